Context: an optimization exercise on an open-source flow, tuned for small area, a short achievable clock period and few clock cycles per item. The choices shown serve that exercise and are no tape-out recipe.
Where RTL was checked, it was by simulation tests only, not by an equivalence proof against the original.
Order is by start time. A run may have started before the one above it ended, and the first run may already hold edits.
Some runs may be left out. An edit can pass the tests and still lose a function that they never use.
For run 3, only the layout was checked, not whether the RTL still works.

File: flow/design.v
module srcvt_mixer_round (
    input  wire [31:0] k0,
    input  wire [31:0] k1,
    input  wire [31:0] c,
    input  wire [31:0] x0,
    input  wire [31:0] x1,
    input  wire [31:0] x2,
    input  wire [31:0] x3,
    output wire [31:0] y0,
    output wire [31:0] y1,
    output wire [31:0] y2,
    output wire [31:0] y3
);
    wire [31:0] a  = (x0 + (k0 ^ c)) * 32'hB5E3_1D27;
    wire [31:0] b  = (x1 ^ (k1 + c)) * 32'hD1A6_4F93;
    wire [31:0] t2 = x2 ^ {a[18:0], a[31:19]};           
    wire [31:0] t3 = x3 + {b[12:0], b[31:13]};           
    wire [31:0] t0 = a ^ {16'd0, t3[31:16]};
    wire [31:0] t1 = b ^ {15'd0, t2[31:15]};
    assign y0 = t2;
    assign y1 = t3;
    assign y2 = t1;
    assign y3 = t0;
endmodule
module srcvt_round (
    input  wire [31:0] value,
    input  wire [1:0]  fmt,
    input  wire [1:0]  rnd,
    input  wire        sat,
    input  wire [15:0] r16,
    output reg  [15:0] result,
    output reg         sat_clamp,
    output reg         flush_zero
);
    localparam RNE = 2'd0, RZ = 2'd1, STOCH = 2'd2;
    wire        sign    = value[31];
    wire [7:0]  ef      = value[30:23];
    wire [22:0] mant    = value[22:0];
    wire        is_zero = (ef == 8'd0) && (mant == 23'd0);
    wire        is_inf  = (ef == 8'hFF) && (mant == 23'd0);
    wire        is_nan  = (ef == 8'hFF) && (mant != 23'd0);
    reg  [4:0]  m_bits;       
    reg  [7:0]  bias;
    reg  [15:0] max_code;     
    reg  [15:0] inf_code;     
    reg  [15:0] nan_code;     
    reg  [15:0] sign_bit;
    reg         has_inf;
    always @(*) begin
        case (fmt)
            2'd0: begin m_bits = 5'd7;  bias = 8'd127; max_code = 16'h7F7F; inf_code = 16'h7F80;
                        nan_code = 16'h7FC0; sign_bit = 16'h8000; has_inf = 1'b1; end
            2'd1: begin m_bits = 5'd10; bias = 8'd15;  max_code = 16'h7BFF; inf_code = 16'h7C00;
                        nan_code = 16'h7E00; sign_bit = 16'h8000; has_inf = 1'b1; end
            2'd2: begin m_bits = 5'd2;  bias = 8'd15;  max_code = 16'h007B; inf_code = 16'h007C;
                        nan_code = 16'h007E; sign_bit = 16'h0080; has_inf = 1'b1; end
            default: begin m_bits = 5'd3; bias = 8'd7; max_code = 16'h007E; inf_code = 16'h007E;
                        nan_code = 16'h007F; sign_bit = 16'h0080; has_inf = 1'b0; end
        endcase
    end
    wire [23:0]       sig  = {ef != 8'd0, mant};
    wire signed [9:0] e_in = (ef == 8'd0) ? -10'sd126 : $signed({2'b00, ef}) - 10'sd127;
    wire signed [9:0] emin = 10'sd1 - $signed({2'b00, bias});
    wire signed [9:0] below = (e_in < emin) ? (emin - e_in) : 10'sd0;
    wire [9:0]        sh_full = 10'd23 - {5'd0, m_bits} + below;
    wire [5:0]        sh = (sh_full > 10'd63) ? 6'd63 : sh_full[5:0];
    wire [63:0] wide = {sig, 40'd0} >> sh;
    wire [23:0] kept = wide[63:40];
    wire [39:0] frac = wide[39:0];
    wire [15:0] d16  = frac[39:24];
    wire        half = frac[39];
    wire        rest = |frac[38:0];
    reg inc;
    always @(*) begin
        case (rnd)
            RNE:     inc = half && (rest || kept[0]);
            STOCH:   inc = r16 < d16;
            default: inc = 1'b0;
        endcase
    end
    wire [24:0] kept_r = {1'b0, kept} + {24'd0, inc};
    wire signed [9:0] eb_m1  = e_in + $signed({2'b00, bias}) - 10'sd1;
    wire [9:0]        eb_pos = (eb_m1 < 0) ? 10'd0 : eb_m1;
    wire [25:0]       mag    = ({16'd0, eb_pos} << m_bits) + {1'b0, kept_r};
    wire              ovf    = mag > {10'd0, max_code};
    always @(*) begin
        result     = 16'd0;
        sat_clamp  = 1'b0;
        flush_zero = 1'b0;
        if (is_nan) begin
            result = nan_code;
        end else if (is_inf) begin
            if (has_inf) begin
                result = (sign ? sign_bit : 16'd0) | inf_code;
            end else if (sat == 1'b0) begin
                result    = (sign ? sign_bit : 16'd0) | max_code;
                sat_clamp = 1'b1;
            end else begin
                result = nan_code;
            end
        end else if (is_zero) begin
            result = sign ? sign_bit : 16'd0;
        end else if (ovf) begin
            if (rnd == RZ || sat == 1'b0) begin
                result    = (sign ? sign_bit : 16'd0) | max_code;
                sat_clamp = 1'b1;
            end else if (has_inf) begin
                result = (sign ? sign_bit : 16'd0) | inf_code;
            end else begin
                result = nan_code;
            end
        end else begin
            result     = (sign ? sign_bit : 16'd0) | mag[15:0];
            flush_zero = (mag == 26'd0);
        end
    end
endmodule
module srcvt_lane (
    input  wire        clk,
    input  wire        rst,
    input  wire        in_valid,
    output wire        in_ready,
    input  wire [31:0] in_value,
    input  wire [1:0]  in_fmt,
    input  wire [1:0]  in_rnd,
    input  wire        in_sat,
    input  wire [63:0] in_seed,
    input  wire [47:0] in_index,
    input  wire [31:0] in_step,
    input  wire [31:0] in_tensor,
    input  wire [7:0]  in_site,
    input  wire [7:0]  in_seq,
    output wire        out_valid,
    input  wire        out_ready,
    output wire [15:0] out_bits,
    output wire        out_sat_clamp,
    output wire        out_flush_zero
);
    localparam [31:0] C_STEP = 32'h6A5D_39E9;
    localparam [1:0] S_IDLE = 2'd0, S_RUN = 2'd1, S_DONE = 2'd2;
    reg [1:0]  state;
    reg [3:0]  round;
    reg [31:0] value_q;
    reg [1:0]  fmt_q;
    reg [1:0]  rnd_q;
    reg        sat_q;
    reg [31:0] k0, k1;
    reg [31:0] c;
    reg [31:0] x0, x1, x2, x3;
    wire [31:0] y0, y1, y2, y3;
    srcvt_mixer_round u_round (
        .k0(k0), .k1(k1), .c(c),
        .x0(x0), .x1(x1), .x2(x2), .x3(x3),
        .y0(y0), .y1(y1), .y2(y2), .y3(y3)
    );
    assign in_ready  = (state == S_IDLE);
    assign out_valid = (state == S_DONE);
    always @(posedge clk) begin
        if (rst) begin
            state <= S_IDLE;
            round <= 4'd0;
        end else begin
            case (state)
                S_IDLE: if (in_valid) begin
                    state <= S_RUN;
                    round <= 4'd0;
                end
                S_RUN: begin
                    round <= round + 4'd1;
                    if (round == 4'd9)
                        state <= S_DONE;
                end
                S_DONE: if (out_ready)
                    state <= S_IDLE;
                default: state <= S_IDLE;
            endcase
        end
    end
    always @(posedge clk) begin
        if (state == S_IDLE && in_valid) begin
            value_q <= in_value;
            fmt_q   <= in_fmt;
            rnd_q   <= in_rnd;
            sat_q   <= in_sat;
            k0      <= in_seed[31:0];
            k1      <= in_seed[63:32];
            c       <= C_STEP;
            x0      <= in_index[31:0];
            x1      <= {in_step[15:0], in_index[47:32]};
            x2      <= {in_tensor[15:0], in_step[31:16]};
            x3      <= {in_seq, in_site, in_tensor[31:16]};
        end else if (state == S_RUN) begin
            c  <= c + C_STEP;
            x0 <= y0;
            x1 <= y1;
            x2 <= y2;
            x3 <= y3;
        end
    end
    srcvt_round u_cvt (
        .value(value_q),
        .fmt(fmt_q),
        .rnd(rnd_q),
        .sat(sat_q),
        .r16(x0[15:0]),
        .result(out_bits),
        .sat_clamp(out_sat_clamp),
        .flush_zero(out_flush_zero)
    );
endmodule
File: flow/run.sh
#!/bin/bash
# synth_recipe.tcl (not shown) runs the flow's synth.tcl, then flattens the netlist and writes it again
# the make line also repeats each setting of config.mk as NAME=value (left out here)
make -C /OpenROAD-flow-scripts/flow DESIGN_CONFIG=/design/flow/config.mk WORK_HOME=/design/flow/orfs CLKGATE_MAP_FILE= SYNTH_SCRIPT=/design/flow/synth_recipe.tcl finish
File: flow/config.mk
export PLATFORM = sky130hd
export DESIGN_NAME = srcvt_lane
export DESIGN_NICKNAME = srcvt_lane
export VERILOG_FILES = /design/flow/design.v
export SDC_FILE = /design/flow/constraint.sdc
export NUM_CORES = 4
export LEC_CHECK = 0
export CAP_MARGIN = 20
export CORE_MARGIN = 2
export CORE_UTILIZATION = 40
export PLACE_DENSITY = 0.6
export SLEW_MARGIN = 20
File: flow/constraint.sdc
create_clock -name core_clock -period 16.0 [get_ports {clk}]
set_input_delay 3.2000 -clock core_clock [delete_from_list [all_inputs] [get_ports {clk}]]
set_output_delay 3.2000 -clock core_clock [all_outputs]
set_load 0.01 [all_outputs]
==> results.yml, run 1 <==
synthesis:
  synthArstFlopShare_pct: 0
  yosysTopAreaCell: "fa_1"
  yosysUniqueCellTypes: 97
  synth-simple-area-share_pct: 11.93
  synthAdderAreaFrac_pct: 38.60
  synth_xor_area_share_pct: 8.805
  yosys-top-cells-count: "inv_1, ha_1, fa_1"
  synth_nets: 5192
  synth-compound-area-share_pct: 11.23
  synth_area_per_cell_sq_um: 9.503
  synth_flop_cell: "edfxtp_1"
  synth_seq_cells: 267
  synth.cell_area_sq_um: 38120
  synth_comb_area_leader: "adder cells"
  synth_top_cell_area_share_pct: 20.06
  seq_area_frac_synth_pct: 20.03
  netlist_instances: 4012
  ys.warnings.count: 2
  yosysMostFrequentCell: "inv_1"
  synth-edff-count: 229
  synthTopCellsByArea: "fa_1, ha_1, edfxtp_1, inv_1, xnor2_1"
  synth.area.mux_share_pct: 2.248
die:
  fp.coreArea_sq_um: 94730
  die_h_um: 312.7
  rows: 113
  start_util_pct: 40.25
  io_pins: 253
  fp.dieW_um: 312.7
  fp.dieArea_sq_um: 97800
place:
  dp_cells: 5530
  pre_cts_ws_ns: -0.06755
  port_buffers: 252
  hpwl_um: 112900
  gp_congestion: 0.9687
sta:
  period_minus_slack_ns: 15.37
  skew_ns: 0.04042
  setup_viol: 0
  tightest_slew_ns: 1.125
  setup_ws_ns: 0.6322
  slew_headroom_pct: 24.47
  hold_viol: 0
  timing.final.crit_share_pct: 96.05
  drv_slew: 0
  fin_tns_setup_ns: 0
  fmax_ghz: 0.06507
cts:
  cts_buffer_depth: 3
  path_clk_slew_ns: 0.05
  clock_latency_ns: 0.63
  cts_tree: "built"
  cts_buffers: 38
  htree_levels: 2
  root_buffer: "clkbuf_16"
  cts_sinks: 267
route:
  viasPerCell: 5.383
  initialDrtViolationCount: 2707
  avgRoutedWirePerCell_um: 23.69
  drtPass1Iterations: 5
  ant_nets: 0
  vias: 30350
  drt_wl_total_um: 133600
  drc_errors: 0
worst_setup_path:
  crit_type: "flop to primary output"
  cp.arrival_ns: 12.17
  worst_setup_path_end_kind: "primary output"
  reg2reg_depth: 51
  crit_fanout: 12
  required_ns: 12.80
  worst-path-stages: 60
  cp_top_family: "compound AO/OA/AOI/OAI gates"
  critPathBufInv: 10
  critPathMostFrequentCell: "a21oi_2"
  cp-start-kind: "flop"
  cpPeakStageDelay_ns: 0.49
  cp_slowest_cell: "nor4_1"
cells_and_area:
  final-instance-count-excl-fill: 5639
  final_layout_size_suffix_gt1_share_pct: 7.095
  syn2layout_area_growth_pct: 16.69
  fin_nets: 5519
  fillCellCount: 9126
status:
  status: "complete, no violations"
grt:
  antenna_found_initial: 13
  grt_remaining_overflow: 0
  grt_start_max_net_pins: 94
  first_global_vias: 30170
  track_usage_pct: 27.17
  grt_pass1_wl_um: 195700
min_path:
  hold_path_depth: 1
  hold_path_class: "flop to flop"
run:
  maxCapViolations: 0
[layer usage]
metal | track usage, % | vias to the layer above | wire length (um)
li1 | - | 14230 | -
met4 | 9.102 | 8 | 5291
met5 | 0 | - | 50
met3 | 4.182 | 205 | 9842
met2 | 44.56 | 1108 | 62220
met1 | 36.67 | 14810 | 56160
[through the flow]
stage / utilization [%] / cell area (sq um) / hold slack [ns]
6_report: 46.96 / 44490 / 0.4742
4_1_cts: 46.53 / 44070 / 0.4766
3_5_place_dp: 44.95 / 42580 / 0.4691
2_1_floorplan: - / 38120 / 0.4429
3_3_place_gp: 44.95 / 42580 / 0.4713
5_1_grt: 46.95 / 44470 / 0.4877
[placed cells by master (no fill, tap or decap), types with 106 or more instances in the layout]
| cell type | synthesis | routed |
|---|---|---|
| edfxtp_1 | 229 | 229 |
| fa_1 | 382 | 382 |
| buf_4 | 2 | 106 |
| nand2_1 | 339 | 336 |
| inv_1 | 639 | 635 |
| xor2_1 | 146 | 144 |
| ha_1 | 565 | 558 |
| xnor2_1 | 229 | 226 |
| nor2_1 | 271 | 269 |
| clkdlybuf4s50_1 | 0 | 235 |
| o21ai_0 | 137 | 130 |
| a21oi_1 | 184 | 174 |
[logic make-up (layout without fill, tap and decap cells)]
family          after synthesis  count (layout)
mux                          76              76
flops                       267             267
compound gates              646             646
simple gates                979             979
other cells                   0               5
buf+inv                     719            1076
fa+ha+maj                   947             947
xor+xnor                    378             378
[final timing paths]
| kind | startpoint | slack, ns | end |
|---|---|---|---|
| worst max-delay path | value_q[23]$_DFFE_PP_ | 0.63 | out_bits[1] |
| worst min-delay path | round[3]$_SDFFE_PP0P_ | 0.47 | round[3]$_SDFFE_PP0P_ |
| worst max register to register | c[0]$_SDFFE_PP1P_ | 1.96 | x3[14]$_DFFE_PP_ |
| worst min register to register | round[3]$_SDFFE_PP0P_ | 0.47 | round[3]$_SDFFE_PP0P_ |
[state kept, by name, indices dropped and copies added, names as in the netlist]
| register | cells |
|---|---|
| round | 4 |
| value_q | 32 |
| state | 2 |
| x2 | 32 |
| rnd_q | 2 |
| x0 | 32 |
| k0 | 32 |
| sat_q | 1 |
| x3 | 32 |
| k1 | 32 |
| x1 | 32 |
| fmt_q | 2 |
| c | 32 |
[what timing repair did]
action | in CTS | in global routing
hold buffers | 0 | 0
gates cloned | 1 | 1
pin swaps | 8 | 31
gates resized for setup | 22 | 80
setup buffers | 12 | 19
setup endpoints to repair | 17 | 17
[cell type report]
class                   instances  area [sq um]  area share (%)
diodes                          5         12.51         0.02813
clock buffers                  44         973.4           2.188
clock inverters                26         346.6          0.7791
inverters                     642          2421           5.442
multi-input cells            3026         28080           63.12
flip-flops and latches        267          7637           17.17
well taps                    1265          1583           3.558
repair buffers                364          3433           7.718
[worst reg2reg max path, delay by kind of cell (launching register included)]
family | cells | cell delay, ns
adders and majority gates | 11 | 5.12
and+or+nand+nor | 3 | 0.36
xor gates and xnor gates | 15 | 3.53
AOI/OAI and AO/OA | 18 | 4.12
buffers and inverters | 4 | 0.31
DFF | 1 | 0.36
Testbench counts, summed over its fixed seeds: cycles 30,720, items 2,560.
Power of run 1 is left out: the tool's default activity adds up to more than one toggle a clock period on the data nets, which glitch-free logic cannot reach.
==> run 2, diff against run 1 <==
==> flow/design.v (replaced) <==
module srcvt_mixer_round #(
    parameter [31:0] C     = 32'h6A5D_39E9,
    parameter        FIRST = 0
) (
    input  wire [31:0] k0,
    input  wire [31:0] k1c,
    input  wire [31:0] pt2,
    input  wire [31:0] pa,
    input  wire [31:0] pb,
    input  wire [31:0] px3,
    output wire [31:0] t2,
    output wire [31:0] a,
    output wire [31:0] b,
    output wire [31:0] x3
);
    wire [31:0] x0 = pt2;
    wire [31:0] x1 = FIRST ? pb  : (px3 + {pb[12:0], pb[31:13]});    
    wire [31:0] x2 = FIRST ? pa  : (pb ^ {15'd0, pt2[31:15]});
    assign      x3 = FIRST ? px3 : (pa ^ {16'd0, x1[31:16]});
    wire [31:0] ma = x0 + (k0 ^ C);
    wire [31:0] mb = x1 ^ k1c;
    wire [31:0] a0, a1, b0, b1;
    srcvt_mul_a u_ma (.x(ma), .r0(a0), .r1(a1));
    srcvt_mul_b u_mb (.x(mb), .r0(b0), .r1(b1));
    assign a = a0 + a1;                                   
    assign b = b0 + b1;                                   
    assign t2 = x2 ^ {a[18:0], a[31:19]};                 
endmodule
module srcvt_mul_a (
    input  wire [31:0] x,
    output wire [31:0] r0,
    output wire [31:0] r1
);
    wire s0, c0, s1, c1, s2, c2, s3, c3;
    wire s4, c4, s5, c5, s6, c6, s7, c7;
    wire s8, c8, s9, c9, s10, c10, s11, c11;
    wire s12, c12, s13, c13, s14, c14, s15, c15;
    wire s16, c16, s17, c17, s18, c18, s19, c19;
    wire s20, c20, s21, c21, s22, c22, s23, c23;
    wire s24, c24, s25, c25, s26, c26, s27, c27;
    wire s28, c28, s29, c29, s30, c30, s31, c31;
    wire s32, c32, s33, c33, s34, c34, s35, c35;
    wire s36, c36, s37, c37, s38, c38, s39, c39;
    wire s40, c40, s41, c41, s42, c42, s43, c43;
    wire s44, c44, s45, c45, s46, c46, s47, c47;
    wire s48, c48, s49, c49, s50, c50, s51, c51;
    wire s52, c52, s53, c53, s54, c54, s55, c55;
    wire s56, c56, s57, c57, s58, c58, s59, c59;
    wire s60, c60, s61, c61, s62, c62, s63, c63;
    wire s64, c64, s65, c65, s66, c66, s67, c67;
    wire s68, c68, s69, c69, s70, c70, s71, c71;
    wire s72, c72, s73, c73, s74, c74, s75, c75;
    wire s76, c76, s77, c77, s78, c78, s79, c79;
    wire s80, c80, s81, c81, s82, c82, s83, c83;
    wire s84, c84, s85, c85, s86, c86, s87, c87;
    wire s88, c88, s89, c89, s90, c90, s91, c91;
    wire s92, c92, s93, c93, s94, c94, s95, c95;
    wire s96, c96, s97, c97, s98, c98, s99, c99;
    wire s100, c100, s101, c101, s102, c102, s103, c103;
    wire s104, c104, s105, c105, s106, c106, s107, c107;
    wire s108, c108, s109, c109, s110, c110, s111, c111;
    wire s112, c112, s113, c113, s114, c114, s115, c115;
    wire s116, c116, s117, c117, s118, c118, s119, c119;
    wire s120, c120, s121, c121, s122, c122, s123, c123;
    wire s124, c124, s125, c125, s126, c126, s127, c127;
    wire s128, c128, s129, c129, s130, c130, s131, c131;
    wire s132, c132, s133, c133, s134, c134, s135, c135;
    wire s136, c136, s137, c137, s138, c138, s139, c139;
    wire s140, c140, s141, c141, s142, c142, s143, c143;
    wire s144, c144, s145, c145, s146, c146;
    assign s0 = x[2] ^ x[0] ^ ~x[5];
    assign c0 = (x[2] & x[0]) | (x[2] & ~x[5]) | (x[0] & ~x[5]);
    assign s1 = x[3] ^ x[1] ^ ~x[6];
    assign c1 = (x[3] & x[1]) | (x[3] & ~x[6]) | (x[1] & ~x[6]);
    assign s2 = x[4] ^ x[2] ^ ~x[7];
    assign c2 = (x[4] & x[2]) | (x[4] & ~x[7]) | (x[2] & ~x[7]);
    assign s3 = x[5] ^ x[3] ^ x[0];
    assign c3 = (x[5] & x[3]) | (x[5] & x[0]) | (x[3] & x[0]);
    assign s4 = ~x[8] ^ c2 ^ s3;
    assign c4 = (~x[8] & c2) | (~x[8] & s3) | (c2 & s3);
    assign s5 = x[6] ^ x[4] ^ x[1];
    assign c5 = (x[6] & x[4]) | (x[6] & x[1]) | (x[4] & x[1]);
    assign s6 = ~x[9] ^ c3 ^ s5;
    assign c6 = (~x[9] & c3) | (~x[9] & s5) | (c3 & s5);
    assign s7 = 1'b1 ^ x[7] ^ x[5];
    assign c7 = (1'b1 & x[7]) | (1'b1 & x[5]) | (x[7] & x[5]);
    assign s8 = x[2] ^ ~x[10] ^ ~x[0];
    assign c8 = (x[2] & ~x[10]) | (x[2] & ~x[0]) | (~x[10] & ~x[0]);
    assign s9 = c5 ^ s7 ^ s8;
    assign c9 = (c5 & s7) | (c5 & s8) | (s7 & s8);
    assign s10 = x[8] ^ x[6] ^ x[3];
    assign c10 = (x[8] & x[6]) | (x[8] & x[3]) | (x[6] & x[3]);
    assign s11 = ~x[11] ^ ~x[1] ^ c7;
    assign c11 = (~x[11] & ~x[1]) | (~x[11] & c7) | (~x[1] & c7);
    assign s12 = c8 ^ s10 ^ s11;
    assign c12 = (c8 & s10) | (c8 & s11) | (s10 & s11);
    assign s13 = x[9] ^ x[7] ^ x[4];
    assign c13 = (x[9] & x[7]) | (x[9] & x[4]) | (x[7] & x[4]);
    assign s14 = ~x[12] ^ ~x[2] ^ c10;
    assign c14 = (~x[12] & ~x[2]) | (~x[12] & c10) | (~x[2] & c10);
    assign s15 = s13 ^ c11 ^ s14;
    assign c15 = (s13 & c11) | (s13 & s14) | (c11 & s14);
    assign s16 = x[10] ^ x[8] ^ x[5];
    assign c16 = (x[10] & x[8]) | (x[10] & x[5]) | (x[8] & x[5]);
    assign s17 = x[0] ^ ~x[13] ^ ~x[3];
    assign c17 = (x[0] & ~x[13]) | (x[0] & ~x[3]) | (~x[13] & ~x[3]);
    assign s18 = c13 ^ s16 ^ s17;
    assign c18 = (c13 & s16) | (c13 & s17) | (s16 & s17);
    assign s19 = c14 ^ s18 ^ c15;
    assign c19 = (c14 & s18) | (c14 & c15) | (s18 & c15);
    assign s20 = x[11] ^ x[9] ^ x[6];
    assign c20 = (x[11] & x[9]) | (x[11] & x[6]) | (x[9] & x[6]);
    assign s21 = x[1] ^ ~x[14] ^ ~x[4];
    assign c21 = (x[1] & ~x[14]) | (x[1] & ~x[4]) | (~x[14] & ~x[4]);
    assign s22 = c16 ^ c17 ^ s20;
    assign c22 = (c16 & c17) | (c16 & s20) | (c17 & s20);
    assign s23 = s21 ^ c18 ^ s22;
    assign c23 = (s21 & c18) | (s21 & s22) | (c18 & s22);
    assign s24 = x[12] ^ x[10] ^ x[7];
    assign c24 = (x[12] & x[10]) | (x[12] & x[7]) | (x[10] & x[7]);
    assign s25 = x[2] ^ ~x[15] ^ ~x[5];
    assign c25 = (x[2] & ~x[15]) | (x[2] & ~x[5]) | (~x[15] & ~x[5]);
    assign s26 = c20 ^ c21 ^ s24;
    assign c26 = (c20 & c21) | (c20 & s24) | (c21 & s24);
    assign s27 = s25 ^ c22 ^ s26;
    assign c27 = (s25 & c22) | (s25 & s26) | (c22 & s26);
    assign s28 = 1'b1 ^ x[13] ^ x[11];
    assign c28 = (1'b1 & x[13]) | (1'b1 & x[11]) | (x[13] & x[11]);
    assign s29 = x[8] ^ x[3] ^ ~x[16];
    assign c29 = (x[8] & x[3]) | (x[8] & ~x[16]) | (x[3] & ~x[16]);
    assign s30 = ~x[6] ^ ~x[0] ^ c24;
    assign c30 = (~x[6] & ~x[0]) | (~x[6] & c24) | (~x[0] & c24);
    assign s31 = c25 ^ s28 ^ s29;
    assign c31 = (c25 & s28) | (c25 & s29) | (s28 & s29);
    assign s32 = c26 ^ s30 ^ s31;
    assign c32 = (c26 & s30) | (c26 & s31) | (s30 & s31);
    assign s33 = x[14] ^ x[12] ^ x[9];
    assign c33 = (x[14] & x[12]) | (x[14] & x[9]) | (x[12] & x[9]);
    assign s34 = x[4] ^ ~x[17] ^ ~x[7];
    assign c34 = (x[4] & ~x[17]) | (x[4] & ~x[7]) | (~x[17] & ~x[7]);
    assign s35 = ~x[1] ^ c28 ^ c29;
    assign c35 = (~x[1] & c28) | (~x[1] & c29) | (c28 & c29);
    assign s36 = s33 ^ s34 ^ c30;
    assign c36 = (s33 & s34) | (s33 & c30) | (s34 & c30);
    assign s37 = c31 ^ s35 ^ s36;
    assign c37 = (c31 & s35) | (c31 & s36) | (s35 & s36);
    assign s38 = x[15] ^ x[13] ^ x[10];
    assign c38 = (x[15] & x[13]) | (x[15] & x[10]) | (x[13] & x[10]);
    assign s39 = x[5] ^ x[0] ^ ~x[18];
    assign c39 = (x[5] & x[0]) | (x[5] & ~x[18]) | (x[0] & ~x[18]);
    assign s40 = ~x[8] ^ ~x[2] ^ c33;
    assign c40 = (~x[8] & ~x[2]) | (~x[8] & c33) | (~x[2] & c33);
    assign s41 = c34 ^ s38 ^ s39;
    assign c41 = (c34 & s38) | (c34 & s39) | (s38 & s39);
    assign s42 = c35 ^ s40 ^ s41;
    assign c42 = (c35 & s40) | (c35 & s41) | (s40 & s41);
    assign s43 = c36 ^ s42 ^ c37;
    assign c43 = (c36 & s42) | (c36 & c37) | (s42 & c37);
    assign s44 = x[16] ^ x[14] ^ x[11];
    assign c44 = (x[16] & x[14]) | (x[16] & x[11]) | (x[14] & x[11]);
    assign s45 = x[6] ^ x[1] ^ ~x[19];
    assign c45 = (x[6] & x[1]) | (x[6] & ~x[19]) | (x[1] & ~x[19]);
    assign s46 = ~x[9] ^ ~x[3] ^ c38;
    assign c46 = (~x[9] & ~x[3]) | (~x[9] & c38) | (~x[3] & c38);
    assign s47 = c39 ^ s44 ^ s45;
    assign c47 = (c39 & s44) | (c39 & s45) | (s44 & s45);
    assign s48 = c40 ^ s46 ^ c41;
    assign c48 = (c40 & s46) | (c40 & c41) | (s46 & c41);
    assign s49 = s47 ^ c42 ^ s48;
    assign c49 = (s47 & c42) | (s47 & s48) | (c42 & s48);
    assign s50 = x[17] ^ x[15] ^ x[12];
    assign c50 = (x[17] & x[15]) | (x[17] & x[12]) | (x[15] & x[12]);
    assign s51 = x[7] ^ x[2] ^ ~x[20];
    assign c51 = (x[7] & x[2]) | (x[7] & ~x[20]) | (x[2] & ~x[20]);
    assign s52 = ~x[10] ^ ~x[4] ^ c44;
    assign c52 = (~x[10] & ~x[4]) | (~x[10] & c44) | (~x[4] & c44);
    assign s53 = c45 ^ s50 ^ s51;
    assign c53 = (c45 & s50) | (c45 & s51) | (s50 & s51);
    assign s54 = c46 ^ s52 ^ c47;
    assign c54 = (c46 & s52) | (c46 & c47) | (s52 & c47);
    assign s55 = s53 ^ c48 ^ s54;
    assign c55 = (s53 & c48) | (s53 & s54) | (c48 & s54);
    assign s56 = 1'b1 ^ x[18] ^ x[16];
    assign c56 = (1'b1 & x[18]) | (1'b1 & x[16]) | (x[18] & x[16]);
    assign s57 = x[13] ^ x[8] ^ x[3];
    assign c57 = (x[13] & x[8]) | (x[13] & x[3]) | (x[8] & x[3]);
    assign s58 = ~x[21] ^ ~x[11] ^ ~x[5];
    assign c58 = (~x[21] & ~x[11]) | (~x[21] & ~x[5]) | (~x[11] & ~x[5]);
    assign s59 = ~x[0] ^ c50 ^ c51;
    assign c59 = (~x[0] & c50) | (~x[0] & c51) | (c50 & c51);
    assign s60 = s56 ^ s57 ^ s58;
    assign c60 = (s56 & s57) | (s56 & s58) | (s57 & s58);
    assign s61 = c52 ^ c53 ^ s59;
    assign c61 = (c52 & c53) | (c52 & s59) | (c53 & s59);
    assign s62 = s60 ^ c54 ^ s61;
    assign c62 = (s60 & c54) | (s60 & s61) | (c54 & s61);
    assign s63 = x[19] ^ x[17] ^ x[14];
    assign c63 = (x[19] & x[17]) | (x[19] & x[14]) | (x[17] & x[14]);
    assign s64 = x[9] ^ x[4] ^ ~x[22];
    assign c64 = (x[9] & x[4]) | (x[9] & ~x[22]) | (x[4] & ~x[22]);
    assign s65 = ~x[12] ^ ~x[6] ^ ~x[1];
    assign c65 = (~x[12] & ~x[6]) | (~x[12] & ~x[1]) | (~x[6] & ~x[1]);
    assign s66 = c56 ^ c57 ^ c58;
    assign c66 = (c56 & c57) | (c56 & c58) | (c57 & c58);
    assign s67 = s63 ^ s64 ^ s65;
    assign c67 = (s63 & s64) | (s63 & s65) | (s64 & s65);
    assign s68 = c59 ^ c60 ^ s66;
    assign c68 = (c59 & c60) | (c59 & s66) | (c60 & s66);
    assign s69 = s67 ^ c61 ^ s68;
    assign c69 = (s67 & c61) | (s67 & s68) | (c61 & s68);
    assign s70 = x[20] ^ x[18] ^ x[15];
    assign c70 = (x[20] & x[18]) | (x[20] & x[15]) | (x[18] & x[15]);
    assign s71 = x[10] ^ x[5] ^ ~x[23];
    assign c71 = (x[10] & x[5]) | (x[10] & ~x[23]) | (x[5] & ~x[23]);
    assign s72 = ~x[13] ^ ~x[7] ^ ~x[2];
    assign c72 = (~x[13] & ~x[7]) | (~x[13] & ~x[2]) | (~x[7] & ~x[2]);
    assign s73 = c63 ^ c64 ^ c65;
    assign c73 = (c63 & c64) | (c63 & c65) | (c64 & c65);
    assign s74 = s70 ^ s71 ^ s72;
    assign c74 = (s70 & s71) | (s70 & s72) | (s71 & s72);
    assign s75 = c66 ^ c67 ^ s73;
    assign c75 = (c66 & c67) | (c66 & s73) | (c67 & s73);
    assign s76 = s74 ^ c68 ^ s75;
    assign c76 = (s74 & c68) | (s74 & s75) | (c68 & s75);
    assign s77 = x[21] ^ x[19] ^ x[16];
    assign c77 = (x[21] & x[19]) | (x[21] & x[16]) | (x[19] & x[16]);
    assign s78 = x[11] ^ x[6] ^ ~x[24];
    assign c78 = (x[11] & x[6]) | (x[11] & ~x[24]) | (x[6] & ~x[24]);
    assign s79 = ~x[14] ^ ~x[8] ^ ~x[3];
    assign c79 = (~x[14] & ~x[8]) | (~x[14] & ~x[3]) | (~x[8] & ~x[3]);
    assign s80 = c70 ^ c71 ^ c72;
    assign c80 = (c70 & c71) | (c70 & c72) | (c71 & c72);
    assign s81 = s77 ^ s78 ^ s79;
    assign c81 = (s77 & s78) | (s77 & s79) | (s78 & s79);
    assign s82 = c73 ^ c74 ^ s80;
    assign c82 = (c73 & c74) | (c73 & s80) | (c74 & s80);
    assign s83 = s81 ^ c75 ^ s82;
    assign c83 = (s81 & c75) | (s81 & s82) | (c75 & s82);
    assign s84 = 1'b1 ^ x[22] ^ x[20];
    assign c84 = (1'b1 & x[22]) | (1'b1 & x[20]) | (x[22] & x[20]);
    assign s85 = x[17] ^ x[12] ^ x[7];
    assign c85 = (x[17] & x[12]) | (x[17] & x[7]) | (x[12] & x[7]);
    assign s86 = ~x[25] ^ ~x[15] ^ ~x[9];
    assign c86 = (~x[25] & ~x[15]) | (~x[25] & ~x[9]) | (~x[15] & ~x[9]);
    assign s87 = ~x[4] ^ ~x[0] ^ c77;
    assign c87 = (~x[4] & ~x[0]) | (~x[4] & c77) | (~x[0] & c77);
    assign s88 = c78 ^ c79 ^ s84;
    assign c88 = (c78 & c79) | (c78 & s84) | (c79 & s84);
    assign s89 = s85 ^ s86 ^ c80;
    assign c89 = (s85 & s86) | (s85 & c80) | (s86 & c80);
    assign s90 = s87 ^ c81 ^ s88;
    assign c90 = (s87 & c81) | (s87 & s88) | (c81 & s88);
    assign s91 = c82 ^ s89 ^ s90;
    assign c91 = (c82 & s89) | (c82 & s90) | (s89 & s90);
    assign s92 = x[23] ^ x[21] ^ x[18];
    assign c92 = (x[23] & x[21]) | (x[23] & x[18]) | (x[21] & x[18]);
    assign s93 = x[13] ^ x[8] ^ ~x[26];
    assign c93 = (x[13] & x[8]) | (x[13] & ~x[26]) | (x[8] & ~x[26]);
    assign s94 = ~x[16] ^ ~x[10] ^ ~x[5];
    assign c94 = (~x[16] & ~x[10]) | (~x[16] & ~x[5]) | (~x[10] & ~x[5]);
    assign s95 = ~x[1] ^ c84 ^ c85;
    assign c95 = (~x[1] & c84) | (~x[1] & c85) | (c84 & c85);
    assign s96 = c86 ^ s92 ^ s93;
    assign c96 = (c86 & s92) | (c86 & s93) | (s92 & s93);
    assign s97 = s94 ^ c87 ^ c88;
    assign c97 = (s94 & c87) | (s94 & c88) | (c87 & c88);
    assign s98 = s95 ^ s96 ^ c89;
    assign c98 = (s95 & s96) | (s95 & c89) | (s96 & c89);
    assign s99 = c90 ^ s97 ^ s98;
    assign c99 = (c90 & s97) | (c90 & s98) | (s97 & s98);
    assign s100 = 1'b1 ^ x[24] ^ x[22];
    assign c100 = (1'b1 & x[24]) | (1'b1 & x[22]) | (x[24] & x[22]);
    assign s101 = x[19] ^ x[14] ^ x[9];
    assign c101 = (x[19] & x[14]) | (x[19] & x[9]) | (x[14] & x[9]);
    assign s102 = ~x[27] ^ ~x[17] ^ ~x[11];
    assign c102 = (~x[27] & ~x[17]) | (~x[27] & ~x[11]) | (~x[17] & ~x[11]);
    assign s103 = ~x[6] ^ ~x[2] ^ ~x[0];
    assign c103 = (~x[6] & ~x[2]) | (~x[6] & ~x[0]) | (~x[2] & ~x[0]);
    assign s104 = c92 ^ c93 ^ c94;
    assign c104 = (c92 & c93) | (c92 & c94) | (c93 & c94);
    assign s105 = s100 ^ s101 ^ s102;
    assign c105 = (s100 & s101) | (s100 & s102) | (s101 & s102);
    assign s106 = s103 ^ c95 ^ c96;
    assign c106 = (s103 & c95) | (s103 & c96) | (c95 & c96);
    assign s107 = s104 ^ s105 ^ c97;
    assign c107 = (s104 & s105) | (s104 & c97) | (s105 & c97);
    assign s108 = s106 ^ c98 ^ s107;
    assign c108 = (s106 & c98) | (s106 & s107) | (c98 & s107);
    assign s109 = x[25] ^ x[23] ^ x[20];
    assign c109 = (x[25] & x[23]) | (x[25] & x[20]) | (x[23] & x[20]);
    assign s110 = x[15] ^ x[10] ^ ~x[28];
    assign c110 = (x[15] & x[10]) | (x[15] & ~x[28]) | (x[10] & ~x[28]);
    assign s111 = ~x[18] ^ ~x[12] ^ ~x[7];
    assign c111 = (~x[18] & ~x[12]) | (~x[18] & ~x[7]) | (~x[12] & ~x[7]);
    assign s112 = ~x[3] ^ ~x[1] ^ c100;
    assign c112 = (~x[3] & ~x[1]) | (~x[3] & c100) | (~x[1] & c100);
    assign s113 = c101 ^ c102 ^ c103;
    assign c113 = (c101 & c102) | (c101 & c103) | (c102 & c103);
    assign s114 = s109 ^ s110 ^ s111;
    assign c114 = (s109 & s110) | (s109 & s111) | (s110 & s111);
    assign s115 = c104 ^ s112 ^ c105;
    assign c115 = (c104 & s112) | (c104 & c105) | (s112 & c105);
    assign s116 = s113 ^ s114 ^ c106;
    assign c116 = (s113 & s114) | (s113 & c106) | (s114 & c106);
    assign s117 = s115 ^ c107 ^ s116;
    assign c117 = (s115 & c107) | (s115 & s116) | (c107 & s116);
    assign s118 = x[26] ^ x[24] ^ x[21];
    assign c118 = (x[26] & x[24]) | (x[26] & x[21]) | (x[24] & x[21]);
    assign s119 = x[16] ^ x[11] ^ ~x[29];
    assign c119 = (x[16] & x[11]) | (x[16] & ~x[29]) | (x[11] & ~x[29]);
    assign s120 = ~x[19] ^ ~x[13] ^ ~x[8];
    assign c120 = (~x[19] & ~x[13]) | (~x[19] & ~x[8]) | (~x[13] & ~x[8]);
    assign s121 = ~x[4] ^ ~x[2] ^ c109;
    assign c121 = (~x[4] & ~x[2]) | (~x[4] & c109) | (~x[2] & c109);
    assign s122 = c110 ^ c111 ^ s118;
    assign c122 = (c110 & c111) | (c110 & s118) | (c111 & s118);
    assign s123 = s119 ^ s120 ^ c112;
    assign c123 = (s119 & s120) | (s119 & c112) | (s120 & c112);
    assign s124 = c113 ^ s121 ^ c114;
    assign c124 = (c113 & s121) | (c113 & c114) | (s121 & c114);
    assign s125 = s122 ^ s123 ^ c115;
    assign c125 = (s122 & s123) | (s122 & c115) | (s123 & c115);
    assign s126 = s124 ^ c116 ^ s125;
    assign c126 = (s124 & c116) | (s124 & s125) | (c116 & s125);
    assign s127 = 1'b1 ^ x[27] ^ x[25];
    assign c127 = (1'b1 & x[27]) | (1'b1 & x[25]) | (x[27] & x[25]);
    assign s128 = x[22] ^ x[17] ^ x[12];
    assign c128 = (x[22] & x[17]) | (x[22] & x[12]) | (x[17] & x[12]);
    assign s129 = ~x[30] ^ ~x[20] ^ ~x[14];
    assign c129 = (~x[30] & ~x[20]) | (~x[30] & ~x[14]) | (~x[20] & ~x[14]);
    assign s130 = ~x[9] ^ ~x[5] ^ ~x[3];
    assign c130 = (~x[9] & ~x[5]) | (~x[9] & ~x[3]) | (~x[5] & ~x[3]);
    assign s131 = ~x[0] ^ c118 ^ c119;
    assign c131 = (~x[0] & c118) | (~x[0] & c119) | (c118 & c119);
    assign s132 = c120 ^ s127 ^ s128;
    assign c132 = (c120 & s127) | (c120 & s128) | (s127 & s128);
    assign s133 = s129 ^ s130 ^ c121;
    assign c133 = (s129 & s130) | (s129 & c121) | (s130 & c121);
    assign s134 = c122 ^ s131 ^ s132;
    assign c134 = (c122 & s131) | (c122 & s132) | (s131 & s132);
    assign s135 = c123 ^ s133 ^ c124;
    assign c135 = (c123 & s133) | (c123 & c124) | (s133 & c124);
    assign s136 = s134 ^ c125 ^ s135;
    assign c136 = (s134 & c125) | (s134 & s135) | (c125 & s135);
    assign s137 = x[28] ^ x[26] ^ x[23];
    assign c137 = (x[28] & x[26]) | (x[28] & x[23]) | (x[26] & x[23]);
    assign s138 = x[18] ^ x[13] ^ ~x[31];
    assign c138 = (x[18] & x[13]) | (x[18] & ~x[31]) | (x[13] & ~x[31]);
    assign s139 = ~x[21] ^ ~x[15] ^ ~x[10];
    assign c139 = (~x[21] & ~x[15]) | (~x[21] & ~x[10]) | (~x[15] & ~x[10]);
    assign s140 = ~x[6] ^ ~x[4] ^ ~x[1];
    assign c140 = (~x[6] & ~x[4]) | (~x[6] & ~x[1]) | (~x[4] & ~x[1]);
    assign s141 = c127 ^ c128 ^ c129;
    assign c141 = (c127 & c128) | (c127 & c129) | (c128 & c129);
    assign s142 = c130 ^ s137 ^ s138;
    assign c142 = (c130 & s137) | (c130 & s138) | (s137 & s138);
    assign s143 = s139 ^ s140 ^ c131;
    assign c143 = (s139 & s140) | (s139 & c131) | (s140 & c131);
    assign s144 = c132 ^ s141 ^ s142;
    assign c144 = (c132 & s141) | (c132 & s142) | (s141 & s142);
    assign s145 = c133 ^ c134 ^ s143;
    assign c145 = (c133 & c134) | (c133 & s143) | (c134 & s143);
    assign s146 = s144 ^ c135 ^ s145;
    assign c146 = (s144 & c135) | (s144 & s145) | (c135 & s145);
    assign r0 = {c136, c126, c117, c108, c99, c91, c83, c76, c69, c62, c55, c49, c43, s43, c32, c27, c23, c19, s19, c12, c9, c6, c4, s4, c1, c0, s0, ~x[4], ~x[3], ~x[2], ~x[1], ~x[0]};
    assign r1 = {s146, s136, s126, s117, s108, s99, s91, s83, s76, s69, s62, s55, s49, 1'b0, s37, s32, s27, s23, 1'b0, s15, s12, s9, s6, 1'b0, s2, s1, 1'b0, x[1], x[0], 1'b0, 1'b0, 1'b1};
endmodule
module srcvt_mul_b (
    input  wire [31:0] x,
    output wire [31:0] r0,
    output wire [31:0] r1
);
    wire s0, c0, s1, c1, s2, c2, s3, c3;
    wire s4, c4, s5, c5, s6, c6, s7, c7;
    wire s8, c8, s9, c9, s10, c10, s11, c11;
    wire s12, c12, s13, c13, s14, c14, s15, c15;
    wire s16, c16, s17, c17, s18, c18, s19, c19;
    wire s20, c20, s21, c21, s22, c22, s23, c23;
    wire s24, c24, s25, c25, s26, c26, s27, c27;
    wire s28, c28, s29, c29, s30, c30, s31, c31;
    wire s32, c32, s33, c33, s34, c34, s35, c35;
    wire s36, c36, s37, c37, s38, c38, s39, c39;
    wire s40, c40, s41, c41, s42, c42, s43, c43;
    wire s44, c44, s45, c45, s46, c46, s47, c47;
    wire s48, c48, s49, c49, s50, c50, s51, c51;
    wire s52, c52, s53, c53, s54, c54, s55, c55;
    wire s56, c56, s57, c57, s58, c58, s59, c59;
    wire s60, c60, s61, c61, s62, c62, s63, c63;
    wire s64, c64, s65, c65, s66, c66, s67, c67;
    wire s68, c68, s69, c69, s70, c70, s71, c71;
    wire s72, c72, s73, c73, s74, c74, s75, c75;
    wire s76, c76, s77, c77, s78, c78, s79, c79;
    wire s80, c80, s81, c81, s82, c82, s83, c83;
    wire s84, c84, s85, c85, s86, c86, s87, c87;
    wire s88, c88, s89, c89, s90, c90, s91, c91;
    wire s92, c92, s93, c93, s94, c94, s95, c95;
    wire s96, c96, s97, c97, s98, c98, s99, c99;
    wire s100, c100, s101, c101, s102, c102, s103, c103;
    wire s104, c104, s105, c105, s106, c106, s107, c107;
    wire s108, c108, s109, c109, s110, c110, s111, c111;
    wire s112, c112, s113, c113, s114, c114, s115, c115;
    wire s116, c116, s117, c117, s118, c118, s119, c119;
    wire s120, c120, s121, c121, s122, c122, s123, c123;
    wire s124, c124, s125, c125, s126, c126, s127, c127;
    wire s128, c128, s129, c129, s130, c130, s131, c131;
    wire s132, c132, s133, c133, s134, c134, s135, c135;
    wire s136, c136, s137, c137, s138, c138, s139, c139;
    wire s140, c140, s141, c141, s142, c142, s143, c143;
    wire s144, c144, s145, c145, s146, c146, s147, c147;
    wire s148, c148, s149, c149, s150, c150, s151, c151;
    assign s0 = x[2] ^ x[0] ^ ~x[4];
    assign c0 = (x[2] & x[0]) | (x[2] & ~x[4]) | (x[0] & ~x[4]);
    assign s1 = x[3] ^ x[1] ^ ~x[5];
    assign c1 = (x[3] & x[1]) | (x[3] & ~x[5]) | (x[1] & ~x[5]);
    assign s2 = x[4] ^ x[2] ^ ~x[6];
    assign c2 = (x[4] & x[2]) | (x[4] & ~x[6]) | (x[2] & ~x[6]);
    assign s3 = 1'b1 ^ x[5] ^ x[3];
    assign c3 = (1'b1 & x[5]) | (1'b1 & x[3]) | (x[5] & x[3]);
    assign s4 = ~x[7] ^ ~x[0] ^ c2;
    assign c4 = (~x[7] & ~x[0]) | (~x[7] & c2) | (~x[0] & c2);
    assign s5 = x[6] ^ x[4] ^ ~x[8];
    assign c5 = (x[6] & x[4]) | (x[6] & ~x[8]) | (x[4] & ~x[8]);
    assign s6 = ~x[1] ^ c3 ^ s5;
    assign c6 = (~x[1] & c3) | (~x[1] & s5) | (c3 & s5);
    assign s7 = x[7] ^ x[5] ^ ~x[9];
    assign c7 = (x[7] & x[5]) | (x[7] & ~x[9]) | (x[5] & ~x[9]);
    assign s8 = ~x[2] ^ c5 ^ s7;
    assign c8 = (~x[2] & c5) | (~x[2] & s7) | (c5 & s7);
    assign s9 = x[8] ^ x[6] ^ ~x[10];
    assign c9 = (x[8] & x[6]) | (x[8] & ~x[10]) | (x[6] & ~x[10]);
    assign s10 = ~x[3] ^ c7 ^ s9;
    assign c10 = (~x[3] & c7) | (~x[3] & s9) | (c7 & s9);
    assign s11 = x[9] ^ x[7] ^ ~x[11];
    assign c11 = (x[9] & x[7]) | (x[9] & ~x[11]) | (x[7] & ~x[11]);
    assign s12 = ~x[4] ^ c9 ^ s11;
    assign c12 = (~x[4] & c9) | (~x[4] & s11) | (c9 & s11);
    assign s13 = x[10] ^ x[8] ^ x[0];
    assign c13 = (x[10] & x[8]) | (x[10] & x[0]) | (x[8] & x[0]);
    assign s14 = ~x[12] ^ ~x[5] ^ c11;
    assign c14 = (~x[12] & ~x[5]) | (~x[12] & c11) | (~x[5] & c11);
    assign s15 = s13 ^ c12 ^ s14;
    assign c15 = (s13 & c12) | (s13 & s14) | (c12 & s14);
    assign s16 = x[11] ^ x[9] ^ x[1];
    assign c16 = (x[11] & x[9]) | (x[11] & x[1]) | (x[9] & x[1]);
    assign s17 = ~x[13] ^ ~x[6] ^ c13;
    assign c17 = (~x[13] & ~x[6]) | (~x[13] & c13) | (~x[6] & c13);
    assign s18 = s16 ^ c14 ^ s17;
    assign c18 = (s16 & c14) | (s16 & s17) | (c14 & s17);
    assign s19 = x[12] ^ x[10] ^ x[2];
    assign c19 = (x[12] & x[10]) | (x[12] & x[2]) | (x[10] & x[2]);
    assign s20 = x[0] ^ ~x[14] ^ ~x[7];
    assign c20 = (x[0] & ~x[14]) | (x[0] & ~x[7]) | (~x[14] & ~x[7]);
    assign s21 = c16 ^ s19 ^ s20;
    assign c21 = (c16 & s19) | (c16 & s20) | (s19 & s20);
    assign s22 = c17 ^ s21 ^ c18;
    assign c22 = (c17 & s21) | (c17 & c18) | (s21 & c18);
    assign s23 = x[13] ^ x[11] ^ x[3];
    assign c23 = (x[13] & x[11]) | (x[13] & x[3]) | (x[11] & x[3]);
    assign s24 = x[1] ^ ~x[15] ^ ~x[8];
    assign c24 = (x[1] & ~x[15]) | (x[1] & ~x[8]) | (~x[15] & ~x[8]);
    assign s25 = c19 ^ c20 ^ s23;
    assign c25 = (c19 & c20) | (c19 & s23) | (c20 & s23);
    assign s26 = s24 ^ c21 ^ s25;
    assign c26 = (s24 & c21) | (s24 & s25) | (c21 & s25);
    assign s27 = x[14] ^ x[12] ^ x[4];
    assign c27 = (x[14] & x[12]) | (x[14] & x[4]) | (x[12] & x[4]);
    assign s28 = x[2] ^ ~x[16] ^ ~x[9];
    assign c28 = (x[2] & ~x[16]) | (x[2] & ~x[9]) | (~x[16] & ~x[9]);
    assign s29 = c23 ^ c24 ^ s27;
    assign c29 = (c23 & c24) | (c23 & s27) | (c24 & s27);
    assign s30 = s28 ^ c25 ^ s29;
    assign c30 = (s28 & c25) | (s28 & s29) | (c25 & s29);
    assign s31 = 1'b1 ^ x[15] ^ x[13];
    assign c31 = (1'b1 & x[15]) | (1'b1 & x[13]) | (x[15] & x[13]);
    assign s32 = x[5] ^ x[3] ^ ~x[17];
    assign c32 = (x[5] & x[3]) | (x[5] & ~x[17]) | (x[3] & ~x[17]);
    assign s33 = ~x[10] ^ ~x[0] ^ c27;
    assign c33 = (~x[10] & ~x[0]) | (~x[10] & c27) | (~x[0] & c27);
    assign s34 = c28 ^ s31 ^ s32;
    assign c34 = (c28 & s31) | (c28 & s32) | (s31 & s32);
    assign s35 = c29 ^ s33 ^ s34;
    assign c35 = (c29 & s33) | (c29 & s34) | (s33 & s34);
    assign s36 = x[16] ^ x[14] ^ x[6];
    assign c36 = (x[16] & x[14]) | (x[16] & x[6]) | (x[14] & x[6]);
    assign s37 = x[4] ^ ~x[18] ^ ~x[11];
    assign c37 = (x[4] & ~x[18]) | (x[4] & ~x[11]) | (~x[18] & ~x[11]);
    assign s38 = ~x[1] ^ c31 ^ c32;
    assign c38 = (~x[1] & c31) | (~x[1] & c32) | (c31 & c32);
    assign s39 = s36 ^ s37 ^ c33;
    assign c39 = (s36 & s37) | (s36 & c33) | (s37 & c33);
    assign s40 = c34 ^ s38 ^ s39;
    assign c40 = (c34 & s38) | (c34 & s39) | (s38 & s39);
    assign s41 = x[17] ^ x[15] ^ x[7];
    assign c41 = (x[17] & x[15]) | (x[17] & x[7]) | (x[15] & x[7]);
    assign s42 = x[5] ^ x[0] ^ ~x[19];
    assign c42 = (x[5] & x[0]) | (x[5] & ~x[19]) | (x[0] & ~x[19]);
    assign s43 = ~x[12] ^ ~x[2] ^ c36;
    assign c43 = (~x[12] & ~x[2]) | (~x[12] & c36) | (~x[2] & c36);
    assign s44 = c37 ^ s41 ^ s42;
    assign c44 = (c37 & s41) | (c37 & s42) | (s41 & s42);
    assign s45 = c38 ^ s43 ^ s44;
    assign c45 = (c38 & s43) | (c38 & s44) | (s43 & s44);
    assign s46 = c39 ^ s45 ^ c40;
    assign c46 = (c39 & s45) | (c39 & c40) | (s45 & c40);
    assign s47 = x[18] ^ x[16] ^ x[8];
    assign c47 = (x[18] & x[16]) | (x[18] & x[8]) | (x[16] & x[8]);
    assign s48 = x[6] ^ x[1] ^ ~x[20];
    assign c48 = (x[6] & x[1]) | (x[6] & ~x[20]) | (x[1] & ~x[20]);
    assign s49 = ~x[13] ^ ~x[3] ^ c41;
    assign c49 = (~x[13] & ~x[3]) | (~x[13] & c41) | (~x[3] & c41);
    assign s50 = c42 ^ s47 ^ s48;
    assign c50 = (c42 & s47) | (c42 & s48) | (s47 & s48);
    assign s51 = c43 ^ s49 ^ c44;
    assign c51 = (c43 & s49) | (c43 & c44) | (s49 & c44);
    assign s52 = s50 ^ c45 ^ s51;
    assign c52 = (s50 & c45) | (s50 & s51) | (c45 & s51);
    assign s53 = x[19] ^ x[17] ^ x[9];
    assign c53 = (x[19] & x[17]) | (x[19] & x[9]) | (x[17] & x[9]);
    assign s54 = x[7] ^ x[2] ^ x[0];
    assign c54 = (x[7] & x[2]) | (x[7] & x[0]) | (x[2] & x[0]);
    assign s55 = ~x[21] ^ ~x[14] ^ ~x[4];
    assign c55 = (~x[21] & ~x[14]) | (~x[21] & ~x[4]) | (~x[14] & ~x[4]);
    assign s56 = c47 ^ c48 ^ s53;
    assign c56 = (c47 & c48) | (c47 & s53) | (c48 & s53);
    assign s57 = s54 ^ s55 ^ c49;
    assign c57 = (s54 & s55) | (s54 & c49) | (s55 & c49);
    assign s58 = c50 ^ s56 ^ s57;
    assign c58 = (c50 & s56) | (c50 & s57) | (s56 & s57);
    assign s59 = c51 ^ s58 ^ c52;
    assign c59 = (c51 & s58) | (c51 & c52) | (s58 & c52);
    assign s60 = x[20] ^ x[18] ^ x[10];
    assign c60 = (x[20] & x[18]) | (x[20] & x[10]) | (x[18] & x[10]);
    assign s61 = x[8] ^ x[3] ^ x[1];
    assign c61 = (x[8] & x[3]) | (x[8] & x[1]) | (x[3] & x[1]);
    assign s62 = ~x[22] ^ ~x[15] ^ ~x[5];
    assign c62 = (~x[22] & ~x[15]) | (~x[22] & ~x[5]) | (~x[15] & ~x[5]);
    assign s63 = c53 ^ c54 ^ c55;
    assign c63 = (c53 & c54) | (c53 & c55) | (c54 & c55);
    assign s64 = s60 ^ s61 ^ s62;
    assign c64 = (s60 & s61) | (s60 & s62) | (s61 & s62);
    assign s65 = c56 ^ s63 ^ s64;
    assign c65 = (c56 & s63) | (c56 & s64) | (s63 & s64);
    assign s66 = c57 ^ s65 ^ c58;
    assign c66 = (c57 & s65) | (c57 & c58) | (s65 & c58);
    assign s67 = 1'b1 ^ x[21] ^ x[19];
    assign c67 = (1'b1 & x[21]) | (1'b1 & x[19]) | (x[21] & x[19]);
    assign s68 = x[11] ^ x[9] ^ x[4];
    assign c68 = (x[11] & x[9]) | (x[11] & x[4]) | (x[9] & x[4]);
    assign s69 = x[2] ^ ~x[23] ^ ~x[16];
    assign c69 = (x[2] & ~x[23]) | (x[2] & ~x[16]) | (~x[23] & ~x[16]);
    assign s70 = ~x[6] ^ ~x[0] ^ c60;
    assign c70 = (~x[6] & ~x[0]) | (~x[6] & c60) | (~x[0] & c60);
    assign s71 = c61 ^ c62 ^ s67;
    assign c71 = (c61 & c62) | (c61 & s67) | (c62 & s67);
    assign s72 = s68 ^ s69 ^ c63;
    assign c72 = (s68 & s69) | (s68 & c63) | (s69 & c63);
    assign s73 = s70 ^ c64 ^ s71;
    assign c73 = (s70 & c64) | (s70 & s71) | (c64 & s71);
    assign s74 = s72 ^ c65 ^ s73;
    assign c74 = (s72 & c65) | (s72 & s73) | (c65 & s73);
    assign s75 = x[22] ^ x[20] ^ x[12];
    assign c75 = (x[22] & x[20]) | (x[22] & x[12]) | (x[20] & x[12]);
    assign s76 = x[10] ^ x[5] ^ x[3];
    assign c76 = (x[10] & x[5]) | (x[10] & x[3]) | (x[5] & x[3]);
    assign s77 = ~x[24] ^ ~x[17] ^ ~x[7];
    assign c77 = (~x[24] & ~x[17]) | (~x[24] & ~x[7]) | (~x[17] & ~x[7]);
    assign s78 = ~x[1] ^ c67 ^ c68;
    assign c78 = (~x[1] & c67) | (~x[1] & c68) | (c67 & c68);
    assign s79 = c69 ^ s75 ^ s76;
    assign c79 = (c69 & s75) | (c69 & s76) | (s75 & s76);
    assign s80 = s77 ^ c70 ^ c71;
    assign c80 = (s77 & c70) | (s77 & c71) | (c70 & c71);
    assign s81 = s78 ^ s79 ^ c72;
    assign c81 = (s78 & s79) | (s78 & c72) | (s79 & c72);
    assign s82 = c73 ^ s80 ^ s81;
    assign c82 = (c73 & s80) | (c73 & s81) | (s80 & s81);
    assign s83 = x[23] ^ x[21] ^ x[13];
    assign c83 = (x[23] & x[21]) | (x[23] & x[13]) | (x[21] & x[13]);
    assign s84 = x[11] ^ x[6] ^ x[4];
    assign c84 = (x[11] & x[6]) | (x[11] & x[4]) | (x[6] & x[4]);
    assign s85 = x[0] ^ ~x[25] ^ ~x[18];
    assign c85 = (x[0] & ~x[25]) | (x[0] & ~x[18]) | (~x[25] & ~x[18]);
    assign s86 = ~x[8] ^ ~x[2] ^ c75;
    assign c86 = (~x[8] & ~x[2]) | (~x[8] & c75) | (~x[2] & c75);
    assign s87 = c76 ^ c77 ^ s83;
    assign c87 = (c76 & c77) | (c76 & s83) | (c77 & s83);
    assign s88 = s84 ^ s85 ^ c78;
    assign c88 = (s84 & s85) | (s84 & c78) | (s85 & c78);
    assign s89 = c79 ^ s86 ^ s87;
    assign c89 = (c79 & s86) | (c79 & s87) | (s86 & s87);
    assign s90 = c80 ^ s88 ^ s89;
    assign c90 = (c80 & s88) | (c80 & s89) | (s88 & s89);
    assign s91 = c81 ^ s90 ^ c82;
    assign c91 = (c81 & s90) | (c81 & c82) | (s90 & c82);
    assign s92 = x[24] ^ x[22] ^ x[14];
    assign c92 = (x[24] & x[22]) | (x[24] & x[14]) | (x[22] & x[14]);
    assign s93 = x[12] ^ x[7] ^ x[5];
    assign c93 = (x[12] & x[7]) | (x[12] & x[5]) | (x[7] & x[5]);
    assign s94 = x[1] ^ ~x[26] ^ ~x[19];
    assign c94 = (x[1] & ~x[26]) | (x[1] & ~x[19]) | (~x[26] & ~x[19]);
    assign s95 = ~x[9] ^ ~x[3] ^ c83;
    assign c95 = (~x[9] & ~x[3]) | (~x[9] & c83) | (~x[3] & c83);
    assign s96 = c84 ^ c85 ^ s92;
    assign c96 = (c84 & c85) | (c84 & s92) | (c85 & s92);
    assign s97 = s93 ^ s94 ^ c86;
    assign c97 = (s93 & s94) | (s93 & c86) | (s94 & c86);
    assign s98 = c87 ^ s95 ^ s96;
    assign c98 = (c87 & s95) | (c87 & s96) | (s95 & s96);
    assign s99 = c88 ^ s97 ^ c89;
    assign c99 = (c88 & s97) | (c88 & c89) | (s97 & c89);
    assign s100 = s98 ^ s99 ^ c90;
    assign c100 = (s98 & s99) | (s98 & c90) | (s99 & c90);
    assign s101 = x[25] ^ x[23] ^ x[15];
    assign c101 = (x[25] & x[23]) | (x[25] & x[15]) | (x[23] & x[15]);
    assign s102 = x[13] ^ x[8] ^ x[6];
    assign c102 = (x[13] & x[8]) | (x[13] & x[6]) | (x[8] & x[6]);
    assign s103 = x[2] ^ ~x[27] ^ ~x[20];
    assign c103 = (x[2] & ~x[27]) | (x[2] & ~x[20]) | (~x[27] & ~x[20]);
    assign s104 = ~x[10] ^ ~x[4] ^ c92;
    assign c104 = (~x[10] & ~x[4]) | (~x[10] & c92) | (~x[4] & c92);
    assign s105 = c93 ^ c94 ^ s101;
    assign c105 = (c93 & c94) | (c93 & s101) | (c94 & s101);
    assign s106 = s102 ^ s103 ^ c95;
    assign c106 = (s102 & s103) | (s102 & c95) | (s103 & c95);
    assign s107 = c96 ^ s104 ^ s105;
    assign c107 = (c96 & s104) | (c96 & s105) | (s104 & s105);
    assign s108 = c97 ^ s106 ^ c98;
    assign c108 = (c97 & s106) | (c97 & c98) | (s106 & c98);
    assign s109 = s107 ^ c99 ^ s108;
    assign c109 = (s107 & c99) | (s107 & s108) | (c99 & s108);
    assign s110 = x[26] ^ x[24] ^ x[16];
    assign c110 = (x[26] & x[24]) | (x[26] & x[16]) | (x[24] & x[16]);
    assign s111 = x[14] ^ x[9] ^ x[7];
    assign c111 = (x[14] & x[9]) | (x[14] & x[7]) | (x[9] & x[7]);
    assign s112 = x[3] ^ x[0] ^ ~x[28];
    assign c112 = (x[3] & x[0]) | (x[3] & ~x[28]) | (x[0] & ~x[28]);
    assign s113 = ~x[21] ^ ~x[11] ^ ~x[5];
    assign c113 = (~x[21] & ~x[11]) | (~x[21] & ~x[5]) | (~x[11] & ~x[5]);
    assign s114 = c101 ^ c102 ^ c103;
    assign c114 = (c101 & c102) | (c101 & c103) | (c102 & c103);
    assign s115 = s110 ^ s111 ^ s112;
    assign c115 = (s110 & s111) | (s110 & s112) | (s111 & s112);
    assign s116 = s113 ^ c104 ^ c105;
    assign c116 = (s113 & c104) | (s113 & c105) | (c104 & c105);
    assign s117 = s114 ^ s115 ^ c106;
    assign c117 = (s114 & s115) | (s114 & c106) | (s115 & c106);
    assign s118 = c107 ^ s116 ^ s117;
    assign c118 = (c107 & s116) | (c107 & s117) | (s116 & s117);
    assign s119 = c108 ^ s118 ^ c109;
    assign c119 = (c108 & s118) | (c108 & c109) | (s118 & c109);
    assign s120 = x[27] ^ x[25] ^ x[17];
    assign c120 = (x[27] & x[25]) | (x[27] & x[17]) | (x[25] & x[17]);
    assign s121 = x[15] ^ x[10] ^ x[8];
    assign c121 = (x[15] & x[10]) | (x[15] & x[8]) | (x[10] & x[8]);
    assign s122 = x[4] ^ x[1] ^ ~x[29];
    assign c122 = (x[4] & x[1]) | (x[4] & ~x[29]) | (x[1] & ~x[29]);
    assign s123 = ~x[22] ^ ~x[12] ^ ~x[6];
    assign c123 = (~x[22] & ~x[12]) | (~x[22] & ~x[6]) | (~x[12] & ~x[6]);
    assign s124 = c110 ^ c111 ^ c112;
    assign c124 = (c110 & c111) | (c110 & c112) | (c111 & c112);
    assign s125 = c113 ^ s120 ^ s121;
    assign c125 = (c113 & s120) | (c113 & s121) | (s120 & s121);
    assign s126 = s122 ^ s123 ^ c114;
    assign c126 = (s122 & s123) | (s122 & c114) | (s123 & c114);
    assign s127 = c115 ^ s124 ^ s125;
    assign c127 = (c115 & s124) | (c115 & s125) | (s124 & s125);
    assign s128 = c116 ^ s126 ^ s127;
    assign c128 = (c116 & s126) | (c116 & s127) | (s126 & s127);
    assign s129 = c117 ^ s128 ^ c118;
    assign c129 = (c117 & s128) | (c117 & c118) | (s128 & c118);
    assign s130 = 1'b1 ^ x[28] ^ x[26];
    assign c130 = (1'b1 & x[28]) | (1'b1 & x[26]) | (x[28] & x[26]);
    assign s131 = x[18] ^ x[16] ^ x[11];
    assign c131 = (x[18] & x[16]) | (x[18] & x[11]) | (x[16] & x[11]);
    assign s132 = x[9] ^ x[5] ^ x[2];
    assign c132 = (x[9] & x[5]) | (x[9] & x[2]) | (x[5] & x[2]);
    assign s133 = ~x[30] ^ ~x[23] ^ ~x[13];
    assign c133 = (~x[30] & ~x[23]) | (~x[30] & ~x[13]) | (~x[23] & ~x[13]);
    assign s134 = ~x[7] ^ ~x[0] ^ c120;
    assign c134 = (~x[7] & ~x[0]) | (~x[7] & c120) | (~x[0] & c120);
    assign s135 = c121 ^ c122 ^ c123;
    assign c135 = (c121 & c122) | (c121 & c123) | (c122 & c123);
    assign s136 = s130 ^ s131 ^ s132;
    assign c136 = (s130 & s131) | (s130 & s132) | (s131 & s132);
    assign s137 = s133 ^ c124 ^ c125;
    assign c137 = (s133 & c124) | (s133 & c125) | (c124 & c125);
    assign s138 = s134 ^ s135 ^ s136;
    assign c138 = (s134 & s135) | (s134 & s136) | (s135 & s136);
    assign s139 = c126 ^ c127 ^ s137;
    assign c139 = (c126 & c127) | (c126 & s137) | (c127 & s137);
    assign s140 = s138 ^ s139 ^ c128;
    assign c140 = (s138 & s139) | (s138 & c128) | (s139 & c128);
    assign s141 = x[29] ^ x[27] ^ x[19];
    assign c141 = (x[29] & x[27]) | (x[29] & x[19]) | (x[27] & x[19]);
    assign s142 = x[17] ^ x[12] ^ x[10];
    assign c142 = (x[17] & x[12]) | (x[17] & x[10]) | (x[12] & x[10]);
    assign s143 = x[6] ^ x[3] ^ ~x[31];
    assign c143 = (x[6] & x[3]) | (x[6] & ~x[31]) | (x[3] & ~x[31]);
    assign s144 = ~x[24] ^ ~x[14] ^ ~x[8];
    assign c144 = (~x[24] & ~x[14]) | (~x[24] & ~x[8]) | (~x[14] & ~x[8]);
    assign s145 = ~x[1] ^ c130 ^ c131;
    assign c145 = (~x[1] & c130) | (~x[1] & c131) | (c130 & c131);
    assign s146 = c132 ^ c133 ^ s141;
    assign c146 = (c132 & c133) | (c132 & s141) | (c133 & s141);
    assign s147 = s142 ^ s143 ^ s144;
    assign c147 = (s142 & s143) | (s142 & s144) | (s143 & s144);
    assign s148 = c134 ^ c135 ^ c136;
    assign c148 = (c134 & c135) | (c134 & c136) | (c135 & c136);
    assign s149 = s145 ^ s146 ^ s147;
    assign c149 = (s145 & s146) | (s145 & s147) | (s146 & s147);
    assign s150 = c137 ^ c138 ^ s148;
    assign c150 = (c137 & c138) | (c137 & s148) | (c138 & s148);
    assign s151 = s149 ^ c139 ^ s150;
    assign c151 = (s149 & c139) | (s149 & s150) | (c139 & s150);
    assign r0 = {c140, c129, c119, s119, c100, c91, s91, c74, c66, c59, s59, c46, s46, c35, c30, c26, c22, s22, c15, s15, c10, c8, c6, c4, s3, c1, c0, s0, ~x[3], ~x[2], ~x[1], ~x[0]};
    assign r1 = {s151, s140, s129, 1'b0, s109, s100, 1'b0, s82, s74, s66, 1'b0, s52, 1'b0, s40, s35, s30, s26, 1'b0, s18, 1'b0, s12, s10, s8, s6, s4, s2, s1, 1'b0, x[1], x[0], 1'b0, 1'b1};
endmodule
module srcvt_cvt1 (
    input  wire [31:0] value,
    input  wire [1:0]  fmt,
    input  wire [1:0]  rnd,
    input  wire        sat,
    output wire [45:0] q
);
    wire        sign    = value[31];
    wire [7:0]  ef      = value[30:23];
    wire [22:0] mant    = value[22:0];
    wire        ef_zero = (ef == 8'd0);
    wire        ef_ones = (ef == 8'hFF);
    wire        m_zero  = (mant == 23'd0);
    wire        is_zero = ef_zero && m_zero;
    wire        is_inf  = ef_ones && m_zero;
    wire        is_nan  = ef_ones && !m_zero;
    wire       n15  = (ef >= 8'd113);
    wire       n7   = (ef >= 8'd121);
    wire [4:0] bl15 = (ef < 8'd87) ? 5'd27 : (5'd17 - ef[4:0]);    
    wire [4:0] bl7  = (ef < 8'd95) ? 5'd27 : (5'd25 - ef[4:0]);    
    reg [5:0] u;
    reg [7:0] ebn;
    always @(*) begin
        case (fmt)
            2'd0:    begin u = 6'd3;                                   ebn = ef;                       end
            2'd1:    begin u = n15 ? 6'd0 : {1'b0, bl15};             ebn = n15 ? ef - 8'd112 : 8'd0; end
            2'd2:    begin u = n15 ? 6'd8 : ({1'b0, bl15} + 6'd8);    ebn = n15 ? ef - 8'd112 : 8'd0; end
            default: begin u = n7  ? 6'd7 : ({1'b0, bl7} + 6'd7);     ebn = n7  ? ef - 8'd120 : 8'd0; end
        endcase
    end
    wire [4:0] sh = (u > 6'd27) ? 5'd27 : u[4:0];
    assign q = {sign, fmt, rnd, sat, is_nan, is_inf, is_zero, !ef_zero, mant, sh, ebn};
endmodule
module srcvt_cvt2 (
    input  wire [45:0] p,
    output wire [44:0] q
);
    wire [26:0] sig3   = {p[36:13], 3'b000};
    wire [4:0]  sh     = p[12:8];
    wire [26:0] win    = sig3 >> sh;
    wire        sticky = |(sig3 & ~({27{1'b1}} << sh));
    assign q = {p[45:37], win, sticky, p[7:0]};
endmodule
module srcvt_cvt3 (
    input  wire [44:0] p,
    output wire [51:0] q
);
    localparam RNE = 2'd0, RZ = 2'd1, STOCH = 2'd2;
    wire        sign    = p[44];
    wire [1:0]  fmt     = p[43:42];
    wire [1:0]  rnd     = p[41:40];
    wire        sat     = p[39];
    wire        is_nan  = p[38];
    wire        is_inf  = p[37];
    wire        is_zero = p[36];
    wire [26:0] win     = p[35:9];
    wire        sticky  = p[8];
    wire [7:0]  ebn     = p[7:0];
    wire [10:0] kept = win[26:16];
    wire [15:0] d16  = win[15:0];
    reg  [15:0] max_code, inf_code, nan_code, sign_bit;
    reg         has_inf;
    reg  [17:0] magb;
    always @(*) begin
        case (fmt)
            2'd0: begin max_code = 16'h7F7F; inf_code = 16'h7F80; nan_code = 16'h7FC0;
                        sign_bit = 16'h8000; has_inf = 1'b1; magb = {3'd0, ebn, kept[6:0]}; end
            2'd1: begin max_code = 16'h7BFF; inf_code = 16'h7C00; nan_code = 16'h7E00;
                        sign_bit = 16'h8000; has_inf = 1'b1; magb = {ebn, kept[9:0]}; end
            2'd2: begin max_code = 16'h007B; inf_code = 16'h007C; nan_code = 16'h007E;
                        sign_bit = 16'h0080; has_inf = 1'b1; magb = {8'd0, ebn, kept[1:0]}; end
            default: begin max_code = 16'h007E; inf_code = 16'h007E; nan_code = 16'h007F;
                        sign_bit = 16'h0080; has_inf = 1'b0; magb = {7'd0, ebn, kept[2:0]}; end
        endcase
    end
    wire        half = d16[15];
    wire        rest = (|d16[14:0]) | sticky;
    wire        inc0 = (rnd == RNE) && half && (rest || kept[0]);
    wire [17:0] mag0 = magb + {17'd0, inc0};
    wire [17:0] mag1 = magb + 18'd1;
    wire [15:0] sgn  = sign ? sign_bit : 16'd0;
    function [17:0] fin(input [17:0] mag);
        begin
            if (is_nan)
                fin = {2'b00, nan_code};
            else if (is_inf) begin
                if (has_inf)       fin = {2'b00, sgn | inf_code};
                else if (!sat)     fin = {2'b10, sgn | max_code};
                else               fin = {2'b00, nan_code};
            end else if (is_zero)
                fin = {2'b00, sgn};
            else if (mag > {2'd0, max_code}) begin
                if (rnd == RZ || !sat) fin = {2'b10, sgn | max_code};
                else if (has_inf)      fin = {2'b00, sgn | inf_code};
                else                   fin = {2'b00, nan_code};
            end else
                fin = {1'b0, mag == 18'd0, sgn | mag[15:0]};
        end
    endfunction
    assign q = {fin(mag0), fin(mag1), (rnd == STOCH) ? d16 : 16'd0};
endmodule
module srcvt_lane (
    input  wire        clk,
    input  wire        rst,
    input  wire        in_valid,
    output wire        in_ready,
    input  wire [31:0] in_value,
    input  wire [1:0]  in_fmt,
    input  wire [1:0]  in_rnd,
    input  wire        in_sat,
    input  wire [63:0] in_seed,
    input  wire [47:0] in_index,
    input  wire [31:0] in_step,
    input  wire [31:0] in_tensor,
    input  wire [7:0]  in_site,
    input  wire [7:0]  in_seq,
    output wire        out_valid,
    input  wire        out_ready,
    output wire [15:0] out_bits,
    output wire        out_sat_clamp,
    output wire        out_flush_zero
);
    localparam [31:0] C_STEP = 32'h6A5D_39E9;
    localparam        CAP    = 13;             
    localparam        DEPTH  = CAP - 1;        
    reg         in_ready_q;
    reg  [3:0]  cnt;                           
    reg         ov_q;                          
    wire        acc  = in_valid && in_ready_q && !rst;
    wire        take = ov_q && out_ready && !rst;
    assign in_ready  = in_ready_q;
    assign out_valid = ov_q;
    always @(posedge clk) begin
        if (rst) begin
            cnt        <= 4'd0;
            in_ready_q <= 1'b1;
        end else begin
            case ({acc, take})
                2'b10:   begin cnt <= cnt + 4'd1; in_ready_q <= (cnt + 4'd1 < CAP); end
                2'b01:   begin cnt <= cnt - 4'd1; in_ready_q <= (cnt - 4'd1 < CAP); end
                default: begin                    in_ready_q <= (cnt < CAP);        end
            endcase
        end
    end
    reg         v   [0:10];
    reg [31:0]  t2  [0:10];
    reg [31:0]  pa  [0:10];
    reg [31:0]  pb  [0:10];
    reg [31:0]  px3 [0:10];
    reg [31:0]  k0  [0:10];
    reg [31:0]  k1c [0:10];
    reg [36:0]  val [0:7];                     
    always @(posedge clk) begin
        v[0]   <= acc;
        t2[0]  <= in_index[31:0];                         
        pb[0]  <= {in_step[15:0], in_index[47:32]};       
        pa[0]  <= {in_tensor[15:0], in_step[31:16]};      
        px3[0] <= {in_seq, in_site, in_tensor[31:16]};    
        k0[0]  <= in_seed[31:0];
        k1c[0] <= in_seed[63:32] + C_STEP;
        val[0] <= {in_value, in_fmt, in_rnd, in_sat};
    end
    genvar i;
    generate
        for (i = 0; i < 10; i = i + 1) begin : g_round
            wire [31:0] yt2, ya, yb, yx3;
            srcvt_mixer_round #(.C((i + 1) * C_STEP), .FIRST(i == 0)) u_round (
                .k0(k0[i]), .k1c(k1c[i]), .pt2(t2[i]), .pa(pa[i]), .pb(pb[i]), .px3(px3[i]),
                .t2(yt2), .a(ya), .b(yb), .x3(yx3)
            );
            always @(posedge clk) begin
                v[i+1]   <= v[i] && !rst;
                t2[i+1]  <= yt2;
                pa[i+1]  <= ya;
                pb[i+1]  <= yb;
                px3[i+1] <= yx3;
                k0[i+1]  <= k0[i];
                k1c[i+1] <= k1c[i] + C_STEP;
            end
            if (i < 7) begin : g_val
                always @(posedge clk) val[i+1] <= val[i];
            end
        end
    endgenerate
    wire [45:0] c1;
    wire [44:0] c2;
    wire [51:0] c3;
    reg  [45:0] c1_q;                          
    reg  [44:0] c2_q;                          
    reg  [51:0] c3_q;                          
    srcvt_cvt1 u_c1 (.value(val[7][36:5]), .fmt(val[7][4:3]), .rnd(val[7][2:1]),
                     .sat(val[7][0]), .q(c1));
    srcvt_cvt2 u_c2 (.p(c1_q), .q(c2));
    srcvt_cvt3 u_c3 (.p(c2_q), .q(c3));
    always @(posedge clk) begin
        c1_q <= c1;
        c2_q <= c2;
        c3_q <= c3;
    end
    wire        up  = t2[10][15:0] < c3_q[15:0];
    wire [17:0] res = up ? c3_q[33:16] : c3_q[51:34];
    wire        res_v = v[10];
    reg  [17:0] fifo [0:DEPTH-1];
    reg  [3:0]  wp, rp, fc;
    reg  [17:0] out_q;
    wire        free = !ov_q || out_ready;
    wire        fne  = (fc != 4'd0);
    wire        pop  = free && fne;
    wire        byp  = free && !fne && res_v;
    wire        push = res_v && !byp;
    always @(posedge clk) begin
        if (res_v)
            fifo[wp] <= res;
        if (free)
            out_q <= fne ? fifo[rp] : res;
    end
    always @(posedge clk) begin
        if (rst) begin
            ov_q <= 1'b0;
            wp   <= 4'd0;
            rp   <= 4'd0;
            fc   <= 4'd0;
        end else begin
            if (free)
                ov_q <= fne || res_v;
            if (push)
                wp <= (wp == DEPTH - 1) ? 4'd0 : wp + 4'd1;
            if (pop)
                rp <= (rp == DEPTH - 1) ? 4'd0 : rp + 4'd1;
            fc <= fc + {3'd0, push} - {3'd0, pop};
        end
    end
    assign {out_sat_clamp, out_flush_zero, out_bits} = out_q;
endmodule
==> results.yml, run 2 <==
sta:
  slew_headroom_pct: 18.95
  skew_ns: 0.07275
  timing.final.crit_share_pct: 54.89
  tightest_slew_ns: 1.207
  fin_tns_setup_ns: 0
  fmax_ghz: 0.1139
  period_minus_slack_ns: 8.782
  rsz0062_at_grt: "false"
  setup_viol: 0
  drv_slew: 0
  hold_viol: 0
synthesis:
  synth_nets: 21320
  seq_area_frac_synth_pct: 28.12
  synth.cell_area_sq_um: 182700
  synthArstFlopShare_pct: 0
  synth_seq_cells: 2449
  ys.warnings.count: 19
  synth_flop_cell: "dfxtp_1"
  yosysTopAreaCell: "fa_1"
  synth_top_cell_area_share_pct: 26.25
  synthTopCellsByArea: "fa_1, dfxtp_1, ha_1, xnor2_1, inv_1"
  yosys-top-cells-count: "inv_1, fa_1, dfxtp_1"
  yosysUniqueCellTypes: 105
  synth_area_per_cell_sq_um: 10.47
  synth-edff-count: 234
  netlist_instances: 17450
  yosysMostFrequentCell: "inv_1"
worst_setup_path:
  cp-start-kind: "flop"
  worst_setup_path_end_kind: "flop"
  crit_fanout: 3
  critPathMostFrequentCell: "xnor2_1"
  cpPeakStageDelay_ns: 0.75
  reg2reg_depth: 31
  r2r_setup_slack_ns: 7.22
  cp.arrival_ns: 9.65
  required_ns: 16.87
  worstReg2RegEnd: "pb[6][31]$_DFF_P_"
  cp_slowest_cell: "xnor2_1"
  crit_type: "flop to flop"
  r2r_start: "px3[5][1]$_DFF_P_"
die:
  fp.dieW_um: 679.8
  fp.coreArea_sq_um: 455500
  io_pins: 253
  fp.dieArea_sq_um: 462100
  die_h_um: 679.8
  rows: 248
  start_util_pct: 40.10
cts:
  htree_levels: 5
  cts_sinks: 2449
  cts_tree: "built"
  cts_setup_buffers: 0
  cts_buffers: 278
  cts_resized: 0
  cts_buffer_depth: 4
  clock_latency_ns: 1.01
  root_buffer: "clkbuf_16"
  path_clk_slew_ns: 0.06
  ctsHoldBuffers: 0
route:
  avgRoutedWirePerCell_um: 24.20
  ant_nets: 0
  initialDrtViolationCount: 7303
  drt_wl_total_um: 589500
  viasPerCell: 5.037
  drc_errors: 0
  drtPass1Iterations: 6
  vias: 122700
cells_and_area:
  fillCellCount: 43150
  fin_nets: 22000
  largest_reg_flops: 336
  syn2layout_area_growth_pct: 11.84
  final_layout_size_suffix_gt1_share_pct: 5.507
  final_common_cell: "inv_1"
  largest-register: "t2"
  layout_common_cells: "inv_1, fa_1, dfxtp_1"
  reg_top3: "t2 (336), k0 (320), pb (304)"
grt:
  grt_remaining_overflow: 0
  first_global_vias: 129300
  grt_start_max_net_pins: 55
  grt_pass1_wl_um: 858000
  track_usage_pct: 25.36
  antenna_found_initial: 22
place:
  port_buffers: 252
  gp_congestion: 0.9971
  hpwl_um: 508500
status:
  status: "complete, no violations"
min_path:
  hold_path_depth: 0
  min_to: "val[2][28]$_DFF_P_"
  hold_path_class: "flop to flop"
  hp-start: "val[1][28]$_DFF_P_"
run:
  maxCapViolations: 0
==> run 2: cell type report <==
class | instances | area (sq um) | share of cell area, %
Sequential cell | 2449 | 51380 | 25.15
Inverter | 3310 | 12420 | 6.082
Tap cell | 6000 | 7507 | 3.675
Clock buffer | 363 | 7801 | 3.819
Multi-Input combinational cell | 11590 | 118800 | 58.13
Timing Repair Buffer | 506 | 4429 | 2.168
Antenna cell | 9 | 22.52 | 0.01102
Clock inverter | 140 | 1978 | 0.9683
==> run 2: critical path, delay by kind of cell (launching register included) <==
kind / cells / cell delay (ns)
compound gates: 6 / 1.51
xor+xnor: 14 / 3.45
buf+inv: 3 / 0.18
simple gates: 2 / 0.40
fa+ha+maj: 6 / 2.81
flops: 1 / 0.32
==> run 2: layer usage <==
| layer | global-route usage, % | wire [um] |
|---|---|---|
| met1 | 27.96 | 219000 |
| met2 | 45.20 | 294200 |
| met3 | 2.684 | 23150 |
| met4 | 18.71 | 53150 |
| met5 | 0 | 30 |
==> run 2: cells by family after synthesis <==
| group | share of synthesized area (%) |
|---|---|
| flops | 28.12 |
| simple gates | 6.324 |
| compound gates | 9.809 |
| fa+ha+maj | 34.74 |
| mux | 1.385 |
| buf+inv | 7.024 |
| xor+xnor | 12.60 |
==> run 2: worst max path at each step <==
stage	startpoint	to	cells after the start
after floorplan	pb[4][13]$_DFF_P_	pb[5][31]$_DFF_P_	33
after global placement	pb[3][13]$_DFF_P_	pb[4][31]$_DFF_P_	35
after CTS	px3[5][1]$_DFF_P_	pb[6][31]$_DFF_P_	31
after global routing	pb[2][13]$_DFF_P_	pb[3][31]$_DFF_P_	34
after detailed placement	pb[5][14]$_DFF_P_	pb[6][31]$_DFF_P_	31
final	px3[5][1]$_DFF_P_	pb[6][31]$_DFF_P_	31
==> run 2: per-stage QoR <==
step	instances	setup WS, ns	hold slack (ns)	instance area (sq um)	util [%]
finish	24370	7.218	0.2853	204300	44.85
CTS	24360	7.182	0.2759	204300	44.84
global placement	23850	7.278	0.3102	194500	42.69
detailed placement	23850	7.266	0.3121	194500	42.70
floorplan	17450	8.366	0.3096	182700	-
global route	24360	6.671	0.2701	204300	44.85
Testbench counts for the RTL of run 2, summed over its fixed seeds: cycles 2,656, items 2,560.
Power of run 2 is left out for the same reason.
==> run 3, diff against run 2 <==
==> flow/design.v (replaced) <==
module srcvt_mixer_round #(
    parameter [31:0] C     = 32'h6A5D_39E9,
    parameter        FIRST = 0
) (
    input  wire [31:0] k0,
    input  wire [31:0] k1c,
    input  wire [31:0] pt2,
    input  wire [31:0] pa,
    input  wire [31:0] pb,
    input  wire [31:0] px3,
    output wire [31:0] t2,
    output wire [31:0] a,
    output wire [31:0] b,
    output wire [31:0] x3
);
    wire [31:0] x0 = pt2;
    wire [31:0] x1 = FIRST ? pb  : (px3 + {pb[12:0], pb[31:13]});    
    wire [31:0] x2 = FIRST ? pa  : (pb ^ {15'd0, pt2[31:15]});
    assign      x3 = FIRST ? px3 : (pa ^ {16'd0, x1[31:16]});
    wire [31:0] ma = x0 + (k0 ^ C);
    wire [31:0] mb = x1 ^ k1c;
    wire [31:0] a0, a1, b0, b1;
    srcvt_mul_a u_ma (.x(ma), .r0(a0), .r1(a1));
    srcvt_mul_b u_mb (.x(mb), .r0(b0), .r1(b1));
    assign a = a0 + a1;                                   
    assign b = b0 + b1;                                   
    assign t2 = x2 ^ {a[18:0], a[31:19]};                 
endmodule
module srcvt_mul_a (
    input  wire [31:0] x,
    output wire [31:0] r0,
    output wire [31:0] r1
);
    wire iv0, fs0, fc0, iv1, fs1, fc1, iv2, fs2;
    wire fc2, fs3, fc3, iv3, fs4, fc4, fs5, fc5;
    wire iv4, fs6, fc6, fs7, fc7, fs8, fc8, iv5;
    wire fs9, fc9, fs10, fc10, fs11, fc11, fs12, fc12;
    wire fs13, fc13, iv6, fs14, fc14, iv7, fs15, fc15;
    wire fs16, fc16, iv8, fs17, fc17, iv9, fs18, fc18;
    wire iv10, fs19, fc19, fs20, fc20, iv11, fs21, fc21;
    wire iv12, fs22, fc22, iv13, fs23, fc23, fs24, fc24;
    wire iv14, fs25, fc25, iv15, fs26, fc26, iv16, fs27;
    wire fc27, fs28, fc28, fs29, fc29, fs30, fc30, fs31;
    wire fc31, iv17, fs32, fc32, fs33, fc33, fs34, fc34;
    wire fs35, fc35, fs36, fc36, fs37, fc37, fs38, fc38;
    wire fs39, fc39, fs40, fc40, iv18, fs41, fc41, iv19;
    wire fs42, fc42, iv20, fs43, fc43, fs44, fc44, fs45;
    wire fc45, fs46, fc46, iv21, fs47, fc47, iv22, fs48;
    wire fc48, iv23, fs49, fc49, fs50, fc50, fs51, fc51;
    wire fs52, fc52, iv24, fs53, fc53, iv25, fs54, fc54;
    wire iv26, fs55, fc55, fs56, fc56, fs57, fc57, iv27;
    wire fs58, fc58, fs59, fc59, fs60, fc60, iv28, fs61;
    wire fc61, iv29, fs62, fc62, fs63, fc63, fs64, fc64;
    wire iv30, fs65, fc65, fs66, fc66, iv31, fs67, fc67;
    wire iv32, fs68, fc68, iv33, fs69, fc69, fs70, fc70;
    wire fs71, fc71, iv34, fs72, fc72, fs73, fc73, iv35;
    wire fs74, fc74, iv36, fs75, fc75, iv37, fs76, fc76;
    wire fs77, fc77, fs78, fc78, iv38, fs79, fc79, fs80;
    wire fc80, iv39, fs81, fc81, iv40, fs82, fc82, iv41;
    wire fs83, fc83, fs84, fc84, fs85, fc85, fs86, fc86;
    wire fs87, fc87, fs88, fc88, fs89, fc89, iv42, fs90;
    wire fc90, iv43, fs91, fc91, fs92, fc92, fs93, fc93;
    wire iv44, fs94, fc94, fs95, fc95, fs96, fc96, fs97;
    wire fc97, fs98, fc98, iv45, fs99, fc99, fs100, fc100;
    wire fs101, fc101, fs102, fc102, iv46, fs103, fc103, fs104;
    wire fc104, fs105, fc105, fs106, fc106, fs107, fc107, iv47;
    wire fs108, fc108, fs109, fc109, fs110, fc110, fs111, fc111;
    wire fs112, fc112, fs113, fc113, iv48, fs114, fc114, fs115;
    wire fc115, iv49, fs116, fc116, iv50, fs117, fc117, fs118;
    wire fc118, fs119, fc119, fs120, fc120, fs121, fc121, fs122;
    wire fc122, fs123, fc123, fs124, fc124, fs125, fc125, iv51;
    wire fs126, fc126, fs127, fc127, fs128, fc128, fs129, fc129;
    wire iv52, fs130, fc130, fs131, fc131, fs132, fc132, fs133;
    wire fc133, iv53, fs134, fc134, iv54, fs135, fc135, iv55;
    wire fs136, fc136, fs137, fc137, fs138, fc138, fs139, fc139;
    wire iv56, fs140, fc140, fs141, fc141, fs142, fc142, fs143;
    wire fc143, fs144, fc144, iv57, fs145, fc145, iv58, fs146;
    wire fc146;
    assign iv0 = ~x[5];
    assign fs0 = iv0 ^ x[2] ^ x[0];
    assign fc0 = (iv0 & x[2]) | (iv0 & x[0]) | (x[2] & x[0]);
    assign iv1 = ~x[6];
    assign fs1 = iv1 ^ x[3] ^ x[1];
    assign fc1 = (iv1 & x[3]) | (iv1 & x[1]) | (x[3] & x[1]);
    assign iv2 = ~x[7];
    assign fs2 = iv2 ^ x[4] ^ x[2];
    assign fc2 = (iv2 & x[4]) | (iv2 & x[2]) | (x[4] & x[2]);
    assign fs3 = x[5] ^ x[3] ^ x[0];
    assign fc3 = (x[5] & x[3]) | (x[5] & x[0]) | (x[3] & x[0]);
    assign iv3 = ~x[8];
    assign fs4 = iv3 ^ fs3 ^ fc2;
    assign fc4 = (iv3 & fs3) | (iv3 & fc2) | (fs3 & fc2);
    assign fs5 = x[6] ^ x[4] ^ x[1];
    assign fc5 = (x[6] & x[4]) | (x[6] & x[1]) | (x[4] & x[1]);
    assign iv4 = ~x[9];
    assign fs6 = iv4 ^ fc3 ^ fs5;
    assign fc6 = (iv4 & fc3) | (iv4 & fs5) | (fc3 & fs5);
    assign fs7 = x[7] ^ x[5] ^ x[2];
    assign fc7 = (x[7] & x[5]) | (x[7] & x[2]) | (x[5] & x[2]);
    assign fs8 = 1'b0 ^ x[10] ^ x[0];
    assign fc8 = (1'b0 & x[10]) | (1'b0 & x[0]) | (x[10] & x[0]);
    assign iv5 = ~fs8;
    assign fs9 = fc5 ^ fs7 ^ iv5;
    assign fc9 = (fc5 & fs7) | (fc5 & iv5) | (fs7 & iv5);
    assign fs10 = x[8] ^ x[6] ^ x[3];
    assign fc10 = (x[8] & x[6]) | (x[8] & x[3]) | (x[6] & x[3]);
    assign fs11 = x[11] ^ x[1] ^ fc8;
    assign fc11 = (x[11] & x[1]) | (x[11] & fc8) | (x[1] & fc8);
    assign fs12 = fc7 ^ fs10 ^ fc9;
    assign fc12 = (fc7 & fs10) | (fc7 & fc9) | (fs10 & fc9);
    assign fs13 = x[9] ^ x[7] ^ x[4];
    assign fc13 = (x[9] & x[7]) | (x[9] & x[4]) | (x[7] & x[4]);
    assign iv6 = ~fc10;
    assign fs14 = x[12] ^ x[2] ^ iv6;
    assign fc14 = (x[12] & x[2]) | (x[12] & iv6) | (x[2] & iv6);
    assign iv7 = ~fs13;
    assign fs15 = iv7 ^ fc11 ^ fs14;
    assign fc15 = (iv7 & fc11) | (iv7 & fs14) | (fc11 & fs14);
    assign fs16 = x[10] ^ x[8] ^ x[5];
    assign fc16 = (x[10] & x[8]) | (x[10] & x[5]) | (x[8] & x[5]);
    assign iv8 = ~x[0];
    assign fs17 = x[13] ^ x[3] ^ iv8;
    assign fc17 = (x[13] & x[3]) | (x[13] & iv8) | (x[3] & iv8);
    assign iv9 = ~fs17;
    assign fs18 = fc13 ^ fs16 ^ iv9;
    assign fc18 = (fc13 & fs16) | (fc13 & iv9) | (fs16 & iv9);
    assign iv10 = ~fs18;
    assign fs19 = fc14 ^ iv10 ^ fc15;
    assign fc19 = (fc14 & iv10) | (fc14 & fc15) | (iv10 & fc15);
    assign fs20 = x[11] ^ x[9] ^ x[6];
    assign fc20 = (x[11] & x[9]) | (x[11] & x[6]) | (x[9] & x[6]);
    assign iv11 = ~x[1];
    assign fs21 = x[14] ^ x[4] ^ iv11;
    assign fc21 = (x[14] & x[4]) | (x[14] & iv11) | (x[4] & iv11);
    assign iv12 = ~fc17;
    assign fs22 = fc16 ^ fs20 ^ iv12;
    assign fc22 = (fc16 & fs20) | (fc16 & iv12) | (fs20 & iv12);
    assign iv13 = ~fs21;
    assign fs23 = iv13 ^ fc18 ^ fs22;
    assign fc23 = (iv13 & fc18) | (iv13 & fs22) | (fc18 & fs22);
    assign fs24 = x[12] ^ x[10] ^ x[7];
    assign fc24 = (x[12] & x[10]) | (x[12] & x[7]) | (x[10] & x[7]);
    assign iv14 = ~x[2];
    assign fs25 = x[15] ^ x[5] ^ iv14;
    assign fc25 = (x[15] & x[5]) | (x[15] & iv14) | (x[5] & iv14);
    assign iv15 = ~fc21;
    assign fs26 = fc20 ^ fs24 ^ iv15;
    assign fc26 = (fc20 & fs24) | (fc20 & iv15) | (fs24 & iv15);
    assign iv16 = ~fs25;
    assign fs27 = iv16 ^ fc22 ^ fs26;
    assign fc27 = (iv16 & fc22) | (iv16 & fs26) | (fc22 & fs26);
    assign fs28 = x[13] ^ x[11] ^ x[8];
    assign fc28 = (x[13] & x[11]) | (x[13] & x[8]) | (x[11] & x[8]);
    assign fs29 = 1'b0 ^ x[16] ^ x[6];
    assign fc29 = (1'b0 & x[16]) | (1'b0 & x[6]) | (x[16] & x[6]);
    assign fs30 = x[3] ^ fc24 ^ fs28;
    assign fc30 = (x[3] & fc24) | (x[3] & fs28) | (fc24 & fs28);
    assign fs31 = x[0] ^ fs29 ^ fc25;
    assign fc31 = (x[0] & fs29) | (x[0] & fc25) | (fs29 & fc25);
    assign iv17 = ~fs31;
    assign fs32 = fs30 ^ iv17 ^ fc26;
    assign fc32 = (fs30 & iv17) | (fs30 & fc26) | (iv17 & fc26);
    assign fs33 = x[14] ^ x[12] ^ x[9];
    assign fc33 = (x[14] & x[12]) | (x[14] & x[9]) | (x[12] & x[9]);
    assign fs34 = x[17] ^ x[7] ^ x[1];
    assign fc34 = (x[17] & x[7]) | (x[17] & x[1]) | (x[7] & x[1]);
    assign fs35 = x[4] ^ fc28 ^ fs33;
    assign fc35 = (x[4] & fc28) | (x[4] & fs33) | (fc28 & fs33);
    assign fs36 = fc29 ^ fs34 ^ fc31;
    assign fc36 = (fc29 & fs34) | (fc29 & fc31) | (fs34 & fc31);
    assign fs37 = fc30 ^ fs35 ^ fc32;
    assign fc37 = (fc30 & fs35) | (fc30 & fc32) | (fs35 & fc32);
    assign fs38 = x[15] ^ x[13] ^ x[10];
    assign fc38 = (x[15] & x[13]) | (x[15] & x[10]) | (x[13] & x[10]);
    assign fs39 = x[18] ^ x[8] ^ x[2];
    assign fc39 = (x[18] & x[8]) | (x[18] & x[2]) | (x[8] & x[2]);
    assign fs40 = x[5] ^ x[0] ^ fc33;
    assign fc40 = (x[5] & x[0]) | (x[5] & fc33) | (x[0] & fc33);
    assign iv18 = ~fs38;
    assign fs41 = fc34 ^ iv18 ^ fs39;
    assign fc41 = (fc34 & iv18) | (fc34 & fs39) | (iv18 & fs39);
    assign iv19 = ~fs41;
    assign fs42 = fc35 ^ fs40 ^ iv19;
    assign fc42 = (fc35 & fs40) | (fc35 & iv19) | (fs40 & iv19);
    assign iv20 = ~fc36;
    assign fs43 = iv20 ^ fs42 ^ fc37;
    assign fc43 = (iv20 & fs42) | (iv20 & fc37) | (fs42 & fc37);
    assign fs44 = x[16] ^ x[14] ^ x[11];
    assign fc44 = (x[16] & x[14]) | (x[16] & x[11]) | (x[14] & x[11]);
    assign fs45 = x[19] ^ x[9] ^ x[3];
    assign fc45 = (x[19] & x[9]) | (x[19] & x[3]) | (x[9] & x[3]);
    assign fs46 = x[6] ^ x[1] ^ fc38;
    assign fc46 = (x[6] & x[1]) | (x[6] & fc38) | (x[1] & fc38);
    assign iv21 = ~fs44;
    assign fs47 = fc39 ^ iv21 ^ fs45;
    assign fc47 = (fc39 & iv21) | (fc39 & fs45) | (iv21 & fs45);
    assign iv22 = ~fc41;
    assign fs48 = fc40 ^ fs46 ^ iv22;
    assign fc48 = (fc40 & fs46) | (fc40 & iv22) | (fs46 & iv22);
    assign iv23 = ~fs47;
    assign fs49 = iv23 ^ fc42 ^ fs48;
    assign fc49 = (iv23 & fc42) | (iv23 & fs48) | (fc42 & fs48);
    assign fs50 = x[17] ^ x[15] ^ x[12];
    assign fc50 = (x[17] & x[15]) | (x[17] & x[12]) | (x[15] & x[12]);
    assign fs51 = x[20] ^ x[10] ^ x[4];
    assign fc51 = (x[20] & x[10]) | (x[20] & x[4]) | (x[10] & x[4]);
    assign fs52 = x[7] ^ x[2] ^ fc44;
    assign fc52 = (x[7] & x[2]) | (x[7] & fc44) | (x[2] & fc44);
    assign iv24 = ~fs50;
    assign fs53 = fc45 ^ iv24 ^ fs51;
    assign fc53 = (fc45 & iv24) | (fc45 & fs51) | (iv24 & fs51);
    assign iv25 = ~fc47;
    assign fs54 = fc46 ^ fs52 ^ iv25;
    assign fc54 = (fc46 & fs52) | (fc46 & iv25) | (fs52 & iv25);
    assign iv26 = ~fs53;
    assign fs55 = iv26 ^ fc48 ^ fs54;
    assign fc55 = (iv26 & fc48) | (iv26 & fs54) | (fc48 & fs54);
    assign fs56 = x[18] ^ x[16] ^ x[13];
    assign fc56 = (x[18] & x[16]) | (x[18] & x[13]) | (x[16] & x[13]);
    assign fs57 = 1'b0 ^ x[21] ^ x[11];
    assign fc57 = (1'b0 & x[21]) | (1'b0 & x[11]) | (x[21] & x[11]);
    assign iv27 = ~x[5];
    assign fs58 = x[8] ^ iv27 ^ x[3];
    assign fc58 = (x[8] & iv27) | (x[8] & x[3]) | (iv27 & x[3]);
    assign fs59 = x[0] ^ fc51 ^ fs57;
    assign fc59 = (x[0] & fc51) | (x[0] & fs57) | (fc51 & fs57);
    assign fs60 = fc50 ^ fs56 ^ fs58;
    assign fc60 = (fc50 & fs56) | (fc50 & fs58) | (fs56 & fs58);
    assign iv28 = ~fc52;
    assign fs61 = iv28 ^ fs59 ^ fc53;
    assign fc61 = (iv28 & fs59) | (iv28 & fc53) | (fs59 & fc53);
    assign iv29 = ~fs61;
    assign fs62 = fs60 ^ iv29 ^ fc54;
    assign fc62 = (fs60 & iv29) | (fs60 & fc54) | (iv29 & fc54);
    assign fs63 = x[19] ^ x[17] ^ x[14];
    assign fc63 = (x[19] & x[17]) | (x[19] & x[14]) | (x[17] & x[14]);
    assign fs64 = x[22] ^ x[12] ^ x[6];
    assign fc64 = (x[22] & x[12]) | (x[22] & x[6]) | (x[12] & x[6]);
    assign iv30 = ~x[1];
    assign fs65 = x[9] ^ x[4] ^ iv30;
    assign fc65 = (x[9] & x[4]) | (x[9] & iv30) | (x[4] & iv30);
    assign fs66 = fc56 ^ fs63 ^ fc58;
    assign fc66 = (fc56 & fs63) | (fc56 & fc58) | (fs63 & fc58);
    assign iv31 = ~fs65;
    assign fs67 = fc57 ^ fs64 ^ iv31;
    assign fc67 = (fc57 & fs64) | (fc57 & iv31) | (fs64 & iv31);
    assign iv32 = ~fc59;
    assign fs68 = iv32 ^ fc60 ^ fs66;
    assign fc68 = (iv32 & fc60) | (iv32 & fs66) | (fc60 & fs66);
    assign iv33 = ~fs68;
    assign fs69 = fs67 ^ fc61 ^ iv33;
    assign fc69 = (fs67 & fc61) | (fs67 & iv33) | (fc61 & iv33);
    assign fs70 = x[20] ^ x[18] ^ x[15];
    assign fc70 = (x[20] & x[18]) | (x[20] & x[15]) | (x[18] & x[15]);
    assign fs71 = x[23] ^ x[13] ^ x[7];
    assign fc71 = (x[23] & x[13]) | (x[23] & x[7]) | (x[13] & x[7]);
    assign iv34 = ~x[2];
    assign fs72 = x[10] ^ x[5] ^ iv34;
    assign fc72 = (x[10] & x[5]) | (x[10] & iv34) | (x[5] & iv34);
    assign fs73 = fc63 ^ fs70 ^ fc65;
    assign fc73 = (fc63 & fs70) | (fc63 & fc65) | (fs70 & fc65);
    assign iv35 = ~fs72;
    assign fs74 = fc64 ^ fs71 ^ iv35;
    assign fc74 = (fc64 & fs71) | (fc64 & iv35) | (fs71 & iv35);
    assign iv36 = ~fc67;
    assign fs75 = fc66 ^ fs73 ^ iv36;
    assign fc75 = (fc66 & fs73) | (fc66 & iv36) | (fs73 & iv36);
    assign iv37 = ~fs74;
    assign fs76 = iv37 ^ fc68 ^ fs75;
    assign fc76 = (iv37 & fc68) | (iv37 & fs75) | (fc68 & fs75);
    assign fs77 = x[21] ^ x[19] ^ x[16];
    assign fc77 = (x[21] & x[19]) | (x[21] & x[16]) | (x[19] & x[16]);
    assign fs78 = x[24] ^ x[14] ^ x[8];
    assign fc78 = (x[24] & x[14]) | (x[24] & x[8]) | (x[14] & x[8]);
    assign iv38 = ~x[3];
    assign fs79 = x[11] ^ x[6] ^ iv38;
    assign fc79 = (x[11] & x[6]) | (x[11] & iv38) | (x[6] & iv38);
    assign fs80 = fc70 ^ fs77 ^ fc72;
    assign fc80 = (fc70 & fs77) | (fc70 & fc72) | (fs77 & fc72);
    assign iv39 = ~fs79;
    assign fs81 = fc71 ^ fs78 ^ iv39;
    assign fc81 = (fc71 & fs78) | (fc71 & iv39) | (fs78 & iv39);
    assign iv40 = ~fc74;
    assign fs82 = fc73 ^ fs80 ^ iv40;
    assign fc82 = (fc73 & fs80) | (fc73 & iv40) | (fs80 & iv40);
    assign iv41 = ~fs81;
    assign fs83 = iv41 ^ fc75 ^ fs82;
    assign fc83 = (iv41 & fc75) | (iv41 & fs82) | (fc75 & fs82);
    assign fs84 = x[22] ^ x[20] ^ x[17];
    assign fc84 = (x[22] & x[20]) | (x[22] & x[17]) | (x[20] & x[17]);
    assign fs85 = 1'b0 ^ x[25] ^ x[15];
    assign fc85 = (1'b0 & x[25]) | (1'b0 & x[15]) | (x[25] & x[15]);
    assign fs86 = x[9] ^ x[4] ^ x[0];
    assign fc86 = (x[9] & x[4]) | (x[9] & x[0]) | (x[4] & x[0]);
    assign fs87 = x[12] ^ x[7] ^ fc77;
    assign fc87 = (x[12] & x[7]) | (x[12] & fc77) | (x[7] & fc77);
    assign fs88 = fc78 ^ fs85 ^ fs86;
    assign fc88 = (fc78 & fs85) | (fc78 & fs86) | (fs85 & fs86);
    assign fs89 = fs84 ^ fc79 ^ fs87;
    assign fc89 = (fs84 & fc79) | (fs84 & fs87) | (fc79 & fs87);
    assign iv42 = ~fc80;
    assign fs90 = iv42 ^ fs88 ^ fc81;
    assign fc90 = (iv42 & fs88) | (iv42 & fc81) | (fs88 & fc81);
    assign iv43 = ~fs90;
    assign fs91 = fs89 ^ iv43 ^ fc82;
    assign fc91 = (fs89 & iv43) | (fs89 & fc82) | (iv43 & fc82);
    assign fs92 = x[23] ^ x[21] ^ x[18];
    assign fc92 = (x[23] & x[21]) | (x[23] & x[18]) | (x[21] & x[18]);
    assign fs93 = x[26] ^ x[16] ^ x[10];
    assign fc93 = (x[26] & x[16]) | (x[26] & x[10]) | (x[16] & x[10]);
    assign iv44 = ~x[5];
    assign fs94 = x[13] ^ x[8] ^ iv44;
    assign fc94 = (x[13] & x[8]) | (x[13] & iv44) | (x[8] & iv44);
    assign fs95 = x[1] ^ fc85 ^ fc86;
    assign fc95 = (x[1] & fc85) | (x[1] & fc86) | (fc85 & fc86);
    assign fs96 = fc84 ^ fs92 ^ fs94;
    assign fc96 = (fc84 & fs92) | (fc84 & fs94) | (fs92 & fs94);
    assign fs97 = fs93 ^ fc88 ^ fs95;
    assign fc97 = (fs93 & fc88) | (fs93 & fs95) | (fc88 & fs95);
    assign fs98 = fc87 ^ fs96 ^ fc89;
    assign fc98 = (fc87 & fs96) | (fc87 & fc89) | (fs96 & fc89);
    assign iv45 = ~fs98;
    assign fs99 = fs97 ^ fc90 ^ iv45;
    assign fc99 = (fs97 & fc90) | (fs97 & iv45) | (fc90 & iv45);
    assign fs100 = x[24] ^ x[22] ^ x[19];
    assign fc100 = (x[24] & x[22]) | (x[24] & x[19]) | (x[22] & x[19]);
    assign fs101 = 1'b0 ^ x[27] ^ x[17];
    assign fc101 = (1'b0 & x[27]) | (1'b0 & x[17]) | (x[27] & x[17]);
    assign fs102 = x[11] ^ x[6] ^ x[2];
    assign fc102 = (x[11] & x[6]) | (x[11] & x[2]) | (x[6] & x[2]);
    assign iv46 = ~x[0];
    assign fs103 = x[14] ^ x[9] ^ iv46;
    assign fc103 = (x[14] & x[9]) | (x[14] & iv46) | (x[9] & iv46);
    assign fs104 = fc93 ^ fs101 ^ fs102;
    assign fc104 = (fc93 & fs101) | (fc93 & fs102) | (fs101 & fs102);
    assign fs105 = fc92 ^ fs100 ^ fc94;
    assign fc105 = (fc92 & fs100) | (fc92 & fc94) | (fs100 & fc94);
    assign fs106 = fs103 ^ fc96 ^ fs105;
    assign fc106 = (fs103 & fc96) | (fs103 & fs105) | (fc96 & fs105);
    assign fs107 = fc95 ^ fs104 ^ fc97;
    assign fc107 = (fc95 & fs104) | (fc95 & fc97) | (fs104 & fc97);
    assign iv47 = ~fs107;
    assign fs108 = fs106 ^ fc98 ^ iv47;
    assign fc108 = (fs106 & fc98) | (fs106 & iv47) | (fc98 & iv47);
    assign fs109 = x[25] ^ x[23] ^ x[20];
    assign fc109 = (x[25] & x[23]) | (x[25] & x[20]) | (x[23] & x[20]);
    assign fs110 = x[28] ^ x[18] ^ x[12];
    assign fc110 = (x[28] & x[18]) | (x[28] & x[12]) | (x[18] & x[12]);
    assign fs111 = x[7] ^ x[3] ^ x[1];
    assign fc111 = (x[7] & x[3]) | (x[7] & x[1]) | (x[3] & x[1]);
    assign fs112 = x[15] ^ x[10] ^ fc100;
    assign fc112 = (x[15] & x[10]) | (x[15] & fc100) | (x[10] & fc100);
    assign fs113 = fc101 ^ fc102 ^ fs110;
    assign fc113 = (fc101 & fc102) | (fc101 & fs110) | (fc102 & fs110);
    assign iv48 = ~fs111;
    assign fs114 = fs109 ^ iv48 ^ fc103;
    assign fc114 = (fs109 & iv48) | (fs109 & fc103) | (iv48 & fc103);
    assign fs115 = fs112 ^ fc105 ^ fs114;
    assign fc115 = (fs112 & fc105) | (fs112 & fs114) | (fc105 & fs114);
    assign iv49 = ~fc106;
    assign fs116 = fc104 ^ fs113 ^ iv49;
    assign fc116 = (fc104 & fs113) | (fc104 & iv49) | (fs113 & iv49);
    assign iv50 = ~fs115;
    assign fs117 = iv50 ^ fc107 ^ fs116;
    assign fc117 = (iv50 & fc107) | (iv50 & fs116) | (fc107 & fs116);
    assign fs118 = x[26] ^ x[24] ^ x[21];
    assign fc118 = (x[26] & x[24]) | (x[26] & x[21]) | (x[24] & x[21]);
    assign fs119 = x[29] ^ x[19] ^ x[13];
    assign fc119 = (x[29] & x[19]) | (x[29] & x[13]) | (x[19] & x[13]);
    assign fs120 = x[8] ^ x[4] ^ x[2];
    assign fc120 = (x[8] & x[4]) | (x[8] & x[2]) | (x[4] & x[2]);
    assign fs121 = x[16] ^ x[11] ^ fc109;
    assign fc121 = (x[16] & x[11]) | (x[16] & fc109) | (x[11] & fc109);
    assign fs122 = fc110 ^ fc111 ^ fs119;
    assign fc122 = (fc110 & fc111) | (fc110 & fs119) | (fc111 & fs119);
    assign fs123 = fs118 ^ fc112 ^ fs121;
    assign fc123 = (fs118 & fc112) | (fs118 & fs121) | (fc112 & fs121);
    assign fs124 = fs120 ^ fc113 ^ fs122;
    assign fc124 = (fs120 & fc113) | (fs120 & fs122) | (fc113 & fs122);
    assign fs125 = fc114 ^ fs123 ^ fc115;
    assign fc125 = (fc114 & fs123) | (fc114 & fc115) | (fs123 & fc115);
    assign iv51 = ~fs125;
    assign fs126 = fs124 ^ fc116 ^ iv51;
    assign fc126 = (fs124 & fc116) | (fs124 & iv51) | (fc116 & iv51);
    assign fs127 = x[27] ^ x[25] ^ x[22];
    assign fc127 = (x[27] & x[25]) | (x[27] & x[22]) | (x[25] & x[22]);
    assign fs128 = 1'b0 ^ x[30] ^ x[20];
    assign fc128 = (1'b0 & x[30]) | (1'b0 & x[20]) | (x[30] & x[20]);
    assign fs129 = x[14] ^ x[9] ^ x[5];
    assign fc129 = (x[14] & x[9]) | (x[14] & x[5]) | (x[9] & x[5]);
    assign iv52 = ~x[3];
    assign fs130 = x[17] ^ x[12] ^ iv52;
    assign fc130 = (x[17] & x[12]) | (x[17] & iv52) | (x[12] & iv52);
    assign fs131 = x[0] ^ fc119 ^ fc120;
    assign fc131 = (x[0] & fc119) | (x[0] & fc120) | (fc119 & fc120);
    assign fs132 = fc118 ^ fs127 ^ fs130;
    assign fc132 = (fc118 & fs127) | (fc118 & fs130) | (fs127 & fs130);
    assign fs133 = fs128 ^ fs129 ^ fc122;
    assign fc133 = (fs128 & fs129) | (fs128 & fc122) | (fs129 & fc122);
    assign iv53 = ~fs131;
    assign fs134 = fc121 ^ iv53 ^ fs132;
    assign fc134 = (fc121 & iv53) | (fc121 & fs132) | (iv53 & fs132);
    assign iv54 = ~fc123;
    assign fs135 = iv54 ^ fc124 ^ fs133;
    assign fc135 = (iv54 & fc124) | (iv54 & fs133) | (fc124 & fs133);
    assign iv55 = ~fs135;
    assign fs136 = fs134 ^ fc125 ^ iv55;
    assign fc136 = (fs134 & fc125) | (fs134 & iv55) | (fc125 & iv55);
    assign fs137 = x[28] ^ x[26] ^ x[23];
    assign fc137 = (x[28] & x[26]) | (x[28] & x[23]) | (x[26] & x[23]);
    assign fs138 = x[31] ^ x[21] ^ x[15];
    assign fc138 = (x[31] & x[21]) | (x[31] & x[15]) | (x[21] & x[15]);
    assign fs139 = x[10] ^ x[6] ^ x[4];
    assign fc139 = (x[10] & x[6]) | (x[10] & x[4]) | (x[6] & x[4]);
    assign iv56 = ~x[1];
    assign fs140 = x[18] ^ x[13] ^ iv56;
    assign fc140 = (x[18] & x[13]) | (x[18] & iv56) | (x[13] & iv56);
    assign fs141 = fc128 ^ fc129 ^ fs138;
    assign fc141 = (fc128 & fc129) | (fc128 & fs138) | (fc129 & fs138);
    assign fs142 = fc127 ^ fs137 ^ fc130;
    assign fc142 = (fc127 & fs137) | (fc127 & fc130) | (fs137 & fc130);
    assign fs143 = fs139 ^ fc131 ^ fs141;
    assign fc143 = (fs139 & fc131) | (fs139 & fs141) | (fc131 & fs141);
    assign fs144 = fs140 ^ fc132 ^ fs142;
    assign fc144 = (fs140 & fc132) | (fs140 & fs142) | (fc132 & fs142);
    assign iv57 = ~fc134;
    assign fs145 = fc133 ^ fs143 ^ iv57;
    assign fc145 = (fc133 & fs143) | (fc133 & iv57) | (fs143 & iv57);
    assign iv58 = ~fs144;
    assign fs146 = iv58 ^ fc135 ^ fs145;
    assign fc146 = (iv58 & fc135) | (iv58 & fs145) | (fc135 & fs145);
    assign r0 = {fc136, ~fc126, ~fc117, fc108, ~fc99, fc91, fc83, fc76, ~fc69, fc62, fc55, fc49, fc43, fs43, ~fs36, fc27, fc23, ~fc19, ~fs19, fc12, ~fs11, fc6, fc4, fs4, fc1, fc0, fs0, ~x[4], ~x[3], ~x[2], ~x[1], ~x[0]};
    assign r1 = {~fs146, fs136, ~fs126, ~fs117, fs108, ~fs99, fs91, fs83, fs76, ~fs69, fs62, fs55, fs49, 1'b0, fs37, fs32, fs27, fs23, 1'b0, ~fs15, fs12, fs9, fs6, 1'b0, fs2, fs1, 1'b0, x[1], x[0], 1'b0, 1'b0, 1'b1};
endmodule
module srcvt_mul_b (
    input  wire [31:0] x,
    output wire [31:0] r0,
    output wire [31:0] r1
);
    wire iv0, fs0, fc0, iv1, fs1, fc1, iv2, fs2;
    wire fc2, fs3, fc3, fs4, fc4, iv3, fs5, fc5;
    wire iv4, fs6, fc6, iv5, fs7, fc7, iv6, fs8;
    wire fc8, iv7, fs9, fc9, iv8, fs10, fc10, iv9;
    wire fs11, fc11, iv10, fs12, fc12, fs13, fc13, iv11;
    wire fs14, fc14, iv12, fs15, fc15, fs16, fc16, iv13;
    wire fs17, fc17, iv14, fs18, fc18, fs19, fc19, iv15;
    wire fs20, fc20, iv16, fs21, fc21, iv17, fs22, fc22;
    wire fs23, fc23, iv18, fs24, fc24, iv19, fs25, fc25;
    wire iv20, fs26, fc26, fs27, fc27, iv21, fs28, fc28;
    wire iv22, fs29, fc29, iv23, fs30, fc30, fs31, fc31;
    wire fs32, fc32, fs33, fc33, fs34, fc34, iv24, fs35;
    wire fc35, fs36, fc36, fs37, fc37, fs38, fc38, fs39;
    wire fc39, fs40, fc40, fs41, fc41, fs42, fc42, fs43;
    wire fc43, iv25, fs44, fc44, iv26, fs45, fc45, iv27;
    wire fs46, fc46, fs47, fc47, fs48, fc48, fs49, fc49;
    wire iv28, fs50, fc50, iv29, fs51, fc51, iv30, fs52;
    wire fc52, fs53, fc53, fs54, fc54, fs55, fc55, fs56;
    wire fc56, iv31, fs57, fc57, iv32, fs58, fc58, iv33;
    wire fs59, fc59, fs60, fc60, fs61, fc61, fs62, fc62;
    wire fs63, fc63, iv34, fs64, fc64, iv35, fs65, fc65;
    wire iv36, fs66, fc66, fs67, fc67, fs68, fc68, fs69;
    wire fc69, fs70, fc70, fs71, fc71, fs72, fc72, fs73;
    wire fc73, iv37, fs74, fc74, fs75, fc75, fs76, fc76;
    wire fs77, fc77, fs78, fc78, fs79, fc79, fs80, fc80;
    wire fs81, fc81, fs82, fc82, fs83, fc83, fs84, fc84;
    wire fs85, fc85, fs86, fc86, fs87, fc87, fs88, fc88;
    wire iv38, fs89, fc89, iv39, fs90, fc90, iv40, fs91;
    wire fc91, fs92, fc92, fs93, fc93, fs94, fc94, fs95;
    wire fc95, fs96, fc96, fs97, fc97, iv41, fs98, fc98;
    wire iv42, fs99, fc99, iv43, fs100, fc100, fs101, fc101;
    wire fs102, fc102, fs103, fc103, fs104, fc104, fs105, fc105;
    wire fs106, fc106, iv44, fs107, fc107, iv45, fs108, fc108;
    wire iv46, fs109, fc109, fs110, fc110, fs111, fc111, fs112;
    wire fc112, iv47, fs113, fc113, fs114, fc114, iv48, fs115;
    wire fc115, fs116, fc116, iv49, fs117, fc117, iv50, fs118;
    wire fc118, iv51, fs119, fc119, fs120, fc120, fs121, fc121;
    wire fs122, fc122, iv52, fs123, fc123, fs124, fc124, fs125;
    wire fc125, fs126, fc126, fs127, fc127, iv53, fs128, fc128;
    wire iv54, fs129, fc129, fs130, fc130, fs131, fc131, fs132;
    wire fc132, fs133, fc133, fs134, fc134, fs135, fc135, fs136;
    wire fc136, fs137, fc137, iv55, fs138, fc138, fs139, fc139;
    wire iv56, fs140, fc140, fs141, fc141, fs142, fc142, fs143;
    wire fc143, iv57, fs144, fc144, fs145, fc145, fs146, fc146;
    wire iv58, fs147, fc147, fs148, fc148, iv59, fs149, fc149;
    wire fs150, fc150, iv60, fs151, fc151;
    assign iv0 = ~x[4];
    assign fs0 = iv0 ^ x[2] ^ x[0];
    assign fc0 = (iv0 & x[2]) | (iv0 & x[0]) | (x[2] & x[0]);
    assign iv1 = ~x[5];
    assign fs1 = iv1 ^ x[3] ^ x[1];
    assign fc1 = (iv1 & x[3]) | (iv1 & x[1]) | (x[3] & x[1]);
    assign iv2 = ~x[6];
    assign fs2 = iv2 ^ x[4] ^ x[2];
    assign fc2 = (iv2 & x[4]) | (iv2 & x[2]) | (x[4] & x[2]);
    assign fs3 = 1'b0 ^ x[7] ^ x[0];
    assign fc3 = (1'b0 & x[7]) | (1'b0 & x[0]) | (x[7] & x[0]);
    assign fs4 = x[5] ^ x[3] ^ fc2;
    assign fc4 = (x[5] & x[3]) | (x[5] & fc2) | (x[3] & fc2);
    assign iv3 = ~x[8];
    assign fs5 = iv3 ^ x[6] ^ x[4];
    assign fc5 = (iv3 & x[6]) | (iv3 & x[4]) | (x[6] & x[4]);
    assign iv4 = ~fs5;
    assign fs6 = x[1] ^ fc3 ^ iv4;
    assign fc6 = (x[1] & fc3) | (x[1] & iv4) | (fc3 & iv4);
    assign iv5 = ~x[9];
    assign fs7 = iv5 ^ x[7] ^ x[5];
    assign fc7 = (iv5 & x[7]) | (iv5 & x[5]) | (x[7] & x[5]);
    assign iv6 = ~x[2];
    assign fs8 = iv6 ^ fc5 ^ fs7;
    assign fc8 = (iv6 & fc5) | (iv6 & fs7) | (fc5 & fs7);
    assign iv7 = ~x[10];
    assign fs9 = iv7 ^ x[8] ^ x[6];
    assign fc9 = (iv7 & x[8]) | (iv7 & x[6]) | (x[8] & x[6]);
    assign iv8 = ~x[3];
    assign fs10 = iv8 ^ fc7 ^ fs9;
    assign fc10 = (iv8 & fc7) | (iv8 & fs9) | (fc7 & fs9);
    assign iv9 = ~x[11];
    assign fs11 = iv9 ^ x[9] ^ x[7];
    assign fc11 = (iv9 & x[9]) | (iv9 & x[7]) | (x[9] & x[7]);
    assign iv10 = ~x[4];
    assign fs12 = iv10 ^ fc9 ^ fs11;
    assign fc12 = (iv10 & fc9) | (iv10 & fs11) | (fc9 & fs11);
    assign fs13 = x[10] ^ x[8] ^ x[0];
    assign fc13 = (x[10] & x[8]) | (x[10] & x[0]) | (x[8] & x[0]);
    assign iv11 = ~fs13;
    assign fs14 = x[12] ^ x[5] ^ iv11;
    assign fc14 = (x[12] & x[5]) | (x[12] & iv11) | (x[5] & iv11);
    assign iv12 = ~fs14;
    assign fs15 = fc11 ^ fc12 ^ iv12;
    assign fc15 = (fc11 & fc12) | (fc11 & iv12) | (fc12 & iv12);
    assign fs16 = x[11] ^ x[9] ^ x[1];
    assign fc16 = (x[11] & x[9]) | (x[11] & x[1]) | (x[9] & x[1]);
    assign iv13 = ~fc13;
    assign fs17 = x[13] ^ x[6] ^ iv13;
    assign fc17 = (x[13] & x[6]) | (x[13] & iv13) | (x[6] & iv13);
    assign iv14 = ~fs16;
    assign fs18 = iv14 ^ fc14 ^ fs17;
    assign fc18 = (iv14 & fc14) | (iv14 & fs17) | (fc14 & fs17);
    assign fs19 = x[12] ^ x[10] ^ x[2];
    assign fc19 = (x[12] & x[10]) | (x[12] & x[2]) | (x[10] & x[2]);
    assign iv15 = ~x[0];
    assign fs20 = x[14] ^ x[7] ^ iv15;
    assign fc20 = (x[14] & x[7]) | (x[14] & iv15) | (x[7] & iv15);
    assign iv16 = ~fs20;
    assign fs21 = fc16 ^ fs19 ^ iv16;
    assign fc21 = (fc16 & fs19) | (fc16 & iv16) | (fs19 & iv16);
    assign iv17 = ~fs21;
    assign fs22 = fc17 ^ iv17 ^ fc18;
    assign fc22 = (fc17 & iv17) | (fc17 & fc18) | (iv17 & fc18);
    assign fs23 = x[13] ^ x[11] ^ x[3];
    assign fc23 = (x[13] & x[11]) | (x[13] & x[3]) | (x[11] & x[3]);
    assign iv18 = ~x[1];
    assign fs24 = x[15] ^ x[8] ^ iv18;
    assign fc24 = (x[15] & x[8]) | (x[15] & iv18) | (x[8] & iv18);
    assign iv19 = ~fc20;
    assign fs25 = fc19 ^ fs23 ^ iv19;
    assign fc25 = (fc19 & fs23) | (fc19 & iv19) | (fs23 & iv19);
    assign iv20 = ~fs24;
    assign fs26 = iv20 ^ fc21 ^ fs25;
    assign fc26 = (iv20 & fc21) | (iv20 & fs25) | (fc21 & fs25);
    assign fs27 = x[14] ^ x[12] ^ x[4];
    assign fc27 = (x[14] & x[12]) | (x[14] & x[4]) | (x[12] & x[4]);
    assign iv21 = ~x[2];
    assign fs28 = x[16] ^ x[9] ^ iv21;
    assign fc28 = (x[16] & x[9]) | (x[16] & iv21) | (x[9] & iv21);
    assign iv22 = ~fc24;
    assign fs29 = fc23 ^ fs27 ^ iv22;
    assign fc29 = (fc23 & fs27) | (fc23 & iv22) | (fs27 & iv22);
    assign iv23 = ~fs28;
    assign fs30 = iv23 ^ fc25 ^ fs29;
    assign fc30 = (iv23 & fc25) | (iv23 & fs29) | (fc25 & fs29);
    assign fs31 = x[15] ^ x[13] ^ x[5];
    assign fc31 = (x[15] & x[13]) | (x[15] & x[5]) | (x[13] & x[5]);
    assign fs32 = 1'b0 ^ x[17] ^ x[10];
    assign fc32 = (1'b0 & x[17]) | (1'b0 & x[10]) | (x[17] & x[10]);
    assign fs33 = x[3] ^ fc27 ^ fs31;
    assign fc33 = (x[3] & fc27) | (x[3] & fs31) | (fc27 & fs31);
    assign fs34 = x[0] ^ fs32 ^ fc28;
    assign fc34 = (x[0] & fs32) | (x[0] & fc28) | (fs32 & fc28);
    assign iv24 = ~fs34;
    assign fs35 = fs33 ^ iv24 ^ fc29;
    assign fc35 = (fs33 & iv24) | (fs33 & fc29) | (iv24 & fc29);
    assign fs36 = x[16] ^ x[14] ^ x[6];
    assign fc36 = (x[16] & x[14]) | (x[16] & x[6]) | (x[14] & x[6]);
    assign fs37 = x[18] ^ x[11] ^ x[1];
    assign fc37 = (x[18] & x[11]) | (x[18] & x[1]) | (x[11] & x[1]);
    assign fs38 = x[4] ^ fc31 ^ fs36;
    assign fc38 = (x[4] & fc31) | (x[4] & fs36) | (fc31 & fs36);
    assign fs39 = fc32 ^ fs37 ^ fc34;
    assign fc39 = (fc32 & fs37) | (fc32 & fc34) | (fs37 & fc34);
    assign fs40 = fc33 ^ fs38 ^ fc35;
    assign fc40 = (fc33 & fs38) | (fc33 & fc35) | (fs38 & fc35);
    assign fs41 = x[17] ^ x[15] ^ x[7];
    assign fc41 = (x[17] & x[15]) | (x[17] & x[7]) | (x[15] & x[7]);
    assign fs42 = x[19] ^ x[12] ^ x[2];
    assign fc42 = (x[19] & x[12]) | (x[19] & x[2]) | (x[12] & x[2]);
    assign fs43 = x[5] ^ x[0] ^ fc36;
    assign fc43 = (x[5] & x[0]) | (x[5] & fc36) | (x[0] & fc36);
    assign iv25 = ~fs41;
    assign fs44 = fc37 ^ iv25 ^ fs42;
    assign fc44 = (fc37 & iv25) | (fc37 & fs42) | (iv25 & fs42);
    assign iv26 = ~fs44;
    assign fs45 = fc38 ^ fs43 ^ iv26;
    assign fc45 = (fc38 & fs43) | (fc38 & iv26) | (fs43 & iv26);
    assign iv27 = ~fc39;
    assign fs46 = iv27 ^ fs45 ^ fc40;
    assign fc46 = (iv27 & fs45) | (iv27 & fc40) | (fs45 & fc40);
    assign fs47 = x[18] ^ x[16] ^ x[8];
    assign fc47 = (x[18] & x[16]) | (x[18] & x[8]) | (x[16] & x[8]);
    assign fs48 = x[20] ^ x[13] ^ x[3];
    assign fc48 = (x[20] & x[13]) | (x[20] & x[3]) | (x[13] & x[3]);
    assign fs49 = x[6] ^ x[1] ^ fc41;
    assign fc49 = (x[6] & x[1]) | (x[6] & fc41) | (x[1] & fc41);
    assign iv28 = ~fs47;
    assign fs50 = fc42 ^ iv28 ^ fs48;
    assign fc50 = (fc42 & iv28) | (fc42 & fs48) | (iv28 & fs48);
    assign iv29 = ~fc44;
    assign fs51 = fc43 ^ fs49 ^ iv29;
    assign fc51 = (fc43 & fs49) | (fc43 & iv29) | (fs49 & iv29);
    assign iv30 = ~fs50;
    assign fs52 = iv30 ^ fc45 ^ fs51;
    assign fc52 = (iv30 & fc45) | (iv30 & fs51) | (fc45 & fs51);
    assign fs53 = x[19] ^ x[17] ^ x[9];
    assign fc53 = (x[19] & x[17]) | (x[19] & x[9]) | (x[17] & x[9]);
    assign fs54 = x[7] ^ x[2] ^ x[0];
    assign fc54 = (x[7] & x[2]) | (x[7] & x[0]) | (x[2] & x[0]);
    assign fs55 = x[21] ^ x[14] ^ x[4];
    assign fc55 = (x[21] & x[14]) | (x[21] & x[4]) | (x[14] & x[4]);
    assign fs56 = fc47 ^ fs53 ^ fs54;
    assign fc56 = (fc47 & fs53) | (fc47 & fs54) | (fs53 & fs54);
    assign iv31 = ~fc49;
    assign fs57 = fc48 ^ fs55 ^ iv31;
    assign fc57 = (fc48 & fs55) | (fc48 & iv31) | (fs55 & iv31);
    assign iv32 = ~fs56;
    assign fs58 = iv32 ^ fc50 ^ fs57;
    assign fc58 = (iv32 & fc50) | (iv32 & fs57) | (fc50 & fs57);
    assign iv33 = ~fs58;
    assign fs59 = fc51 ^ iv33 ^ fc52;
    assign fc59 = (fc51 & iv33) | (fc51 & fc52) | (iv33 & fc52);
    assign fs60 = x[20] ^ x[18] ^ x[10];
    assign fc60 = (x[20] & x[18]) | (x[20] & x[10]) | (x[18] & x[10]);
    assign fs61 = x[8] ^ x[3] ^ x[1];
    assign fc61 = (x[8] & x[3]) | (x[8] & x[1]) | (x[3] & x[1]);
    assign fs62 = x[22] ^ x[15] ^ x[5];
    assign fc62 = (x[22] & x[15]) | (x[22] & x[5]) | (x[15] & x[5]);
    assign fs63 = fc53 ^ fc54 ^ fs60;
    assign fc63 = (fc53 & fc54) | (fc53 & fs60) | (fc54 & fs60);
    assign iv34 = ~fs61;
    assign fs64 = fc55 ^ iv34 ^ fs62;
    assign fc64 = (fc55 & iv34) | (fc55 & fs62) | (iv34 & fs62);
    assign iv35 = ~fs64;
    assign fs65 = fc56 ^ fs63 ^ iv35;
    assign fc65 = (fc56 & fs63) | (fc56 & iv35) | (fs63 & iv35);
    assign iv36 = ~fs65;
    assign fs66 = fc57 ^ iv36 ^ fc58;
    assign fc66 = (fc57 & iv36) | (fc57 & fc58) | (iv36 & fc58);
    assign fs67 = x[21] ^ x[19] ^ x[11];
    assign fc67 = (x[21] & x[19]) | (x[21] & x[11]) | (x[19] & x[11]);
    assign fs68 = x[9] ^ x[4] ^ x[2];
    assign fc68 = (x[9] & x[4]) | (x[9] & x[2]) | (x[4] & x[2]);
    assign fs69 = 1'b0 ^ x[23] ^ x[16];
    assign fc69 = (1'b0 & x[23]) | (1'b0 & x[16]) | (x[23] & x[16]);
    assign fs70 = x[6] ^ x[0] ^ fc62;
    assign fc70 = (x[6] & x[0]) | (x[6] & fc62) | (x[0] & fc62);
    assign fs71 = fc60 ^ fc61 ^ fs67;
    assign fc71 = (fc60 & fc61) | (fc60 & fs67) | (fc61 & fs67);
    assign fs72 = fs68 ^ fc63 ^ fs71;
    assign fc72 = (fs68 & fc63) | (fs68 & fs71) | (fc63 & fs71);
    assign fs73 = fs69 ^ fs70 ^ fc64;
    assign fc73 = (fs69 & fs70) | (fs69 & fc64) | (fs70 & fc64);
    assign iv37 = ~fs73;
    assign fs74 = fs72 ^ iv37 ^ fc65;
    assign fc74 = (fs72 & iv37) | (fs72 & fc65) | (iv37 & fc65);
    assign fs75 = x[22] ^ x[20] ^ x[12];
    assign fc75 = (x[22] & x[20]) | (x[22] & x[12]) | (x[20] & x[12]);
    assign fs76 = x[10] ^ x[5] ^ x[3];
    assign fc76 = (x[10] & x[5]) | (x[10] & x[3]) | (x[5] & x[3]);
    assign fs77 = x[24] ^ x[17] ^ x[7];
    assign fc77 = (x[24] & x[17]) | (x[24] & x[7]) | (x[17] & x[7]);
    assign fs78 = fc67 ^ fc68 ^ fs75;
    assign fc78 = (fc67 & fc68) | (fc67 & fs75) | (fc68 & fs75);
    assign fs79 = x[1] ^ fc69 ^ fs77;
    assign fc79 = (x[1] & fc69) | (x[1] & fs77) | (fc69 & fs77);
    assign fs80 = fs76 ^ fc71 ^ fs78;
    assign fc80 = (fs76 & fc71) | (fs76 & fs78) | (fc71 & fs78);
    assign fs81 = fc70 ^ fs79 ^ fc73;
    assign fc81 = (fc70 & fs79) | (fc70 & fc73) | (fs79 & fc73);
    assign fs82 = fc72 ^ fs80 ^ fc74;
    assign fc82 = (fc72 & fs80) | (fc72 & fc74) | (fs80 & fc74);
    assign fs83 = x[23] ^ x[21] ^ x[13];
    assign fc83 = (x[23] & x[21]) | (x[23] & x[13]) | (x[21] & x[13]);
    assign fs84 = x[11] ^ x[6] ^ x[4];
    assign fc84 = (x[11] & x[6]) | (x[11] & x[4]) | (x[6] & x[4]);
    assign fs85 = x[25] ^ x[18] ^ x[8];
    assign fc85 = (x[25] & x[18]) | (x[25] & x[8]) | (x[18] & x[8]);
    assign fs86 = x[0] ^ fc75 ^ fc76;
    assign fc86 = (x[0] & fc75) | (x[0] & fc76) | (fc75 & fc76);
    assign fs87 = x[2] ^ fc77 ^ fs85;
    assign fc87 = (x[2] & fc77) | (x[2] & fs85) | (fc77 & fs85);
    assign fs88 = fs83 ^ fs84 ^ fc78;
    assign fc88 = (fs83 & fs84) | (fs83 & fc78) | (fs84 & fc78);
    assign iv38 = ~fs86;
    assign fs89 = fc79 ^ iv38 ^ fs87;
    assign fc89 = (fc79 & iv38) | (fc79 & fs87) | (iv38 & fs87);
    assign iv39 = ~fs89;
    assign fs90 = fc80 ^ fs88 ^ iv39;
    assign fc90 = (fc80 & fs88) | (fc80 & iv39) | (fs88 & iv39);
    assign iv40 = ~fc81;
    assign fs91 = iv40 ^ fs90 ^ fc82;
    assign fc91 = (iv40 & fs90) | (iv40 & fc82) | (fs90 & fc82);
    assign fs92 = x[24] ^ x[22] ^ x[14];
    assign fc92 = (x[24] & x[22]) | (x[24] & x[14]) | (x[22] & x[14]);
    assign fs93 = x[12] ^ x[7] ^ x[5];
    assign fc93 = (x[12] & x[7]) | (x[12] & x[5]) | (x[7] & x[5]);
    assign fs94 = x[26] ^ x[19] ^ x[9];
    assign fc94 = (x[26] & x[19]) | (x[26] & x[9]) | (x[19] & x[9]);
    assign fs95 = x[1] ^ fc83 ^ fc84;
    assign fc95 = (x[1] & fc83) | (x[1] & fc84) | (fc83 & fc84);
    assign fs96 = x[3] ^ fc85 ^ fs94;
    assign fc96 = (x[3] & fc85) | (x[3] & fs94) | (fc85 & fs94);
    assign fs97 = fs92 ^ fs93 ^ fc86;
    assign fc97 = (fs92 & fs93) | (fs92 & fc86) | (fs93 & fc86);
    assign iv41 = ~fs95;
    assign fs98 = fc87 ^ iv41 ^ fs96;
    assign fc98 = (fc87 & iv41) | (fc87 & fs96) | (iv41 & fs96);
    assign iv42 = ~fc89;
    assign fs99 = fc88 ^ fs97 ^ iv42;
    assign fc99 = (fc88 & fs97) | (fc88 & iv42) | (fs97 & iv42);
    assign iv43 = ~fs98;
    assign fs100 = iv43 ^ fs99 ^ fc90;
    assign fc100 = (iv43 & fs99) | (iv43 & fc90) | (fs99 & fc90);
    assign fs101 = x[25] ^ x[23] ^ x[15];
    assign fc101 = (x[25] & x[23]) | (x[25] & x[15]) | (x[23] & x[15]);
    assign fs102 = x[13] ^ x[8] ^ x[6];
    assign fc102 = (x[13] & x[8]) | (x[13] & x[6]) | (x[8] & x[6]);
    assign fs103 = x[27] ^ x[20] ^ x[10];
    assign fc103 = (x[27] & x[20]) | (x[27] & x[10]) | (x[20] & x[10]);
    assign fs104 = x[2] ^ fc92 ^ fc93;
    assign fc104 = (x[2] & fc92) | (x[2] & fc93) | (fc92 & fc93);
    assign fs105 = x[4] ^ fc94 ^ fs103;
    assign fc105 = (x[4] & fc94) | (x[4] & fs103) | (fc94 & fs103);
    assign fs106 = fs101 ^ fs102 ^ fc95;
    assign fc106 = (fs101 & fs102) | (fs101 & fc95) | (fs102 & fc95);
    assign iv44 = ~fs104;
    assign fs107 = fc96 ^ iv44 ^ fs105;
    assign fc107 = (fc96 & iv44) | (fc96 & fs105) | (iv44 & fs105);
    assign iv45 = ~fc98;
    assign fs108 = fc97 ^ fs106 ^ iv45;
    assign fc108 = (fc97 & fs106) | (fc97 & iv45) | (fs106 & iv45);
    assign iv46 = ~fs107;
    assign fs109 = iv46 ^ fc99 ^ fs108;
    assign fc109 = (iv46 & fc99) | (iv46 & fs108) | (fc99 & fs108);
    assign fs110 = x[26] ^ x[24] ^ x[16];
    assign fc110 = (x[26] & x[24]) | (x[26] & x[16]) | (x[24] & x[16]);
    assign fs111 = x[14] ^ x[9] ^ x[7];
    assign fc111 = (x[14] & x[9]) | (x[14] & x[7]) | (x[9] & x[7]);
    assign fs112 = x[28] ^ x[21] ^ x[11];
    assign fc112 = (x[28] & x[21]) | (x[28] & x[11]) | (x[21] & x[11]);
    assign iv47 = ~x[5];
    assign fs113 = iv47 ^ x[3] ^ x[0];
    assign fc113 = (iv47 & x[3]) | (iv47 & x[0]) | (x[3] & x[0]);
    assign fs114 = fc101 ^ fc102 ^ fs110;
    assign fc114 = (fc101 & fc102) | (fc101 & fs110) | (fc102 & fs110);
    assign iv48 = ~fs111;
    assign fs115 = fc103 ^ iv48 ^ fs112;
    assign fc115 = (fc103 & iv48) | (fc103 & fs112) | (iv48 & fs112);
    assign fs116 = fs113 ^ fc104 ^ fs114;
    assign fc116 = (fs113 & fc104) | (fs113 & fs114) | (fc104 & fs114);
    assign iv49 = ~fc106;
    assign fs117 = fc105 ^ fs115 ^ iv49;
    assign fc117 = (fc105 & fs115) | (fc105 & iv49) | (fs115 & iv49);
    assign iv50 = ~fs116;
    assign fs118 = fc107 ^ iv50 ^ fs117;
    assign fc118 = (fc107 & iv50) | (fc107 & fs117) | (iv50 & fs117);
    assign iv51 = ~fs118;
    assign fs119 = fc108 ^ iv51 ^ fc109;
    assign fc119 = (fc108 & iv51) | (fc108 & fc109) | (iv51 & fc109);
    assign fs120 = x[27] ^ x[25] ^ x[17];
    assign fc120 = (x[27] & x[25]) | (x[27] & x[17]) | (x[25] & x[17]);
    assign fs121 = x[15] ^ x[10] ^ x[8];
    assign fc121 = (x[15] & x[10]) | (x[15] & x[8]) | (x[10] & x[8]);
    assign fs122 = x[29] ^ x[22] ^ x[12];
    assign fc122 = (x[29] & x[22]) | (x[29] & x[12]) | (x[22] & x[12]);
    assign iv52 = ~x[6];
    assign fs123 = iv52 ^ x[4] ^ x[1];
    assign fc123 = (iv52 & x[4]) | (iv52 & x[1]) | (x[4] & x[1]);
    assign fs124 = fc110 ^ fc111 ^ fs120;
    assign fc124 = (fc110 & fc111) | (fc110 & fs120) | (fc111 & fs120);
    assign fs125 = fs121 ^ fc113 ^ fs123;
    assign fc125 = (fs121 & fc113) | (fs121 & fs123) | (fc113 & fs123);
    assign fs126 = fc112 ^ fs122 ^ fc115;
    assign fc126 = (fc112 & fs122) | (fc112 & fc115) | (fs122 & fc115);
    assign fs127 = fc114 ^ fs124 ^ fs125;
    assign fc127 = (fc114 & fs124) | (fc114 & fs125) | (fs124 & fs125);
    assign iv53 = ~fs126;
    assign fs128 = fc116 ^ iv53 ^ fs127;
    assign fc128 = (fc116 & iv53) | (fc116 & fs127) | (iv53 & fs127);
    assign iv54 = ~fs128;
    assign fs129 = fc117 ^ iv54 ^ fc118;
    assign fc129 = (fc117 & iv54) | (fc117 & fc118) | (iv54 & fc118);
    assign fs130 = x[28] ^ x[26] ^ x[18];
    assign fc130 = (x[28] & x[26]) | (x[28] & x[18]) | (x[26] & x[18]);
    assign fs131 = x[16] ^ x[11] ^ x[9];
    assign fc131 = (x[16] & x[11]) | (x[16] & x[9]) | (x[11] & x[9]);
    assign fs132 = 1'b0 ^ x[30] ^ x[23];
    assign fc132 = (1'b0 & x[30]) | (1'b0 & x[23]) | (x[30] & x[23]);
    assign fs133 = x[13] ^ x[7] ^ x[0];
    assign fc133 = (x[13] & x[7]) | (x[13] & x[0]) | (x[7] & x[0]);
    assign fs134 = x[5] ^ x[2] ^ fc120;
    assign fc134 = (x[5] & x[2]) | (x[5] & fc120) | (x[2] & fc120);
    assign fs135 = fc121 ^ fs130 ^ fs131;
    assign fc135 = (fc121 & fs130) | (fc121 & fs131) | (fs130 & fs131);
    assign fs136 = fc122 ^ fs132 ^ fs133;
    assign fc136 = (fc122 & fs132) | (fc122 & fs133) | (fs132 & fs133);
    assign fs137 = fc123 ^ fc124 ^ fs134;
    assign fc137 = (fc123 & fc124) | (fc123 & fs134) | (fc124 & fs134);
    assign iv55 = ~fs136;
    assign fs138 = fs135 ^ iv55 ^ fc125;
    assign fc138 = (fs135 & iv55) | (fs135 & fc125) | (iv55 & fc125);
    assign fs139 = fs137 ^ fc127 ^ fs138;
    assign fc139 = (fs137 & fc127) | (fs137 & fs138) | (fc127 & fs138);
    assign iv56 = ~fc126;
    assign fs140 = iv56 ^ fc128 ^ fs139;
    assign fc140 = (iv56 & fc128) | (iv56 & fs139) | (fc128 & fs139);
    assign fs141 = x[29] ^ x[27] ^ x[19];
    assign fc141 = (x[29] & x[27]) | (x[29] & x[19]) | (x[27] & x[19]);
    assign fs142 = x[17] ^ x[12] ^ x[10];
    assign fc142 = (x[17] & x[12]) | (x[17] & x[10]) | (x[12] & x[10]);
    assign fs143 = x[31] ^ x[24] ^ x[14];
    assign fc143 = (x[31] & x[24]) | (x[31] & x[14]) | (x[24] & x[14]);
    assign iv57 = ~x[8];
    assign fs144 = iv57 ^ x[6] ^ x[3];
    assign fc144 = (iv57 & x[6]) | (iv57 & x[3]) | (x[6] & x[3]);
    assign fs145 = x[1] ^ fc132 ^ fc133;
    assign fc145 = (x[1] & fc132) | (x[1] & fc133) | (fc132 & fc133);
    assign fs146 = fc130 ^ fc131 ^ fs141;
    assign fc146 = (fc130 & fc131) | (fc130 & fs141) | (fc131 & fs141);
    assign iv58 = ~fs143;
    assign fs147 = fs142 ^ iv58 ^ fs144;
    assign fc147 = (fs142 & iv58) | (fs142 & fs144) | (iv58 & fs144);
    assign fs148 = fc134 ^ fc135 ^ fs146;
    assign fc148 = (fc134 & fc135) | (fc134 & fs146) | (fc135 & fs146);
    assign iv59 = ~fs147;
    assign fs149 = fc136 ^ fs145 ^ iv59;
    assign fc149 = (fc136 & fs145) | (fc136 & iv59) | (fs145 & iv59);
    assign fs150 = fc137 ^ fs148 ^ fc138;
    assign fc150 = (fc137 & fs148) | (fc137 & fc138) | (fs148 & fc138);
    assign iv60 = ~fs149;
    assign fs151 = iv60 ^ fs150 ^ fc139;
    assign fc151 = (iv60 & fs150) | (iv60 & fc139) | (fs150 & fc139);
    assign r0 = {fc140, ~fc129, fc119, fs119, fc100, fc91, fs91, ~fs81, ~fc66, fc59, fs59, fc46, fs46, ~fs39, fc30, fc26, ~fc22, ~fs22, fc15, fs15, fc10, fc8, ~fc6, fc4, ~fs3, fc1, fc0, fs0, ~x[3], ~x[2], ~x[1], ~x[0]};
    assign r1 = {fs151, fs140, ~fs129, 1'b0, fs109, fs100, 1'b0, fs82, fs74, ~fs66, 1'b0, fs52, 1'b0, fs40, fs35, fs30, fs26, 1'b0, ~fs18, 1'b0, fs12, fs10, fs8, ~fs6, fs4, fs2, fs1, 1'b0, x[1], x[0], 1'b0, 1'b1};
endmodule
module srcvt_cvt1 (
    input  wire [31:0] value,
    input  wire [1:0]  fmt,
    input  wire [1:0]  rnd,
    input  wire        sat,
    output wire [45:0] q
);
    wire        sign    = value[31];
    wire [7:0]  ef      = value[30:23];
    wire [22:0] mant    = value[22:0];
    wire        ef_zero = (ef == 8'd0);
    wire        ef_ones = (ef == 8'hFF);
    wire        m_zero  = (mant == 23'd0);
    wire        is_zero = ef_zero && m_zero;
    wire        is_inf  = ef_ones && m_zero;
    wire        is_nan  = ef_ones && !m_zero;
    wire       n15  = (ef >= 8'd113);
    wire       n7   = (ef >= 8'd121);
    wire [4:0] bl15 = (ef < 8'd87) ? 5'd27 : (5'd17 - ef[4:0]);    
    wire [4:0] bl7  = (ef < 8'd95) ? 5'd27 : (5'd25 - ef[4:0]);    
    reg [5:0] u;
    reg [7:0] ebn;
    always @(*) begin
        case (fmt)
            2'd0:    begin u = 6'd3;                                   ebn = ef;                       end
            2'd1:    begin u = n15 ? 6'd0 : {1'b0, bl15};             ebn = n15 ? ef - 8'd112 : 8'd0; end
            2'd2:    begin u = n15 ? 6'd8 : ({1'b0, bl15} + 6'd8);    ebn = n15 ? ef - 8'd112 : 8'd0; end
            default: begin u = n7  ? 6'd7 : ({1'b0, bl7} + 6'd7);     ebn = n7  ? ef - 8'd120 : 8'd0; end
        endcase
    end
    wire [4:0] sh = (u > 6'd27) ? 5'd27 : u[4:0];
    assign q = {sign, fmt, rnd, sat, is_nan, is_inf, is_zero, !ef_zero, mant, sh, ebn};
endmodule
module srcvt_cvt2 (
    input  wire [45:0] p,
    output wire [44:0] q
);
    wire [26:0] sig3   = {p[36:13], 3'b000};
    wire [4:0]  sh     = p[12:8];
    wire [26:0] win    = sig3 >> sh;
    wire        sticky = |(sig3 & ~({27{1'b1}} << sh));
    assign q = {p[45:37], win, sticky, p[7:0]};
endmodule
module srcvt_cvt3 (
    input  wire [44:0] p,
    output wire [51:0] q
);
    localparam RNE = 2'd0, RZ = 2'd1, STOCH = 2'd2;
    wire        sign    = p[44];
    wire [1:0]  fmt     = p[43:42];
    wire [1:0]  rnd     = p[41:40];
    wire        sat     = p[39];
    wire        is_nan  = p[38];
    wire        is_inf  = p[37];
    wire        is_zero = p[36];
    wire [26:0] win     = p[35:9];
    wire        sticky  = p[8];
    wire [7:0]  ebn     = p[7:0];
    wire [10:0] kept = win[26:16];
    wire [15:0] d16  = win[15:0];
    reg  [15:0] max_code, inf_code, nan_code, sign_bit;
    reg         has_inf;
    reg  [17:0] magb;
    always @(*) begin
        case (fmt)
            2'd0: begin max_code = 16'h7F7F; inf_code = 16'h7F80; nan_code = 16'h7FC0;
                        sign_bit = 16'h8000; has_inf = 1'b1; magb = {3'd0, ebn, kept[6:0]}; end
            2'd1: begin max_code = 16'h7BFF; inf_code = 16'h7C00; nan_code = 16'h7E00;
                        sign_bit = 16'h8000; has_inf = 1'b1; magb = {ebn, kept[9:0]}; end
            2'd2: begin max_code = 16'h007B; inf_code = 16'h007C; nan_code = 16'h007E;
                        sign_bit = 16'h0080; has_inf = 1'b1; magb = {8'd0, ebn, kept[1:0]}; end
            default: begin max_code = 16'h007E; inf_code = 16'h007E; nan_code = 16'h007F;
                        sign_bit = 16'h0080; has_inf = 1'b0; magb = {7'd0, ebn, kept[2:0]}; end
        endcase
    end
    wire        half = d16[15];
    wire        rest = (|d16[14:0]) | sticky;
    wire        inc0 = (rnd == RNE) && half && (rest || kept[0]);
    wire [17:0] mag0 = magb + {17'd0, inc0};
    wire [17:0] mag1 = magb + 18'd1;
    wire [15:0] sgn  = sign ? sign_bit : 16'd0;
    function [17:0] fin(input [17:0] mag);
        begin
            if (is_nan)
                fin = {2'b00, nan_code};
            else if (is_inf) begin
                if (has_inf)       fin = {2'b00, sgn | inf_code};
                else if (!sat)     fin = {2'b10, sgn | max_code};
                else               fin = {2'b00, nan_code};
            end else if (is_zero)
                fin = {2'b00, sgn};
            else if (mag > {2'd0, max_code}) begin
                if (rnd == RZ || !sat) fin = {2'b10, sgn | max_code};
                else if (has_inf)      fin = {2'b00, sgn | inf_code};
                else                   fin = {2'b00, nan_code};
            end else
                fin = {1'b0, mag == 18'd0, sgn | mag[15:0]};
        end
    endfunction
    assign q = {fin(mag0), fin(mag1), (rnd == STOCH) ? d16 : 16'd0};
endmodule
module srcvt_lane (
    input  wire        clk,
    input  wire        rst,
    input  wire        in_valid,
    output wire        in_ready,
    input  wire [31:0] in_value,
    input  wire [1:0]  in_fmt,
    input  wire [1:0]  in_rnd,
    input  wire        in_sat,
    input  wire [63:0] in_seed,
    input  wire [47:0] in_index,
    input  wire [31:0] in_step,
    input  wire [31:0] in_tensor,
    input  wire [7:0]  in_site,
    input  wire [7:0]  in_seq,
    output wire        out_valid,
    input  wire        out_ready,
    output wire [15:0] out_bits,
    output wire        out_sat_clamp,
    output wire        out_flush_zero
);
    localparam [31:0] C_STEP = 32'h6A5D_39E9;
    localparam        CAP    = 13;             
    localparam        DEPTH  = CAP - 1;        
    reg         in_ready_q;
    reg  [3:0]  cnt;                           
    reg         ov_q;                          
    wire        acc  = in_valid && in_ready_q && !rst;
    wire        take = ov_q && out_ready && !rst;
    assign in_ready  = in_ready_q;
    assign out_valid = ov_q;
    always @(posedge clk) begin
        if (rst) begin
            cnt        <= 4'd0;
            in_ready_q <= 1'b1;
        end else begin
            case ({acc, take})
                2'b10:   begin cnt <= cnt + 4'd1; in_ready_q <= (cnt + 4'd1 < CAP); end
                2'b01:   begin cnt <= cnt - 4'd1; in_ready_q <= (cnt - 4'd1 < CAP); end
                default: begin                    in_ready_q <= (cnt < CAP);        end
            endcase
        end
    end
    reg         v   [0:10];
    reg [31:0]  t2  [0:10];
    reg [31:0]  pa  [0:10];
    reg [31:0]  pb  [0:10];
    reg [31:0]  px3 [0:10];
    reg [31:0]  k0  [0:10];
    reg [31:0]  k1c [0:10];
    reg [36:0]  val [0:7];                     
    always @(posedge clk) begin
        v[0]   <= acc;
        t2[0]  <= in_index[31:0];                         
        pb[0]  <= {in_step[15:0], in_index[47:32]};       
        pa[0]  <= {in_tensor[15:0], in_step[31:16]};      
        px3[0] <= {in_seq, in_site, in_tensor[31:16]};    
        k0[0]  <= in_seed[31:0];
        k1c[0] <= in_seed[63:32] + C_STEP;
        val[0] <= {in_value, in_fmt, in_rnd, in_sat};
    end
    genvar i;
    generate
        for (i = 0; i < 10; i = i + 1) begin : g_round
            wire [31:0] yt2, ya, yb, yx3;
            srcvt_mixer_round #(.C((i + 1) * C_STEP), .FIRST(i == 0)) u_round (
                .k0(k0[i]), .k1c(k1c[i]), .pt2(t2[i]), .pa(pa[i]), .pb(pb[i]), .px3(px3[i]),
                .t2(yt2), .a(ya), .b(yb), .x3(yx3)
            );
            always @(posedge clk) begin
                v[i+1]   <= v[i] && !rst;
                t2[i+1]  <= yt2;
                pa[i+1]  <= ya;
                pb[i+1]  <= yb;
                px3[i+1] <= yx3;
                k0[i+1]  <= k0[i];
                k1c[i+1] <= k1c[i] + C_STEP;
            end
            if (i < 7) begin : g_val
                always @(posedge clk) val[i+1] <= val[i];
            end
        end
    endgenerate
    wire [45:0] c1;
    wire [44:0] c2;
    wire [51:0] c3;
    reg  [45:0] c1_q;                          
    reg  [44:0] c2_q;                          
    reg  [51:0] c3_q;                          
    srcvt_cvt1 u_c1 (.value(val[7][36:5]), .fmt(val[7][4:3]), .rnd(val[7][2:1]),
                     .sat(val[7][0]), .q(c1));
    srcvt_cvt2 u_c2 (.p(c1_q), .q(c2));
    srcvt_cvt3 u_c3 (.p(c2_q), .q(c3));
    always @(posedge clk) begin
        c1_q <= c1;
        c2_q <= c2;
        c3_q <= c3;
    end
    wire        up  = t2[10][15:0] < c3_q[15:0];
    wire [17:0] res = up ? c3_q[33:16] : c3_q[51:34];
    wire        res_v = v[10];
    reg  [17:0] fifo [0:DEPTH-1];
    reg  [3:0]  wp, rp, fc;
    reg  [17:0] out_q;
    wire        free = !ov_q || out_ready;
    wire        fne  = (fc != 4'd0);
    wire        pop  = free && fne;
    wire        byp  = free && !fne && res_v;
    wire        push = res_v && !byp;
    always @(posedge clk) begin
        if (res_v)
            fifo[wp] <= res;
        if (free)
            out_q <= fne ? fifo[rp] : res;
    end
    always @(posedge clk) begin
        if (rst) begin
            ov_q <= 1'b0;
            wp   <= 4'd0;
            rp   <= 4'd0;
            fc   <= 4'd0;
        end else begin
            if (free)
                ov_q <= fne || res_v;
            if (push)
                wp <= (wp == DEPTH - 1) ? 4'd0 : wp + 4'd1;
            if (pop)
                rp <= (rp == DEPTH - 1) ? 4'd0 : rp + 4'd1;
            fc <= fc + {3'd0, push} - {3'd0, pop};
        end
    end
    assign {out_sat_clamp, out_flush_zero, out_bits} = out_q;
endmodule
==> flow/flow/run.sh (new file) <==
#!/bin/bash
# Standard layout, with the resizer's setup repair aiming for slack of at least
# 9 ns at the design's clock (so it shortens the register paths rather than
# stopping once they meet the clock). The make output goes to make_finish.log;
# each ORFS step keeps its own log under orfs/logs.
set -euo pipefail
bash standard.sh SETUP_SLACK_MARGIN=9 finish > make_finish.log 2>&1
==> flow/standard.sh (new file) <==
#!/bin/bash
# synth_recipe.tcl (not shown) runs the flow's synth.tcl, then flattens the netlist and writes it again
# the make line also repeats each setting of config.mk as NAME=value (left out here)
make -C /OpenROAD-flow-scripts/flow DESIGN_CONFIG=/design/flow/config.mk WORK_HOME=/design/flow/orfs CLKGATE_MAP_FILE= SYNTH_SCRIPT=/design/flow/synth_recipe.tcl "${@:-finish}"
removed: flow/run.sh
==> results.yml, run 3 <==
worst_setup_path:
  cpPeakStageDelay_ns: 0.50
  reg2reg_depth: 34
  critPathBufInv: 4
  worstSetupEndpoint: "pb[8][31]$_DFF_P_"
  crit_fanout: 6
  cp_top_family: "XOR/XNOR gates"
  crit_start: "pb[7][28]$_DFF_P_"
  cp_slowest_cell: "fa_1"
  critPathMostFrequentCell: "xnor2_1"
  worst-path-stages: 34
  worst_setup_path_end_kind: "flop"
  cp-start-kind: "flop"
  required_ns: 16.81
  cp.arrival_ns: 9.09
  r2r_setup_slack_ns: 7.72
  worstReg2RegEnd: "pb[8][31]$_DFF_P_"
  r2r_start: "pb[7][28]$_DFF_P_"
  crit_type: "flop to flop"
route:
  drtPass1Iterations: 7
  drc_errors: 0
  avgRoutedWirePerCell_um: 25.12
  initialDrtViolationCount: 8298
  ant_nets: 0
  drt_wl_total_um: 621200
  viasPerCell: 5.119
  vias: 126600
synthesis:
  synth_nets: 21000
  synthArstFlopShare_pct: 0
  yosysMostFrequentCell: "inv_1"
  synth_seq_cells: 2449
  synth_flop_cell: "dfxtp_1"
  seq_area_frac_synth_pct: 28.23
  netlist_instances: 17110
  synth_top_cell_area_share_pct: 26.77
  yosysTopAreaCell: "fa_1"
  yosysUniqueCellTypes: 113
  ys.warnings.count: 19
  synthTopCellsByArea: "fa_1, dfxtp_1, ha_1, xnor2_1, inv_1"
  synth_area_per_cell_sq_um: 10.64
  synth.cell_area_sq_um: 182000
  yosys-top-cells-count: "inv_1, fa_1, dfxtp_1"
  synth-edff-count: 234
grt:
  track_usage_pct: 26.52
  antenna_found_initial: 66
  grt_remaining_overflow: 0
  first_global_vias: 132300
  grt_start_max_net_pins: 55
  grt_pass1_wl_um: 892100
sta:
  rsz0062_at_grt: "true"
  fmax_ghz: 0.1208
  setup_viol: 0
  hold_viol: 0
  period_minus_slack_ns: 8.276
  skew_ns: 0.05628
  fin_tns_setup_ns: 0
  timing.final.crit_share_pct: 51.73
  slew_headroom_pct: 7.839
  drv_slew: 0
  tightest_slew_ns: 1.382
place:
  hpwl_um: 518600
  gp_congestion: 0.9983
  port_buffers: 252
die:
  die_h_um: 678.5
  rows: 247
  start_util_pct: 40.20
  io_pins: 253
  fp.dieW_um: 678.5
  fp.coreArea_sq_um: 452800
  fp.dieArea_sq_um: 460400
cts:
  clock_latency_ns: 0.99
  cts_sinks: 2449
  htree_levels: 5
  path_clk_slew_ns: 0.07
  root_buffer: "clkbuf_16"
  cts_buffers: 280
  cts_buffer_depth: 4
  cts_tree: "built"
cells_and_area:
  final-seq-area_sq_um: 51620
  largest-register: "t2"
  final_layout_size_suffix_gt1_share_pct: 17.47
  multi_input_area_sq_um: 129400
  syn2layout_area_growth_pct: 20.64
  largest_reg_flops: 336
  fin_nets: 22310
  fillCellCount: 41070
  final_common_cell: "inv_1"
  reg_top3: "t2 (336), k0 (320), pb (304)"
  layout_common_cells: "inv_1, fa_1, dfxtp_1"
min_path:
  hold_path_class: "flop to flop"
status:
  status: "complete, no violations"
run:
  maxCapViolations: 0
-- run 3: logic make-up after synthesis --
group,after synthesis,share of synthesized area [%]
adder cells (fa/ha/maj),3660,35.20
buffers and inverters,3112,6.425
AO/OA/AOI/OAI,2815,10.00
XOR/XNOR,2497,12.40
flip-flops,2449,28.23
AND/OR/NAND/NOR,2415,6.420
multiplexers,162,1.323
-- run 3: metal layers --
metal | track usage (%) | up-vias | wire (um)
li1 | - | 57840 | -
met1 | 29.57 | 63270 | 229300
met2 | 45.97 | 3911 | 303800
met3 | 3.300 | 1527 | 28050
met4 | 20.77 | 18 | 59940
met5 | 0 | - | 123
-- run 3: worst min path at each step --
stage / from / endpoint / cells past startpoint
2_1_floorplan: val[7][0]$_DFF_P_ / c1_q[40]$_DFF_P_ / 0
3_3_place_gp: pa[4][20]$_DFF_P_ / px3[5][20]$_DFF_P_ / 0
3_5_place_dp: px3[0][31]$_DFF_P_ / px3[1][31]$_DFF_P_ / 0
4_1_cts: val[6][11]$_DFF_P_ / val[7][11]$_DFF_P_ / 0
5_1_grt: pa[1][18]$_DFF_P_ / px3[2][18]$_DFF_P_ / 0
6_report: pa[1][18]$_DFF_P_ / px3[2][18]$_DFF_P_ / 0
-- run 3: timing repair --
| action | CTS | global route |
|---|---|---|
| hold buffers | 0 | 0 |
| pin swaps | 773 | 680 |
| setup endpoints to repair | 216 | 182 |
| resized for setup | 1159 | 719 |
| setup buffers | 396 | 244 |
-- run 3: metrics by stage --
step | area [sq um] | std cells | utilization (%) | worst slack, ns | hold WS (ns)
floorplan | 183300 | 17110 | - | 8.294 | 0.3096
global placement | 195000 | 23470 | 43.08 | 7.185 | 0.3103
detailed placement | 195000 | 23470 | 43.08 | 7.183 | 0.3121
CTS | 214000 | 24380 | 47.27 | 7.782 | 0.3093
global route | 219500 | 24710 | 48.49 | 7.449 | 0.3135
finish | 219600 | 24730 | 48.49 | 7.724 | 0.3179
-- run 3: cell type report --
type / instances / share of cell area [%]
diodes: 106 / 0.1208
clock buffers: 374 / 3.618
clock inverters: 133 / 0.8092
inverters: 2985 / 5.154
multi-input cells: 11550 / 58.95
flip-flops and latches: 2449 / 23.51
well taps: 5976 / 3.406
repair buffers: 1154 / 4.428
Power of run 3 is left out for the same reason.
==> run 4, diff against run 3 <==
==> flow/design.v: back to that of run 2 <==
==> flow/run.sh (new file) <==
#!/bin/bash
# synth_recipe.tcl (not shown) runs the flow's synth.tcl, then flattens the netlist and writes it again
# the make line also repeats each setting of config.mk as NAME=value (left out here)
make -C /OpenROAD-flow-scripts/flow DESIGN_CONFIG=/design/flow/config.mk WORK_HOME=/design/flow/orfs CLKGATE_MAP_FILE= SYNTH_SCRIPT=/design/flow/synth_recipe.tcl finish
--- a/flow/config.mk
+++ b/flow/config.mk
@@ -8,5 +8,5 @@
 export CAP_MARGIN = 20
 export CORE_MARGIN = 2
-export CORE_UTILIZATION = 40
-export PLACE_DENSITY = 0.6
+export CORE_UTILIZATION = 65
+export PLACE_DENSITY = 0.75
 export SLEW_MARGIN = 20
removed: flow/flow/run.sh
removed: flow/standard.sh
==> results.yml, run 4 <==
place:
  pre_cts_ws_ns: 7.141
  port_buffers: 252
  gp_congestion: 1.045
  placed_cell_area_sq_um: 191600
  dp_cells: 21580
  hpwl_um: 499900
cts:
  ctsHoldBuffers: 0
  cts_buffer_depth: 4
  cts_resized: 0
  cts_tree: "built"
  cts_buffers: 268
  clock_latency_ns: 0.97
  htree_levels: 5
  cts_sinks: 2449
  path_clk_slew_ns: 0.07
  root_buffer: "clkbuf_16"
  cts_setup_buffers: 0
sta:
  hold_viol: 0
  tightest_slew_ns: 1.250
  drv_slew: 0
  setup_ws_ns: 6.962
  timing.final.crit_share_pct: 56.49
  rsz0062_at_grt: "false"
  slew_headroom_pct: 16.06
  fmax_ghz: 0.1106
  skew_ns: 0.06886
  period_minus_slack_ns: 9.038
  setup_viol: 0
  fin_tns_setup_ns: 0
synthesis:
  synth_seq_cells: 2449
  synthTopCellsByArea: "fa_1, dfxtp_1, ha_1, xnor2_1, inv_1"
  netlist_instances: 17450
  yosysUniqueCellTypes: 105
  synth_flop_cell: "dfxtp_1"
  yosysMostFrequentCell: "inv_1"
  synth.cell_area_sq_um: 182700
  synth_top_cell_area_share_pct: 26.25
  yosys-top-cells-count: "inv_1, fa_1, dfxtp_1"
  yosysTopAreaCell: "fa_1"
  synth_area_per_cell_sq_um: 10.47
  synth_nets: 21320
  synth-edff-count: 234
  seq_area_frac_synth_pct: 28.12
  ys.warnings.count: 19
  synthArstFlopShare_pct: 0
route:
  drc_errors: 0
  avgRoutedWirePerCell_um: 26.99
  vias: 127700
  drt_wl_total_um: 596100
  ant_nets: 0
  viasPerCell: 5.785
  initialDrtViolationCount: 10440
  drtPass1Iterations: 6
grt:
  first_global_vias: 132600
  grt_remaining_overflow: 0
  track_usage_pct: 42.10
  grt_start_max_net_pins: 55
  antenna_found_initial: 34
  grt_pass1_wl_um: 868900
cells_and_area:
  layout_common_cells: "inv_1, fa_1, dfxtp_1"
  syn2layout_area_growth_pct: 10.05
  final_common_cell: "inv_1"
  reg_top3: "t2 (336), k0 (320), pb (304)"
  final-instance-count-excl-fill: 22080
  fillCellCount: 20470
  largest_reg_flops: 336
  final_layout_size_suffix_gt1_share_pct: 5.416
  final_area_sq_um: 201000
  fin_nets: 21990
  largest-register: "t2"
die:
  fp.dieArea_sq_um: 285300
  fp.dieW_um: 534.1
  start_util_pct: 65.38
  rows: 194
  die_h_um: 534.1
  fp.coreArea_sq_um: 279400
  io_pins: 253
worst_setup_path:
  crit_fanout: 5
  cp-start-kind: "flop"
  cpPeakStageDelay_ns: 0.86
  cp_slowest_cell: "xnor2_1"
  cp.arrival_ns: 9.84
  worst_setup_path_end_kind: "flop"
  crit_type: "flop to flop"
  required_ns: 16.80
status:
  status: "complete, no violations"
min_path:
  hold_path_class: "flop to flop"
run:
  maxCapViolations: 0
[run 4: stage by stage]
stage               util, %  hold WS [ns]
global placement      68.57        0.3098
floorplan                 -        0.3096
detailed placement    68.57        0.3121
global route          71.95        0.2964
CTS                   71.90        0.3039
finish                71.96        0.3038
[run 4: final timing paths]
| path | start | to | slack (ns) | cells past startpoint |
|---|---|---|---|---|
| worst max-delay path | pb[1][15]$_DFF_P_ | pb[2][28]$_DFF_P_ | 6.96 | 27 |
| worst min-delay path | k0[5][0]$_DFF_P_ | k0[6][0]$_DFF_P_ | 0.30 | 0 |
| worst max register to register | pb[1][15]$_DFF_P_ | pb[2][28]$_DFF_P_ | 6.96 | 27 |
| worst min register to register | k0[5][0]$_DFF_P_ | k0[6][0]$_DFF_P_ | 0.30 | 0 |
[run 4: cell families after synthesis]
family | count (synthesis) | synth area share [%]
multiplexers | 172 | 1.385
adder cells (fa/ha/maj) | 3635 | 34.74
XOR/XNOR | 2573 | 12.60
buffers and inverters | 3415 | 7.024
AO/OA/AOI/OAI | 2819 | 9.809
AND/OR/NAND/NOR | 2390 | 6.324
flip-flops | 2449 | 28.12
[run 4: cell type report]
class | instances | area, sq um | share of cell area, %
multi-input cells | 11590 | 118800 | 59.10
repair buffers | 505 | 4425 | 2.201
clock buffers | 335 | 7367 | 3.665
clock inverters | 148 | 1914 | 0.9523
flip-flops and latches | 2449 | 51380 | 25.56
inverters | 3310 | 12420 | 6.180
well taps | 3724 | 4659 | 2.318
diodes | 24 | 60.06 | 0.02987
[run 4: layer usage]
layer | vias up | part of all wire [%] | track usage (%)
met5 | - | 0.016 | 0
met4 | 14 | 12 | 40.37
met3 | 2132 | 6.4 | 6.696
met2 | 5977 | 47 | 69.83
met1 | 62480 | 34 | 45.93
li1 | 57150 | - | -
[run 4: worst max-delay path, delay by kind of cell (launching register included)]
kind | cells | cell delay (ns)
AO/OA/AOI/OAI | 10 | 2.26
XOR/XNOR | 4 | 1.81
adder cells (fa/ha/maj) | 6 | 2.59
buffers and inverters | 1 | 0.25
flip-flops | 1 | 0.65
AND/OR/NAND/NOR | 6 | 1.37
Testbench counts for the RTL of run 4, summed over its fixed seeds: cycles 2,656, items 2,560.
Power of run 4 is left out for the same reason.
==> run 5, diff against run 4 <==
--- a/flow/config.mk
+++ b/flow/config.mk
@@ -6,7 +6,8 @@
 export NUM_CORES = 4
 export LEC_CHECK = 0
+export ABC_AREA = 1
 export CAP_MARGIN = 20
 export CORE_MARGIN = 2
-export CORE_UTILIZATION = 65
-export PLACE_DENSITY = 0.75
+export CORE_UTILIZATION = 40
+export PLACE_DENSITY = 0.6
 export SLEW_MARGIN = 20
==> results.yml, run 5 <==
place:
  hpwl_um: 609200
  dp_cells: 29190
  port_buffers: 252
  gp_congestion: 1.024
cells_and_area:
  syn2layout_area_growth_pct: 11.39
  final_common_cell: "inv_1"
  reg_top3: "t2 (336), k0 (320), pb (304)"
  layout_common_cells: "inv_1, nand2_1, fa_1"
  final-instance-count-excl-fill: 29770
  fillCellCount: 47930
  largest-register: "t2"
  fin_nets: 26890
  final_layout_size_suffix_gt1_share_pct: 3.706
  largest_reg_flops: 336
cts:
  root_buffer: "clkbuf_16"
  cts_tree: "built"
  path_clk_slew_ns: 0.07
  ctsHoldBuffers: 0
  cts_setup_buffers: 0
  cts_buffer_depth: 4
  cts_resized: 0
  htree_levels: 5
  cts_buffers: 284
  cts_sinks: 2449
  clock_latency_ns: 1.01
synthesis:
  netlist_instances: 22380
  seq_area_frac_synth_pct: 26.31
  synth.cell_area_sq_um: 195300
  synth-edff-count: 234
  synth_flop_cell: "dfxtp_1"
  synth_top_cell_area_share_pct: 24.56
  yosysMostFrequentCell: "inv_1"
  synth_seq_cells: 2449
  synth_area_per_cell_sq_um: 8.723
  synthTopCellsByArea: "fa_1, dfxtp_1, inv_1, ha_1, nand2_1"
  ys.warnings.count: 19
  yosys-top-cells-count: "inv_1, nand2_1, fa_1"
  yosysTopAreaCell: "fa_1"
  synth_nets: 26250
  yosysUniqueCellTypes: 76
  synthArstFlopShare_pct: 0
sta:
  rsz0062_at_grt: "false"
  tightest_slew_ns: 1.157
  slew_headroom_pct: 22.32
  hold_viol: 0
  fmax_ghz: 0.1210
  fin_tns_setup_ns: 0
  skew_ns: 0.09610
  timing.final.crit_share_pct: 51.65
  drv_slew: 0
  period_minus_slack_ns: 8.265
  setup_viol: 0
route:
  ant_nets: 0
  drtPass1Iterations: 6
  vias: 149700
  avgRoutedWirePerCell_um: 23.57
  drt_wl_total_um: 701600
  viasPerCell: 5.027
  initialDrtViolationCount: 10650
  drc_errors: 0
worst_setup_path:
  worst_setup_path_end_kind: "flop"
  critPathBufInv: 7
  cp_slowest_cell: "xor2_1"
  cp.arrival_ns: 9.16
  required_ns: 16.90
  cp-start-kind: "flop"
  cpPeakStageDelay_ns: 0.83
  crit_fanout: 5
  cp_top_family: "adder cells"
  crit_type: "flop to flop"
  critPathMostFrequentCell: "inv_1"
die:
  rows: 256
  fp.dieArea_sq_um: 493700
  start_util_pct: 40.16
  fp.coreArea_sq_um: 486200
  die_h_um: 702.7
  fp.dieW_um: 702.7
  io_pins: 253
grt:
  first_global_vias: 153700
  track_usage_pct: 28.15
  grt_pass1_wl_um: 1017000
  grt_remaining_overflow: 0
  grt_start_max_net_pins: 73
  antenna_found_initial: 30
status:
  status: "complete, no violations"
run:
  maxCapViolations: 0
min_path:
  hold_path_class: "flop to flop"
-- run 5: worst paths after layout --
kind	from	end	slack, ns	cells past startpoint
max	k0[3][0]$_DFF_P_	t2[4][11]$_DFF_P_	7.74	31
min	pa[5][23]$_DFF_P_	px3[6][23]$_DFF_P_	0.31	0
max reg2reg	k0[3][0]$_DFF_P_	t2[4][11]$_DFF_P_	7.74	31
min reg2reg	pa[5][23]$_DFF_P_	px3[6][23]$_DFF_P_	0.31	0
-- run 5: worst register-to-register path: cells and delay by family, from the launching register on --
family          cells  cell delay, ns
compound gates      6            1.55
xor+xnor            1            0.83
fa+ha+maj           8            3.13
buf+inv             7            0.94
flops               1            0.50
simple gates        9            1.23
-- run 5: layout make-up --
| class | instances | area, sq um | share of cell area, % |
|---|---|---|---|
| diodes | 62 | 155.1 | 0.07134 |
| clock buffers | 383 | 8044 | 3.699 |
| clock inverters | 134 | 2034 | 0.9354 |
| inverters | 4900 | 18390 | 8.457 |
| multi-input cells | 14920 | 125300 | 57.60 |
| flip-flops and latches | 2449 | 51370 | 23.62 |
| well taps | 6450 | 8070 | 3.711 |
| repair buffers | 469 | 4151 | 1.909 |
-- run 5: per-layer routing --
metal | GRT usage (%) | vias to the layer above | part of all wire, %
li1 | - | 70600 | -
met1 | 31.57 | 72680 | 37
met2 | 49.13 | 4785 | 48
met3 | 3.095 | 1586 | 4.6
met4 | 21.47 | 6 | 9.5
met5 | 0 | - | 0.0060
-- run 5: kinds of logic after synthesis --
kind of cell	synth area share [%]
AND/OR/NAND/NOR	13.55
AO/OA/AOI/OAI	8.090
buffers and inverters	9.658
multiplexers	0.02051
adder cells (fa/ha/maj)	32.48
XOR/XNOR	9.900
flip-flops	26.31
-- run 5: through the flow --
stage | hold slack, ns | area (sq um) | utilization [%] | setup WS (ns)
after global routing | 0.3110 | 217400 | 44.72 | 7.173
after global placement | 0.3099 | 207200 | 42.62 | 7.826
after CTS | 0.3065 | 217300 | 44.70 | 7.784
after detailed placement | 0.3121 | 207200 | 42.62 | 7.835
final | 0.3065 | 217500 | 44.73 | 7.735
after floorplan | 0.3096 | 195300 | - | 9.333
Power of run 5 is left out for the same reason.
==> run 6, diff against run 5 <==
--- a/flow/config.mk
+++ b/flow/config.mk
@@ -7,7 +7,7 @@
 export LEC_CHECK = 0
 export ABC_AREA = 1
-export CAP_MARGIN = 20
+export CAP_MARGIN = 50
 export CORE_MARGIN = 2
 export CORE_UTILIZATION = 40
 export PLACE_DENSITY = 0.6
-export SLEW_MARGIN = 20
+export SLEW_MARGIN = 70
==> results.yml, run 6 <==
synthesis:
  synthArstFlopShare_pct: 0
  yosysUniqueCellTypes: 76
  netlist_instances: 22380
  ys.warnings.count: 19
  synth_flop_cell: "dfxtp_1"
  synth_seq_cells: 2449
  synth_area_per_cell_sq_um: 8.723
  synthTopCellsByArea: "fa_1, dfxtp_1, inv_1, ha_1, nand2_1"
  synth_nets: 26250
  synth_top_cell_area_share_pct: 24.56
  seq_area_frac_synth_pct: 26.31
  yosysMostFrequentCell: "inv_1"
  synth.cell_area_sq_um: 195300
  synth-edff-count: 234
  yosysTopAreaCell: "fa_1"
  yosys-top-cells-count: "inv_1, nand2_1, fa_1"
worst_setup_path:
  worstSetupEndpoint: "pb[4][29]$_DFF_P_"
  required_ns: 16.80
  cp.arrival_ns: 8.55
  crit_fanout: 5
  cp-start-kind: "flop"
  crit_start: "pb[3][17]$_DFF_P_"
  worst_setup_path_end_kind: "flop"
  r2r_start: "pb[3][17]$_DFF_P_"
  crit_type: "flop to flop"
  worstReg2RegEnd: "pb[4][29]$_DFF_P_"
  reg2reg_depth: 22
  r2r_setup_slack_ns: 8.25
cts:
  htree_levels: 5
  cts_setup_buffers: 0
  cts_resized: 0
  cts_buffers: 285
  cts_tree: "built"
  cts_sinks: 2449
  path_clk_slew_ns: 0.07
  clock_latency_ns: 1.02
  cts_buffer_depth: 4
  ctsHoldBuffers: 0
  root_buffer: "clkbuf_16"
grt:
  busiest_layer: "met2"
  grt_start_max_net_pins: 73
  grtUsageMet3_pct: 3.021
  track_usage_pct: 28.30
  use_met2_pct: 49.32
  grt_remaining_overflow: 0
  first_global_vias: 155000
  antenna_found_initial: 34
  grtUsageMet1_pct: 31.90
  grt_pass1_wl_um: 1024000
place:
  gp_congestion: 1.024
  hpwl_um: 611300
  port_buffers: 252
  pre_cts_ws_ns: 8.170
route:
  viasPerCell: 5.027
  drtPass1Iterations: 7
  avgRoutedWirePerCell_um: 23.55
  ant_nets: 0
  drc_errors: 0
  drt_wl_total_um: 703500
  vias: 150200
  initialDrtViolationCount: 10700
cells_and_area:
  syn2layout_area_growth_pct: 15.45
  final_common_cell: "inv_1"
  largest_reg_flops: 336
  final_layout_size_suffix_gt1_share_pct: 8.350
  reg_top3: "t2 (336), k0 (320), pb (304)"
  fin_nets: 27000
  largest-register: "t2"
  layout_common_cells: "inv_1, nand2_1, fa_1"
status:
  status: "complete, no violations"
min_path:
  hold_path_class: "flop to flop"
sta:
  slew_headroom_pct: 65.63
  drv_slew: 0
  skew_ns: 0.1025
  tightest_slew_ns: 0.5148
  fin_tns_setup_ns: 0
  rsz0062_at_grt: "false"
  hold_viol: 0
  fmax_ghz: 0.1290
  timing.final.crit_share_pct: 48.46
  setup_viol: 0
  period_minus_slack_ns: 7.754
  setup_ws_ns: 8.246
run:
  maxCapViolations: 0
die:
  die_h_um: 702.7
  start_util_pct: 40.16
  io_pins: 253
  fp.coreArea_sq_um: 486200
  fp.dieW_um: 702.7
  fp.dieArea_sq_um: 493700
  rows: 256
-- run 6: cell counts after synthesis --
Identical to the previous run, type by type.
-- run 6: how the worst min path moves through the flow --
stage | from | endpoint | slack [ns] | depth (start not counted)
2_1_floorplan | val[7][0]$_DFF_P_ | c1_q[40]$_DFF_P_ | 0.31 | 0
3_3_place_gp | val[0][5]$_DFF_P_ | val[1][5]$_DFF_P_ | 0.31 | 0
3_5_place_dp | px3[0][14]$_DFF_P_ | px3[1][14]$_DFF_P_ | 0.31 | 0
4_1_cts | pa[4][20]$_DFF_P_ | px3[5][20]$_DFF_P_ | 0.28 | 0
5_1_grt | pa[4][20]$_DFF_P_ | px3[5][20]$_DFF_P_ | 0.28 | 0
6_report | pa[4][20]$_DFF_P_ | px3[5][20]$_DFF_P_ | 0.28 | 0
-- run 6: cell type report --
| type | instances | area [sq um] |
|---|---|---|
| diodes | 58 | 145.1 |
| clock buffers | 351 | 7764 |
| clock inverters | 170 | 2325 |
| fillers | 47040 | 260800 |
| inverters | 4900 | 18410 |
| multi-input cells | 14920 | 132400 |
| flip-flops and latches | 2449 | 51490 |
| well taps | 6450 | 8070 |
| repair buffers | 572 | 4870 |
-- run 6: critical path, cell delays in order (launching register included) --
cell      delay [ns]
dfxtp_1         0.51
ha_1            0.36
a21oi_1         0.17
a21boi_1        0.31
o21bai_1        0.21
nand2_1         0.10
nand2_1         0.10
a31oi_1         0.31
xor2_2          0.40
xor2_2          0.39
inv_1           0.18
fa_1            0.48
fa_1            0.46
fa_1            0.53
fa_1            0.53
inv_1           0.06
fa_1            0.45
fa_1            0.79
nand2_1         0.13
nor4_1          0.39
nand2_1         0.08
o21ai_0         0.29
xor2_2          0.38
-- run 6: kinds of logic (layout without fill, tap and decap cells) --
logic type | Yosys count | count (layout) | synth area share (%)
AND/OR/NAND/NOR | 6340 | 6340 | 13.55
buffers and inverters | 5011 | 5993 | 9.658
adder cells (fa/ha/maj) | 3631 | 3631 | 32.48
AO/OA/AOI/OAI | 2775 | 2775 | 8.090
flip-flops | 2449 | 2449 | 26.31
XOR/XNOR | 2174 | 2174 | 9.900
multiplexers | 4 | 4 | 0.02051
other | 0 | 58 | 0
-- run 6: layer usage --
metal	up-vias	share of wire, %	routed length, um
li1	70580	-	-
met1	73230	37	262900
met2	4733	49	342200
met3	1614	4.5	31630
met4	14	9.5	66660
met5	-	0.013	89
-- run 6: metrics by stage --
| step | util (%) | hold slack, ns | area, sq um | instances |
|---|---|---|---|---|
| 6_report | 46.36 | 0.2837 | 225400 | 29870 |
| 3_3_place_gp | 42.62 | 0.3099 | 207200 | 29190 |
| 4_1_cts | 46.18 | 0.2782 | 224500 | 29810 |
| 3_5_place_dp | 44.10 | 0.3121 | 214400 | 29290 |
| 2_1_floorplan | - | 0.3096 | 195300 | 22380 |
| 5_1_grt | 46.35 | 0.2772 | 225400 | 29860 |
Power of run 6 is left out for the same reason.
==> run 7, diff against run 6 <==
==> flow/design.v (replaced) <==
module srcvt_rnd_a #(
    parameter [31:0] C     = 32'h6A5D_39E9,    
    parameter        FIRST = 0
) (
    input  wire [31:0] k0,
    input  wire [31:0] k1,
    input  wire [31:0] pt2,
    input  wire [31:0] pa,
    input  wire [31:0] pb,
    input  wire [31:0] px3,
    output wire [31:0] ma,        
    output wire [31:0] mb,        
    output wire [31:0] x2,
    output wire [31:0] x3
);
    wire [31:0] x1 = FIRST ? pb  : (px3 + {pb[12:0], pb[31:13]});    
    assign      x2 = FIRST ? pa  : (pb ^ {15'd0, pt2[31:15]});
    assign      x3 = FIRST ? px3 : (pa ^ {16'd0, x1[31:16]});
    assign      ma = pt2 + (k0 ^ C);
    assign      mb = x1 ^ (k1 + C);
endmodule
module srcvt_rnd_c (
    input  wire [31:0] a0,
    input  wire [31:0] a1,
    input  wire [31:0] b0,
    input  wire [31:0] b1,
    input  wire [31:0] x2,
    output wire [31:0] t2,
    output wire [31:0] a,
    output wire [31:0] b
);
    assign a  = a0 + a1;                                  
    assign b  = b0 + b1;                                  
    assign t2 = x2 ^ {a[18:0], a[31:19]};                 
endmodule
module srcvt_mul_a (
    input  wire [31:0] x,
    output wire [31:0] r0,
    output wire [31:0] r1
);
    wire iv0, fs0, fc0, iv1, fs1, fc1, iv2, fs2;
    wire fc2, fs3, fc3, iv3, fs4, fc4, fs5, fc5;
    wire iv4, fs6, fc6, fs7, fc7, fs8, fc8, iv5;
    wire fs9, fc9, fs10, fc10, fs11, fc11, fs12, fc12;
    wire fs13, fc13, iv6, fs14, fc14, iv7, fs15, fc15;
    wire fs16, fc16, iv8, fs17, fc17, iv9, fs18, fc18;
    wire iv10, fs19, fc19, fs20, fc20, iv11, fs21, fc21;
    wire iv12, fs22, fc22, iv13, fs23, fc23, fs24, fc24;
    wire iv14, fs25, fc25, iv15, fs26, fc26, iv16, fs27;
    wire fc27, fs28, fc28, fs29, fc29, fs30, fc30, fs31;
    wire fc31, iv17, fs32, fc32, fs33, fc33, fs34, fc34;
    wire fs35, fc35, fs36, fc36, fs37, fc37, fs38, fc38;
    wire fs39, fc39, fs40, fc40, iv18, fs41, fc41, iv19;
    wire fs42, fc42, iv20, fs43, fc43, fs44, fc44, fs45;
    wire fc45, fs46, fc46, iv21, fs47, fc47, iv22, fs48;
    wire fc48, iv23, fs49, fc49, fs50, fc50, fs51, fc51;
    wire fs52, fc52, iv24, fs53, fc53, iv25, fs54, fc54;
    wire iv26, fs55, fc55, fs56, fc56, fs57, fc57, iv27;
    wire fs58, fc58, fs59, fc59, fs60, fc60, iv28, fs61;
    wire fc61, iv29, fs62, fc62, fs63, fc63, fs64, fc64;
    wire iv30, fs65, fc65, fs66, fc66, iv31, fs67, fc67;
    wire iv32, fs68, fc68, iv33, fs69, fc69, fs70, fc70;
    wire fs71, fc71, iv34, fs72, fc72, fs73, fc73, iv35;
    wire fs74, fc74, iv36, fs75, fc75, iv37, fs76, fc76;
    wire fs77, fc77, fs78, fc78, iv38, fs79, fc79, fs80;
    wire fc80, iv39, fs81, fc81, iv40, fs82, fc82, iv41;
    wire fs83, fc83, fs84, fc84, fs85, fc85, fs86, fc86;
    wire fs87, fc87, fs88, fc88, fs89, fc89, iv42, fs90;
    wire fc90, iv43, fs91, fc91, fs92, fc92, fs93, fc93;
    wire iv44, fs94, fc94, fs95, fc95, fs96, fc96, fs97;
    wire fc97, fs98, fc98, iv45, fs99, fc99, fs100, fc100;
    wire fs101, fc101, fs102, fc102, iv46, fs103, fc103, fs104;
    wire fc104, fs105, fc105, fs106, fc106, fs107, fc107, iv47;
    wire fs108, fc108, fs109, fc109, fs110, fc110, fs111, fc111;
    wire fs112, fc112, fs113, fc113, iv48, fs114, fc114, fs115;
    wire fc115, iv49, fs116, fc116, iv50, fs117, fc117, fs118;
    wire fc118, fs119, fc119, fs120, fc120, fs121, fc121, fs122;
    wire fc122, fs123, fc123, fs124, fc124, fs125, fc125, iv51;
    wire fs126, fc126, fs127, fc127, fs128, fc128, fs129, fc129;
    wire iv52, fs130, fc130, fs131, fc131, fs132, fc132, fs133;
    wire fc133, iv53, fs134, fc134, iv54, fs135, fc135, iv55;
    wire fs136, fc136, px56, px57, px58, px59, px60, px61;
    wire px62, px63, px64, px65, px66, px67, px68, px69;
    wire px70, px71, px72, px73, px74, px75, px76;
    assign iv0 = ~x[5];
    assign fs0 = iv0 ^ x[2] ^ x[0];
    assign fc0 = (iv0 & x[2]) | (iv0 & x[0]) | (x[2] & x[0]);
    assign iv1 = ~x[6];
    assign fs1 = iv1 ^ x[3] ^ x[1];
    assign fc1 = (iv1 & x[3]) | (iv1 & x[1]) | (x[3] & x[1]);
    assign iv2 = ~x[7];
    assign fs2 = iv2 ^ x[4] ^ x[2];
    assign fc2 = (iv2 & x[4]) | (iv2 & x[2]) | (x[4] & x[2]);
    assign fs3 = x[5] ^ x[3] ^ x[0];
    assign fc3 = (x[5] & x[3]) | (x[5] & x[0]) | (x[3] & x[0]);
    assign iv3 = ~x[8];
    assign fs4 = iv3 ^ fs3 ^ fc2;
    assign fc4 = (iv3 & fs3) | (iv3 & fc2) | (fs3 & fc2);
    assign fs5 = x[6] ^ x[4] ^ x[1];
    assign fc5 = (x[6] & x[4]) | (x[6] & x[1]) | (x[4] & x[1]);
    assign iv4 = ~x[9];
    assign fs6 = iv4 ^ fc3 ^ fs5;
    assign fc6 = (iv4 & fc3) | (iv4 & fs5) | (fc3 & fs5);
    assign fs7 = x[7] ^ x[5] ^ x[2];
    assign fc7 = (x[7] & x[5]) | (x[7] & x[2]) | (x[5] & x[2]);
    assign fs8 = 1'b0 ^ x[10] ^ x[0];
    assign fc8 = (1'b0 & x[10]) | (1'b0 & x[0]) | (x[10] & x[0]);
    assign iv5 = ~fs8;
    assign fs9 = fc5 ^ fs7 ^ iv5;
    assign fc9 = (fc5 & fs7) | (fc5 & iv5) | (fs7 & iv5);
    assign fs10 = x[8] ^ x[6] ^ x[3];
    assign fc10 = (x[8] & x[6]) | (x[8] & x[3]) | (x[6] & x[3]);
    assign fs11 = x[11] ^ x[1] ^ fc8;
    assign fc11 = (x[11] & x[1]) | (x[11] & fc8) | (x[1] & fc8);
    assign fs12 = fc7 ^ fs10 ^ fc9;
    assign fc12 = (fc7 & fs10) | (fc7 & fc9) | (fs10 & fc9);
    assign fs13 = x[9] ^ x[7] ^ x[4];
    assign fc13 = (x[9] & x[7]) | (x[9] & x[4]) | (x[7] & x[4]);
    assign iv6 = ~fc10;
    assign fs14 = x[12] ^ x[2] ^ iv6;
    assign fc14 = (x[12] & x[2]) | (x[12] & iv6) | (x[2] & iv6);
    assign iv7 = ~fs13;
    assign fs15 = iv7 ^ fc11 ^ fs14;
    assign fc15 = (iv7 & fc11) | (iv7 & fs14) | (fc11 & fs14);
    assign fs16 = x[10] ^ x[8] ^ x[5];
    assign fc16 = (x[10] & x[8]) | (x[10] & x[5]) | (x[8] & x[5]);
    assign iv8 = ~x[0];
    assign fs17 = x[13] ^ x[3] ^ iv8;
    assign fc17 = (x[13] & x[3]) | (x[13] & iv8) | (x[3] & iv8);
    assign iv9 = ~fs17;
    assign fs18 = fc13 ^ fs16 ^ iv9;
    assign fc18 = (fc13 & fs16) | (fc13 & iv9) | (fs16 & iv9);
    assign iv10 = ~fs18;
    assign fs19 = fc14 ^ iv10 ^ fc15;
    assign fc19 = (fc14 & iv10) | (fc14 & fc15) | (iv10 & fc15);
    assign fs20 = x[11] ^ x[9] ^ x[6];
    assign fc20 = (x[11] & x[9]) | (x[11] & x[6]) | (x[9] & x[6]);
    assign iv11 = ~x[1];
    assign fs21 = x[14] ^ x[4] ^ iv11;
    assign fc21 = (x[14] & x[4]) | (x[14] & iv11) | (x[4] & iv11);
    assign iv12 = ~fc17;
    assign fs22 = fc16 ^ fs20 ^ iv12;
    assign fc22 = (fc16 & fs20) | (fc16 & iv12) | (fs20 & iv12);
    assign iv13 = ~fs21;
    assign fs23 = iv13 ^ fc18 ^ fs22;
    assign fc23 = (iv13 & fc18) | (iv13 & fs22) | (fc18 & fs22);
    assign fs24 = x[12] ^ x[10] ^ x[7];
    assign fc24 = (x[12] & x[10]) | (x[12] & x[7]) | (x[10] & x[7]);
    assign iv14 = ~x[2];
    assign fs25 = x[15] ^ x[5] ^ iv14;
    assign fc25 = (x[15] & x[5]) | (x[15] & iv14) | (x[5] & iv14);
    assign iv15 = ~fc21;
    assign fs26 = fc20 ^ fs24 ^ iv15;
    assign fc26 = (fc20 & fs24) | (fc20 & iv15) | (fs24 & iv15);
    assign iv16 = ~fs25;
    assign fs27 = iv16 ^ fc22 ^ fs26;
    assign fc27 = (iv16 & fc22) | (iv16 & fs26) | (fc22 & fs26);
    assign fs28 = x[13] ^ x[11] ^ x[8];
    assign fc28 = (x[13] & x[11]) | (x[13] & x[8]) | (x[11] & x[8]);
    assign fs29 = 1'b0 ^ x[16] ^ x[6];
    assign fc29 = (1'b0 & x[16]) | (1'b0 & x[6]) | (x[16] & x[6]);
    assign fs30 = x[3] ^ fc24 ^ fs28;
    assign fc30 = (x[3] & fc24) | (x[3] & fs28) | (fc24 & fs28);
    assign fs31 = x[0] ^ fs29 ^ fc25;
    assign fc31 = (x[0] & fs29) | (x[0] & fc25) | (fs29 & fc25);
    assign iv17 = ~fs31;
    assign fs32 = fs30 ^ iv17 ^ fc26;
    assign fc32 = (fs30 & iv17) | (fs30 & fc26) | (iv17 & fc26);
    assign fs33 = x[14] ^ x[12] ^ x[9];
    assign fc33 = (x[14] & x[12]) | (x[14] & x[9]) | (x[12] & x[9]);
    assign fs34 = x[17] ^ x[7] ^ x[1];
    assign fc34 = (x[17] & x[7]) | (x[17] & x[1]) | (x[7] & x[1]);
    assign fs35 = x[4] ^ fc28 ^ fs33;
    assign fc35 = (x[4] & fc28) | (x[4] & fs33) | (fc28 & fs33);
    assign fs36 = fc29 ^ fs34 ^ fc31;
    assign fc36 = (fc29 & fs34) | (fc29 & fc31) | (fs34 & fc31);
    assign fs37 = fc30 ^ fs35 ^ fc32;
    assign fc37 = (fc30 & fs35) | (fc30 & fc32) | (fs35 & fc32);
    assign fs38 = x[15] ^ x[13] ^ x[10];
    assign fc38 = (x[15] & x[13]) | (x[15] & x[10]) | (x[13] & x[10]);
    assign fs39 = x[18] ^ x[8] ^ x[2];
    assign fc39 = (x[18] & x[8]) | (x[18] & x[2]) | (x[8] & x[2]);
    assign fs40 = x[5] ^ x[0] ^ fc33;
    assign fc40 = (x[5] & x[0]) | (x[5] & fc33) | (x[0] & fc33);
    assign iv18 = ~fs38;
    assign fs41 = fc34 ^ iv18 ^ fs39;
    assign fc41 = (fc34 & iv18) | (fc34 & fs39) | (iv18 & fs39);
    assign iv19 = ~fs41;
    assign fs42 = fc35 ^ fs40 ^ iv19;
    assign fc42 = (fc35 & fs40) | (fc35 & iv19) | (fs40 & iv19);
    assign iv20 = ~fc36;
    assign fs43 = iv20 ^ fs42 ^ fc37;
    assign fc43 = (iv20 & fs42) | (iv20 & fc37) | (fs42 & fc37);
    assign fs44 = x[16] ^ x[14] ^ x[11];
    assign fc44 = (x[16] & x[14]) | (x[16] & x[11]) | (x[14] & x[11]);
    assign fs45 = x[19] ^ x[9] ^ x[3];
    assign fc45 = (x[19] & x[9]) | (x[19] & x[3]) | (x[9] & x[3]);
    assign fs46 = x[6] ^ x[1] ^ fc38;
    assign fc46 = (x[6] & x[1]) | (x[6] & fc38) | (x[1] & fc38);
    assign iv21 = ~fs44;
    assign fs47 = fc39 ^ iv21 ^ fs45;
    assign fc47 = (fc39 & iv21) | (fc39 & fs45) | (iv21 & fs45);
    assign iv22 = ~fc41;
    assign fs48 = fc40 ^ fs46 ^ iv22;
    assign fc48 = (fc40 & fs46) | (fc40 & iv22) | (fs46 & iv22);
    assign iv23 = ~fs47;
    assign fs49 = iv23 ^ fc42 ^ fs48;
    assign fc49 = (iv23 & fc42) | (iv23 & fs48) | (fc42 & fs48);
    assign fs50 = x[17] ^ x[15] ^ x[12];
    assign fc50 = (x[17] & x[15]) | (x[17] & x[12]) | (x[15] & x[12]);
    assign fs51 = x[20] ^ x[10] ^ x[4];
    assign fc51 = (x[20] & x[10]) | (x[20] & x[4]) | (x[10] & x[4]);
    assign fs52 = x[7] ^ x[2] ^ fc44;
    assign fc52 = (x[7] & x[2]) | (x[7] & fc44) | (x[2] & fc44);
    assign iv24 = ~fs50;
    assign fs53 = fc45 ^ iv24 ^ fs51;
    assign fc53 = (fc45 & iv24) | (fc45 & fs51) | (iv24 & fs51);
    assign iv25 = ~fc47;
    assign fs54 = fc46 ^ fs52 ^ iv25;
    assign fc54 = (fc46 & fs52) | (fc46 & iv25) | (fs52 & iv25);
    assign iv26 = ~fs53;
    assign fs55 = iv26 ^ fc48 ^ fs54;
    assign fc55 = (iv26 & fc48) | (iv26 & fs54) | (fc48 & fs54);
    assign fs56 = x[18] ^ x[16] ^ x[13];
    assign fc56 = (x[18] & x[16]) | (x[18] & x[13]) | (x[16] & x[13]);
    assign fs57 = 1'b0 ^ x[21] ^ x[11];
    assign fc57 = (1'b0 & x[21]) | (1'b0 & x[11]) | (x[21] & x[11]);
    assign iv27 = ~x[5];
    assign fs58 = x[8] ^ iv27 ^ x[3];
    assign fc58 = (x[8] & iv27) | (x[8] & x[3]) | (iv27 & x[3]);
    assign fs59 = x[0] ^ fc51 ^ fs57;
    assign fc59 = (x[0] & fc51) | (x[0] & fs57) | (fc51 & fs57);
    assign fs60 = fc50 ^ fs56 ^ fs58;
    assign fc60 = (fc50 & fs56) | (fc50 & fs58) | (fs56 & fs58);
    assign iv28 = ~fc52;
    assign fs61 = iv28 ^ fs59 ^ fc53;
    assign fc61 = (iv28 & fs59) | (iv28 & fc53) | (fs59 & fc53);
    assign iv29 = ~fs61;
    assign fs62 = fs60 ^ iv29 ^ fc54;
    assign fc62 = (fs60 & iv29) | (fs60 & fc54) | (iv29 & fc54);
    assign fs63 = x[19] ^ x[17] ^ x[14];
    assign fc63 = (x[19] & x[17]) | (x[19] & x[14]) | (x[17] & x[14]);
    assign fs64 = x[22] ^ x[12] ^ x[6];
    assign fc64 = (x[22] & x[12]) | (x[22] & x[6]) | (x[12] & x[6]);
    assign iv30 = ~x[1];
    assign fs65 = x[9] ^ x[4] ^ iv30;
    assign fc65 = (x[9] & x[4]) | (x[9] & iv30) | (x[4] & iv30);
    assign fs66 = fc56 ^ fs63 ^ fc58;
    assign fc66 = (fc56 & fs63) | (fc56 & fc58) | (fs63 & fc58);
    assign iv31 = ~fs65;
    assign fs67 = fc57 ^ fs64 ^ iv31;
    assign fc67 = (fc57 & fs64) | (fc57 & iv31) | (fs64 & iv31);
    assign iv32 = ~fc59;
    assign fs68 = iv32 ^ fc60 ^ fs66;
    assign fc68 = (iv32 & fc60) | (iv32 & fs66) | (fc60 & fs66);
    assign iv33 = ~fs68;
    assign fs69 = fs67 ^ fc61 ^ iv33;
    assign fc69 = (fs67 & fc61) | (fs67 & iv33) | (fc61 & iv33);
    assign fs70 = x[20] ^ x[18] ^ x[15];
    assign fc70 = (x[20] & x[18]) | (x[20] & x[15]) | (x[18] & x[15]);
    assign fs71 = x[23] ^ x[13] ^ x[7];
    assign fc71 = (x[23] & x[13]) | (x[23] & x[7]) | (x[13] & x[7]);
    assign iv34 = ~x[2];
    assign fs72 = x[10] ^ x[5] ^ iv34;
    assign fc72 = (x[10] & x[5]) | (x[10] & iv34) | (x[5] & iv34);
    assign fs73 = fc63 ^ fs70 ^ fc65;
    assign fc73 = (fc63 & fs70) | (fc63 & fc65) | (fs70 & fc65);
    assign iv35 = ~fs72;
    assign fs74 = fc64 ^ fs71 ^ iv35;
    assign fc74 = (fc64 & fs71) | (fc64 & iv35) | (fs71 & iv35);
    assign iv36 = ~fc67;
    assign fs75 = fc66 ^ fs73 ^ iv36;
    assign fc75 = (fc66 & fs73) | (fc66 & iv36) | (fs73 & iv36);
    assign iv37 = ~fs74;
    assign fs76 = iv37 ^ fc68 ^ fs75;
    assign fc76 = (iv37 & fc68) | (iv37 & fs75) | (fc68 & fs75);
    assign fs77 = x[21] ^ x[19] ^ x[16];
    assign fc77 = (x[21] & x[19]) | (x[21] & x[16]) | (x[19] & x[16]);
    assign fs78 = x[24] ^ x[14] ^ x[8];
    assign fc78 = (x[24] & x[14]) | (x[24] & x[8]) | (x[14] & x[8]);
    assign iv38 = ~x[3];
    assign fs79 = x[11] ^ x[6] ^ iv38;
    assign fc79 = (x[11] & x[6]) | (x[11] & iv38) | (x[6] & iv38);
    assign fs80 = fc70 ^ fs77 ^ fc72;
    assign fc80 = (fc70 & fs77) | (fc70 & fc72) | (fs77 & fc72);
    assign iv39 = ~fs79;
    assign fs81 = fc71 ^ fs78 ^ iv39;
    assign fc81 = (fc71 & fs78) | (fc71 & iv39) | (fs78 & iv39);
    assign iv40 = ~fc74;
    assign fs82 = fc73 ^ fs80 ^ iv40;
    assign fc82 = (fc73 & fs80) | (fc73 & iv40) | (fs80 & iv40);
    assign iv41 = ~fs81;
    assign fs83 = iv41 ^ fc75 ^ fs82;
    assign fc83 = (iv41 & fc75) | (iv41 & fs82) | (fc75 & fs82);
    assign fs84 = x[22] ^ x[20] ^ x[17];
    assign fc84 = (x[22] & x[20]) | (x[22] & x[17]) | (x[20] & x[17]);
    assign fs85 = 1'b0 ^ x[25] ^ x[15];
    assign fc85 = (1'b0 & x[25]) | (1'b0 & x[15]) | (x[25] & x[15]);
    assign fs86 = x[9] ^ x[4] ^ x[0];
    assign fc86 = (x[9] & x[4]) | (x[9] & x[0]) | (x[4] & x[0]);
    assign fs87 = x[12] ^ x[7] ^ fc77;
    assign fc87 = (x[12] & x[7]) | (x[12] & fc77) | (x[7] & fc77);
    assign fs88 = fc78 ^ fs85 ^ fs86;
    assign fc88 = (fc78 & fs85) | (fc78 & fs86) | (fs85 & fs86);
    assign fs89 = fs84 ^ fc79 ^ fs87;
    assign fc89 = (fs84 & fc79) | (fs84 & fs87) | (fc79 & fs87);
    assign iv42 = ~fc80;
    assign fs90 = iv42 ^ fs88 ^ fc81;
    assign fc90 = (iv42 & fs88) | (iv42 & fc81) | (fs88 & fc81);
    assign iv43 = ~fs90;
    assign fs91 = fs89 ^ iv43 ^ fc82;
    assign fc91 = (fs89 & iv43) | (fs89 & fc82) | (iv43 & fc82);
    assign fs92 = x[23] ^ x[21] ^ x[18];
    assign fc92 = (x[23] & x[21]) | (x[23] & x[18]) | (x[21] & x[18]);
    assign fs93 = x[26] ^ x[16] ^ x[10];
    assign fc93 = (x[26] & x[16]) | (x[26] & x[10]) | (x[16] & x[10]);
    assign iv44 = ~x[5];
    assign fs94 = x[13] ^ x[8] ^ iv44;
    assign fc94 = (x[13] & x[8]) | (x[13] & iv44) | (x[8] & iv44);
    assign fs95 = x[1] ^ fc85 ^ fc86;
    assign fc95 = (x[1] & fc85) | (x[1] & fc86) | (fc85 & fc86);
    assign fs96 = fc84 ^ fs92 ^ fs94;
    assign fc96 = (fc84 & fs92) | (fc84 & fs94) | (fs92 & fs94);
    assign fs97 = fs93 ^ fc88 ^ fs95;
    assign fc97 = (fs93 & fc88) | (fs93 & fs95) | (fc88 & fs95);
    assign fs98 = fc87 ^ fs96 ^ fc89;
    assign fc98 = (fc87 & fs96) | (fc87 & fc89) | (fs96 & fc89);
    assign iv45 = ~fs98;
    assign fs99 = fs97 ^ fc90 ^ iv45;
    assign fc99 = (fs97 & fc90) | (fs97 & iv45) | (fc90 & iv45);
    assign fs100 = x[24] ^ x[22] ^ x[19];
    assign fc100 = (x[24] & x[22]) | (x[24] & x[19]) | (x[22] & x[19]);
    assign fs101 = 1'b0 ^ x[27] ^ x[17];
    assign fc101 = (1'b0 & x[27]) | (1'b0 & x[17]) | (x[27] & x[17]);
    assign fs102 = x[11] ^ x[6] ^ x[2];
    assign fc102 = (x[11] & x[6]) | (x[11] & x[2]) | (x[6] & x[2]);
    assign iv46 = ~x[0];
    assign fs103 = x[14] ^ x[9] ^ iv46;
    assign fc103 = (x[14] & x[9]) | (x[14] & iv46) | (x[9] & iv46);
    assign fs104 = fc93 ^ fs101 ^ fs102;
    assign fc104 = (fc93 & fs101) | (fc93 & fs102) | (fs101 & fs102);
    assign fs105 = fc92 ^ fs100 ^ fc94;
    assign fc105 = (fc92 & fs100) | (fc92 & fc94) | (fs100 & fc94);
    assign fs106 = fs103 ^ fc96 ^ fs105;
    assign fc106 = (fs103 & fc96) | (fs103 & fs105) | (fc96 & fs105);
    assign fs107 = fc95 ^ fs104 ^ fc97;
    assign fc107 = (fc95 & fs104) | (fc95 & fc97) | (fs104 & fc97);
    assign iv47 = ~fs107;
    assign fs108 = fs106 ^ fc98 ^ iv47;
    assign fc108 = (fs106 & fc98) | (fs106 & iv47) | (fc98 & iv47);
    assign fs109 = x[25] ^ x[23] ^ x[20];
    assign fc109 = (x[25] & x[23]) | (x[25] & x[20]) | (x[23] & x[20]);
    assign fs110 = x[28] ^ x[18] ^ x[12];
    assign fc110 = (x[28] & x[18]) | (x[28] & x[12]) | (x[18] & x[12]);
    assign fs111 = x[7] ^ x[3] ^ x[1];
    assign fc111 = (x[7] & x[3]) | (x[7] & x[1]) | (x[3] & x[1]);
    assign fs112 = x[15] ^ x[10] ^ fc100;
    assign fc112 = (x[15] & x[10]) | (x[15] & fc100) | (x[10] & fc100);
    assign fs113 = fc101 ^ fc102 ^ fs110;
    assign fc113 = (fc101 & fc102) | (fc101 & fs110) | (fc102 & fs110);
    assign iv48 = ~fs111;
    assign fs114 = fs109 ^ iv48 ^ fc103;
    assign fc114 = (fs109 & iv48) | (fs109 & fc103) | (iv48 & fc103);
    assign fs115 = fs112 ^ fc105 ^ fs114;
    assign fc115 = (fs112 & fc105) | (fs112 & fs114) | (fc105 & fs114);
    assign iv49 = ~fc106;
    assign fs116 = fc104 ^ fs113 ^ iv49;
    assign fc116 = (fc104 & fs113) | (fc104 & iv49) | (fs113 & iv49);
    assign iv50 = ~fs115;
    assign fs117 = iv50 ^ fc107 ^ fs116;
    assign fc117 = (iv50 & fc107) | (iv50 & fs116) | (fc107 & fs116);
    assign fs118 = x[26] ^ x[24] ^ x[21];
    assign fc118 = (x[26] & x[24]) | (x[26] & x[21]) | (x[24] & x[21]);
    assign fs119 = x[29] ^ x[19] ^ x[13];
    assign fc119 = (x[29] & x[19]) | (x[29] & x[13]) | (x[19] & x[13]);
    assign fs120 = x[8] ^ x[4] ^ x[2];
    assign fc120 = (x[8] & x[4]) | (x[8] & x[2]) | (x[4] & x[2]);
    assign fs121 = x[16] ^ x[11] ^ fc109;
    assign fc121 = (x[16] & x[11]) | (x[16] & fc109) | (x[11] & fc109);
    assign fs122 = fc110 ^ fc111 ^ fs119;
    assign fc122 = (fc110 & fc111) | (fc110 & fs119) | (fc111 & fs119);
    assign fs123 = fs118 ^ fc112 ^ fs121;
    assign fc123 = (fs118 & fc112) | (fs118 & fs121) | (fc112 & fs121);
    assign fs124 = fs120 ^ fc113 ^ fs122;
    assign fc124 = (fs120 & fc113) | (fs120 & fs122) | (fc113 & fs122);
    assign fs125 = fc114 ^ fs123 ^ fc115;
    assign fc125 = (fc114 & fs123) | (fc114 & fc115) | (fs123 & fc115);
    assign iv51 = ~fs125;
    assign fs126 = fs124 ^ fc116 ^ iv51;
    assign fc126 = (fs124 & fc116) | (fs124 & iv51) | (fc116 & iv51);
    assign fs127 = x[27] ^ x[25] ^ x[22];
    assign fc127 = (x[27] & x[25]) | (x[27] & x[22]) | (x[25] & x[22]);
    assign fs128 = 1'b0 ^ x[30] ^ x[20];
    assign fc128 = (1'b0 & x[30]) | (1'b0 & x[20]) | (x[30] & x[20]);
    assign fs129 = x[14] ^ x[9] ^ x[5];
    assign fc129 = (x[14] & x[9]) | (x[14] & x[5]) | (x[9] & x[5]);
    assign iv52 = ~x[3];
    assign fs130 = x[17] ^ x[12] ^ iv52;
    assign fc130 = (x[17] & x[12]) | (x[17] & iv52) | (x[12] & iv52);
    assign fs131 = x[0] ^ fc119 ^ fc120;
    assign fc131 = (x[0] & fc119) | (x[0] & fc120) | (fc119 & fc120);
    assign fs132 = fc118 ^ fs127 ^ fs130;
    assign fc132 = (fc118 & fs127) | (fc118 & fs130) | (fs127 & fs130);
    assign fs133 = fs128 ^ fs129 ^ fc122;
    assign fc133 = (fs128 & fs129) | (fs128 & fc122) | (fs129 & fc122);
    assign iv53 = ~fs131;
    assign fs134 = fc121 ^ iv53 ^ fs132;
    assign fc134 = (fc121 & iv53) | (fc121 & fs132) | (iv53 & fs132);
    assign iv54 = ~fc123;
    assign fs135 = iv54 ^ fc124 ^ fs133;
    assign fc135 = (iv54 & fc124) | (iv54 & fs133) | (fc124 & fs133);
    assign iv55 = ~fs135;
    assign fs136 = fs134 ^ fc125 ^ iv55;
    assign fc136 = (fs134 & fc125) | (fs134 & iv55) | (fc125 & iv55);
    assign px56 = x[31] ^ x[28];
    assign px57 = x[26] ^ x[23];
    assign px58 = x[21] ^ x[18];
    assign px59 = x[15] ^ x[13];
    assign px60 = x[10] ^ x[6];
    assign px61 = x[4] ^ x[1];
    assign px62 = px56 ^ px57;
    assign px63 = px58 ^ px59;
    assign px64 = px60 ^ px61;
    assign px65 = fc127 ^ fc128;
    assign px66 = fc129 ^ px62;
    assign px67 = px63 ^ px64;
    assign px68 = fc130 ^ px65;
    assign px69 = px66 ^ px67;
    assign px70 = fc131 ^ px68;
    assign px71 = px69 ^ fc132;
    assign px72 = px70 ^ px71;
    assign px73 = fc133 ^ px72;
    assign px74 = fc134 ^ px73;
    assign px75 = fc135 ^ px74;
    assign px76 = px75 ^ fc136;
    assign r0 = {px76, ~fc126, ~fc117, fc108, ~fc99, fc91, fc83, fc76, ~fc69, fc62, fc55, fc49, fc43, fs43, ~fs36, fc27, fc23, ~fc19, ~fs19, fc12, ~fs11, fc6, fc4, fs4, fc1, fc0, fs0, ~x[4], ~x[3], ~x[2], ~x[1], ~x[0]};
    assign r1 = {1'b0, fs136, ~fs126, ~fs117, fs108, ~fs99, fs91, fs83, fs76, ~fs69, fs62, fs55, fs49, 1'b0, fs37, fs32, fs27, fs23, 1'b0, ~fs15, fs12, fs9, fs6, 1'b0, fs2, fs1, 1'b0, x[1], x[0], 1'b0, 1'b0, 1'b1};
endmodule
module srcvt_mul_b (
    input  wire [31:0] x,
    output wire [31:0] r0,
    output wire [31:0] r1
);
    wire iv0, fs0, fc0, iv1, fs1, fc1, iv2, fs2;
    wire fc2, fs3, fc3, fs4, fc4, iv3, fs5, fc5;
    wire iv4, fs6, fc6, iv5, fs7, fc7, iv6, fs8;
    wire fc8, iv7, fs9, fc9, iv8, fs10, fc10, iv9;
    wire fs11, fc11, iv10, fs12, fc12, fs13, fc13, iv11;
    wire fs14, fc14, iv12, fs15, fc15, fs16, fc16, iv13;
    wire fs17, fc17, iv14, fs18, fc18, fs19, fc19, iv15;
    wire fs20, fc20, iv16, fs21, fc21, iv17, fs22, fc22;
    wire fs23, fc23, iv18, fs24, fc24, iv19, fs25, fc25;
    wire iv20, fs26, fc26, fs27, fc27, iv21, fs28, fc28;
    wire iv22, fs29, fc29, iv23, fs30, fc30, fs31, fc31;
    wire fs32, fc32, fs33, fc33, fs34, fc34, iv24, fs35;
    wire fc35, fs36, fc36, fs37, fc37, fs38, fc38, fs39;
    wire fc39, fs40, fc40, fs41, fc41, fs42, fc42, fs43;
    wire fc43, iv25, fs44, fc44, iv26, fs45, fc45, iv27;
    wire fs46, fc46, fs47, fc47, fs48, fc48, fs49, fc49;
    wire iv28, fs50, fc50, iv29, fs51, fc51, iv30, fs52;
    wire fc52, fs53, fc53, fs54, fc54, fs55, fc55, fs56;
    wire fc56, iv31, fs57, fc57, iv32, fs58, fc58, iv33;
    wire fs59, fc59, fs60, fc60, fs61, fc61, fs62, fc62;
    wire fs63, fc63, iv34, fs64, fc64, iv35, fs65, fc65;
    wire iv36, fs66, fc66, fs67, fc67, fs68, fc68, fs69;
    wire fc69, fs70, fc70, fs71, fc71, fs72, fc72, fs73;
    wire fc73, iv37, fs74, fc74, fs75, fc75, fs76, fc76;
    wire fs77, fc77, fs78, fc78, fs79, fc79, fs80, fc80;
    wire fs81, fc81, fs82, fc82, fs83, fc83, fs84, fc84;
    wire fs85, fc85, fs86, fc86, fs87, fc87, fs88, fc88;
    wire iv38, fs89, fc89, iv39, fs90, fc90, iv40, fs91;
    wire fc91, fs92, fc92, fs93, fc93, fs94, fc94, fs95;
    wire fc95, fs96, fc96, fs97, fc97, iv41, fs98, fc98;
    wire iv42, fs99, fc99, iv43, fs100, fc100, fs101, fc101;
    wire fs102, fc102, fs103, fc103, fs104, fc104, fs105, fc105;
    wire fs106, fc106, iv44, fs107, fc107, iv45, fs108, fc108;
    wire iv46, fs109, fc109, fs110, fc110, fs111, fc111, fs112;
    wire fc112, iv47, fs113, fc113, fs114, fc114, iv48, fs115;
    wire fc115, fs116, fc116, iv49, fs117, fc117, iv50, fs118;
    wire fc118, iv51, fs119, fc119, fs120, fc120, fs121, fc121;
    wire fs122, fc122, iv52, fs123, fc123, fs124, fc124, fs125;
    wire fc125, fs126, fc126, fs127, fc127, iv53, fs128, fc128;
    wire iv54, fs129, fc129, fs130, fc130, fs131, fc131, fs132;
    wire fc132, fs133, fc133, fs134, fc134, fs135, fc135, fs136;
    wire fc136, fs137, fc137, iv55, fs138, fc138, fs139, fc139;
    wire iv56, fs140, fc140, px57, px58, px59, px60, px61;
    wire px62, px63, px64, px65, px66, px67, px68, px69;
    wire px70, px71, px72, px73, px74, px75, px76, px77;
    wire px78, px79;
    assign iv0 = ~x[4];
    assign fs0 = iv0 ^ x[2] ^ x[0];
    assign fc0 = (iv0 & x[2]) | (iv0 & x[0]) | (x[2] & x[0]);
    assign iv1 = ~x[5];
    assign fs1 = iv1 ^ x[3] ^ x[1];
    assign fc1 = (iv1 & x[3]) | (iv1 & x[1]) | (x[3] & x[1]);
    assign iv2 = ~x[6];
    assign fs2 = iv2 ^ x[4] ^ x[2];
    assign fc2 = (iv2 & x[4]) | (iv2 & x[2]) | (x[4] & x[2]);
    assign fs3 = 1'b0 ^ x[7] ^ x[0];
    assign fc3 = (1'b0 & x[7]) | (1'b0 & x[0]) | (x[7] & x[0]);
    assign fs4 = x[5] ^ x[3] ^ fc2;
    assign fc4 = (x[5] & x[3]) | (x[5] & fc2) | (x[3] & fc2);
    assign iv3 = ~x[8];
    assign fs5 = iv3 ^ x[6] ^ x[4];
    assign fc5 = (iv3 & x[6]) | (iv3 & x[4]) | (x[6] & x[4]);
    assign iv4 = ~fs5;
    assign fs6 = x[1] ^ fc3 ^ iv4;
    assign fc6 = (x[1] & fc3) | (x[1] & iv4) | (fc3 & iv4);
    assign iv5 = ~x[9];
    assign fs7 = iv5 ^ x[7] ^ x[5];
    assign fc7 = (iv5 & x[7]) | (iv5 & x[5]) | (x[7] & x[5]);
    assign iv6 = ~x[2];
    assign fs8 = iv6 ^ fc5 ^ fs7;
    assign fc8 = (iv6 & fc5) | (iv6 & fs7) | (fc5 & fs7);
    assign iv7 = ~x[10];
    assign fs9 = iv7 ^ x[8] ^ x[6];
    assign fc9 = (iv7 & x[8]) | (iv7 & x[6]) | (x[8] & x[6]);
    assign iv8 = ~x[3];
    assign fs10 = iv8 ^ fc7 ^ fs9;
    assign fc10 = (iv8 & fc7) | (iv8 & fs9) | (fc7 & fs9);
    assign iv9 = ~x[11];
    assign fs11 = iv9 ^ x[9] ^ x[7];
    assign fc11 = (iv9 & x[9]) | (iv9 & x[7]) | (x[9] & x[7]);
    assign iv10 = ~x[4];
    assign fs12 = iv10 ^ fc9 ^ fs11;
    assign fc12 = (iv10 & fc9) | (iv10 & fs11) | (fc9 & fs11);
    assign fs13 = x[10] ^ x[8] ^ x[0];
    assign fc13 = (x[10] & x[8]) | (x[10] & x[0]) | (x[8] & x[0]);
    assign iv11 = ~fs13;
    assign fs14 = x[12] ^ x[5] ^ iv11;
    assign fc14 = (x[12] & x[5]) | (x[12] & iv11) | (x[5] & iv11);
    assign iv12 = ~fs14;
    assign fs15 = fc11 ^ fc12 ^ iv12;
    assign fc15 = (fc11 & fc12) | (fc11 & iv12) | (fc12 & iv12);
    assign fs16 = x[11] ^ x[9] ^ x[1];
    assign fc16 = (x[11] & x[9]) | (x[11] & x[1]) | (x[9] & x[1]);
    assign iv13 = ~fc13;
    assign fs17 = x[13] ^ x[6] ^ iv13;
    assign fc17 = (x[13] & x[6]) | (x[13] & iv13) | (x[6] & iv13);
    assign iv14 = ~fs16;
    assign fs18 = iv14 ^ fc14 ^ fs17;
    assign fc18 = (iv14 & fc14) | (iv14 & fs17) | (fc14 & fs17);
    assign fs19 = x[12] ^ x[10] ^ x[2];
    assign fc19 = (x[12] & x[10]) | (x[12] & x[2]) | (x[10] & x[2]);
    assign iv15 = ~x[0];
    assign fs20 = x[14] ^ x[7] ^ iv15;
    assign fc20 = (x[14] & x[7]) | (x[14] & iv15) | (x[7] & iv15);
    assign iv16 = ~fs20;
    assign fs21 = fc16 ^ fs19 ^ iv16;
    assign fc21 = (fc16 & fs19) | (fc16 & iv16) | (fs19 & iv16);
    assign iv17 = ~fs21;
    assign fs22 = fc17 ^ iv17 ^ fc18;
    assign fc22 = (fc17 & iv17) | (fc17 & fc18) | (iv17 & fc18);
    assign fs23 = x[13] ^ x[11] ^ x[3];
    assign fc23 = (x[13] & x[11]) | (x[13] & x[3]) | (x[11] & x[3]);
    assign iv18 = ~x[1];
    assign fs24 = x[15] ^ x[8] ^ iv18;
    assign fc24 = (x[15] & x[8]) | (x[15] & iv18) | (x[8] & iv18);
    assign iv19 = ~fc20;
    assign fs25 = fc19 ^ fs23 ^ iv19;
    assign fc25 = (fc19 & fs23) | (fc19 & iv19) | (fs23 & iv19);
    assign iv20 = ~fs24;
    assign fs26 = iv20 ^ fc21 ^ fs25;
    assign fc26 = (iv20 & fc21) | (iv20 & fs25) | (fc21 & fs25);
    assign fs27 = x[14] ^ x[12] ^ x[4];
    assign fc27 = (x[14] & x[12]) | (x[14] & x[4]) | (x[12] & x[4]);
    assign iv21 = ~x[2];
    assign fs28 = x[16] ^ x[9] ^ iv21;
    assign fc28 = (x[16] & x[9]) | (x[16] & iv21) | (x[9] & iv21);
    assign iv22 = ~fc24;
    assign fs29 = fc23 ^ fs27 ^ iv22;
    assign fc29 = (fc23 & fs27) | (fc23 & iv22) | (fs27 & iv22);
    assign iv23 = ~fs28;
    assign fs30 = iv23 ^ fc25 ^ fs29;
    assign fc30 = (iv23 & fc25) | (iv23 & fs29) | (fc25 & fs29);
    assign fs31 = x[15] ^ x[13] ^ x[5];
    assign fc31 = (x[15] & x[13]) | (x[15] & x[5]) | (x[13] & x[5]);
    assign fs32 = 1'b0 ^ x[17] ^ x[10];
    assign fc32 = (1'b0 & x[17]) | (1'b0 & x[10]) | (x[17] & x[10]);
    assign fs33 = x[3] ^ fc27 ^ fs31;
    assign fc33 = (x[3] & fc27) | (x[3] & fs31) | (fc27 & fs31);
    assign fs34 = x[0] ^ fs32 ^ fc28;
    assign fc34 = (x[0] & fs32) | (x[0] & fc28) | (fs32 & fc28);
    assign iv24 = ~fs34;
    assign fs35 = fs33 ^ iv24 ^ fc29;
    assign fc35 = (fs33 & iv24) | (fs33 & fc29) | (iv24 & fc29);
    assign fs36 = x[16] ^ x[14] ^ x[6];
    assign fc36 = (x[16] & x[14]) | (x[16] & x[6]) | (x[14] & x[6]);
    assign fs37 = x[18] ^ x[11] ^ x[1];
    assign fc37 = (x[18] & x[11]) | (x[18] & x[1]) | (x[11] & x[1]);
    assign fs38 = x[4] ^ fc31 ^ fs36;
    assign fc38 = (x[4] & fc31) | (x[4] & fs36) | (fc31 & fs36);
    assign fs39 = fc32 ^ fs37 ^ fc34;
    assign fc39 = (fc32 & fs37) | (fc32 & fc34) | (fs37 & fc34);
    assign fs40 = fc33 ^ fs38 ^ fc35;
    assign fc40 = (fc33 & fs38) | (fc33 & fc35) | (fs38 & fc35);
    assign fs41 = x[17] ^ x[15] ^ x[7];
    assign fc41 = (x[17] & x[15]) | (x[17] & x[7]) | (x[15] & x[7]);
    assign fs42 = x[19] ^ x[12] ^ x[2];
    assign fc42 = (x[19] & x[12]) | (x[19] & x[2]) | (x[12] & x[2]);
    assign fs43 = x[5] ^ x[0] ^ fc36;
    assign fc43 = (x[5] & x[0]) | (x[5] & fc36) | (x[0] & fc36);
    assign iv25 = ~fs41;
    assign fs44 = fc37 ^ iv25 ^ fs42;
    assign fc44 = (fc37 & iv25) | (fc37 & fs42) | (iv25 & fs42);
    assign iv26 = ~fs44;
    assign fs45 = fc38 ^ fs43 ^ iv26;
    assign fc45 = (fc38 & fs43) | (fc38 & iv26) | (fs43 & iv26);
    assign iv27 = ~fc39;
    assign fs46 = iv27 ^ fs45 ^ fc40;
    assign fc46 = (iv27 & fs45) | (iv27 & fc40) | (fs45 & fc40);
    assign fs47 = x[18] ^ x[16] ^ x[8];
    assign fc47 = (x[18] & x[16]) | (x[18] & x[8]) | (x[16] & x[8]);
    assign fs48 = x[20] ^ x[13] ^ x[3];
    assign fc48 = (x[20] & x[13]) | (x[20] & x[3]) | (x[13] & x[3]);
    assign fs49 = x[6] ^ x[1] ^ fc41;
    assign fc49 = (x[6] & x[1]) | (x[6] & fc41) | (x[1] & fc41);
    assign iv28 = ~fs47;
    assign fs50 = fc42 ^ iv28 ^ fs48;
    assign fc50 = (fc42 & iv28) | (fc42 & fs48) | (iv28 & fs48);
    assign iv29 = ~fc44;
    assign fs51 = fc43 ^ fs49 ^ iv29;
    assign fc51 = (fc43 & fs49) | (fc43 & iv29) | (fs49 & iv29);
    assign iv30 = ~fs50;
    assign fs52 = iv30 ^ fc45 ^ fs51;
    assign fc52 = (iv30 & fc45) | (iv30 & fs51) | (fc45 & fs51);
    assign fs53 = x[19] ^ x[17] ^ x[9];
    assign fc53 = (x[19] & x[17]) | (x[19] & x[9]) | (x[17] & x[9]);
    assign fs54 = x[7] ^ x[2] ^ x[0];
    assign fc54 = (x[7] & x[2]) | (x[7] & x[0]) | (x[2] & x[0]);
    assign fs55 = x[21] ^ x[14] ^ x[4];
    assign fc55 = (x[21] & x[14]) | (x[21] & x[4]) | (x[14] & x[4]);
    assign fs56 = fc47 ^ fs53 ^ fs54;
    assign fc56 = (fc47 & fs53) | (fc47 & fs54) | (fs53 & fs54);
    assign iv31 = ~fc49;
    assign fs57 = fc48 ^ fs55 ^ iv31;
    assign fc57 = (fc48 & fs55) | (fc48 & iv31) | (fs55 & iv31);
    assign iv32 = ~fs56;
    assign fs58 = iv32 ^ fc50 ^ fs57;
    assign fc58 = (iv32 & fc50) | (iv32 & fs57) | (fc50 & fs57);
    assign iv33 = ~fs58;
    assign fs59 = fc51 ^ iv33 ^ fc52;
    assign fc59 = (fc51 & iv33) | (fc51 & fc52) | (iv33 & fc52);
    assign fs60 = x[20] ^ x[18] ^ x[10];
    assign fc60 = (x[20] & x[18]) | (x[20] & x[10]) | (x[18] & x[10]);
    assign fs61 = x[8] ^ x[3] ^ x[1];
    assign fc61 = (x[8] & x[3]) | (x[8] & x[1]) | (x[3] & x[1]);
    assign fs62 = x[22] ^ x[15] ^ x[5];
    assign fc62 = (x[22] & x[15]) | (x[22] & x[5]) | (x[15] & x[5]);
    assign fs63 = fc53 ^ fc54 ^ fs60;
    assign fc63 = (fc53 & fc54) | (fc53 & fs60) | (fc54 & fs60);
    assign iv34 = ~fs61;
    assign fs64 = fc55 ^ iv34 ^ fs62;
    assign fc64 = (fc55 & iv34) | (fc55 & fs62) | (iv34 & fs62);
    assign iv35 = ~fs64;
    assign fs65 = fc56 ^ fs63 ^ iv35;
    assign fc65 = (fc56 & fs63) | (fc56 & iv35) | (fs63 & iv35);
    assign iv36 = ~fs65;
    assign fs66 = fc57 ^ iv36 ^ fc58;
    assign fc66 = (fc57 & iv36) | (fc57 & fc58) | (iv36 & fc58);
    assign fs67 = x[21] ^ x[19] ^ x[11];
    assign fc67 = (x[21] & x[19]) | (x[21] & x[11]) | (x[19] & x[11]);
    assign fs68 = x[9] ^ x[4] ^ x[2];
    assign fc68 = (x[9] & x[4]) | (x[9] & x[2]) | (x[4] & x[2]);
    assign fs69 = 1'b0 ^ x[23] ^ x[16];
    assign fc69 = (1'b0 & x[23]) | (1'b0 & x[16]) | (x[23] & x[16]);
    assign fs70 = x[6] ^ x[0] ^ fc62;
    assign fc70 = (x[6] & x[0]) | (x[6] & fc62) | (x[0] & fc62);
    assign fs71 = fc60 ^ fc61 ^ fs67;
    assign fc71 = (fc60 & fc61) | (fc60 & fs67) | (fc61 & fs67);
    assign fs72 = fs68 ^ fc63 ^ fs71;
    assign fc72 = (fs68 & fc63) | (fs68 & fs71) | (fc63 & fs71);
    assign fs73 = fs69 ^ fs70 ^ fc64;
    assign fc73 = (fs69 & fs70) | (fs69 & fc64) | (fs70 & fc64);
    assign iv37 = ~fs73;
    assign fs74 = fs72 ^ iv37 ^ fc65;
    assign fc74 = (fs72 & iv37) | (fs72 & fc65) | (iv37 & fc65);
    assign fs75 = x[22] ^ x[20] ^ x[12];
    assign fc75 = (x[22] & x[20]) | (x[22] & x[12]) | (x[20] & x[12]);
    assign fs76 = x[10] ^ x[5] ^ x[3];
    assign fc76 = (x[10] & x[5]) | (x[10] & x[3]) | (x[5] & x[3]);
    assign fs77 = x[24] ^ x[17] ^ x[7];
    assign fc77 = (x[24] & x[17]) | (x[24] & x[7]) | (x[17] & x[7]);
    assign fs78 = fc67 ^ fc68 ^ fs75;
    assign fc78 = (fc67 & fc68) | (fc67 & fs75) | (fc68 & fs75);
    assign fs79 = x[1] ^ fc69 ^ fs77;
    assign fc79 = (x[1] & fc69) | (x[1] & fs77) | (fc69 & fs77);
    assign fs80 = fs76 ^ fc71 ^ fs78;
    assign fc80 = (fs76 & fc71) | (fs76 & fs78) | (fc71 & fs78);
    assign fs81 = fc70 ^ fs79 ^ fc73;
    assign fc81 = (fc70 & fs79) | (fc70 & fc73) | (fs79 & fc73);
    assign fs82 = fc72 ^ fs80 ^ fc74;
    assign fc82 = (fc72 & fs80) | (fc72 & fc74) | (fs80 & fc74);
    assign fs83 = x[23] ^ x[21] ^ x[13];
    assign fc83 = (x[23] & x[21]) | (x[23] & x[13]) | (x[21] & x[13]);
    assign fs84 = x[11] ^ x[6] ^ x[4];
    assign fc84 = (x[11] & x[6]) | (x[11] & x[4]) | (x[6] & x[4]);
    assign fs85 = x[25] ^ x[18] ^ x[8];
    assign fc85 = (x[25] & x[18]) | (x[25] & x[8]) | (x[18] & x[8]);
    assign fs86 = x[0] ^ fc75 ^ fc76;
    assign fc86 = (x[0] & fc75) | (x[0] & fc76) | (fc75 & fc76);
    assign fs87 = x[2] ^ fc77 ^ fs85;
    assign fc87 = (x[2] & fc77) | (x[2] & fs85) | (fc77 & fs85);
    assign fs88 = fs83 ^ fs84 ^ fc78;
    assign fc88 = (fs83 & fs84) | (fs83 & fc78) | (fs84 & fc78);
    assign iv38 = ~fs86;
    assign fs89 = fc79 ^ iv38 ^ fs87;
    assign fc89 = (fc79 & iv38) | (fc79 & fs87) | (iv38 & fs87);
    assign iv39 = ~fs89;
    assign fs90 = fc80 ^ fs88 ^ iv39;
    assign fc90 = (fc80 & fs88) | (fc80 & iv39) | (fs88 & iv39);
    assign iv40 = ~fc81;
    assign fs91 = iv40 ^ fs90 ^ fc82;
    assign fc91 = (iv40 & fs90) | (iv40 & fc82) | (fs90 & fc82);
    assign fs92 = x[24] ^ x[22] ^ x[14];
    assign fc92 = (x[24] & x[22]) | (x[24] & x[14]) | (x[22] & x[14]);
    assign fs93 = x[12] ^ x[7] ^ x[5];
    assign fc93 = (x[12] & x[7]) | (x[12] & x[5]) | (x[7] & x[5]);
    assign fs94 = x[26] ^ x[19] ^ x[9];
    assign fc94 = (x[26] & x[19]) | (x[26] & x[9]) | (x[19] & x[9]);
    assign fs95 = x[1] ^ fc83 ^ fc84;
    assign fc95 = (x[1] & fc83) | (x[1] & fc84) | (fc83 & fc84);
    assign fs96 = x[3] ^ fc85 ^ fs94;
    assign fc96 = (x[3] & fc85) | (x[3] & fs94) | (fc85 & fs94);
    assign fs97 = fs92 ^ fs93 ^ fc86;
    assign fc97 = (fs92 & fs93) | (fs92 & fc86) | (fs93 & fc86);
    assign iv41 = ~fs95;
    assign fs98 = fc87 ^ iv41 ^ fs96;
    assign fc98 = (fc87 & iv41) | (fc87 & fs96) | (iv41 & fs96);
    assign iv42 = ~fc89;
    assign fs99 = fc88 ^ fs97 ^ iv42;
    assign fc99 = (fc88 & fs97) | (fc88 & iv42) | (fs97 & iv42);
    assign iv43 = ~fs98;
    assign fs100 = iv43 ^ fs99 ^ fc90;
    assign fc100 = (iv43 & fs99) | (iv43 & fc90) | (fs99 & fc90);
    assign fs101 = x[25] ^ x[23] ^ x[15];
    assign fc101 = (x[25] & x[23]) | (x[25] & x[15]) | (x[23] & x[15]);
    assign fs102 = x[13] ^ x[8] ^ x[6];
    assign fc102 = (x[13] & x[8]) | (x[13] & x[6]) | (x[8] & x[6]);
    assign fs103 = x[27] ^ x[20] ^ x[10];
    assign fc103 = (x[27] & x[20]) | (x[27] & x[10]) | (x[20] & x[10]);
    assign fs104 = x[2] ^ fc92 ^ fc93;
    assign fc104 = (x[2] & fc92) | (x[2] & fc93) | (fc92 & fc93);
    assign fs105 = x[4] ^ fc94 ^ fs103;
    assign fc105 = (x[4] & fc94) | (x[4] & fs103) | (fc94 & fs103);
    assign fs106 = fs101 ^ fs102 ^ fc95;
    assign fc106 = (fs101 & fs102) | (fs101 & fc95) | (fs102 & fc95);
    assign iv44 = ~fs104;
    assign fs107 = fc96 ^ iv44 ^ fs105;
    assign fc107 = (fc96 & iv44) | (fc96 & fs105) | (iv44 & fs105);
    assign iv45 = ~fc98;
    assign fs108 = fc97 ^ fs106 ^ iv45;
    assign fc108 = (fc97 & fs106) | (fc97 & iv45) | (fs106 & iv45);
    assign iv46 = ~fs107;
    assign fs109 = iv46 ^ fc99 ^ fs108;
    assign fc109 = (iv46 & fc99) | (iv46 & fs108) | (fc99 & fs108);
    assign fs110 = x[26] ^ x[24] ^ x[16];
    assign fc110 = (x[26] & x[24]) | (x[26] & x[16]) | (x[24] & x[16]);
    assign fs111 = x[14] ^ x[9] ^ x[7];
    assign fc111 = (x[14] & x[9]) | (x[14] & x[7]) | (x[9] & x[7]);
    assign fs112 = x[28] ^ x[21] ^ x[11];
    assign fc112 = (x[28] & x[21]) | (x[28] & x[11]) | (x[21] & x[11]);
    assign iv47 = ~x[5];
    assign fs113 = iv47 ^ x[3] ^ x[0];
    assign fc113 = (iv47 & x[3]) | (iv47 & x[0]) | (x[3] & x[0]);
    assign fs114 = fc101 ^ fc102 ^ fs110;
    assign fc114 = (fc101 & fc102) | (fc101 & fs110) | (fc102 & fs110);
    assign iv48 = ~fs111;
    assign fs115 = fc103 ^ iv48 ^ fs112;
    assign fc115 = (fc103 & iv48) | (fc103 & fs112) | (iv48 & fs112);
    assign fs116 = fs113 ^ fc104 ^ fs114;
    assign fc116 = (fs113 & fc104) | (fs113 & fs114) | (fc104 & fs114);
    assign iv49 = ~fc106;
    assign fs117 = fc105 ^ fs115 ^ iv49;
    assign fc117 = (fc105 & fs115) | (fc105 & iv49) | (fs115 & iv49);
    assign iv50 = ~fs116;
    assign fs118 = fc107 ^ iv50 ^ fs117;
    assign fc118 = (fc107 & iv50) | (fc107 & fs117) | (iv50 & fs117);
    assign iv51 = ~fs118;
    assign fs119 = fc108 ^ iv51 ^ fc109;
    assign fc119 = (fc108 & iv51) | (fc108 & fc109) | (iv51 & fc109);
    assign fs120 = x[27] ^ x[25] ^ x[17];
    assign fc120 = (x[27] & x[25]) | (x[27] & x[17]) | (x[25] & x[17]);
    assign fs121 = x[15] ^ x[10] ^ x[8];
    assign fc121 = (x[15] & x[10]) | (x[15] & x[8]) | (x[10] & x[8]);
    assign fs122 = x[29] ^ x[22] ^ x[12];
    assign fc122 = (x[29] & x[22]) | (x[29] & x[12]) | (x[22] & x[12]);
    assign iv52 = ~x[6];
    assign fs123 = iv52 ^ x[4] ^ x[1];
    assign fc123 = (iv52 & x[4]) | (iv52 & x[1]) | (x[4] & x[1]);
    assign fs124 = fc110 ^ fc111 ^ fs120;
    assign fc124 = (fc110 & fc111) | (fc110 & fs120) | (fc111 & fs120);
    assign fs125 = fs121 ^ fc113 ^ fs123;
    assign fc125 = (fs121 & fc113) | (fs121 & fs123) | (fc113 & fs123);
    assign fs126 = fc112 ^ fs122 ^ fc115;
    assign fc126 = (fc112 & fs122) | (fc112 & fc115) | (fs122 & fc115);
    assign fs127 = fc114 ^ fs124 ^ fs125;
    assign fc127 = (fc114 & fs124) | (fc114 & fs125) | (fs124 & fs125);
    assign iv53 = ~fs126;
    assign fs128 = fc116 ^ iv53 ^ fs127;
    assign fc128 = (fc116 & iv53) | (fc116 & fs127) | (iv53 & fs127);
    assign iv54 = ~fs128;
    assign fs129 = fc117 ^ iv54 ^ fc118;
    assign fc129 = (fc117 & iv54) | (fc117 & fc118) | (iv54 & fc118);
    assign fs130 = x[28] ^ x[26] ^ x[18];
    assign fc130 = (x[28] & x[26]) | (x[28] & x[18]) | (x[26] & x[18]);
    assign fs131 = x[16] ^ x[11] ^ x[9];
    assign fc131 = (x[16] & x[11]) | (x[16] & x[9]) | (x[11] & x[9]);
    assign fs132 = 1'b0 ^ x[30] ^ x[23];
    assign fc132 = (1'b0 & x[30]) | (1'b0 & x[23]) | (x[30] & x[23]);
    assign fs133 = x[13] ^ x[7] ^ x[0];
    assign fc133 = (x[13] & x[7]) | (x[13] & x[0]) | (x[7] & x[0]);
    assign fs134 = x[5] ^ x[2] ^ fc120;
    assign fc134 = (x[5] & x[2]) | (x[5] & fc120) | (x[2] & fc120);
    assign fs135 = fc121 ^ fs130 ^ fs131;
    assign fc135 = (fc121 & fs130) | (fc121 & fs131) | (fs130 & fs131);
    assign fs136 = fc122 ^ fs132 ^ fs133;
    assign fc136 = (fc122 & fs132) | (fc122 & fs133) | (fs132 & fs133);
    assign fs137 = fc123 ^ fc124 ^ fs134;
    assign fc137 = (fc123 & fc124) | (fc123 & fs134) | (fc124 & fs134);
    assign iv55 = ~fs136;
    assign fs138 = fs135 ^ iv55 ^ fc125;
    assign fc138 = (fs135 & iv55) | (fs135 & fc125) | (iv55 & fc125);
    assign fs139 = fs137 ^ fc127 ^ fs138;
    assign fc139 = (fs137 & fc127) | (fs137 & fs138) | (fc127 & fs138);
    assign iv56 = ~fc126;
    assign fs140 = iv56 ^ fc128 ^ fs139;
    assign fc140 = (iv56 & fc128) | (iv56 & fs139) | (fc128 & fs139);
    assign px57 = x[31] ^ x[29];
    assign px58 = x[27] ^ x[24];
    assign px59 = x[19] ^ x[17];
    assign px60 = x[14] ^ x[12];
    assign px61 = x[10] ^ x[8];
    assign px62 = x[6] ^ x[3];
    assign px63 = x[1] ^ px57;
    assign px64 = px58 ^ px59;
    assign px65 = px60 ^ px61;
    assign px66 = px62 ^ fc130;
    assign px67 = fc131 ^ fc132;
    assign px68 = fc133 ^ px63;
    assign px69 = px64 ^ px65;
    assign px70 = px66 ^ px67;
    assign px71 = px68 ^ px69;
    assign px72 = fc134 ^ px70;
    assign px73 = fc135 ^ fc136;
    assign px74 = px71 ^ px72;
    assign px75 = px73 ^ fc137;
    assign px76 = px74 ^ fc138;
    assign px77 = px75 ^ px76;
    assign px78 = px77 ^ fc139;
    assign px79 = px78 ^ fc140;
    assign r0 = {px79, ~fc129, fc119, fs119, fc100, fc91, fs91, ~fs81, ~fc66, fc59, fs59, fc46, fs46, ~fs39, fc30, fc26, ~fc22, ~fs22, fc15, fs15, fc10, fc8, ~fc6, fc4, ~fs3, fc1, fc0, fs0, ~x[3], ~x[2], ~x[1], ~x[0]};
    assign r1 = {1'b0, fs140, ~fs129, 1'b0, fs109, fs100, 1'b0, fs82, fs74, ~fs66, 1'b0, fs52, 1'b0, fs40, fs35, fs30, fs26, 1'b0, ~fs18, 1'b0, fs12, fs10, fs8, ~fs6, fs4, fs2, fs1, 1'b0, x[1], x[0], 1'b0, 1'b1};
endmodule
module srcvt_cvt1 (
    input  wire [31:0] value,
    input  wire [1:0]  fmt,
    input  wire [1:0]  rnd,
    input  wire        sat,
    output wire [45:0] q
);
    wire        sign    = value[31];
    wire [7:0]  ef      = value[30:23];
    wire [22:0] mant    = value[22:0];
    wire        ef_zero = (ef == 8'd0);
    wire        ef_ones = (ef == 8'hFF);
    wire        m_zero  = (mant == 23'd0);
    wire        is_zero = ef_zero && m_zero;
    wire        is_inf  = ef_ones && m_zero;
    wire        is_nan  = ef_ones && !m_zero;
    wire       n15 = (ef >= 8'd113);
    wire       n7  = (ef >= 8'd121);
    reg  [4:0] sh;
    reg  [7:0] ebn;
    always @(*) begin
        case (fmt)
            2'd0:    begin sh = 5'd3;                                              ebn = ef; end
            2'd1:    begin sh = n15 ? 5'd0 : ((ef < 8'd87)  ? 5'd27 : 5'd17 - ef[4:0]); ebn = n15 ? ef - 8'd112 : 8'd0; end
            2'd2:    begin sh = n15 ? 5'd8 : ((ef < 8'd95)  ? 5'd27 : 5'd25 - ef[4:0]); ebn = n15 ? ef - 8'd112 : 8'd0; end
            default: begin sh = n7  ? 5'd7 : ((ef < 8'd102) ? 5'd27 : 5'd0  - ef[4:0]); ebn = n7  ? ef - 8'd120 : 8'd0; end
        endcase
    end
    assign q = {sign, fmt, rnd, sat, is_nan, is_inf, is_zero, !ef_zero, mant, sh, ebn};
endmodule
module srcvt_cvt2 (
    input  wire [45:0] p,
    output wire [44:0] q
);
    wire [26:0] sig3   = {p[36:13], 3'b000};
    wire [4:0]  sh     = p[12:8];
    wire [26:0] win    = sig3 >> sh;
    wire        sticky = |(sig3 & ~({27{1'b1}} << sh));
    assign q = {p[45:37], win, sticky, p[7:0]};
endmodule
module srcvt_cvt3 (
    input  wire [44:0] p,
    output wire [44:0] q
);
    localparam RNE = 2'd0, STOCH = 2'd2;
    wire [1:0]  fmt    = p[43:42];
    wire [1:0]  rnd    = p[41:40];
    wire [26:0] win    = p[35:9];
    wire        sticky = p[8];
    wire [7:0]  ebn    = p[7:0];
    wire [10:0] kept   = win[26:16];
    wire [15:0] d16    = win[15:0];
    reg  [17:0] magb;
    reg  [17:0] maxc;
    always @(*) begin
        case (fmt)
            2'd0:    begin magb = {3'd0, ebn, kept[6:0]}; maxc = 18'h07F7F; end
            2'd1:    begin magb = {ebn, kept[9:0]};       maxc = 18'h07BFF; end
            2'd2:    begin magb = {8'd0, ebn, kept[1:0]}; maxc = 18'h0007B; end
            default: begin magb = {7'd0, ebn, kept[2:0]}; maxc = 18'h0007E; end
        endcase
    end
    wire half = d16[15];
    wire rest = (|d16[14:0]) | sticky;
    wire inc0 = (rnd == RNE) && half && (rest || kept[0]);
    assign q = {p[44:36], magb[15:0], magb > maxc, magb == maxc, magb == 18'd0, inc0,
                (rnd == STOCH) ? d16 : 16'd0};
endmodule
module srcvt_cvt4 (
    input  wire [44:0] p,
    output wire [51:0] q
);
    localparam RZ = 2'd1;
    wire        sign    = p[44];
    wire [1:0]  fmt     = p[43:42];
    wire [1:0]  rnd     = p[41:40];
    wire        sat     = p[39];
    wire        is_nan  = p[38];
    wire        is_inf  = p[37];
    wire        is_zero = p[36];
    wire [15:0] magb    = p[35:20];
    wire        gt      = p[19];
    wire        eq      = p[18];
    wire        z       = p[17];
    wire        inc0    = p[16];
    reg  [15:0] max_code, inf_code, nan_code, sign_bit;
    reg         has_inf;
    always @(*) begin
        case (fmt)
            2'd0: begin max_code = 16'h7F7F; inf_code = 16'h7F80; nan_code = 16'h7FC0;
                        sign_bit = 16'h8000; has_inf = 1'b1; end
            2'd1: begin max_code = 16'h7BFF; inf_code = 16'h7C00; nan_code = 16'h7E00;
                        sign_bit = 16'h8000; has_inf = 1'b1; end
            2'd2: begin max_code = 16'h007B; inf_code = 16'h007C; nan_code = 16'h007E;
                        sign_bit = 16'h0080; has_inf = 1'b1; end
            default: begin max_code = 16'h007E; inf_code = 16'h007E; nan_code = 16'h007F;
                        sign_bit = 16'h0080; has_inf = 1'b0; end
        endcase
    end
    wire [15:0] sgn = sign ? sign_bit : 16'd0;
    function [17:0] fin(input [15:0] mag, input ovf, input flush);
        begin
            if (is_nan)
                fin = {2'b00, nan_code};
            else if (is_inf) begin
                if (has_inf)       fin = {2'b00, sgn | inf_code};
                else if (!sat)     fin = {2'b10, sgn | max_code};
                else               fin = {2'b00, nan_code};
            end else if (is_zero)
                fin = {2'b00, sgn};
            else if (ovf) begin
                if (rnd == RZ || !sat) fin = {2'b10, sgn | max_code};
                else if (has_inf)      fin = {2'b00, sgn | inf_code};
                else                   fin = {2'b00, nan_code};
            end else
                fin = {1'b0, flush, sgn | mag};
        end
    endfunction
    assign q = {fin(magb + {15'd0, inc0}, gt | (eq & inc0), z & !inc0),
                fin(magb + 16'd1, gt | eq, 1'b0),
                p[15:0]};
endmodule
module srcvt_lane (
    input  wire        clk,
    input  wire        rst,
    input  wire        in_valid,
    output wire        in_ready,
    input  wire [31:0] in_value,
    input  wire [1:0]  in_fmt,
    input  wire [1:0]  in_rnd,
    input  wire        in_sat,
    input  wire [63:0] in_seed,
    input  wire [47:0] in_index,
    input  wire [31:0] in_step,
    input  wire [31:0] in_tensor,
    input  wire [7:0]  in_site,
    input  wire [7:0]  in_seq,
    output wire        out_valid,
    input  wire        out_ready,
    output wire [15:0] out_bits,
    output wire        out_sat_clamp,
    output wire        out_flush_zero
);
    localparam [31:0] C_STEP = 32'h6A5D_39E9;
    localparam        NS     = 20;             
    localparam        CAP    = NS + 3;         
    localparam        DEPTH  = CAP - 1;        
    reg         in_ready_q;
    reg  [4:0]  cnt;                           
    reg         ov_q;                          
    wire        acc  = in_valid && in_ready_q && !rst;
    wire        take = ov_q && out_ready && !rst;
    assign in_ready  = in_ready_q;
    assign out_valid = ov_q;
    always @(posedge clk) begin
        if (rst) begin
            cnt        <= 5'd0;
            in_ready_q <= 1'b1;
        end else begin
            case ({acc, take})
                2'b10:   begin cnt <= cnt + 5'd1; in_ready_q <= (cnt + 5'd1 < CAP); end
                2'b01:   begin cnt <= cnt - 5'd1; in_ready_q <= (cnt - 5'd1 < CAP); end
                default: begin                    in_ready_q <= (cnt < CAP);        end
            endcase
        end
    end
    reg         v   [0:NS];
    reg [31:0]  k0  [0:NS];
    reg [31:0]  k1  [0:NS];
    reg [31:0]  w0  [0:NS];
    reg [31:0]  w1  [0:NS];
    reg [31:0]  w2  [0:NS];
    reg [31:0]  w3  [0:NS];
    reg [36:0]  val [0:16];                    
    always @(posedge clk) begin
        v[0]   <= acc;
        w0[0]  <= in_index[31:0];                         
        w2[0]  <= {in_step[15:0], in_index[47:32]};       
        w1[0]  <= {in_tensor[15:0], in_step[31:16]};      
        w3[0]  <= {in_seq, in_site, in_tensor[31:16]};    
        k0[0]  <= in_seed[31:0];
        k1[0]  <= in_seed[63:32];
        val[0] <= {in_value, in_fmt, in_rnd, in_sat};
    end
    genvar s;
    generate
        for (s = 1; s <= NS; s = s + 1) begin : g_stage
            localparam R = (s - 1) / 2;
            wire [31:0] y0, y1, y2, y3;
            if ((s - 1) % 2 == 0) begin : g_a
                srcvt_rnd_a #(.C((R + 1) * C_STEP), .FIRST(R == 0)) u_a (
                    .k0(k0[s-1]), .k1(k1[s-1]), .pt2(w0[s-1]), .pa(w1[s-1]), .pb(w2[s-1]),
                    .px3(w3[s-1]), .ma(y0), .mb(y1), .x2(y2), .x3(y3));
            end else begin : g_tc
                wire [31:0] a0, a1, b0, b1;
                srcvt_mul_a u_ta (.x(w0[s-1]), .r0(a0), .r1(a1));
                srcvt_mul_b u_tb (.x(w1[s-1]), .r0(b0), .r1(b1));
                srcvt_rnd_c u_c (.a0(a0), .a1(a1), .b0(b0), .b1(b1), .x2(w2[s-1]),
                                 .t2(y0), .a(y1), .b(y2));
                assign y3 = w3[s-1];
            end
            always @(posedge clk) begin
                v[s]  <= v[s-1] && !rst;
                k0[s] <= k0[s-1];
                k1[s] <= k1[s-1];
                w0[s] <= y0;
                w1[s] <= y1;
                w2[s] <= y2;
                w3[s] <= y3;
            end
            if (s < 17) begin : g_val
                always @(posedge clk) val[s] <= val[s-1];
            end
        end
    endgenerate
    wire [45:0] c1;
    wire [44:0] c2, c3;
    wire [51:0] c4;
    reg  [45:0] c1_q;                          
    reg  [44:0] c2_q;                          
    reg  [44:0] c3_q;                          
    reg  [51:0] c4_q;                          
    srcvt_cvt1 u_c1 (.value(val[16][36:5]), .fmt(val[16][4:3]), .rnd(val[16][2:1]),
                     .sat(val[16][0]), .q(c1));
    srcvt_cvt2 u_c2 (.p(c1_q), .q(c2));
    srcvt_cvt3 u_c3 (.p(c2_q), .q(c3));
    srcvt_cvt4 u_c4 (.p(c3_q), .q(c4));
    always @(posedge clk) begin
        c1_q <= c1;
        c2_q <= c2;
        c3_q <= c3;
        c4_q <= c4;
    end
    wire        up  = w0[NS][15:0] < c4_q[15:0];
    wire [17:0] res = up ? c4_q[33:16] : c4_q[51:34];
    wire        res_v = v[NS];
    reg  [17:0] fifo [0:DEPTH-1];
    reg  [4:0]  wp, rp, fc;
    reg  [17:0] out_q;
    wire        free = !ov_q || out_ready;
    wire        fne  = (fc != 5'd0);
    wire        pop  = free && fne;
    wire        byp  = free && !fne && res_v;
    wire        push = res_v && !byp;
    always @(posedge clk) begin
        if (res_v)
            fifo[wp] <= res;
        if (free)
            out_q <= fne ? fifo[rp] : res;
    end
    always @(posedge clk) begin
        if (rst) begin
            ov_q <= 1'b0;
            wp   <= 5'd0;
            rp   <= 5'd0;
            fc   <= 5'd0;
        end else begin
            if (free)
                ov_q <= fne || res_v;
            if (push)
                wp <= (wp == DEPTH - 1) ? 5'd0 : wp + 5'd1;
            if (pop)
                rp <= (rp == DEPTH - 1) ? 5'd0 : rp + 5'd1;
            fc <= fc + {4'd0, push} - {4'd0, pop};
        end
    end
    assign {out_sat_clamp, out_flush_zero, out_bits} = out_q;
endmodule
==> results.yml, run 7 <==
cts:
  cts_resized: 0
  cts_buffers: 520
  cts_tree: "built"
  root_buffer: "clkbuf_16"
  cts_sinks: 4685
  clock_latency_ns: 1.09
  path_clk_slew_ns: 0.06
  ctsHoldBuffers: 0
  htree_levels: 6
  cts_buffer_depth: 4
  cts_setup_buffers: 0
sta:
  rsz0062_at_grt: "false"
  slew_headroom_pct: 66.51
  period_minus_slack_ns: 5.444
  fmax_ghz: 0.1837
  hold_viol: 0
  timing.final.crit_share_pct: 34.03
  skew_ns: 0.05344
  setup_viol: 0
  fin_tns_setup_ns: 0
  drv_slew: 0
  tightest_slew_ns: 0.5007
place:
  gp_congestion: 0.9996
  port_buffers: 252
  hpwl_um: 789300
  dp_cells: 37310
route:
  drt_wl_total_um: 923900
  vias: 189000
  drtPass1Iterations: 6
  avgRoutedWirePerCell_um: 24.08
  ant_nets: 0
  initialDrtViolationCount: 13540
  viasPerCell: 4.927
  drc_errors: 0
synthesis:
  synth_seq_cells: 4685
  yosysMostFrequentCell: "inv_1"
  synth_flop_cell: "dfxtp_1"
  ys.warnings.count: 20
  synth_top_cell_area_share_pct: 33.17
  synthTopCellsByArea: "dfxtp_1, fa_1, inv_1, nand2_1, ha_1"
  synth-edff-count: 414
  netlist_instances: 28480
  yosys-top-cells-count: "inv_1, nand2_1, dfxtp_1"
  synthArstFlopShare_pct: 0
  yosysTopAreaCell: "dfxtp_1"
  yosysUniqueCellTypes: 78
  synth.cell_area_sq_um: 257800
  synth_nets: 32380
  seq_area_frac_synth_pct: 37.99
  synth_area_per_cell_sq_um: 9.052
die:
  fp.dieArea_sq_um: 650900
  io_pins: 253
  fp.dieW_um: 806.8
  start_util_pct: 40.18
  die_h_um: 806.8
  fp.coreArea_sq_um: 641500
  rows: 294
cells_and_area:
  fin_nets: 33150
  fillCellCount: 62000
  final_layout_size_suffix_gt1_share_pct: 6.731
  largest-register: "w0"
  final-instance-count-excl-fill: 38360
  largest_reg_flops: 656
  layout_common_cells: "inv_1, nand2_1, dfxtp_1"
  syn2layout_area_growth_pct: 13.66
  final_common_cell: "inv_1"
  reg_top3: "w0 (656), val (629)"
grt:
  track_usage_pct: 27.98
  busiest_layer: "met2"
  antenna_found_initial: 76
  use_met2_pct: 48.86
  grt_pass1_wl_um: 1329000
  grtUsageMet1_pct: 31.93
  grt_start_max_net_pins: 67
  first_global_vias: 194800
  grtUsageMet3_pct: 2.984
  grt_remaining_overflow: 0
worst_setup_path:
  r2r_setup_slack_ns: 10.56
  cp-start-kind: "flop"
  required_ns: 16.95
  cp.arrival_ns: 6.39
  crit_fanout: 7
  crit_type: "flop to flop"
  worst_setup_path_end_kind: "flop"
min_path:
  hold_path_class: "flop to flop"
run:
  maxCapViolations: 0
status:
  status: "complete, no violations"
-- run 7: changes by cell type in the layout (fill, tap and decap cells not counted), moves of 180 or more --
cell,change
nand2_1,+1377
dfxtp_2,+313
nor2_1,+818
clkbuf_16,+243
edfxtp_1,+180
nand3_1,+474
inv_1,+782
o21ai_0,+367
dfxtp_1,+1712
-- run 7: logic make-up after synthesis --
logic type	share of synthesized area [%]
AND/OR/NAND/NOR	14.89
multiplexers	0.01553
adder cells (fa/ha/maj)	24.94
XOR/XNOR	6.464
AO/OA/AOI/OAI	7.258
flip-flops	37.99
buffers and inverters	8.437
-- run 7: stage by stage --
step,hold WS (ns),util (%),setup WS [ns],instance area [sq um]
2_1_floorplan,0.3096,-,10.89,257800
3_3_place_gp,0.3095,42.27,9.925,271200
3_5_place_dp,0.3120,42.76,9.923,274300
4_1_cts,0.2938,45.59,10.63,292500
5_1_grt,0.3008,45.66,10.25,292900
6_report,0.2976,45.67,10.56,293000
-- run 7: cell type report --
class | instances | area, sq um | share of cell area, %
inverter | 5642 | 21200 | 7.235
multi-input combinational | 18020 | 140500 | 47.96
sequential | 4685 | 98560 | 33.64
antenna | 108 | 270.3 | 0.09224
clock buffer | 674 | 14440 | 4.926
timing repair buffer | 377 | 3622 | 1.236
clock inverter | 269 | 3669 | 1.252
tap | 8584 | 10740 | 3.665
-- run 7: metal layers --
metal / up-vias / wire (um)
li1: 90170 / -
met1: 91600 / 353300
met2: 5411 / 449900
met3: 1800 / 38160
met4: 8 / 82480
met5: - / 59
-- run 7: final timing paths --
check	from	to	depth (start not counted)
worst max-delay path	w1[11][5]$_DFF_P_	w2[12][31]$_DFF_P_	16
worst min-delay path	k1[9][17]$_DFF_P_	k1[10][17]$_DFF_P_	0
worst max register to register	w1[11][5]$_DFF_P_	w2[12][31]$_DFF_P_	16
worst min register to register	k1[9][17]$_DFF_P_	k1[10][17]$_DFF_P_	0
-- run 7: worst max-delay path: stages, from the launching register on --
cell	delay, ns
dfxtp_2	0.55
clkinv_1	0.42
fa_1	0.62
fa_1	0.52
fa_1	0.46
fa_1	0.48
fa_1	0.46
fa_1	0.45
ha_1	0.37
nand2_1	0.12
o21ai_0	0.14
a21oi_1	0.19
o21ai_0	0.13
a21oi_1	0.20
inv_1	0.06
nand2_1	0.07
nand2_1	0.06
Testbench counts for the RTL of run 7, summed over its fixed seeds: cycles 2,736, items 2,560.
Power of run 7 is left out for the same reason.
==> run 8, diff against run 7 <==
==> flow/design.v: back to that of run 2 <==
==> flow/flow/run.sh (new file) <==
#!/bin/bash
# Standard layout, with the resizer's setup repair aiming for slack of at least
# 9 ns at the design's clock (so it shortens the register paths rather than
# stopping once they meet the clock). The make output goes to make_finish.log;
# each ORFS step keeps its own log under orfs/logs.
set -euo pipefail
bash standard.sh SETUP_SLACK_MARGIN=9 finish > make_finish.log 2>&1
==> flow/standard.sh (new file) <==
#!/bin/bash
# synth_recipe.tcl (not shown) runs the flow's synth.tcl, then flattens the netlist and writes it again
# the make line also repeats each setting of config.mk as NAME=value (left out here)
make -C /OpenROAD-flow-scripts/flow DESIGN_CONFIG=/design/flow/config.mk WORK_HOME=/design/flow/orfs CLKGATE_MAP_FILE= SYNTH_SCRIPT=/design/flow/synth_recipe.tcl "${@:-finish}"
removed: flow/run.sh
==> results.yml, run 8 <==
status:
  status: "complete, no violations"
cells_and_area:
  final-instance-count-excl-fill: 30060
  final_layout_size_suffix_gt1_share_pct: 11.02
  fin_nets: 27190
  largest_reg_flops: 336
  final_common_cell: "inv_1"
  syn2layout_area_growth_pct: 17.48
  reg_top3: "t2 (336), k0 (320), pb (304)"
  layout_common_cells: "inv_1, nand2_1, fa_1"
  largest-register: "t2"
place:
  pre_cts_ws_ns: 8.170
  gp_congestion: 1.024
  dp_cells: 29290
  port_buffers: 252
  hpwl_um: 611300
cts:
  root_buffer: "clkbuf_16"
  cts_buffer_depth: 4
  cts_sinks: 2449
  htree_levels: 5
  cts_tree: "built"
  cts_buffers: 285
  ctsHoldBuffers: 0
  path_clk_slew_ns: 0.07
  clock_latency_ns: 1.02
route:
  drt_wl_total_um: 707500
  viasPerCell: 5.031
  drc_errors: 0
  vias: 151200
  drtPass1Iterations: 7
  initialDrtViolationCount: 10750
  ant_nets: 0
  avgRoutedWirePerCell_um: 23.54
die:
  rows: 256
  die_h_um: 702.7
  fp.dieArea_sq_um: 493700
  fp.coreArea_sq_um: 486200
  io_pins: 253
  start_util_pct: 40.16
  fp.dieW_um: 702.7
grt:
  track_usage_pct: 28.36
  grt_pass1_wl_um: 1026000
  first_global_vias: 155400
  antenna_found_initial: 33
  grt_remaining_overflow: 0
  grt_start_max_net_pins: 73
min_path:
  hold_path_class: "flop to flop"
  hold_path_depth: 0
sta:
  tightest_slew_ns: 0.5388
  setup_ws_ns: 9.062
  fin_hold_ws_ns: 0.2849
  drv_slew: 0
  slew_headroom_pct: 63.95
  timing.final.crit_share_pct: 43.36
  skew_ns: 0.1073
  hold_viol: 0
  fin_tns_setup_ns: 0
  fmax_ghz: 0.1441
  rsz0062_at_grt: "true"
  period_minus_slack_ns: 6.938
  setup_viol: 0
synthesis:
  synthAdderAreaFrac_pct: 32.48
  yosysTopAreaCell: "fa_1"
  synth_top_cell_area_share_pct: 24.56
  synth.area.mux_share_pct: 0.02051
  synth_xor_area_share_pct: 9.900
  yosysUniqueCellTypes: 76
  synthArstFlopShare_pct: 0
  seq_area_frac_synth_pct: 26.31
  synth.cell_area_sq_um: 195300
  synth-edff-count: 234
  synth-simple-area-share_pct: 13.55
  synth_comb_area_leader: "adder cells"
  yosys-top-cells-count: "inv_1, nand2_1, fa_1"
  yosysMostFrequentCell: "inv_1"
  ys.warnings.count: 19
  netlist_instances: 22380
  synthTopCellsByArea: "fa_1, dfxtp_1, inv_1, ha_1, nand2_1"
  synth_area_per_cell_sq_um: 8.723
  synth-compound-area-share_pct: 8.090
  synth_nets: 26250
  synth_flop_cell: "dfxtp_1"
  synth_seq_cells: 2449
worst_setup_path:
  cp.arrival_ns: 7.73
  crit_fanout: 5
  cpPeakStageDelay_ns: 0.54
  cp-start-kind: "flop"
  crit_type: "flop to flop"
  required_ns: 16.79
  worst_setup_path_end_kind: "flop"
  cp_slowest_cell: "fa_1"
  reg2reg_depth: 30
  critPathMostFrequentCell: "nand2_1"
run:
  maxCapViolations: 0
[run 8: changes by cell type in the layout (fill, tap and decap cells not counted), sizes merged, moves of 321 or more]
| cell | delta |
|---|---|
| inv | -787 |
| clkbuf | -321 |
| o21ai | -361 |
| nor2 | -825 |
| nand2 | -1357 |
| buf | +381 |
| dfxtp | -2056 |
| nand3 | -480 |
[run 8: logic make-up after synthesis]
group / Yosys count
xor+xnor: 2174
flops: 2449
buf+inv: 5011
simple gates: 6340
compound gates: 2775
mux: 4
fa+ha+maj: 3631
[run 8: final timing paths]
kind | from | to | slack, ns
min | pa[4][20]$_DFF_P_ | px3[5][20]$_DFF_P_ | 0.28
min reg2reg | pa[4][20]$_DFF_P_ | px3[5][20]$_DFF_P_ | 0.28
max | pb[3][16]$_DFF_P_ | pb[4][29]$_DFF_P_ | 9.06
max reg2reg | pb[3][16]$_DFF_P_ | pb[4][29]$_DFF_P_ | 9.06
[run 8: layer usage]
metal,track usage [%],share of wire [%],vias up
met4,21.56,9.6,8
met2,49.42,49,4812
li1,-,-,70940
met5,0,0.0073,-
met3,3.018,4.5,1670
met1,31.99,37,73780
[run 8: cell type report]
class | count | area, sq um
fill | 46780 | 256800
timing repair buffer | 763 | 6396
tap | 6450 | 8070
clock buffer | 351 | 7764
clock inverter | 170 | 2325
inverter | 4900 | 18470
antenna | 48 | 120.1
multi-input combinational | 14920 | 134700
sequential | 2449 | 51560
[run 8: per-stage QoR]
step | utilization (%) | instance area (sq um)
2_1_floorplan | - | 195300
3_3_place_gp | 42.62 | 207200
3_5_place_dp | 44.10 | 214400
4_1_cts | 46.40 | 225600
5_1_grt | 47.17 | 229400
6_report | 47.18 | 229400
[run 8: critical path, delay by kind of cell (launching register included)]
kind                     cells  cell delay, ns
AO/OA/AOI/OAI                5            1.02
buffers and inverters        4            0.19
AND/OR/NAND/NOR             14            1.96
flip-flops                   1            0.47
XOR/XNOR                     1            0.37
adder cells (fa/ha/maj)      6            2.75
[run 8: repair_timing]
item / CTS / global route
resized for setup: 150 / 457
setup buffers: 51 / 139
endpoints found under the setup margin: 71 / 114
gates cloned: 0 / 0
endpoints found under the hold margin: 0 / 0
pin swaps: 40 / 86
Testbench counts for the RTL of run 8, summed over its fixed seeds: cycles 2,656, items 2,560.
Power of run 8 is left out for the same reason.
==> run 9, diff against run 8 <==
==> flow/design.v (replaced) <==
module srcvt_rnd_a #(
    parameter [31:0] C     = 32'h6A5D_39E9,    
    parameter        FIRST = 0
) (
    input  wire [31:0] k0,
    input  wire [31:0] k1,
    input  wire [31:0] pt2,
    input  wire [31:0] pa,
    input  wire [31:0] pb,
    input  wire [31:0] px3,
    output wire [31:0] ma,        
    output wire [31:0] mb,        
    output wire [31:0] x2,
    output wire [31:0] x3
);
    wire [31:0] x1 = FIRST ? pb  : (px3 + {pb[12:0], pb[31:13]});    
    assign      x2 = FIRST ? pa  : (pb ^ {15'd0, pt2[31:15]});
    assign      x3 = FIRST ? px3 : (pa ^ {16'd0, x1[31:16]});
    assign      ma = pt2 + (k0 ^ C);
    assign      mb = x1 ^ (k1 + C);
endmodule
module srcvt_rnd_c (
    input  wire [31:0] a0,
    input  wire [31:0] a1,
    input  wire [31:0] b0,
    input  wire [31:0] b1,
    input  wire [31:0] x2,
    output wire [31:0] t2,
    output wire [31:0] a,
    output wire [31:0] b
);
    assign a  = a0 + a1;                                  
    assign b  = b0 + b1;                                  
    assign t2 = x2 ^ {a[18:0], a[31:19]};                 
endmodule
module srcvt_mul_a (
    input  wire [31:0] x,
    output wire [31:0] r0,
    output wire [31:0] r1
);
    wire iv0, fs0, fc0, iv1, fs1, fc1, iv2, fs2;
    wire fc2, fs3, fc3, iv3, fs4, fc4, fs5, fc5;
    wire iv4, fs6, fc6, fs7, fc7, fs8, fc8, iv5;
    wire fs9, fc9, fs10, fc10, fs11, fc11, fs12, fc12;
    wire fs13, fc13, iv6, fs14, fc14, iv7, fs15, fc15;
    wire fs16, fc16, iv8, fs17, fc17, iv9, fs18, fc18;
    wire iv10, fs19, fc19, fs20, fc20, iv11, fs21, fc21;
    wire iv12, fs22, fc22, iv13, fs23, fc23, fs24, fc24;
    wire iv14, fs25, fc25, iv15, fs26, fc26, iv16, fs27;
    wire fc27, fs28, fc28, fs29, fc29, fs30, fc30, fs31;
    wire fc31, iv17, fs32, fc32, fs33, fc33, fs34, fc34;
    wire fs35, fc35, fs36, fc36, fs37, fc37, fs38, fc38;
    wire fs39, fc39, fs40, fc40, iv18, fs41, fc41, iv19;
    wire fs42, fc42, iv20, fs43, fc43, fs44, fc44, fs45;
    wire fc45, fs46, fc46, iv21, fs47, fc47, iv22, fs48;
    wire fc48, iv23, fs49, fc49, fs50, fc50, fs51, fc51;
    wire fs52, fc52, iv24, fs53, fc53, iv25, fs54, fc54;
    wire iv26, fs55, fc55, fs56, fc56, fs57, fc57, iv27;
    wire fs58, fc58, fs59, fc59, fs60, fc60, iv28, fs61;
    wire fc61, iv29, fs62, fc62, fs63, fc63, fs64, fc64;
    wire iv30, fs65, fc65, fs66, fc66, iv31, fs67, fc67;
    wire iv32, fs68, fc68, iv33, fs69, fc69, fs70, fc70;
    wire fs71, fc71, iv34, fs72, fc72, fs73, fc73, iv35;
    wire fs74, fc74, iv36, fs75, fc75, iv37, fs76, fc76;
    wire fs77, fc77, fs78, fc78, iv38, fs79, fc79, fs80;
    wire fc80, iv39, fs81, fc81, iv40, fs82, fc82, iv41;
    wire fs83, fc83, fs84, fc84, fs85, fc85, fs86, fc86;
    wire fs87, fc87, fs88, fc88, fs89, fc89, iv42, fs90;
    wire fc90, iv43, fs91, fc91, fs92, fc92, fs93, fc93;
    wire iv44, fs94, fc94, fs95, fc95, fs96, fc96, fs97;
    wire fc97, fs98, fc98, iv45, fs99, fc99, fs100, fc100;
    wire fs101, fc101, fs102, fc102, iv46, fs103, fc103, fs104;
    wire fc104, fs105, fc105, fs106, fc106, fs107, fc107, iv47;
    wire fs108, fc108, fs109, fc109, fs110, fc110, fs111, fc111;
    wire fs112, fc112, fs113, fc113, iv48, fs114, fc114, fs115;
    wire fc115, iv49, fs116, fc116, iv50, fs117, fc117, fs118;
    wire fc118, fs119, fc119, fs120, fc120, fs121, fc121, fs122;
    wire fc122, fs123, fc123, fs124, fc124, fs125, fc125, iv51;
    wire fs126, fc126, fs127, fc127, fs128, fc128, fs129, fc129;
    wire iv52, fs130, fc130, fs131, fc131, fs132, fc132, fs133;
    wire fc133, iv53, fs134, fc134, iv54, fs135, fc135, iv55;
    wire fs136, fc136, px56, px57, px58, px59, px60, px61;
    wire px62, px63, px64, px65, px66, px67, px68, px69;
    wire px70, px71, px72, px73, px74, px75, px76;
    assign iv0 = ~x[5];
    assign fs0 = iv0 ^ x[2] ^ x[0];
    assign fc0 = (iv0 & x[2]) | (iv0 & x[0]) | (x[2] & x[0]);
    assign iv1 = ~x[6];
    assign fs1 = iv1 ^ x[3] ^ x[1];
    assign fc1 = (iv1 & x[3]) | (iv1 & x[1]) | (x[3] & x[1]);
    assign iv2 = ~x[7];
    assign fs2 = iv2 ^ x[4] ^ x[2];
    assign fc2 = (iv2 & x[4]) | (iv2 & x[2]) | (x[4] & x[2]);
    assign fs3 = x[5] ^ x[3] ^ x[0];
    assign fc3 = (x[5] & x[3]) | (x[5] & x[0]) | (x[3] & x[0]);
    assign iv3 = ~x[8];
    assign fs4 = iv3 ^ fs3 ^ fc2;
    assign fc4 = (iv3 & fs3) | (iv3 & fc2) | (fs3 & fc2);
    assign fs5 = x[6] ^ x[4] ^ x[1];
    assign fc5 = (x[6] & x[4]) | (x[6] & x[1]) | (x[4] & x[1]);
    assign iv4 = ~x[9];
    assign fs6 = iv4 ^ fc3 ^ fs5;
    assign fc6 = (iv4 & fc3) | (iv4 & fs5) | (fc3 & fs5);
    assign fs7 = x[7] ^ x[5] ^ x[2];
    assign fc7 = (x[7] & x[5]) | (x[7] & x[2]) | (x[5] & x[2]);
    assign fs8 = 1'b0 ^ x[10] ^ x[0];
    assign fc8 = (1'b0 & x[10]) | (1'b0 & x[0]) | (x[10] & x[0]);
    assign iv5 = ~fs8;
    assign fs9 = fc5 ^ fs7 ^ iv5;
    assign fc9 = (fc5 & fs7) | (fc5 & iv5) | (fs7 & iv5);
    assign fs10 = x[8] ^ x[6] ^ x[3];
    assign fc10 = (x[8] & x[6]) | (x[8] & x[3]) | (x[6] & x[3]);
    assign fs11 = x[11] ^ x[1] ^ fc8;
    assign fc11 = (x[11] & x[1]) | (x[11] & fc8) | (x[1] & fc8);
    assign fs12 = fc7 ^ fs10 ^ fc9;
    assign fc12 = (fc7 & fs10) | (fc7 & fc9) | (fs10 & fc9);
    assign fs13 = x[9] ^ x[7] ^ x[4];
    assign fc13 = (x[9] & x[7]) | (x[9] & x[4]) | (x[7] & x[4]);
    assign iv6 = ~fc10;
    assign fs14 = x[12] ^ x[2] ^ iv6;
    assign fc14 = (x[12] & x[2]) | (x[12] & iv6) | (x[2] & iv6);
    assign iv7 = ~fs13;
    assign fs15 = iv7 ^ fc11 ^ fs14;
    assign fc15 = (iv7 & fc11) | (iv7 & fs14) | (fc11 & fs14);
    assign fs16 = x[10] ^ x[8] ^ x[5];
    assign fc16 = (x[10] & x[8]) | (x[10] & x[5]) | (x[8] & x[5]);
    assign iv8 = ~x[0];
    assign fs17 = x[13] ^ x[3] ^ iv8;
    assign fc17 = (x[13] & x[3]) | (x[13] & iv8) | (x[3] & iv8);
    assign iv9 = ~fs17;
    assign fs18 = fc13 ^ fs16 ^ iv9;
    assign fc18 = (fc13 & fs16) | (fc13 & iv9) | (fs16 & iv9);
    assign iv10 = ~fs18;
    assign fs19 = fc14 ^ iv10 ^ fc15;
    assign fc19 = (fc14 & iv10) | (fc14 & fc15) | (iv10 & fc15);
    assign fs20 = x[11] ^ x[9] ^ x[6];
    assign fc20 = (x[11] & x[9]) | (x[11] & x[6]) | (x[9] & x[6]);
    assign iv11 = ~x[1];
    assign fs21 = x[14] ^ x[4] ^ iv11;
    assign fc21 = (x[14] & x[4]) | (x[14] & iv11) | (x[4] & iv11);
    assign iv12 = ~fc17;
    assign fs22 = fc16 ^ fs20 ^ iv12;
    assign fc22 = (fc16 & fs20) | (fc16 & iv12) | (fs20 & iv12);
    assign iv13 = ~fs21;
    assign fs23 = iv13 ^ fc18 ^ fs22;
    assign fc23 = (iv13 & fc18) | (iv13 & fs22) | (fc18 & fs22);
    assign fs24 = x[12] ^ x[10] ^ x[7];
    assign fc24 = (x[12] & x[10]) | (x[12] & x[7]) | (x[10] & x[7]);
    assign iv14 = ~x[2];
    assign fs25 = x[15] ^ x[5] ^ iv14;
    assign fc25 = (x[15] & x[5]) | (x[15] & iv14) | (x[5] & iv14);
    assign iv15 = ~fc21;
    assign fs26 = fc20 ^ fs24 ^ iv15;
    assign fc26 = (fc20 & fs24) | (fc20 & iv15) | (fs24 & iv15);
    assign iv16 = ~fs25;
    assign fs27 = iv16 ^ fc22 ^ fs26;
    assign fc27 = (iv16 & fc22) | (iv16 & fs26) | (fc22 & fs26);
    assign fs28 = x[13] ^ x[11] ^ x[8];
    assign fc28 = (x[13] & x[11]) | (x[13] & x[8]) | (x[11] & x[8]);
    assign fs29 = 1'b0 ^ x[16] ^ x[6];
    assign fc29 = (1'b0 & x[16]) | (1'b0 & x[6]) | (x[16] & x[6]);
    assign fs30 = x[3] ^ fc24 ^ fs28;
    assign fc30 = (x[3] & fc24) | (x[3] & fs28) | (fc24 & fs28);
    assign fs31 = x[0] ^ fs29 ^ fc25;
    assign fc31 = (x[0] & fs29) | (x[0] & fc25) | (fs29 & fc25);
    assign iv17 = ~fs31;
    assign fs32 = fs30 ^ iv17 ^ fc26;
    assign fc32 = (fs30 & iv17) | (fs30 & fc26) | (iv17 & fc26);
    assign fs33 = x[14] ^ x[12] ^ x[9];
    assign fc33 = (x[14] & x[12]) | (x[14] & x[9]) | (x[12] & x[9]);
    assign fs34 = x[17] ^ x[7] ^ x[1];
    assign fc34 = (x[17] & x[7]) | (x[17] & x[1]) | (x[7] & x[1]);
    assign fs35 = x[4] ^ fc28 ^ fs33;
    assign fc35 = (x[4] & fc28) | (x[4] & fs33) | (fc28 & fs33);
    assign fs36 = fc29 ^ fs34 ^ fc31;
    assign fc36 = (fc29 & fs34) | (fc29 & fc31) | (fs34 & fc31);
    assign fs37 = fc30 ^ fs35 ^ fc32;
    assign fc37 = (fc30 & fs35) | (fc30 & fc32) | (fs35 & fc32);
    assign fs38 = x[15] ^ x[13] ^ x[10];
    assign fc38 = (x[15] & x[13]) | (x[15] & x[10]) | (x[13] & x[10]);
    assign fs39 = x[18] ^ x[8] ^ x[2];
    assign fc39 = (x[18] & x[8]) | (x[18] & x[2]) | (x[8] & x[2]);
    assign fs40 = x[5] ^ x[0] ^ fc33;
    assign fc40 = (x[5] & x[0]) | (x[5] & fc33) | (x[0] & fc33);
    assign iv18 = ~fs38;
    assign fs41 = fc34 ^ iv18 ^ fs39;
    assign fc41 = (fc34 & iv18) | (fc34 & fs39) | (iv18 & fs39);
    assign iv19 = ~fs41;
    assign fs42 = fc35 ^ fs40 ^ iv19;
    assign fc42 = (fc35 & fs40) | (fc35 & iv19) | (fs40 & iv19);
    assign iv20 = ~fc36;
    assign fs43 = iv20 ^ fs42 ^ fc37;
    assign fc43 = (iv20 & fs42) | (iv20 & fc37) | (fs42 & fc37);
    assign fs44 = x[16] ^ x[14] ^ x[11];
    assign fc44 = (x[16] & x[14]) | (x[16] & x[11]) | (x[14] & x[11]);
    assign fs45 = x[19] ^ x[9] ^ x[3];
    assign fc45 = (x[19] & x[9]) | (x[19] & x[3]) | (x[9] & x[3]);
    assign fs46 = x[6] ^ x[1] ^ fc38;
    assign fc46 = (x[6] & x[1]) | (x[6] & fc38) | (x[1] & fc38);
    assign iv21 = ~fs44;
    assign fs47 = fc39 ^ iv21 ^ fs45;
    assign fc47 = (fc39 & iv21) | (fc39 & fs45) | (iv21 & fs45);
    assign iv22 = ~fc41;
    assign fs48 = fc40 ^ fs46 ^ iv22;
    assign fc48 = (fc40 & fs46) | (fc40 & iv22) | (fs46 & iv22);
    assign iv23 = ~fs47;
    assign fs49 = iv23 ^ fc42 ^ fs48;
    assign fc49 = (iv23 & fc42) | (iv23 & fs48) | (fc42 & fs48);
    assign fs50 = x[17] ^ x[15] ^ x[12];
    assign fc50 = (x[17] & x[15]) | (x[17] & x[12]) | (x[15] & x[12]);
    assign fs51 = x[20] ^ x[10] ^ x[4];
    assign fc51 = (x[20] & x[10]) | (x[20] & x[4]) | (x[10] & x[4]);
    assign fs52 = x[7] ^ x[2] ^ fc44;
    assign fc52 = (x[7] & x[2]) | (x[7] & fc44) | (x[2] & fc44);
    assign iv24 = ~fs50;
    assign fs53 = fc45 ^ iv24 ^ fs51;
    assign fc53 = (fc45 & iv24) | (fc45 & fs51) | (iv24 & fs51);
    assign iv25 = ~fc47;
    assign fs54 = fc46 ^ fs52 ^ iv25;
    assign fc54 = (fc46 & fs52) | (fc46 & iv25) | (fs52 & iv25);
    assign iv26 = ~fs53;
    assign fs55 = iv26 ^ fc48 ^ fs54;
    assign fc55 = (iv26 & fc48) | (iv26 & fs54) | (fc48 & fs54);
    assign fs56 = x[18] ^ x[16] ^ x[13];
    assign fc56 = (x[18] & x[16]) | (x[18] & x[13]) | (x[16] & x[13]);
    assign fs57 = 1'b0 ^ x[21] ^ x[11];
    assign fc57 = (1'b0 & x[21]) | (1'b0 & x[11]) | (x[21] & x[11]);
    assign iv27 = ~x[5];
    assign fs58 = x[8] ^ iv27 ^ x[3];
    assign fc58 = (x[8] & iv27) | (x[8] & x[3]) | (iv27 & x[3]);
    assign fs59 = x[0] ^ fc51 ^ fs57;
    assign fc59 = (x[0] & fc51) | (x[0] & fs57) | (fc51 & fs57);
    assign fs60 = fc50 ^ fs56 ^ fs58;
    assign fc60 = (fc50 & fs56) | (fc50 & fs58) | (fs56 & fs58);
    assign iv28 = ~fc52;
    assign fs61 = iv28 ^ fs59 ^ fc53;
    assign fc61 = (iv28 & fs59) | (iv28 & fc53) | (fs59 & fc53);
    assign iv29 = ~fs61;
    assign fs62 = fs60 ^ iv29 ^ fc54;
    assign fc62 = (fs60 & iv29) | (fs60 & fc54) | (iv29 & fc54);
    assign fs63 = x[19] ^ x[17] ^ x[14];
    assign fc63 = (x[19] & x[17]) | (x[19] & x[14]) | (x[17] & x[14]);
    assign fs64 = x[22] ^ x[12] ^ x[6];
    assign fc64 = (x[22] & x[12]) | (x[22] & x[6]) | (x[12] & x[6]);
    assign iv30 = ~x[1];
    assign fs65 = x[9] ^ x[4] ^ iv30;
    assign fc65 = (x[9] & x[4]) | (x[9] & iv30) | (x[4] & iv30);
    assign fs66 = fc56 ^ fs63 ^ fc58;
    assign fc66 = (fc56 & fs63) | (fc56 & fc58) | (fs63 & fc58);
    assign iv31 = ~fs65;
    assign fs67 = fc57 ^ fs64 ^ iv31;
    assign fc67 = (fc57 & fs64) | (fc57 & iv31) | (fs64 & iv31);
    assign iv32 = ~fc59;
    assign fs68 = iv32 ^ fc60 ^ fs66;
    assign fc68 = (iv32 & fc60) | (iv32 & fs66) | (fc60 & fs66);
    assign iv33 = ~fs68;
    assign fs69 = fs67 ^ fc61 ^ iv33;
    assign fc69 = (fs67 & fc61) | (fs67 & iv33) | (fc61 & iv33);
    assign fs70 = x[20] ^ x[18] ^ x[15];
    assign fc70 = (x[20] & x[18]) | (x[20] & x[15]) | (x[18] & x[15]);
    assign fs71 = x[23] ^ x[13] ^ x[7];
    assign fc71 = (x[23] & x[13]) | (x[23] & x[7]) | (x[13] & x[7]);
    assign iv34 = ~x[2];
    assign fs72 = x[10] ^ x[5] ^ iv34;
    assign fc72 = (x[10] & x[5]) | (x[10] & iv34) | (x[5] & iv34);
    assign fs73 = fc63 ^ fs70 ^ fc65;
    assign fc73 = (fc63 & fs70) | (fc63 & fc65) | (fs70 & fc65);
    assign iv35 = ~fs72;
    assign fs74 = fc64 ^ fs71 ^ iv35;
    assign fc74 = (fc64 & fs71) | (fc64 & iv35) | (fs71 & iv35);
    assign iv36 = ~fc67;
    assign fs75 = fc66 ^ fs73 ^ iv36;
    assign fc75 = (fc66 & fs73) | (fc66 & iv36) | (fs73 & iv36);
    assign iv37 = ~fs74;
    assign fs76 = iv37 ^ fc68 ^ fs75;
    assign fc76 = (iv37 & fc68) | (iv37 & fs75) | (fc68 & fs75);
    assign fs77 = x[21] ^ x[19] ^ x[16];
    assign fc77 = (x[21] & x[19]) | (x[21] & x[16]) | (x[19] & x[16]);
    assign fs78 = x[24] ^ x[14] ^ x[8];
    assign fc78 = (x[24] & x[14]) | (x[24] & x[8]) | (x[14] & x[8]);
    assign iv38 = ~x[3];
    assign fs79 = x[11] ^ x[6] ^ iv38;
    assign fc79 = (x[11] & x[6]) | (x[11] & iv38) | (x[6] & iv38);
    assign fs80 = fc70 ^ fs77 ^ fc72;
    assign fc80 = (fc70 & fs77) | (fc70 & fc72) | (fs77 & fc72);
    assign iv39 = ~fs79;
    assign fs81 = fc71 ^ fs78 ^ iv39;
    assign fc81 = (fc71 & fs78) | (fc71 & iv39) | (fs78 & iv39);
    assign iv40 = ~fc74;
    assign fs82 = fc73 ^ fs80 ^ iv40;
    assign fc82 = (fc73 & fs80) | (fc73 & iv40) | (fs80 & iv40);
    assign iv41 = ~fs81;
    assign fs83 = iv41 ^ fc75 ^ fs82;
    assign fc83 = (iv41 & fc75) | (iv41 & fs82) | (fc75 & fs82);
    assign fs84 = x[22] ^ x[20] ^ x[17];
    assign fc84 = (x[22] & x[20]) | (x[22] & x[17]) | (x[20] & x[17]);
    assign fs85 = 1'b0 ^ x[25] ^ x[15];
    assign fc85 = (1'b0 & x[25]) | (1'b0 & x[15]) | (x[25] & x[15]);
    assign fs86 = x[9] ^ x[4] ^ x[0];
    assign fc86 = (x[9] & x[4]) | (x[9] & x[0]) | (x[4] & x[0]);
    assign fs87 = x[12] ^ x[7] ^ fc77;
    assign fc87 = (x[12] & x[7]) | (x[12] & fc77) | (x[7] & fc77);
    assign fs88 = fc78 ^ fs85 ^ fs86;
    assign fc88 = (fc78 & fs85) | (fc78 & fs86) | (fs85 & fs86);
    assign fs89 = fs84 ^ fc79 ^ fs87;
    assign fc89 = (fs84 & fc79) | (fs84 & fs87) | (fc79 & fs87);
    assign iv42 = ~fc80;
    assign fs90 = iv42 ^ fs88 ^ fc81;
    assign fc90 = (iv42 & fs88) | (iv42 & fc81) | (fs88 & fc81);
    assign iv43 = ~fs90;
    assign fs91 = fs89 ^ iv43 ^ fc82;
    assign fc91 = (fs89 & iv43) | (fs89 & fc82) | (iv43 & fc82);
    assign fs92 = x[23] ^ x[21] ^ x[18];
    assign fc92 = (x[23] & x[21]) | (x[23] & x[18]) | (x[21] & x[18]);
    assign fs93 = x[26] ^ x[16] ^ x[10];
    assign fc93 = (x[26] & x[16]) | (x[26] & x[10]) | (x[16] & x[10]);
    assign iv44 = ~x[5];
    assign fs94 = x[13] ^ x[8] ^ iv44;
    assign fc94 = (x[13] & x[8]) | (x[13] & iv44) | (x[8] & iv44);
    assign fs95 = x[1] ^ fc85 ^ fc86;
    assign fc95 = (x[1] & fc85) | (x[1] & fc86) | (fc85 & fc86);
    assign fs96 = fc84 ^ fs92 ^ fs94;
    assign fc96 = (fc84 & fs92) | (fc84 & fs94) | (fs92 & fs94);
    assign fs97 = fs93 ^ fc88 ^ fs95;
    assign fc97 = (fs93 & fc88) | (fs93 & fs95) | (fc88 & fs95);
    assign fs98 = fc87 ^ fs96 ^ fc89;
    assign fc98 = (fc87 & fs96) | (fc87 & fc89) | (fs96 & fc89);
    assign iv45 = ~fs98;
    assign fs99 = fs97 ^ fc90 ^ iv45;
    assign fc99 = (fs97 & fc90) | (fs97 & iv45) | (fc90 & iv45);
    assign fs100 = x[24] ^ x[22] ^ x[19];
    assign fc100 = (x[24] & x[22]) | (x[24] & x[19]) | (x[22] & x[19]);
    assign fs101 = 1'b0 ^ x[27] ^ x[17];
    assign fc101 = (1'b0 & x[27]) | (1'b0 & x[17]) | (x[27] & x[17]);
    assign fs102 = x[11] ^ x[6] ^ x[2];
    assign fc102 = (x[11] & x[6]) | (x[11] & x[2]) | (x[6] & x[2]);
    assign iv46 = ~x[0];
    assign fs103 = x[14] ^ x[9] ^ iv46;
    assign fc103 = (x[14] & x[9]) | (x[14] & iv46) | (x[9] & iv46);
    assign fs104 = fc93 ^ fs101 ^ fs102;
    assign fc104 = (fc93 & fs101) | (fc93 & fs102) | (fs101 & fs102);
    assign fs105 = fc92 ^ fs100 ^ fc94;
    assign fc105 = (fc92 & fs100) | (fc92 & fc94) | (fs100 & fc94);
    assign fs106 = fs103 ^ fc96 ^ fs105;
    assign fc106 = (fs103 & fc96) | (fs103 & fs105) | (fc96 & fs105);
    assign fs107 = fc95 ^ fs104 ^ fc97;
    assign fc107 = (fc95 & fs104) | (fc95 & fc97) | (fs104 & fc97);
    assign iv47 = ~fs107;
    assign fs108 = fs106 ^ fc98 ^ iv47;
    assign fc108 = (fs106 & fc98) | (fs106 & iv47) | (fc98 & iv47);
    assign fs109 = x[25] ^ x[23] ^ x[20];
    assign fc109 = (x[25] & x[23]) | (x[25] & x[20]) | (x[23] & x[20]);
    assign fs110 = x[28] ^ x[18] ^ x[12];
    assign fc110 = (x[28] & x[18]) | (x[28] & x[12]) | (x[18] & x[12]);
    assign fs111 = x[7] ^ x[3] ^ x[1];
    assign fc111 = (x[7] & x[3]) | (x[7] & x[1]) | (x[3] & x[1]);
    assign fs112 = x[15] ^ x[10] ^ fc100;
    assign fc112 = (x[15] & x[10]) | (x[15] & fc100) | (x[10] & fc100);
    assign fs113 = fc101 ^ fc102 ^ fs110;
    assign fc113 = (fc101 & fc102) | (fc101 & fs110) | (fc102 & fs110);
    assign iv48 = ~fs111;
    assign fs114 = fs109 ^ iv48 ^ fc103;
    assign fc114 = (fs109 & iv48) | (fs109 & fc103) | (iv48 & fc103);
    assign fs115 = fs112 ^ fc105 ^ fs114;
    assign fc115 = (fs112 & fc105) | (fs112 & fs114) | (fc105 & fs114);
    assign iv49 = ~fc106;
    assign fs116 = fc104 ^ fs113 ^ iv49;
    assign fc116 = (fc104 & fs113) | (fc104 & iv49) | (fs113 & iv49);
    assign iv50 = ~fs115;
    assign fs117 = iv50 ^ fc107 ^ fs116;
    assign fc117 = (iv50 & fc107) | (iv50 & fs116) | (fc107 & fs116);
    assign fs118 = x[26] ^ x[24] ^ x[21];
    assign fc118 = (x[26] & x[24]) | (x[26] & x[21]) | (x[24] & x[21]);
    assign fs119 = x[29] ^ x[19] ^ x[13];
    assign fc119 = (x[29] & x[19]) | (x[29] & x[13]) | (x[19] & x[13]);
    assign fs120 = x[8] ^ x[4] ^ x[2];
    assign fc120 = (x[8] & x[4]) | (x[8] & x[2]) | (x[4] & x[2]);
    assign fs121 = x[16] ^ x[11] ^ fc109;
    assign fc121 = (x[16] & x[11]) | (x[16] & fc109) | (x[11] & fc109);
    assign fs122 = fc110 ^ fc111 ^ fs119;
    assign fc122 = (fc110 & fc111) | (fc110 & fs119) | (fc111 & fs119);
    assign fs123 = fs118 ^ fc112 ^ fs121;
    assign fc123 = (fs118 & fc112) | (fs118 & fs121) | (fc112 & fs121);
    assign fs124 = fs120 ^ fc113 ^ fs122;
    assign fc124 = (fs120 & fc113) | (fs120 & fs122) | (fc113 & fs122);
    assign fs125 = fc114 ^ fs123 ^ fc115;
    assign fc125 = (fc114 & fs123) | (fc114 & fc115) | (fs123 & fc115);
    assign iv51 = ~fs125;
    assign fs126 = fs124 ^ fc116 ^ iv51;
    assign fc126 = (fs124 & fc116) | (fs124 & iv51) | (fc116 & iv51);
    assign fs127 = x[27] ^ x[25] ^ x[22];
    assign fc127 = (x[27] & x[25]) | (x[27] & x[22]) | (x[25] & x[22]);
    assign fs128 = 1'b0 ^ x[30] ^ x[20];
    assign fc128 = (1'b0 & x[30]) | (1'b0 & x[20]) | (x[30] & x[20]);
    assign fs129 = x[14] ^ x[9] ^ x[5];
    assign fc129 = (x[14] & x[9]) | (x[14] & x[5]) | (x[9] & x[5]);
    assign iv52 = ~x[3];
    assign fs130 = x[17] ^ x[12] ^ iv52;
    assign fc130 = (x[17] & x[12]) | (x[17] & iv52) | (x[12] & iv52);
    assign fs131 = x[0] ^ fc119 ^ fc120;
    assign fc131 = (x[0] & fc119) | (x[0] & fc120) | (fc119 & fc120);
    assign fs132 = fc118 ^ fs127 ^ fs130;
    assign fc132 = (fc118 & fs127) | (fc118 & fs130) | (fs127 & fs130);
    assign fs133 = fs128 ^ fs129 ^ fc122;
    assign fc133 = (fs128 & fs129) | (fs128 & fc122) | (fs129 & fc122);
    assign iv53 = ~fs131;
    assign fs134 = fc121 ^ iv53 ^ fs132;
    assign fc134 = (fc121 & iv53) | (fc121 & fs132) | (iv53 & fs132);
    assign iv54 = ~fc123;
    assign fs135 = iv54 ^ fc124 ^ fs133;
    assign fc135 = (iv54 & fc124) | (iv54 & fs133) | (fc124 & fs133);
    assign iv55 = ~fs135;
    assign fs136 = fs134 ^ fc125 ^ iv55;
    assign fc136 = (fs134 & fc125) | (fs134 & iv55) | (fc125 & iv55);
    assign px56 = x[31] ^ x[28];
    assign px57 = x[26] ^ x[23];
    assign px58 = x[21] ^ x[18];
    assign px59 = x[15] ^ x[13];
    assign px60 = x[10] ^ x[6];
    assign px61 = x[4] ^ x[1];
    assign px62 = px56 ^ px57;
    assign px63 = px58 ^ px59;
    assign px64 = px60 ^ px61;
    assign px65 = fc127 ^ fc128;
    assign px66 = fc129 ^ px62;
    assign px67 = px63 ^ px64;
    assign px68 = fc130 ^ px65;
    assign px69 = px66 ^ px67;
    assign px70 = fc131 ^ px68;
    assign px71 = px69 ^ fc132;
    assign px72 = px70 ^ px71;
    assign px73 = fc133 ^ px72;
    assign px74 = fc134 ^ px73;
    assign px75 = fc135 ^ px74;
    assign px76 = px75 ^ fc136;
    assign r0 = {px76, ~fc126, ~fc117, fc108, ~fc99, fc91, fc83, fc76, ~fc69, fc62, fc55, fc49, fc43, fs43, ~fs36, fc27, fc23, ~fc19, ~fs19, fc12, ~fs11, fc6, fc4, fs4, fc1, fc0, fs0, ~x[4], ~x[3], ~x[2], ~x[1], ~x[0]};
    assign r1 = {1'b0, fs136, ~fs126, ~fs117, fs108, ~fs99, fs91, fs83, fs76, ~fs69, fs62, fs55, fs49, 1'b0, fs37, fs32, fs27, fs23, 1'b0, ~fs15, fs12, fs9, fs6, 1'b0, fs2, fs1, 1'b0, x[1], x[0], 1'b0, 1'b0, 1'b1};
endmodule
module srcvt_mul_b (
    input  wire [31:0] x,
    output wire [31:0] r0,
    output wire [31:0] r1
);
    wire iv0, fs0, fc0, iv1, fs1, fc1, iv2, fs2;
    wire fc2, fs3, fc3, fs4, fc4, iv3, fs5, fc5;
    wire iv4, fs6, fc6, iv5, fs7, fc7, iv6, fs8;
    wire fc8, iv7, fs9, fc9, iv8, fs10, fc10, iv9;
    wire fs11, fc11, iv10, fs12, fc12, fs13, fc13, iv11;
    wire fs14, fc14, iv12, fs15, fc15, fs16, fc16, iv13;
    wire fs17, fc17, iv14, fs18, fc18, fs19, fc19, iv15;
    wire fs20, fc20, iv16, fs21, fc21, iv17, fs22, fc22;
    wire fs23, fc23, iv18, fs24, fc24, iv19, fs25, fc25;
    wire iv20, fs26, fc26, fs27, fc27, iv21, fs28, fc28;
    wire iv22, fs29, fc29, iv23, fs30, fc30, fs31, fc31;
    wire fs32, fc32, fs33, fc33, fs34, fc34, iv24, fs35;
    wire fc35, fs36, fc36, fs37, fc37, fs38, fc38, fs39;
    wire fc39, fs40, fc40, fs41, fc41, fs42, fc42, fs43;
    wire fc43, iv25, fs44, fc44, iv26, fs45, fc45, iv27;
    wire fs46, fc46, fs47, fc47, fs48, fc48, fs49, fc49;
    wire iv28, fs50, fc50, iv29, fs51, fc51, iv30, fs52;
    wire fc52, fs53, fc53, fs54, fc54, fs55, fc55, fs56;
    wire fc56, iv31, fs57, fc57, iv32, fs58, fc58, iv33;
    wire fs59, fc59, fs60, fc60, fs61, fc61, fs62, fc62;
    wire fs63, fc63, iv34, fs64, fc64, iv35, fs65, fc65;
    wire iv36, fs66, fc66, fs67, fc67, fs68, fc68, fs69;
    wire fc69, fs70, fc70, fs71, fc71, fs72, fc72, fs73;
    wire fc73, iv37, fs74, fc74, fs75, fc75, fs76, fc76;
    wire fs77, fc77, fs78, fc78, fs79, fc79, fs80, fc80;
    wire fs81, fc81, fs82, fc82, fs83, fc83, fs84, fc84;
    wire fs85, fc85, fs86, fc86, fs87, fc87, fs88, fc88;
    wire iv38, fs89, fc89, iv39, fs90, fc90, iv40, fs91;
    wire fc91, fs92, fc92, fs93, fc93, fs94, fc94, fs95;
    wire fc95, fs96, fc96, fs97, fc97, iv41, fs98, fc98;
    wire iv42, fs99, fc99, iv43, fs100, fc100, fs101, fc101;
    wire fs102, fc102, fs103, fc103, fs104, fc104, fs105, fc105;
    wire fs106, fc106, iv44, fs107, fc107, iv45, fs108, fc108;
    wire iv46, fs109, fc109, fs110, fc110, fs111, fc111, fs112;
    wire fc112, iv47, fs113, fc113, fs114, fc114, iv48, fs115;
    wire fc115, fs116, fc116, iv49, fs117, fc117, iv50, fs118;
    wire fc118, iv51, fs119, fc119, fs120, fc120, fs121, fc121;
    wire fs122, fc122, iv52, fs123, fc123, fs124, fc124, fs125;
    wire fc125, fs126, fc126, fs127, fc127, iv53, fs128, fc128;
    wire iv54, fs129, fc129, fs130, fc130, fs131, fc131, fs132;
    wire fc132, fs133, fc133, fs134, fc134, fs135, fc135, fs136;
    wire fc136, fs137, fc137, iv55, fs138, fc138, fs139, fc139;
    wire iv56, fs140, fc140, px57, px58, px59, px60, px61;
    wire px62, px63, px64, px65, px66, px67, px68, px69;
    wire px70, px71, px72, px73, px74, px75, px76, px77;
    wire px78, px79;
    assign iv0 = ~x[4];
    assign fs0 = iv0 ^ x[2] ^ x[0];
    assign fc0 = (iv0 & x[2]) | (iv0 & x[0]) | (x[2] & x[0]);
    assign iv1 = ~x[5];
    assign fs1 = iv1 ^ x[3] ^ x[1];
    assign fc1 = (iv1 & x[3]) | (iv1 & x[1]) | (x[3] & x[1]);
    assign iv2 = ~x[6];
    assign fs2 = iv2 ^ x[4] ^ x[2];
    assign fc2 = (iv2 & x[4]) | (iv2 & x[2]) | (x[4] & x[2]);
    assign fs3 = 1'b0 ^ x[7] ^ x[0];
    assign fc3 = (1'b0 & x[7]) | (1'b0 & x[0]) | (x[7] & x[0]);
    assign fs4 = x[5] ^ x[3] ^ fc2;
    assign fc4 = (x[5] & x[3]) | (x[5] & fc2) | (x[3] & fc2);
    assign iv3 = ~x[8];
    assign fs5 = iv3 ^ x[6] ^ x[4];
    assign fc5 = (iv3 & x[6]) | (iv3 & x[4]) | (x[6] & x[4]);
    assign iv4 = ~fs5;
    assign fs6 = x[1] ^ fc3 ^ iv4;
    assign fc6 = (x[1] & fc3) | (x[1] & iv4) | (fc3 & iv4);
    assign iv5 = ~x[9];
    assign fs7 = iv5 ^ x[7] ^ x[5];
    assign fc7 = (iv5 & x[7]) | (iv5 & x[5]) | (x[7] & x[5]);
    assign iv6 = ~x[2];
    assign fs8 = iv6 ^ fc5 ^ fs7;
    assign fc8 = (iv6 & fc5) | (iv6 & fs7) | (fc5 & fs7);
    assign iv7 = ~x[10];
    assign fs9 = iv7 ^ x[8] ^ x[6];
    assign fc9 = (iv7 & x[8]) | (iv7 & x[6]) | (x[8] & x[6]);
    assign iv8 = ~x[3];
    assign fs10 = iv8 ^ fc7 ^ fs9;
    assign fc10 = (iv8 & fc7) | (iv8 & fs9) | (fc7 & fs9);
    assign iv9 = ~x[11];
    assign fs11 = iv9 ^ x[9] ^ x[7];
    assign fc11 = (iv9 & x[9]) | (iv9 & x[7]) | (x[9] & x[7]);
    assign iv10 = ~x[4];
    assign fs12 = iv10 ^ fc9 ^ fs11;
    assign fc12 = (iv10 & fc9) | (iv10 & fs11) | (fc9 & fs11);
    assign fs13 = x[10] ^ x[8] ^ x[0];
    assign fc13 = (x[10] & x[8]) | (x[10] & x[0]) | (x[8] & x[0]);
    assign iv11 = ~fs13;
    assign fs14 = x[12] ^ x[5] ^ iv11;
    assign fc14 = (x[12] & x[5]) | (x[12] & iv11) | (x[5] & iv11);
    assign iv12 = ~fs14;
    assign fs15 = fc11 ^ fc12 ^ iv12;
    assign fc15 = (fc11 & fc12) | (fc11 & iv12) | (fc12 & iv12);
    assign fs16 = x[11] ^ x[9] ^ x[1];
    assign fc16 = (x[11] & x[9]) | (x[11] & x[1]) | (x[9] & x[1]);
    assign iv13 = ~fc13;
    assign fs17 = x[13] ^ x[6] ^ iv13;
    assign fc17 = (x[13] & x[6]) | (x[13] & iv13) | (x[6] & iv13);
    assign iv14 = ~fs16;
    assign fs18 = iv14 ^ fc14 ^ fs17;
    assign fc18 = (iv14 & fc14) | (iv14 & fs17) | (fc14 & fs17);
    assign fs19 = x[12] ^ x[10] ^ x[2];
    assign fc19 = (x[12] & x[10]) | (x[12] & x[2]) | (x[10] & x[2]);
    assign iv15 = ~x[0];
    assign fs20 = x[14] ^ x[7] ^ iv15;
    assign fc20 = (x[14] & x[7]) | (x[14] & iv15) | (x[7] & iv15);
    assign iv16 = ~fs20;
    assign fs21 = fc16 ^ fs19 ^ iv16;
    assign fc21 = (fc16 & fs19) | (fc16 & iv16) | (fs19 & iv16);
    assign iv17 = ~fs21;
    assign fs22 = fc17 ^ iv17 ^ fc18;
    assign fc22 = (fc17 & iv17) | (fc17 & fc18) | (iv17 & fc18);
    assign fs23 = x[13] ^ x[11] ^ x[3];
    assign fc23 = (x[13] & x[11]) | (x[13] & x[3]) | (x[11] & x[3]);
    assign iv18 = ~x[1];
    assign fs24 = x[15] ^ x[8] ^ iv18;
    assign fc24 = (x[15] & x[8]) | (x[15] & iv18) | (x[8] & iv18);
    assign iv19 = ~fc20;
    assign fs25 = fc19 ^ fs23 ^ iv19;
    assign fc25 = (fc19 & fs23) | (fc19 & iv19) | (fs23 & iv19);
    assign iv20 = ~fs24;
    assign fs26 = iv20 ^ fc21 ^ fs25;
    assign fc26 = (iv20 & fc21) | (iv20 & fs25) | (fc21 & fs25);
    assign fs27 = x[14] ^ x[12] ^ x[4];
    assign fc27 = (x[14] & x[12]) | (x[14] & x[4]) | (x[12] & x[4]);
    assign iv21 = ~x[2];
    assign fs28 = x[16] ^ x[9] ^ iv21;
    assign fc28 = (x[16] & x[9]) | (x[16] & iv21) | (x[9] & iv21);
    assign iv22 = ~fc24;
    assign fs29 = fc23 ^ fs27 ^ iv22;
    assign fc29 = (fc23 & fs27) | (fc23 & iv22) | (fs27 & iv22);
    assign iv23 = ~fs28;
    assign fs30 = iv23 ^ fc25 ^ fs29;
    assign fc30 = (iv23 & fc25) | (iv23 & fs29) | (fc25 & fs29);
    assign fs31 = x[15] ^ x[13] ^ x[5];
    assign fc31 = (x[15] & x[13]) | (x[15] & x[5]) | (x[13] & x[5]);
    assign fs32 = 1'b0 ^ x[17] ^ x[10];
    assign fc32 = (1'b0 & x[17]) | (1'b0 & x[10]) | (x[17] & x[10]);
    assign fs33 = x[3] ^ fc27 ^ fs31;
    assign fc33 = (x[3] & fc27) | (x[3] & fs31) | (fc27 & fs31);
    assign fs34 = x[0] ^ fs32 ^ fc28;
    assign fc34 = (x[0] & fs32) | (x[0] & fc28) | (fs32 & fc28);
    assign iv24 = ~fs34;
    assign fs35 = fs33 ^ iv24 ^ fc29;
    assign fc35 = (fs33 & iv24) | (fs33 & fc29) | (iv24 & fc29);
    assign fs36 = x[16] ^ x[14] ^ x[6];
    assign fc36 = (x[16] & x[14]) | (x[16] & x[6]) | (x[14] & x[6]);
    assign fs37 = x[18] ^ x[11] ^ x[1];
    assign fc37 = (x[18] & x[11]) | (x[18] & x[1]) | (x[11] & x[1]);
    assign fs38 = x[4] ^ fc31 ^ fs36;
    assign fc38 = (x[4] & fc31) | (x[4] & fs36) | (fc31 & fs36);
    assign fs39 = fc32 ^ fs37 ^ fc34;
    assign fc39 = (fc32 & fs37) | (fc32 & fc34) | (fs37 & fc34);
    assign fs40 = fc33 ^ fs38 ^ fc35;
    assign fc40 = (fc33 & fs38) | (fc33 & fc35) | (fs38 & fc35);
    assign fs41 = x[17] ^ x[15] ^ x[7];
    assign fc41 = (x[17] & x[15]) | (x[17] & x[7]) | (x[15] & x[7]);
    assign fs42 = x[19] ^ x[12] ^ x[2];
    assign fc42 = (x[19] & x[12]) | (x[19] & x[2]) | (x[12] & x[2]);
    assign fs43 = x[5] ^ x[0] ^ fc36;
    assign fc43 = (x[5] & x[0]) | (x[5] & fc36) | (x[0] & fc36);
    assign iv25 = ~fs41;
    assign fs44 = fc37 ^ iv25 ^ fs42;
    assign fc44 = (fc37 & iv25) | (fc37 & fs42) | (iv25 & fs42);
    assign iv26 = ~fs44;
    assign fs45 = fc38 ^ fs43 ^ iv26;
    assign fc45 = (fc38 & fs43) | (fc38 & iv26) | (fs43 & iv26);
    assign iv27 = ~fc39;
    assign fs46 = iv27 ^ fs45 ^ fc40;
    assign fc46 = (iv27 & fs45) | (iv27 & fc40) | (fs45 & fc40);
    assign fs47 = x[18] ^ x[16] ^ x[8];
    assign fc47 = (x[18] & x[16]) | (x[18] & x[8]) | (x[16] & x[8]);
    assign fs48 = x[20] ^ x[13] ^ x[3];
    assign fc48 = (x[20] & x[13]) | (x[20] & x[3]) | (x[13] & x[3]);
    assign fs49 = x[6] ^ x[1] ^ fc41;
    assign fc49 = (x[6] & x[1]) | (x[6] & fc41) | (x[1] & fc41);
    assign iv28 = ~fs47;
    assign fs50 = fc42 ^ iv28 ^ fs48;
    assign fc50 = (fc42 & iv28) | (fc42 & fs48) | (iv28 & fs48);
    assign iv29 = ~fc44;
    assign fs51 = fc43 ^ fs49 ^ iv29;
    assign fc51 = (fc43 & fs49) | (fc43 & iv29) | (fs49 & iv29);
    assign iv30 = ~fs50;
    assign fs52 = iv30 ^ fc45 ^ fs51;
    assign fc52 = (iv30 & fc45) | (iv30 & fs51) | (fc45 & fs51);
    assign fs53 = x[19] ^ x[17] ^ x[9];
    assign fc53 = (x[19] & x[17]) | (x[19] & x[9]) | (x[17] & x[9]);
    assign fs54 = x[7] ^ x[2] ^ x[0];
    assign fc54 = (x[7] & x[2]) | (x[7] & x[0]) | (x[2] & x[0]);
    assign fs55 = x[21] ^ x[14] ^ x[4];
    assign fc55 = (x[21] & x[14]) | (x[21] & x[4]) | (x[14] & x[4]);
    assign fs56 = fc47 ^ fs53 ^ fs54;
    assign fc56 = (fc47 & fs53) | (fc47 & fs54) | (fs53 & fs54);
    assign iv31 = ~fc49;
    assign fs57 = fc48 ^ fs55 ^ iv31;
    assign fc57 = (fc48 & fs55) | (fc48 & iv31) | (fs55 & iv31);
    assign iv32 = ~fs56;
    assign fs58 = iv32 ^ fc50 ^ fs57;
    assign fc58 = (iv32 & fc50) | (iv32 & fs57) | (fc50 & fs57);
    assign iv33 = ~fs58;
    assign fs59 = fc51 ^ iv33 ^ fc52;
    assign fc59 = (fc51 & iv33) | (fc51 & fc52) | (iv33 & fc52);
    assign fs60 = x[20] ^ x[18] ^ x[10];
    assign fc60 = (x[20] & x[18]) | (x[20] & x[10]) | (x[18] & x[10]);
    assign fs61 = x[8] ^ x[3] ^ x[1];
    assign fc61 = (x[8] & x[3]) | (x[8] & x[1]) | (x[3] & x[1]);
    assign fs62 = x[22] ^ x[15] ^ x[5];
    assign fc62 = (x[22] & x[15]) | (x[22] & x[5]) | (x[15] & x[5]);
    assign fs63 = fc53 ^ fc54 ^ fs60;
    assign fc63 = (fc53 & fc54) | (fc53 & fs60) | (fc54 & fs60);
    assign iv34 = ~fs61;
    assign fs64 = fc55 ^ iv34 ^ fs62;
    assign fc64 = (fc55 & iv34) | (fc55 & fs62) | (iv34 & fs62);
    assign iv35 = ~fs64;
    assign fs65 = fc56 ^ fs63 ^ iv35;
    assign fc65 = (fc56 & fs63) | (fc56 & iv35) | (fs63 & iv35);
    assign iv36 = ~fs65;
    assign fs66 = fc57 ^ iv36 ^ fc58;
    assign fc66 = (fc57 & iv36) | (fc57 & fc58) | (iv36 & fc58);
    assign fs67 = x[21] ^ x[19] ^ x[11];
    assign fc67 = (x[21] & x[19]) | (x[21] & x[11]) | (x[19] & x[11]);
    assign fs68 = x[9] ^ x[4] ^ x[2];
    assign fc68 = (x[9] & x[4]) | (x[9] & x[2]) | (x[4] & x[2]);
    assign fs69 = 1'b0 ^ x[23] ^ x[16];
    assign fc69 = (1'b0 & x[23]) | (1'b0 & x[16]) | (x[23] & x[16]);
    assign fs70 = x[6] ^ x[0] ^ fc62;
    assign fc70 = (x[6] & x[0]) | (x[6] & fc62) | (x[0] & fc62);
    assign fs71 = fc60 ^ fc61 ^ fs67;
    assign fc71 = (fc60 & fc61) | (fc60 & fs67) | (fc61 & fs67);
    assign fs72 = fs68 ^ fc63 ^ fs71;
    assign fc72 = (fs68 & fc63) | (fs68 & fs71) | (fc63 & fs71);
    assign fs73 = fs69 ^ fs70 ^ fc64;
    assign fc73 = (fs69 & fs70) | (fs69 & fc64) | (fs70 & fc64);
    assign iv37 = ~fs73;
    assign fs74 = fs72 ^ iv37 ^ fc65;
    assign fc74 = (fs72 & iv37) | (fs72 & fc65) | (iv37 & fc65);
    assign fs75 = x[22] ^ x[20] ^ x[12];
    assign fc75 = (x[22] & x[20]) | (x[22] & x[12]) | (x[20] & x[12]);
    assign fs76 = x[10] ^ x[5] ^ x[3];
    assign fc76 = (x[10] & x[5]) | (x[10] & x[3]) | (x[5] & x[3]);
    assign fs77 = x[24] ^ x[17] ^ x[7];
    assign fc77 = (x[24] & x[17]) | (x[24] & x[7]) | (x[17] & x[7]);
    assign fs78 = fc67 ^ fc68 ^ fs75;
    assign fc78 = (fc67 & fc68) | (fc67 & fs75) | (fc68 & fs75);
    assign fs79 = x[1] ^ fc69 ^ fs77;
    assign fc79 = (x[1] & fc69) | (x[1] & fs77) | (fc69 & fs77);
    assign fs80 = fs76 ^ fc71 ^ fs78;
    assign fc80 = (fs76 & fc71) | (fs76 & fs78) | (fc71 & fs78);
    assign fs81 = fc70 ^ fs79 ^ fc73;
    assign fc81 = (fc70 & fs79) | (fc70 & fc73) | (fs79 & fc73);
    assign fs82 = fc72 ^ fs80 ^ fc74;
    assign fc82 = (fc72 & fs80) | (fc72 & fc74) | (fs80 & fc74);
    assign fs83 = x[23] ^ x[21] ^ x[13];
    assign fc83 = (x[23] & x[21]) | (x[23] & x[13]) | (x[21] & x[13]);
    assign fs84 = x[11] ^ x[6] ^ x[4];
    assign fc84 = (x[11] & x[6]) | (x[11] & x[4]) | (x[6] & x[4]);
    assign fs85 = x[25] ^ x[18] ^ x[8];
    assign fc85 = (x[25] & x[18]) | (x[25] & x[8]) | (x[18] & x[8]);
    assign fs86 = x[0] ^ fc75 ^ fc76;
    assign fc86 = (x[0] & fc75) | (x[0] & fc76) | (fc75 & fc76);
    assign fs87 = x[2] ^ fc77 ^ fs85;
    assign fc87 = (x[2] & fc77) | (x[2] & fs85) | (fc77 & fs85);
    assign fs88 = fs83 ^ fs84 ^ fc78;
    assign fc88 = (fs83 & fs84) | (fs83 & fc78) | (fs84 & fc78);
    assign iv38 = ~fs86;
    assign fs89 = fc79 ^ iv38 ^ fs87;
    assign fc89 = (fc79 & iv38) | (fc79 & fs87) | (iv38 & fs87);
    assign iv39 = ~fs89;
    assign fs90 = fc80 ^ fs88 ^ iv39;
    assign fc90 = (fc80 & fs88) | (fc80 & iv39) | (fs88 & iv39);
    assign iv40 = ~fc81;
    assign fs91 = iv40 ^ fs90 ^ fc82;
    assign fc91 = (iv40 & fs90) | (iv40 & fc82) | (fs90 & fc82);
    assign fs92 = x[24] ^ x[22] ^ x[14];
    assign fc92 = (x[24] & x[22]) | (x[24] & x[14]) | (x[22] & x[14]);
    assign fs93 = x[12] ^ x[7] ^ x[5];
    assign fc93 = (x[12] & x[7]) | (x[12] & x[5]) | (x[7] & x[5]);
    assign fs94 = x[26] ^ x[19] ^ x[9];
    assign fc94 = (x[26] & x[19]) | (x[26] & x[9]) | (x[19] & x[9]);
    assign fs95 = x[1] ^ fc83 ^ fc84;
    assign fc95 = (x[1] & fc83) | (x[1] & fc84) | (fc83 & fc84);
    assign fs96 = x[3] ^ fc85 ^ fs94;
    assign fc96 = (x[3] & fc85) | (x[3] & fs94) | (fc85 & fs94);
    assign fs97 = fs92 ^ fs93 ^ fc86;
    assign fc97 = (fs92 & fs93) | (fs92 & fc86) | (fs93 & fc86);
    assign iv41 = ~fs95;
    assign fs98 = fc87 ^ iv41 ^ fs96;
    assign fc98 = (fc87 & iv41) | (fc87 & fs96) | (iv41 & fs96);
    assign iv42 = ~fc89;
    assign fs99 = fc88 ^ fs97 ^ iv42;
    assign fc99 = (fc88 & fs97) | (fc88 & iv42) | (fs97 & iv42);
    assign iv43 = ~fs98;
    assign fs100 = iv43 ^ fs99 ^ fc90;
    assign fc100 = (iv43 & fs99) | (iv43 & fc90) | (fs99 & fc90);
    assign fs101 = x[25] ^ x[23] ^ x[15];
    assign fc101 = (x[25] & x[23]) | (x[25] & x[15]) | (x[23] & x[15]);
    assign fs102 = x[13] ^ x[8] ^ x[6];
    assign fc102 = (x[13] & x[8]) | (x[13] & x[6]) | (x[8] & x[6]);
    assign fs103 = x[27] ^ x[20] ^ x[10];
    assign fc103 = (x[27] & x[20]) | (x[27] & x[10]) | (x[20] & x[10]);
    assign fs104 = x[2] ^ fc92 ^ fc93;
    assign fc104 = (x[2] & fc92) | (x[2] & fc93) | (fc92 & fc93);
    assign fs105 = x[4] ^ fc94 ^ fs103;
    assign fc105 = (x[4] & fc94) | (x[4] & fs103) | (fc94 & fs103);
    assign fs106 = fs101 ^ fs102 ^ fc95;
    assign fc106 = (fs101 & fs102) | (fs101 & fc95) | (fs102 & fc95);
    assign iv44 = ~fs104;
    assign fs107 = fc96 ^ iv44 ^ fs105;
    assign fc107 = (fc96 & iv44) | (fc96 & fs105) | (iv44 & fs105);
    assign iv45 = ~fc98;
    assign fs108 = fc97 ^ fs106 ^ iv45;
    assign fc108 = (fc97 & fs106) | (fc97 & iv45) | (fs106 & iv45);
    assign iv46 = ~fs107;
    assign fs109 = iv46 ^ fc99 ^ fs108;
    assign fc109 = (iv46 & fc99) | (iv46 & fs108) | (fc99 & fs108);
    assign fs110 = x[26] ^ x[24] ^ x[16];
    assign fc110 = (x[26] & x[24]) | (x[26] & x[16]) | (x[24] & x[16]);
    assign fs111 = x[14] ^ x[9] ^ x[7];
    assign fc111 = (x[14] & x[9]) | (x[14] & x[7]) | (x[9] & x[7]);
    assign fs112 = x[28] ^ x[21] ^ x[11];
    assign fc112 = (x[28] & x[21]) | (x[28] & x[11]) | (x[21] & x[11]);
    assign iv47 = ~x[5];
    assign fs113 = iv47 ^ x[3] ^ x[0];
    assign fc113 = (iv47 & x[3]) | (iv47 & x[0]) | (x[3] & x[0]);
    assign fs114 = fc101 ^ fc102 ^ fs110;
    assign fc114 = (fc101 & fc102) | (fc101 & fs110) | (fc102 & fs110);
    assign iv48 = ~fs111;
    assign fs115 = fc103 ^ iv48 ^ fs112;
    assign fc115 = (fc103 & iv48) | (fc103 & fs112) | (iv48 & fs112);
    assign fs116 = fs113 ^ fc104 ^ fs114;
    assign fc116 = (fs113 & fc104) | (fs113 & fs114) | (fc104 & fs114);
    assign iv49 = ~fc106;
    assign fs117 = fc105 ^ fs115 ^ iv49;
    assign fc117 = (fc105 & fs115) | (fc105 & iv49) | (fs115 & iv49);
    assign iv50 = ~fs116;
    assign fs118 = fc107 ^ iv50 ^ fs117;
    assign fc118 = (fc107 & iv50) | (fc107 & fs117) | (iv50 & fs117);
    assign iv51 = ~fs118;
    assign fs119 = fc108 ^ iv51 ^ fc109;
    assign fc119 = (fc108 & iv51) | (fc108 & fc109) | (iv51 & fc109);
    assign fs120 = x[27] ^ x[25] ^ x[17];
    assign fc120 = (x[27] & x[25]) | (x[27] & x[17]) | (x[25] & x[17]);
    assign fs121 = x[15] ^ x[10] ^ x[8];
    assign fc121 = (x[15] & x[10]) | (x[15] & x[8]) | (x[10] & x[8]);
    assign fs122 = x[29] ^ x[22] ^ x[12];
    assign fc122 = (x[29] & x[22]) | (x[29] & x[12]) | (x[22] & x[12]);
    assign iv52 = ~x[6];
    assign fs123 = iv52 ^ x[4] ^ x[1];
    assign fc123 = (iv52 & x[4]) | (iv52 & x[1]) | (x[4] & x[1]);
    assign fs124 = fc110 ^ fc111 ^ fs120;
    assign fc124 = (fc110 & fc111) | (fc110 & fs120) | (fc111 & fs120);
    assign fs125 = fs121 ^ fc113 ^ fs123;
    assign fc125 = (fs121 & fc113) | (fs121 & fs123) | (fc113 & fs123);
    assign fs126 = fc112 ^ fs122 ^ fc115;
    assign fc126 = (fc112 & fs122) | (fc112 & fc115) | (fs122 & fc115);
    assign fs127 = fc114 ^ fs124 ^ fs125;
    assign fc127 = (fc114 & fs124) | (fc114 & fs125) | (fs124 & fs125);
    assign iv53 = ~fs126;
    assign fs128 = fc116 ^ iv53 ^ fs127;
    assign fc128 = (fc116 & iv53) | (fc116 & fs127) | (iv53 & fs127);
    assign iv54 = ~fs128;
    assign fs129 = fc117 ^ iv54 ^ fc118;
    assign fc129 = (fc117 & iv54) | (fc117 & fc118) | (iv54 & fc118);
    assign fs130 = x[28] ^ x[26] ^ x[18];
    assign fc130 = (x[28] & x[26]) | (x[28] & x[18]) | (x[26] & x[18]);
    assign fs131 = x[16] ^ x[11] ^ x[9];
    assign fc131 = (x[16] & x[11]) | (x[16] & x[9]) | (x[11] & x[9]);
    assign fs132 = 1'b0 ^ x[30] ^ x[23];
    assign fc132 = (1'b0 & x[30]) | (1'b0 & x[23]) | (x[30] & x[23]);
    assign fs133 = x[13] ^ x[7] ^ x[0];
    assign fc133 = (x[13] & x[7]) | (x[13] & x[0]) | (x[7] & x[0]);
    assign fs134 = x[5] ^ x[2] ^ fc120;
    assign fc134 = (x[5] & x[2]) | (x[5] & fc120) | (x[2] & fc120);
    assign fs135 = fc121 ^ fs130 ^ fs131;
    assign fc135 = (fc121 & fs130) | (fc121 & fs131) | (fs130 & fs131);
    assign fs136 = fc122 ^ fs132 ^ fs133;
    assign fc136 = (fc122 & fs132) | (fc122 & fs133) | (fs132 & fs133);
    assign fs137 = fc123 ^ fc124 ^ fs134;
    assign fc137 = (fc123 & fc124) | (fc123 & fs134) | (fc124 & fs134);
    assign iv55 = ~fs136;
    assign fs138 = fs135 ^ iv55 ^ fc125;
    assign fc138 = (fs135 & iv55) | (fs135 & fc125) | (iv55 & fc125);
    assign fs139 = fs137 ^ fc127 ^ fs138;
    assign fc139 = (fs137 & fc127) | (fs137 & fs138) | (fc127 & fs138);
    assign iv56 = ~fc126;
    assign fs140 = iv56 ^ fc128 ^ fs139;
    assign fc140 = (iv56 & fc128) | (iv56 & fs139) | (fc128 & fs139);
    assign px57 = x[31] ^ x[29];
    assign px58 = x[27] ^ x[24];
    assign px59 = x[19] ^ x[17];
    assign px60 = x[14] ^ x[12];
    assign px61 = x[10] ^ x[8];
    assign px62 = x[6] ^ x[3];
    assign px63 = x[1] ^ px57;
    assign px64 = px58 ^ px59;
    assign px65 = px60 ^ px61;
    assign px66 = px62 ^ fc130;
    assign px67 = fc131 ^ fc132;
    assign px68 = fc133 ^ px63;
    assign px69 = px64 ^ px65;
    assign px70 = px66 ^ px67;
    assign px71 = px68 ^ px69;
    assign px72 = fc134 ^ px70;
    assign px73 = fc135 ^ fc136;
    assign px74 = px71 ^ px72;
    assign px75 = px73 ^ fc137;
    assign px76 = px74 ^ fc138;
    assign px77 = px75 ^ px76;
    assign px78 = px77 ^ fc139;
    assign px79 = px78 ^ fc140;
    assign r0 = {px79, ~fc129, fc119, fs119, fc100, fc91, fs91, ~fs81, ~fc66, fc59, fs59, fc46, fs46, ~fs39, fc30, fc26, ~fc22, ~fs22, fc15, fs15, fc10, fc8, ~fc6, fc4, ~fs3, fc1, fc0, fs0, ~x[3], ~x[2], ~x[1], ~x[0]};
    assign r1 = {1'b0, fs140, ~fs129, 1'b0, fs109, fs100, 1'b0, fs82, fs74, ~fs66, 1'b0, fs52, 1'b0, fs40, fs35, fs30, fs26, 1'b0, ~fs18, 1'b0, fs12, fs10, fs8, ~fs6, fs4, fs2, fs1, 1'b0, x[1], x[0], 1'b0, 1'b1};
endmodule
module srcvt_cvt1 (
    input  wire [31:0] value,
    input  wire [1:0]  fmt,
    input  wire [1:0]  rnd,
    input  wire        sat,
    output wire [45:0] q
);
    wire        sign    = value[31];
    wire [7:0]  ef      = value[30:23];
    wire [22:0] mant    = value[22:0];
    wire        ef_zero = (ef == 8'd0);
    wire        ef_ones = (ef == 8'hFF);
    wire        m_zero  = (mant == 23'd0);
    wire        is_zero = ef_zero && m_zero;
    wire        is_inf  = ef_ones && m_zero;
    wire        is_nan  = ef_ones && !m_zero;
    wire       n15 = (ef >= 8'd113);
    wire       n7  = (ef >= 8'd121);
    reg  [4:0] sh;
    reg  [7:0] ebn;
    always @(*) begin
        case (fmt)
            2'd0:    begin sh = 5'd3;                                              ebn = ef; end
            2'd1:    begin sh = n15 ? 5'd0 : ((ef < 8'd87)  ? 5'd27 : 5'd17 - ef[4:0]); ebn = n15 ? ef - 8'd112 : 8'd0; end
            2'd2:    begin sh = n15 ? 5'd8 : ((ef < 8'd95)  ? 5'd27 : 5'd25 - ef[4:0]); ebn = n15 ? ef - 8'd112 : 8'd0; end
            default: begin sh = n7  ? 5'd7 : ((ef < 8'd102) ? 5'd27 : 5'd0  - ef[4:0]); ebn = n7  ? ef - 8'd120 : 8'd0; end
        endcase
    end
    assign q = {sign, fmt, rnd, sat, is_nan, is_inf, is_zero, !ef_zero, mant, sh, ebn};
endmodule
module srcvt_cvt2 (
    input  wire [45:0] p,
    output wire [44:0] q
);
    wire [26:0] sig3   = {p[36:13], 3'b000};
    wire [4:0]  sh     = p[12:8];
    wire [26:0] win    = sig3 >> sh;
    wire        sticky = |(sig3 & ~({27{1'b1}} << sh));
    assign q = {p[45:37], win, sticky, p[7:0]};
endmodule
module srcvt_cvt3 (
    input  wire [44:0] p,
    output wire [44:0] q
);
    localparam RNE = 2'd0, STOCH = 2'd2;
    wire [1:0]  fmt    = p[43:42];
    wire [1:0]  rnd    = p[41:40];
    wire [26:0] win    = p[35:9];
    wire        sticky = p[8];
    wire [7:0]  ebn    = p[7:0];
    wire [10:0] kept   = win[26:16];
    wire [15:0] d16    = win[15:0];
    reg  [17:0] magb;
    reg  [17:0] maxc;
    always @(*) begin
        case (fmt)
            2'd0:    begin magb = {3'd0, ebn, kept[6:0]}; maxc = 18'h07F7F; end
            2'd1:    begin magb = {ebn, kept[9:0]};       maxc = 18'h07BFF; end
            2'd2:    begin magb = {8'd0, ebn, kept[1:0]}; maxc = 18'h0007B; end
            default: begin magb = {7'd0, ebn, kept[2:0]}; maxc = 18'h0007E; end
        endcase
    end
    wire half = d16[15];
    wire rest = (|d16[14:0]) | sticky;
    wire inc0 = (rnd == RNE) && half && (rest || kept[0]);
    assign q = {p[44:36], magb[15:0], magb > maxc, magb == maxc, magb == 18'd0, inc0,
                (rnd == STOCH) ? d16 : 16'd0};
endmodule
module srcvt_cvt4 (
    input  wire [44:0] p,
    output wire [51:0] q
);
    localparam RZ = 2'd1;
    wire        sign    = p[44];
    wire [1:0]  fmt     = p[43:42];
    wire [1:0]  rnd     = p[41:40];
    wire        sat     = p[39];
    wire        is_nan  = p[38];
    wire        is_inf  = p[37];
    wire        is_zero = p[36];
    wire [15:0] magb    = p[35:20];
    wire        gt      = p[19];
    wire        eq      = p[18];
    wire        z       = p[17];
    wire        inc0    = p[16];
    reg  [15:0] max_code, inf_code, nan_code, sign_bit;
    reg         has_inf;
    always @(*) begin
        case (fmt)
            2'd0: begin max_code = 16'h7F7F; inf_code = 16'h7F80; nan_code = 16'h7FC0;
                        sign_bit = 16'h8000; has_inf = 1'b1; end
            2'd1: begin max_code = 16'h7BFF; inf_code = 16'h7C00; nan_code = 16'h7E00;
                        sign_bit = 16'h8000; has_inf = 1'b1; end
            2'd2: begin max_code = 16'h007B; inf_code = 16'h007C; nan_code = 16'h007E;
                        sign_bit = 16'h0080; has_inf = 1'b1; end
            default: begin max_code = 16'h007E; inf_code = 16'h007E; nan_code = 16'h007F;
                        sign_bit = 16'h0080; has_inf = 1'b0; end
        endcase
    end
    wire [15:0] sgn = sign ? sign_bit : 16'd0;
    function [17:0] fin(input [15:0] mag, input ovf, input flush);
        begin
            if (is_nan)
                fin = {2'b00, nan_code};
            else if (is_inf) begin
                if (has_inf)       fin = {2'b00, sgn | inf_code};
                else if (!sat)     fin = {2'b10, sgn | max_code};
                else               fin = {2'b00, nan_code};
            end else if (is_zero)
                fin = {2'b00, sgn};
            else if (ovf) begin
                if (rnd == RZ || !sat) fin = {2'b10, sgn | max_code};
                else if (has_inf)      fin = {2'b00, sgn | inf_code};
                else                   fin = {2'b00, nan_code};
            end else
                fin = {1'b0, flush, sgn | mag};
        end
    endfunction
    assign q = {fin(magb + {15'd0, inc0}, gt | (eq & inc0), z & !inc0),
                fin(magb + 16'd1, gt | eq, 1'b0),
                p[15:0]};
endmodule
module srcvt_lane (
    input  wire        clk,
    input  wire        rst,
    input  wire        in_valid,
    output wire        in_ready,
    input  wire [31:0] in_value,
    input  wire [1:0]  in_fmt,
    input  wire [1:0]  in_rnd,
    input  wire        in_sat,
    input  wire [63:0] in_seed,
    input  wire [47:0] in_index,
    input  wire [31:0] in_step,
    input  wire [31:0] in_tensor,
    input  wire [7:0]  in_site,
    input  wire [7:0]  in_seq,
    output wire        out_valid,
    input  wire        out_ready,
    output wire [15:0] out_bits,
    output wire        out_sat_clamp,
    output wire        out_flush_zero
);
    localparam [31:0] C_STEP = 32'h6A5D_39E9;
    localparam        NS     = 19;             
    localparam        CAP    = NS + 3;         
    localparam        DEPTH  = CAP - 1;        
    reg         in_ready_q;
    reg  [4:0]  cnt;                           
    reg         ov_q;                          
    wire        acc  = in_valid && in_ready_q && !rst;
    wire        take = ov_q && out_ready && !rst;
    assign in_ready  = in_ready_q;
    assign out_valid = ov_q;
    always @(posedge clk) begin
        if (rst) begin
            cnt        <= 5'd0;
            in_ready_q <= 1'b1;
        end else begin
            case ({acc, take})
                2'b10:   begin cnt <= cnt + 5'd1; in_ready_q <= (cnt + 5'd1 < CAP); end
                2'b01:   begin cnt <= cnt - 5'd1; in_ready_q <= (cnt - 5'd1 < CAP); end
                default: begin                    in_ready_q <= (cnt < CAP);        end
            endcase
        end
    end
    reg         v   [0:NS];
    reg [31:0]  k0  [0:NS];
    reg [31:0]  k1  [0:NS];
    reg [31:0]  w0  [0:NS];
    reg [31:0]  w1  [0:NS];
    reg [31:0]  w2  [0:NS];
    reg [31:0]  w3  [0:NS];
    reg [31:0]  w4  [0:NS];
    reg [31:0]  w5  [0:NS];
    reg [36:0]  val [0:15];                    
    wire [31:0] ma0, mb0, x20, x30;
    srcvt_rnd_a #(.C(C_STEP), .FIRST(1)) u_a0 (
        .k0(in_seed[31:0]), .k1(in_seed[63:32]),
        .pt2(in_index[31:0]),                           
        .pb({in_step[15:0], in_index[47:32]}),          
        .pa({in_tensor[15:0], in_step[31:16]}),         
        .px3({in_seq, in_site, in_tensor[31:16]}),      
        .ma(ma0), .mb(mb0), .x2(x20), .x3(x30));
    always @(posedge clk) begin
        v[0]   <= acc;
        w0[0]  <= ma0;
        w1[0]  <= mb0;
        w4[0]  <= x20;
        w5[0]  <= x30;
        k0[0]  <= in_seed[31:0];
        k1[0]  <= in_seed[63:32];
        val[0] <= {in_value, in_fmt, in_rnd, in_sat};
    end
    genvar s;
    generate
        for (s = 1; s <= NS; s = s + 1) begin : g_stage
            localparam R = (s - 1) / 2;
            wire [31:0] y0, y1, y2, y3, y4, y5;
            if ((s - 1) % 2 == 0) begin : g_t
                srcvt_mul_a u_ta (.x(w0[s-1]), .r0(y0), .r1(y1));
                srcvt_mul_b u_tb (.x(w1[s-1]), .r0(y2), .r1(y3));
                assign y4 = w4[s-1];
                assign y5 = w5[s-1];
            end else begin : g_ca
                wire [31:0] t2, a, b;
                srcvt_rnd_c u_c (.a0(w0[s-1]), .a1(w1[s-1]), .b0(w2[s-1]), .b1(w3[s-1]),
                                 .x2(w4[s-1]), .t2(t2), .a(a), .b(b));
                srcvt_rnd_a #(.C((R + 2) * C_STEP), .FIRST(0)) u_a (
                    .k0(k0[s-1]), .k1(k1[s-1]), .pt2(t2), .pa(a), .pb(b), .px3(w5[s-1]),
                    .ma(y0), .mb(y1), .x2(y4), .x3(y5));
                assign y2 = 32'd0;
                assign y3 = 32'd0;
            end
            always @(posedge clk) begin
                v[s]  <= v[s-1] && !rst;
                k0[s] <= k0[s-1];
                k1[s] <= k1[s-1];
                w0[s] <= y0;
                w1[s] <= y1;
                w2[s] <= y2;
                w3[s] <= y3;
                w4[s] <= y4;
                w5[s] <= y5;
            end
            if (s < 16) begin : g_val
                always @(posedge clk) val[s] <= val[s-1];
            end
        end
    endgenerate
    wire [31:0] t2_9, a_9, b_9;
    srcvt_rnd_c u_c9 (.a0(w0[NS]), .a1(w1[NS]), .b0(w2[NS]), .b1(w3[NS]), .x2(w4[NS]),
                      .t2(t2_9), .a(a_9), .b(b_9));
    wire [45:0] c1;
    wire [44:0] c2, c3;
    wire [51:0] c4;
    reg  [45:0] c1_q;                          
    reg  [44:0] c2_q;                          
    reg  [44:0] c3_q;                          
    reg  [51:0] c4_q;                          
    srcvt_cvt1 u_c1 (.value(val[15][36:5]), .fmt(val[15][4:3]), .rnd(val[15][2:1]),
                     .sat(val[15][0]), .q(c1));
    srcvt_cvt2 u_c2 (.p(c1_q), .q(c2));
    srcvt_cvt3 u_c3 (.p(c2_q), .q(c3));
    srcvt_cvt4 u_c4 (.p(c3_q), .q(c4));
    always @(posedge clk) begin
        c1_q <= c1;
        c2_q <= c2;
        c3_q <= c3;
        c4_q <= c4;
    end
    wire        up  = t2_9[15:0] < c4_q[15:0];
    wire [17:0] res = up ? c4_q[33:16] : c4_q[51:34];
    wire        res_v = v[NS];
    reg  [17:0] fifo [0:DEPTH-1];
    reg  [4:0]  wp, rp, fc;
    reg  [17:0] out_q;
    wire        free = !ov_q || out_ready;
    wire        fne  = (fc != 5'd0);
    wire        pop  = free && fne;
    wire        byp  = free && !fne && res_v;
    wire        push = res_v && !byp;
    always @(posedge clk) begin
        if (res_v)
            fifo[wp] <= res;
        if (free)
            out_q <= fne ? fifo[rp] : res;
    end
    always @(posedge clk) begin
        if (rst) begin
            ov_q <= 1'b0;
            wp   <= 5'd0;
            rp   <= 5'd0;
            fc   <= 5'd0;
        end else begin
            if (free)
                ov_q <= fne || res_v;
            if (push)
                wp <= (wp == DEPTH - 1) ? 5'd0 : wp + 5'd1;
            if (pop)
                rp <= (rp == DEPTH - 1) ? 5'd0 : rp + 5'd1;
            fc <= fc + {4'd0, push} - {4'd0, pop};
        end
    end
    assign {out_sat_clamp, out_flush_zero, out_bits} = out_q;
endmodule
==> flow/run.sh (new file) <==
#!/bin/bash
# synth_recipe.tcl (not shown) runs the flow's synth.tcl, then flattens the netlist and writes it again
# the make line also repeats each setting of config.mk as NAME=value (left out here)
make -C /OpenROAD-flow-scripts/flow DESIGN_CONFIG=/design/flow/config.mk WORK_HOME=/design/flow/orfs CLKGATE_MAP_FILE= SYNTH_SCRIPT=/design/flow/synth_recipe.tcl finish
removed: flow/flow/run.sh
removed: flow/standard.sh
==> results.yml, run 9 <==
cells_and_area:
  largest_reg_flops: 640
  multi_input_area_sq_um: 130500
  final-seq-area_sq_um: 104100
  fillCellCount: 56500
  largest-register: "w0"
  reg_top3: "w0 (640), val (592), w4 (592)"
  final_area_sq_um: 285800
  final_common_cell: "inv_1"
  syn2layout_area_growth_pct: 16.33
  layout_common_cells: "inv_1, dfxtp_1, nand2_1"
  final_layout_size_suffix_gt1_share_pct: 9.255
  fin_nets: 28790
  final-instance-count-excl-fill: 33490
route:
  viasPerCell: 4.835
  drt_wl_total_um: 762500
  initialDrtViolationCount: 10710
  avgRoutedWirePerCell_um: 22.77
  vias: 161900
  drc_errors: 0
  drtPass1Iterations: 8
  ant_nets: 0
synthesis:
  yosysMostFrequentCell: "inv_1"
  synth_area_per_cell_sq_um: 10.28
  synth_top_cell_area_share_pct: 37.32
  yosysTopAreaCell: "dfxtp_1"
  netlist_instances: 23910
  seq_area_frac_synth_pct: 42.16
  ys.warnings.count: 24
  synth_nets: 27830
  yosys-top-cells-count: "inv_1, dfxtp_1, nand2_1"
  synth-simple-area-share_pct: 8.552
  synth.cell_area_sq_um: 245700
  synth_xor_area_share_pct: 8.604
  synth_flop_cell: "dfxtp_1"
  synth-edff-count: 396
  synth-compound-area-share_pct: 7.052
  synth_seq_cells: 4976
  synth_comb_area_leader: "adder cells"
  synthAdderAreaFrac_pct: 26.30
  synthArstFlopShare_pct: 0
  synth.area.mux_share_pct: 0.01680
  synthTopCellsByArea: "dfxtp_1, fa_1, inv_1, ha_1, xor2_1"
  yosysUniqueCellTypes: 78
worst_setup_path:
  worst_setup_path_end_kind: "flop"
  cp_slowest_cell: "ha_1"
  path_cells: "ha_1, nand3_1, nand2_1, nand2_1, nand2_1, a21boi_2, o21ai_1, a21oi_1, o21ai_2, nand3_1, nand3_1, xor2_1, clkinv_1, ha_1, nand2_1, o21ai_0, inv_1, o21ai_0, a21oi_1, o21bai_1, nand2_1, nand2_1, xnor2_2, xor2_1"
  critPathBufInv: 2
  cp_top_family: "compound AO/OA/AOI/OAI gates"
  r2r_setup_slack_ns: 10.54
  cpPeakStageDelay_ns: 0.56
  cp.arrival_ns: 6.43
  critPathMostFrequentCell: "nand2_1"
  required_ns: 16.97
  crit_fanout: 5
  crit_type: "flop to flop"
  cp-start-kind: "flop"
grt:
  grt_start_max_net_pins: 66
  grt_pass1_wl_um: 1121000
  antenna_found_initial: 48
  first_global_vias: 171500
  grt_remaining_overflow: 0
  track_usage_pct: 24.33
cts:
  ctsHoldBuffers: 0
  clock_latency_ns: 1.10
  cts_tree: "built"
  cts_resized: 0
  cts_buffers: 540
  path_clk_slew_ns: 0.07
  cts_buffer_depth: 4
  root_buffer: "clkbuf_16"
  cts_setup_buffers: 0
  cts_sinks: 4976
  htree_levels: 6
place:
  hpwl_um: 640400
  port_buffers: 252
  gp_congestion: 0.9780
  placed_cell_area_sq_um: 266400
  dp_cells: 32410
status:
  status: "complete, no violations"
die:
  fp.dieW_um: 787.8
  fp.coreArea_sq_um: 611500
  die_h_um: 787.8
  rows: 287
  start_util_pct: 40.18
  io_pins: 253
  fp.dieArea_sq_um: 620600
sta:
  rsz0062_at_grt: "false"
  slew_headroom_pct: 66.12
  tightest_slew_ns: 0.5075
  fin_tns_setup_ns: 0
  timing.final.crit_share_pct: 34.13
  skew_ns: 0.09430
  drv_slew: 0
  fmax_ghz: 0.1831
  period_minus_slack_ns: 5.461
  setup_viol: 0
  hold_viol: 0
min_path:
  hold_path_class: "flop to flop"
run:
  maxCapViolations: 0
## run 9: changes by cell type after synthesis, moves of 53 or more
cell	previous run	this run
a21o_1	143	81
fa_1	2395	2448
dfxtp_1	2215	4580
a21oi_1	1109	1259
nand3_1	933	636
o21bai_1	137	76
xnor2_1	655	851
edfxtp_1	234	396
nand2_1	3607	2623
inv_1	4889	4645
o221ai_1	25	89
## run 9: metal layers
metal | vias up | share of wire [%] | global-route usage, %
li1 | 76430 | - | -
met1 | 79220 | 38 | 27.45
met2 | 4490 | 49 | 42.58
met3 | 1735 | 4.1 | 2.892
met4 | 26 | 8.9 | 17.69
met5 | - | 0.021 | 0
## run 9: stage by stage
step	util (%)	setup WS (ns)	hold slack [ns]
2_1_floorplan	-	10.84	0.3096
3_3_place_gp	42.36	9.858	0.3100
3_5_place_dp	43.56	9.934	0.3120
4_1_cts	46.61	10.57	0.2713
5_1_grt	46.73	10.32	0.2717
6_report	46.74	10.54	0.2683
## run 9: worst register-to-register path: stages, from the launching register on
cell and delay [ns]:
dfxtp_1 0.30, ha_1 0.33, nand3_1 0.11, nand2_1 0.12, nand2_1 0.10, nand2_1 0.11
a21boi_2 0.39, o21ai_1 0.23, a21oi_1 0.40, o21ai_2 0.19, nand3_1 0.11, nand3_1 0.08
xor2_1 0.15, clkinv_1 0.42, ha_1 0.57, nand2_1 0.12, o21ai_0 0.11, inv_1 0.11
o21ai_0 0.08, a21oi_1 0.28, o21bai_1 0.20, nand2_1 0.09, nand2_1 0.08, xnor2_2 0.34
xor2_1 0.30
## run 9: final cells by class
cell class / instances / area share [%]
Inverter: 4659 / 6.124
Clock inverter: 267 / 1.227
Timing Repair Buffer: 542 / 1.651
Sequential cell: 4976 / 36.41
Clock buffer: 719 / 5.307
Tap cell: 8092 / 3.542
Antenna cell: 89 / 0.07792
Multi-Input combinational cell: 14140 / 45.66
## run 9: path summary, 6_finish.rpt
kind                                   start                  to  cells after the start
setup / recovery           w2[13][2]$_DFF_P_  w1[14][24]$_DFF_P_                     24
setup reg to reg           w2[13][2]$_DFF_P_  w1[14][24]$_DFF_P_                     24
hold / removal    g_stage[19].y4[10]$_DFF_P_  w4[19][10]$_DFF_P_                      0
hold reg to reg   g_stage[19].y4[10]$_DFF_P_  w4[19][10]$_DFF_P_                      0
## run 9: logic make-up after synthesis
| family | after synthesis |
|---|---|
| AO/OA/AOI/OAI | 3019 |
| XOR/XNOR | 2378 |
| adder cells (fa/ha/maj) | 3695 |
| buffers and inverters | 4789 |
| flip-flops | 4976 |
| multiplexers | 4 |
| AND/OR/NAND/NOR | 5045 |
Testbench counts for the RTL of run 9, summed over its fixed seeds: cycles 2,728, items 2,560.
Power of run 9 is left out for the same reason.
==> run 10, diff against run 9 <==
==> flow/design.v: back to that of run 7 <==
==> flow/flow/run.sh (new file) <==
#!/bin/bash
# Standard layout, with the resizer's setup repair aiming for slack of at least
# 11 ns at the design's clock (so it shortens the register paths rather than
# stopping once they meet the clock). The make output goes to make_finish.log;
# each ORFS step keeps its own log under orfs/logs.
set -euo pipefail
bash standard.sh SETUP_SLACK_MARGIN=11 finish > make_finish.log 2>&1
==> flow/standard.sh (new file) <==
#!/bin/bash
# synth_recipe.tcl (not shown) runs the flow's synth.tcl, then flattens the netlist and writes it again
# the make line also repeats each setting of config.mk as NAME=value (left out here)
make -C /OpenROAD-flow-scripts/flow DESIGN_CONFIG=/design/flow/config.mk WORK_HOME=/design/flow/orfs CLKGATE_MAP_FILE= SYNTH_SCRIPT=/design/flow/synth_recipe.tcl "${@:-finish}"
removed: flow/run.sh
==> results.yml, run 10 <==
worst_setup_path:
  cp-start-kind: "flop"
  cpPeakStageDelay_ns: 0.45
  cp_slowest_cell: "edfxtp_1"
  crit_type: "flop to primary output"
  worstReg2RegEnd: "w0[8][12]$_DFF_P_"
  worst_setup_path_end_kind: "primary output"
  cp_top_family: "flip-flops"
  critPathBufInv: 1
  r2r_setup_slack_ns: 11.12
  path_cells: "buf_2"
  reg2reg_depth: 19
  cp.arrival_ns: 1.73
  crit_fanout: 1
  required_ns: 12.80
  r2r_start: "w0[7][19]$_DFF_P_"
  crit_start: "out_q[13]$_DFFE_PP_"
cts:
  cts_sinks: 4685
  cts_tree: "built"
  clock_latency_ns: 1.16
  path_clk_slew_ns: 0.06
  htree_levels: 5
  cts_buffer_depth: 4
  root_buffer: "clkbuf_16"
  cts_buffers: 479
  ctsHoldBuffers: 0
cells_and_area:
  fillCellCount: 61850
  largest_reg_flops: 656
  multi_input_area_sq_um: 140600
  layout_common_cells: "inv_1, nand2_1, dfxtp_1"
  largest-register: "w0"
  final_layout_size_suffix_gt1_share_pct: 7.464
  syn2layout_area_growth_pct: 13.68
  final_common_cell: "inv_1"
  fin_util_pct: 45.68
  final-seq-area_sq_um: 98740
  fin_nets: 33200
  reg_top3: "w0 (656), val (629)"
run:
  maxCapViolations: 0
sta:
  fin_tns_setup_ns: 0
  rsz0062_at_grt: "true"
  setup_viol: 0
  hold_viol: 0
  skew_ns: 0.1142
  fmax_ghz: 0.2030
  slew_headroom_pct: 64.12
  timing.final.crit_share_pct: 30.79
  period_minus_slack_ns: 4.926
  drv_slew: 0
  tightest_slew_ns: 0.5364
grt:
  grt_pass1_wl_um: 1295000
  antenna_found_initial: 51
  grt_start_max_net_pins: 77
  first_global_vias: 194500
  track_usage_pct: 27.09
  grt_remaining_overflow: 0
synthesis:
  synth_seq_cells: 4685
  synth-edff-count: 414
  synth_area_per_cell_sq_um: 9.052
  yosysUniqueCellTypes: 78
  synthTopCellsByArea: "dfxtp_1, fa_1, inv_1, nand2_1, ha_1"
  synth_flop_cell: "dfxtp_1"
  yosysTopAreaCell: "dfxtp_1"
  ys.warnings.count: 20
  synth.cell_area_sq_um: 257800
  synth_nets: 32380
  yosysMostFrequentCell: "inv_1"
  yosys-top-cells-count: "inv_1, nand2_1, dfxtp_1"
  synth_top_cell_area_share_pct: 33.17
  synthArstFlopShare_pct: 0
  seq_area_frac_synth_pct: 37.99
  netlist_instances: 28480
route:
  ant_nets: 0
  vias: 189900
  initialDrtViolationCount: 12810
  viasPerCell: 4.937
  drc_errors: 0
  drt_wl_total_um: 895900
  avgRoutedWirePerCell_um: 23.29
  drtPass1Iterations: 8
place:
  gp_congestion: 1.023
  port_buffers: 252
  hpwl_um: 761100
min_path:
  hold_path_depth: 0
  min_to: "k0[18][7]$_DFF_P_"
  hp-start: "k0[17][7]$_DFF_P_"
  hold_path_class: "flop to flop"
die:
  start_util_pct: 40.18
  rows: 294
  fp.coreArea_sq_um: 641500
  die_h_um: 806.8
  fp.dieArea_sq_um: 650900
  fp.dieW_um: 806.8
  io_pins: 253
status:
  status: "complete, no violations"
==> run 10: metal layers <==
layer | up-vias | global-route usage [%] | part of all wire, %
li1 | 90310 | - | -
met1 | 91710 | 31.06 | 38
met2 | 5937 | 46.57 | 48
met3 | 1949 | 2.895 | 4.3
met4 | 12 | 20.68 | 9.5
met5 | - | 0 | 0.0092
==> run 10: worst max path at each step <==
stage               cells past startpoint             endpoint  slack, ns
floorplan                              13     fc[4]$_SDFF_PP0_      11.05
global placement                       14  cnt[4]$_SDFFE_PP0N_       9.95
detailed placement                     14  cnt[4]$_SDFFE_PP0N_      10.08
CTS                                    19   w2[16][31]$_DFF_P_      10.93
global route                           19    w2[4][31]$_DFF_P_      10.90
finish                                  1         out_bits[13]      11.07
==> run 10: area by class of cell <==
type	instances	share of cell area [%]
Clock inverter	258	1.169
Sequential cell	4685	33.69
Antenna cell	171	0.1460
Inverter	5642	7.278
Multi-Input combinational cell	18020	47.99
Timing Repair Buffer	466	1.433
Tap cell	8584	3.665
Clock buffer	641	4.625
==> run 10: kinds of logic after synthesis <==
logic type / after synthesis / share of synthesized area [%]
buffers and inverters: 5772 / 8.437
flip-flops: 4685 / 37.99
multiplexers: 4 / 0.01553
XOR/XNOR: 1853 / 6.464
AND/OR/NAND/NOR: 9182 / 14.89
AO/OA/AOI/OAI: 3313 / 7.258
adder cells (fa/ha/maj): 3670 / 24.94
==> run 10: stage by stage <==
stage               instance area, sq um  std cells  hold WS (ns)  setup slack, ns
finish                            293100      38470        0.2655            11.07
global route                      293000      38440        0.2637            10.90
CTS                               291300      38230        0.2595            10.93
detailed placement                274000      37310        0.3120            10.08
global placement                  271200      37280        0.3099            9.949
floorplan                         257800      28480        0.3096            11.05
==> run 10: what timing repair did <==
action                     CTS  global route
pin swaps                    0             1
gates resized for setup    139           167
setup buffers               30            61
setup endpoints to repair   57            91
hold endpoints to repair     0             0
gates cloned                 0             0
Testbench counts for the RTL of run 10, summed over its fixed seeds: cycles 2,736, items 2,560.
Power of run 10 is left out for the same reason.
==> run 11, diff against run 10 <==
==> flow/design.v: back to that of run 9 <==
==> results.yml, run 11 <==
cells_and_area:
  layout_common_cells: "inv_1, dfxtp_1, nand2_1"
  final-instance-count-excl-fill: 33490
  final_common_cell: "inv_1"
  syn2layout_area_growth_pct: 16.90
  final_area_sq_um: 287200
  largest_reg_flops: 640
  final_layout_size_suffix_gt1_share_pct: 10.11
  fillCellCount: 56270
  reg_top3: "w0 (640), val (592), w4 (592)"
  largest-register: "w0"
  fin_nets: 28840
route:
  initialDrtViolationCount: 10880
  viasPerCell: 4.834
  ant_nets: 0
  drtPass1Iterations: 6
  drc_errors: 0
  drt_wl_total_um: 755800
  avgRoutedWirePerCell_um: 22.57
  vias: 161900
worst_setup_path:
  path_cells: "buf_2"
  cp-start-kind: "flop"
  cp_top_family: "flip-flops"
  crit_fanout: 1
  cp_slowest_cell: "edfxtp_1"
  critPathBufInv: 1
  required_ns: 12.80
  cpPeakStageDelay_ns: 0.51
  crit_type: "flop to primary output"
  worst_setup_path_end_kind: "primary output"
  cp.arrival_ns: 1.81
cts:
  htree_levels: 6
  cts_sinks: 4976
  path_clk_slew_ns: 0.06
  cts_buffer_depth: 4
  cts_buffers: 541
  clock_latency_ns: 1.14
  ctsHoldBuffers: 0
  root_buffer: "clkbuf_16"
  cts_tree: "built"
die:
  fp.dieArea_sq_um: 620600
  die_h_um: 787.8
  io_pins: 253
  fp.dieW_um: 787.8
  rows: 287
  fp.coreArea_sq_um: 611500
  start_util_pct: 40.18
sta:
  skew_ns: 0.08378
  fin_tns_setup_ns: 0
  tightest_slew_ns: 0.5472
  setup_ws_ns: 10.99
  slew_headroom_pct: 63.47
  hold_viol: 0
  period_minus_slack_ns: 5.011
  fmax_ghz: 0.1996
  timing.final.crit_share_pct: 31.32
  rsz0062_at_grt: "true"
  drv_slew: 0
  setup_viol: 0
place:
  port_buffers: 252
  placed_cell_area_sq_um: 266300
  hpwl_um: 635000
  pre_cts_ws_ns: 10.01
  gp_congestion: 0.9924
  dp_cells: 32410
synthesis:
  synth.cell_area_sq_um: 245700
  synthTopCellsByArea: "dfxtp_1, fa_1, inv_1, ha_1, xor2_1"
  synth_flop_cell: "dfxtp_1"
  synthArstFlopShare_pct: 0
  yosysMostFrequentCell: "inv_1"
  ys.warnings.count: 24
  synth_top_cell_area_share_pct: 37.32
  yosys-top-cells-count: "inv_1, dfxtp_1, nand2_1"
  synth_nets: 27830
  synth_seq_cells: 4976
  yosysTopAreaCell: "dfxtp_1"
  synth_area_per_cell_sq_um: 10.28
  seq_area_frac_synth_pct: 42.16
  yosysUniqueCellTypes: 78
  netlist_instances: 23910
  synth-edff-count: 396
grt:
  grt_start_max_net_pins: 78
  grt_remaining_overflow: 0
  antenna_found_initial: 35
  grt_pass1_wl_um: 1110000
  track_usage_pct: 24.09
  first_global_vias: 170500
run:
  maxCapViolations: 0
status:
  status: "complete, no violations"
min_path:
  hold_path_class: "flop to flop"
## run 11: changes by cell type after synthesis, sizes merged, moves of 41 or more
cell    change
nand2    -2342
inv       -984
nor2      -829
nand3     -780
xnor2     +381
dfxtp     +309
o21ai     -267
xor2      +152
nand3b    -112
nand4      -76
o21bai     -62
o21a       -41
## run 11: per-layer routing
layer	vias up	global-route usage, %	wire length [um]
li1	76470	-	-
met1	78890	27.05	283200
met2	4722	42.00	369600
met3	1769	2.881	32800
met4	16	18.15	70160
met5	-	0	104
## run 11: area by class of cell
class                      count  area, sq um  area share, %
antenna                       51        127.6        0.04443
clock inverter               279         3789          1.319
tap                         8092        10120          3.525
clock buffer                 700        15130          5.268
sequential                  4976       104100          36.24
multi-input combinational  14140       131300          45.69
inverter                    4659        17520          6.100
timing repair buffer         588         5209          1.813
## run 11: logic make-up after synthesis
logic type	Yosys count	synth area share (%)
muxes	4	0.01680
xor gates and xnor gates	2378	8.604
buffers and inverters	4789	7.323
adders and majority gates	3695	26.30
and+or+nand+nor	5045	8.552
DFF	4976	42.16
AOI/OAI and AO/OA	3019	7.052
## run 11: repair_timing
| action | CTS | global route |
|---|---|---|
| pin swaps | 3 | 32 |
| setup buffers | 13 | 28 |
| setup endpoints to repair | 77 | 515 |
| gates resized for setup | 103 | 199 |
## run 11: path summary, 6_finish.rpt
path	end	start	slack (ns)	depth (start not counted)
worst max-delay path	out_bits[9]	out_q[9]$_DFFE_PP_	10.99	1
worst min-delay path	w5[9][30]$_DFF_P_	w5[8][30]$_DFF_P_	0.26	0
worst max register to register	w5[8][15]$_DFF_P_	w2[7][2]$_DFF_P_	11.19	24
worst min register to register	w5[9][30]$_DFF_P_	w5[8][30]$_DFF_P_	0.26	0
## run 11: per-stage QoR
step / hold WS, ns / util [%]
2_1_floorplan: 0.3096 / -
3_3_place_gp: 0.3099 / 42.35
3_5_place_dp: 0.3121 / 43.55
4_1_cts: 0.2524 / 46.68
5_1_grt: 0.2627 / 46.96
6_report: 0.2552 / 46.97
## run 11: worst reg2reg max path, stage by stage (launching register included)
cell and delay (ns):
dfxtp_1 0.30, ha_2 0.39, nand3_1 0.09, nand2_1 0.16, nand2_1 0.07, nand2_1 0.07, nand2_1 0.11, o21ai_4 0.25
a31oi_4 0.16, o31ai_4 0.30, buf_4 0.16, a21oi_1 0.08, xnor2_2 0.17, buf_4 0.19, ha_1 0.37, nand2_1 0.10
o21ai_1 0.18, a21oi_2 0.08, o21bai_2 0.21, nand2_1 0.08, nand2_1 0.23, a21oi_1 0.14, or2_2 0.31, nand2_1 0.32
xor2_1 0.19
Testbench counts for the RTL of run 11, summed over its fixed seeds: cycles 2,728, items 2,560.
Power of run 11 is left out for the same reason.
==> run 12, diff against run 11 <==
==> flow/flow/run.sh (replaced) <==
#!/bin/bash
# Standard layout, with the resizer's setup repair aiming for slack of at least
# 11.5 ns at the design's clock (so it shortens the register paths rather than
# stopping once they meet the clock). The make output goes to make_finish.log;
# each ORFS step keeps its own log under orfs/logs.
set -euo pipefail
bash standard.sh SETUP_SLACK_MARGIN=11.5 finish > make_finish.log 2>&1
--- a/flow/config.mk
+++ b/flow/config.mk
@@ -9,5 +9,5 @@
 export CAP_MARGIN = 50
 export CORE_MARGIN = 2
-export CORE_UTILIZATION = 40
-export PLACE_DENSITY = 0.6
+export CORE_UTILIZATION = 60
+export PLACE_DENSITY = 0.72
 export SLEW_MARGIN = 70
==> results.yml, run 12 <==
status:
  status: "complete, no violations"
route:
  initialDrtViolationCount: 11950
  drc_errors: 0
  ant_nets: 0
  drtPass1Iterations: 6
  viasPerCell: 5.398
  avgRoutedWirePerCell_um: 25.12
  vias: 166500
  drt_wl_total_um: 774600
place:
  port_buffers: 252
  gp_congestion: 1.042
  hpwl_um: 634600
worst_setup_path:
  cp.arrival_ns: 1.63
  path_cells: "buf_2"
  critPathBufInv: 1
  cp_top_family: "flip-flops"
  cp-start-kind: "flop"
  crit_type: "flop to primary output"
  crit_fanout: 1
  crit_start: "out_q[0]$_DFFE_PP_"
  cpPeakStageDelay_ns: 0.42
  worst_setup_path_end_kind: "primary output"
  required_ns: 12.80
  r2r_start: "g_stage[8].g_ca.u_c.a1[4]$_DFF_P_"
  cp_slowest_cell: "edfxtp_1"
die:
  fp.dieArea_sq_um: 414600
  die_h_um: 643.9
  fp.coreArea_sq_um: 408700
  start_util_pct: 60.12
  fp.dieW_um: 643.9
  rows: 235
  io_pins: 253
cts:
  cts_sinks: 4976
  ctsHoldBuffers: 0
  cts_tree: "built"
  htree_levels: 5
  path_clk_slew_ns: 0.07
  cts_buffer_depth: 4
  clock_latency_ns: 1.07
  cts_buffers: 481
  root_buffer: "clkbuf_16"
sta:
  setup_viol: 0
  tightest_slew_ns: 0.5178
  timing.final.crit_share_pct: 30.16
  rsz0062_at_grt: "true"
  drv_slew: 0
  slew_headroom_pct: 65.45
  period_minus_slack_ns: 4.826
  hold_viol: 0
  fin_tns_setup_ns: 0
  skew_ns: 0.08531
  fmax_ghz: 0.2072
cells_and_area:
  layout_common_cells: "inv_1, dfxtp_1, nand2_1"
  fin_util_pct: 70.23
  final_common_cell: "inv_1"
  largest-register: "w0"
  final_layout_size_suffix_gt1_share_pct: 12.98
  reg_top3: "w0 (640), val (592), w4 (592)"
  syn2layout_area_growth_pct: 16.81
  fin_nets: 28880
  largest_reg_flops: 640
grt:
  first_global_vias: 174500
  grt_pass1_wl_um: 1126000
  grt_remaining_overflow: 0
  antenna_found_initial: 37
  track_usage_pct: 37.28
  grt_start_max_net_pins: 78
synthesis:
  synth_seq_cells: 4976
  yosysTopAreaCell: "dfxtp_1"
  synth_flop_cell: "dfxtp_1"
  netlist_instances: 23910
  synth_area_per_cell_sq_um: 10.28
  synth_top_cell_area_share_pct: 37.32
  yosysMostFrequentCell: "inv_1"
  yosys-top-cells-count: "inv_1, dfxtp_1, nand2_1"
  synth.cell_area_sq_um: 245700
  synth-edff-count: 396
  ys.warnings.count: 24
  seq_area_frac_synth_pct: 42.16
  synthArstFlopShare_pct: 0
  yosysUniqueCellTypes: 78
  synth_nets: 27830
  synthTopCellsByArea: "dfxtp_1, fa_1, inv_1, ha_1, xor2_1"
run:
  maxCapViolations: 0
min_path:
  hp-start: "w4[8][18]$_DFF_P_"
  hold_path_class: "flop to flop"
run 12: cell counts after synthesis:
No cell type changed its count.
run 12: final timing paths:
kind,to,slack (ns),cells past startpoint
max,out_bits[0],11.17,1
min,w4[9][18]$_DFF_P_,0.25,0
max reg2reg,w0[8][29]$_DFF_P_,11.57,21
min reg2reg,w4[9][18]$_DFF_P_,0.25,0
run 12: kinds of logic after synthesis:
| kind of cell | Yosys count | synth area share, % |
|---|---|---|
| buf+inv | 4789 | 7.323 |
| mux | 4 | 0.01680 |
| compound gates | 3019 | 7.052 |
| xor+xnor | 2378 | 8.604 |
| flops | 4976 | 42.16 |
| fa+ha+maj | 3695 | 26.30 |
| simple gates | 5045 | 8.552 |
run 12: what timing repair did:
item / in CTS / in global routing
gates resized for setup: 460 / 707
pin swaps: 73 / 155
endpoints found under the setup margin: 714 / 748
setup buffers: 89 / 117
endpoints found under the hold margin: 0 / 0
run 12: area by class of cell:
cell class	count	area [sq um]
clock buffer	623	13480
fill	30030	121700
sequential	4976	104100
antenna	27	67.56
timing repair buffer	691	5996
tap	5451	6820
clock inverter	266	3333
inverter	4659	17570
multi-input combinational	14140	135600
run 12: through the flow:
step / worst slack [ns] / hold slack, ns / cell area (sq um) / std cells
floorplan: 11.17 / 0.3096 / 246300 / 23910
global placement: 10.13 / 0.3095 / 256100 / 29590
detailed placement: 10.12 / 0.3120 / 263100 / 29710
CTS: 11.10 / 0.2785 / 282100 / 30690
global route: 11.12 / 0.2558 / 287000 / 30820
finish: 11.17 / 0.2526 / 287000 / 30830
run 12: routing by layer:
layer	track usage [%]	share of wire (%)	routed length, um	vias up
met5	0	0.0079	61	-
met4	34.66	12	90710	10
met3	5.371	5.4	41810	2367
met2	63.82	49	376200	6415
met1	39.81	34	265900	81210
li1	-	-	-	76450
Power of run 12 is left out for the same reason.
==> run 13, diff against run 12 <==
--- a/flow/design.v
+++ b/flow/design.v
@@ -999,5 +999,5 @@
     localparam        NS     = 19;             
     localparam        CAP    = NS + 3;         
-    localparam        DEPTH  = CAP - 1;        
+    localparam        DEPTH  = CAP;            
     reg         in_ready_q;
     reg  [4:0]  cnt;                           
@@ -1110,14 +1110,11 @@
     reg  [4:0]  wp, rp, fc;
     reg  [17:0] out_q;
-    wire        free = !ov_q || out_ready;
-    wire        fne  = (fc != 5'd0);
-    wire        pop  = free && fne;
-    wire        byp  = free && !fne && res_v;
-    wire        push = res_v && !byp;
+    wire [4:0]  rp1   = (rp == DEPTH - 1) ? 5'd0 : rp + 5'd1;
+    wire [4:0]  rp_n  = take ? rp1 : rp;
+    wire        last  = (fc == 5'd0) || (fc == 5'd1 && take);    
     always @(posedge clk) begin
         if (res_v)
             fifo[wp] <= res;
-        if (free)
-            out_q <= fne ? fifo[rp] : res;
+        out_q <= last ? res : fifo[rp_n];
     end
     always @(posedge clk) begin
@@ -1128,11 +1125,9 @@
             fc   <= 5'd0;
         end else begin
-            if (free)
-                ov_q <= fne || res_v;
-            if (push)
+            ov_q <= !last || res_v;
+            if (res_v)
                 wp <= (wp == DEPTH - 1) ? 5'd0 : wp + 5'd1;
-            if (pop)
-                rp <= (rp == DEPTH - 1) ? 5'd0 : rp + 5'd1;
-            fc <= fc + {4'd0, push} - {4'd0, pop};
+            rp <= rp_n;
+            fc <= fc + {4'd0, res_v} - {4'd0, take};
         end
     end
==> flow/flow/run.sh (replaced) <==
#!/bin/bash
# Standard layout, with the resizer's setup repair aiming for slack of at least
# 11.3 ns at the design's clock (so it shortens the register paths rather than
# stopping once they meet the clock). The make output goes to make_finish.log;
# each ORFS step keeps its own log under orfs/logs.
set -euo pipefail
bash standard.sh SETUP_SLACK_MARGIN=11.3 finish > make_finish.log 2>&1
--- a/flow/config.mk
+++ b/flow/config.mk
@@ -9,5 +9,5 @@
 export CAP_MARGIN = 50
 export CORE_MARGIN = 2
-export CORE_UTILIZATION = 60
-export PLACE_DENSITY = 0.72
+export CORE_UTILIZATION = 40
+export PLACE_DENSITY = 0.6
 export SLEW_MARGIN = 70
==> results.yml, run 13 <==
grt:
  first_global_vias: 171800
  track_usage_pct: 24.39
  grt_remaining_overflow: 0
  grt_start_max_net_pins: 74
  grt_pass1_wl_um: 1126000
  antenna_found_initial: 32
synthesis:
  synth-edff-count: 396
  synth_top_cell_area_share_pct: 37.27
  seq_area_frac_synth_pct: 42.09
  ys.warnings.count: 24
  synthArstFlopShare_pct: 0
  synth.cell_area_sq_um: 246700
  synthTopCellsByArea: "dfxtp_1, fa_1, inv_1, ha_1, xor2_1"
  synth_area_per_cell_sq_um: 10.27
  synth_flop_cell: "dfxtp_1"
  yosysUniqueCellTypes: 92
  yosysMostFrequentCell: "inv_1"
  yosysTopAreaCell: "dfxtp_1"
  synth_seq_cells: 4989
  netlist_instances: 24020
  synth_nets: 27950
  yosys-top-cells-count: "inv_1, dfxtp_1, nand2_1"
status:
  status: "complete, no violations"
cts:
  cts_buffer_depth: 4
  clock_latency_ns: 1.11
  path_clk_slew_ns: 0.06
  cts_buffers: 541
  cts_sinks: 4989
  ctsHoldBuffers: 0
  htree_levels: 6
  root_buffer: "clkbuf_16"
  cts_tree: "built"
sta:
  fin_tns_setup_ns: 0
  timing.final.crit_share_pct: 30.30
  hold_viol: 0
  setup_viol: 0
  tightest_slew_ns: 0.6537
  drv_slew: 0
  period_minus_slack_ns: 4.847
  skew_ns: 0.09414
  slew_headroom_pct: 56.42
  rsz0062_at_grt: "true"
  fmax_ghz: 0.2063
route:
  drt_wl_total_um: 769700
  drc_errors: 0
  vias: 163000
  dr_wl_met2_um: 376500
  avgRoutedWirePerCell_um: 22.81
  initialDrtViolationCount: 10110
  dr_wl_met3_um: 31150
  drtPass1Iterations: 6
  drt-met1-wl_um: 295600
  highest_layer: "met5"
  ant_nets: 0
  viasPerCell: 4.831
cells_and_area:
  final_common_cell: "inv_1"
  largest_reg_flops: 640
  final_area_sq_um: 291300
  layout_common_cells: "inv_1, dfxtp_1, nand2_1"
  reg_top3: "w0 (640), val (592), w4 (592)"
  fin_nets: 29050
  largest-register: "w0"
  final_layout_size_suffix_gt1_share_pct: 11.61
  final-instance-count-excl-fill: 33750
  syn2layout_area_growth_pct: 18.08
place:
  port_buffers: 252
  placed_cell_area_sq_um: 267400
  dp_cells: 32540
  gp_congestion: 0.9778
  hpwl_um: 639400
die:
  start_util_pct: 40.13
  fp.coreArea_sq_um: 614800
  die_h_um: 789.4
  io_pins: 253
  fp.dieW_um: 789.4
  fp.dieArea_sq_um: 623100
  rows: 288
run:
  maxCapViolations: 0
worst_setup_path:
  cp-start-kind: "flop"
  crit_type: "flop to primary output"
  cp_top_family: "flip-flops"
  cpPeakStageDelay_ns: 0.41
  crit_fanout: 1
  worstReg2RegEnd: "fifo[14][4]$_DFFE_PP_"
  r2r_start: "w0[19][21]$_DFF_P_"
  reg2reg_depth: 19
  cp.arrival_ns: 1.65
  path_cells: "buf_6"
  critPathBufInv: 1
  required_ns: 12.80
  cp_slowest_cell: "dfxtp_4"
  worst_setup_path_end_kind: "primary output"
  r2r_setup_slack_ns: 11.40
min_path:
  min_to: "w5[9][30]$_DFF_P_"
  hp-start: "w5[8][30]$_DFF_P_"
  hold_path_depth: 0
  hold_path_class: "flop to flop"
## run 13: cell types whose count changed after synthesis, moves of 15 or more
cell and delta:
o211ai_1 +15, a21oi_1 +15, xor2_1 -41, nand3_1 +56, o21ai_0 +16, or2_2 +21, o22ai_1 -18, nand2_1 +34
clkbuf_1 -39, nor2_1 -15, buf_2 +32
## run 13: final cells by class
type | count | area (sq um)
inverters | 4665 | 17600
diodes | 62 | 155.1
clock inverters | 275 | 4034
clock buffers | 710 | 14950
fillers | 56620 | 323400
well taps | 8120 | 10160
flip-flops and latches | 4989 | 104400
repair buffers | 679 | 6326
multi-input cells | 14250 | 133700
## run 13: layer usage
| layer | up-vias | global-route usage (%) |
|---|---|---|
| met5 | - | 0 |
| met1 | 79680 | 28.17 |
| li1 | 77120 | - |
| met2 | 4622 | 42.45 |
| met3 | 1617 | 2.558 |
| met4 | 10 | 17.18 |
## run 13: worst max-delay path by stage
stage	depth (start not counted)	start	to
CTS	1	out_q[2]$_DFF_P_	out_bits[2]
detailed placement	16	rst	out_q[7]$_DFF_P_
floorplan	14	in_seed[0]	w0[0][16]$_DFF_P_
global placement	15	rst	out_q[8]$_DFF_P_
global route	1	out_q[2]$_DFF_P_	out_bits[2]
finish	1	out_q[2]$_DFF_P_	out_bits[2]
## run 13: timing repair
action / 4_1_cts / 5_1_grt
endpoints found under the hold margin: 0 / 0
cloned: 5 / 8
endpoints found under the setup margin: 431 / 737
setup buffers: 47 / 93
gates resized for setup: 335 / 449
pin swaps: 21 / 92
## run 13: metrics by stage
step	hold WS (ns)	util, %	setup WS (ns)
6_report	0.2838	47.39	11.15
3_3_place_gp	0.3097	42.38	8.658
2_1_floorplan	0.3096	-	11.12
3_5_place_dp	0.3120	43.50	9.424
4_1_cts	0.2781	46.83	11.07
5_1_grt	0.2888	47.38	11.10
## run 13: logic make-up (layout without fill, tap and decap cells)
logic type / count (synthesis) / after routing / synth area share [%]
simple gates: 5143 / 5145 / 8.743
flops: 4989 / 4989 / 42.09
buf+inv: 4790 / 6329 / 7.309
fa+ha+maj: 3696 / 3696 / 26.19
compound gates: 3043 / 3044 / 7.113
xor+xnor: 2351 / 2351 / 8.503
mux: 12 / 12 / 0.04919
other cells: 0 / 62 / 0
Testbench counts for the RTL of run 13, summed over its fixed seeds: cycles 2,728, items 2,560.
Power of run 13 is left out for the same reason.
==> run 14, diff against run 13 <==
--- a/flow/design.v
+++ b/flow/design.v
@@ -999,5 +999,5 @@
     localparam        NS     = 19;             
     localparam        CAP    = NS + 3;         
-    localparam        DEPTH  = CAP;            
+    localparam        DEPTH  = CAP - 1;        
     reg         in_ready_q;
     reg  [4:0]  cnt;                           
@@ -1110,11 +1110,14 @@
     reg  [4:0]  wp, rp, fc;
     reg  [17:0] out_q;
-    wire [4:0]  rp1   = (rp == DEPTH - 1) ? 5'd0 : rp + 5'd1;
-    wire [4:0]  rp_n  = take ? rp1 : rp;
-    wire        last  = (fc == 5'd0) || (fc == 5'd1 && take);    
+    wire        free = !ov_q || out_ready;
+    wire        fne  = (fc != 5'd0);
+    wire        pop  = free && fne;
+    wire        byp  = free && !fne && res_v;
+    wire        push = res_v && !byp;
     always @(posedge clk) begin
         if (res_v)
             fifo[wp] <= res;
-        out_q <= last ? res : fifo[rp_n];
+        if (free)
+            out_q <= fne ? fifo[rp] : res;
     end
     always @(posedge clk) begin
@@ -1125,9 +1128,11 @@
             fc   <= 5'd0;
         end else begin
-            ov_q <= !last || res_v;
-            if (res_v)
+            if (free)
+                ov_q <= fne || res_v;
+            if (push)
                 wp <= (wp == DEPTH - 1) ? 5'd0 : wp + 5'd1;
-            rp <= rp_n;
-            fc <= fc + {4'd0, res_v} - {4'd0, take};
+            if (pop)
+                rp <= (rp == DEPTH - 1) ? 5'd0 : rp + 5'd1;
+            fc <= fc + {4'd0, push} - {4'd0, pop};
         end
     end
==> flow/flow/run.sh (replaced) <==
#!/bin/bash
# Standard layout, with the resizer's setup repair aiming for slack of at least
# 11.2 ns at the design's clock (so it shortens the register paths rather than
# stopping once they meet the clock). The make output goes to make_finish.log;
# each ORFS step keeps its own log under orfs/logs.
set -euo pipefail
bash standard.sh SETUP_SLACK_MARGIN=11.2 finish > make_finish.log 2>&1
--- a/flow/config.mk
+++ b/flow/config.mk
@@ -9,5 +9,5 @@
 export CAP_MARGIN = 50
 export CORE_MARGIN = 2
-export CORE_UTILIZATION = 40
-export PLACE_DENSITY = 0.6
+export CORE_UTILIZATION = 60
+export PLACE_DENSITY = 0.72
 export SLEW_MARGIN = 70
==> results.yml, run 14 <==
cts:
  root_buffer: "clkbuf_16"
  cts_sinks: 4976
  cts_buffers: 478
  htree_levels: 5
  cts_buffer_depth: 4
  path_clk_slew_ns: 0.06
  clock_latency_ns: 1.10
  cts_tree: "built"
synthesis:
  yosys-top-cells-count: "inv_1, dfxtp_1, nand2_1"
  synth-edff-count: 396
  ys.warnings.count: 24
  synth_seq_cells: 4976
  synth_area_per_cell_sq_um: 10.28
  netlist_instances: 23910
  synthTopCellsByArea: "dfxtp_1, fa_1, inv_1, ha_1, xor2_1"
  synth_top_cell_area_share_pct: 37.32
  seq_area_frac_synth_pct: 42.16
  synth.cell_area_sq_um: 245700
  synth_flop_cell: "dfxtp_1"
  synthArstFlopShare_pct: 0
  synth_nets: 27830
  yosysTopAreaCell: "dfxtp_1"
  yosysUniqueCellTypes: 78
  yosysMostFrequentCell: "inv_1"
route:
  initialDrtViolationCount: 12760
  ant_nets: 0
  avgRoutedWirePerCell_um: 25.03
  drtPass1Iterations: 8
  vias: 165400
  viasPerCell: 5.379
  drc_errors: 0
  drt_wl_total_um: 769800
worst_setup_path:
  cp-start-kind: "flop"
  r2r_start: "g_stage[18].g_ca.u_c.a1[16]$_DFF_P_"
  reg2reg_depth: 21
  cp.arrival_ns: 1.71
  cp_top_family: "flip-flops"
  r2r_setup_slack_ns: 11.24
  crit_type: "flop to primary output"
  required_ns: 12.80
  worstReg2RegEnd: "w0[18][26]$_DFF_P_"
  crit_fanout: 1
  cpPeakStageDelay_ns: 0.47
  path_cells: "buf_6"
  cp_slowest_cell: "edfxtp_1"
  critPathBufInv: 1
  worst_setup_path_end_kind: "primary output"
die:
  rows: 235
  die_h_um: 643.9
  fp.coreArea_sq_um: 408700
  fp.dieW_um: 643.9
  io_pins: 253
  fp.dieArea_sq_um: 414600
  start_util_pct: 60.12
sta:
  timing.final.crit_share_pct: 30.67
  fin_tns_setup_ns: 0
  skew_ns: 0.07251
  setup_viol: 0
  drv_slew: 0
  tightest_slew_ns: 0.5752
  period_minus_slack_ns: 4.907
  hold_viol: 0
  fmax_ghz: 0.2038
  rsz0062_at_grt: "true"
  slew_headroom_pct: 61.52
min_path:
  hold_path_class: "flop to flop"
  hp-start: "w4[8][6]$_DFF_P_"
  hold_path_depth: 0
  min_to: "w4[9][6]$_DFF_P_"
cells_and_area:
  largest_reg_flops: 640
  largest-register: "w0"
  syn2layout_area_growth_pct: 15.24
  fillCellCount: 30540
  reg_top3: "w0 (640), val (592), w4 (592)"
  final_layout_size_suffix_gt1_share_pct: 10.75
  fin_nets: 28760
  final_common_cell: "inv_1"
  layout_common_cells: "inv_1, dfxtp_1, nand2_1"
grt:
  grt_start_max_net_pins: 80
  first_global_vias: 171900
  grt_remaining_overflow: 0
  antenna_found_initial: 54
  grt_pass1_wl_um: 1118000
  track_usage_pct: 37.10
status:
  status: "complete, no violations"
place:
  port_buffers: 252
  gp_congestion: 1.039
  hpwl_um: 641100
run:
  maxCapViolations: 0
==> run 14: through the flow <==
stage	cell area [sq um]	util, %	std cells	setup slack [ns]	hold slack [ns]
3_3_place_gp	255800	62.60	29580	9.531	0.3097
6_report	283200	69.28	30760	11.09	0.2709
5_1_grt	283100	69.27	30740	11.07	0.2897
3_5_place_dp	263400	64.45	29720	10.22	0.3120
4_1_cts	280700	68.69	30640	11.07	0.2823
2_1_floorplan	246000	-	23910	11.16	0.3096
==> run 14: layer usage <==
metal	GRT usage [%]	share of wire (%)	vias up	wire [um]
met5	0	0.019	-	148
met1	41.17	35	80540	272200
met4	32.25	11	24	83580
li1	-	-	76270	-
met3	5.174	5.5	2205	42640
met2	62.90	48	6404	371300
==> run 14: kinds of logic after synthesis <==
| group | synth area share [%] |
|---|---|
| compound gates | 7.052 |
| xor+xnor | 8.604 |
| fa+ha+maj | 26.30 |
| buf+inv | 7.323 |
| flops | 42.16 |
| mux | 0.01680 |
| simple gates | 8.552 |
==> run 14: area by class of cell <==
cell class	instances	area (sq um)	share of cell area [%]
diodes	52	130.1	0.04596
clock buffers	646	13480	4.761
clock inverters	253	3263	1.152
inverters	4659	17520	6.189
multi-input cells	14140	132800	46.89
flip-flops and latches	4976	104100	36.77
well taps	5451	6820	2.409
repair buffers	579	5047	1.783
==> run 14: worst max path at each step <==
| stage | from | end | cells after the start |
|---|---|---|---|
| CTS | out_q[7]$_DFFE_PP_ | out_bits[7] | 1 |
| global placement | g_stage[10].g_ca.u_c.b1[3]$_DFF_P_ | w5[10][0]$_DFF_P_ | 19 |
| detailed placement | in_seed[0] | w0[0][16]$_DFF_P_ | 13 |
| finish | out_q[7]$_DFFE_PP_ | out_bits[7] | 1 |
| floorplan | rst | cnt[4]$_SDFFE_PP0N_ | 15 |
| global route | out_q[7]$_DFFE_PP_ | out_bits[7] | 1 |
==> run 14: repair_timing <==
| item | CTS | global route |
|---|---|---|
| pin swaps | 16 | 52 |
| setup buffers | 20 | 56 |
| gates resized for setup | 205 | 320 |
| hold buffers | 0 | 0 |
| setup endpoints to repair | 170 | 649 |
Testbench counts for the RTL of run 14, summed over its fixed seeds: cycles 2,728, items 2,560.
Power of run 14 is left out for the same reason.
==> run 15, diff against run 14 <==
--- a/flow/config.mk
+++ b/flow/config.mk
@@ -7,7 +7,7 @@
 export LEC_CHECK = 0
 export ABC_AREA = 1
-export CAP_MARGIN = 50
+export CAP_MARGIN = 20
 export CORE_MARGIN = 2
 export CORE_UTILIZATION = 60
 export PLACE_DENSITY = 0.72
-export SLEW_MARGIN = 70
+export SLEW_MARGIN = 20
==> results.yml, run 15 <==
status:
  status: "complete, no violations"
cells_and_area:
  final-seq-area_sq_um: 103600
  largest-register: "w0"
  largest_reg_flops: 640
  syn2layout_area_growth_pct: 12.41
  layout_common_cells: "inv_1, dfxtp_1, nand2_1"
  final_layout_size_suffix_gt1_share_pct: 6.588
  fin_nets: 28620
  final-instance-count-excl-fill: 30630
  multi_input_area_sq_um: 127300
  fin_util_pct: 67.58
  reg_top3: "w0 (640), val (592), w4 (592)"
  fillCellCount: 31590
  final_common_cell: "inv_1"
synthesis:
  synthArstFlopShare_pct: 0
  netlist_instances: 23910
  seq_area_frac_synth_pct: 42.16
  synthTopCellsByArea: "dfxtp_1, fa_1, inv_1, ha_1, xor2_1"
  synth-edff-count: 396
  yosys-top-cells-count: "inv_1, dfxtp_1, nand2_1"
  yosysMostFrequentCell: "inv_1"
  synth_top_cell_area_share_pct: 37.32
  synth_nets: 27830
  synth_seq_cells: 4976
  yosysUniqueCellTypes: 78
  synth_flop_cell: "dfxtp_1"
  ys.warnings.count: 24
  yosysTopAreaCell: "dfxtp_1"
  synth_area_per_cell_sq_um: 10.28
  synth.cell_area_sq_um: 245700
worst_setup_path:
  path_cells: "buf_6"
  crit_fanout: 1
  crit_type: "flop to primary output"
  required_ns: 12.80
  cp_slowest_cell: "edfxtp_1"
  r2r_setup_slack_ns: 11.22
  r2r_start: "g_stage[8].g_ca.u_c.b1[11]$_DFF_P_"
  critPathBufInv: 1
  cp_top_family: "flip-flops"
  worst-path-stages: 1
  crit_start: "out_q[4]$_DFFE_PP_"
  cp.arrival_ns: 1.66
  cp-start-kind: "flop"
  worst_setup_path_end_kind: "primary output"
  worstSetupEndpoint: "out_bits[4]"
  worstReg2RegEnd: "w5[8][15]$_DFF_P_"
  cpPeakStageDelay_ns: 0.45
  reg2reg_depth: 16
cts:
  cts_tree: "built"
  cts_buffers: 483
  path_clk_slew_ns: 0.06
  cts_buffer_depth: 4
  htree_levels: 5
  cts_sinks: 4976
  clock_latency_ns: 1.05
  root_buffer: "clkbuf_16"
  ctsHoldBuffers: 0
sta:
  tightest_slew_ns: 1.352
  hold_viol: 0
  fmax_ghz: 0.2058
  period_minus_slack_ns: 4.859
  fin_tns_setup_ns: 0
  rsz0062_at_grt: "true"
  drv_slew: 0
  skew_ns: 0.07099
  timing.final.crit_share_pct: 30.37
  setup_viol: 0
  slew_headroom_pct: 9.233
route:
  viasPerCell: 5.374
  vias: 164600
  drc_errors: 0
  ant_nets: 0
  initialDrtViolationCount: 12300
  avgRoutedWirePerCell_um: 25.07
  drtPass1Iterations: 8
  drt_wl_total_um: 768000
place:
  port_buffers: 252
  dp_cells: 29590
  hpwl_um: 634800
  gp_congestion: 1.039
die:
  fp.dieArea_sq_um: 414600
  die_h_um: 643.9
  fp.coreArea_sq_um: 408700
  io_pins: 253
  fp.dieW_um: 643.9
  start_util_pct: 60.12
  rows: 235
grt:
  first_global_vias: 170700
  grt_pass1_wl_um: 1114000
  grt_remaining_overflow: 0
  grt_start_max_net_pins: 103
  antenna_found_initial: 59
  track_usage_pct: 36.94
min_path:
  hold_path_class: "flop to flop"
run:
  maxCapViolations: 0
-- run 15: changes by cell type in the layout (fill, tap and decap cells not counted), sizes merged --
cell	delta
clkdlybuf4s15	-2
clkbuf	-7
clkinv	+11
inv	+7
dlymetal6s2s	-2
bufinv	-3
clkinvlp	+4
diode	+5
buf	-140
-- run 15: area by class of cell --
cell class / instances / area share [%]
multi-input combinational: 14140 / 46.07
sequential: 4976 / 37.51
inverter: 4659 / 6.343
clock buffer: 640 / 4.963
tap: 5451 / 2.469
timing repair buffer: 434 / 1.402
clock inverter: 272 / 1.188
antenna: 57 / 0.05164
-- run 15: metal layers --
layer	vias to the layer above	track usage (%)	wire length, um
met5	-	0	143
met4	20	32.51	83720
met3	2161	5.385	43800
met2	6320	62.29	368300
met1	79930	40.97	272100
li1	76160	-	-
-- run 15: cells by family after synthesis --
family	Yosys count	share of synthesized area, %
mux	4	0.01680
compound gates	3019	7.052
xor+xnor	2378	8.604
buf+inv	4789	7.323
flops	4976	42.16
fa+ha+maj	3695	26.30
simple gates	5045	8.552
-- run 15: per-stage QoR --
step	worst slack, ns	cell area [sq um]	hold WS (ns)
after floorplan	11.16	246000	0.3096
after global placement	9.531	255800	0.3097
after detailed placement	10.23	255900	0.3121
after CTS	11.08	273600	0.2739
after global routing	11.07	276100	0.2846
final	11.14	276200	0.2780
-- run 15: repair_timing --
item,in CTS,in global routing
setup buffers,9,66
resized for setup,209,382
pin swaps,5,44
endpoints found under the setup margin,556,693
-- run 15: worst min path at each step --
| stage | startpoint | to | slack [ns] | cells past startpoint |
|---|---|---|---|---|
| 2_1_floorplan | val[15][0]$_DFF_P_ | c1_q[40]$_DFF_P_ | 0.31 | 0 |
| 3_3_place_gp | w4[0][23]$_DFF_P_ | w4[1][23]$_DFF_P_ | 0.31 | 0 |
| 5_1_grt | w5[8][8]$_DFF_P_ | w5[9][8]$_DFF_P_ | 0.28 | 0 |
| 6_report | w5[8][8]$_DFF_P_ | w5[9][8]$_DFF_P_ | 0.28 | 0 |
| 4_1_cts | w5[8][8]$_DFF_P_ | w5[9][8]$_DFF_P_ | 0.27 | 0 |
| 3_5_place_dp | k0[2][12]$_DFF_P_ | k0[3][12]$_DFF_P_ | 0.31 | 0 |
Power of run 15 is left out for the same reason.
==> run 16, diff against run 15 <==
==> flow/flow/run.sh (replaced) <==
#!/bin/bash
# Standard layout, with the resizer's setup repair aiming for slack of at least
# 11.0 ns at the design's clock (so it shortens the register paths rather than
# stopping once they meet the clock). The make output goes to make_finish.log;
# each ORFS step keeps its own log under orfs/logs.
set -euo pipefail
bash standard.sh SETUP_SLACK_MARGIN=11.0 finish > make_finish.log 2>&1
==> results.yml, run 16 <==
sta:
  tightest_slew_ns: 1.281
  hold_viol: 0
  fin_tns_setup_ns: 0
  fmax_ghz: 0.2021
  drv_slew: 0
  slew_headroom_pct: 14.34
  rsz0062_at_grt: "true"
  timing.final.crit_share_pct: 30.93
  fin_hold_ws_ns: 0.3067
  setup_ws_ns: 11.05
  period_minus_slack_ns: 4.949
  setup_viol: 0
  skew_ns: 0.03969
grt:
  grt_start_max_net_pins: 95
  grt_pass1_wl_um: 1082000
  first_global_vias: 169900
  grt_remaining_overflow: 0
  track_usage_pct: 35.63
  antenna_found_initial: 61
worst_setup_path:
  worstSetupEndpoint: "out_bits[0]"
  cp_slowest_cell: "edfxtp_1"
  r2r_setup_slack_ns: 11.10
  r2r_start: "g_stage[8].g_ca.u_c.b1[8]$_DFF_P_"
  cp.arrival_ns: 1.75
  cp_top_family: "flip-flops"
  crit_type: "flop to primary output"
  worst-path-stages: 1
  crit_start: "out_q[0]$_DFFE_PP_"
  reg2reg_depth: 19
  crit_fanout: 1
  critPathBufInv: 1
  required_ns: 12.80
  worst_setup_path_end_kind: "primary output"
  cp-start-kind: "flop"
  cpPeakStageDelay_ns: 0.42
  path_cells: "clkdlybuf4s15_1"
  worstReg2RegEnd: "w5[8][15]$_DFF_P_"
place:
  gp_congestion: 1.046
  port_buffers: 252
  pre_cts_ws_ns: 9.550
  hpwl_um: 609300
die:
  fp.dieArea_sq_um: 414600
  fp.coreArea_sq_um: 408700
  io_pins: 253
  rows: 235
  start_util_pct: 60.12
  fp.dieW_um: 643.9
  die_h_um: 643.9
cells_and_area:
  largest-register: "w0"
  fin_nets: 28630
  syn2layout_area_growth_pct: 12.08
  reg_top3: "w0 (640), val (592), w4 (592)"
  final_common_cell: "inv_1"
  final_layout_size_suffix_gt1_share_pct: 5.579
  fin_util_pct: 67.38
  layout_common_cells: "inv_1, dfxtp_1, nand2_1"
  largest_reg_flops: 640
synthesis:
  yosys-top-cells-count: "inv_1, dfxtp_1, nand2_1"
  seq_area_frac_synth_pct: 42.16
  yosysTopAreaCell: "dfxtp_1"
  synth_flop_cell: "dfxtp_1"
  synth.cell_area_sq_um: 245700
  synthArstFlopShare_pct: 0
  yosysUniqueCellTypes: 78
  synth_seq_cells: 4976
  synth_nets: 27830
  synth_top_cell_area_share_pct: 37.32
  synth_area_per_cell_sq_um: 10.28
  synth-edff-count: 396
  ys.warnings.count: 24
  netlist_instances: 23910
  synthTopCellsByArea: "dfxtp_1, fa_1, inv_1, ha_1, xor2_1"
  yosysMostFrequentCell: "inv_1"
cts:
  clock_latency_ns: 1.08
  cts_buffer_depth: 4
  ctsHoldBuffers: 0
  cts_sinks: 4976
  cts_buffers: 518
  root_buffer: "clkbuf_16"
  cts_tree: "built"
  path_clk_slew_ns: 0.06
  htree_levels: 6
route:
  ant_nets: 0
  avgRoutedWirePerCell_um: 24.11
  initialDrtViolationCount: 13140
  drtPass1Iterations: 6
  vias: 164100
  viasPerCell: 5.354
  drt_wl_total_um: 739100
  drc_errors: 0
min_path:
  hold_path_class: "flop to flop"
status:
  status: "complete, no violations"
run:
  maxCapViolations: 0
run 16: cell counts after synthesis:
Identical to the previous run, type by type.
run 16: logic make-up (layout without fill, tap and decap cells):
| family | Yosys count | after routing | share of synthesized area (%) |
|---|---|---|---|
| DFF | 4976 | 4976 | 42.16 |
| other | 0 | 89 | 0 |
| AOI/OAI and AO/OA | 3019 | 3019 | 7.052 |
| and+or+nand+nor | 5045 | 5045 | 8.552 |
| buffers and inverters | 4789 | 5997 | 7.323 |
| adders and majority gates | 3695 | 3695 | 26.30 |
| xor gates and xnor gates | 2378 | 2378 | 8.604 |
| muxes | 4 | 4 | 0.01680 |
run 16: how the worst min path moves through the flow:
stage                         endpoint  cells after the start  slack (ns)           startpoint
floorplan             c1_q[40]$_DFF_P_                      0        0.31   val[15][0]$_DFF_P_
global placement     val[8][5]$_DFF_P_                      0        0.31    val[7][5]$_DFF_P_
detailed placement    c4_q[11]$_DFF_P_                      0        0.31  c3_q[11]$_SDFF_PP0_
CTS                  k1[3][23]$_DFF_P_                      0        0.30    k1[2][23]$_DFF_P_
global route          k1[9][5]$_DFF_P_                      0        0.31     k1[8][5]$_DFF_P_
finish              k0[11][15]$_DFF_P_                      0        0.31   k0[10][15]$_DFF_P_
run 16: routing by layer:
layer  track usage, %  part of all wire [%]
met1            39.85                    36
met2            59.97                    48
met3            4.526                   5.4
met4            31.81                    11
met5                0                0.0074
run 16: through the flow:
stage	cells	instance area, sq um
after global routing	30640	275300
after floorplan	23910	245700
after detailed placement	29600	255800
after CTS	30540	273800
after global placement	29600	255700
final	30650	275400
run 16: cell type report:
type / instances / area [sq um]
Timing Repair Buffer: 402 / 3655
Inverter: 4659 / 17490
Antenna cell: 89 / 222.7
Clock inverter: 257 / 3251
Clock buffer: 679 / 14430
Tap cell: 5451 / 6820
Sequential cell: 4976 / 103600
Multi-Input combinational cell: 14140 / 125900
Fill cell: 31660 / 133300
run 16: what timing repair did:
action | in CTS | in global routing
setup buffers | 1 | 26
resized for setup | 83 | 220
endpoints found under the setup margin | 139 | 613
pin swaps | 1 | 20
Power of run 16 is left out for the same reason.
==> run 17, diff against run 16 <==
==> flow/flow/run.sh (replaced) <==
#!/bin/bash
# Standard layout, with the resizer's setup repair aiming for slack of at least
# 11.2 ns at the design's clock (so it shortens the register paths rather than
# stopping once they meet the clock). The make output goes to make_finish.log;
# each ORFS step keeps its own log under orfs/logs.
set -euo pipefail
bash standard.sh SETUP_SLACK_MARGIN=11.2 finish > make_finish.log 2>&1
--- a/flow/config.mk
+++ b/flow/config.mk
@@ -7,7 +7,7 @@
 export LEC_CHECK = 0
 export ABC_AREA = 1
-export CAP_MARGIN = 20
+export CAP_MARGIN = 10
 export CORE_MARGIN = 2
 export CORE_UTILIZATION = 60
 export PLACE_DENSITY = 0.72
-export SLEW_MARGIN = 20
+export SLEW_MARGIN = 10
==> results.yml, run 17 <==
route:
  viasPerCell: 5.374
  drtPass1Iterations: 10
  drt_wl_total_um: 762700
  ant_nets: 0
  vias: 164400
  avgRoutedWirePerCell_um: 24.92
  initialDrtViolationCount: 12340
  drc_errors: 0
run:
  maxCapViolations: 0
cts:
  cts_tree: "built"
  root_buffer: "clkbuf_16"
  clock_latency_ns: 1.06
  ctsHoldBuffers: 0
  htree_levels: 5
  cts_buffers: 478
  cts_sinks: 4976
  path_clk_slew_ns: 0.06
  cts_buffer_depth: 4
sta:
  fin_tns_setup_ns: 0
  setup_viol: 0
  tightest_slew_ns: 1.360
  hold_viol: 0
  rsz0062_at_grt: "true"
  fmax_ghz: 0.2056
  fin_hold_ws_ns: 0.2891
  slew_headroom_pct: 9.040
  timing.final.crit_share_pct: 30.39
  period_minus_slack_ns: 4.863
  skew_ns: 0.06867
  drv_slew: 0
die:
  start_util_pct: 60.12
  die_h_um: 643.9
  fp.dieArea_sq_um: 414600
  io_pins: 253
  rows: 235
  fp.coreArea_sq_um: 408700
  fp.dieW_um: 643.9
grt:
  antenna_found_initial: 61
  track_usage_pct: 36.77
  grt_start_max_net_pins: 103
  grt_pass1_wl_um: 1108000
  first_global_vias: 170000
  grt_remaining_overflow: 0
synthesis:
  synth_area_per_cell_sq_um: 10.28
  synthArstFlopShare_pct: 0
  synth.cell_area_sq_um: 245700
  yosysTopAreaCell: "dfxtp_1"
  yosysMostFrequentCell: "inv_1"
  synth_flop_cell: "dfxtp_1"
  synth_seq_cells: 4976
  netlist_instances: 23910
  ys.warnings.count: 24
  seq_area_frac_synth_pct: 42.16
  yosysUniqueCellTypes: 78
  synth-edff-count: 396
  synth_top_cell_area_share_pct: 37.32
  synthTopCellsByArea: "dfxtp_1, fa_1, inv_1, ha_1, xor2_1"
  yosys-top-cells-count: "inv_1, dfxtp_1, nand2_1"
  synth_nets: 27830
cells_and_area:
  fin_nets: 28610
  final_layout_size_suffix_gt1_share_pct: 6.299
  multi_input_area_sq_um: 127000
  syn2layout_area_growth_pct: 12.23
  largest_reg_flops: 640
  final_area_sq_um: 275800
  layout_common_cells: "inv_1, dfxtp_1, nand2_1"
  fillCellCount: 31750
  reg_top3: "w0 (640), val (592), w4 (592)"
  final-seq-area_sq_um: 103600
  largest-register: "w0"
  final_common_cell: "inv_1"
worst_setup_path:
  r2r_start: "w0[2][5]$_DFF_P_"
  path_cells: "buf_2"
  reg2reg_depth: 12
  critPathBufInv: 1
  cp-start-kind: "flop"
  required_ns: 12.80
  crit_type: "flop to primary output"
  r2r_setup_slack_ns: 11.33
  crit_start: "out_q[7]$_DFFE_PP_"
  cpPeakStageDelay_ns: 0.46
  cp_slowest_cell: "edfxtp_1"
  cp_top_family: "flip-flops"
  worst_setup_path_end_kind: "primary output"
  cp.arrival_ns: 1.66
  worstReg2RegEnd: "w0[3][31]$_DFF_P_"
  crit_fanout: 1
place:
  port_buffers: 252
  placed_cell_area_sq_um: 255900
  hpwl_um: 634300
  gp_congestion: 1.039
min_path:
  min_to: "k1[11][18]$_DFF_P_"
  hold_path_depth: 0
  hp-start: "k1[10][18]$_DFF_P_"
  hold_path_class: "flop to flop"
status:
  status: "complete, no violations"
[run 17: per-layer routing]
metal  GRT usage, %  wire, um  vias up
met5              0       211        -
met4          32.76     83350       28
met3          5.016     42170     2223
met2          62.04    366500     6218
met1          40.80    270500    79860
li1               -         -    76120
[run 17: logic make-up (layout without fill, tap and decap cells)]
family | count (synthesis) | in the layout | synth area share (%)
AND/OR/NAND/NOR | 5045 | 5045 | 8.552
multiplexers | 4 | 4 | 0.01680
flip-flops | 4976 | 4976 | 42.16
XOR/XNOR | 2378 | 2378 | 8.604
adder cells (fa/ha/maj) | 3695 | 3695 | 26.30
other | 0 | 65 | 0
buffers and inverters | 4789 | 5967 | 7.323
AO/OA/AOI/OAI | 3019 | 3019 | 7.052
[run 17: metrics by stage]
stage,setup WS (ns),cells,util (%)
floorplan,11.16,23910,-
global placement,9.531,29580,62.60
detailed placement,10.23,29580,62.60
CTS,11.07,30480,66.89
global route,11.08,30570,67.45
finish,11.14,30600,67.47
[run 17: final cells by class]
cell class | instances | share of cell area (%)
Antenna cell | 65 | 0.05898
Clock buffer | 617 | 4.817
Clock inverter | 268 | 1.291
Inverter | 4659 | 6.352
Multi-Input combinational cell | 14140 | 46.06
Sequential cell | 4976 | 37.57
Tap cell | 5451 | 2.473
Timing Repair Buffer | 423 | 1.376
[run 17: repair_timing]
item,4_1_cts,5_1_grt
pin swaps,5,37
cloned,0,0
gates resized for setup,208,357
setup buffers,9,57
endpoints found under the hold margin,0,0
endpoints found under the setup margin,548,676
[run 17: worst max path at each step]
stage,endpoint,slack (ns),cells past startpoint
final,out_bits[7],11.14,1
after global routing,w0[12][26]$_DFF_P_,11.08,24
after CTS,w5[10][0]$_DFF_P_,11.07,19
after detailed placement,w0[0][16]$_DFF_P_,10.23,13
after global placement,w5[10][0]$_DFF_P_,9.53,19
after floorplan,cnt[4]$_SDFFE_PP0N_,11.16,15
Power of run 17 is left out for the same reason.

separate check: timing with driven ports:
No port has a modelled driver above. Below, the same layouts with a new extraction and two added sets of constraints.
Step 1 sets driving cells, clkbuf_16 on the clock port and buf_2 on the other inputs (assumed; they add their load-dependent delay and slew).
Step 2 also shifts input and output timing later by t, the mid clock arrival at the registers, as if the neighbouring blocks saw the same clock.
a / b / c = ideal ports / drivers / drivers and shift; a / b = the first two.
run | t (ns) | setup WS [ns] | hold WS [ns] | worst setup path after step 2
run 1 | 0.677 | 0.632 / 0.563 / 1.240 | 0.474 / 0.474 / 0.474 | register to output
run 2 | 1.083 | 7.218 / 7.218 / 7.218 | 0.285 / 0.285 / 0.285 | register to register
run 3 | 1.071 | 7.724 / 7.724 / 7.724 | 0.318 / 0.318 / 0.318 | register to register
run 4 | 1.048 | 6.962 / 6.962 / 6.962 | 0.304 / 0.304 / 0.304 | register to register
run 5 | 1.087 | 7.735 / 7.735 / 7.735 | 0.307 / 0.307 / 0.307 | register to register
run 6 | 1.093 | 8.246 / 8.246 / 8.246 | 0.284 / 0.284 / 0.284 | register to register
run 7 | 1.210 | 10.556 / 10.556 / 9.964 | 0.298 / 0.298 / 0.298 | input to register
run 8 | 1.094 | 9.062 / 9.062 / 9.062 | 0.285 / 0.285 / 0.285 | register to register
run 9 | 1.204 | 10.539 / 10.493 / 9.894 | 0.268 / 0.268 / 0.268 | input to register
run 10 | 1.229 | 11.074 / 10.928 / 10.098 | 0.265 / 0.265 / 0.265 | input to register
run 11 | 1.203 | 10.989 / 10.886 / 10.100 | 0.255 / 0.255 / 0.255 | input to register
run 12 | 1.156 | 11.174 / 11.053 / 10.462 | 0.253 / 0.253 / 0.253 | input to register
run 13 | 1.202 | 11.153 / 11.014 / 10.313 | 0.284 / 0.284 / 0.284 | input to register
run 14 | 1.165 | 11.093 / 10.992 / 10.277 | 0.271 / 0.271 / 0.271 | input to register
run 15 | 1.154 | 11.141 / 11.007 / 10.245 | 0.278 / 0.278 / 0.278 | input to register
run 16 | 1.181 | 11.051 / 10.931 / 10.083 | 0.307 / 0.307 / 0.307 | input to register
run 17 | 1.147 | 11.137 / 11.013 / 10.315 | 0.289 / 0.289 / 0.289 | input to register
After both steps setup and hold are still met in every run listed. For run 10, which loses most, drivers alone change the setup slack by -0.146 ns; drivers and shift together by -0.976 ns.
